This is an optimization exercise on Yosys and OpenROAD, whose aim is small area, a short achievable clock period and few clock cycles per item, not a production implementation.
At most, simulation tests tie the RTL to the original design; equivalence was not proved.
Runs are listed by start time; runs that overlapped did not see each other's results, and the first one shown may already differ from the original design.
The series may have gaps, and a smaller design here may also do less where the tests do not look.
The RTL of runs 2 and 3 was laid out without a check of its function.
No activity file was given, so power comes from the tool's default toggle rates.

## flow/constraint.sdc

```tcl
create_clock -name core_clock -period 16.0 [get_ports {clk}]
set_input_delay 3.2000 -clock core_clock [delete_from_list [all_inputs] [get_ports {clk}]]
set_output_delay 3.2000 -clock core_clock [all_outputs]
set_load 0.01 [all_outputs]
```

## flow/config.mk

```make
export PLATFORM = sky130hd
export DESIGN_NAME = pu_condition
export DESIGN_NICKNAME = pu_condition
export VERILOG_FILES = /design/flow/design.v
export SDC_FILE = /design/flow/constraint.sdc
export NUM_CORES = 4
export LEC_CHECK = 0
export CAP_MARGIN = 20
export CORE_MARGIN = 2
export CORE_UTILIZATION = 40
export SLEW_MARGIN = 20
```

## flow/design.v

```verilog
module pu_condition (
    input  wire         clk,
    input  wire         rst,
    input  wire [2:0]   cfg_depth,         
    input  wire [15:0]  cfg_width,         
    input  wire [5:0]   cfg_ob_w8,         
    input  wire         cfg_ob_side,       
    input  wire         cfg_ob_mode,       
    input  wire [15:0]  cfg_black_level,
    input  wire [15:0]  cfg_ob_clamp,
    input  wire [15:0]  cfg_pedestal,
    input  wire         cfg_flat_en,
    input  wire [3:0]   cfg_gain_frac,     
    input  wire [3:0]   cfg_ofs_shift,     
    input  wire [2:0]   cfg_cfa,           
    input  wire [15:0]  cfg_sat_level,
    input  wire         cfg_calib,
    input  wire         in_valid,
    output wire         in_ready,
    input  wire [15:0]  in_p,
    input  wire [15:0]  in_coef,
    input  wire         in_eof,
    output reg          out_valid,
    output reg  [15:0]  out_o,
    output wire         stat_valid,
    output wire [31:0]  stat_lines,
    output wire [31:0]  stat_ob_mean,
    output wire [63:0]  stat_ch_min,       
    output wire [63:0]  stat_ch_max,
    output wire [255:0] stat_ch_sum,       
    output wire [255:0] stat_ch_sumsq,
    output wire [127:0] stat_clip_low,     
    output wire [127:0] stat_clip_high,
    output wire [63:0]  stat_focus_total
);
    wire [3:0]  sh     = 4'd8 - {cfg_depth[2:0], 1'b0};    
    wire [8:0]  ob_w   = {cfg_ob_w8, 3'b000};
    wire [15:0] n_ob   = ({7'd0, ob_w} < cfg_width) ? {7'd0, ob_w} : cfg_width;
    wire [15:0] dmax   = 16'hFFFF >> sh;                    
    wire [15:0] sat_th = (cfg_sat_level < dmax) ? cfg_sat_level : dmax;
    wire [15:0] x0_in  = in_p << sh;
    localparam S_OB    = 3'd0;    
    localparam S_DIV   = 3'd1;    
    localparam S_BL    = 3'd2;    
    localparam S_PIX   = 3'd3;    
    localparam S_DRAIN = 3'd4;    
    localparam S_FDIV  = 3'd5;    
    localparam S_DONE  = 3'd6;    
    reg [2:0]  state;
    reg [15:0] col;           
    reg [15:0] line;          
    reg [23:0] ob_sum;
    reg [15:0] black;         
    reg        have_m;
    reg [31:0] ob_msum;       
    reg [5:0]  div_cnt;
    reg [47:0] div_q;         
    reg [16:0] div_r;         
    reg [15:0] div_d;         
    wire [17:0] div_try = {div_r, div_q[47]} - {2'b00, div_d};
    wire        div_ge  = ~div_try[17];
    assign in_ready = (state == S_OB && n_ob != 16'd0) || (state == S_PIX);
    wire take    = in_valid && in_ready;
    wire take_ob  = take && (state == S_OB);
    wire take_pix = take && (state == S_PIX);
    wire last_col = (col == cfg_width - 16'd1);
    wire [15:0]        m_l     = div_q[15:0];
    wire signed [17:0] m_diff  = $signed({2'b00, m_l}) - $signed({2'b00, cfg_black_level});
    wire signed [17:0] clamp_p = $signed({2'b00, cfg_ob_clamp});
    wire signed [17:0] clamp_n = -clamp_p;
    wire signed [17:0] m_clmp  = (m_diff > clamp_p) ? clamp_p :
                                 (m_diff < clamp_n) ? clamp_n : m_diff;
    wire signed [17:0] b_row   = $signed({2'b00, cfg_black_level}) + m_clmp;
    wire pipe_busy;
    wire [16:0] n_lines = {1'b0, line} + 17'd1;
    always @(posedge clk) begin
        if (rst) begin
            state     <= S_OB;
            col       <= 16'd0;
            line      <= 16'd0;
            ob_sum    <= 24'd0;
            black     <= 16'd0;
            have_m    <= 1'b0;
            ob_msum   <= 32'd0;
            div_cnt   <= 6'd0;
            div_q     <= 48'd0;
            div_r     <= 17'd0;
            div_d     <= 16'd0;
        end else begin
            case (state)
            S_OB: begin
                if (n_ob == 16'd0) begin
                    if (in_valid) begin
                        have_m <= 1'b0;
                        state  <= S_BL;
                    end
                end else if (take_ob) begin
                    if (col == n_ob - 16'd1) begin
                        col     <= 16'd0;
                        ob_sum  <= 24'd0;
                        div_q   <= {ob_sum + {8'd0, x0_in} + {9'd0, n_ob[15:1]}, 24'd0};
                        div_r   <= 17'd0;
                        div_d   <= n_ob;
                        div_cnt <= 6'd23;
                        state   <= S_DIV;
                    end else begin
                        col    <= col + 16'd1;
                        ob_sum <= ob_sum + {8'd0, x0_in};
                    end
                end
            end
            S_DIV: begin
                div_r <= div_ge ? div_try[16:0] : {div_r[15:0], div_q[47]};
                div_q <= {div_q[46:0], div_ge};
                if (div_cnt == 6'd0) begin
                    have_m <= 1'b1;
                    state  <= S_BL;
                end
                div_cnt <= div_cnt - 6'd1;
            end
            S_BL: begin
                state <= S_PIX;
            end
            S_PIX: begin
                if (take_pix) begin
                    if (last_col) begin
                        col <= 16'd0;
                        if (in_eof) begin
                            state     <= S_DRAIN;
                        end else begin
                            line  <= line + 16'd1;
                            state <= S_OB;
                        end
                    end else begin
                        col <= col + 16'd1;
                    end
                end
            end
            S_DRAIN: begin
                if (!pipe_busy) begin
                    div_q   <= {ob_msum, 16'd0} + {32'd0, n_lines[16:1]};
                    div_r   <= 17'd0;
                    div_d   <= n_lines[15:0];
                    div_cnt <= 6'd47;
                    state   <= S_FDIV;
                end
            end
            S_FDIV: begin
                div_r <= div_ge ? div_try[16:0] : {div_r[15:0], div_q[47]};
                div_q <= {div_q[46:0], div_ge};
                if (div_cnt == 6'd0)
                    state <= S_DONE;
                div_cnt <= div_cnt - 6'd1;
            end
            S_DONE: begin
                line    <= 16'd0;
                ob_msum <= 32'd0;
                state   <= S_OB;
            end
            default: state <= S_OB;
            endcase
            if (state == S_BL) begin
                if (have_m) begin
                    ob_msum <= ob_msum + {16'd0, m_l};
                    if (cfg_ob_mode)
                        black <= b_row[15:0];
                    else
                        black <= cfg_black_level;
                end else begin
                    black <= cfg_black_level;
                end
            end
        end
    end
    reg               a_valid;
    reg  [15:0]       a_p;
    reg  [15:0]       a_x0;
    reg  signed [17:0] a_y1;
    reg  [15:0]       a_coef;
    reg               a_act;       
    reg  [15:0]       a_ca;        
    reg               a_lodd;
    wire col_act = cfg_ob_side ? (col < cfg_width - n_ob) : (col >= n_ob);
    wire [15:0] col_ca = cfg_ob_side ? col : (col - n_ob);
    always @(posedge clk) begin
        if (rst) begin
            a_valid <= 1'b0;
        end else begin
            a_valid <= take_pix;
        end
        a_p    <= in_p;
        a_x0   <= x0_in;
        a_y1   <= $signed({2'b00, x0_in}) - $signed({2'b00, black});
        a_coef <= in_coef;
        a_act  <= col_act;
        a_ca   <= col_ca;
        a_lodd <= line[0];
    end
    wire signed [16:0] gain = $signed(17'd1 << cfg_gain_frac) +
                              $signed({{5{a_coef[15]}}, a_coef[15:4]});
    reg               b_valid;
    reg  [15:0]       b_p, b_x0, b_coef, b_ca;
    reg               b_act, b_lodd;
    reg  signed [17:0] b_y1;
    reg  signed [34:0] b_prod;
    always @(posedge clk) begin
        if (rst) b_valid <= 1'b0;
        else     b_valid <= a_valid;
        b_p    <= a_p;
        b_x0   <= a_x0;
        b_coef <= a_coef;
        b_ca   <= a_ca;
        b_act  <= a_act;
        b_lodd <= a_lodd;
        b_y1   <= a_y1;
        b_prod <= a_y1 * gain;
    end
    wire signed [34:0] c_round = b_prod + $signed(35'd1 << (cfg_gain_frac - 4'd1));
    wire signed [34:0] c_y2f   = c_round >>> cfg_gain_frac;
    wire signed [12:0] c_ofs   = $signed({{9{b_coef[3]}}, b_coef[3:0]}) <<< cfg_ofs_shift;
    wire signed [21:0] c_y2    = cfg_flat_en ? (c_y2f[21:0] + {{9{c_ofs[12]}}, c_ofs})
                                             : {{4{b_y1[17]}}, b_y1};
    wire signed [21:0] c_y3    = c_y2 + $signed({6'd0, cfg_pedestal});
    wire        c_low  = c_y3 < 0;
    wire        c_high = c_y3 > $signed(22'd65535);
    wire [15:0] c_v    = c_low ? 16'd0 : c_high ? 16'hFFFF : c_y3[15:0];
    wire [16:0] c_rnd  = {1'b0, c_v} + ((sh == 4'd0) ? 17'd0 : (17'd1 << (sh - 4'd1)));
    wire [16:0] c_qs   = c_rnd >> sh;
    wire [15:0] c_o    = (sh == 4'd0) ? c_v : ((c_qs > {1'b0, dmax}) ? dmax : c_qs[15:0]);
    reg               c_valid;
    reg  [15:0]       c_meas, c_ca;
    reg               c_act, c_lodd, c_cl_low, c_cl_high;
    always @(posedge clk) begin
        if (rst) begin
            c_valid   <= 1'b0;
            out_valid <= 1'b0;
        end else begin
            c_valid   <= b_valid;
            out_valid <= b_valid;
        end
        out_o     <= cfg_calib ? b_p : c_o;
        c_meas    <= cfg_calib ? b_x0 : c_v;
        c_ca      <= b_ca;
        c_act     <= b_act;
        c_lodd    <= b_lodd;
        c_cl_low  <= cfg_calib ? 1'b0 : c_low;
        c_cl_high <= (b_p >= sat_th) || (!cfg_calib && c_high);
    end
    reg [1:0] d_ch;
    always @(*) begin
        case (cfg_cfa)
        3'd1:    d_ch = {c_lodd, c_ca[0]};
        3'd2:    d_ch = {c_lodd, c_ca[0]} ^ 2'd1;
        3'd3:    d_ch = {c_lodd, c_ca[0]} ^ 2'd2;
        3'd4:    d_ch = {c_lodd, c_ca[0]} ^ 2'd3;
        default: d_ch = 2'd0;
        endcase
    end
    reg  [15:0] prev1, prev2;     
    wire        mono      = (cfg_cfa == 3'd0);
    wire [15:0] f_ref     = mono ? prev1 : prev2;
    wire        f_elig    = mono ? (c_ca >= 16'd1)
                                 : ((d_ch == 2'd1 || d_ch == 2'd2) && c_ca >= 16'd2);
    wire [15:0] f_grad    = (c_meas >= f_ref) ? (c_meas - f_ref) : (f_ref - c_meas);
    reg         e_valid, e_low, e_high, e_fv;
    reg  [1:0]  e_ch;
    reg  [15:0] e_meas, e_grad;
    reg  [31:0] e_sq;
    always @(posedge clk) begin
        if (rst) e_valid <= 1'b0;
        else     e_valid <= c_valid && c_act;
        if (c_valid && c_act) begin
            prev2 <= prev1;
            prev1 <= c_meas;
        end
        e_ch   <= d_ch;
        e_meas <= c_meas;
        e_low  <= c_cl_low;
        e_high <= c_cl_high;
        e_fv   <= f_elig;
        e_grad <= f_grad;
        e_sq   <= c_meas * c_meas;
    end
    reg [15:0] ch_min   [0:3];
    reg [15:0] ch_max   [0:3];
    reg [63:0] ch_sum   [0:3];
    reg [63:0] ch_sumsq [0:3];
    reg [31:0] clip_lo  [0:3];
    reg [31:0] clip_hi  [0:3];
    reg [63:0] focus;
    integer i;
    always @(posedge clk) begin
        if (rst || state == S_DONE) begin
            for (i = 0; i < 4; i = i + 1) begin
                ch_min[i]   <= 16'hFFFF;
                ch_max[i]   <= 16'd0;
                ch_sum[i]   <= 64'd0;
                ch_sumsq[i] <= 64'd0;
                clip_lo[i]  <= 32'd0;
                clip_hi[i]  <= 32'd0;
            end
            focus <= 64'd0;
        end else if (e_valid) begin
            if (e_meas < ch_min[e_ch]) ch_min[e_ch] <= e_meas;
            if (e_meas > ch_max[e_ch]) ch_max[e_ch] <= e_meas;
            ch_sum[e_ch]   <= ch_sum[e_ch] + {48'd0, e_meas};
            ch_sumsq[e_ch] <= ch_sumsq[e_ch] + {32'd0, e_sq};
            if (e_low)  clip_lo[e_ch] <= clip_lo[e_ch] + 32'd1;
            if (e_high) clip_hi[e_ch] <= clip_hi[e_ch] + 32'd1;
            if (e_fv)   focus <= focus + {48'd0, e_grad};
        end
    end
    assign pipe_busy = a_valid | b_valid | c_valid | e_valid;
    assign stat_valid       = (state == S_DONE);
    assign stat_lines       = {15'd0, n_lines};
    assign stat_ob_mean     = (n_ob == 16'd0) ? 32'd0 : div_q[31:0];
    assign stat_focus_total = focus;
    genvar g;
    generate
        for (g = 0; g < 4; g = g + 1) begin : g_stat
            assign stat_ch_min[16*g +: 16]    = (mono && g != 0) ? 16'd0 : ch_min[g];
            assign stat_ch_max[16*g +: 16]    = ch_max[g];
            assign stat_ch_sum[64*g +: 64]    = ch_sum[g];
            assign stat_ch_sumsq[64*g +: 64]  = ch_sumsq[g];
            assign stat_clip_low[32*g +: 32]  = clip_lo[g];
            assign stat_clip_high[32*g +: 32] = clip_hi[g];
        end
    endgenerate
endmodule
```

## flow/run.sh

```bash
#!/bin/bash
# synth_recipe.tcl (not shown) runs the flow's synth.tcl, then flattens the netlist and writes it again
# the make line also repeats each setting of config.mk as NAME=value (left out here)
make -C /OpenROAD-flow-scripts/flow DESIGN_CONFIG=/design/flow/config.mk WORK_HOME=/design/flow/orfs CLKGATE_MAP_FILE= SYNTH_SCRIPT=/design/flow/synth_recipe.tcl finish
```

==> flow_summary.ini, run 1 <==
[outcome]
outcome = no timing/DRC/antenna violations

[floorplan]
placeable_core_region_sq_um = 248000
die_width_um = 503
floorplan.initialDensity_pct = 40.1
design.portCount = 1183
dieArea_sq_um = 253000
die_h_um = 503
rows = 183

[logic_synthesis]
cell_count_after_synthesis = 9830
synth.yosys.warnings = 1
synth.yosys.seq_area_share_pct = 39.5
synth_edf_count = 928
ys_seq_elements = 1498
netlist-cell-type-count = 104
synth.avg_cell_area_sq_um = 10.1
synthFlopType = sky130_fd_sc_hd__edfxtp_1
async_reset_ff_share_pct = 0
synth_area_sq_um = 99400

[global_routing]
antenna_violations_before_repair = 18
globalRouteOverflowTotal = 0
grt_pass1_vias = 78800
grt_pass1_wl_um = 541000
grt_max_degree = 76
global_route_total_usage_across_every_layer_pct = 29.0

[setup_path]
critPathArrivalTime_ns = 15.84
regToRegEndpoint = out_o[12]
timing.critical_path.required_ns = 16.74
crit_slowest_cell = sky130_fd_sc_hd__or4_1
worstRegToRegCells = 65
worst_setup_path_start_kind = input port
crit_fanout = 9
r2r-start = b_prod[0]
critPathMaxStageDelay_ns = 0.46
critical_path_class = input port to register
timing.critical_path.to = out_o[12]
setup.reg_to_reg.worst_slack_ns = 3.79
endpoint_kind = register
critPathLaunch = cfg_gain_frac[3]

[sta]
unrepaired_setup_endpoints_after_global_routing = no
period_minus_slack_ns = 15.10
totalNegativeSetupSlack_ns = 0
achievable-frequency_mhz = 66.2
final.period_utilization_pct = 94.4
timing_hold_violations_final = 0
final_max_slew_viol_count = 0
worst_hold_slack_ns = 0.283
final.setup.worst_slack_ns = 0.899
slew-limit-headroom_pct = 27.6
worstMarginPinSlew_ns = 1.09
finClkSkew_ns = 0.0713
finalSetupViolCount = 0

[run]
cap_violations = 0

[cts]
cts_tree = built
clock_tree.htree_level_count = 4
cts_buffer_depth = 3
cts_num_sinks = 1498
root_buffer = sky130_fd_sc_hd__clkbuf_16
worst_setup_hold_path_clk_slew_ns = 0.06
worst_skew_pair.late_latency_ns = 0.85
tritoncts.num_buffers = 172

[place]
post-place-ws_ns = -0.0624
post-dp-hpwl_um = 291000
place.gp.congestion = 0.962
placement.io_buffers = 1167

[drt]
wire_per_inst_um = 26.0
firstDrtPassIters = 8
drt-initial-drc-count = 6842
post_drt_via_cell_ratio = 5.53
overall_via_count_from_detail_route = 80100
post_detailed_route_drc_marker_count = 0
routed_wl_um = 377000
ant_nets = 0

[cells_and_area]
syn2layout_area_growth_pct = 22.5
num-nets-final = 12300
post_route_cells_drive_above_1_share_pct = 8.57

[min_path]
holdCritPathClass = register to register
## how the worst min path moves through the flow
stage,cells after the start,to,start,slack (ns)
5_1_grt,0,b_x0[0],a_x0[0],0.28
3_5_place_dp,0,b_act,a_act,0.31
2_1_floorplan,0,b_act,a_act,0.31
3_3_place_gp,0,b_coef[0],a_coef[0],0.31
4_1_cts,0,b_x0[0],a_x0[0],0.26
6_report,0,b_x0[0],a_x0[0],0.28
## through the flow
stage	area (sq um)	std cells	utilization, %
finish	122000	14500	49.1
global route	122000	14500	49.1
CTS	122000	14500	49.0
detailed placement	116000	14100	46.7
global placement	116000	14100	46.7
floorplan	99500	9858	-
## critical path, delay by kind of cell
kind | cells | cell delay (ns)
XOR/XNOR | 2 | 0.30
buffers and inverters | 8 | 1.39
adder cells (fa/ha/maj) | 6 | 1.60
AO/OA/AOI/OAI | 29 | 5.49
multiplexers | 5 | 1.18
AND/OR/NAND/NOR | 18 | 2.70
## final cells by class
class | instances | area [sq um]
Antenna cell | 11 | 27.5
Clock buffer | 208 | 4560
Clock inverter | 115 | 1350
Fill cell | 22500 | 126000
Inverter | 970 | 3640
Multi-Input combinational cell | 6937 | 55200
Sequential cell | 1498 | 39300
Tap cell | 3330 | 4170
Timing Repair Buffer | 1418 | 13600
## cell usage after synthesis, drive strengths merged, types with 51 or more instances
library cell	instances	area [sq um]
mux2i	122	1230
mux4	232	5230
o21bai	97	728
nor3	116	596
buf	93	460
mux2	51	574
edfxtp	928	27900
nand3	173	866
o21ai	341	1710
a21oi	459	2300
o21a	55	413
dfxtp	570	11400
a21o	116	871
fa	476	9530
ha	638	7980
nor2b	172	1080
nand2	724	2720
nor2	1293	4860
xnor2	369	3230
or3	52	325
a211oi	89	683
and2	216	1350
a31oi	61	397
xor2	188	1650
nand4	66	413
nand2b	137	865
and3	174	1090
inv	960	3600
clkbuf	360	1350
## sequential cells by signal, indices dropped and copies added (netlist names), 17 cells and up
| register | flops |
|---|---|
| a_y1 | 17 |
| e_sq | 31 |
| focus | 64 |
| ob_msum | 32 |
| ch_max | 64 |
| clip_hi | 128 |
| ch_sumsq | 256 |
| ch_sum | 256 |
| ch_min | 64 |
| b_prod | 34 |
| clip_lo | 128 |
| div_r | 17 |
| div_q | 48 |
| b_y1 | 17 |
| ob_sum | 24 |
## cell families after synthesis
group	Yosys count	synth area share, %
simple gates	3307	15.6
compound gates	1524	9.77
flops	1498	39.5
buf+inv	1423	5.49
fa+ha+maj	1114	17.6
xor+xnor	557	4.91
mux	405	7.08
other cells	2	0.00755
## placed cells by master (no fill, tap or decap), drive strengths merged, types with 173 or more instances in the layout
| master | netlist | routed |
|---|---|---|
| a21oi | 459 | 459 |
| xnor2 | 369 | 369 |
| o21ai | 341 | 341 |
| xor2 | 188 | 188 |
| nand2 | 724 | 724 |
| ha | 638 | 638 |
| inv | 960 | 966 |
| dfxtp | 570 | 570 |
| nor2 | 1293 | 1293 |
| fa | 476 | 476 |
| buf | 93 | 253 |
| and2 | 216 | 216 |
| mux4 | 232 | 232 |
| edfxtp | 928 | 928 |
| clkbuf | 360 | 208 |
| clkdlybuf4s50 | 0 | 1165 |
| nand3 | 173 | 173 |
| and3 | 174 | 174 |
## repair_timing
item,CTS,global route
endpoints found under the setup margin,0,15
setup buffers,0,7
gates resized for setup,0,17
hold buffers,0,0
## layer usage
layer	track usage, %	part of all wire (%)	up-vias
met5	0	0.0035	-
met2	46.8	46	3390
li1	-	-	36200
met4	17.4	7.1	2
met1	36.0	39	39800
met3	5.90	8.1	734
Testbench counts, summed over its fixed seeds: cycles 99,659, pixels 80,140.
Power of run 1 is not shown: the default activity estimate is doubtful for this run.
==> run 2, diff against run 1 <==
==> flow/design.v (replaced) <==
module pu_condition (
    input  wire         clk,
    input  wire         rst,
    input  wire [2:0]   cfg_depth,         
    input  wire [15:0]  cfg_width,         
    input  wire [5:0]   cfg_ob_w8,         
    input  wire         cfg_ob_side,       
    input  wire         cfg_ob_mode,       
    input  wire [15:0]  cfg_black_level,
    input  wire [15:0]  cfg_ob_clamp,
    input  wire [15:0]  cfg_pedestal,
    input  wire         cfg_flat_en,
    input  wire [3:0]   cfg_gain_frac,     
    input  wire [3:0]   cfg_ofs_shift,     
    input  wire [2:0]   cfg_cfa,           
    input  wire [15:0]  cfg_sat_level,
    input  wire         cfg_calib,
    input  wire         in_valid,
    output reg          in_ready,
    input  wire [15:0]  in_p,
    input  wire [15:0]  in_coef,
    input  wire         in_eof,
    output reg          out_valid,
    output reg  [15:0]  out_o,
    output reg          stat_valid,
    output wire [31:0]  stat_lines,
    output wire [31:0]  stat_ob_mean,
    output wire [63:0]  stat_ch_min,       
    output wire [63:0]  stat_ch_max,
    output wire [255:0] stat_ch_sum,       
    output wire [255:0] stat_ch_sumsq,
    output wire [127:0] stat_clip_low,     
    output wire [127:0] stat_clip_high,
    output wire [63:0]  stat_focus_total
);
    reg [2:0]  r_depth;
    reg [15:0] r_width;
    reg [5:0]  r_obw8;
    reg        r_side, r_mode, r_flat, r_calib;
    reg [15:0] r_black, r_clamp, r_ped, r_sat;
    reg [3:0]  r_gf, r_os;
    reg [2:0]  r_cfa;
    always @(posedge clk) begin
        r_depth <= cfg_depth;
        r_width <= cfg_width;
        r_obw8  <= cfg_ob_w8;
        r_side  <= cfg_ob_side;
        r_mode  <= cfg_ob_mode;
        r_black <= cfg_black_level;
        r_clamp <= cfg_ob_clamp;
        r_ped   <= cfg_calib ? 16'd0 : cfg_pedestal;
        r_flat  <= cfg_flat_en & ~cfg_calib;
        r_gf    <= cfg_gain_frac;
        r_os    <= cfg_ofs_shift;
        r_cfa   <= cfg_cfa;
        r_sat   <= cfg_sat_level;
        r_calib <= cfg_calib;
    end
    wire [3:0]  sh     = 4'd8 - {r_depth[2:0], 1'b0};    
    wire [8:0]  n_ob   = {r_obw8, 3'b000};
    wire        has_ob = (r_obw8 != 6'd0);
    wire [15:0] dmax   = 16'hFFFF >> sh;                  
    wire        mono   = (r_cfa == 3'd0);
    wire        stall_mode = r_mode & ~r_calib;           
    wire [15:0] black_fix  = r_calib ? 16'd0 : r_black;
    reg         busy;         
    reg         fstart;       
    reg         in_done;      
    reg  [16:0] j;            
    reg         lpar;         
    reg         cge1, cge2;   
    reg  [15:0] line_cnt;     
    reg  [2:0]  dcnt;         
    reg         stat_fire;
    wire take     = in_valid & in_ready;
    wire is_ob    = (j[16:9] == 8'd0) && (j[8:0] < n_ob);
    wire last_ob  = has_ob && (j == {8'd0, n_ob} - 17'd1);
    wire line_end = (j == {8'd0, n_ob} + {1'b0, r_width} - 17'd1);
    wire act      = r_side ? (j < {1'b0, r_width}) : (j >= {7'd0, n_ob, 1'b0});
    always @(posedge clk) begin
        if (rst) begin
            busy     <= 1'b0;
            fstart   <= 1'b0;
            in_ready <= 1'b0;
            in_done  <= 1'b0;
        end else begin
            fstart <= 1'b0;
            if (!busy) begin
                if (in_valid) begin
                    busy     <= 1'b1;
                    fstart   <= 1'b1;
                    in_ready <= 1'b1;
                    in_done  <= 1'b0;
                end
            end else begin
                if (take && !is_ob && in_eof) begin
                    in_ready <= 1'b0;
                    in_done  <= 1'b1;
                end else if (take && last_ob && stall_mode) begin
                    in_ready <= 1'b0;
                end else if (dcnt == 3'd5 && !in_done) begin
                    in_ready <= 1'b1;
                end
                if (stat_valid)
                    busy <= 1'b0;
            end
        end
    end
    always @(posedge clk) begin
        if (!busy) begin
            j        <= 17'd0;
            lpar     <= 1'b0;
            cge1     <= 1'b0;
            cge2     <= 1'b0;
            line_cnt <= 16'd0;
        end else if (take) begin
            if (j == 17'd0)
                line_cnt <= line_cnt + 16'd1;
            if (line_end) begin
                j    <= 17'd0;
                lpar <= ~lpar;
                cge1 <= 1'b0;
                cge2 <= 1'b0;
            end else begin
                j <= j + 17'd1;
                if (!is_ob && act) begin
                    cge1 <= 1'b1;
                    cge2 <= cge1;
                end
            end
        end
    end
    reg        s0_pix, s0_ob, s0_lastob, s0_eof;
    reg [15:0] s0_p, s0_coef;
    reg        s0_act, s0_ca0, s0_lpar, s0_cge1, s0_cge2;
    always @(posedge clk) begin
        if (rst) begin
            s0_pix <= 1'b0;
            s0_ob  <= 1'b0;
            s0_eof <= 1'b0;
        end else begin
            s0_pix <= take & ~is_ob;
            s0_ob  <= take & is_ob;
            s0_eof <= take & ~is_ob & in_eof;
        end
        s0_lastob <= last_ob;
        s0_p      <= in_p;
        s0_coef   <= in_coef;
        s0_act    <= act;
        s0_ca0    <= j[0];
        s0_lpar   <= lpar;
        s0_cge1   <= cge1;
        s0_cge2   <= cge2;
    end
    wire [15:0] s0_x0 = s0_p << sh;
    reg  [23:0] obs;          
    reg  [15:0] black;        
    reg  [31:0] msum;         
    reg         ob_go;        
    wire [23:0] obs_add = obs + {8'd0, s0_x0};
    function automatic [21:0] dstep(input [21:0] rq, input [5:0] k);
        reg [6:0] t;
        begin
            t = {rq[21:16], rq[15]} - {1'b0, k};
            if (!t[6]) dstep = {t[5:0], rq[14:0], 1'b1};
            else       dstep = {rq[20:15], rq[14:0], 1'b0};
        end
    endfunction
    wire [21:0] dv_load = dstep({1'b0, obs_add[23:3]}, r_obw8);
    wire [21:0] dv_it   = dstep(dstep(dstep(obs[21:0], r_obw8), r_obw8), r_obw8);
    wire [15:0]        m_l   = obs[15:0];
    wire [16:0]        bl_hi = {1'b0, r_black} + {1'b0, r_clamp};
    wire signed [17:0] bl_lo = $signed({2'b00, r_black}) - $signed({2'b00, r_clamp});
    wire [15:0]        b_row = ({1'b0, m_l} > bl_hi) ? bl_hi[15:0] :
                               ($signed({2'b00, m_l}) < bl_lo) ? bl_lo[15:0] : m_l;
    wire               m_done = (dcnt == 3'd6);
    always @(posedge clk) begin
        if (rst || !busy) begin
            dcnt  <= 3'd0;
            ob_go <= 1'b0;
        end else begin
            ob_go <= m_done;
            if (s0_ob && s0_lastob)
                dcnt <= 3'd1;
            else if (m_done)
                dcnt <= 3'd0;
            else if (dcnt != 3'd0)
                dcnt <= dcnt + 3'd1;
        end
        if (fstart) begin
            obs   <= {15'd0, r_obw8, 2'b00};           
            black <= black_fix;
            msum  <= 32'd0;
        end else begin
            if (s0_ob) begin
                if (s0_lastob)
                    obs <= {2'd0, dv_load};
                else
                    obs <= obs_add;
            end else if (dcnt != 3'd0 && !m_done) begin
                obs <= {2'd0, dv_it};
            end else if (m_done) begin
                obs <= {15'd0, r_obw8, 2'b00};
            end
            if (m_done) begin
                black <= stall_mode ? b_row : black_fix;
                msum  <= msum + {16'd0, m_l};
            end
        end
    end
    reg  [15:0] om_r;
    reg  [31:0] om_q;
    reg  [5:0]  om_cnt;       
    wire [16:0] om_t = {om_r, om_q[31]} - {1'b0, line_cnt};
    wire        om_ge = ~om_t[16];
    always @(posedge clk) begin
        if (fstart) begin
            om_cnt <= 6'd0;
            om_q   <= 32'd0;
            om_r   <= 16'd0;
        end else if (ob_go) begin
            om_r   <= msum[31:16];
            om_q   <= {msum[15:0], 1'b0, line_cnt[15:1]};
            om_cnt <= 6'd32;
        end else if (om_cnt != 6'd0) begin
            om_r   <= om_ge ? om_t[15:0] : {om_r[14:0], om_q[31]};
            om_q   <= {om_q[30:0], om_ge};
            om_cnt <= om_cnt - 6'd1;
        end
    end
    reg               s1_v, s1_eof;
    reg  [16:0]       s1_y1;
    reg  [3:0]        s1_ofs;
    reg  [5:0]        s1_one, s1_two, s1_neg;
    reg               s1_sat, s1_act, s1_elig;
    reg  [1:0]        s1_ch;
    reg [1:0] ch0;
    always @(*) begin
        case (r_cfa)
        3'd1:    ch0 = {s0_lpar, s0_ca0};
        3'd2:    ch0 = {s0_lpar, s0_ca0} ^ 2'd1;
        3'd3:    ch0 = {s0_lpar, s0_ca0} ^ 2'd2;
        3'd4:    ch0 = {s0_lpar, s0_ca0} ^ 2'd3;
        default: ch0 = 2'd0;
        endcase
    end
    wire [16:0] y1_w;
    pu_add #(17) u_y1 (.a({1'b0, s0_x0}), .b(~{1'b0, black}), .ci(1'b1), .s(y1_w), .co());
    wire [12:0] gdx = {s0_coef[15:4], 1'b0};
    reg  [5:0]  bo_one, bo_two, bo_neg;
    integer bj;
    always @(*) begin
        for (bj = 0; bj < 6; bj = bj + 1) begin
            bo_one[bj] = gdx[2*bj+1] ^ gdx[2*bj];
            bo_two[bj] = (gdx[2*bj+2] & ~gdx[2*bj+1] & ~gdx[2*bj]) |
                         (~gdx[2*bj+2] & gdx[2*bj+1] & gdx[2*bj]);
            bo_neg[bj] = gdx[2*bj+2];
        end
    end
    wire [15:0] p_dmax = s0_p & dmax;    
    always @(posedge clk) begin
        if (rst) begin
            s1_v   <= 1'b0;
            s1_eof <= 1'b0;
        end else begin
            s1_v   <= s0_pix;
            s1_eof <= s0_eof;
        end
        s1_y1   <= y1_w;
        s1_ofs  <= r_flat ? s0_coef[3:0] : 4'd0;
        s1_one  <= r_flat ? bo_one : 6'd0;
        s1_two  <= r_flat ? bo_two : 6'd0;
        s1_neg  <= r_flat ? bo_neg : 6'd0;
        s1_sat  <= (s0_p >= r_sat) | (p_dmax == dmax);
        s1_act  <= s0_act;
        s1_ch   <= ch0;
        s1_elig <= mono ? s0_cge1 : ((ch0[0] ^ ch0[1]) & s0_cge2);
    end
    reg               s2_v, s2_eof;
    reg  [19:0]       s2_prod;      
    reg  [19:0]       s2_z;
    reg               s2_sat, s2_act, s2_elig;
    reg  [1:0]        s2_ch;
    wire [19:0] prod_w;
    pu_mul u_mul (.a(s1_y1), .one(s1_one), .two(s1_two), .neg(s1_neg), .p(prod_w));
    wire [12:0] ofs_sh = {{9{s1_ofs[3]}}, s1_ofs} << r_os;
    wire [19:0] z_w;
    pu_add #(20) u_z (.a({{3{s1_y1[16]}}, s1_y1}), .b({{7{ofs_sh[12]}}, ofs_sh} + {4'd0, r_ped}),
                      .ci(1'b0), .s(z_w), .co());
    always @(posedge clk) begin
        if (rst) begin
            s2_v   <= 1'b0;
            s2_eof <= 1'b0;
        end else begin
            s2_v   <= s1_v;
            s2_eof <= s1_eof;
        end
        s2_prod <= prod_w;
        s2_z    <= z_w;
        s2_sat  <= s1_sat;
        s2_act  <= s1_act;
        s2_ch   <= s1_ch;
        s2_elig <= s1_elig;
    end
    reg         s3_va, s3_v, s3_eof;
    reg  [15:0] s3_v16;
    reg         s3_low, s3_high, s3_elig;
    reg  [1:0]  s3_ch;
    reg  [19:0] p_sh;
    reg         p_rb;
    always @(*) begin
        case (r_gf[1:0])
        2'd3:    begin p_sh = {{1{s2_prod[19]}}, s2_prod[19:1]}; p_rb = s2_prod[0]; end  
        2'd0:    begin p_sh = {{2{s2_prod[19]}}, s2_prod[19:2]}; p_rb = s2_prod[1]; end  
        2'd1:    begin p_sh = {{3{s2_prod[19]}}, s2_prod[19:3]}; p_rb = s2_prod[2]; end  
        default: begin p_sh = {{4{s2_prod[19]}}, s2_prod[19:4]}; p_rb = s2_prod[3]; end  
        endcase
    end
    wire [19:0] y3_w;
    pu_add #(20) u_y3 (.a(s2_z), .b(p_sh), .ci(p_rb), .s(y3_w), .co());
    wire        y3_low  = y3_w[19];
    wire        y3_high = ~y3_w[19] & (y3_w[18:16] != 3'd0);
    always @(posedge clk) begin
        if (rst) begin
            s3_v   <= 1'b0;
            s3_va  <= 1'b0;
            s3_eof <= 1'b0;
        end else begin
            s3_v   <= s2_v;
            s3_va  <= s2_v & s2_act;
            s3_eof <= s2_eof;
        end
        s3_v16  <= y3_low ? 16'd0 : y3_high ? 16'hFFFF : y3_w[15:0];
        s3_low  <= y3_low;
        s3_high <= y3_high | s2_sat;
        s3_ch   <= s2_ch;
        s3_elig <= s2_elig;
    end
    wire [16:0] rq_sum = {1'b0, s3_v16} + ((sh == 4'd0) ? 17'd0 : (17'd1 << (sh - 4'd1)));
    wire [15:0] rq_o   = (sh == 4'd0) ? s3_v16 : (rq_sum[16] ? dmax : (rq_sum[15:0] >> sh));
    always @(posedge clk) begin
        if (rst) out_valid <= 1'b0;
        else     out_valid <= s3_v;
        out_o <= rq_o;
    end
    wire [31:0] sq;
    pu_sq u_sq (.v(s3_v16), .p(sq));
    reg  [15:0] prev1, prev2;
    wire [15:0] f_ref = mono ? prev1 : prev2;
    wire [16:0] f_d;
    pu_add #(17) u_fd (.a({1'b0, s3_v16}), .b(~{1'b0, f_ref}), .ci(1'b1), .s(f_d), .co());
    reg         s4_va, s4_fv, s4_gneg, s4_eof;
    reg  [1:0]  s4_ch;
    reg  [31:0] s4_sq;
    reg  [15:0] s4_g;
    always @(posedge clk) begin
        if (rst) begin
            s4_va  <= 1'b0;
            s4_fv  <= 1'b0;
            s4_eof <= 1'b0;
        end else begin
            s4_va  <= s3_va;
            s4_fv  <= s3_va & s3_elig;
            s4_eof <= s3_eof;
        end
        if (s3_va) begin
            prev2 <= prev1;
            prev1 <= s3_v16;
        end
        s4_ch   <= s3_ch;
        s4_sq   <= sq;
        s4_g    <= f_d[15:0] ^ {16{f_d[16]}};
        s4_gneg <= f_d[16];
    end
    reg  [15:0] ch_min [0:3];
    reg  [15:0] ch_max [0:3];
    wire [47:0] ch_sum [0:3];
    wire [63:0] ch_sq  [0:3];
    wire [31:0] cl_lo  [0:3];
    wire [31:0] cl_hi  [0:3];
    wire [47:0] focus;
    genvar g;
    generate
        for (g = 0; g < 4; g = g + 1) begin : g_ch
            wire sel4 = s3_va && (s3_ch == g);
            wire sel5 = s4_va && (s4_ch == g);
            always @(posedge clk) begin
                if (fstart) begin
                    ch_min[g] <= (mono && g != 0) ? 16'd0 : 16'hFFFF;
                    ch_max[g] <= 16'd0;
                end else if (sel4) begin
                    if (s3_v16 < ch_min[g]) ch_min[g] <= s3_v16;
                    if (s3_v16 > ch_max[g]) ch_max[g] <= s3_v16;
                end
            end
            pu_acc #(.W(48), .AW(16), .CF(8), .CH(16)) u_sum (
                .clk(clk), .clr(fstart), .en(sel4), .a(s3_v16), .ci(1'b0), .q(ch_sum[g]));
            pu_acc #(.W(32), .AW(1), .CF(16), .CH(16)) u_lo (
                .clk(clk), .clr(fstart), .en(sel4), .a(s3_low), .ci(1'b0), .q(cl_lo[g]));
            pu_acc #(.W(32), .AW(1), .CF(16), .CH(16)) u_hi (
                .clk(clk), .clr(fstart), .en(sel4), .a(s3_high), .ci(1'b0), .q(cl_hi[g]));
            pu_acc #(.W(64), .AW(32), .CF(8), .CH(16)) u_sumsq (
                .clk(clk), .clr(fstart), .en(sel5), .a(s4_sq), .ci(1'b0), .q(ch_sq[g]));
            assign stat_ch_min[16*g +: 16]    = ch_min[g];
            assign stat_ch_max[16*g +: 16]    = ch_max[g];
            assign stat_ch_sum[64*g +: 64]    = {16'd0, ch_sum[g]};
            assign stat_ch_sumsq[64*g +: 64]  = ch_sq[g];
            assign stat_clip_low[32*g +: 32]  = cl_lo[g];
            assign stat_clip_high[32*g +: 32] = cl_hi[g];
        end
    endgenerate
    pu_acc #(.W(48), .AW(16), .CF(8), .CH(16)) u_focus (
        .clk(clk), .clr(fstart), .en(s4_fv), .a(s4_g), .ci(s4_gneg), .q(focus));
    reg [2:0] fin;            
    reg       pend;
    always @(posedge clk) begin
        if (rst || !busy) begin
            fin        <= 3'd0;
            pend       <= 1'b0;
            stat_valid <= 1'b0;
        end else begin
            stat_valid <= 1'b0;
            if (s4_eof) begin
                fin  <= 3'd5;
                pend <= 1'b1;
            end else if (fin != 3'd0) begin
                fin <= fin - 3'd1;
            end
            if (pend && fin == 3'd1 || pend && fin == 3'd0 && !s4_eof) begin
                if (om_cnt == 6'd0 && !ob_go && dcnt == 3'd0) begin
                    stat_valid <= 1'b1;
                    pend       <= 1'b0;
                end
            end
        end
    end
    assign stat_lines       = {16'd0, line_cnt};
    assign stat_ob_mean     = om_q;
    assign stat_focus_total = {16'd0, focus};
endmodule
module pu_acc #(
    parameter W  = 48,    
    parameter AW = 16,    
    parameter CF = 8,     
    parameter CH = 16     
) (
    input  wire          clk,
    input  wire          clr,
    input  wire          en,
    input  wire [AW-1:0] a,
    input  wire          ci,
    output reg  [W-1:0]  q
);
    localparam AWR = ((AW + CF - 1) / CF) * CF;
    function automatic is_start(input integer i);
        if (i == 0)        is_start = 1'b0;
        else if (i < AWR)  is_start = (i % CF) == 0;
        else               is_start = ((i - AWR) % CH) == 0;
    endfunction
    wire [W:0]   co;       
    wire [W-1:0] s;
    genvar i;
    generate
        for (i = 0; i < W; i = i + 1) begin : g_bit
            wire cin;
            if (i == 0) begin : g_first
                assign cin = en & ci;
            end else if (is_start(i)) begin : g_creg
                reg cr;
                always @(posedge clk)
                    cr <= clr ? 1'b0 : co[i];
                assign cin = cr;
            end else begin : g_ripple
                assign cin = co[i];
            end
            if (i < AW) begin : g_fa
                wire ai = en & a[i];
                assign s[i]    = q[i] ^ ai ^ cin;
                assign co[i+1] = (q[i] & ai) | (cin & (q[i] ^ ai));
            end else begin : g_ha
                assign s[i]    = q[i] ^ cin;
                assign co[i+1] = q[i] & cin;
            end
            always @(posedge clk)
                q[i] <= clr ? 1'b0 : s[i];
        end
    endgenerate
    assign co[0] = 1'b0;
endmodule
module pu_add #(parameter N = 16) (
    input  wire [N-1:0] a,
    input  wire [N-1:0] b,
    input  wire         ci,
    output wire [N-1:0] s,
    output wire         co
);
    localparam L = $clog2(N + 1);
    wire [N:0] G [0:L];
    wire [N:0] P [0:L];
    wire [N-1:0] p = a ^ b;
    assign G[0] = {a & b, ci};
    assign P[0] = {p, 1'b0};
    genvar l, i;
    generate
        for (l = 0; l < L; l = l + 1) begin : g_lvl
            for (i = 0; i <= N; i = i + 1) begin : g_pos
                if ((i >> l) & 1) begin : g_node
                    localparam integer J = ((i >> l) << l) - 1;
                    assign G[l+1][i] = G[l][i] | (P[l][i] & G[l][J]);
                    assign P[l+1][i] = P[l][i] & P[l][J];
                end else begin : g_pass
                    assign G[l+1][i] = G[l][i];
                    assign P[l+1][i] = P[l][i];
                end
            end
        end
    endgenerate
    assign s  = p ^ G[L][N-1:0];
    assign co = G[L][N];
endmodule
module pu_mul (
    input  wire [16:0] a,
    input  wire [5:0]  one,
    input  wire [5:0]  two,
    input  wire [5:0]  neg,
    output wire [19:0] p
);
    wire t0 = (one[0] & a[0]) ^ neg[0];
    wire t1 = ((one[0] & a[1]) | (two[0] & a[0])) ^ neg[0];
    wire t2 = ((one[0] & a[2]) | (two[0] & a[1])) ^ neg[0];
    wire t3 = ((one[0] & a[3]) | (two[0] & a[2])) ^ neg[0];
    wire t4 = ((one[0] & a[4]) | (two[0] & a[3])) ^ neg[0];
    wire t5 = ((one[0] & a[5]) | (two[0] & a[4])) ^ neg[0];
    wire t6 = ((one[0] & a[6]) | (two[0] & a[5])) ^ neg[0];
    wire t7 = ((one[0] & a[7]) | (two[0] & a[6])) ^ neg[0];
    wire t8 = ((one[0] & a[8]) | (two[0] & a[7])) ^ neg[0];
    wire t9 = ((one[0] & a[9]) | (two[0] & a[8])) ^ neg[0];
    wire t10 = ((one[0] & a[10]) | (two[0] & a[9])) ^ neg[0];
    wire t11 = ((one[0] & a[11]) | (two[0] & a[10])) ^ neg[0];
    wire t12 = ((one[0] & a[12]) | (two[0] & a[11])) ^ neg[0];
    wire t13 = ((one[0] & a[13]) | (two[0] & a[12])) ^ neg[0];
    wire t14 = ((one[0] & a[14]) | (two[0] & a[13])) ^ neg[0];
    wire t15 = ((one[0] & a[15]) | (two[0] & a[14])) ^ neg[0];
    wire t16 = ((one[0] & a[16]) | (two[0] & a[15])) ^ neg[0];
    wire t17 = ((one[0] & a[16]) | (two[0] & a[16])) ^ neg[0];
    wire t18 = ~t17;
    wire t19 = (one[1] & a[0]) ^ neg[1];
    wire t20 = ((one[1] & a[1]) | (two[1] & a[0])) ^ neg[1];
    wire t21 = ((one[1] & a[2]) | (two[1] & a[1])) ^ neg[1];
    wire t22 = ((one[1] & a[3]) | (two[1] & a[2])) ^ neg[1];
    wire t23 = ((one[1] & a[4]) | (two[1] & a[3])) ^ neg[1];
    wire t24 = ((one[1] & a[5]) | (two[1] & a[4])) ^ neg[1];
    wire t25 = ((one[1] & a[6]) | (two[1] & a[5])) ^ neg[1];
    wire t26 = ((one[1] & a[7]) | (two[1] & a[6])) ^ neg[1];
    wire t27 = ((one[1] & a[8]) | (two[1] & a[7])) ^ neg[1];
    wire t28 = ((one[1] & a[9]) | (two[1] & a[8])) ^ neg[1];
    wire t29 = ((one[1] & a[10]) | (two[1] & a[9])) ^ neg[1];
    wire t30 = ((one[1] & a[11]) | (two[1] & a[10])) ^ neg[1];
    wire t31 = ((one[1] & a[12]) | (two[1] & a[11])) ^ neg[1];
    wire t32 = ((one[1] & a[13]) | (two[1] & a[12])) ^ neg[1];
    wire t33 = ((one[1] & a[14]) | (two[1] & a[13])) ^ neg[1];
    wire t34 = ((one[1] & a[15]) | (two[1] & a[14])) ^ neg[1];
    wire t35 = ((one[1] & a[16]) | (two[1] & a[15])) ^ neg[1];
    wire t36 = ((one[1] & a[16]) | (two[1] & a[16])) ^ neg[1];
    wire t37 = ~t36;
    wire t38 = (one[2] & a[0]) ^ neg[2];
    wire t39 = ((one[2] & a[1]) | (two[2] & a[0])) ^ neg[2];
    wire t40 = ((one[2] & a[2]) | (two[2] & a[1])) ^ neg[2];
    wire t41 = ((one[2] & a[3]) | (two[2] & a[2])) ^ neg[2];
    wire t42 = ((one[2] & a[4]) | (two[2] & a[3])) ^ neg[2];
    wire t43 = ((one[2] & a[5]) | (two[2] & a[4])) ^ neg[2];
    wire t44 = ((one[2] & a[6]) | (two[2] & a[5])) ^ neg[2];
    wire t45 = ((one[2] & a[7]) | (two[2] & a[6])) ^ neg[2];
    wire t46 = ((one[2] & a[8]) | (two[2] & a[7])) ^ neg[2];
    wire t47 = ((one[2] & a[9]) | (two[2] & a[8])) ^ neg[2];
    wire t48 = ((one[2] & a[10]) | (two[2] & a[9])) ^ neg[2];
    wire t49 = ((one[2] & a[11]) | (two[2] & a[10])) ^ neg[2];
    wire t50 = ((one[2] & a[12]) | (two[2] & a[11])) ^ neg[2];
    wire t51 = ((one[2] & a[13]) | (two[2] & a[12])) ^ neg[2];
    wire t52 = ((one[2] & a[14]) | (two[2] & a[13])) ^ neg[2];
    wire t53 = ((one[2] & a[15]) | (two[2] & a[14])) ^ neg[2];
    wire t54 = ((one[2] & a[16]) | (two[2] & a[15])) ^ neg[2];
    wire t55 = ((one[2] & a[16]) | (two[2] & a[16])) ^ neg[2];
    wire t56 = ~t55;
    wire t57 = (one[3] & a[0]) ^ neg[3];
    wire t58 = ((one[3] & a[1]) | (two[3] & a[0])) ^ neg[3];
    wire t59 = ((one[3] & a[2]) | (two[3] & a[1])) ^ neg[3];
    wire t60 = ((one[3] & a[3]) | (two[3] & a[2])) ^ neg[3];
    wire t61 = ((one[3] & a[4]) | (two[3] & a[3])) ^ neg[3];
    wire t62 = ((one[3] & a[5]) | (two[3] & a[4])) ^ neg[3];
    wire t63 = ((one[3] & a[6]) | (two[3] & a[5])) ^ neg[3];
    wire t64 = ((one[3] & a[7]) | (two[3] & a[6])) ^ neg[3];
    wire t65 = ((one[3] & a[8]) | (two[3] & a[7])) ^ neg[3];
    wire t66 = ((one[3] & a[9]) | (two[3] & a[8])) ^ neg[3];
    wire t67 = ((one[3] & a[10]) | (two[3] & a[9])) ^ neg[3];
    wire t68 = ((one[3] & a[11]) | (two[3] & a[10])) ^ neg[3];
    wire t69 = ((one[3] & a[12]) | (two[3] & a[11])) ^ neg[3];
    wire t70 = ((one[3] & a[13]) | (two[3] & a[12])) ^ neg[3];
    wire t71 = ((one[3] & a[14]) | (two[3] & a[13])) ^ neg[3];
    wire t72 = ((one[3] & a[15]) | (two[3] & a[14])) ^ neg[3];
    wire t73 = ((one[3] & a[16]) | (two[3] & a[15])) ^ neg[3];
    wire t74 = ((one[3] & a[16]) | (two[3] & a[16])) ^ neg[3];
    wire t75 = ~t74;
    wire t76 = (one[4] & a[0]) ^ neg[4];
    wire t77 = ((one[4] & a[1]) | (two[4] & a[0])) ^ neg[4];
    wire t78 = ((one[4] & a[2]) | (two[4] & a[1])) ^ neg[4];
    wire t79 = ((one[4] & a[3]) | (two[4] & a[2])) ^ neg[4];
    wire t80 = ((one[4] & a[4]) | (two[4] & a[3])) ^ neg[4];
    wire t81 = ((one[4] & a[5]) | (two[4] & a[4])) ^ neg[4];
    wire t82 = ((one[4] & a[6]) | (two[4] & a[5])) ^ neg[4];
    wire t83 = ((one[4] & a[7]) | (two[4] & a[6])) ^ neg[4];
    wire t84 = ((one[4] & a[8]) | (two[4] & a[7])) ^ neg[4];
    wire t85 = ((one[4] & a[9]) | (two[4] & a[8])) ^ neg[4];
    wire t86 = ((one[4] & a[10]) | (two[4] & a[9])) ^ neg[4];
    wire t87 = ((one[4] & a[11]) | (two[4] & a[10])) ^ neg[4];
    wire t88 = ((one[4] & a[12]) | (two[4] & a[11])) ^ neg[4];
    wire t89 = ((one[4] & a[13]) | (two[4] & a[12])) ^ neg[4];
    wire t90 = ((one[4] & a[14]) | (two[4] & a[13])) ^ neg[4];
    wire t91 = ((one[4] & a[15]) | (two[4] & a[14])) ^ neg[4];
    wire t92 = ((one[4] & a[16]) | (two[4] & a[15])) ^ neg[4];
    wire t93 = ((one[4] & a[16]) | (two[4] & a[16])) ^ neg[4];
    wire t94 = ~t93;
    wire t95 = (one[5] & a[0]) ^ neg[5];
    wire t96 = ((one[5] & a[1]) | (two[5] & a[0])) ^ neg[5];
    wire t97 = ((one[5] & a[2]) | (two[5] & a[1])) ^ neg[5];
    wire t98 = ((one[5] & a[3]) | (two[5] & a[2])) ^ neg[5];
    wire t99 = ((one[5] & a[4]) | (two[5] & a[3])) ^ neg[5];
    wire t100 = ((one[5] & a[5]) | (two[5] & a[4])) ^ neg[5];
    wire t101 = ((one[5] & a[6]) | (two[5] & a[5])) ^ neg[5];
    wire t102 = ((one[5] & a[7]) | (two[5] & a[6])) ^ neg[5];
    wire t103 = ((one[5] & a[8]) | (two[5] & a[7])) ^ neg[5];
    wire t104 = ((one[5] & a[9]) | (two[5] & a[8])) ^ neg[5];
    wire t105 = ((one[5] & a[10]) | (two[5] & a[9])) ^ neg[5];
    wire t106 = ((one[5] & a[11]) | (two[5] & a[10])) ^ neg[5];
    wire t107 = ((one[5] & a[12]) | (two[5] & a[11])) ^ neg[5];
    wire t108 = ((one[5] & a[13]) | (two[5] & a[12])) ^ neg[5];
    wire t109 = ((one[5] & a[14]) | (two[5] & a[13])) ^ neg[5];
    wire t110 = ((one[5] & a[15]) | (two[5] & a[14])) ^ neg[5];
    wire t111 = ((one[5] & a[16]) | (two[5] & a[15])) ^ neg[5];
    wire t112 = ((one[5] & a[16]) | (two[5] & a[16])) ^ neg[5];
    wire t113 = ~t112;
    wire h114 = t10 ^ t27;
    wire k114 = t10 & t27;
    wire h115 = t11 ^ t28;
    wire k115 = t11 & t28;
    wire h116 = t12 ^ t29;
    wire k116 = t12 & t29;
    wire h117 = t13 ^ t30;
    wire k117 = t13 & t30;
    wire h118 = t14 ^ t31;
    wire k118 = t14 & t31;
    wire h119 = t15 ^ t32;
    wire k119 = t15 & t32;
    wire h120 = t16 ^ t33;
    wire k120 = t16 & t33;
    wire f121 = t18 ^ t34 ^ t51;
    wire g121 = (t18 & t34) | (t51 & (t18 ^ t34));
    wire h122 = t35 ^ t52;
    wire k122 = t35 & t52;
    wire h123 = t6 ^ t23;
    wire k123 = t6 & t23;
    wire h124 = t7 ^ t24;
    wire k124 = t7 & t24;
    wire f125 = t8 ^ t25 ^ t42;
    wire g125 = (t8 & t25) | (t42 & (t8 ^ t25));
    wire h126 = t59 ^ t76;
    wire k126 = t59 & t76;
    wire f127 = t9 ^ t26 ^ t43;
    wire g127 = (t9 & t26) | (t43 & (t9 ^ t26));
    wire h128 = t60 ^ t77;
    wire k128 = t60 & t77;
    wire f129 = h114 ^ t44 ^ t61;
    wire g129 = (h114 & t44) | (t61 & (h114 ^ t44));
    wire f130 = t78 ^ t95 ^ neg[5];
    wire g130 = (t78 & t95) | (neg[5] & (t78 ^ t95));
    wire f131 = h115 ^ t45 ^ t62;
    wire g131 = (h115 & t45) | (t62 & (h115 ^ t45));
    wire f132 = t79 ^ t96 ^ k114;
    wire g132 = (t79 & t96) | (k114 & (t79 ^ t96));
    wire f133 = h116 ^ t46 ^ t63;
    wire g133 = (h116 & t46) | (t63 & (h116 ^ t46));
    wire f134 = t80 ^ t97 ^ k115;
    wire g134 = (t80 & t97) | (k115 & (t80 ^ t97));
    wire f135 = h117 ^ t47 ^ t64;
    wire g135 = (h117 & t47) | (t64 & (h117 ^ t47));
    wire f136 = t81 ^ t98 ^ k116;
    wire g136 = (t81 & t98) | (k116 & (t81 ^ t98));
    wire f137 = h118 ^ t48 ^ t65;
    wire g137 = (h118 & t48) | (t65 & (h118 ^ t48));
    wire f138 = t82 ^ t99 ^ k117;
    wire g138 = (t82 & t99) | (k117 & (t82 ^ t99));
    wire f139 = h119 ^ t49 ^ t66;
    wire g139 = (h119 & t49) | (t66 & (h119 ^ t49));
    wire f140 = t83 ^ t100 ^ k118;
    wire g140 = (t83 & t100) | (k118 & (t83 ^ t100));
    wire f141 = h120 ^ t50 ^ t67;
    wire g141 = (h120 & t50) | (t67 & (h120 ^ t50));
    wire f142 = t84 ^ t101 ^ k119;
    wire g142 = (t84 & t101) | (k119 & (t84 ^ t101));
    wire f143 = f121 ^ t68 ^ t85;
    wire g143 = (f121 & t68) | (t85 & (f121 ^ t68));
    wire f144 = t102 ^ 1'b1 ^ k120;
    wire g144 = (t102 & 1'b1) | (k120 & (t102 ^ 1'b1));
    wire f145 = h122 ^ t69 ^ t86;
    wire g145 = (h122 & t69) | (t86 & (h122 ^ t69));
    wire f146 = t103 ^ 1'b1 ^ g121;
    wire g146 = (t103 & 1'b1) | (g121 & (t103 ^ 1'b1));
    wire f147 = t37 ^ t53 ^ t70;
    wire g147 = (t37 & t53) | (t70 & (t37 ^ t53));
    wire f148 = t87 ^ t104 ^ k122;
    wire g148 = (t87 & t104) | (k122 & (t87 ^ t104));
    wire f149 = t54 ^ t71 ^ t88;
    wire g149 = (t54 & t71) | (t88 & (t54 ^ t71));
    wire h150 = t105 ^ 1'b1;
    wire k150 = t105 & 1'b1;
    wire f151 = t56 ^ t72 ^ t89;
    wire g151 = (t56 & t72) | (t89 & (t56 ^ t72));
    wire h152 = t73 ^ t90;
    wire k152 = t73 & t90;
    wire h153 = t4 ^ t21;
    wire k153 = t4 & t21;
    wire h154 = t5 ^ t22;
    wire k154 = t5 & t22;
    wire f155 = h123 ^ t40 ^ t57;
    wire g155 = (h123 & t40) | (t57 & (h123 ^ t40));
    wire f156 = h124 ^ t41 ^ t58;
    wire g156 = (h124 & t41) | (t58 & (h124 ^ t41));
    wire f157 = f125 ^ h126 ^ neg[4];
    wire g157 = (f125 & h126) | (neg[4] & (f125 ^ h126));
    wire f158 = f127 ^ h128 ^ g125;
    wire g158 = (f127 & h128) | (g125 & (f127 ^ h128));
    wire f159 = f129 ^ f130 ^ g127;
    wire g159 = (f129 & f130) | (g127 & (f129 ^ f130));
    wire f160 = f131 ^ f132 ^ g129;
    wire g160 = (f131 & f132) | (g129 & (f131 ^ f132));
    wire f161 = f133 ^ f134 ^ g131;
    wire g161 = (f133 & f134) | (g131 & (f133 ^ f134));
    wire f162 = f135 ^ f136 ^ g133;
    wire g162 = (f135 & f136) | (g133 & (f135 ^ f136));
    wire f163 = f137 ^ f138 ^ g135;
    wire g163 = (f137 & f138) | (g135 & (f137 ^ f138));
    wire f164 = f139 ^ f140 ^ g137;
    wire g164 = (f139 & f140) | (g137 & (f139 ^ f140));
    wire f165 = f141 ^ f142 ^ g139;
    wire g165 = (f141 & f142) | (g139 & (f141 ^ f142));
    wire f166 = f143 ^ f144 ^ g141;
    wire g166 = (f143 & f144) | (g141 & (f143 ^ f144));
    wire f167 = f145 ^ f146 ^ g143;
    wire g167 = (f145 & f146) | (g143 & (f145 ^ f146));
    wire f168 = f147 ^ f148 ^ g145;
    wire g168 = (f147 & f148) | (g145 & (f147 ^ f148));
    wire f169 = f149 ^ h150 ^ g147;
    wire g169 = (f149 & h150) | (g147 & (f149 ^ h150));
    wire f170 = f151 ^ t106 ^ g149;
    wire g170 = (f151 & t106) | (g149 & (f151 ^ t106));
    wire f171 = h152 ^ t107 ^ 1'b1;
    wire g171 = (h152 & t107) | (1'b1 & (h152 ^ t107));
    wire f172 = t75 ^ t91 ^ t108;
    wire g172 = (t75 & t91) | (t108 & (t75 ^ t91));
    wire h173 = t92 ^ t109;
    wire k173 = t92 & t109;
    wire h174 = t2 ^ t19;
    wire k174 = t2 & t19;
    wire h175 = t3 ^ t20;
    wire k175 = t3 & t20;
    wire f176 = h153 ^ t38 ^ neg[2];
    wire g176 = (h153 & t38) | (neg[2] & (h153 ^ t38));
    wire f177 = h154 ^ t39 ^ k153;
    wire g177 = (h154 & t39) | (k153 & (h154 ^ t39));
    wire f178 = f155 ^ neg[3] ^ k154;
    wire g178 = (f155 & neg[3]) | (k154 & (f155 ^ neg[3]));
    wire f179 = f156 ^ k123 ^ g155;
    wire g179 = (f156 & k123) | (g155 & (f156 ^ k123));
    wire f180 = f157 ^ k124 ^ g156;
    wire g180 = (f157 & k124) | (g156 & (f157 ^ k124));
    wire f181 = f158 ^ k126 ^ g157;
    wire g181 = (f158 & k126) | (g157 & (f158 ^ k126));
    wire f182 = f159 ^ k128 ^ g158;
    wire g182 = (f159 & k128) | (g158 & (f159 ^ k128));
    wire f183 = f160 ^ g130 ^ g159;
    wire g183 = (f160 & g130) | (g159 & (f160 ^ g130));
    wire f184 = f161 ^ g132 ^ g160;
    wire g184 = (f161 & g132) | (g160 & (f161 ^ g132));
    wire f185 = f162 ^ g134 ^ g161;
    wire g185 = (f162 & g134) | (g161 & (f162 ^ g134));
    wire f186 = f163 ^ g136 ^ g162;
    wire g186 = (f163 & g136) | (g162 & (f163 ^ g136));
    wire f187 = f164 ^ g138 ^ g163;
    wire g187 = (f164 & g138) | (g163 & (f164 ^ g138));
    wire f188 = f165 ^ g140 ^ g164;
    wire g188 = (f165 & g140) | (g164 & (f165 ^ g140));
    wire f189 = f166 ^ g142 ^ g165;
    wire g189 = (f166 & g142) | (g165 & (f166 ^ g142));
    wire f190 = f167 ^ g144 ^ g166;
    wire g190 = (f167 & g144) | (g166 & (f167 ^ g144));
    wire f191 = f168 ^ g146 ^ g167;
    wire g191 = (f168 & g146) | (g167 & (f168 ^ g146));
    wire f192 = f169 ^ g148 ^ g168;
    wire g192 = (f169 & g148) | (g168 & (f169 ^ g148));
    wire f193 = f170 ^ k150 ^ g169;
    wire g193 = (f170 & k150) | (g169 & (f170 ^ k150));
    wire f194 = f171 ^ g151 ^ g170;
    wire g194 = (f171 & g151) | (g170 & (f171 ^ g151));
    wire f195 = f172 ^ k152 ^ g171;
    wire g195 = (f172 & k152) | (g171 & (f172 ^ k152));
    wire f196 = h173 ^ 1'b1 ^ g172;
    wire g196 = (h173 & 1'b1) | (g172 & (h173 ^ 1'b1));
    wire f197 = t94 ^ t110 ^ k173;
    wire g197 = (t94 & t110) | (k173 & (t94 ^ t110));
    wire h198 = t111 ^ 1'b1;
    wire k198 = t111 & 1'b1;
    wire t199 = t0 & neg[0];
    wire t200 = t1 & 1'b0;
    wire t201 = h174 & neg[1];
    wire t202 = h175 & k174;
    wire t203 = f176 & k175;
    wire t204 = f177 & g176;
    wire t205 = f178 & g177;
    wire t206 = f179 & g178;
    wire t207 = f180 & g179;
    wire t208 = f181 & g180;
    wire t209 = f182 & g181;
    wire t210 = f183 & g182;
    wire t211 = f184 & g183;
    wire t212 = f185 & g184;
    wire t213 = f186 & g185;
    wire t214 = f187 & g186;
    wire t215 = f188 & g187;
    wire t216 = f189 & g188;
    wire t217 = f190 & g189;
    wire t218 = f191 & g190;
    wire t219 = f192 & g191;
    wire t220 = f193 & g192;
    wire t221 = f194 & g193;
    wire t222 = f195 & g194;
    wire t223 = f196 & g195;
    wire t224 = f197 & g196;
    wire t225 = h198 & g197;
    wire t226 = t113 & k198;
    wire t227 = 1'b1 & 1'b0;
    wire t228 = 1'b1 & 1'b0;
    wire t229 = t0 ^ neg[0];
    wire t230 = t1 ^ 1'b0;
    wire t231 = h174 ^ neg[1];
    wire t232 = h175 ^ k174;
    wire t233 = f176 ^ k175;
    wire t234 = f177 ^ g176;
    wire t235 = f178 ^ g177;
    wire t236 = f179 ^ g178;
    wire t237 = f180 ^ g179;
    wire t238 = f181 ^ g180;
    wire t239 = f182 ^ g181;
    wire t240 = f183 ^ g182;
    wire t241 = f184 ^ g183;
    wire t242 = f185 ^ g184;
    wire t243 = f186 ^ g185;
    wire t244 = f187 ^ g186;
    wire t245 = f188 ^ g187;
    wire t246 = f189 ^ g188;
    wire t247 = f190 ^ g189;
    wire t248 = f191 ^ g190;
    wire t249 = f192 ^ g191;
    wire t250 = f193 ^ g192;
    wire t251 = f194 ^ g193;
    wire t252 = f195 ^ g194;
    wire t253 = f196 ^ g195;
    wire t254 = f197 ^ g196;
    wire t255 = h198 ^ g197;
    wire t256 = t113 ^ k198;
    wire t257 = 1'b1 ^ 1'b0;
    wire t258 = 1'b1 ^ 1'b0;
    wire t259 = t200 | (t230 & t199);
    wire t260 = t230 & t229;
    wire t261 = t202 | (t232 & t201);
    wire t262 = t232 & t231;
    wire t263 = t204 | (t234 & t203);
    wire t264 = t234 & t233;
    wire t265 = t206 | (t236 & t205);
    wire t266 = t236 & t235;
    wire t267 = t208 | (t238 & t207);
    wire t268 = t238 & t237;
    wire t269 = t210 | (t240 & t209);
    wire t270 = t240 & t239;
    wire t271 = t212 | (t242 & t211);
    wire t272 = t242 & t241;
    wire t273 = t214 | (t244 & t213);
    wire t274 = t244 & t243;
    wire t275 = t216 | (t246 & t215);
    wire t276 = t246 & t245;
    wire t277 = t218 | (t248 & t217);
    wire t278 = t248 & t247;
    wire t279 = t220 | (t250 & t219);
    wire t280 = t250 & t249;
    wire t281 = t222 | (t252 & t221);
    wire t282 = t252 & t251;
    wire t283 = t224 | (t254 & t223);
    wire t284 = t254 & t253;
    wire t285 = t226 | (t256 & t225);
    wire t286 = t256 & t255;
    wire t287 = t228 | (t258 & t227);
    wire t288 = t258 & t257;
    wire t289 = t201 | (t231 & t259);
    wire t290 = t231 & t260;
    wire t291 = t261 | (t262 & t259);
    wire t292 = t262 & t260;
    wire t293 = t205 | (t235 & t263);
    wire t294 = t235 & t264;
    wire t295 = t265 | (t266 & t263);
    wire t296 = t266 & t264;
    wire t297 = t209 | (t239 & t267);
    wire t298 = t239 & t268;
    wire t299 = t269 | (t270 & t267);
    wire t300 = t270 & t268;
    wire t301 = t213 | (t243 & t271);
    wire t302 = t243 & t272;
    wire t303 = t273 | (t274 & t271);
    wire t304 = t274 & t272;
    wire t305 = t217 | (t247 & t275);
    wire t306 = t247 & t276;
    wire t307 = t277 | (t278 & t275);
    wire t308 = t278 & t276;
    wire t309 = t221 | (t251 & t279);
    wire t310 = t251 & t280;
    wire t311 = t281 | (t282 & t279);
    wire t312 = t282 & t280;
    wire t313 = t225 | (t255 & t283);
    wire t314 = t255 & t284;
    wire t315 = t285 | (t286 & t283);
    wire t316 = t286 & t284;
    wire t317 = t203 | (t233 & t291);
    wire t318 = t233 & t292;
    wire t319 = t263 | (t264 & t291);
    wire t320 = t264 & t292;
    wire t321 = t293 | (t294 & t291);
    wire t322 = t294 & t292;
    wire t323 = t295 | (t296 & t291);
    wire t324 = t296 & t292;
    wire t325 = t211 | (t241 & t299);
    wire t326 = t241 & t300;
    wire t327 = t271 | (t272 & t299);
    wire t328 = t272 & t300;
    wire t329 = t301 | (t302 & t299);
    wire t330 = t302 & t300;
    wire t331 = t303 | (t304 & t299);
    wire t332 = t304 & t300;
    wire t333 = t219 | (t249 & t307);
    wire t334 = t249 & t308;
    wire t335 = t279 | (t280 & t307);
    wire t336 = t280 & t308;
    wire t337 = t309 | (t310 & t307);
    wire t338 = t310 & t308;
    wire t339 = t311 | (t312 & t307);
    wire t340 = t312 & t308;
    wire t341 = t227 | (t257 & t315);
    wire t342 = t257 & t316;
    wire t343 = t287 | (t288 & t315);
    wire t344 = t288 & t316;
    wire t345 = t207 | (t237 & t323);
    wire t346 = t237 & t324;
    wire t347 = t267 | (t268 & t323);
    wire t348 = t268 & t324;
    wire t349 = t297 | (t298 & t323);
    wire t350 = t298 & t324;
    wire t351 = t299 | (t300 & t323);
    wire t352 = t300 & t324;
    wire t353 = t325 | (t326 & t323);
    wire t354 = t326 & t324;
    wire t355 = t327 | (t328 & t323);
    wire t356 = t328 & t324;
    wire t357 = t329 | (t330 & t323);
    wire t358 = t330 & t324;
    wire t359 = t331 | (t332 & t323);
    wire t360 = t332 & t324;
    wire t361 = t223 | (t253 & t339);
    wire t362 = t253 & t340;
    wire t363 = t283 | (t284 & t339);
    wire t364 = t284 & t340;
    wire t365 = t313 | (t314 & t339);
    wire t366 = t314 & t340;
    wire t367 = t315 | (t316 & t339);
    wire t368 = t316 & t340;
    wire t369 = t341 | (t342 & t339);
    wire t370 = t342 & t340;
    wire t371 = t343 | (t344 & t339);
    wire t372 = t344 & t340;
    wire t373 = t215 | (t245 & t359);
    wire t374 = t245 & t360;
    wire t375 = t275 | (t276 & t359);
    wire t376 = t276 & t360;
    wire t377 = t305 | (t306 & t359);
    wire t378 = t306 & t360;
    wire t379 = t307 | (t308 & t359);
    wire t380 = t308 & t360;
    wire t381 = t333 | (t334 & t359);
    wire t382 = t334 & t360;
    wire t383 = t335 | (t336 & t359);
    wire t384 = t336 & t360;
    wire t385 = t337 | (t338 & t359);
    wire t386 = t338 & t360;
    wire t387 = t339 | (t340 & t359);
    wire t388 = t340 & t360;
    wire t389 = t361 | (t362 & t359);
    wire t390 = t362 & t360;
    wire t391 = t363 | (t364 & t359);
    wire t392 = t364 & t360;
    wire t393 = t365 | (t366 & t359);
    wire t394 = t366 & t360;
    wire t395 = t367 | (t368 & t359);
    wire t396 = t368 & t360;
    wire t397 = t369 | (t370 & t359);
    wire t398 = t370 & t360;
    wire t399 = t371 | (t372 & t359);
    wire t400 = t372 & t360;
    wire t401 = t239 ^ t347;
    wire t402 = t240 ^ t349;
    wire t403 = t241 ^ t351;
    wire t404 = t242 ^ t353;
    wire t405 = t243 ^ t355;
    wire t406 = t244 ^ t357;
    wire t407 = t245 ^ t359;
    wire t408 = t246 ^ t373;
    wire t409 = t247 ^ t375;
    wire t410 = t248 ^ t377;
    wire t411 = t249 ^ t379;
    wire t412 = t250 ^ t381;
    wire t413 = t251 ^ t383;
    wire t414 = t252 ^ t385;
    wire t415 = t253 ^ t387;
    wire t416 = t254 ^ t389;
    wire t417 = t255 ^ t391;
    wire t418 = t256 ^ t393;
    wire t419 = t257 ^ t395;
    wire t420 = t258 ^ t397;
    assign p = {t420, t419, t418, t417, t416, t415, t414, t413, t412, t411, t410, t409, t408, t407, t406, t405, t404, t403, t402, t401};
endmodule
module pu_sq (
    input  wire [15:0] v,
    output wire [31:0] p
);
    wire t0 = v[0] & v[1];
    wire t1 = v[0] & v[2];
    wire t2 = v[0] & v[3];
    wire t3 = v[0] & v[4];
    wire t4 = v[0] & v[5];
    wire t5 = v[0] & v[6];
    wire t6 = v[0] & v[7];
    wire t7 = v[0] & v[8];
    wire t8 = v[0] & v[9];
    wire t9 = v[0] & v[10];
    wire t10 = v[0] & v[11];
    wire t11 = v[0] & v[12];
    wire t12 = v[0] & v[13];
    wire t13 = v[0] & v[14];
    wire t14 = v[0] & v[15];
    wire t15 = v[1] & v[2];
    wire t16 = v[1] & v[3];
    wire t17 = v[1] & v[4];
    wire t18 = v[1] & v[5];
    wire t19 = v[1] & v[6];
    wire t20 = v[1] & v[7];
    wire t21 = v[1] & v[8];
    wire t22 = v[1] & v[9];
    wire t23 = v[1] & v[10];
    wire t24 = v[1] & v[11];
    wire t25 = v[1] & v[12];
    wire t26 = v[1] & v[13];
    wire t27 = v[1] & v[14];
    wire t28 = v[1] & v[15];
    wire t29 = v[2] & v[3];
    wire t30 = v[2] & v[4];
    wire t31 = v[2] & v[5];
    wire t32 = v[2] & v[6];
    wire t33 = v[2] & v[7];
    wire t34 = v[2] & v[8];
    wire t35 = v[2] & v[9];
    wire t36 = v[2] & v[10];
    wire t37 = v[2] & v[11];
    wire t38 = v[2] & v[12];
    wire t39 = v[2] & v[13];
    wire t40 = v[2] & v[14];
    wire t41 = v[2] & v[15];
    wire t42 = v[3] & v[4];
    wire t43 = v[3] & v[5];
    wire t44 = v[3] & v[6];
    wire t45 = v[3] & v[7];
    wire t46 = v[3] & v[8];
    wire t47 = v[3] & v[9];
    wire t48 = v[3] & v[10];
    wire t49 = v[3] & v[11];
    wire t50 = v[3] & v[12];
    wire t51 = v[3] & v[13];
    wire t52 = v[3] & v[14];
    wire t53 = v[3] & v[15];
    wire t54 = v[4] & v[5];
    wire t55 = v[4] & v[6];
    wire t56 = v[4] & v[7];
    wire t57 = v[4] & v[8];
    wire t58 = v[4] & v[9];
    wire t59 = v[4] & v[10];
    wire t60 = v[4] & v[11];
    wire t61 = v[4] & v[12];
    wire t62 = v[4] & v[13];
    wire t63 = v[4] & v[14];
    wire t64 = v[4] & v[15];
    wire t65 = v[5] & v[6];
    wire t66 = v[5] & v[7];
    wire t67 = v[5] & v[8];
    wire t68 = v[5] & v[9];
    wire t69 = v[5] & v[10];
    wire t70 = v[5] & v[11];
    wire t71 = v[5] & v[12];
    wire t72 = v[5] & v[13];
    wire t73 = v[5] & v[14];
    wire t74 = v[5] & v[15];
    wire t75 = v[6] & v[7];
    wire t76 = v[6] & v[8];
    wire t77 = v[6] & v[9];
    wire t78 = v[6] & v[10];
    wire t79 = v[6] & v[11];
    wire t80 = v[6] & v[12];
    wire t81 = v[6] & v[13];
    wire t82 = v[6] & v[14];
    wire t83 = v[6] & v[15];
    wire t84 = v[7] & v[8];
    wire t85 = v[7] & v[9];
    wire t86 = v[7] & v[10];
    wire t87 = v[7] & v[11];
    wire t88 = v[7] & v[12];
    wire t89 = v[7] & v[13];
    wire t90 = v[7] & v[14];
    wire t91 = v[7] & v[15];
    wire t92 = v[8] & v[9];
    wire t93 = v[8] & v[10];
    wire t94 = v[8] & v[11];
    wire t95 = v[8] & v[12];
    wire t96 = v[8] & v[13];
    wire t97 = v[8] & v[14];
    wire t98 = v[8] & v[15];
    wire t99 = v[9] & v[10];
    wire t100 = v[9] & v[11];
    wire t101 = v[9] & v[12];
    wire t102 = v[9] & v[13];
    wire t103 = v[9] & v[14];
    wire t104 = v[9] & v[15];
    wire t105 = v[10] & v[11];
    wire t106 = v[10] & v[12];
    wire t107 = v[10] & v[13];
    wire t108 = v[10] & v[14];
    wire t109 = v[10] & v[15];
    wire t110 = v[11] & v[12];
    wire t111 = v[11] & v[13];
    wire t112 = v[11] & v[14];
    wire t113 = v[11] & v[15];
    wire t114 = v[12] & v[13];
    wire t115 = v[12] & v[14];
    wire t116 = v[12] & v[15];
    wire t117 = v[13] & v[14];
    wire t118 = v[13] & v[15];
    wire t119 = v[14] & v[15];
    wire h120 = t10 ^ t23;
    wire k120 = t10 & t23;
    wire h121 = t11 ^ t24;
    wire k121 = t11 & t24;
    wire f122 = t12 ^ t25 ^ t37;
    wire g122 = (t12 & t25) | (t37 & (t12 ^ t25));
    wire h123 = t48 ^ t58;
    wire k123 = t48 & t58;
    wire f124 = t13 ^ t26 ^ t38;
    wire g124 = (t13 & t26) | (t38 & (t13 ^ t26));
    wire h125 = t49 ^ t59;
    wire k125 = t49 & t59;
    wire f126 = t14 ^ t27 ^ t39;
    wire g126 = (t14 & t27) | (t39 & (t14 ^ t27));
    wire f127 = t50 ^ t60 ^ t69;
    wire g127 = (t50 & t60) | (t69 & (t50 ^ t60));
    wire h128 = t77 ^ t84;
    wire k128 = t77 & t84;
    wire f129 = t28 ^ t40 ^ t51;
    wire g129 = (t28 & t40) | (t51 & (t28 ^ t40));
    wire f130 = t61 ^ t70 ^ t78;
    wire g130 = (t61 & t70) | (t78 & (t61 ^ t70));
    wire f131 = t41 ^ t52 ^ t62;
    wire g131 = (t41 & t52) | (t62 & (t41 ^ t52));
    wire f132 = t71 ^ t79 ^ t86;
    wire g132 = (t71 & t79) | (t86 & (t71 ^ t79));
    wire f133 = t53 ^ t63 ^ t72;
    wire g133 = (t53 & t63) | (t72 & (t53 ^ t63));
    wire f134 = t64 ^ t73 ^ t81;
    wire g134 = (t64 & t73) | (t81 & (t64 ^ t73));
    wire h135 = t6 ^ t19;
    wire k135 = t6 & t19;
    wire h136 = t7 ^ t20;
    wire k136 = t7 & t20;
    wire f137 = t8 ^ t21 ^ t33;
    wire g137 = (t8 & t21) | (t33 & (t8 ^ t21));
    wire h138 = t44 ^ t54;
    wire k138 = t44 & t54;
    wire f139 = t9 ^ t22 ^ t34;
    wire g139 = (t9 & t22) | (t34 & (t9 ^ t22));
    wire h140 = t45 ^ t55;
    wire k140 = t45 & t55;
    wire f141 = h120 ^ t35 ^ t46;
    wire g141 = (h120 & t35) | (t46 & (h120 ^ t35));
    wire f142 = t56 ^ t65 ^ v[6];
    wire g142 = (t56 & t65) | (v[6] & (t56 ^ t65));
    wire f143 = h121 ^ t36 ^ t47;
    wire g143 = (h121 & t36) | (t47 & (h121 ^ t36));
    wire f144 = t57 ^ t66 ^ k120;
    wire g144 = (t57 & t66) | (k120 & (t57 ^ t66));
    wire f145 = f122 ^ h123 ^ t67;
    wire g145 = (f122 & h123) | (t67 & (f122 ^ h123));
    wire f146 = t75 ^ v[7] ^ k121;
    wire g146 = (t75 & v[7]) | (k121 & (t75 ^ v[7]));
    wire f147 = f124 ^ h125 ^ t68;
    wire g147 = (f124 & h125) | (t68 & (f124 ^ h125));
    wire f148 = t76 ^ g122 ^ k123;
    wire g148 = (t76 & g122) | (k123 & (t76 ^ g122));
    wire f149 = f126 ^ f127 ^ h128;
    wire g149 = (f126 & f127) | (h128 & (f126 ^ f127));
    wire f150 = v[8] ^ g124 ^ k125;
    wire g150 = (v[8] & g124) | (k125 & (v[8] ^ g124));
    wire f151 = f129 ^ f130 ^ t85;
    wire g151 = (f129 & f130) | (t85 & (f129 ^ f130));
    wire f152 = g126 ^ g127 ^ k128;
    wire g152 = (g126 & g127) | (k128 & (g126 ^ g127));
    wire f153 = f131 ^ f132 ^ t92;
    wire g153 = (f131 & f132) | (t92 & (f131 ^ f132));
    wire f154 = v[9] ^ g129 ^ g130;
    wire g154 = (v[9] & g129) | (g130 & (v[9] ^ g129));
    wire f155 = f133 ^ t80 ^ t87;
    wire g155 = (f133 & t80) | (t87 & (f133 ^ t80));
    wire f156 = t93 ^ g131 ^ g132;
    wire g156 = (t93 & g131) | (g132 & (t93 ^ g131));
    wire f157 = f134 ^ t88 ^ t94;
    wire g157 = (f134 & t88) | (t94 & (f134 ^ t88));
    wire f158 = t99 ^ v[10] ^ g133;
    wire g158 = (t99 & v[10]) | (g133 & (t99 ^ v[10]));
    wire f159 = t74 ^ t82 ^ t89;
    wire g159 = (t74 & t82) | (t89 & (t74 ^ t82));
    wire f160 = t95 ^ t100 ^ g134;
    wire g160 = (t95 & t100) | (g134 & (t95 ^ t100));
    wire f161 = t83 ^ t90 ^ t96;
    wire g161 = (t83 & t90) | (t96 & (t83 ^ t90));
    wire f162 = t101 ^ t105 ^ v[11];
    wire g162 = (t101 & t105) | (v[11] & (t101 ^ t105));
    wire f163 = t91 ^ t97 ^ t102;
    wire g163 = (t91 & t97) | (t102 & (t91 ^ t97));
    wire f164 = t98 ^ t103 ^ t107;
    wire g164 = (t98 & t103) | (t107 & (t98 ^ t103));
    wire h165 = t4 ^ t17;
    wire k165 = t4 & t17;
    wire h166 = t5 ^ t18;
    wire k166 = t5 & t18;
    wire f167 = h135 ^ t31 ^ t42;
    wire g167 = (h135 & t31) | (t42 & (h135 ^ t31));
    wire f168 = h136 ^ t32 ^ t43;
    wire g168 = (h136 & t32) | (t43 & (h136 ^ t32));
    wire f169 = f137 ^ h138 ^ v[5];
    wire g169 = (f137 & h138) | (v[5] & (f137 ^ h138));
    wire f170 = f139 ^ h140 ^ g137;
    wire g170 = (f139 & h140) | (g137 & (f139 ^ h140));
    wire f171 = f141 ^ f142 ^ g139;
    wire g171 = (f141 & f142) | (g139 & (f141 ^ f142));
    wire f172 = f143 ^ f144 ^ g141;
    wire g172 = (f143 & f144) | (g141 & (f143 ^ f144));
    wire f173 = f145 ^ f146 ^ g143;
    wire g173 = (f145 & f146) | (g143 & (f145 ^ f146));
    wire f174 = f147 ^ f148 ^ g145;
    wire g174 = (f147 & f148) | (g145 & (f147 ^ f148));
    wire f175 = f149 ^ f150 ^ g147;
    wire g175 = (f149 & f150) | (g147 & (f149 ^ f150));
    wire f176 = f151 ^ f152 ^ g149;
    wire g176 = (f151 & f152) | (g149 & (f151 ^ f152));
    wire f177 = f153 ^ f154 ^ g151;
    wire g177 = (f153 & f154) | (g151 & (f153 ^ f154));
    wire f178 = f155 ^ f156 ^ g153;
    wire g178 = (f155 & f156) | (g153 & (f155 ^ f156));
    wire f179 = f157 ^ f158 ^ g155;
    wire g179 = (f157 & f158) | (g155 & (f157 ^ f158));
    wire f180 = f159 ^ f160 ^ g157;
    wire g180 = (f159 & f160) | (g157 & (f159 ^ f160));
    wire f181 = f161 ^ f162 ^ g159;
    wire g181 = (f161 & f162) | (g159 & (f161 ^ f162));
    wire f182 = f163 ^ t106 ^ g161;
    wire g182 = (f163 & t106) | (g161 & (f163 ^ t106));
    wire f183 = f164 ^ t110 ^ v[12];
    wire g183 = (f164 & t110) | (v[12] & (f164 ^ t110));
    wire f184 = t104 ^ t108 ^ t111;
    wire g184 = (t104 & t108) | (t111 & (t104 ^ t108));
    wire f185 = t109 ^ t112 ^ t114;
    wire g185 = (t109 & t112) | (t114 & (t109 ^ t112));
    wire h186 = t2 ^ t15;
    wire k186 = t2 & t15;
    wire h187 = t3 ^ t16;
    wire k187 = t3 & t16;
    wire f188 = h165 ^ t29 ^ v[3];
    wire g188 = (h165 & t29) | (v[3] & (h165 ^ t29));
    wire f189 = h166 ^ t30 ^ k165;
    wire g189 = (h166 & t30) | (k165 & (h166 ^ t30));
    wire f190 = f167 ^ v[4] ^ k166;
    wire g190 = (f167 & v[4]) | (k166 & (f167 ^ v[4]));
    wire f191 = f168 ^ k135 ^ g167;
    wire g191 = (f168 & k135) | (g167 & (f168 ^ k135));
    wire f192 = f169 ^ k136 ^ g168;
    wire g192 = (f169 & k136) | (g168 & (f169 ^ k136));
    wire f193 = f170 ^ k138 ^ g169;
    wire g193 = (f170 & k138) | (g169 & (f170 ^ k138));
    wire f194 = f171 ^ k140 ^ g170;
    wire g194 = (f171 & k140) | (g170 & (f171 ^ k140));
    wire f195 = f172 ^ g142 ^ g171;
    wire g195 = (f172 & g142) | (g171 & (f172 ^ g142));
    wire f196 = f173 ^ g144 ^ g172;
    wire g196 = (f173 & g144) | (g172 & (f173 ^ g144));
    wire f197 = f174 ^ g146 ^ g173;
    wire g197 = (f174 & g146) | (g173 & (f174 ^ g146));
    wire f198 = f175 ^ g148 ^ g174;
    wire g198 = (f175 & g148) | (g174 & (f175 ^ g148));
    wire f199 = f176 ^ g150 ^ g175;
    wire g199 = (f176 & g150) | (g175 & (f176 ^ g150));
    wire f200 = f177 ^ g152 ^ g176;
    wire g200 = (f177 & g152) | (g176 & (f177 ^ g152));
    wire f201 = f178 ^ g154 ^ g177;
    wire g201 = (f178 & g154) | (g177 & (f178 ^ g154));
    wire f202 = f179 ^ g156 ^ g178;
    wire g202 = (f179 & g156) | (g178 & (f179 ^ g156));
    wire f203 = f180 ^ g158 ^ g179;
    wire g203 = (f180 & g158) | (g179 & (f180 ^ g158));
    wire f204 = f181 ^ g160 ^ g180;
    wire g204 = (f181 & g160) | (g180 & (f181 ^ g160));
    wire f205 = f182 ^ g162 ^ g181;
    wire g205 = (f182 & g162) | (g181 & (f182 ^ g162));
    wire f206 = f183 ^ g163 ^ g182;
    wire g206 = (f183 & g163) | (g182 & (f183 ^ g163));
    wire f207 = f184 ^ g164 ^ g183;
    wire g207 = (f184 & g164) | (g183 & (f184 ^ g164));
    wire f208 = f185 ^ v[13] ^ g184;
    wire g208 = (f185 & v[13]) | (g184 & (f185 ^ v[13]));
    wire f209 = t113 ^ t115 ^ g185;
    wire g209 = (t113 & t115) | (g185 & (t113 ^ t115));
    wire f210 = t116 ^ t117 ^ v[14];
    wire g210 = (t116 & t117) | (v[14] & (t116 ^ t117));
    wire t211 = v[0] & 1'b0;
    wire t212 = 1'b0 & 1'b0;
    wire t213 = t0 & v[1];
    wire t214 = t1 & 1'b0;
    wire t215 = h186 & v[2];
    wire t216 = h187 & k186;
    wire t217 = f188 & k187;
    wire t218 = f189 & g188;
    wire t219 = f190 & g189;
    wire t220 = f191 & g190;
    wire t221 = f192 & g191;
    wire t222 = f193 & g192;
    wire t223 = f194 & g193;
    wire t224 = f195 & g194;
    wire t225 = f196 & g195;
    wire t226 = f197 & g196;
    wire t227 = f198 & g197;
    wire t228 = f199 & g198;
    wire t229 = f200 & g199;
    wire t230 = f201 & g200;
    wire t231 = f202 & g201;
    wire t232 = f203 & g202;
    wire t233 = f204 & g203;
    wire t234 = f205 & g204;
    wire t235 = f206 & g205;
    wire t236 = f207 & g206;
    wire t237 = f208 & g207;
    wire t238 = f209 & g208;
    wire t239 = f210 & g209;
    wire t240 = t118 & g210;
    wire t241 = t119 & v[15];
    wire t242 = 1'b0 & 1'b0;
    wire t243 = v[0] ^ 1'b0;
    wire t244 = 1'b0 ^ 1'b0;
    wire t245 = t0 ^ v[1];
    wire t246 = t1 ^ 1'b0;
    wire t247 = h186 ^ v[2];
    wire t248 = h187 ^ k186;
    wire t249 = f188 ^ k187;
    wire t250 = f189 ^ g188;
    wire t251 = f190 ^ g189;
    wire t252 = f191 ^ g190;
    wire t253 = f192 ^ g191;
    wire t254 = f193 ^ g192;
    wire t255 = f194 ^ g193;
    wire t256 = f195 ^ g194;
    wire t257 = f196 ^ g195;
    wire t258 = f197 ^ g196;
    wire t259 = f198 ^ g197;
    wire t260 = f199 ^ g198;
    wire t261 = f200 ^ g199;
    wire t262 = f201 ^ g200;
    wire t263 = f202 ^ g201;
    wire t264 = f203 ^ g202;
    wire t265 = f204 ^ g203;
    wire t266 = f205 ^ g204;
    wire t267 = f206 ^ g205;
    wire t268 = f207 ^ g206;
    wire t269 = f208 ^ g207;
    wire t270 = f209 ^ g208;
    wire t271 = f210 ^ g209;
    wire t272 = t118 ^ g210;
    wire t273 = t119 ^ v[15];
    wire t274 = 1'b0 ^ 1'b0;
    wire t275 = t212 | (t244 & t211);
    wire t276 = t244 & t243;
    wire t277 = t214 | (t246 & t213);
    wire t278 = t246 & t245;
    wire t279 = t216 | (t248 & t215);
    wire t280 = t248 & t247;
    wire t281 = t218 | (t250 & t217);
    wire t282 = t250 & t249;
    wire t283 = t220 | (t252 & t219);
    wire t284 = t252 & t251;
    wire t285 = t222 | (t254 & t221);
    wire t286 = t254 & t253;
    wire t287 = t224 | (t256 & t223);
    wire t288 = t256 & t255;
    wire t289 = t226 | (t258 & t225);
    wire t290 = t258 & t257;
    wire t291 = t228 | (t260 & t227);
    wire t292 = t260 & t259;
    wire t293 = t230 | (t262 & t229);
    wire t294 = t262 & t261;
    wire t295 = t232 | (t264 & t231);
    wire t296 = t264 & t263;
    wire t297 = t234 | (t266 & t233);
    wire t298 = t266 & t265;
    wire t299 = t236 | (t268 & t235);
    wire t300 = t268 & t267;
    wire t301 = t238 | (t270 & t237);
    wire t302 = t270 & t269;
    wire t303 = t240 | (t272 & t239);
    wire t304 = t272 & t271;
    wire t305 = t242 | (t274 & t241);
    wire t306 = t274 & t273;
    wire t307 = t213 | (t245 & t275);
    wire t308 = t245 & t276;
    wire t309 = t277 | (t278 & t275);
    wire t310 = t278 & t276;
    wire t311 = t217 | (t249 & t279);
    wire t312 = t249 & t280;
    wire t313 = t281 | (t282 & t279);
    wire t314 = t282 & t280;
    wire t315 = t221 | (t253 & t283);
    wire t316 = t253 & t284;
    wire t317 = t285 | (t286 & t283);
    wire t318 = t286 & t284;
    wire t319 = t225 | (t257 & t287);
    wire t320 = t257 & t288;
    wire t321 = t289 | (t290 & t287);
    wire t322 = t290 & t288;
    wire t323 = t229 | (t261 & t291);
    wire t324 = t261 & t292;
    wire t325 = t293 | (t294 & t291);
    wire t326 = t294 & t292;
    wire t327 = t233 | (t265 & t295);
    wire t328 = t265 & t296;
    wire t329 = t297 | (t298 & t295);
    wire t330 = t298 & t296;
    wire t331 = t237 | (t269 & t299);
    wire t332 = t269 & t300;
    wire t333 = t301 | (t302 & t299);
    wire t334 = t302 & t300;
    wire t335 = t241 | (t273 & t303);
    wire t336 = t273 & t304;
    wire t337 = t305 | (t306 & t303);
    wire t338 = t306 & t304;
    wire t339 = t215 | (t247 & t309);
    wire t340 = t247 & t310;
    wire t341 = t279 | (t280 & t309);
    wire t342 = t280 & t310;
    wire t343 = t311 | (t312 & t309);
    wire t344 = t312 & t310;
    wire t345 = t313 | (t314 & t309);
    wire t346 = t314 & t310;
    wire t347 = t223 | (t255 & t317);
    wire t348 = t255 & t318;
    wire t349 = t287 | (t288 & t317);
    wire t350 = t288 & t318;
    wire t351 = t319 | (t320 & t317);
    wire t352 = t320 & t318;
    wire t353 = t321 | (t322 & t317);
    wire t354 = t322 & t318;
    wire t355 = t231 | (t263 & t325);
    wire t356 = t263 & t326;
    wire t357 = t295 | (t296 & t325);
    wire t358 = t296 & t326;
    wire t359 = t327 | (t328 & t325);
    wire t360 = t328 & t326;
    wire t361 = t329 | (t330 & t325);
    wire t362 = t330 & t326;
    wire t363 = t239 | (t271 & t333);
    wire t364 = t271 & t334;
    wire t365 = t303 | (t304 & t333);
    wire t366 = t304 & t334;
    wire t367 = t335 | (t336 & t333);
    wire t368 = t336 & t334;
    wire t369 = t337 | (t338 & t333);
    wire t370 = t338 & t334;
    wire t371 = t219 | (t251 & t345);
    wire t372 = t251 & t346;
    wire t373 = t283 | (t284 & t345);
    wire t374 = t284 & t346;
    wire t375 = t315 | (t316 & t345);
    wire t376 = t316 & t346;
    wire t377 = t317 | (t318 & t345);
    wire t378 = t318 & t346;
    wire t379 = t347 | (t348 & t345);
    wire t380 = t348 & t346;
    wire t381 = t349 | (t350 & t345);
    wire t382 = t350 & t346;
    wire t383 = t351 | (t352 & t345);
    wire t384 = t352 & t346;
    wire t385 = t353 | (t354 & t345);
    wire t386 = t354 & t346;
    wire t387 = t235 | (t267 & t361);
    wire t388 = t267 & t362;
    wire t389 = t299 | (t300 & t361);
    wire t390 = t300 & t362;
    wire t391 = t331 | (t332 & t361);
    wire t392 = t332 & t362;
    wire t393 = t333 | (t334 & t361);
    wire t394 = t334 & t362;
    wire t395 = t363 | (t364 & t361);
    wire t396 = t364 & t362;
    wire t397 = t365 | (t366 & t361);
    wire t398 = t366 & t362;
    wire t399 = t367 | (t368 & t361);
    wire t400 = t368 & t362;
    wire t401 = t369 | (t370 & t361);
    wire t402 = t370 & t362;
    wire t403 = t227 | (t259 & t385);
    wire t404 = t259 & t386;
    wire t405 = t291 | (t292 & t385);
    wire t406 = t292 & t386;
    wire t407 = t323 | (t324 & t385);
    wire t408 = t324 & t386;
    wire t409 = t325 | (t326 & t385);
    wire t410 = t326 & t386;
    wire t411 = t355 | (t356 & t385);
    wire t412 = t356 & t386;
    wire t413 = t357 | (t358 & t385);
    wire t414 = t358 & t386;
    wire t415 = t359 | (t360 & t385);
    wire t416 = t360 & t386;
    wire t417 = t361 | (t362 & t385);
    wire t418 = t362 & t386;
    wire t419 = t387 | (t388 & t385);
    wire t420 = t388 & t386;
    wire t421 = t389 | (t390 & t385);
    wire t422 = t390 & t386;
    wire t423 = t391 | (t392 & t385);
    wire t424 = t392 & t386;
    wire t425 = t393 | (t394 & t385);
    wire t426 = t394 & t386;
    wire t427 = t395 | (t396 & t385);
    wire t428 = t396 & t386;
    wire t429 = t397 | (t398 & t385);
    wire t430 = t398 & t386;
    wire t431 = t399 | (t400 & t385);
    wire t432 = t400 & t386;
    wire t433 = t401 | (t402 & t385);
    wire t434 = t402 & t386;
    wire t435 = t244 ^ t211;
    wire t436 = t245 ^ t275;
    wire t437 = t246 ^ t307;
    wire t438 = t247 ^ t309;
    wire t439 = t248 ^ t339;
    wire t440 = t249 ^ t341;
    wire t441 = t250 ^ t343;
    wire t442 = t251 ^ t345;
    wire t443 = t252 ^ t371;
    wire t444 = t253 ^ t373;
    wire t445 = t254 ^ t375;
    wire t446 = t255 ^ t377;
    wire t447 = t256 ^ t379;
    wire t448 = t257 ^ t381;
    wire t449 = t258 ^ t383;
    wire t450 = t259 ^ t385;
    wire t451 = t260 ^ t403;
    wire t452 = t261 ^ t405;
    wire t453 = t262 ^ t407;
    wire t454 = t263 ^ t409;
    wire t455 = t264 ^ t411;
    wire t456 = t265 ^ t413;
    wire t457 = t266 ^ t415;
    wire t458 = t267 ^ t417;
    wire t459 = t268 ^ t419;
    wire t460 = t269 ^ t421;
    wire t461 = t270 ^ t423;
    wire t462 = t271 ^ t425;
    wire t463 = t272 ^ t427;
    wire t464 = t273 ^ t429;
    wire t465 = t274 ^ t431;
    assign p = {t465, t464, t463, t462, t461, t460, t459, t458, t457, t456, t455, t454, t453, t452, t451, t450, t449, t448, t447, t446, t445, t444, t443, t442, t441, t440, t439, t438, t437, t436, t435, t243};
endmodule
--- a/flow/config.mk
+++ b/flow/config.mk
@@ -5,6 +5,7 @@
 export SDC_FILE = /design/flow/constraint.sdc
 export NUM_CORES = 4
 export LEC_CHECK = 0
+export ABC_CLOCK_PERIOD_IN_PS = 5000
 export CAP_MARGIN = 20
 export CORE_MARGIN = 2
 export CORE_UTILIZATION = 40
==> run 2 against run 1 <==
  * Sequential share of layout area is 1.8 points lower
  * Clock skew is 0.038 ns lower
  * Design area is 18% lower
  * Routed wire length is 34% lower
  * Synthesized cell count is 17% lower
  * Via count is 25% lower
  * Worst hold slack better by 0.042 ns
  * Critical path depth is 39 lower
  * Global-route usage is 5.4 points lower
  * Count of clock-buffer cells in the layout is 31 higher
  * Register-to-register slack better by 3.4 ns
  * Die area is 19% lower
==> flow_summary.ini, run 2 <==
[setup_path]
cpMostUsedCell = sky130_fd_sc_hd__inv_1
crit_path_buf_inv_count = 6
regToRegEndpoint = obs[18]
cpLargestDelayFamily = compound AO/OA/AOI/OAI gates
worstRegToRegCells = 29
r2r-start = r_depth[0]
crit_fanout = 45
worst_setup_path_start_kind = register
timing.critical_path.required_ns = 16.67
critical_path_class = register to register
endpoint_kind = register
critPathMaxStageDelay_ns = 0.99
crit_slowest_cell = sky130_fd_sc_hd__dfxtp_2
critPathArrivalTime_ns = 9.45
setup.reg_to_reg.worst_slack_ns = 7.22

[sta]
finalSetupViolCount = 0
timing_hold_violations_final = 0
unrepaired_setup_endpoints_after_global_routing = no
slew-limit-headroom_pct = 14.7
worst_hold_slack_ns = 0.325
totalNegativeSetupSlack_ns = 0
achievable-frequency_mhz = 114
final.setup.worst_slack_ns = 7.22
period_minus_slack_ns = 8.78
finClkSkew_ns = 0.0336
worstMarginPinSlew_ns = 1.28
final.period_utilization_pct = 54.9
final_max_slew_viol_count = 0

[cts]
worst_skew_pair.late_latency_ns = 0.81
clock_tree.htree_level_count = 4
cts_tree = built
root_buffer = sky130_fd_sc_hd__clkbuf_16
tritoncts.num_buffers = 166
cts_hold_buf = 0
postCtsSetupRepairBufs = 0
cts_num_sinks = 1459
cts.repair.resized = 0
worst_setup_hold_path_clk_slew_ns = 0.06
cts_buffer_depth = 3

[drt]
drt-initial-drc-count = 3416
post_detailed_route_drc_marker_count = 0
post_drt_via_cell_ratio = 5.05
wire_per_inst_um = 21.0
overall_via_count_from_detail_route = 60100
ant_nets = 0
routed_wl_um = 250000
firstDrtPassIters = 6

[cells_and_area]
multi_input_comb_area_sq_um = 46500
top_flop_regs = g_ch.u_sumsq.q x256, g_ch.u_sum.q x192
num-nets-final = 10700
finish.utilization_pct = 49.4
layout.cells.most_common_list = sky130_fd_sc_hd__dfxtp_1, sky130_fd_sc_hd__clkdlybuf4s50_1, sky130_fd_sc_hd__ha_1
syn2layout_area_growth_pct = 23.0
largest_register_ffs = 256
post_route_cells_drive_above_1_share_pct = 4.82
instances_no_fill = 11900
fillCellCount = 18600
registers.top_by_ff_count = g_ch.u_sumsq.q
register_area_sq_um = 30300
layout_commonest_cell = sky130_fd_sc_hd__dfxtp_1

[floorplan]
floorplan.initialDensity_pct = 40.1
die_h_um = 454
dieArea_sq_um = 206000
rows = 165
placeable_core_region_sq_um = 201000
design.portCount = 1183
die_width_um = 454

[logic_synthesis]
synth_edf_count = 102
synth_area_sq_um = 80900
async_reset_ff_share_pct = 0
synth.most_common_cell = sky130_fd_sc_hd__dfxtp_1
yosys.area.top_type_share_pct = 33.6
cell_count_after_synthesis = 8140
ys_seq_elements = 1459
post_synth_main_area_contributors = sky130_fd_sc_hd__dfxtp_1, sky130_fd_sc_hd__ha_1, sky130_fd_sc_hd__fa_1
synth_commonest_cells = sky130_fd_sc_hd__dfxtp_1, sky130_fd_sc_hd__ha_1, sky130_fd_sc_hd__nor2b_1
synth.avg_cell_area_sq_um = 9.93
post_synth_top_area_cell = sky130_fd_sc_hd__dfxtp_1
synth.yosys.warnings = 10
netlist-cell-type-count = 92
synthFlopType = sky130_fd_sc_hd__dfxtp_1
synth.yosys.seq_area_share_pct = 37.4

[global_routing]
grt_pass1_wl_um = 369000
globalRouteOverflowTotal = 0
global_route_total_usage_across_every_layer_pct = 23.6
grt_pass1_vias = 59300
grt_max_degree = 233
antenna_violations_before_repair = 11

[min_path]
worst_hold_startpoint = s2_elig
holdCritPathClass = register to register
whs_endpoint = s3_elig
worst_hold_path.num_cells = 0

[place]
place.detailed.instances = 11600
placement.io_buffers = 1084
place.gp.congestion = 0.898
post-place-ws_ns = 7.37
post-dp-hpwl_um = 197000

[run]
cap_violations = 0

[power]
irDropWorstVdd_v = 0.000322
power.density_nw_per_um2 = 155
leakage_nw = 45.8

[outcome]
outcome = no timing/DRC/antenna violations
-- run 2: changes by cell type after synthesis, sizes merged, moves of 90 or more --
cell | previous run | this run
a21oi | 459 | 342
a22oi | 24 | 115
and3 | 174 | 37
dfxtp | 570 | 1357
edfxtp | 928 | 102
fa | 476 | 363
ha | 638 | 1067
inv | 960 | 657
mux4 | 232 | 18
nand2 | 724 | 457
nor2 | 1293 | 531
nor2b | 172 | 778
o21ai | 341 | 203
xor2 | 188 | 98
-- run 2: cells by family (layout without fill, tap and decap cells) --
group | after synthesis | after routing | synth area share [%]
AND/OR/NAND/NOR | 2416 | 2416 | 15.4
XOR/XNOR | 386 | 386 | 4.18
other | 1 | 98 | 0.00464
adder cells (fa/ha/maj) | 1430 | 1430 | 25.5
multiplexers | 151 | 151 | 2.20
buffers and inverters | 1101 | 2100 | 5.58
flip-flops | 1459 | 1459 | 37.4
AO/OA/AOI/OAI | 1196 | 1196 | 9.71
-- run 2: routing by layer --
metal / vias to the layer above / GRT usage, % / wire length, um / part of all wire (%)
li1: 29100 / - / - / -
met1: 29100 / 27.5 / 100000 / 40
met2: 1523 / 43.0 / 127000 / 51
met3: 364 / 4.00 / 12300 / 4.9
met4: 6 / 9.21 / 10600 / 4.2
met5: - / 0 / 41 / 0.016
-- run 2: final cells by class --
class                   instances  share of cell area, %
diodes                          2                0.00503
clock buffers                 239                   4.82
clock inverters                51                  0.654
inverters                     659                   2.49
multi-input cells            5675                   46.8
flip-flops and latches       1459                   30.4
well taps                    2672                   3.36
repair buffers               1151                   11.5
-- run 2: power by group --
part           internal [mW]  switching (mW)
clock network           2.22            1.59
logic                   3.04            4.08
registers               4.09           0.383
-- run 2: stage by stage --
stage | instance area (sq um) | total power, mW
after floorplan | 81200 | 9.75
after global placement | 94000 | 11.5
after detailed placement | 94000 | 11.7
after CTS | 99400 | 15.6
after global routing | 99500 | 16.7
final | 99500 | 15.4
-- run 2: how the worst max path moves through the flow --
| stage | start | endpoint | cells after the start |
|---|---|---|---|
| after global routing | r_depth[0] | obs[18] | 29 |
| after detailed placement | r_depth[0] | obs[18] | 29 |
| after global placement | r_depth[0] | obs[18] | 29 |
| final | r_depth[0] | obs[18] | 29 |
| after floorplan | r_obw8[1] | obs[20] | 24 |
| after CTS | r_depth[0] | obs[18] | 29 |
==> run 3, diff against run 2 <==
--- a/flow/design.v
+++ b/flow/design.v
@@ -66,17 +66,23 @@
     reg         busy;         
     reg         fstart;       
     reg         in_done;      
-    reg  [16:0] j;            
+    reg         ob_ph;        
+    reg  [8:0]  obc;          
+    reg  [15:0] rem;          
+    reg         act;          
     reg         lpar;         
+    reg         cpar;         
     reg         cge1, cge2;   
     reg  [15:0] line_cnt;     
     reg  [2:0]  dcnt;         
-    reg         stat_fire;
-    wire take     = in_valid & in_ready;
-    wire is_ob    = (j[16:9] == 8'd0) && (j[8:0] < n_ob);
-    wire last_ob  = has_ob && (j == {8'd0, n_ob} - 17'd1);
-    wire line_end = (j == {8'd0, n_ob} + {1'b0, r_width} - 17'd1);
-    wire act      = r_side ? (j < {1'b0, r_width}) : (j >= {7'd0, n_ob, 1'b0});
+    wire        om_done;
+    wire        take     = in_valid & in_ready;
+    wire [8:0]  obc_inc  = obc + 9'd1;
+    wire [15:0] rem_dec  = rem - 16'd1;
+    wire        obc_hit  = (obc_inc == n_ob);
+    wire        last_ob  = ob_ph & obc_hit;
+    wire        line_end = ~ob_ph & (rem_dec == 16'd0);
+    wire        eof_take = take & ~ob_ph & in_eof;
     always @(posedge clk) begin
         if (rst) begin
             busy     <= 1'b0;
@@ -87,18 +93,19 @@
             fstart <= 1'b0;
             if (!busy) begin
                 if (in_valid) begin
-                    busy     <= 1'b1;
-                    fstart   <= 1'b1;
-                    in_ready <= 1'b1;
-                    in_done  <= 1'b0;
+                    busy    <= 1'b1;
+                    fstart  <= 1'b1;
+                    in_done <= 1'b0;
                 end
             end else begin
-                if (take && !is_ob && in_eof) begin
+                if (fstart)
+                    in_ready <= 1'b1;
+                else if (eof_take) begin
                     in_ready <= 1'b0;
                     in_done  <= 1'b1;
                 end else if (take && last_ob && stall_mode) begin
                     in_ready <= 1'b0;
-                end else if (dcnt == 3'd5 && !in_done) begin
+                end else if (dcnt == 3'd6 && !in_done) begin
                     in_ready <= 1'b1;
                 end
                 if (stat_valid)
@@ -107,28 +114,39 @@
         end
     end
     always @(posedge clk) begin
-        if (!busy) begin
-            j        <= 17'd0;
-            lpar     <= 1'b0;
-            cge1     <= 1'b0;
-            cge2     <= 1'b0;
-            line_cnt <= 16'd0;
+        if (fstart || (take && line_end)) begin
+            ob_ph <= has_ob;
+            obc   <= 9'd0;
+            rem   <= r_width;
+            act   <= r_side | ~has_ob;
+            cpar  <= 1'b0;
+            cge1  <= 1'b0;
+            cge2  <= 1'b0;
         end else if (take) begin
-            if (j == 17'd0)
-                line_cnt <= line_cnt + 16'd1;
-            if (line_end) begin
-                j    <= 17'd0;
-                lpar <= ~lpar;
-                cge1 <= 1'b0;
-                cge2 <= 1'b0;
+            if (ob_ph) begin
+                obc <= obc_hit ? 9'd0 : obc_inc;
+                if (obc_hit)
+                    ob_ph <= 1'b0;
             end else begin
-                j <= j + 17'd1;
-                if (!is_ob && act) begin
+                rem  <= rem_dec;
+                cpar <= ~cpar;
+                if (!obc_hit)
+                    obc <= obc_inc;
+                if (r_side ? (rem_dec == {7'd0, n_ob}) : obc_hit)
+                    act <= ~r_side;
+                if (act) begin
                     cge1 <= 1'b1;
                     cge2 <= cge1;
                 end
             end
         end
+        if (fstart) begin
+            lpar     <= 1'b0;
+            line_cnt <= 16'd0;
+        end else if (take && line_end) begin
+            lpar     <= ~lpar;
+            line_cnt <= line_cnt + 16'd1;
+        end
     end
     reg        s0_pix, s0_ob, s0_lastob, s0_eof;
     reg [15:0] s0_p, s0_coef;
@@ -139,15 +157,15 @@
             s0_ob  <= 1'b0;
             s0_eof <= 1'b0;
         end else begin
-            s0_pix <= take & ~is_ob;
-            s0_ob  <= take & is_ob;
-            s0_eof <= take & ~is_ob & in_eof;
+            s0_pix <= take & ~ob_ph;
+            s0_ob  <= take & ob_ph;
+            s0_eof <= eof_take;
         end
         s0_lastob <= last_ob;
         s0_p      <= in_p;
         s0_coef   <= in_coef;
         s0_act    <= act;
-        s0_ca0    <= j[0];
+        s0_ca0    <= cpar;
         s0_lpar   <= lpar;
         s0_cge1   <= cge1;
         s0_cge2   <= cge2;
@@ -155,31 +173,35 @@
     wire [15:0] s0_x0 = s0_p << sh;
     reg  [23:0] obs;          
     reg  [15:0] black;        
-    reg  [31:0] msum;         
-    reg         ob_go;        
-    wire [23:0] obs_add = obs + {8'd0, s0_x0};
-    function automatic [21:0] dstep(input [21:0] rq, input [5:0] k);
-        reg [6:0] t;
-        begin
-            t = {rq[21:16], rq[15]} - {1'b0, k};
-            if (!t[6]) dstep = {t[5:0], rq[14:0], 1'b1};
-            else       dstep = {rq[20:15], rq[14:0], 1'b0};
+    wire [16:0] obs_lo;
+    pu_add #(16) u_obs (.a(obs[15:0]), .b(s0_x0), .ci(1'b0), .s(obs_lo[15:0]), .co(obs_lo[16]));
+    wire [23:0] obs_add = {obs[23:16] + {7'd0, obs_lo[16]}, obs_lo[15:0]};
+    wire [21:0] ds_in [0:3];
+    wire [21:0] ds_out [0:2];
+    assign ds_in[0] = obs[21:0];
+    genvar dg;
+    generate
+        for (dg = 0; dg < 3; dg = dg + 1) begin : g_dstep
+            wire [6:0] t;
+            pu_add #(7) u_ds (.a({ds_in[dg][21:16], ds_in[dg][15]}), .b(~{1'b0, r_obw8}),
+                              .ci(1'b1), .s(t), .co());
+            assign ds_out[dg] = t[6] ? {ds_in[dg][20:15], ds_in[dg][14:0], 1'b0}
+                                     : {t[5:0], ds_in[dg][14:0], 1'b1};
+            assign ds_in[dg+1] = ds_out[dg];
         end
-    endfunction
-    wire [21:0] dv_load = dstep({1'b0, obs_add[23:3]}, r_obw8);
-    wire [21:0] dv_it   = dstep(dstep(dstep(obs[21:0], r_obw8), r_obw8), r_obw8);
+    endgenerate
+    wire [21:0] dv_load = {1'b0, obs_add[23:3]};
+    wire [21:0] dv_it   = (dcnt == 3'd6) ? ds_out[0] : ds_out[2];
     wire [15:0]        m_l   = obs[15:0];
     wire [16:0]        bl_hi = {1'b0, r_black} + {1'b0, r_clamp};
     wire signed [17:0] bl_lo = $signed({2'b00, r_black}) - $signed({2'b00, r_clamp});
     wire [15:0]        b_row = ({1'b0, m_l} > bl_hi) ? bl_hi[15:0] :
                                ($signed({2'b00, m_l}) < bl_lo) ? bl_lo[15:0] : m_l;
-    wire               m_done = (dcnt == 3'd6);
+    wire               m_done = (dcnt == 3'd7);
     always @(posedge clk) begin
         if (rst || !busy) begin
-            dcnt  <= 3'd0;
-            ob_go <= 1'b0;
+            dcnt <= 3'd0;
         end else begin
-            ob_go <= m_done;
             if (s0_ob && s0_lastob)
                 dcnt <= 3'd1;
             else if (m_done)
@@ -190,7 +212,6 @@
         if (fstart) begin
             obs   <= {15'd0, r_obw8, 2'b00};           
             black <= black_fix;
-            msum  <= 32'd0;
         end else begin
             if (s0_ob) begin
                 if (s0_lastob)
@@ -202,30 +223,70 @@
             end else if (m_done) begin
                 obs <= {15'd0, r_obw8, 2'b00};
             end
-            if (m_done) begin
+            if (m_done)
                 black <= stall_mode ? b_row : black_fix;
-                msum  <= msum + {16'd0, m_l};
-            end
         end
     end
     reg  [15:0] om_r;
     reg  [31:0] om_q;
+    reg  [2:0]  om_c;         
     reg  [5:0]  om_cnt;       
-    wire [16:0] om_t = {om_r, om_q[31]} - {1'b0, line_cnt};
+    reg  [1:0]  om_st;        
+    wire [31:0] ms     = {om_r, om_q[31:16]};
+    wire [8:0]  ms_a0  = {1'b0, ms[7:0]}   + {1'b0, m_l[7:0]};
+    wire [8:0]  ms_a1  = {1'b0, ms[15:8]}  + {1'b0, m_l[15:8]} + {8'd0, om_c[0]};
+    wire [8:0]  ms_a2  = {1'b0, ms[23:16]} + {8'd0, om_c[1]};
+    wire [7:0]  ms_a3  = ms[31:24] + {7'd0, om_c[2]};
+    wire [31:0] ms_nx  = {ms_a3, ms_a2[7:0], ms_a1[7:0], ms_a0[7:0]};
+    wire [2:0]  mc_nx  = {ms_a2[8], ms_a1[8], ms_a0[8]};
+    wire [16:0] om_t;
+    pu_add #(17) u_om (.a({om_r, om_q[31]}), .b(~{1'b0, line_cnt}), .ci(1'b1), .s(om_t), .co());
     wire        om_ge = ~om_t[16];
+    assign      om_done = (om_st == 2'd3);
     always @(posedge clk) begin
         if (fstart) begin
-            om_cnt <= 6'd0;
-            om_q   <= 32'd0;
             om_r   <= 16'd0;
-        end else if (ob_go) begin
-            om_r   <= msum[31:16];
-            om_q   <= {msum[15:0], 1'b0, line_cnt[15:1]};
-            om_cnt <= 6'd32;
-        end else if (om_cnt != 6'd0) begin
-            om_r   <= om_ge ? om_t[15:0] : {om_r[14:0], om_q[31]};
-            om_q   <= {om_q[30:0], om_ge};
-            om_cnt <= om_cnt - 6'd1;
+            om_q   <= 32'd0;
+            om_c   <= 3'd0;
+            om_st  <= 2'd0;
+            om_cnt <= 6'd0;
+        end else begin
+            case (om_st)
+            2'd0: begin
+                if (m_done) begin
+                    {om_r, om_q[31:16]} <= ms_nx;
+                    om_c <= mc_nx;
+                end else if (om_c != 3'd0) begin
+                    {om_r, om_q[31:16]} <= {ms_a3, ms_a2[7:0], ms_a1[7:0], ms[7:0]};
+                    om_c <= {ms_a2[8], ms_a1[8], 1'b0};
+                end
+                if (in_done) begin
+                    om_st  <= 2'd1;
+                    om_cnt <= 6'd4;
+                end
+            end
+            2'd1: begin
+                if (om_c != 3'd0) begin
+                    {om_r, om_q[31:16]} <= {ms_a3, ms_a2[7:0], ms_a1[7:0], ms[7:0]};
+                    om_c <= {ms_a2[8], ms_a1[8], 1'b0};
+                end
+                if (om_cnt != 6'd0)
+                    om_cnt <= om_cnt - 6'd1;
+                else if (dcnt == 3'd0 && om_c == 3'd0) begin
+                    om_q[15:0] <= {1'b0, line_cnt[15:1]};
+                    om_cnt     <= 6'd32;
+                    om_st      <= 2'd2;
+                end
+            end
+            2'd2: begin
+                om_r   <= om_ge ? om_t[15:0] : {om_r[14:0], om_q[31]};
+                om_q   <= {om_q[30:0], om_ge};
+                om_cnt <= om_cnt - 6'd1;
+                if (om_cnt == 6'd1)
+                    om_st <= 2'd3;
+            end
+            default: ;
+            endcase
         end
     end
     reg               s1_v, s1_eof;
@@ -257,7 +318,6 @@
             bo_neg[bj] = gdx[2*bj+2];
         end
     end
-    wire [15:0] p_dmax = s0_p & dmax;    
     always @(posedge clk) begin
         if (rst) begin
             s1_v   <= 1'b0;
@@ -271,22 +331,29 @@
         s1_one  <= r_flat ? bo_one : 6'd0;
         s1_two  <= r_flat ? bo_two : 6'd0;
         s1_neg  <= r_flat ? bo_neg : 6'd0;
-        s1_sat  <= (s0_p >= r_sat) | (p_dmax == dmax);
+        s1_sat  <= (s0_p >= r_sat) | ((s0_p & dmax) == dmax);
         s1_act  <= s0_act;
         s1_ch   <= ch0;
         s1_elig <= mono ? s0_cge1 : ((ch0[0] ^ ch0[1]) & s0_cge2);
     end
     reg               s2_v, s2_eof;
-    reg  [19:0]       s2_prod;      
-    reg  [19:0]       s2_z;
+    reg  [22:0]       s2_r0, s2_r1;   
+    reg               s2_c10;
+    reg  [18:0]       s2_z;
     reg               s2_sat, s2_act, s2_elig;
     reg  [1:0]        s2_ch;
-    wire [19:0] prod_w;
-    pu_mul u_mul (.a(s1_y1), .one(s1_one), .two(s1_two), .neg(s1_neg), .p(prod_w));
+    wire [22:0] mr0, mr1;
+    wire        mc10;
+    pu_mul u_mul (.a(s1_y1), .one(s1_one), .two(s1_two), .neg(s1_neg),
+                  .r0(mr0), .r1(mr1), .c10(mc10));
     wire [12:0] ofs_sh = {{9{s1_ofs[3]}}, s1_ofs} << r_os;
-    wire [19:0] z_w;
-    pu_add #(20) u_z (.a({{3{s1_y1[16]}}, s1_y1}), .b({{7{ofs_sh[12]}}, ofs_sh} + {4'd0, r_ped}),
-                      .ci(1'b0), .s(z_w), .co());
+    wire [18:0] za     = {{2{s1_y1[16]}}, s1_y1};
+    wire [18:0] zb     = {3'd0, r_ped};
+    wire [18:0] zc     = {{6{ofs_sh[12]}}, ofs_sh};
+    wire [18:0] zs_s   = za ^ zb ^ zc;
+    wire [18:0] zs_c   = {(za[17:0] & zb[17:0]) | (zc[17:0] & (za[17:0] ^ zb[17:0])), 1'b0};
+    wire [18:0] z_w;
+    pu_add #(19) u_z (.a(zs_s), .b(zs_c), .ci(1'b0), .s(z_w), .co());
     always @(posedge clk) begin
         if (rst) begin
             s2_v   <= 1'b0;
@@ -295,7 +362,9 @@
             s2_v   <= s1_v;
             s2_eof <= s1_eof;
         end
-        s2_prod <= prod_w;
+        s2_r0   <= mr0;
+        s2_r1   <= mr1;
+        s2_c10  <= mc10;
         s2_z    <= z_w;
         s2_sat  <= s1_sat;
         s2_act  <= s1_act;
@@ -303,23 +372,31 @@
         s2_elig <= s1_elig;
     end
     reg         s3_va, s3_v, s3_eof;
-    reg  [15:0] s3_v16;
+    reg  [15:0] s3_v16, s3_vq;
     reg         s3_low, s3_high, s3_elig;
     reg  [1:0]  s3_ch;
-    reg  [19:0] p_sh;
-    reg         p_rb;
+    wire [4:0]  lk1 = {4'd0, s2_r0[0]} + {4'd0, s2_r1[0]} + {4'd0, s2_c10} + 5'd1;
+    wire [4:0]  lk2 = {3'd0, s2_r0[1:0]} + {3'd0, s2_r1[1:0]} + {4'd0, s2_c10} + 5'd2;
+    wire [4:0]  lk3 = {2'd0, s2_r0[2:0]} + {2'd0, s2_r1[2:0]} + {4'd0, s2_c10} + 5'd4;
+    wire [5:0]  lk4 = {2'd0, s2_r0[3:0]} + {2'd0, s2_r1[3:0]} + {5'd0, s2_c10} + 6'd8;
+    reg  [18:0] ra, rb;
+    reg  [1:0]  rk;           
     always @(*) begin
         case (r_gf[1:0])
-        2'd3:    begin p_sh = {{1{s2_prod[19]}}, s2_prod[19:1]}; p_rb = s2_prod[0]; end  
-        2'd0:    begin p_sh = {{2{s2_prod[19]}}, s2_prod[19:2]}; p_rb = s2_prod[1]; end  
-        2'd1:    begin p_sh = {{3{s2_prod[19]}}, s2_prod[19:3]}; p_rb = s2_prod[2]; end  
-        default: begin p_sh = {{4{s2_prod[19]}}, s2_prod[19:4]}; p_rb = s2_prod[3]; end  
+        2'd3:    begin ra = s2_r0[19:1]; rb = s2_r1[19:1]; rk = lk1[2:1]; end  
+        2'd0:    begin ra = s2_r0[20:2]; rb = s2_r1[20:2]; rk = lk2[3:2]; end  
+        2'd1:    begin ra = s2_r0[21:3]; rb = s2_r1[21:3]; rk = lk3[4:3]; end  
+        default: begin ra = s2_r0[22:4]; rb = s2_r1[22:4]; rk = lk4[5:4]; end  
         endcase
     end
-    wire [19:0] y3_w;
-    pu_add #(20) u_y3 (.a(s2_z), .b(p_sh), .ci(p_rb), .s(y3_w), .co());
-    wire        y3_low  = y3_w[19];
-    wire        y3_high = ~y3_w[19] & (y3_w[18:16] != 3'd0);
+    wire [18:0] cs_s = s2_z ^ ra ^ rb;
+    wire [18:0] cs_c = {(s2_z[17:0] & ra[17:0]) | (rb[17:0] & (s2_z[17:0] ^ ra[17:0])),
+                        rk[1] | rk[0]};
+    wire [18:0] y3_w;
+    pu_add #(19) u_y3 (.a(cs_s), .b(cs_c), .ci(rk[1]), .s(y3_w), .co());
+    wire        y3_low  = y3_w[18];
+    wire        y3_high = ~y3_w[18] & (y3_w[17:16] != 2'd0);
+    wire [15:0] y3_v    = y3_low ? 16'd0 : y3_high ? 16'hFFFF : y3_w[15:0];
     always @(posedge clk) begin
         if (rst) begin
             s3_v   <= 1'b0;
@@ -330,38 +407,48 @@
             s3_va  <= s2_v & s2_act;
             s3_eof <= s2_eof;
         end
-        s3_v16  <= y3_low ? 16'd0 : y3_high ? 16'hFFFF : y3_w[15:0];
+        s3_v16  <= y3_v;
+        s3_vq   <= y3_v;
         s3_low  <= y3_low;
         s3_high <= y3_high | s2_sat;
         s3_ch   <= s2_ch;
         s3_elig <= s2_elig;
     end
-    wire [16:0] rq_sum = {1'b0, s3_v16} + ((sh == 4'd0) ? 17'd0 : (17'd1 << (sh - 4'd1)));
-    wire [15:0] rq_o   = (sh == 4'd0) ? s3_v16 : (rq_sum[16] ? dmax : (rq_sum[15:0] >> sh));
+    reg  [15:0] rq_s;
+    reg         rq_b;
+    always @(*) begin
+        case (r_depth)
+        3'd0:    begin rq_s = {8'd0, s3_v16[15:8]}; rq_b = s3_v16[7]; end
+        3'd1:    begin rq_s = {6'd0, s3_v16[15:6]}; rq_b = s3_v16[5]; end
+        3'd2:    begin rq_s = {4'd0, s3_v16[15:4]}; rq_b = s3_v16[3]; end
+        3'd3:    begin rq_s = {2'd0, s3_v16[15:2]}; rq_b = s3_v16[1]; end
+        default: begin rq_s = s3_v16;               rq_b = 1'b0;      end
+        endcase
+    end
+    wire        rq_full = ((s3_v16 | ~(dmax << sh)) == 16'hFFFF);
+    wire [15:0] rq_o    = rq_s + {15'd0, rq_b & ~rq_full};
     always @(posedge clk) begin
         if (rst) out_valid <= 1'b0;
         else     out_valid <= s3_v;
         out_o <= rq_o;
     end
     wire [31:0] sq;
-    pu_sq u_sq (.v(s3_v16), .p(sq));
+    pu_sq u_sq (.v(s3_vq), .p(sq));
     reg  [15:0] prev1, prev2;
     wire [15:0] f_ref = mono ? prev1 : prev2;
     wire [16:0] f_d;
     pu_add #(17) u_fd (.a({1'b0, s3_v16}), .b(~{1'b0, f_ref}), .ci(1'b1), .s(f_d), .co());
-    reg         s4_va, s4_fv, s4_gneg, s4_eof;
+    reg         s4_va, s4_fv, s4_gneg;
     reg  [1:0]  s4_ch;
     reg  [31:0] s4_sq;
     reg  [15:0] s4_g;
     always @(posedge clk) begin
         if (rst) begin
-            s4_va  <= 1'b0;
-            s4_fv  <= 1'b0;
-            s4_eof <= 1'b0;
+            s4_va <= 1'b0;
+            s4_fv <= 1'b0;
         end else begin
-            s4_va  <= s3_va;
-            s4_fv  <= s3_va & s3_elig;
-            s4_eof <= s3_eof;
+            s4_va <= s3_va;
+            s4_fv <= s3_va & s3_elig;
         end
         if (s3_va) begin
             prev2 <= prev1;
@@ -374,7 +461,11 @@
     end
     reg  [15:0] ch_min [0:3];
     reg  [15:0] ch_max [0:3];
-    wire [47:0] ch_sum [0:3];
+    wire [15:0] min_sel = ch_min[s3_ch];
+    wire [15:0] max_sel = ch_max[s3_ch];
+    wire        v_lt    = s3_v16 < min_sel;
+    wire        v_gt    = s3_v16 > max_sel;
+    wire [63:0] ch_sum [0:3];
     wire [63:0] ch_sq  [0:3];
     wire [31:0] cl_lo  [0:3];
     wire [31:0] cl_hi  [0:3];
@@ -382,57 +473,46 @@
     genvar g;
     generate
         for (g = 0; g < 4; g = g + 1) begin : g_ch
+            localparam WS = (g == 0) ? 48 : 46;
+            localparam WQ = (g == 0) ? 64 : 62;
+            localparam WC = (g == 0) ? 32 : 31;
             wire sel4 = s3_va && (s3_ch == g);
             wire sel5 = s4_va && (s4_ch == g);
+            wire [WS-1:0] q_sum;
+            wire [WQ-1:0] q_sq;
+            wire [WC-1:0] q_lo, q_hi;
             always @(posedge clk) begin
                 if (fstart) begin
                     ch_min[g] <= (mono && g != 0) ? 16'd0 : 16'hFFFF;
                     ch_max[g] <= 16'd0;
                 end else if (sel4) begin
-                    if (s3_v16 < ch_min[g]) ch_min[g] <= s3_v16;
-                    if (s3_v16 > ch_max[g]) ch_max[g] <= s3_v16;
+                    if (v_lt) ch_min[g] <= s3_v16;
+                    if (v_gt) ch_max[g] <= s3_v16;
                 end
             end
-            pu_acc #(.W(48), .AW(16), .CF(8), .CH(16)) u_sum (
-                .clk(clk), .clr(fstart), .en(sel4), .a(s3_v16), .ci(1'b0), .q(ch_sum[g]));
-            pu_acc #(.W(32), .AW(1), .CF(16), .CH(16)) u_lo (
-                .clk(clk), .clr(fstart), .en(sel4), .a(s3_low), .ci(1'b0), .q(cl_lo[g]));
-            pu_acc #(.W(32), .AW(1), .CF(16), .CH(16)) u_hi (
-                .clk(clk), .clr(fstart), .en(sel4), .a(s3_high), .ci(1'b0), .q(cl_hi[g]));
-            pu_acc #(.W(64), .AW(32), .CF(8), .CH(16)) u_sumsq (
-                .clk(clk), .clr(fstart), .en(sel5), .a(s4_sq), .ci(1'b0), .q(ch_sq[g]));
+            pu_acc #(.W(WS), .AW(16), .CF(8), .CH(16)) u_sum (
+                .clk(clk), .clr(fstart), .en(sel4), .a(s3_v16), .ci(1'b0), .q(q_sum));
+            pu_acc #(.W(WC), .AW(1), .CF(16), .CH(16)) u_lo (
+                .clk(clk), .clr(fstart), .en(sel4), .a(s3_low), .ci(1'b0), .q(q_lo));
+            pu_acc #(.W(WC), .AW(1), .CF(16), .CH(16)) u_hi (
+                .clk(clk), .clr(fstart), .en(sel4), .a(s3_high), .ci(1'b0), .q(q_hi));
+            pu_acc #(.W(WQ), .AW(32), .CF(8), .CH(16)) u_sumsq (
+                .clk(clk), .clr(fstart), .en(sel5), .a(s4_sq), .ci(1'b0), .q(q_sq));
             assign stat_ch_min[16*g +: 16]    = ch_min[g];
             assign stat_ch_max[16*g +: 16]    = ch_max[g];
-            assign stat_ch_sum[64*g +: 64]    = {16'd0, ch_sum[g]};
-            assign stat_ch_sumsq[64*g +: 64]  = ch_sq[g];
-            assign stat_clip_low[32*g +: 32]  = cl_lo[g];
-            assign stat_clip_high[32*g +: 32] = cl_hi[g];
+            assign stat_ch_sum[64*g +: 64]    = {{(64-WS){1'b0}}, q_sum};
+            assign stat_ch_sumsq[64*g +: 64]  = {{(64-WQ){1'b0}}, q_sq};
+            assign stat_clip_low[32*g +: 32]  = {{(32-WC){1'b0}}, q_lo};
+            assign stat_clip_high[32*g +: 32] = {{(32-WC){1'b0}}, q_hi};
         end
     endgenerate
     pu_acc #(.W(48), .AW(16), .CF(8), .CH(16)) u_focus (
         .clk(clk), .clr(fstart), .en(s4_fv), .a(s4_g), .ci(s4_gneg), .q(focus));
-    reg [2:0] fin;            
-    reg       pend;
     always @(posedge clk) begin
-        if (rst || !busy) begin
-            fin        <= 3'd0;
-            pend       <= 1'b0;
-            stat_valid <= 1'b0;
-        end else begin
+        if (rst || !busy)
             stat_valid <= 1'b0;
-            if (s4_eof) begin
-                fin  <= 3'd5;
-                pend <= 1'b1;
-            end else if (fin != 3'd0) begin
-                fin <= fin - 3'd1;
-            end
-            if (pend && fin == 3'd1 || pend && fin == 3'd0 && !s4_eof) begin
-                if (om_cnt == 6'd0 && !ob_go && dcnt == 3'd0) begin
-                    stat_valid <= 1'b1;
-                    pend       <= 1'b0;
-                end
-            end
-        end
+        else
+            stat_valid <= om_done & ~stat_valid & (om_cnt == 6'd0) & in_done & ~fstart;
     end
     assign stat_lines       = {16'd0, line_cnt};
     assign stat_ob_mean     = om_q;
@@ -523,7 +603,9 @@
     input  wire [5:0]  one,
     input  wire [5:0]  two,
     input  wire [5:0]  neg,
-    output wire [19:0] p
+    output wire [22:0] r0,
+    output wire [22:0] r1,
+    output wire        c10
 );
     wire t0 = (one[0] & a[0]) ^ neg[0];
     wire t1 = ((one[0] & a[1]) | (two[0] & a[0])) ^ neg[0];
@@ -819,219 +901,56 @@
     wire t206 = f179 & g178;
     wire t207 = f180 & g179;
     wire t208 = f181 & g180;
-    wire t209 = f182 & g181;
-    wire t210 = f183 & g182;
-    wire t211 = f184 & g183;
-    wire t212 = f185 & g184;
-    wire t213 = f186 & g185;
-    wire t214 = f187 & g186;
-    wire t215 = f188 & g187;
-    wire t216 = f189 & g188;
-    wire t217 = f190 & g189;
-    wire t218 = f191 & g190;
-    wire t219 = f192 & g191;
-    wire t220 = f193 & g192;
-    wire t221 = f194 & g193;
-    wire t222 = f195 & g194;
-    wire t223 = f196 & g195;
-    wire t224 = f197 & g196;
-    wire t225 = h198 & g197;
-    wire t226 = t113 & k198;
-    wire t227 = 1'b1 & 1'b0;
-    wire t228 = 1'b1 & 1'b0;
-    wire t229 = t0 ^ neg[0];
-    wire t230 = t1 ^ 1'b0;
-    wire t231 = h174 ^ neg[1];
-    wire t232 = h175 ^ k174;
-    wire t233 = f176 ^ k175;
-    wire t234 = f177 ^ g176;
-    wire t235 = f178 ^ g177;
-    wire t236 = f179 ^ g178;
-    wire t237 = f180 ^ g179;
-    wire t238 = f181 ^ g180;
-    wire t239 = f182 ^ g181;
-    wire t240 = f183 ^ g182;
-    wire t241 = f184 ^ g183;
-    wire t242 = f185 ^ g184;
-    wire t243 = f186 ^ g185;
-    wire t244 = f187 ^ g186;
-    wire t245 = f188 ^ g187;
-    wire t246 = f189 ^ g188;
-    wire t247 = f190 ^ g189;
-    wire t248 = f191 ^ g190;
-    wire t249 = f192 ^ g191;
-    wire t250 = f193 ^ g192;
-    wire t251 = f194 ^ g193;
-    wire t252 = f195 ^ g194;
-    wire t253 = f196 ^ g195;
-    wire t254 = f197 ^ g196;
-    wire t255 = h198 ^ g197;
-    wire t256 = t113 ^ k198;
-    wire t257 = 1'b1 ^ 1'b0;
-    wire t258 = 1'b1 ^ 1'b0;
-    wire t259 = t200 | (t230 & t199);
-    wire t260 = t230 & t229;
-    wire t261 = t202 | (t232 & t201);
-    wire t262 = t232 & t231;
-    wire t263 = t204 | (t234 & t203);
-    wire t264 = t234 & t233;
-    wire t265 = t206 | (t236 & t205);
-    wire t266 = t236 & t235;
-    wire t267 = t208 | (t238 & t207);
-    wire t268 = t238 & t237;
-    wire t269 = t210 | (t240 & t209);
-    wire t270 = t240 & t239;
-    wire t271 = t212 | (t242 & t211);
-    wire t272 = t242 & t241;
-    wire t273 = t214 | (t244 & t213);
-    wire t274 = t244 & t243;
-    wire t275 = t216 | (t246 & t215);
-    wire t276 = t246 & t245;
-    wire t277 = t218 | (t248 & t217);
-    wire t278 = t248 & t247;
-    wire t279 = t220 | (t250 & t219);
-    wire t280 = t250 & t249;
-    wire t281 = t222 | (t252 & t221);
-    wire t282 = t252 & t251;
-    wire t283 = t224 | (t254 & t223);
-    wire t284 = t254 & t253;
-    wire t285 = t226 | (t256 & t225);
-    wire t286 = t256 & t255;
-    wire t287 = t228 | (t258 & t227);
-    wire t288 = t258 & t257;
-    wire t289 = t201 | (t231 & t259);
-    wire t290 = t231 & t260;
-    wire t291 = t261 | (t262 & t259);
-    wire t292 = t262 & t260;
-    wire t293 = t205 | (t235 & t263);
-    wire t294 = t235 & t264;
-    wire t295 = t265 | (t266 & t263);
-    wire t296 = t266 & t264;
-    wire t297 = t209 | (t239 & t267);
-    wire t298 = t239 & t268;
-    wire t299 = t269 | (t270 & t267);
-    wire t300 = t270 & t268;
-    wire t301 = t213 | (t243 & t271);
-    wire t302 = t243 & t272;
-    wire t303 = t273 | (t274 & t271);
-    wire t304 = t274 & t272;
-    wire t305 = t217 | (t247 & t275);
-    wire t306 = t247 & t276;
-    wire t307 = t277 | (t278 & t275);
-    wire t308 = t278 & t276;
-    wire t309 = t221 | (t251 & t279);
-    wire t310 = t251 & t280;
-    wire t311 = t281 | (t282 & t279);
-    wire t312 = t282 & t280;
-    wire t313 = t225 | (t255 & t283);
-    wire t314 = t255 & t284;
-    wire t315 = t285 | (t286 & t283);
-    wire t316 = t286 & t284;
-    wire t317 = t203 | (t233 & t291);
-    wire t318 = t233 & t292;
-    wire t319 = t263 | (t264 & t291);
-    wire t320 = t264 & t292;
-    wire t321 = t293 | (t294 & t291);
-    wire t322 = t294 & t292;
-    wire t323 = t295 | (t296 & t291);
-    wire t324 = t296 & t292;
-    wire t325 = t211 | (t241 & t299);
-    wire t326 = t241 & t300;
-    wire t327 = t271 | (t272 & t299);
-    wire t328 = t272 & t300;
-    wire t329 = t301 | (t302 & t299);
-    wire t330 = t302 & t300;
-    wire t331 = t303 | (t304 & t299);
-    wire t332 = t304 & t300;
-    wire t333 = t219 | (t249 & t307);
-    wire t334 = t249 & t308;
-    wire t335 = t279 | (t280 & t307);
-    wire t336 = t280 & t308;
-    wire t337 = t309 | (t310 & t307);
-    wire t338 = t310 & t308;
-    wire t339 = t311 | (t312 & t307);
-    wire t340 = t312 & t308;
-    wire t341 = t227 | (t257 & t315);
-    wire t342 = t257 & t316;
-    wire t343 = t287 | (t288 & t315);
-    wire t344 = t288 & t316;
-    wire t345 = t207 | (t237 & t323);
-    wire t346 = t237 & t324;
-    wire t347 = t267 | (t268 & t323);
-    wire t348 = t268 & t324;
-    wire t349 = t297 | (t298 & t323);
-    wire t350 = t298 & t324;
-    wire t351 = t299 | (t300 & t323);
-    wire t352 = t300 & t324;
-    wire t353 = t325 | (t326 & t323);
-    wire t354 = t326 & t324;
-    wire t355 = t327 | (t328 & t323);
-    wire t356 = t328 & t324;
-    wire t357 = t329 | (t330 & t323);
-    wire t358 = t330 & t324;
-    wire t359 = t331 | (t332 & t323);
-    wire t360 = t332 & t324;
-    wire t361 = t223 | (t253 & t339);
-    wire t362 = t253 & t340;
-    wire t363 = t283 | (t284 & t339);
-    wire t364 = t284 & t340;
-    wire t365 = t313 | (t314 & t339);
-    wire t366 = t314 & t340;
-    wire t367 = t315 | (t316 & t339);
-    wire t368 = t316 & t340;
-    wire t369 = t341 | (t342 & t339);
-    wire t370 = t342 & t340;
-    wire t371 = t343 | (t344 & t339);
-    wire t372 = t344 & t340;
-    wire t373 = t215 | (t245 & t359);
-    wire t374 = t245 & t360;
-    wire t375 = t275 | (t276 & t359);
-    wire t376 = t276 & t360;
-    wire t377 = t305 | (t306 & t359);
-    wire t378 = t306 & t360;
-    wire t379 = t307 | (t308 & t359);
-    wire t380 = t308 & t360;
-    wire t381 = t333 | (t334 & t359);
-    wire t382 = t334 & t360;
-    wire t383 = t335 | (t336 & t359);
-    wire t384 = t336 & t360;
-    wire t385 = t337 | (t338 & t359);
-    wire t386 = t338 & t360;
-    wire t387 = t339 | (t340 & t359);
-    wire t388 = t340 & t360;
-    wire t389 = t361 | (t362 & t359);
-    wire t390 = t362 & t360;
-    wire t391 = t363 | (t364 & t359);
-    wire t392 = t364 & t360;
-    wire t393 = t365 | (t366 & t359);
-    wire t394 = t366 & t360;
-    wire t395 = t367 | (t368 & t359);
-    wire t396 = t368 & t360;
-    wire t397 = t369 | (t370 & t359);
-    wire t398 = t370 & t360;
-    wire t399 = t371 | (t372 & t359);
-    wire t400 = t372 & t360;
-    wire t401 = t239 ^ t347;
-    wire t402 = t240 ^ t349;
-    wire t403 = t241 ^ t351;
-    wire t404 = t242 ^ t353;
-    wire t405 = t243 ^ t355;
-    wire t406 = t244 ^ t357;
-    wire t407 = t245 ^ t359;
-    wire t408 = t246 ^ t373;
-    wire t409 = t247 ^ t375;
-    wire t410 = t248 ^ t377;
-    wire t411 = t249 ^ t379;
-    wire t412 = t250 ^ t381;
-    wire t413 = t251 ^ t383;
-    wire t414 = t252 ^ t385;
-    wire t415 = t253 ^ t387;
-    wire t416 = t254 ^ t389;
-    wire t417 = t255 ^ t391;
-    wire t418 = t256 ^ t393;
-    wire t419 = t257 ^ t395;
-    wire t420 = t258 ^ t397;
-    assign p = {t420, t419, t418, t417, t416, t415, t414, t413, t412, t411, t410, t409, t408, t407, t406, t405, t404, t403, t402, t401};
+    wire t209 = 1'b0 & 1'b0;
+    wire t210 = t0 ^ neg[0];
+    wire t211 = t1 ^ 1'b0;
+    wire t212 = h174 ^ neg[1];
+    wire t213 = h175 ^ k174;
+    wire t214 = f176 ^ k175;
+    wire t215 = f177 ^ g176;
+    wire t216 = f178 ^ g177;
+    wire t217 = f179 ^ g178;
+    wire t218 = f180 ^ g179;
+    wire t219 = f181 ^ g180;
+    wire t220 = 1'b0 ^ 1'b0;
+    wire t221 = t200 | (t211 & t199);
+    wire t222 = t211 & t210;
+    wire t223 = t202 | (t213 & t201);
+    wire t224 = t213 & t212;
+    wire t225 = t204 | (t215 & t203);
+    wire t226 = t215 & t214;
+    wire t227 = t206 | (t217 & t205);
+    wire t228 = t217 & t216;
+    wire t229 = t208 | (t219 & t207);
+    wire t230 = t219 & t218;
+    wire t231 = t201 | (t212 & t221);
+    wire t232 = t212 & t222;
+    wire t233 = t223 | (t224 & t221);
+    wire t234 = t224 & t222;
+    wire t235 = t205 | (t216 & t225);
+    wire t236 = t216 & t226;
+    wire t237 = t227 | (t228 & t225);
+    wire t238 = t228 & t226;
+    wire t239 = t209 | (t220 & t229);
+    wire t240 = t220 & t230;
+    wire t241 = t203 | (t214 & t233);
+    wire t242 = t214 & t234;
+    wire t243 = t225 | (t226 & t233);
+    wire t244 = t226 & t234;
+    wire t245 = t235 | (t236 & t233);
+    wire t246 = t236 & t234;
+    wire t247 = t237 | (t238 & t233);
+    wire t248 = t238 & t234;
+    wire t249 = t207 | (t218 & t247);
+    wire t250 = t218 & t248;
+    wire t251 = t229 | (t230 & t247);
+    wire t252 = t230 & t248;
+    wire t253 = t239 | (t240 & t247);
+    wire t254 = t240 & t248;
+    wire t255 = t220 ^ t251;
+    assign r0 = {1'b1, 1'b1, 1'b1, 1'b1, 1'b1, t113, h198, f197, f196, f195, f194, f193, f192, f191, f190, f189, f188, f187, f186, f185, f184, f183, f182};
+    assign r1 = {1'b0, 1'b0, 1'b0, 1'b0, 1'b0, k198, g197, g196, g195, g194, g193, g192, g191, g190, g189, g188, g187, g186, g185, g184, g183, g182, g181};
+    assign c10 = t255;
 endmodule
 module pu_sq (
     input  wire [15:0] v,
==> flow/flow/run.sh (new file) <==
#!/bin/bash
# The standard layout, with two changes to how it is made: the port buffers
# are plain buffers (sky130_fd_sc_hd__buf_2, which repair may resize) instead
# of the delay-cell buffers buffer_ports picks by default, and timing repair
# aims for a setup margin, so that it works on paths well inside the clock
# period.  The clock, constraints and synthesis are unchanged.
set -euo pipefail
export BUFFER_PORTS_ARGS="-buffer_cell sky130_fd_sc_hd__buf_2"
export SETUP_SLACK_MARGIN=10.5
bash standard.sh > standard_flow.log 2>&1
==> flow/standard.sh (new file) <==
#!/bin/bash
# synth_recipe.tcl (not shown) runs the flow's synth.tcl, then flattens the netlist and writes it again
# the make line also repeats each setting of config.mk as NAME=value (left out here)
make -C /OpenROAD-flow-scripts/flow DESIGN_CONFIG=/design/flow/config.mk WORK_HOME=/design/flow/orfs CLKGATE_MAP_FILE= SYNTH_SCRIPT=/design/flow/synth_recipe.tcl "${@:-finish}"
removed: flow/run.sh
==> run 3 against run 2 <==
  * Design area down 8.5%
  * Worst setup slack improved by 3.4 ns
  * Critical path depth down 2
  * Largest power group unchanged
==> flow_summary.ini, run 3 <==
[floorplan]
die_width_um = 442
rows = 160
floorplan.initialDensity_pct = 40.3
die_h_um = 442
placeable_core_region_sq_um = 190000
dieArea_sq_um = 195000
design.portCount = 1183

[cells_and_area]
finalInstanceArea_sq_um = 91000
largest_register_ffs = 250
syn2layout_area_growth_pct = 18.6
top_flop_regs = g_ch.u_sumsq.q x250, g_ch.u_sum.q x186
fillCellCount = 17600
layout.cells.most_common_list = sky130_fd_sc_hd__dfxtp_1, sky130_fd_sc_hd__buf_2, sky130_fd_sc_hd__ha_1
layout_commonest_cell = sky130_fd_sc_hd__dfxtp_1
num-nets-final = 9850
post_route_cells_drive_above_1_share_pct = 20.3
registers.top_by_ff_count = g_ch.u_sumsq.q

[cts]
cts_hold_buf = 0
clock_tree.htree_level_count = 4
cts_tree = built
root_buffer = sky130_fd_sc_hd__clkbuf_16
worst_setup_hold_path_clk_slew_ns = 0.06
cts_num_sinks = 1432
worst_skew_pair.late_latency_ns = 0.81
cts_buffer_depth = 3
tritoncts.num_buffers = 162

[drt]
ant_nets = 0
routed_wl_um = 232000
post_detailed_route_drc_marker_count = 0
drt-initial-drc-count = 3155
post_drt_via_cell_ratio = 5.00
firstDrtPassIters = 9
overall_via_count_from_detail_route = 55400
wire_per_inst_um = 20.9

[setup_path]
critical_path_class = register to register
crit_fanout = 10
endpoint_kind = register
timing.critical_path.required_ns = 16.69
critPathArrivalTime_ns = 6.12
worst_setup_path_start_kind = register

[logic_synthesis]
yosys.area.top_type_share_pct = 34.2
ys_seq_elements = 1432
post_synth_main_area_contributors = sky130_fd_sc_hd__dfxtp_1, sky130_fd_sc_hd__ha_1, sky130_fd_sc_hd__fa_1
netlist-cell-type-count = 94
synth_area_sq_um = 76800
synthFlopType = sky130_fd_sc_hd__dfxtp_1
synth.avg_cell_area_sq_um = 10.4
synth_edf_count = 120
synth.yosys.seq_area_share_pct = 38.9
post_synth_top_area_cell = sky130_fd_sc_hd__dfxtp_1
cell_count_after_synthesis = 7413
synth.yosys.warnings = 13
synth.most_common_cell = sky130_fd_sc_hd__dfxtp_1
async_reset_ff_share_pct = 0
synth_commonest_cells = sky130_fd_sc_hd__dfxtp_1, sky130_fd_sc_hd__ha_1, sky130_fd_sc_hd__nor2b_1

[min_path]
holdCritPathClass = register to register

[global_routing]
grt_max_degree = 99
global_route_total_usage_across_every_layer_pct = 23.1
globalRouteOverflowTotal = 0
grt_pass1_vias = 55000
grt_most_used_layer = met2
globalRouteMet2Util_pct = 40.5
grt_pass1_wl_um = 346000
use_met3_pct = 3.91
antenna_violations_before_repair = 13
grt.met1_usage_pct = 28.4

[run]
cap_violations = 0

[sta]
final.period_utilization_pct = 33.9
finClkSkew_ns = 0.0315
totalNegativeSetupSlack_ns = 0
achievable-frequency_mhz = 184
slew-limit-headroom_pct = 28.2
unrepaired_setup_endpoints_after_global_routing = yes
period_minus_slack_ns = 5.42
final_max_slew_viol_count = 0
timing_hold_violations_final = 0
worst_hold_slack_ns = 0.326
finalSetupViolCount = 0
worstMarginPinSlew_ns = 1.08

[power]
leakage_nw = 45.6
total_power_mw = 14.5
irDropWorstVdd_v = 0.000254
power.density_nw_per_um2 = 159

[place]
place.gp.congestion = 0.881
post-dp-hpwl_um = 178000
placedInstanceArea_sq_um = 84100
placement.io_buffers = 1066

[outcome]
outcome = no timing/DRC/antenna violations
## run 3: cell types whose count changed after synthesis, moves of 33 or more
cell | before | now
sky130_fd_sc_hd__mux2i_1 | 99 | 133
sky130_fd_sc_hd__mux4_2 | 18 | 62
sky130_fd_sc_hd__fa_1 | 363 | 403
sky130_fd_sc_hd__a21o_1 | 111 | 62
sky130_fd_sc_hd__o21ai_0 | 199 | 158
sky130_fd_sc_hd__o21a_1 | 75 | 35
sky130_fd_sc_hd__buf_4 | 96 | 132
sky130_fd_sc_hd__dfxtp_1 | 1357 | 1312
sky130_fd_sc_hd__nand3_1 | 101 | 63
sky130_fd_sc_hd__nor2_1 | 531 | 444
sky130_fd_sc_hd__ha_1 | 1067 | 873
sky130_fd_sc_hd__or3_1 | 51 | 18
sky130_fd_sc_hd__a21oi_1 | 341 | 210
sky130_fd_sc_hd__inv_1 | 656 | 609
## run 3: final cells by class
type	instances	area, sq um	share of cell area [%]
multi-input cells	5008	43200	47.5
clock buffers	240	4810	5.29
repair inverters	1	5.00	0.00550
flip-flops and latches	1432	29900	32.9
clock inverters	56	749	0.823
repair buffers	1216	6760	7.42
inverters	613	2360	2.59
well taps	2511	3140	3.45
diodes	4	10.0	0.0110
## run 3: worst max-delay path, cell delays in order, from the launching register on
cell and delay [ns]:
sky130_fd_sc_hd__dfxtp_4 0.37, sky130_fd_sc_hd__buf_12 0.15, sky130_fd_sc_hd__clkinvlp_4 0.14, sky130_fd_sc_hd__ha_2 0.23, sky130_fd_sc_hd__ha_4 0.24, sky130_fd_sc_hd__buf_12 0.13, sky130_fd_sc_hd__buf_4 0.16, sky130_fd_sc_hd__nand3_1 0.11
sky130_fd_sc_hd__inv_1 0.06, sky130_fd_sc_hd__ha_1 0.18, sky130_fd_sc_hd__a21o_1 0.15, sky130_fd_sc_hd__a21o_1 0.23, sky130_fd_sc_hd__a2111oi_4 0.40, sky130_fd_sc_hd__o31ai_4 0.11, sky130_fd_sc_hd__a211oi_2 0.27, sky130_fd_sc_hd__o21bai_1 0.14
sky130_fd_sc_hd__a21o_1 0.21, sky130_fd_sc_hd__fa_2 0.36, sky130_fd_sc_hd__ha_1 0.21, sky130_fd_sc_hd__ha_1 0.21, sky130_fd_sc_hd__and3_2 0.25, sky130_fd_sc_hd__nand3_1 0.10, sky130_fd_sc_hd__xnor2_1 0.09, sky130_fd_sc_hd__nand2_1 0.07
sky130_fd_sc_hd__o31ai_1 0.08, sky130_fd_sc_hd__a222oi_1 0.33, sky130_fd_sc_hd__nor2_1 0.08, sky130_fd_sc_hd__a31o_2 0.24
## run 3: final timing paths
kind / from / end / slack, ns / depth (start not counted)
worst max register to register: r_depth[0] / obs[19] / 10.58 / 27
worst max-delay path: r_depth[0] / obs[19] / 10.58 / 27
worst min register to register: s2_ch[0] / s3_ch[0] / 0.33 / 0
worst min-delay path: s2_ch[0] / s3_ch[0] / 0.33 / 0
## run 3: stage by stage
stage	cells	util (%)	setup WS, ns
final	11100	47.8	10.58
after floorplan	7526	-	10.41
after global routing	11100	47.8	10.22
after global placement	10700	44.1	9.10
after detailed placement	10700	44.2	9.11
after CTS	11000	47.4	10.35
## run 3: repair_timing
item | CTS | global route
setup buffers | 21 | 52
pin swaps | 8 | 28
endpoints found under the hold margin | 0 | 0
cloned | 1 | 3
setup endpoints to repair | 41 | 179
gates resized for setup | 83 | 85
## run 3: power breakdown
group | leakage [nW] | switching (mW) | internal, mW
combinational | 31.1 | 3.56 | 2.67
sequential | 11.8 | 0.407 | 4.03
clock | 2.72 | 1.57 | 2.26
## run 3: metal layers
| metal | part of all wire, % | vias to the layer above |
|---|---|---|
| met5 | 0.0056 | - |
| met2 | 50 | 1556 |
| met3 | 5.1 | 376 |
| li1 | - | 26500 |
| met1 | 42 | 27000 |
| met4 | 3.6 | 2 |
## run 3: cells by family (layout without fill, tap and decap cells)
group           after synthesis  in the layout  share of synthesized area, %
simple gates               2174           2174                          14.8
flops                      1432           1432                          38.9
fa+ha+maj                  1276           1276                          24.7
buf+inv                    1086           2126                          6.00
compound gates              867            867                          7.51
xor+xnor                    347            347                          3.97
mux                         230            230                          4.07
other cells                   1            118                       0.00488
==> run 4, diff against run 3 <==
--- a/flow/design.v
+++ b/flow/design.v
@@ -40,6 +40,9 @@
     reg [15:0] r_black, r_clamp, r_ped, r_sat;
     reg [3:0]  r_gf, r_os;
     reg [2:0]  r_cfa;
+    reg [4:0]  r_dsel;        
+    reg [3:0]  r_gsel;        
+    reg        r_mono;
     always @(posedge clk) begin
         r_depth <= cfg_depth;
         r_width <= cfg_width;
@@ -55,12 +58,17 @@
         r_cfa   <= cfg_cfa;
         r_sat   <= cfg_sat_level;
         r_calib <= cfg_calib;
+        r_dsel  <= 5'd1 << cfg_depth;
+        r_gsel  <= 4'd1 << (cfg_gain_frac[1:0] + 2'd1);
+        r_mono  <= (cfg_cfa == 3'd0);
     end
-    wire [3:0]  sh     = 4'd8 - {r_depth[2:0], 1'b0};    
     wire [8:0]  n_ob   = {r_obw8, 3'b000};
     wire        has_ob = (r_obw8 != 6'd0);
-    wire [15:0] dmax   = 16'hFFFF >> sh;                  
-    wire        mono   = (r_cfa == 3'd0);
+    wire [15:0] dmax   = {{2{r_dsel[4]}}, {2{|r_dsel[4:3]}}, {2{|r_dsel[4:2]}},
+                          {2{|r_dsel[4:1]}}, 8'hFF};
+    wire [15:0] hmask  = {8'hFF, {2{|r_dsel[4:1]}}, {2{|r_dsel[4:2]}},
+                          {2{|r_dsel[4:3]}}, {2{r_dsel[4]}}};
+    wire        mono   = r_mono;
     wire        stall_mode = r_mode & ~r_calib;           
     wire [15:0] black_fix  = r_calib ? 16'd0 : r_black;
     reg         busy;         
@@ -74,7 +82,7 @@
     reg         cpar;         
     reg         cge1, cge2;   
     reg  [15:0] line_cnt;     
-    reg  [2:0]  dcnt;         
+    reg  [3:0]  dcnt;         
     wire        om_done;
     wire        take     = in_valid & in_ready;
     wire [8:0]  obc_inc  = obc + 9'd1;
@@ -105,7 +113,9 @@
                     in_done  <= 1'b1;
                 end else if (take && last_ob && stall_mode) begin
                     in_ready <= 1'b0;
-                end else if (dcnt == 3'd6 && !in_done) begin
+                end else if (take && line_end && has_ob && dcnt != 4'd0 && dcnt <= 4'd8) begin
+                    in_ready <= 1'b0;
+                end else if (dcnt == 4'd9 && !in_done) begin
                     in_ready <= 1'b1;
                 end
                 if (stat_valid)
@@ -113,39 +123,30 @@
             end
         end
     end
+    wire        lstart  = fstart | line_end;
+    wire        ob_ph_n = lstart ? has_ob : (ob_ph & ~obc_hit);
+    wire [8:0]  obc_n   = lstart ? 9'd0 : (ob_ph ? (obc_hit ? 9'd0 : obc_inc)
+                                                 : (obc_hit ? obc : obc_inc));
+    wire [15:0] rem_n   = lstart ? r_width : (ob_ph ? rem : rem_dec);
+    wire        act_n   = lstart ? (r_side | ~has_ob) :
+                          (~ob_ph & (r_side ? (rem_dec == {7'd0, n_ob}) : obc_hit)) ? ~r_side : act;
+    wire        cpar_n  = lstart ? 1'b0 : (cpar ^ ~ob_ph);
+    wire        cge1_n  = lstart ? 1'b0 : (cge1 | (~ob_ph & act));
+    wire        cge2_n  = lstart ? 1'b0 : ((~ob_ph & act) ? cge1 : cge2);
+    wire        lpar_n  = fstart ? 1'b0 : (lpar ^ line_end);
+    wire [15:0] lcnt_n  = fstart ? 16'd0 : (line_cnt + {15'd0, line_end});
+    wire        cen     = fstart | take;
     always @(posedge clk) begin
-        if (fstart || (take && line_end)) begin
-            ob_ph <= has_ob;
-            obc   <= 9'd0;
-            rem   <= r_width;
-            act   <= r_side | ~has_ob;
-            cpar  <= 1'b0;
-            cge1  <= 1'b0;
-            cge2  <= 1'b0;
-        end else if (take) begin
-            if (ob_ph) begin
-                obc <= obc_hit ? 9'd0 : obc_inc;
-                if (obc_hit)
-                    ob_ph <= 1'b0;
-            end else begin
-                rem  <= rem_dec;
-                cpar <= ~cpar;
-                if (!obc_hit)
-                    obc <= obc_inc;
-                if (r_side ? (rem_dec == {7'd0, n_ob}) : obc_hit)
-                    act <= ~r_side;
-                if (act) begin
-                    cge1 <= 1'b1;
-                    cge2 <= cge1;
-                end
-            end
-        end
-        if (fstart) begin
-            lpar     <= 1'b0;
-            line_cnt <= 16'd0;
-        end else if (take && line_end) begin
-            lpar     <= ~lpar;
-            line_cnt <= line_cnt + 16'd1;
+        if (cen) begin
+            ob_ph    <= ob_ph_n;
+            obc      <= obc_n;
+            rem      <= rem_n;
+            act      <= act_n;
+            cpar     <= cpar_n;
+            cge1     <= cge1_n;
+            cge2     <= cge2_n;
+            lpar     <= lpar_n;
+            line_cnt <= lcnt_n;
         end
     end
     reg        s0_pix, s0_ob, s0_lastob, s0_eof;
@@ -170,18 +171,22 @@
         s0_cge1   <= cge1;
         s0_cge2   <= cge2;
     end
-    wire [15:0] s0_x0 = s0_p << sh;
+    wire [15:0] s0_x0 = ({16{r_dsel[0]}} & {s0_p[7:0], 8'd0}) |
+                        ({16{r_dsel[1]}} & {s0_p[9:0], 6'd0}) |
+                        ({16{r_dsel[2]}} & {s0_p[11:0], 4'd0}) |
+                        ({16{r_dsel[3]}} & {s0_p[13:0], 2'd0}) |
+                        ({16{r_dsel[4]}} & s0_p);
     reg  [23:0] obs;          
     reg  [15:0] black;        
     wire [16:0] obs_lo;
     pu_add #(16) u_obs (.a(obs[15:0]), .b(s0_x0), .ci(1'b0), .s(obs_lo[15:0]), .co(obs_lo[16]));
     wire [23:0] obs_add = {obs[23:16] + {7'd0, obs_lo[16]}, obs_lo[15:0]};
-    wire [21:0] ds_in [0:3];
-    wire [21:0] ds_out [0:2];
+    wire [21:0] ds_in [0:2];
+    wire [21:0] ds_out [0:1];
     assign ds_in[0] = obs[21:0];
     genvar dg;
     generate
-        for (dg = 0; dg < 3; dg = dg + 1) begin : g_dstep
+        for (dg = 0; dg < 2; dg = dg + 1) begin : g_dstep
             wire [6:0] t;
             pu_add #(7) u_ds (.a({ds_in[dg][21:16], ds_in[dg][15]}), .b(~{1'b0, r_obw8}),
                               .ci(1'b1), .s(t), .co());
@@ -191,24 +196,26 @@
         end
     endgenerate
     wire [21:0] dv_load = {1'b0, obs_add[23:3]};
-    wire [21:0] dv_it   = (dcnt == 3'd6) ? ds_out[0] : ds_out[2];
+    wire [21:0] dv_it   = ds_out[1];
     wire [15:0]        m_l   = obs[15:0];
     wire [16:0]        bl_hi = {1'b0, r_black} + {1'b0, r_clamp};
     wire signed [17:0] bl_lo = $signed({2'b00, r_black}) - $signed({2'b00, r_clamp});
-    wire [15:0]        b_row = ({1'b0, m_l} > bl_hi) ? bl_hi[15:0] :
-                               ($signed({2'b00, m_l}) < bl_lo) ? bl_lo[15:0] : m_l;
-    wire               m_done = (dcnt == 3'd7);
+    reg                b_gt, b_lt;    
+    wire [15:0]        b_row = b_gt ? bl_hi[15:0] : b_lt ? bl_lo[15:0] : m_l;
+    wire               m_done = (dcnt == 4'd10);
     always @(posedge clk) begin
         if (rst || !busy) begin
-            dcnt <= 3'd0;
+            dcnt <= 4'd0;
         end else begin
             if (s0_ob && s0_lastob)
-                dcnt <= 3'd1;
+                dcnt <= 4'd1;
             else if (m_done)
-                dcnt <= 3'd0;
-            else if (dcnt != 3'd0)
-                dcnt <= dcnt + 3'd1;
+                dcnt <= 4'd0;
+            else if (dcnt != 4'd0)
+                dcnt <= dcnt + 4'd1;
         end
+        b_gt <= ({1'b0, m_l} > bl_hi);
+        b_lt <= ($signed({2'b00, m_l}) < bl_lo);
         if (fstart) begin
             obs   <= {15'd0, r_obw8, 2'b00};           
             black <= black_fix;
@@ -218,7 +225,7 @@
                     obs <= {2'd0, dv_load};
                 else
                     obs <= obs_add;
-            end else if (dcnt != 3'd0 && !m_done) begin
+            end else if (dcnt != 4'd0 && dcnt <= 4'd8) begin
                 obs <= {2'd0, dv_it};
             end else if (m_done) begin
                 obs <= {15'd0, r_obw8, 2'b00};
@@ -251,8 +258,7 @@
             om_st  <= 2'd0;
             om_cnt <= 6'd0;
         end else begin
-            case (om_st)
-            2'd0: begin
+            if (om_st[1] == 1'b0) begin
                 if (m_done) begin
                     {om_r, om_q[31:16]} <= ms_nx;
                     om_c <= mc_nx;
@@ -260,19 +266,18 @@
                     {om_r, om_q[31:16]} <= {ms_a3, ms_a2[7:0], ms_a1[7:0], ms[7:0]};
                     om_c <= {ms_a2[8], ms_a1[8], 1'b0};
                 end
+            end
+            case (om_st)
+            2'd0: begin
                 if (in_done) begin
                     om_st  <= 2'd1;
                     om_cnt <= 6'd4;
                 end
             end
             2'd1: begin
-                if (om_c != 3'd0) begin
-                    {om_r, om_q[31:16]} <= {ms_a3, ms_a2[7:0], ms_a1[7:0], ms[7:0]};
-                    om_c <= {ms_a2[8], ms_a1[8], 1'b0};
-                end
                 if (om_cnt != 6'd0)
                     om_cnt <= om_cnt - 6'd1;
-                else if (dcnt == 3'd0 && om_c == 3'd0) begin
+                else if (dcnt == 4'd0 && om_c == 3'd0 && !m_done) begin
                     om_q[15:0] <= {1'b0, line_cnt[15:1]};
                     om_cnt     <= 6'd32;
                     om_st      <= 2'd2;
@@ -375,20 +380,16 @@
     reg  [15:0] s3_v16, s3_vq;
     reg         s3_low, s3_high, s3_elig;
     reg  [1:0]  s3_ch;
-    wire [4:0]  lk1 = {4'd0, s2_r0[0]} + {4'd0, s2_r1[0]} + {4'd0, s2_c10} + 5'd1;
-    wire [4:0]  lk2 = {3'd0, s2_r0[1:0]} + {3'd0, s2_r1[1:0]} + {4'd0, s2_c10} + 5'd2;
+    wire [18:0] ra = ({19{r_gsel[0]}} & s2_r0[19:1]) | ({19{r_gsel[1]}} & s2_r0[20:2]) |
+                     ({19{r_gsel[2]}} & s2_r0[21:3]) | ({19{r_gsel[3]}} & s2_r0[22:4]);
+    wire [18:0] rb = ({19{r_gsel[0]}} & s2_r1[19:1]) | ({19{r_gsel[1]}} & s2_r1[20:2]) |
+                     ({19{r_gsel[2]}} & s2_r1[21:3]) | ({19{r_gsel[3]}} & s2_r1[22:4]);
+    wire [2:0]  lk1 = {2'd0, s2_r0[0]} + {2'd0, s2_r1[0]} + {2'd0, s2_c10} + 3'd1;
+    wire [3:0]  lk2 = {2'd0, s2_r0[1:0]} + {2'd0, s2_r1[1:0]} + {3'd0, s2_c10} + 4'd2;
     wire [4:0]  lk3 = {2'd0, s2_r0[2:0]} + {2'd0, s2_r1[2:0]} + {4'd0, s2_c10} + 5'd4;
     wire [5:0]  lk4 = {2'd0, s2_r0[3:0]} + {2'd0, s2_r1[3:0]} + {5'd0, s2_c10} + 6'd8;
-    reg  [18:0] ra, rb;
-    reg  [1:0]  rk;           
-    always @(*) begin
-        case (r_gf[1:0])
-        2'd3:    begin ra = s2_r0[19:1]; rb = s2_r1[19:1]; rk = lk1[2:1]; end  
-        2'd0:    begin ra = s2_r0[20:2]; rb = s2_r1[20:2]; rk = lk2[3:2]; end  
-        2'd1:    begin ra = s2_r0[21:3]; rb = s2_r1[21:3]; rk = lk3[4:3]; end  
-        default: begin ra = s2_r0[22:4]; rb = s2_r1[22:4]; rk = lk4[5:4]; end  
-        endcase
-    end
+    wire [1:0]  rk  = ({2{r_gsel[0]}} & lk1[2:1]) | ({2{r_gsel[1]}} & lk2[3:2]) |
+                      ({2{r_gsel[2]}} & lk3[4:3]) | ({2{r_gsel[3]}} & lk4[5:4]);
     wire [18:0] cs_s = s2_z ^ ra ^ rb;
     wire [18:0] cs_c = {(s2_z[17:0] & ra[17:0]) | (rb[17:0] & (s2_z[17:0] ^ ra[17:0])),
                         rk[1] | rk[0]};
@@ -414,33 +415,29 @@
         s3_ch   <= s2_ch;
         s3_elig <= s2_elig;
     end
-    reg  [15:0] rq_s;
-    reg         rq_b;
-    always @(*) begin
-        case (r_depth)
-        3'd0:    begin rq_s = {8'd0, s3_v16[15:8]}; rq_b = s3_v16[7]; end
-        3'd1:    begin rq_s = {6'd0, s3_v16[15:6]}; rq_b = s3_v16[5]; end
-        3'd2:    begin rq_s = {4'd0, s3_v16[15:4]}; rq_b = s3_v16[3]; end
-        3'd3:    begin rq_s = {2'd0, s3_v16[15:2]}; rq_b = s3_v16[1]; end
-        default: begin rq_s = s3_v16;               rq_b = 1'b0;      end
-        endcase
-    end
-    wire        rq_full = ((s3_v16 | ~(dmax << sh)) == 16'hFFFF);
+    wire [15:0] rq_s = ({16{r_dsel[0]}} & {8'd0, s3_v16[15:8]}) |
+                       ({16{r_dsel[1]}} & {6'd0, s3_v16[15:6]}) |
+                       ({16{r_dsel[2]}} & {4'd0, s3_v16[15:4]}) |
+                       ({16{r_dsel[3]}} & {2'd0, s3_v16[15:2]}) |
+                       ({16{r_dsel[4]}} & s3_v16);
+    wire        rq_b = (r_dsel[0] & s3_v16[7]) | (r_dsel[1] & s3_v16[5]) |
+                       (r_dsel[2] & s3_v16[3]) | (r_dsel[3] & s3_v16[1]);
+    wire        rq_full = ((s3_v16 | ~hmask) == 16'hFFFF);
     wire [15:0] rq_o    = rq_s + {15'd0, rq_b & ~rq_full};
     always @(posedge clk) begin
         if (rst) out_valid <= 1'b0;
         else     out_valid <= s3_v;
         out_o <= rq_o;
     end
-    wire [31:0] sq;
-    pu_sq u_sq (.v(s3_vq), .p(sq));
+    wire [31:0] sq0, sq1;
+    pu_sq u_sq (.v(s3_vq), .r0(sq0), .r1(sq1));
     reg  [15:0] prev1, prev2;
     wire [15:0] f_ref = mono ? prev1 : prev2;
     wire [16:0] f_d;
     pu_add #(17) u_fd (.a({1'b0, s3_v16}), .b(~{1'b0, f_ref}), .ci(1'b1), .s(f_d), .co());
     reg         s4_va, s4_fv, s4_gneg;
     reg  [1:0]  s4_ch;
-    reg  [31:0] s4_sq;
+    reg  [31:0] s4_sq0, s4_sq1;
     reg  [15:0] s4_g;
     always @(posedge clk) begin
         if (rst) begin
@@ -455,8 +452,9 @@
             prev1 <= s3_v16;
         end
         s4_ch   <= s3_ch;
-        s4_sq   <= sq;
-        s4_g    <= f_d[15:0] ^ {16{f_d[16]}};
+        s4_sq0  <= sq0;
+        s4_sq1  <= sq1;
+        s4_g    <= f_d[15:0];
         s4_gneg <= f_d[16];
     end
     reg  [15:0] ch_min [0:3];
@@ -465,22 +463,19 @@
     wire [15:0] max_sel = ch_max[s3_ch];
     wire        v_lt    = s3_v16 < min_sel;
     wire        v_gt    = s3_v16 > max_sel;
-    wire [63:0] ch_sum [0:3];
-    wire [63:0] ch_sq  [0:3];
-    wire [31:0] cl_lo  [0:3];
-    wire [31:0] cl_hi  [0:3];
-    wire [47:0] focus;
+    wire [16:0]    ovf;
+    wire [31:0]    s4_sq;
+    pu_add #(32) u_sqa (.a(s4_sq0), .b(s4_sq1), .ci(1'b0), .s(s4_sq), .co());
+    wire [17*27-1:0] ring_q;
+    wire           ring_home, ring_clr;
     genvar g;
     generate
         for (g = 0; g < 4; g = g + 1) begin : g_ch
-            localparam WS = (g == 0) ? 48 : 46;
-            localparam WQ = (g == 0) ? 64 : 62;
-            localparam WC = (g == 0) ? 32 : 31;
             wire sel4 = s3_va && (s3_ch == g);
             wire sel5 = s4_va && (s4_ch == g);
-            wire [WS-1:0] q_sum;
-            wire [WQ-1:0] q_sq;
-            wire [WC-1:0] q_lo, q_hi;
+            wire [20:0] q_sum;
+            wire [36:0] q_sq;
+            wire [4:0]  q_lo, q_hi;
             always @(posedge clk) begin
                 if (fstart) begin
                     ch_min[g] <= (mono && g != 0) ? 16'd0 : 16'hFFFF;
@@ -490,33 +485,36 @@
                     if (v_gt) ch_max[g] <= s3_v16;
                 end
             end
-            pu_acc #(.W(WS), .AW(16), .CF(8), .CH(16)) u_sum (
-                .clk(clk), .clr(fstart), .en(sel4), .a(s3_v16), .ci(1'b0), .q(q_sum));
-            pu_acc #(.W(WC), .AW(1), .CF(16), .CH(16)) u_lo (
-                .clk(clk), .clr(fstart), .en(sel4), .a(s3_low), .ci(1'b0), .q(q_lo));
-            pu_acc #(.W(WC), .AW(1), .CF(16), .CH(16)) u_hi (
-                .clk(clk), .clr(fstart), .en(sel4), .a(s3_high), .ci(1'b0), .q(q_hi));
-            pu_acc #(.W(WQ), .AW(32), .CF(8), .CH(16)) u_sumsq (
-                .clk(clk), .clr(fstart), .en(sel5), .a(s4_sq), .ci(1'b0), .q(q_sq));
+            pu_acc #(.W(21), .AW(16), .CF(6), .CH(16)) u_sum (
+                .clk(clk), .clr(fstart), .en(sel4), .a(s3_v16), .ci(1'b0), .q(q_sum), .ov(ovf[g]));
+            pu_acc #(.W(37), .AW(32), .CF(4), .CH(16)) u_sumsq (
+                .clk(clk), .clr(fstart), .en(sel5), .a(s4_sq), .ci(1'b0), .q(q_sq), .ov(ovf[4+g]));
+            pu_acc #(.W(5), .AW(1), .CF(8), .CH(8)) u_lo (
+                .clk(clk), .clr(fstart), .en(sel4), .a(s3_low), .ci(1'b0), .q(q_lo), .ov(ovf[8+g]));
+            pu_acc #(.W(5), .AW(1), .CF(8), .CH(8)) u_hi (
+                .clk(clk), .clr(fstart), .en(sel4), .a(s3_high), .ci(1'b0), .q(q_hi), .ov(ovf[12+g]));
             assign stat_ch_min[16*g +: 16]    = ch_min[g];
             assign stat_ch_max[16*g +: 16]    = ch_max[g];
-            assign stat_ch_sum[64*g +: 64]    = {{(64-WS){1'b0}}, q_sum};
-            assign stat_ch_sumsq[64*g +: 64]  = {{(64-WQ){1'b0}}, q_sq};
-            assign stat_clip_low[32*g +: 32]  = {{(32-WC){1'b0}}, q_lo};
-            assign stat_clip_high[32*g +: 32] = {{(32-WC){1'b0}}, q_hi};
+            assign stat_ch_sum[64*g +: 64]    = {16'd0, ring_q[27*g +: 27], q_sum};
+            assign stat_ch_sumsq[64*g +: 64]  = {ring_q[27*(4+g) +: 27], q_sq};
+            assign stat_clip_low[32*g +: 32]  = {ring_q[27*(8+g) +: 27], q_lo};
+            assign stat_clip_high[32*g +: 32] = {ring_q[27*(12+g) +: 27], q_hi};
         end
     endgenerate
-    pu_acc #(.W(48), .AW(16), .CF(8), .CH(16)) u_focus (
-        .clk(clk), .clr(fstart), .en(s4_fv), .a(s4_g), .ci(s4_gneg), .q(focus));
+    wire [20:0] q_focus;
+    pu_acc #(.W(21), .AW(16), .CF(6), .CH(16)) u_focus (
+        .clk(clk), .clr(fstart), .en(s4_fv), .a(s4_g ^ {16{s4_gneg}}), .ci(s4_gneg), .q(q_focus), .ov(ovf[16]));
+    pu_ring #(.N(17), .B(27)) u_ring (
+        .clk(clk), .clr(fstart), .req(ovf), .q(ring_q), .home(ring_home), .busy_clr(ring_clr));
     always @(posedge clk) begin
         if (rst || !busy)
             stat_valid <= 1'b0;
         else
-            stat_valid <= om_done & ~stat_valid & (om_cnt == 6'd0) & in_done & ~fstart;
+            stat_valid <= om_done & ~stat_valid & ring_home & in_done & ~fstart;
     end
     assign stat_lines       = {16'd0, line_cnt};
     assign stat_ob_mean     = om_q;
-    assign stat_focus_total = {16'd0, focus};
+    assign stat_focus_total = {16'd0, ring_q[27*16 +: 27], q_focus};
 endmodule
 module pu_acc #(
     parameter W  = 48,    
@@ -529,7 +527,8 @@
     input  wire          en,
     input  wire [AW-1:0] a,
     input  wire          ci,
-    output reg  [W-1:0]  q
+    output reg  [W-1:0]  q,
+    output wire          ov       
 );
     localparam AWR = ((AW + CF - 1) / CF) * CF;
     function automatic is_start(input integer i);
@@ -566,6 +565,50 @@
         end
     endgenerate
     assign co[0] = 1'b0;
+    assign ov    = co[W];
+endmodule
+module pu_ring #(
+    parameter N = 17,
+    parameter B = 27
+) (
+    input  wire           clk,
+    input  wire           clr,
+    input  wire [N-1:0]   req,
+    output wire [N*B-1:0] q,
+    output wire           home,      
+    output wire           busy_clr
+);
+    reg [B-1:0] slot [0:N-1];
+    reg [N-1:0] pend;
+    reg [4:0]   ph;
+    reg [4:0]   ccnt;          
+    wire          inc  = pend[ph] & (ccnt == 5'd0);
+    wire [B-1:0]  nxt  = (ccnt != 5'd0) ? {B{1'b0}} : slot[0] + {{(B-1){1'b0}}, inc};
+    assign home     = (ph == N - 1) & (pend == {N{1'b0}}) & (ccnt == 5'd0);
+    assign busy_clr = (ccnt != 5'd0);
+    integer k;
+    always @(posedge clk) begin
+        for (k = 0; k < N - 1; k = k + 1)
+            slot[k] <= slot[k+1];
+        slot[N-1] <= nxt;
+        if (clr) begin
+            ph   <= 5'd0;
+            ccnt <= N;
+            pend <= {N{1'b0}};
+        end else begin
+            ph   <= (ph == N - 1) ? 5'd0 : ph + 5'd1;
+            if (ccnt != 5'd0)
+                ccnt <= ccnt - 5'd1;
+            for (k = 0; k < N; k = k + 1)
+                pend[k] <= req[k] | (pend[k] & ~(ph == k && ccnt == 5'd0));
+        end
+    end
+    genvar gi;
+    generate
+        for (gi = 0; gi < N; gi = gi + 1) begin : g_q
+            assign q[gi*B +: B] = slot[gi];
+        end
+    endgenerate
 endmodule
 module pu_add #(parameter N = 16) (
     input  wire [N-1:0] a,
@@ -574,7 +617,7 @@
     output wire [N-1:0] s,
     output wire         co
 );
-    localparam L = $clog2(N + 1);
+    localparam L = (N >= 32) ? 6 : (N >= 16) ? 5 : (N >= 8) ? 4 : (N >= 4) ? 3 : (N >= 2) ? 2 : 1;
     wire [N:0] G [0:L];
     wire [N:0] P [0:L];
     wire [N-1:0] p = a ^ b;
@@ -954,7 +997,8 @@
 endmodule
 module pu_sq (
     input  wire [15:0] v,
-    output wire [31:0] p
+    output wire [31:0] r0,
+    output wire [31:0] r1
 );
     wire t0 = v[0] & v[1];
     wire t1 = v[0] & v[2];
@@ -1258,260 +1302,6 @@
     wire g209 = (t113 & t115) | (g185 & (t113 ^ t115));
     wire f210 = t116 ^ t117 ^ v[14];
     wire g210 = (t116 & t117) | (v[14] & (t116 ^ t117));
-    wire t211 = v[0] & 1'b0;
-    wire t212 = 1'b0 & 1'b0;
-    wire t213 = t0 & v[1];
-    wire t214 = t1 & 1'b0;
-    wire t215 = h186 & v[2];
-    wire t216 = h187 & k186;
-    wire t217 = f188 & k187;
-    wire t218 = f189 & g188;
-    wire t219 = f190 & g189;
-    wire t220 = f191 & g190;
-    wire t221 = f192 & g191;
-    wire t222 = f193 & g192;
-    wire t223 = f194 & g193;
-    wire t224 = f195 & g194;
-    wire t225 = f196 & g195;
-    wire t226 = f197 & g196;
-    wire t227 = f198 & g197;
-    wire t228 = f199 & g198;
-    wire t229 = f200 & g199;
-    wire t230 = f201 & g200;
-    wire t231 = f202 & g201;
-    wire t232 = f203 & g202;
-    wire t233 = f204 & g203;
-    wire t234 = f205 & g204;
-    wire t235 = f206 & g205;
-    wire t236 = f207 & g206;
-    wire t237 = f208 & g207;
-    wire t238 = f209 & g208;
-    wire t239 = f210 & g209;
-    wire t240 = t118 & g210;
-    wire t241 = t119 & v[15];
-    wire t242 = 1'b0 & 1'b0;
-    wire t243 = v[0] ^ 1'b0;
-    wire t244 = 1'b0 ^ 1'b0;
-    wire t245 = t0 ^ v[1];
-    wire t246 = t1 ^ 1'b0;
-    wire t247 = h186 ^ v[2];
-    wire t248 = h187 ^ k186;
-    wire t249 = f188 ^ k187;
-    wire t250 = f189 ^ g188;
-    wire t251 = f190 ^ g189;
-    wire t252 = f191 ^ g190;
-    wire t253 = f192 ^ g191;
-    wire t254 = f193 ^ g192;
-    wire t255 = f194 ^ g193;
-    wire t256 = f195 ^ g194;
-    wire t257 = f196 ^ g195;
-    wire t258 = f197 ^ g196;
-    wire t259 = f198 ^ g197;
-    wire t260 = f199 ^ g198;
-    wire t261 = f200 ^ g199;
-    wire t262 = f201 ^ g200;
-    wire t263 = f202 ^ g201;
-    wire t264 = f203 ^ g202;
-    wire t265 = f204 ^ g203;
-    wire t266 = f205 ^ g204;
-    wire t267 = f206 ^ g205;
-    wire t268 = f207 ^ g206;
-    wire t269 = f208 ^ g207;
-    wire t270 = f209 ^ g208;
-    wire t271 = f210 ^ g209;
-    wire t272 = t118 ^ g210;
-    wire t273 = t119 ^ v[15];
-    wire t274 = 1'b0 ^ 1'b0;
-    wire t275 = t212 | (t244 & t211);
-    wire t276 = t244 & t243;
-    wire t277 = t214 | (t246 & t213);
-    wire t278 = t246 & t245;
-    wire t279 = t216 | (t248 & t215);
-    wire t280 = t248 & t247;
-    wire t281 = t218 | (t250 & t217);
-    wire t282 = t250 & t249;
-    wire t283 = t220 | (t252 & t219);
-    wire t284 = t252 & t251;
-    wire t285 = t222 | (t254 & t221);
-    wire t286 = t254 & t253;
-    wire t287 = t224 | (t256 & t223);
-    wire t288 = t256 & t255;
-    wire t289 = t226 | (t258 & t225);
-    wire t290 = t258 & t257;
-    wire t291 = t228 | (t260 & t227);
-    wire t292 = t260 & t259;
-    wire t293 = t230 | (t262 & t229);
-    wire t294 = t262 & t261;
-    wire t295 = t232 | (t264 & t231);
-    wire t296 = t264 & t263;
-    wire t297 = t234 | (t266 & t233);
-    wire t298 = t266 & t265;
-    wire t299 = t236 | (t268 & t235);
-    wire t300 = t268 & t267;
-    wire t301 = t238 | (t270 & t237);
-    wire t302 = t270 & t269;
-    wire t303 = t240 | (t272 & t239);
-    wire t304 = t272 & t271;
-    wire t305 = t242 | (t274 & t241);
-    wire t306 = t274 & t273;
-    wire t307 = t213 | (t245 & t275);
-    wire t308 = t245 & t276;
-    wire t309 = t277 | (t278 & t275);
-    wire t310 = t278 & t276;
-    wire t311 = t217 | (t249 & t279);
-    wire t312 = t249 & t280;
-    wire t313 = t281 | (t282 & t279);
-    wire t314 = t282 & t280;
-    wire t315 = t221 | (t253 & t283);
-    wire t316 = t253 & t284;
-    wire t317 = t285 | (t286 & t283);
-    wire t318 = t286 & t284;
-    wire t319 = t225 | (t257 & t287);
-    wire t320 = t257 & t288;
-    wire t321 = t289 | (t290 & t287);
-    wire t322 = t290 & t288;
-    wire t323 = t229 | (t261 & t291);
-    wire t324 = t261 & t292;
-    wire t325 = t293 | (t294 & t291);
-    wire t326 = t294 & t292;
-    wire t327 = t233 | (t265 & t295);
-    wire t328 = t265 & t296;
-    wire t329 = t297 | (t298 & t295);
-    wire t330 = t298 & t296;
-    wire t331 = t237 | (t269 & t299);
-    wire t332 = t269 & t300;
-    wire t333 = t301 | (t302 & t299);
-    wire t334 = t302 & t300;
-    wire t335 = t241 | (t273 & t303);
-    wire t336 = t273 & t304;
-    wire t337 = t305 | (t306 & t303);
-    wire t338 = t306 & t304;
-    wire t339 = t215 | (t247 & t309);
-    wire t340 = t247 & t310;
-    wire t341 = t279 | (t280 & t309);
-    wire t342 = t280 & t310;
-    wire t343 = t311 | (t312 & t309);
-    wire t344 = t312 & t310;
-    wire t345 = t313 | (t314 & t309);
-    wire t346 = t314 & t310;
-    wire t347 = t223 | (t255 & t317);
-    wire t348 = t255 & t318;
-    wire t349 = t287 | (t288 & t317);
-    wire t350 = t288 & t318;
-    wire t351 = t319 | (t320 & t317);
-    wire t352 = t320 & t318;
-    wire t353 = t321 | (t322 & t317);
-    wire t354 = t322 & t318;
-    wire t355 = t231 | (t263 & t325);
-    wire t356 = t263 & t326;
-    wire t357 = t295 | (t296 & t325);
-    wire t358 = t296 & t326;
-    wire t359 = t327 | (t328 & t325);
-    wire t360 = t328 & t326;
-    wire t361 = t329 | (t330 & t325);
-    wire t362 = t330 & t326;
-    wire t363 = t239 | (t271 & t333);
-    wire t364 = t271 & t334;
-    wire t365 = t303 | (t304 & t333);
-    wire t366 = t304 & t334;
-    wire t367 = t335 | (t336 & t333);
-    wire t368 = t336 & t334;
-    wire t369 = t337 | (t338 & t333);
-    wire t370 = t338 & t334;
-    wire t371 = t219 | (t251 & t345);
-    wire t372 = t251 & t346;
-    wire t373 = t283 | (t284 & t345);
-    wire t374 = t284 & t346;
-    wire t375 = t315 | (t316 & t345);
-    wire t376 = t316 & t346;
-    wire t377 = t317 | (t318 & t345);
-    wire t378 = t318 & t346;
-    wire t379 = t347 | (t348 & t345);
-    wire t380 = t348 & t346;
-    wire t381 = t349 | (t350 & t345);
-    wire t382 = t350 & t346;
-    wire t383 = t351 | (t352 & t345);
-    wire t384 = t352 & t346;
-    wire t385 = t353 | (t354 & t345);
-    wire t386 = t354 & t346;
-    wire t387 = t235 | (t267 & t361);
-    wire t388 = t267 & t362;
-    wire t389 = t299 | (t300 & t361);
-    wire t390 = t300 & t362;
-    wire t391 = t331 | (t332 & t361);
-    wire t392 = t332 & t362;
-    wire t393 = t333 | (t334 & t361);
-    wire t394 = t334 & t362;
-    wire t395 = t363 | (t364 & t361);
-    wire t396 = t364 & t362;
-    wire t397 = t365 | (t366 & t361);
-    wire t398 = t366 & t362;
-    wire t399 = t367 | (t368 & t361);
-    wire t400 = t368 & t362;
-    wire t401 = t369 | (t370 & t361);
-    wire t402 = t370 & t362;
-    wire t403 = t227 | (t259 & t385);
-    wire t404 = t259 & t386;
-    wire t405 = t291 | (t292 & t385);
-    wire t406 = t292 & t386;
-    wire t407 = t323 | (t324 & t385);
-    wire t408 = t324 & t386;
-    wire t409 = t325 | (t326 & t385);
-    wire t410 = t326 & t386;
-    wire t411 = t355 | (t356 & t385);
-    wire t412 = t356 & t386;
-    wire t413 = t357 | (t358 & t385);
-    wire t414 = t358 & t386;
-    wire t415 = t359 | (t360 & t385);
-    wire t416 = t360 & t386;
-    wire t417 = t361 | (t362 & t385);
-    wire t418 = t362 & t386;
-    wire t419 = t387 | (t388 & t385);
-    wire t420 = t388 & t386;
-    wire t421 = t389 | (t390 & t385);
-    wire t422 = t390 & t386;
-    wire t423 = t391 | (t392 & t385);
-    wire t424 = t392 & t386;
-    wire t425 = t393 | (t394 & t385);
-    wire t426 = t394 & t386;
-    wire t427 = t395 | (t396 & t385);
-    wire t428 = t396 & t386;
-    wire t429 = t397 | (t398 & t385);
-    wire t430 = t398 & t386;
-    wire t431 = t399 | (t400 & t385);
-    wire t432 = t400 & t386;
-    wire t433 = t401 | (t402 & t385);
-    wire t434 = t402 & t386;
-    wire t435 = t244 ^ t211;
-    wire t436 = t245 ^ t275;
-    wire t437 = t246 ^ t307;
-    wire t438 = t247 ^ t309;
-    wire t439 = t248 ^ t339;
-    wire t440 = t249 ^ t341;
-    wire t441 = t250 ^ t343;
-    wire t442 = t251 ^ t345;
-    wire t443 = t252 ^ t371;
-    wire t444 = t253 ^ t373;
-    wire t445 = t254 ^ t375;
-    wire t446 = t255 ^ t377;
-    wire t447 = t256 ^ t379;
-    wire t448 = t257 ^ t381;
-    wire t449 = t258 ^ t383;
-    wire t450 = t259 ^ t385;
-    wire t451 = t260 ^ t403;
-    wire t452 = t261 ^ t405;
-    wire t453 = t262 ^ t407;
-    wire t454 = t263 ^ t409;
-    wire t455 = t264 ^ t411;
-    wire t456 = t265 ^ t413;
-    wire t457 = t266 ^ t415;
-    wire t458 = t267 ^ t417;
-    wire t459 = t268 ^ t419;
-    wire t460 = t269 ^ t421;
-    wire t461 = t270 ^ t423;
-    wire t462 = t271 ^ t425;
-    wire t463 = t272 ^ t427;
-    wire t464 = t273 ^ t429;
-    wire t465 = t274 ^ t431;
-    assign p = {t465, t464, t463, t462, t461, t460, t459, t458, t457, t456, t455, t454, t453, t452, t451, t450, t449, t448, t447, t446, t445, t444, t443, t442, t441, t440, t439, t438, t437, t436, t435, t243};
+    assign r0 = {1'b0, t119, t118, f210, f209, f208, f207, f206, f205, f204, f203, f202, f201, f200, f199, f198, f197, f196, f195, f194, f193, f192, f191, f190, f189, f188, h187, h186, t1, t0, 1'b0, v[0]};
+    assign r1 = {1'b0, v[15], g210, g209, g208, g207, g206, g205, g204, g203, g202, g201, g200, g199, g198, g197, g196, g195, g194, g193, g192, g191, g190, g189, g188, k187, k186, v[2], 1'b0, v[1], 1'b0, 1'b0};
 endmodule
--- a/flow/flow/run.sh
+++ b/flow/flow/run.sh
@@ -6,5 +6,5 @@
 # period.  The clock, constraints and synthesis are unchanged.
 set -euo pipefail
 export BUFFER_PORTS_ARGS="-buffer_cell sky130_fd_sc_hd__buf_2"
-export SETUP_SLACK_MARGIN=10.5
+export SETUP_SLACK_MARGIN=11.0
 bash standard.sh > standard_flow.log 2>&1
==> run 4 against run 3 <==
  * Combinational power shrank 33%
  * Synthesized area down 9.4%
  * Critical path depth fell by 26
  * Largest cell class unchanged
  * Non-clock buffer count is 54 lower
  * Sequential cell count up 84
  * Utilization up 0.084 points
  * Total power shrank 11%
  * Die area fell by 9.3%
  * Register-to-register slack gained 0.63 ns
  * Sequential power is 4% higher
==> flow_summary.ini, run 4 <==
[outcome]
outcome = no timing/DRC/antenna violations

[sta]
finalSetupViolCount = 0
worstMarginPinSlew_ns = 1.07
timing_hold_violations_final = 0
achievable-frequency_mhz = 204
final.setup.worst_slack_ns = 11.09
finClkSkew_ns = 0.0496
period_minus_slack_ns = 4.91
final.period_utilization_pct = 30.7
totalNegativeSetupSlack_ns = 0
final_max_slew_viol_count = 0
unrepaired_setup_endpoints_after_global_routing = yes
slew-limit-headroom_pct = 28.5

[floorplan]
placeable_core_region_sq_um = 173000
design.portCount = 1183
floorplan.initialDensity_pct = 40.1
die_h_um = 421
rows = 153
die_width_um = 421
dieArea_sq_um = 177000

[drt]
ant_nets = 0
wire_per_inst_um = 24.5
overall_via_count_from_detail_route = 50600
post_detailed_route_drc_marker_count = 0
firstDrtPassIters = 8
routed_wl_um = 245000
drt-initial-drc-count = 3845
post_drt_via_cell_ratio = 5.07

[cells_and_area]
fillCellCount = 16100
multi_input_comb_area_sq_um = 33900
register_area_sq_um = 31900
layout.cells.most_common_list = sky130_fd_sc_hd__dfxtp_1, sky130_fd_sc_hd__buf_2, sky130_fd_sc_hd__inv_1
syn2layout_area_growth_pct = 19.3
instances_no_fill = 9987
top_flop_regs = u_ring.slot x459, g_ch.u_sumsq.q x148, g_ch.u_sum.q x84
layout_commonest_cell = sky130_fd_sc_hd__dfxtp_1
registers.top_by_ff_count = u_ring.slot
post_route_cells_drive_above_1_share_pct = 20.7
finalInstanceArea_sq_um = 83000
num-nets-final = 8509
largest_register_ffs = 459

[min_path]
holdCritPathClass = register to register
worst_hold_startpoint = u_ring.slot[9][25]
worst_hold_path.num_cells = 0
whs_endpoint = u_ring.slot[8][25]

[logic_synthesis]
netlist-cell-type-count = 86
synth_edf_count = 149
cell_count_after_synthesis = 6515
yosys.area.top_type_share_pct = 39.3
post_synth_top_area_cell = sky130_fd_sc_hd__dfxtp_1
post_synth_main_area_contributors = sky130_fd_sc_hd__dfxtp_1, sky130_fd_sc_hd__fa_1, sky130_fd_sc_hd__ha_1
synth.avg_cell_area_sq_um = 10.7
synth.yosys.warnings = 13
ys_seq_elements = 1516
async_reset_ff_share_pct = 0
synthFlopType = sky130_fd_sc_hd__dfxtp_1
synth.yosys.seq_area_share_pct = 45.8
synth.most_common_cell = sky130_fd_sc_hd__dfxtp_1
synth_area_sq_um = 69600
synth_commonest_cells = sky130_fd_sc_hd__dfxtp_1, sky130_fd_sc_hd__inv_1, sky130_fd_sc_hd__nor2_1

[place]
placedInstanceArea_sq_um = 76900
place.gp.congestion = 0.953
place.detailed.instances = 9672
post-dp-hpwl_um = 194000
post-place-ws_ns = 10.57
placement.io_buffers = 1084

[power]
total_power_mw = 12.9
leakage_nw = 39.4
irDropWorstVdd_v = 0.000112
power.density_nw_per_um2 = 156

[cts]
cts_tree = built
cts_buffer_depth = 3
cts_num_sinks = 1516
clock_tree.htree_level_count = 4
root_buffer = sky130_fd_sc_hd__clkbuf_16
cts_hold_buf = 0
worst_setup_hold_path_clk_slew_ns = 0.06
worst_skew_pair.late_latency_ns = 0.83
tritoncts.num_buffers = 166

[global_routing]
grt_pass1_vias = 49500
grt_pass1_wl_um = 350000
antenna_violations_before_repair = 23
grt_max_degree = 170
global_route_total_usage_across_every_layer_pct = 27.0
globalRouteOverflowTotal = 0

[setup_path]
setup.reg_to_reg.worst_slack_ns = 11.21
worstRegToRegCells = 22
regToRegEndpoint = obs[17]
worst_setup_path_start_kind = register
cpLargestDelayFamily = flip-flops
critPathMaxStageDelay_ns = 0.64
critPathArrivalTime_ns = 1.71
timing.critical_path.required_ns = 12.80
endpoint_kind = output pin
crit_fanout = 2
critical_path_class = register to output pin
crit_chain = buf_2
r2r-start = obs[15]
crit_path_buf_inv_count = 1
crit_slowest_cell = sky130_fd_sc_hd__dfxtp_1

[run]
cap_violations = 0
-- run 4: what timing repair did --
| item | 4_1_cts | 5_1_grt |
|---|---|---|
| endpoints found under the setup margin | 38 | 24 |
| resized for setup | 15 | 18 |
| endpoints found under the hold margin | 0 | 0 |
| pin swaps | 1 | 5 |
| setup buffers | 0 | 5 |
-- run 4: power breakdown --
part	internal (mW)	leakage [nW]	switching, mW
logic	1.61	24.0	2.58
registers	4.24	12.5	0.361
clock network	2.44	2.88	1.67
-- run 4: layout make-up --
cell class / instances / area share (%)
sequential: 1516 / 38.4
clock inverter: 74 / 1.39
clock buffer: 228 / 5.77
multi-input combinational: 4069 / 40.9
inverter: 605 / 2.74
tap: 2325 / 3.51
antenna: 8 / 0.0241
timing repair buffer: 1162 / 7.27
-- run 4: layer usage --
| layer | track usage [%] | routed length [um] | up-vias | part of all wire, % |
|---|---|---|---|---|
| met5 | 0 | 0 | - | 0 |
| met4 | 13.3 | 13700 | 0 | 5.6 |
| met3 | 4.62 | 13700 | 401 | 5.6 |
| met2 | 47.2 | 122000 | 1756 | 50 |
| met1 | 32.0 | 95300 | 25000 | 39 |
| li1 | - | - | 23500 | - |
-- run 4: stage by stage --
stage,utilization (%),hold slack [ns]
CTS,47.8,0.324
global route,47.9,0.330
global placement,44.4,0.310
detailed placement,44.4,0.312
finish,47.9,0.312
floorplan,-,0.310
-- run 4: kinds of logic (layout without fill, tap and decap cells) --
group,count (synthesis),count (layout),share of synthesized area (%)
compound gates,940,940,9.26
xor+xnor,349,349,4.41
fa+ha+maj,849,849,19.6
buf+inv,1025,2069,6.20
flops,1516,1516,45.8
mux,164,164,3.05
other cells,1,104,0.00539
simple gates,1671,1671,11.7
-- run 4: how the worst max path moves through the flow --
stage / startpoint / endpoint / slack (ns) / cells past startpoint
after CTS: r_obw8[1] / obs[17] / 10.98 / 22
after detailed placement: r_obw8[1] / obs[17] / 10.57 / 22
after global routing: obs[15] / obs[17] / 10.94 / 22
after floorplan: r_dsel[3] / obs[19] / 11.11 / 23
final: u_ring.slot[10][15] / stat_clip_low[84] / 11.09 / 1
after global placement: r_obw8[1] / obs[17] / 10.57 / 22
Testbench counts for the RTL of run 4, summed over its fixed seeds: cycles 93,559, pixels 80,140.
==> run 5, diff against run 4 <==
--- a/flow/config.mk
+++ b/flow/config.mk
@@ -9,4 +9,6 @@
 export CAP_MARGIN = 20
 export CORE_MARGIN = 2
 export CORE_UTILIZATION = 40
+export CTS_BUF_LIST = sky130_fd_sc_hd__clkbuf_8
+export CTS_CLUSTER_SIZE = 30
 export SLEW_MARGIN = 20
==> run 5 against run 4 <==
  * Critical path depth stayed put
  * First-iteration DRC count fell by 7.1%
  * Via count rose by 1.5%
  * Sequential share of layout area up 0.22 points
  * Count of clock-buffer cells in the layout rose by 119
  * Critical path type unchanged
==> flow_summary.ini, run 5 <==
[logic_synthesis]
synth_commonest_cells = sky130_fd_sc_hd__dfxtp_1, sky130_fd_sc_hd__inv_1, sky130_fd_sc_hd__nor2_1
yosys.area.top_type_share_pct = 39.3
synth_compound_area_share_pct = 9.26
synth_area_sq_um = 69600
synth.most_common_cell = sky130_fd_sc_hd__dfxtp_1
synthAdderAreaFrac_pct = 19.6
synth.mux.area_fraction_pct = 3.05
synth.avg_cell_area_sq_um = 10.7
synthXorXnorAreaFrac_pct = 4.41
synth_comb_area_leader = adder cells
ys_seq_elements = 1516
synth_simple_gate_area_share_pct = 11.7
synth.yosys.warnings = 13
post_synth_top_area_cell = sky130_fd_sc_hd__dfxtp_1
async_reset_ff_share_pct = 0
netlist-cell-type-count = 86
cell_count_after_synthesis = 6515
synth.yosys.seq_area_share_pct = 45.8
synthFlopType = sky130_fd_sc_hd__dfxtp_1
synth_edf_count = 149
post_synth_main_area_contributors = sky130_fd_sc_hd__dfxtp_1, sky130_fd_sc_hd__fa_1, sky130_fd_sc_hd__ha_1

[setup_path]
critPathArrivalTime_ns = 1.72
critical_path_class = register to output pin
endpoint_kind = output pin
crit_chain = buf_2
critPathMaxStageDelay_ns = 0.50
worstRegToRegCells = 15
setup.reg_to_reg.worst_slack_ns = 11.25
regToRegEndpoint = g_ch[0].u_sumsq.q[27]
crit_path_buf_inv_count = 1
crit_fanout = 2
timing.critical_path.required_ns = 12.80
crit_slowest_cell = sky130_fd_sc_hd__dfxtp_1
r2r-start = s4_sq0[10]
worst_setup_path_start_kind = register
cpLargestDelayFamily = flip-flops

[global_routing]
grt_pass1_wl_um = 352000
globalRouteOverflowTotal = 0
global_route_total_usage_across_every_layer_pct = 27.2
grt_max_degree = 170
grt_pass1_vias = 50300
antenna_violations_before_repair = 26

[sta]
final_max_slew_viol_count = 0
final.period_utilization_pct = 30.8
timing_hold_violations_final = 0
period_minus_slack_ns = 4.92
totalNegativeSetupSlack_ns = 0
finalSetupViolCount = 0
worstMarginPinSlew_ns = 1.07
unrepaired_setup_endpoints_after_global_routing = yes
worst_hold_slack_ns = 0.297
achievable-frequency_mhz = 203
slew-limit-headroom_pct = 28.6
finClkSkew_ns = 0.0794

[min_path]
worst_hold_path.num_cells = 0
worst_hold_startpoint = u_ring.slot[10][26]
whs_endpoint = u_ring.slot[9][26]
holdCritPathClass = register to register

[drt]
firstDrtPassIters = 6
ant_nets = 0
wire_per_inst_um = 24.2
post_detailed_route_drc_marker_count = 0
overall_via_count_from_detail_route = 51400
routed_wl_um = 247000
post_drt_via_cell_ratio = 5.05
drt-initial-drc-count = 3573

[run]
cap_violations = 0

[cts]
tritoncts.num_buffers = 285
cts_tree = built
root_buffer = sky130_fd_sc_hd__clkbuf_8
worst_skew_pair.late_latency_ns = 1.03
cts_buffer_depth = 4
cts_num_sinks = 1516
worst_setup_hold_path_clk_slew_ns = 0.06
cts_hold_buf = 0
clock_tree.htree_level_count = 5

[power]
irDropWorstVdd_v = 0.000120
total_power_mw = 12.5
power.density_nw_per_um2 = 151
leakage_nw = 39.7

[floorplan]
rows = 153
floorplan.initialDensity_pct = 40.1
die_width_um = 421
dieArea_sq_um = 177000
design.portCount = 1183
die_h_um = 421
placeable_core_region_sq_um = 173000

[place]
place.gp.congestion = 0.953
placement.io_buffers = 1084
place.detailed.instances = 9672
post-dp-hpwl_um = 194000
placedInstanceArea_sq_um = 76900

[cells_and_area]
top_flop_regs = u_ring.slot x459, g_ch.u_sumsq.q x148, g_ch.u_sum.q x84
registers.top_by_ff_count = u_ring.slot
layout_commonest_cell = sky130_fd_sc_hd__dfxtp_1
register_area_sq_um = 32000
instances_no_fill = 10200
largest_register_ffs = 459
num-nets-final = 8632
multi_input_comb_area_sq_um = 33900
post_route_cells_drive_above_1_share_pct = 22.2
finalInstanceArea_sq_um = 82700
fillCellCount = 16200
syn2layout_area_growth_pct = 18.9
layout.cells.most_common_list = sky130_fd_sc_hd__dfxtp_1, sky130_fd_sc_hd__buf_2, sky130_fd_sc_hd__inv_1

[outcome]
outcome = no timing/DRC/antenna violations
## run 5: cell counts after synthesis
No cell type changed its count.
## run 5: report_power, final
group / internal [mW] / switching, mW
sequential: 4.24 / 0.359
clock: 2.06 / 1.64
combinational: 1.60 / 2.58
## run 5: timing repair
item	CTS	global route
pin swaps	1	5
setup buffers	4	5
resized for setup	81	18
endpoints found under the setup margin	97	25
## run 5: how the worst max path moves through the flow
stage / from / cells after the start / end
CTS: r_obw8[1] / 22 / obs[17]
detailed placement: r_obw8[1] / 22 / obs[17]
finish: u_ring.slot[10][20] / 1 / stat_clip_low[89]
floorplan: r_dsel[3] / 23 / obs[19]
global placement: r_obw8[1] / 22 / obs[17]
global route: r_obw8[1] / 22 / obs[17]
## run 5: layer usage
metal	vias up	track usage (%)	share of wire (%)
met3	433	5.10	5.7
met4	0	14.1	5.7
li1	23800	-	-
met1	25200	32.0	39
met2	1925	47.0	50
met5	-	0	0
## run 5: metrics by stage
stage / setup slack [ns] / util (%)
global placement: 10.57 / 44.4
global route: 10.97 / 47.7
detailed placement: 10.57 / 44.4
finish: 11.08 / 47.7
CTS: 10.98 / 47.7
floorplan: 11.11 / -
## run 5: logic make-up after synthesis
logic type                 Yosys count
and+or+nand+nor                   1671
DFF                               1516
buffers and inverters             1025
AOI/OAI and AO/OA                  940
adders and majority gates          849
xor gates and xnor gates           349
muxes                              164
other                                1
## run 5: area by class of cell
class / count / share of cell area, %
timing repair buffer: 1166 / 7.38
sequential: 1516 / 38.6
inverter: 605 / 2.75
clock inverter: 130 / 0.885
antenna: 17 / 0.0514
clock buffer: 347 / 5.78
multi-input combinational: 4069 / 41.0
tap: 2325 / 3.52
==> run 6, diff against run 5 <==
--- a/flow/design.v
+++ b/flow/design.v
@@ -271,7 +271,7 @@
             2'd0: begin
                 if (in_done) begin
                     om_st  <= 2'd1;
-                    om_cnt <= 6'd4;
+                    om_cnt <= 6'd0;
                 end
             end
             2'd1: begin
==> flow/flow/run.sh (replaced) <==
#!/bin/bash
# The standard layout, with three changes to how it is made: the port
# buffers are plain buffers (sky130_fd_sc_hd__buf_2, which repair may
# resize) instead of the delay-cell buffers buffer_ports picks by default;
# timing repair aims for a setup margin, so that it works on paths well
# inside the clock period; and clock tree synthesis adds no dummy loads.
# The clock, constraints and synthesis are unchanged.
set -euo pipefail
export BUFFER_PORTS_ARGS="-buffer_cell sky130_fd_sc_hd__buf_2"
export SETUP_SLACK_MARGIN=11.0
export CTS_ARGS="-sink_clustering_enable -repair_clock_nets -dont_use_dummy_load"
bash standard.sh > standard_flow.log 2>&1
--- a/flow/config.mk
+++ b/flow/config.mk
@@ -9,6 +9,4 @@
 export CAP_MARGIN = 20
 export CORE_MARGIN = 2
 export CORE_UTILIZATION = 40
-export CTS_BUF_LIST = sky130_fd_sc_hd__clkbuf_8
-export CTS_CLUSTER_SIZE = 30
 export SLEW_MARGIN = 20
==> run 6 against run 5 <==
  * Sequential power about the same
  * Largest power group unchanged
  * Still clean on timing, DRC and antenna
  * Utilization is 0.74 points lower
  * Largest cell class unchanged
  * Critical path depth unchanged
  * Critical endpoint is now stat_clip_low[113]
  * Total power is 3.6% lower
  * Sequential cell count is the same
  * Routed wire length rose by 0.25%
  * Synthesized cell count is 1.1% higher
==> flow_summary.ini, run 6 <==
[cells_and_area]
largest_register_ffs = 459
finalInstanceArea_sq_um = 81700
layout_commonest_cell = sky130_fd_sc_hd__dfxtp_1
fillCellCount = 16300
top_flop_regs = u_ring.slot x459, g_ch.u_sumsq.q x148, g_ch.u_sum.q x84
layout.cells.most_common_list = sky130_fd_sc_hd__dfxtp_1, sky130_fd_sc_hd__buf_2, sky130_fd_sc_hd__inv_1
num-nets-final = 8573
syn2layout_area_growth_pct = 16.7
registers.top_by_ff_count = u_ring.slot
post_route_cells_drive_above_1_share_pct = 19.4

[setup_path]
worstRegToRegCells = 18
critPathArrivalTime_ns = 1.79
critPathMaxStageDelay_ns = 0.68
crit_fanout = 2
endpoint_kind = output pin
critical_path_class = register to output pin
crit_slowest_cell = sky130_fd_sc_hd__dfxtp_1
path_depth = 1
worst_setup_path_start_kind = register
timing.critical_path.required_ns = 12.80
cpLargestDelayFamily = flip-flops
crit_chain = buf_2
crit_path_buf_inv_count = 1

[floorplan]
die_h_um = 422
rows = 153
die_width_um = 422
design.portCount = 1183
dieArea_sq_um = 178000
floorplan.initialDensity_pct = 40.3
placeable_core_region_sq_um = 174000

[logic_synthesis]
synthAdderAreaFrac_pct = 19.5
synth.mux.area_fraction_pct = 2.92
synth_compound_area_share_pct = 9.54
synthXorXnorAreaFrac_pct = 4.29
async_reset_ff_share_pct = 0
synthFlopType = sky130_fd_sc_hd__dfxtp_1
netlist-cell-type-count = 91
synth_simple_gate_area_share_pct = 12.1
ys_seq_elements = 1516
synth.yosys.warnings = 13
synth_comb_area_leader = adder cells
synth.avg_cell_area_sq_um = 10.6
synth_edf_count = 149
post_synth_top_area_cell = sky130_fd_sc_hd__dfxtp_1
post_synth_main_area_contributors = sky130_fd_sc_hd__dfxtp_1, sky130_fd_sc_hd__fa_1, sky130_fd_sc_hd__ha_1
yosys.area.top_type_share_pct = 39.1
synth_commonest_cells = sky130_fd_sc_hd__dfxtp_1, sky130_fd_sc_hd__inv_1, sky130_fd_sc_hd__nor2_1
cell_count_after_synthesis = 6588
synth_area_sq_um = 70000
synth.yosys.seq_area_share_pct = 45.5
synth.most_common_cell = sky130_fd_sc_hd__dfxtp_1

[cts]
cts_hold_buf = 0
clock_tree.htree_level_count = 4
worst_skew_pair.late_latency_ns = 0.85
cts_tree = built
cts_num_sinks = 1516
root_buffer = sky130_fd_sc_hd__clkbuf_16
tritoncts.num_buffers = 166
worst_setup_hold_path_clk_slew_ns = 0.06
cts_buffer_depth = 3

[drt]
post_drt_via_cell_ratio = 5.13
post_detailed_route_drc_marker_count = 0
drt-initial-drc-count = 3975
ant_nets = 0
routed_wl_um = 247000
firstDrtPassIters = 10
overall_via_count_from_detail_route = 50900
wire_per_inst_um = 24.9

[sta]
final.period_utilization_pct = 31.2
unrepaired_setup_endpoints_after_global_routing = no
final_max_slew_viol_count = 0
finClkSkew_ns = 0.0820
finalSetupViolCount = 0
timing_hold_violations_final = 0
period_minus_slack_ns = 4.99
worstMarginPinSlew_ns = 1.16
achievable-frequency_mhz = 201
totalNegativeSetupSlack_ns = 0
slew-limit-headroom_pct = 22.7

[place]
placement.io_buffers = 1084
place.gp.congestion = 0.970
placedInstanceArea_sq_um = 77200
post-dp-hpwl_um = 196000

[power]
irDropWorstVdd_v = 0.000106
power.density_nw_per_um2 = 147
leakage_nw = 38.2

[global_routing]
globalRouteOverflowTotal = 0
antenna_violations_before_repair = 21
grt_pass1_vias = 49800
globalRouteMet2Util_pct = 45.7
grt_max_degree = 94
grt.met1_usage_pct = 34.2
use_met3_pct = 4.40
global_route_total_usage_across_every_layer_pct = 27.1
grt_most_used_layer = met2
grt_pass1_wl_um = 352000

[outcome]
outcome = no timing/DRC/antenna violations

[min_path]
worst_hold_path.num_cells = 0
holdCritPathClass = register to register

[run]
cap_violations = 0
-- run 6: changes by cell type after synthesis, moves of 10 or more --
| cell | delta |
|---|---|
| sky130_fd_sc_hd__nand2_1 | -11 |
| sky130_fd_sc_hd__nor2_1 | +25 |
| sky130_fd_sc_hd__or3_1 | +16 |
| sky130_fd_sc_hd__a311oi_1 | +10 |
| sky130_fd_sc_hd__o31ai_1 | +11 |
-- run 6: repair_timing --
action | CTS | global route
endpoints found under the setup margin | 53 | 81
setup buffers | 2 | 5
gates resized for setup | 24 | 37
pin swaps | 1 | 1
cloned | 0 | 1
-- run 6: final timing paths --
kind / slack, ns / startpoint / end
worst max register to register: 11.23 / r_gsel[1] / s3_vq[7]
worst min-delay path: 0.30 / u_ring.slot[6][25] / u_ring.slot[5][25]
worst max-delay path: 11.01 / u_ring.slot[11][12] / stat_clip_low[113]
worst min register to register: 0.30 / u_ring.slot[6][25] / u_ring.slot[5][25]
-- run 6: cells by family after synthesis --
| group | count (synthesis) |
|---|---|
| AOI/OAI and AO/OA | 970 |
| and+or+nand+nor | 1717 |
| buffers and inverters | 1035 |
| DFF | 1516 |
| other | 1 |
| muxes | 157 |
| xor gates and xnor gates | 343 |
| adders and majority gates | 849 |
-- run 6: area by class of cell --
class                      instances  area [sq um]  share of cell area, %
sequential                      1516         31900                   39.0
antenna                           15          37.5                 0.0460
clock buffer                     166          4150                   5.09
inverter                         613          2300                   2.82
timing repair buffer            1154          5980                   7.32
multi-input combinational       4133         34400                   42.1
tap                             2325          2910                   3.56
-- run 6: where the power goes --
group          switching (mW)  internal, mW
Combinational            2.60          1.61
Clock                    1.42          1.80
Sequential              0.345          4.25
Total                    4.37          7.67
-- run 6: per-layer routing --
layer	wire (um)	up-vias
met2	118000	1662
met5	0	-
li1	-	23700
met1	103000	25200
met3	13300	373
met4	12700	0
-- run 6: worst reg2reg max path, stage by stage (launching register included) --
cell and delay, ns:
sky130_fd_sc_hd__dfxtp_4 0.56, sky130_fd_sc_hd__a22o_1 0.22, sky130_fd_sc_hd__a221oi_1 0.06, sky130_fd_sc_hd__fa_1 0.55, sky130_fd_sc_hd__inv_1 0.04, sky130_fd_sc_hd__ha_1 0.38, sky130_fd_sc_hd__a21o_1 0.14, sky130_fd_sc_hd__a21o_1 0.13
sky130_fd_sc_hd__a21oi_1 0.09, sky130_fd_sc_hd__o32a_1 0.37, sky130_fd_sc_hd__and2_1 0.19, sky130_fd_sc_hd__o21ai_1 0.21, sky130_fd_sc_hd__a21oi_1 0.11, sky130_fd_sc_hd__fa_1 0.43, sky130_fd_sc_hd__nor2b_1 0.18, sky130_fd_sc_hd__o21ai_0 0.23
sky130_fd_sc_hd__a21boi_2 0.12, sky130_fd_sc_hd__a311o_2 0.46, sky130_fd_sc_hd__a21oi_1 0.17
-- run 6: metrics by stage --
stage / worst slack (ns) / power, mW / utilization [%] / hold slack (ns) / instances
final: 11.01 / 12.0 / 47.0 / 0.305 / 9922
after global routing: 11.00 / 12.9 / 47.0 / 0.322 / 9910
after CTS: 10.99 / 12.1 / 46.8 / 0.307 / 9901
after detailed placement: 10.26 / 8.85 / 44.4 / 0.313 / 9733
after global placement: 10.30 / 8.75 / 44.4 / 0.313 / 9733
after floorplan: 10.83 / 7.52 / - / 0.310 / 6683
Testbench counts for the RTL of run 6, summed over its fixed seeds: cycles 93,423, pixels 80,140.
==> run 7, diff against run 6 <==
--- a/flow/config.mk
+++ b/flow/config.mk
@@ -8,5 +8,6 @@
 export ABC_CLOCK_PERIOD_IN_PS = 5000
 export CAP_MARGIN = 20
 export CORE_MARGIN = 2
-export CORE_UTILIZATION = 40
+export CORE_UTILIZATION = 60
+export PLACE_DENSITY = 0.72
 export SLEW_MARGIN = 20
==> run 7 against run 6 <==
  * Still clean
  * Register-to-register slack got worse by 0.19 ns
  * Worst hold slack got worse by 0.015 ns
  * Critical path depth increased by 10
  * Combinational power decreased by 0.9%
  * Global-route usage increased by 11 points
  * Total power decreased by 1.5%
  * Synthesized area unchanged
  * Die area decreased by 33%
  * Synthesized cell count unchanged
  * Via count increased by 2.5%
  * Clock power decreased by 5%
  * Critical endpoint is now ch_min[3][5]
  * Largest cell class unchanged
  * Largest power group unchanged
  * Highest routed layer is now met5
==> flow_summary.ini, run 7 <==
[outcome]
outcome = no timing/DRC/antenna violations

[logic_synthesis]
netlist-cell-type-count = 91
cell_count_after_synthesis = 6588
ys_seq_elements = 1516
post_synth_main_area_contributors = sky130_fd_sc_hd__dfxtp_1, sky130_fd_sc_hd__fa_1, sky130_fd_sc_hd__ha_1
post_synth_top_area_cell = sky130_fd_sc_hd__dfxtp_1
synth.most_common_cell = sky130_fd_sc_hd__dfxtp_1
synth.yosys.seq_area_share_pct = 45.5
synth.yosys.warnings = 13
synth.avg_cell_area_sq_um = 10.6
synth_area_sq_um = 70000
synth_edf_count = 149
async_reset_ff_share_pct = 0
synth_commonest_cells = sky130_fd_sc_hd__dfxtp_1, sky130_fd_sc_hd__inv_1, sky130_fd_sc_hd__nor2_1
synthFlopType = sky130_fd_sc_hd__dfxtp_1
yosys.area.top_type_share_pct = 39.1

[setup_path]
setup.reg_to_reg.worst_slack_ns = 11.04
r2r-start = s3_ch[1]
crit_chain = mux4_2 -> inv_1 -> ha_1 -> a21boi_0 -> o21a_1 -> o21a_1 -> o21ai_0 -> a2111oi_0 -> a211o_1 -> o21ai_2 -> buf_4
critical_path_class = register to register
crit_fanout = 21
timing.critical_path.to = ch_min[3][5]
critPathMaxStageDelay_ns = 0.77
timing.critical_path.required_ns = 16.42
worstRegToRegCells = 11
endpoint_kind = register
cpMostUsedCell = sky130_fd_sc_hd__o21a_1
crit_slowest_cell = sky130_fd_sc_hd__dfxtp_4
worst_setup_path_start_kind = register
critPathLaunch = s3_ch[1]
regToRegEndpoint = ch_min[3][5]
critPathArrivalTime_ns = 5.37

[drt]
wire_per_inst_um = 25.4
post_detailed_route_drc_marker_count = 0
firstDrtPassIters = 9
ant_nets = 0
drt-initial-drc-count = 4644
post_drt_via_cell_ratio = 5.73
overall_via_count_from_detail_route = 52100
routed_wl_um = 231000

[cts]
worst_skew_pair.late_latency_ns = 0.81
clock_tree.htree_level_count = 4
cts_buffer_depth = 3
cts_tree = built
cts_num_sinks = 1516
tritoncts.num_buffers = 156
worst_setup_hold_path_clk_slew_ns = 0.06
root_buffer = sky130_fd_sc_hd__clkbuf_16
cts_hold_buf = 0

[cells_and_area]
layout_commonest_cell = sky130_fd_sc_hd__dfxtp_1
syn2layout_area_growth_pct = 14.9
largest_register_ffs = 459
post_route_cells_drive_above_1_share_pct = 19.2
multi_input_comb_area_sq_um = 34400
instances_no_fill = 9095
registers.top_by_ff_count = u_ring.slot
layout.cells.most_common_list = sky130_fd_sc_hd__dfxtp_1, sky130_fd_sc_hd__buf_2, sky130_fd_sc_hd__inv_1
top_flop_regs = u_ring.slot x459, g_ch.u_sumsq.q x148, g_ch.u_sum.q x84
register_area_sq_um = 31900
num-nets-final = 8555
fillCellCount = 8775

[sta]
finalSetupViolCount = 0
final_max_slew_viol_count = 0
final.period_utilization_pct = 31.0
final.setup.worst_slack_ns = 11.04
totalNegativeSetupSlack_ns = 0
unrepaired_setup_endpoints_after_global_routing = yes
timing_hold_violations_final = 0
slew-limit-headroom_pct = 12.0
worstMarginPinSlew_ns = 1.32
worst_hold_slack_ns = 0.290
achievable-frequency_mhz = 202
finClkSkew_ns = 0.108
period_minus_slack_ns = 4.96

[place]
post-dp-hpwl_um = 181000
place.gp.congestion = 0.969
place.detailed.instances = 8924
placement.io_buffers = 1084
post-place-ws_ns = 10.33

[global_routing]
global_route_total_usage_across_every_layer_pct = 37.8
grt_pass1_vias = 49800
antenna_violations_before_repair = 25
grt_max_degree = 232
grt_pass1_wl_um = 332000
globalRouteOverflowTotal = 0

[floorplan]
die_width_um = 346
dieArea_sq_um = 119000
design.portCount = 1183
floorplan.initialDensity_pct = 60.4
rows = 125
placeable_core_region_sq_um = 116000
die_h_um = 346

[power]
total_power_mw = 11.9
leakage_nw = 38.0
power.density_nw_per_um2 = 147
irDropWorstVdd_v = 0.000115

[run]
cap_violations = 0

[min_path]
holdCritPathClass = register to register
==> run 7: changes by cell type in the layout (fill, tap and decap cells not counted), moves of 4 or more <==
cell | previous run | this run
sky130_fd_sc_hd__clkbuf_16 | 166 | 157
sky130_fd_sc_hd__buf_12 | 1 | 5
sky130_fd_sc_hd__dfxtp_1 | 1335 | 1345
sky130_fd_sc_hd__buf_4 | 66 | 55
sky130_fd_sc_hd__dfxtp_2 | 25 | 13
sky130_fd_sc_hd__diode_2 | 15 | 7
==> run 7: how the worst min path moves through the flow <==
stage	start	endpoint	slack, ns	depth (start not counted)
after floorplan	s0_act	s1_act	0.31	0
after global placement	s1_act	s2_act	0.31	0
after detailed placement	s2_ch[1]	s3_ch[1]	0.31	0
after CTS	u_ring.slot[15][8]	u_ring.slot[14][8]	0.29	0
after global routing	u_ring.slot[15][8]	u_ring.slot[14][8]	0.29	0
final	u_ring.slot[15][8]	u_ring.slot[14][8]	0.29	0
==> run 7: per-stage QoR <==
| step | util [%] | cell area, sq um |
|---|---|---|
| after floorplan | - | 70300 |
| after global placement | 65.7 | 76100 |
| after detailed placement | 65.7 | 76100 |
| after CTS | 69.1 | 80100 |
| after global routing | 69.4 | 80400 |
| final | 69.4 | 80400 |
==> run 7: critical path, delay by kind of cell (launching register included) <==
kind	cells	cell delay [ns]
compound gates	7	2.53
fa+ha+maj	1	0.22
buf+inv	2	0.45
flops	1	0.77
mux	1	0.61
==> run 7: layout make-up <==
class	count	area share, %
well taps	1524	2.37
repair buffers	1147	7.43
inverters	613	2.87
diodes	7	0.0218
multi-input cells	4132	42.8
clock buffers	156	4.85
flip-flops and latches	1516	39.7
==> run 7: kinds of logic (layout without fill, tap and decap cells) <==
family,count (synthesis),in the layout,share of synthesized area (%)
AO/OA/AOI/OAI,970,970,9.54
adder cells (fa/ha/maj),849,849,19.5
other,1,103,0.00536
flip-flops,1516,1516,45.5
AND/OR/NAND/NOR,1717,1717,12.1
multiplexers,157,157,2.92
XOR/XNOR,343,343,4.29
buffers and inverters,1035,1916,6.22
==> run 7: power breakdown <==
part           internal [mW]  switching, mW  leakage, nW  total (mW)
registers               4.25          0.355         12.5        4.60
logic                   1.62           2.56         23.6        4.18
clock network           1.70           1.37         1.92        3.08
==> run 7: metal layers <==
metal	track usage, %	up-vias	part of all wire [%]
li1	-	23600	-
met1	50.9	25600	41
met2	55.3	2510	42
met3	13.4	418	12
met4	15.5	2	4.6
met5	0	-	0.0056
==> run 7: timing repair <==
item | CTS | global route
pin swaps | 1 | 5
setup buffers | 0 | 6
endpoints found under the setup margin | 55 | 95
gates cloned | 0 | 1
gates resized for setup | 25 | 38
==> run 8, diff against run 7 <==
--- a/flow/design.v
+++ b/flow/design.v
@@ -34,10 +34,9 @@
     output wire [63:0]  stat_focus_total
 );
     reg [2:0]  r_depth;
-    reg [15:0] r_width;
     reg [5:0]  r_obw8;
     reg        r_side, r_mode, r_flat, r_calib;
-    reg [15:0] r_black, r_clamp, r_ped, r_sat;
+    reg [15:0] r_black, r_clamp;
     reg [3:0]  r_gf, r_os;
     reg [2:0]  r_cfa;
     reg [4:0]  r_dsel;        
@@ -45,18 +44,15 @@
     reg        r_mono;
     always @(posedge clk) begin
         r_depth <= cfg_depth;
-        r_width <= cfg_width;
         r_obw8  <= cfg_ob_w8;
         r_side  <= cfg_ob_side;
         r_mode  <= cfg_ob_mode;
         r_black <= cfg_black_level;
         r_clamp <= cfg_ob_clamp;
-        r_ped   <= cfg_calib ? 16'd0 : cfg_pedestal;
         r_flat  <= cfg_flat_en & ~cfg_calib;
         r_gf    <= cfg_gain_frac;
         r_os    <= cfg_ofs_shift;
         r_cfa   <= cfg_cfa;
-        r_sat   <= cfg_sat_level;
         r_calib <= cfg_calib;
         r_dsel  <= 5'd1 << cfg_depth;
         r_gsel  <= 4'd1 << (cfg_gain_frac[1:0] + 2'd1);
@@ -127,7 +123,7 @@
     wire        ob_ph_n = lstart ? has_ob : (ob_ph & ~obc_hit);
     wire [8:0]  obc_n   = lstart ? 9'd0 : (ob_ph ? (obc_hit ? 9'd0 : obc_inc)
                                                  : (obc_hit ? obc : obc_inc));
-    wire [15:0] rem_n   = lstart ? r_width : (ob_ph ? rem : rem_dec);
+    wire [15:0] rem_n   = lstart ? cfg_width : (ob_ph ? rem : rem_dec);
     wire        act_n   = lstart ? (r_side | ~has_ob) :
                           (~ob_ph & (r_side ? (rem_dec == {7'd0, n_ob}) : obc_hit)) ? ~r_side : act;
     wire        cpar_n  = lstart ? 1'b0 : (cpar ^ ~ob_ph);
@@ -336,7 +332,7 @@
         s1_one  <= r_flat ? bo_one : 6'd0;
         s1_two  <= r_flat ? bo_two : 6'd0;
         s1_neg  <= r_flat ? bo_neg : 6'd0;
-        s1_sat  <= (s0_p >= r_sat) | ((s0_p & dmax) == dmax);
+        s1_sat  <= (s0_p >= cfg_sat_level) | ((s0_p & dmax) == dmax);
         s1_act  <= s0_act;
         s1_ch   <= ch0;
         s1_elig <= mono ? s0_cge1 : ((ch0[0] ^ ch0[1]) & s0_cge2);
@@ -353,7 +349,7 @@
                   .r0(mr0), .r1(mr1), .c10(mc10));
     wire [12:0] ofs_sh = {{9{s1_ofs[3]}}, s1_ofs} << r_os;
     wire [18:0] za     = {{2{s1_y1[16]}}, s1_y1};
-    wire [18:0] zb     = {3'd0, r_ped};
+    wire [18:0] zb     = {3'd0, cfg_pedestal & ~{16{r_calib}}};
     wire [18:0] zc     = {{6{ofs_sh[12]}}, ofs_sh};
     wire [18:0] zs_s   = za ^ zb ^ zc;
     wire [18:0] zs_c   = {(za[17:0] & zb[17:0]) | (zc[17:0] & (za[17:0] ^ zb[17:0])), 1'b0};
@@ -431,8 +427,7 @@
     end
     wire [31:0] sq0, sq1;
     pu_sq u_sq (.v(s3_vq), .r0(sq0), .r1(sq1));
-    reg  [15:0] prev1, prev2;
-    wire [15:0] f_ref = mono ? prev1 : prev2;
+    reg  [15:0] f_ref;
     wire [16:0] f_d;
     pu_add #(17) u_fd (.a({1'b0, s3_v16}), .b(~{1'b0, f_ref}), .ci(1'b1), .s(f_d), .co());
     reg         s4_va, s4_fv, s4_gneg;
@@ -447,10 +442,8 @@
             s4_va <= s3_va;
             s4_fv <= s3_va & s3_elig;
         end
-        if (s3_va) begin
-            prev2 <= prev1;
-            prev1 <= s3_v16;
-        end
+        if (s3_va & (mono | (s3_ch[0] ^ s3_ch[1])))
+            f_ref <= s3_v16;
         s4_ch   <= s3_ch;
         s4_sq0  <= sq0;
         s4_sq1  <= sq1;
==> flow/flow/run.sh (replaced) <==
#!/bin/bash
# The standard layout, with three changes to how it is made: the port
# buffers are plain buffers (sky130_fd_sc_hd__buf_2, which repair may
# resize) instead of the delay-cell buffers buffer_ports picks by default;
# timing repair aims for a setup margin, so that it works on paths well
# inside the clock period; and clock tree synthesis adds no dummy loads and
# clusters up to 28 registers (90 um across) on a leaf buffer.
# The clock, constraints and synthesis are unchanged.
set -euo pipefail
export BUFFER_PORTS_ARGS="-buffer_cell sky130_fd_sc_hd__buf_2"
export SETUP_SLACK_MARGIN=11.0
export CTS_ARGS="-sink_clustering_enable -repair_clock_nets -dont_use_dummy_load -sink_clustering_size 28 -sink_clustering_max_diameter 90"
bash standard.sh > standard_flow.log 2>&1
--- a/flow/config.mk
+++ b/flow/config.mk
@@ -8,6 +8,5 @@
 export ABC_CLOCK_PERIOD_IN_PS = 5000
 export CAP_MARGIN = 20
 export CORE_MARGIN = 2
-export CORE_UTILIZATION = 60
-export PLACE_DENSITY = 0.72
+export CORE_UTILIZATION = 40
 export SLEW_MARGIN = 20
==> run 8 against run 7 <==
  * Still clean on timing, DRC and antenna
  * Utilization fell by 24 points
  * Synthesized cell count down 0.43%
  * Synthesized area is 2.4% lower
  * Routed wire length increased by 2.3%
  * Critical path depth unchanged
  * Count of clock-buffer cells in the layout fell by 78
  * Sequential power shrank 3%
  * Die area up 46%
  * Sequential cell count down 64
  * Sequential share of layout area down 0.45 points
  * Via count is 3.7% lower
  * Critical path type is now input port to register
==> flow_summary.ini, run 8 <==
[global_routing]
grt_pass1_vias = 48300
global_route_total_usage_across_every_layer_pct = 26.3
globalRouteOverflowTotal = 0
globalRouteMet2Util_pct = 43.3
grt_max_degree = 190
grt_pass1_wl_um = 337000
use_met3_pct = 5.50
grt.met1_usage_pct = 34.1
antenna_violations_before_repair = 23
grt_most_used_layer = met2

[setup_path]
crit_slowest_cell = sky130_fd_sc_hd__o21ai_0
worst_setup_path_start_kind = input port
critPathMaxStageDelay_ns = 0.54
regToRegEndpoint = g_ch[1].u_sumsq.q[23]
timing.critical_path.required_ns = 16.59
endpoint_kind = register
crit_path_buf_inv_count = 1
r2r-start = s4_sq0[10]
critPathArrivalTime_ns = 6.09
setup.reg_to_reg.worst_slack_ns = 11.15
worstRegToRegCells = 14
cpLargestDelayFamily = adder cells
crit_chain = buf_2 -> nor2b_1 -> fa_1 -> ha_1 -> and2_1 -> o21ai_0 -> a311oi_2 -> o21ai_2 -> nand2_2 -> fa_2 -> xor2_1
crit_fanout = 4
critical_path_class = input port to register

[power]
clock_network_fraction_of_design_power_pct = 19.2
power.density_nw_per_um2 = 139
switching_share_pct = 39.0
leakage_nw = 37.1
switchingPower_mw = 4.21
cell_int_power_mw = 6.58
power.sequential.fraction_pct = 41.3
irDropWorstVdd_v = 0.000117
pwr-share-comb_pct = 39.6
total_power_mw = 10.8

[cells_and_area]
registers.top_by_ff_count = u_ring.slot
register_area_sq_um = 30400
multi_input_comb_area_sq_um = 34200
instances_no_fill = 9695
fillCellCount = 16100
syn2layout_area_growth_pct = 13.6
layout_commonest_cell = sky130_fd_sc_hd__dfxtp_1
finish.utilization_pct = 45.8
post_route_cells_drive_above_1_share_pct = 18.2
largest_register_ffs = 459
finalInstanceArea_sq_um = 77600
layout.cells.most_common_list = sky130_fd_sc_hd__dfxtp_1, sky130_fd_sc_hd__buf_2, sky130_fd_sc_hd__nor2_1
num-nets-final = 8457
top_flop_regs = u_ring.slot x459, g_ch.u_sumsq.q x148, g_ch.u_sum.q x84

[min_path]
worst_hold_startpoint = u_ring.slot[9][10]
holdCritPathClass = register to register
whs_endpoint = u_ring.slot[8][10]
worst_hold_path.num_cells = 0

[drt]
post_detailed_route_drc_marker_count = 0
wire_per_inst_um = 24.4
drt-initial-drc-count = 4202
firstDrtPassIters = 9
routed_wl_um = 236000
ant_nets = 0
post_drt_via_cell_ratio = 5.18
overall_via_count_from_detail_route = 50200

[place]
post-dp-hpwl_um = 186000
post-place-ws_ns = 9.67
place.gp.congestion = 0.923
place.detailed.instances = 9590
placedInstanceArea_sq_um = 75300
placement.io_buffers = 1084

[sta]
totalNegativeSetupSlack_ns = 0
finClkSkew_ns = 0.0858
timing_hold_violations_final = 0
final_max_slew_viol_count = 0
period_minus_slack_ns = 5.51
achievable-frequency_mhz = 182
worstMarginPinSlew_ns = 1.14
worst_hold_slack_ns = 0.285
unrepaired_setup_endpoints_after_global_routing = yes
final.period_utilization_pct = 34.4
final.setup.worst_slack_ns = 10.49
finalSetupViolCount = 0
slew-limit-headroom_pct = 24.2

[logic_synthesis]
yosys.area.top_type_share_pct = 38.7
synthFlopType = sky130_fd_sc_hd__dfxtp_1
netlist-cell-type-count = 99
synth.avg_cell_area_sq_um = 10.4
post_synth_top_area_cell = sky130_fd_sc_hd__dfxtp_1
synth.most_common_cell = sky130_fd_sc_hd__dfxtp_1
async_reset_ff_share_pct = 0
ys_seq_elements = 1452
post_synth_main_area_contributors = sky130_fd_sc_hd__dfxtp_1, sky130_fd_sc_hd__fa_1, sky130_fd_sc_hd__ha_1
synth.yosys.seq_area_share_pct = 44.5
cell_count_after_synthesis = 6560
synth_edf_count = 133
synth_commonest_cells = sky130_fd_sc_hd__dfxtp_1, sky130_fd_sc_hd__nor2_1, sky130_fd_sc_hd__inv_1
synth_area_sq_um = 68300
synth.yosys.warnings = 13

[cts]
cts_num_sinks = 1452
tritoncts.num_buffers = 78
worst_skew_pair.late_latency_ns = 0.77
root_buffer = sky130_fd_sc_hd__clkbuf_16
worst_setup_hold_path_clk_slew_ns = 0.10
clock_tree.htree_level_count = 3
cts_tree = built
cts_buffer_depth = 3
cts_hold_buf = 0

[floorplan]
floorplan.initialDensity_pct = 40.3
placeable_core_region_sq_um = 169000
die_width_um = 417
dieArea_sq_um = 174000
design.portCount = 1183
rows = 151
die_h_um = 417

[outcome]
outcome = no timing/DRC/antenna violations

[run]
cap_violations = 0
run 8: final cells by class:
| class | count | area share, % |
|---|---|---|
| Antenna cell | 16 | 0.0516 |
| Multi-Input combinational cell | 4192 | 44.1 |
| Timing Repair Buffer | 1159 | 7.78 |
| Sequential cell | 1452 | 39.2 |
| Inverter | 580 | 2.80 |
| Tap cell | 2218 | 3.58 |
| Clock buffer | 78 | 2.51 |
run 8: how the worst max path moves through the flow:
stage	startpoint	endpoint	slack, ns	cells past startpoint
6_report	cfg_pedestal[9]	s2_z[16]	10.49	11
2_1_floorplan	cfg_pedestal[1]	s2_z[15]	10.04	14
5_1_grt	cfg_pedestal[1]	s2_z[15]	10.35	15
3_3_place_gp	cfg_pedestal[1]	s2_z[16]	9.68	16
4_1_cts	cfg_pedestal[3]	s2_z[16]	10.59	14
3_5_place_dp	cfg_pedestal[1]	s2_z[16]	9.67	16
run 8: cells by family after synthesis:
logic type               Yosys count  synth area share [%]
AO/OA/AOI/OAI                    986                  9.98
other                              1               0.00549
AND/OR/NAND/NOR                 1776                  12.7
XOR/XNOR                         357                  4.59
multiplexers                     123                  1.92
flip-flops                      1452                  44.5
adder cells (fa/ha/maj)          854                  20.0
buffers and inverters           1011                  6.28
run 8: power by group through the flow:
stage                     Combinational, mW  Sequential [mW]  Clock (mW)
after floorplan                        3.03             4.36           0
after global placement                 4.09             4.53           0
after detailed placement               4.19             4.53           0
after CTS                              4.24             4.45        2.12
after global routing                   4.81             4.49        2.24
final                                  4.27             4.45        2.07
run 8: timing repair:
action,CTS,global route
setup buffers,8,3
setup endpoints to repair,37,86
gates resized for setup,19,29
pin swaps,11,8
run 8: routing by layer:
metal  up-vias  routed length, um
li1      23300                  -
met1     24800              98100
met2      1780             112000
met3       299              17400
met4         2               9470
met5         -                  7
Testbench counts for the RTL of run 8, summed over its fixed seeds: cycles 93,423, pixels 80,140.
==> run 9, diff against run 8 <==
--- a/flow/design.v
+++ b/flow/design.v
@@ -36,7 +36,7 @@
     reg [2:0]  r_depth;
     reg [5:0]  r_obw8;
     reg        r_side, r_mode, r_flat, r_calib;
-    reg [15:0] r_black, r_clamp;
+    reg [15:0] r_black, r_clamp, r_ped;
     reg [3:0]  r_gf, r_os;
     reg [2:0]  r_cfa;
     reg [4:0]  r_dsel;        
@@ -54,6 +54,7 @@
         r_os    <= cfg_ofs_shift;
         r_cfa   <= cfg_cfa;
         r_calib <= cfg_calib;
+        r_ped   <= cfg_calib ? 16'd0 : cfg_pedestal;
         r_dsel  <= 5'd1 << cfg_depth;
         r_gsel  <= 4'd1 << (cfg_gain_frac[1:0] + 2'd1);
         r_mono  <= (cfg_cfa == 3'd0);
@@ -349,7 +350,7 @@
                   .r0(mr0), .r1(mr1), .c10(mc10));
     wire [12:0] ofs_sh = {{9{s1_ofs[3]}}, s1_ofs} << r_os;
     wire [18:0] za     = {{2{s1_y1[16]}}, s1_y1};
-    wire [18:0] zb     = {3'd0, cfg_pedestal & ~{16{r_calib}}};
+    wire [18:0] zb     = {3'd0, r_ped};
     wire [18:0] zc     = {{6{ofs_sh[12]}}, ofs_sh};
     wire [18:0] zs_s   = za ^ zb ^ zc;
     wire [18:0] zs_c   = {(za[17:0] & zb[17:0]) | (zc[17:0] & (za[17:0] ^ zb[17:0])), 1'b0};
@@ -428,8 +429,10 @@
     wire [31:0] sq0, sq1;
     pu_sq u_sq (.v(s3_vq), .r0(sq0), .r1(sq1));
     reg  [15:0] f_ref;
-    wire [16:0] f_d;
-    pu_add #(17) u_fd (.a({1'b0, s3_v16}), .b(~{1'b0, f_ref}), .ci(1'b1), .s(f_d), .co());
+    wire [16:0] f_d;          
+    wire        f_nb;
+    pu_add #(16) u_fd (.a(s3_v16), .b(~f_ref), .ci(1'b1), .s(f_d[15:0]), .co(f_nb));
+    assign f_d[16] = ~f_nb;
     reg         s4_va, s4_fv, s4_gneg;
     reg  [1:0]  s4_ch;
     reg  [31:0] s4_sq0, s4_sq1;
@@ -456,6 +459,9 @@
     wire [15:0] max_sel = ch_max[s3_ch];
     wire        v_lt    = s3_v16 < min_sel;
     wire        v_gt    = s3_v16 > max_sel;
+    wire [15:0] mn_in0  = s3_v16 | {16{fstart}};
+    wire [15:0] mn_in1  = fstart ? {16{~mono}} : s3_v16;
+    wire [15:0] mx_in   = s3_v16 & {16{~fstart}};
     wire [16:0]    ovf;
     wire [31:0]    s4_sq;
     pu_add #(32) u_sqa (.a(s4_sq0), .b(s4_sq1), .ci(1'b0), .s(s4_sq), .co());
@@ -470,13 +476,10 @@
             wire [36:0] q_sq;
             wire [4:0]  q_lo, q_hi;
             always @(posedge clk) begin
-                if (fstart) begin
-                    ch_min[g] <= (mono && g != 0) ? 16'd0 : 16'hFFFF;
-                    ch_max[g] <= 16'd0;
-                end else if (sel4) begin
-                    if (v_lt) ch_min[g] <= s3_v16;
-                    if (v_gt) ch_max[g] <= s3_v16;
-                end
+                if (fstart | (sel4 & v_lt))
+                    ch_min[g] <= (g == 0) ? mn_in0 : mn_in1;
+                if (fstart | (sel4 & v_gt))
+                    ch_max[g] <= mx_in;
             end
             pu_acc #(.W(21), .AW(16), .CF(6), .CH(16)) u_sum (
                 .clk(clk), .clr(fstart), .en(sel4), .a(s3_v16), .ci(1'b0), .q(q_sum), .ov(ovf[g]));
==> run 9 against run 8 <==
  * Die area is 0.34% higher
  * Synthesized cell count is 2.0% lower
  * Worst setup slack better by 0.52 ns
  * Critical path depth is 10 lower
  * Sequential share of layout area is 1.4 points higher
  * Clock skew is 0.0044 ns higher
  * Final cell count is 1.0% lower
  * Sequential power is 2% higher
  * Routed wire length is 0.53% higher
  * Critical path type is now register to output pin
  * Largest power group unchanged
==> flow_summary.ini, run 9 <==
[sta]
finalSetupViolCount = 0
slew-limit-headroom_pct = 25.1
period_minus_slack_ns = 4.99
final.period_utilization_pct = 31.2
finClkSkew_ns = 0.0902
totalNegativeSetupSlack_ns = 0
timing_hold_violations_final = 0
worstMarginPinSlew_ns = 1.12
final_max_slew_viol_count = 0
achievable-frequency_mhz = 201
unrepaired_setup_endpoints_after_global_routing = no
worst_hold_slack_ns = 0.330

[run]
cap_violations = 0

[global_routing]
global_route_total_usage_across_every_layer_pct = 26.4
antenna_violations_before_repair = 47
grt_pass1_wl_um = 336000
globalRouteOverflowTotal = 0
grt_pass1_vias = 47800
grt_max_degree = 184

[power]
power.sequential.fraction_pct = 41.9
power.density_nw_per_um2 = 140
total_power_mw = 10.9
switching_share_pct = 38.3
pwr-share-comb_pct = 39.1
clock_network_fraction_of_design_power_pct = 18.9
switchingPower_mw = 4.15
cell_int_power_mw = 6.70
leakage_nw = 36.3
irDropWorstVdd_v = 0.000105

[floorplan]
dieArea_sq_um = 175000
floorplan.initialDensity_pct = 40.4
rows = 151
placeable_core_region_sq_um = 170000
die_width_um = 418
design.portCount = 1183
die_h_um = 418

[cells_and_area]
instances_no_fill = 9594
num-nets-final = 8353
layout_commonest_cell = sky130_fd_sc_hd__dfxtp_1
post_route_cells_drive_above_1_share_pct = 18.3
syn2layout_area_growth_pct = 13.4
top_flop_regs = u_ring.slot x459, g_ch.u_sumsq.q x148, g_ch.u_sum.q x84
finish.utilization_pct = 45.8
largest_register_ffs = 459
registers.top_by_ff_count = u_ring.slot
layout.cells.most_common_list = sky130_fd_sc_hd__dfxtp_1, sky130_fd_sc_hd__buf_2, sky130_fd_sc_hd__inv_1

[drt]
post_drt_via_cell_ratio = 5.15
ant_nets = 0
post_detailed_route_drc_marker_count = 0
drt-initial-drc-count = 4052
firstDrtPassIters = 9
routed_wl_um = 238000
overall_via_count_from_detail_route = 49400
wire_per_inst_um = 24.8

[place]
place.gp.congestion = 0.919
post-dp-hpwl_um = 189000
placement.io_buffers = 1084
place.detailed.instances = 9489

[logic_synthesis]
synthFlopType = sky130_fd_sc_hd__dfxtp_1
synth.yosys.warnings = 13
post_synth_main_area_contributors = sky130_fd_sc_hd__dfxtp_1, sky130_fd_sc_hd__fa_1, sky130_fd_sc_hd__edfxtp_1
synth_commonest_cells = sky130_fd_sc_hd__dfxtp_1, sky130_fd_sc_hd__inv_1, sky130_fd_sc_hd__nor2_1
async_reset_ff_share_pct = 0
ys_seq_elements = 1468
post_synth_top_area_cell = sky130_fd_sc_hd__dfxtp_1
synth.most_common_cell = sky130_fd_sc_hd__dfxtp_1
cell_count_after_synthesis = 6431
synth.yosys.seq_area_share_pct = 46.0
synth.avg_cell_area_sq_um = 10.7
yosys.area.top_type_share_pct = 36.7
synth_area_sq_um = 68500
netlist-cell-type-count = 102
synth_edf_count = 213

[outcome]
outcome = no timing/DRC/antenna violations

[setup_path]
cpLargestDelayFamily = flip-flops
endpoint_kind = output pin
crit_fanout = 3
worst_setup_path_start_kind = register
timing.critical_path.required_ns = 12.80
critical_path_class = register to output pin
crit_chain = buf_2
critPathArrivalTime_ns = 1.79
worstRegToRegCells = 20
path_depth = 1
crit_slowest_cell = sky130_fd_sc_hd__dfxtp_1
crit_path_buf_inv_count = 1
critPathMaxStageDelay_ns = 0.79

[cts]
clock_tree.htree_level_count = 3
cts_hold_buf = 0
root_buffer = sky130_fd_sc_hd__clkbuf_16
cts_num_sinks = 1468
tritoncts.num_buffers = 77
cts_buffer_depth = 3
worst_skew_pair.late_latency_ns = 0.74
cts_tree = built
worst_setup_hold_path_clk_slew_ns = 0.10

[min_path]
holdCritPathClass = register to register
worst_hold_path.num_cells = 0
## run 9: cell count changes in the layout (fill, tap and decap cells not counted), sizes merged, moves of 16 or more
cell / before / now
nor3: 60 / 76
o21ai: 170 / 191
nor2: 594 / 542
xor2: 139 / 122
edfxtp: 133 / 213
and3: 78 / 52
mux2i: 111 / 37
dfxtp: 1319 / 1255
## run 9: path summary, 6_finish.rpt
| kind | slack (ns) | startpoint | endpoint |
|---|---|---|---|
| worst max-delay path | 11.01 | u_ring.slot[16][14] | stat_focus_total[35] |
| worst min-delay path | 0.33 | s2_elig | s3_elig |
| worst max register to register | 11.30 | r_obw8[3] | obs[20] |
| worst min register to register | 0.33 | s2_elig | s3_elig |
## run 9: layer usage
metal  vias to the layer above  share of wire [%]  global-route usage, %
li1                      23100                  -                      -
met2                      1654                 47                   42.8
met3                       284                7.0                   4.94
met1                     24400                 43                   35.3
met4                        20                3.8                   8.78
met5                         -              0.061                      0
## run 9: power groups by stage
| stage | sequential, mW | clock (mW) | combinational [mW] |
|---|---|---|---|
| after floorplan | 4.50 | 0 | 3.09 |
| after global placement | 4.62 | 0 | 4.17 |
| after detailed placement | 4.63 | 0 | 4.26 |
| after CTS | 4.55 | 2.11 | 4.28 |
| after global routing | 4.60 | 2.23 | 4.84 |
| final | 4.55 | 2.05 | 4.25 |
## run 9: metrics by stage
| stage | worst slack (ns) | cell area, sq um |
|---|---|---|
| after CTS | 11.00 | 77600 |
| after global placement | 10.80 | 75700 |
| after floorplan | 11.05 | 68900 |
| after global routing | 11.00 | 77700 |
| after detailed placement | 10.81 | 75700 |
| final | 11.01 | 77700 |
## run 9: timing repair
item / CTS / global route
resized for setup: 1 / 7
hold endpoints to repair: 0 / 0
setup endpoints to repair: 4 / 9
pin swaps: 0 / 1
setup buffers: 0 / 9
## run 9: layout make-up
cell class | instances | area, sq um
multi-input combinational | 4068 | 33300
sequential | 1468 | 31500
antenna | 19 | 47.5
clock buffer | 77 | 1930
tap | 2218 | 2780
timing repair buffer | 1157 | 5990
inverter | 587 | 2200
fill | 16100 | 92100
## run 9: logic make-up (layout without fill, tap and decap cells)
| kind of cell | count (synthesis) | count (layout) | share of synthesized area, % |
|---|---|---|---|
| compound gates | 1006 | 1006 | 10.2 |
| simple gates | 1714 | 1714 | 12.4 |
| xor+xnor | 344 | 344 | 4.44 |
| other cells | 1 | 115 | 0.00547 |
| flops | 1468 | 1468 | 46.0 |
| fa+ha+maj | 854 | 854 | 20.0 |
| mux | 54 | 54 | 0.920 |
| buf+inv | 990 | 1821 | 6.12 |
Testbench counts for the RTL of run 9, summed over its fixed seeds: cycles 93,423, pixels 80,140.
==> run 10, diff against run 9 <==
--- a/flow/flow/run.sh
+++ b/flow/flow/run.sh
@@ -8,6 +8,6 @@
 # The clock, constraints and synthesis are unchanged.
 set -euo pipefail
 export BUFFER_PORTS_ARGS="-buffer_cell sky130_fd_sc_hd__buf_2"
-export SETUP_SLACK_MARGIN=11.0
+export SETUP_SLACK_MARGIN=11.4
 export CTS_ARGS="-sink_clustering_enable -repair_clock_nets -dont_use_dummy_load -sink_clustering_size 28 -sink_clustering_max_diameter 90"
 bash standard.sh > standard_flow.log 2>&1
==> run 10 against run 9 <==
  * The layout now fails its checks (antenna rules)
  * Sequential share of layout area is 0.24 points lower
  * Non-clock buffer count is 29 higher
  * Clock skew is 0.0052 ns lower
  * Utilization is 0.73 points higher
  * Critical path type unchanged
  * Critical endpoint is now stat_ch_max[24]
  * Largest cell class unchanged
  * Highest routed layer unchanged
==> flow_summary.ini, run 10 <==
[floorplan]
placeable_core_region_sq_um = 170000
design.portCount = 1183
rows = 151
floorplan.initialDensity_pct = 40.4
dieArea_sq_um = 175000
die_h_um = 418
die_width_um = 418

[sta]
unrepaired_setup_endpoints_after_global_routing = yes
achievable-frequency_mhz = 215
timing_hold_violations_final = 0
slew-limit-headroom_pct = 24.2
final_max_slew_viol_count = 0
worst_hold_slack_ns = 0.316
totalNegativeSetupSlack_ns = 0
finClkSkew_ns = 0.0851
finalSetupViolCount = 0
worstMarginPinSlew_ns = 1.14
period_minus_slack_ns = 4.65
final.period_utilization_pct = 29.0

[drt]
drt-initial-drc-count = 3910
post_drt_via_cell_ratio = 5.16
overall_via_count_from_detail_route = 49700
routed_wl_um = 239000
firstDrtPassIters = 7
post_detailed_route_drc_marker_count = 0
ant_nets = 1
wire_per_inst_um = 24.8

[setup_path]
crit_path_buf_inv_count = 1
crit_slowest_cell = sky130_fd_sc_hd__edfxtp_1
critPathArrivalTime_ns = 1.45
critPathMaxStageDelay_ns = 0.53
cpLargestDelayFamily = flip-flops
endpoint_kind = output pin
crit_chain = buf_2
timing.critical_path.required_ns = 12.80
worst_setup_path_start_kind = register
setup.reg_to_reg.worst_slack_ns = 11.56
critical_path_class = register to output pin
crit_fanout = 2

[cts]
worst_setup_hold_path_clk_slew_ns = 0.10
worst_skew_pair.late_latency_ns = 0.75
tritoncts.num_buffers = 77
cts_tree = built
cts_num_sinks = 1468
root_buffer = sky130_fd_sc_hd__clkbuf_16
clock_tree.htree_level_count = 3
cts_buffer_depth = 3

[cells_and_area]
layout_commonest_cell = sky130_fd_sc_hd__dfxtp_1
layout.cells.most_common_list = sky130_fd_sc_hd__dfxtp_1, sky130_fd_sc_hd__buf_2, sky130_fd_sc_hd__inv_1
top_flop_regs = u_ring.slot x459, g_ch.u_sumsq.q x148, g_ch.u_sum.q x84
syn2layout_area_growth_pct = 15.2
num-nets-final = 8382
registers.top_by_ff_count = u_ring.slot
post_route_cells_drive_above_1_share_pct = 20.7
instances_no_fill = 9627
fillCellCount = 15900
largest_register_ffs = 459

[logic_synthesis]
cell_count_after_synthesis = 6431
synth_commonest_cells = sky130_fd_sc_hd__dfxtp_1, sky130_fd_sc_hd__inv_1, sky130_fd_sc_hd__nor2_1
async_reset_ff_share_pct = 0
yosys.area.top_type_share_pct = 36.7
post_synth_main_area_contributors = sky130_fd_sc_hd__dfxtp_1, sky130_fd_sc_hd__fa_1, sky130_fd_sc_hd__edfxtp_1
synth.yosys.seq_area_share_pct = 46.0
synth.avg_cell_area_sq_um = 10.7
synth.most_common_cell = sky130_fd_sc_hd__dfxtp_1
synth_edf_count = 213
ys_seq_elements = 1468
synthFlopType = sky130_fd_sc_hd__dfxtp_1
synth.yosys.warnings = 13
netlist-cell-type-count = 102
synth_area_sq_um = 68500
post_synth_top_area_cell = sky130_fd_sc_hd__dfxtp_1

[min_path]
holdCritPathClass = register to register

[power]
power.density_nw_per_um2 = 138
leakage_nw = 36.7
irDropWorstVdd_v = 0.0000965

[place]
post-dp-hpwl_um = 189000
place.detailed.instances = 9482
place.gp.congestion = 0.934
placement.io_buffers = 1084

[global_routing]
globalRouteOverflowTotal = 0
global_route_total_usage_across_every_layer_pct = 26.4
antenna_violations_before_repair = 37
grt_pass1_wl_um = 336000
grt_max_degree = 227
grt_pass1_vias = 48000

[outcome]
check.faults = antenna rules
outcome = complete, but fails checks

[run]
cap_violations = 0
[run 10: per-stage QoR]
stage | worst slack (ns) | instance area (sq um) | power, mW | util, %
detailed placement | 10.57 | 75600 | 8.88 | 44.5
global placement | 10.59 | 75600 | 8.77 | 44.5
global route | 11.30 | 79000 | 11.7 | 46.5
floorplan | 11.15 | 68900 | 7.59 | -
finish | 11.35 | 79000 | 10.9 | 46.5
CTS | 11.29 | 78600 | 11.0 | 46.3
[run 10: kinds of logic (layout without fill, tap and decap cells)]
logic type                 Yosys count  in the layout  synth area share, %
and+or+nand+nor                   1714           1714                 12.4
DFF                               1468           1468                 46.0
AOI/OAI and AO/OA                 1006           1006                 10.2
buffers and inverters              990           1850                 6.12
adders and majority gates          854            854                 20.0
xor gates and xnor gates           344            344                 4.44
muxes                               54             54                0.920
other                                1            119              0.00547
[run 10: area by class of cell]
type	instances	area [sq um]	share of cell area, %
Multi-Input combinational cell	4068	33500	42.4
Sequential cell	1468	31900	40.3
Timing Repair Buffer	1186	6690	8.47
Tap cell	2218	2780	3.51
Inverter	587	2210	2.79
Clock buffer	77	1930	2.44
Antenna cell	23	57.6	0.0729
[run 10: per-layer routing]
| layer | share of wire, % | routed length (um) | GRT usage [%] | vias to the layer above |
|---|---|---|---|---|
| li1 | - | - | - | 23200 |
| met1 | 43 | 102000 | 35.2 | 24600 |
| met2 | 46 | 110000 | 42.5 | 1640 |
| met3 | 7.0 | 16800 | 5.34 | 274 |
| met4 | 3.9 | 9380 | 9.74 | 12 |
| met5 | 0.032 | 76 | 0 | - |
[run 10: final timing paths]
kind,cells past startpoint,endpoint,from
setup / recovery,1,stat_ch_max[24],ch_max[1][8]
hold / removal,0,u_ring.slot[10][10],u_ring.slot[11][10]
setup reg to reg,14,g_ch[0].u_sumsq.q[19],s4_sq0[12]
hold reg to reg,0,u_ring.slot[10][10],u_ring.slot[11][10]
[run 10: where the power goes]
group	switching, mW	total, mW	internal [mW]
sequential	0.435	4.62	4.18
combinational	2.56	4.22	1.66
clock	1.20	2.06	0.860
[run 10: repair_timing]
item	in CTS	in global routing
gates cloned	0	0
setup buffers	31	14
pin swaps	3	12
setup endpoints to repair	310	215
gates resized for setup	297	66
hold buffers	0	0
==> run 11, diff against run 10 <==
==> flow/flow/run.sh (replaced) <==
#!/bin/bash
# The standard layout, with these changes to how it is made: the port
# buffers are plain buffers (sky130_fd_sc_hd__buf_2, which repair may
# resize) instead of the delay-cell buffers buffer_ports picks by default;
# timing repair aims for a setup margin, so that it works on paths well
# inside the clock period; clock tree synthesis adds no dummy loads and
# clusters up to 25 registers (80 um across) on a leaf buffer; and antenna
# repair may run more iterations.  The clock, constraints and synthesis are
# unchanged.
set -euo pipefail
export BUFFER_PORTS_ARGS="-buffer_cell sky130_fd_sc_hd__buf_2"
export SETUP_SLACK_MARGIN=11.4
export CTS_ARGS="-sink_clustering_enable -repair_clock_nets -dont_use_dummy_load -sink_clustering_size 25 -sink_clustering_max_diameter 80"
export MAX_REPAIR_ANTENNAS_ITER_GRT=10
export MAX_REPAIR_ANTENNAS_ITER_DRT=15
bash standard.sh > standard_flow.log 2>&1
==> run 11 against run 10 <==
  * Now clean on timing, DRC and antenna
  * Total power rose by 1.8%
  * Register-to-register slack improved by 0.03 ns
  * Largest cell class unchanged
  * Count of clock-buffer cells in the layout rose by 13
  * Largest power group unchanged
  * Clock skew barely moved
  * First-iteration DRC count rose by 4.7%
  * Global-route usage rose by 0.11 points
  * Worst setup slack got worse by 0.016 ns
  * Die area did not move
  * Synthesized area did not move
  * Synthesized cell count did not move
==> flow_summary.ini, run 11 <==
[sta]
totalNegativeSetupSlack_ns = 0
finalSetupViolCount = 0
slew-limit-headroom_pct = 15.8
final.period_utilization_pct = 29.1
achievable-frequency_mhz = 214
final_max_slew_viol_count = 0
period_minus_slack_ns = 4.66
worstMarginPinSlew_ns = 1.26
timing_hold_violations_final = 0
final.setup.worst_slack_ns = 11.34
unrepaired_setup_endpoints_after_global_routing = yes
finClkSkew_ns = 0.0855
worst_hold_slack_ns = 0.309

[logic_synthesis]
synth.yosys.seq_area_share_pct = 46.0
synth_edf_count = 213
post_synth_main_area_contributors = sky130_fd_sc_hd__dfxtp_1, sky130_fd_sc_hd__fa_1, sky130_fd_sc_hd__edfxtp_1
synthFlopType = sky130_fd_sc_hd__dfxtp_1
synth.yosys.warnings = 13
synth.avg_cell_area_sq_um = 10.7
post_synth_top_area_cell = sky130_fd_sc_hd__dfxtp_1
netlist-cell-type-count = 102
ys_seq_elements = 1468
synth_area_sq_um = 68500
synth.most_common_cell = sky130_fd_sc_hd__dfxtp_1
cell_count_after_synthesis = 6431
synth_commonest_cells = sky130_fd_sc_hd__dfxtp_1, sky130_fd_sc_hd__inv_1, sky130_fd_sc_hd__nor2_1
yosys.area.top_type_share_pct = 36.7
async_reset_ff_share_pct = 0

[cells_and_area]
num-nets-final = 8421
post_route_cells_drive_above_1_share_pct = 21.9
layout.cells.most_common_list = sky130_fd_sc_hd__dfxtp_1, sky130_fd_sc_hd__buf_2, sky130_fd_sc_hd__inv_1
finish.utilization_pct = 47.0
largest_register_ffs = 459
fillCellCount = 15800
syn2layout_area_growth_pct = 16.5
layout_commonest_cell = sky130_fd_sc_hd__dfxtp_1
registers.top_by_ff_count = u_ring.slot
top_flop_regs = u_ring.slot x459, g_ch.u_sumsq.q x148, g_ch.u_sum.q x84

[setup_path]
critPathMaxStageDelay_ns = 0.53
timing.critical_path.required_ns = 12.80
crit_fanout = 2
crit_slowest_cell = sky130_fd_sc_hd__edfxtp_1
crit_path_buf_inv_count = 1
worst_setup_path_start_kind = register
crit_chain = buf_2
critical_path_class = register to output pin
endpoint_kind = output pin
critPathArrivalTime_ns = 1.46
cpLargestDelayFamily = flip-flops

[cts]
cts_tree = built
clock_tree.htree_level_count = 3
root_buffer = sky130_fd_sc_hd__clkbuf_16
worst_setup_hold_path_clk_slew_ns = 0.09
cts_hold_buf = 0
cts_num_sinks = 1468
cts_buffer_depth = 3
tritoncts.num_buffers = 90
worst_skew_pair.late_latency_ns = 0.76

[drt]
firstDrtPassIters = 8
overall_via_count_from_detail_route = 50000
ant_nets = 0
routed_wl_um = 240000
drt-initial-drc-count = 4092
post_detailed_route_drc_marker_count = 0
wire_per_inst_um = 24.8
post_drt_via_cell_ratio = 5.18

[place]
place.gp.congestion = 0.934
post-place-ws_ns = 10.57
post-dp-hpwl_um = 189000
placement.io_buffers = 1084

[floorplan]
rows = 151
design.portCount = 1183
floorplan.initialDensity_pct = 40.4
die_width_um = 418
placeable_core_region_sq_um = 170000
dieArea_sq_um = 175000
die_h_um = 418

[global_routing]
grt_pass1_vias = 48300
grt_pass1_wl_um = 338000
global_route_total_usage_across_every_layer_pct = 26.6
globalRouteOverflowTotal = 0
grt_max_degree = 227
antenna_violations_before_repair = 38

[power]
leakage_nw = 37.0
total_power_mw = 11.1
power.density_nw_per_um2 = 139
irDropWorstVdd_v = 0.000108

[min_path]
holdCritPathClass = register to register

[run]
cap_violations = 0

[outcome]
outcome = no timing/DRC/antenna violations
run 11: cell count changes in the layout (fill, tap and decap cells not counted), sizes merged:
cell	change
buf	+26
clkbuf	+13
diode	+1
run 11: report_power, final:
| part | internal [mW] | total [mW] | switching (mW) |
|---|---|---|---|
| Sequential | 4.18 | 4.62 | 0.436 |
| Combinational | 1.69 | 4.26 | 2.57 |
| Clock | 0.995 | 2.22 | 1.23 |
| Total | 6.86 | 11.1 | 4.23 |
run 11: final timing paths:
check | start | slack, ns | cells after the start | end
max | ch_max[1][8] | 11.34 | 1 | stat_ch_max[24]
min | s1_sat | 0.31 | 0 | s2_sat
max reg2reg | s4_sq1[5] | 11.59 | 16 | g_ch[1].u_sumsq.q[31]
min reg2reg | s1_sat | 0.31 | 0 | s2_sat
run 11: area by class of cell:
class	count	area, sq um	share of cell area (%)
inverter	587	2210	2.76
multi-input combinational	4068	33500	42.0
clock buffer	90	2250	2.82
antenna	24	60.1	0.0752
sequential	1468	31900	40.0
timing repair buffer	1212	7100	8.89
tap	2218	2780	3.47
run 11: kinds of logic (layout without fill, tap and decap cells):
logic type	after synthesis	count (layout)	synth area share, %
other	1	120	0.00547
AOI/OAI and AO/OA	1006	1006	10.2
buffers and inverters	990	1889	6.12
muxes	54	54	0.920
and+or+nand+nor	1714	1714	12.4
adders and majority gates	854	854	20.0
xor gates and xnor gates	344	344	4.44
DFF	1468	1468	46.0
run 11: routing by layer:
layer,routed length (um),share of wire [%],vias to the layer above,global-route usage [%]
met5,86,0.036,-,0
met4,9440,3.9,14,10.0
met3,16800,7.0,287,4.95
met2,111000,46,1700,42.5
met1,103000,43,24800,35.7
li1,-,-,23300,-
run 11: repair_timing:
action,CTS,global route
endpoints found under the setup margin,388,260
setup buffers,48,23
pin swaps,3,14
resized for setup,409,87
run 11: per-stage QoR:
stage	instance area (sq um)	instances
after floorplan	68900	6526
after global placement	75600	9482
after detailed placement	75600	9482
after CTS	79300	9620
after global routing	79800	9658
final	79900	9667
==> run 12, diff against run 11 <==
==> flow/flow/run.sh (replaced) <==
#!/bin/bash
# The standard layout, with these changes to how it is made: the port
# buffers are plain buffers (sky130_fd_sc_hd__buf_2, which repair may
# resize) instead of the delay-cell buffers buffer_ports picks by default;
# timing repair aims for a setup margin, so that it works on paths well
# inside the clock period; clock tree synthesis adds no dummy loads and
# clusters up to 28 registers (90 um across) on a leaf buffer; and antenna
# repair may run more iterations.  The clock, constraints and synthesis are
# unchanged.
set -euo pipefail
export BUFFER_PORTS_ARGS="-buffer_cell sky130_fd_sc_hd__buf_2"
export SETUP_SLACK_MARGIN=11.3
export CTS_ARGS="-sink_clustering_enable -repair_clock_nets -dont_use_dummy_load -sink_clustering_size 28 -sink_clustering_max_diameter 90"
export MAX_REPAIR_ANTENNAS_ITER_GRT=10
export MAX_REPAIR_ANTENNAS_ITER_DRT=15
bash standard.sh > standard_flow.log 2>&1
==> run 12 against run 11 <==
  * Still clean
  * Die area unchanged
  * Routed wire length shrank 1.7%
  * Synthesized area unchanged
  * Sequential share of layout area rose by 0.55 points
  * Worst setup slack lost 0.026 ns
  * Highest routed layer unchanged
  * Clock power shrank 9%
==> flow_summary.ini, run 12 <==
[sta]
slew-limit-headroom_pct = 15.6
final_max_slew_viol_count = 0
worst_hold_slack_ns = 0.317
finClkSkew_ns = 0.108
period_minus_slack_ns = 4.69
totalNegativeSetupSlack_ns = 0
timing_hold_violations_final = 0
achievable-frequency_mhz = 213
worstMarginPinSlew_ns = 1.27
unrepaired_setup_endpoints_after_global_routing = yes
final.period_utilization_pct = 29.3
finalSetupViolCount = 0

[power]
cell_int_power_mw = 6.70
clock_network_fraction_of_design_power_pct = 18.7
power.density_nw_per_um2 = 139
total_power_mw = 10.9
power.sequential.fraction_pct = 41.9
leakage_nw = 36.4
pwr-share-comb_pct = 39.4
switching_share_pct = 38.2
irDropWorstVdd_v = 0.000102
switchingPower_mw = 4.15

[drt]
ant_nets = 0
firstDrtPassIters = 9
routed_wl_um = 236000
overall_via_count_from_detail_route = 49600
highest_layer = met5
wire_per_inst_um = 24.6
routed-wl-met3_um = 17900
met2RoutedLength_um = 109000
drt-initial-drc-count = 4163
met1_length_um = 101000
post_drt_via_cell_ratio = 5.17
post_detailed_route_drc_marker_count = 0

[floorplan]
floorplan.initialDensity_pct = 40.4
die_width_um = 418
die_h_um = 418
rows = 151
design.portCount = 1183
dieArea_sq_um = 175000
placeable_core_region_sq_um = 170000

[place]
placement.io_buffers = 1084
place.gp.congestion = 0.927
place.detailed.instances = 9489
placedInstanceArea_sq_um = 75700
post-dp-hpwl_um = 187000

[setup_path]
worst_setup_path_start_kind = register
endpoint_kind = output pin
worstRegToRegCells = 19
crit_slowest_cell = sky130_fd_sc_hd__dfxtp_1
path_depth = 1
timing.critical_path.required_ns = 12.80
crit_fanout = 2
crit_chain = buf_2
critical_path_class = register to output pin
setup.reg_to_reg.worst_slack_ns = 11.51
critPathMaxStageDelay_ns = 0.57
cpLargestDelayFamily = flip-flops
critPathArrivalTime_ns = 1.49
crit_path_buf_inv_count = 1

[logic_synthesis]
synth_commonest_cells = sky130_fd_sc_hd__dfxtp_1, sky130_fd_sc_hd__inv_1, sky130_fd_sc_hd__nor2_1
synthFlopType = sky130_fd_sc_hd__dfxtp_1
cell_count_after_synthesis = 6431
synth_area_sq_um = 68500
ys_seq_elements = 1468
netlist-cell-type-count = 102
synth.yosys.warnings = 13
synth.most_common_cell = sky130_fd_sc_hd__dfxtp_1
yosys.area.top_type_share_pct = 36.7
synth_edf_count = 213
post_synth_top_area_cell = sky130_fd_sc_hd__dfxtp_1
post_synth_main_area_contributors = sky130_fd_sc_hd__dfxtp_1, sky130_fd_sc_hd__fa_1, sky130_fd_sc_hd__edfxtp_1
async_reset_ff_share_pct = 0
synth.yosys.seq_area_share_pct = 46.0
synth.avg_cell_area_sq_um = 10.7

[cells_and_area]
post_route_cells_drive_above_1_share_pct = 19.3
largest_register_ffs = 459
num-nets-final = 8357
layout_commonest_cell = sky130_fd_sc_hd__dfxtp_1
layout.cells.most_common_list = sky130_fd_sc_hd__dfxtp_1, sky130_fd_sc_hd__buf_2, sky130_fd_sc_hd__inv_1
fillCellCount = 16000
finalInstanceArea_sq_um = 78100
instances_no_fill = 9590
top_flop_regs = u_ring.slot x459, g_ch.u_sumsq.q x148, g_ch.u_sum.q x84
syn2layout_area_growth_pct = 13.9
registers.top_by_ff_count = u_ring.slot

[cts]
cts_num_sinks = 1468
cts_buffer_depth = 3
cts_hold_buf = 0
cts_tree = built
worst_skew_pair.late_latency_ns = 0.76
worst_setup_hold_path_clk_slew_ns = 0.11
root_buffer = sky130_fd_sc_hd__clkbuf_16
tritoncts.num_buffers = 75
clock_tree.htree_level_count = 3

[min_path]
holdCritPathClass = register to register
worst_hold_path.num_cells = 0

[outcome]
outcome = no timing/DRC/antenna violations

[global_routing]
grt_pass1_wl_um = 333000
grt_pass1_vias = 47700
antenna_violations_before_repair = 22
global_route_total_usage_across_every_layer_pct = 26.1
grt_max_degree = 224
globalRouteOverflowTotal = 0

[run]
cap_violations = 0
[run 12: through the flow]
step / utilization, % / worst slack (ns)
2_1_floorplan: - / 11.15
3_3_place_gp: 44.5 / 10.57
3_5_place_dp: 44.5 / 10.57
4_1_cts: 45.8 / 11.25
5_1_grt: 45.9 / 11.17
6_report: 46.0 / 11.31
[run 12: cells by family after synthesis]
family	share of synthesized area (%)
mux	0.920
simple gates	12.4
buf+inv	6.12
xor+xnor	4.44
compound gates	10.2
other cells	0.00547
fa+ha+maj	20.0
flops	46.0
[run 12: metal layers]
layer / global-route usage, % / up-vias
li1: - / 23100
met1: 34.8 / 24500
met2: 42.3 / 1715
met3: 5.69 / 236
met4: 8.15 / 4
met5: 0 / -
[run 12: final cells by class]
cell class                 instances  area (sq um)  share of cell area (%)
multi-input combinational       4068         33400                    42.8
antenna                           11          27.5                  0.0353
clock buffer                      75          1880                    2.40
inverter                         587          2200                    2.82
tap                             2218          2780                    3.55
sequential                      1468         31700                    40.6
timing repair buffer            1163          6110                    7.83
[run 12: repair_timing]
action	4_1_cts	5_1_grt
setup buffers	6	9
resized for setup	83	42
setup endpoints to repair	147	110
pin swaps	1	5
[run 12: power by group through the flow]
stage	clock, mW	sequential [mW]	combinational (mW)
after CTS	2.08	4.55	4.26
after floorplan	0	4.50	3.09
after detailed placement	0	4.64	4.23
final	2.03	4.55	4.27
after global placement	0	4.63	4.13
after global routing	2.19	4.60	4.87
[run 12: worst paths after layout]
kind / end / start
hold / removal: u_ring.slot[5][2] / u_ring.slot[6][2]
setup / recovery: stat_clip_low[23] / u_ring.slot[8][18]
setup reg to reg: obs[20] / s0_p[2]
hold reg to reg: u_ring.slot[5][2] / u_ring.slot[6][2]
==> run 13, diff against run 12 <==
==> flow/flow/run.sh (replaced) <==
#!/bin/bash
# The standard layout, with these changes to how it is made: the port
# buffers are plain buffers (sky130_fd_sc_hd__buf_2, which repair may
# resize) instead of the delay-cell buffers buffer_ports picks by default;
# timing repair aims for a setup margin, so that it works on paths well
# inside the clock period; clock tree synthesis adds no dummy loads and
# clusters up to 25 registers (80 um across) on a leaf buffer; and antenna
# repair may run more iterations.  The clock, constraints and synthesis are
# unchanged.
set -euo pipefail
export BUFFER_PORTS_ARGS="-buffer_cell sky130_fd_sc_hd__buf_2"
export SETUP_SLACK_MARGIN=11.7
export CTS_ARGS="-sink_clustering_enable -repair_clock_nets -dont_use_dummy_load -sink_clustering_size 25 -sink_clustering_max_diameter 80"
export MAX_REPAIR_ANTENNAS_ITER_GRT=10
export MAX_REPAIR_ANTENNAS_ITER_DRT=15
bash standard.sh > standard_flow.log 2>&1
==> run 13 against run 12 <==
  * Combinational power grew 8.0%
  * Sequential share of layout area fell by 4.0 points
  * Utilization up 7.0 points
  * Synthesized area stayed put
  * Fmax increased by 0.51%
  * Via count rose by 6.5%
  * Count of clock-buffer cells in the layout rose by 17
  * Routed wire length increased by 6.8%
  * Largest cell class unchanged
  * Final cell count rose by 6.1%
  * Worst setup slack better by 0.024 ns
  * Clock power up 11%
  * Still clean on timing, DRC and antenna
  * Design area rose by 15%
==> flow_summary.ini, run 13 <==
[setup_path]
critPathArrivalTime_ns = 1.47
critical_path_class = register to output pin
crit_slowest_cell = sky130_fd_sc_hd__dfxtp_4
cpLargestDelayFamily = flip-flops
worst_setup_path_start_kind = register
setup.reg_to_reg.worst_slack_ns = 11.77
critPathMaxStageDelay_ns = 0.51
endpoint_kind = output pin
crit_chain = buf_6
crit_path_buf_inv_count = 1
crit_fanout = 2
timing.critical_path.required_ns = 12.80

[cts]
root_buffer = sky130_fd_sc_hd__clkbuf_16
cts_tree = built
cts_hold_buf = 0
worst_setup_hold_path_clk_slew_ns = 0.10
cts_num_sinks = 1468
worst_skew_pair.late_latency_ns = 0.74
tritoncts.num_buffers = 92
clock_tree.htree_level_count = 3
cts_buffer_depth = 3

[floorplan]
dieArea_sq_um = 175000
die_h_um = 418
placeable_core_region_sq_um = 170000
design.portCount = 1183
rows = 151
die_width_um = 418
floorplan.initialDensity_pct = 40.4

[logic_synthesis]
synth_edf_count = 213
ys_seq_elements = 1468
post_synth_top_area_cell = sky130_fd_sc_hd__dfxtp_1
yosys.area.top_type_share_pct = 36.7
synth.yosys.seq_area_share_pct = 46.0
synth.most_common_cell = sky130_fd_sc_hd__dfxtp_1
synthFlopType = sky130_fd_sc_hd__dfxtp_1
async_reset_ff_share_pct = 0
synth_area_sq_um = 68500
synth.avg_cell_area_sq_um = 10.7
netlist-cell-type-count = 102
synth.yosys.warnings = 13
cell_count_after_synthesis = 6431
post_synth_main_area_contributors = sky130_fd_sc_hd__dfxtp_1, sky130_fd_sc_hd__fa_1, sky130_fd_sc_hd__edfxtp_1
synth_commonest_cells = sky130_fd_sc_hd__dfxtp_1, sky130_fd_sc_hd__inv_1, sky130_fd_sc_hd__nor2_1

[cells_and_area]
syn2layout_area_growth_pct = 31.2
layout_commonest_cell = sky130_fd_sc_hd__buf_6
post_route_cells_drive_above_1_share_pct = 35.5
fillCellCount = 14500
top_flop_regs = u_ring.slot x459, g_ch.u_sumsq.q x148, g_ch.u_sum.q x84
num-nets-final = 8918
registers.top_by_ff_count = u_ring.slot
layout.cells.most_common_list = sky130_fd_sc_hd__buf_6, sky130_fd_sc_hd__dfxtp_2, sky130_fd_sc_hd__buf_4
register_area_sq_um = 32900
multi_input_comb_area_sq_um = 33900
largest_register_ffs = 459

[drt]
routed_wl_um = 252000
wire_per_inst_um = 24.7
overall_via_count_from_detail_route = 52800
post_drt_via_cell_ratio = 5.19
ant_nets = 0
firstDrtPassIters = 7
drt-initial-drc-count = 4410
post_detailed_route_drc_marker_count = 0

[sta]
achievable-frequency_mhz = 214
final.setup.worst_slack_ns = 11.33
worst_hold_slack_ns = 0.311
unrepaired_setup_endpoints_after_global_routing = yes
finClkSkew_ns = 0.0908
worstMarginPinSlew_ns = 1.10
timing_hold_violations_final = 0
final.period_utilization_pct = 29.2
period_minus_slack_ns = 4.67
finalSetupViolCount = 0
final_max_slew_viol_count = 0
slew-limit-headroom_pct = 26.7
totalNegativeSetupSlack_ns = 0

[outcome]
outcome = no timing/DRC/antenna violations

[global_routing]
grt_most_used_layer = met2
grt.met1_usage_pct = 34.4
globalRouteMet2Util_pct = 44.3
antenna_violations_before_repair = 33
global_route_total_usage_across_every_layer_pct = 27.5
grt_pass1_wl_um = 352000
grt_pass1_vias = 51500
use_met3_pct = 7.19
grt_max_degree = 94
globalRouteOverflowTotal = 0

[min_path]
holdCritPathClass = register to register

[place]
post-place-ws_ns = 10.51
placement.io_buffers = 1084
place.gp.congestion = 0.894
post-dp-hpwl_um = 187000

[power]
irDropWorstVdd_v = 0.000108
power.density_nw_per_um2 = 127
leakage_nw = 40.6

[run]
cap_violations = 0
run 13: cell counts after synthesis:
No cell type changed its count.
run 13: area by class of cell:
type	instances	area share (%)
Antenna cell	35	0.0974
Sequential cell	1468	36.5
Inverter	587	2.46
Timing Repair Buffer	1707	17.6
Multi-Input combinational cell	4068	37.7
Clock buffer	92	2.56
Tap cell	2218	3.09
run 13: path summary, 6_finish.rpt:
path,start,endpoint,cells past startpoint
hold / removal,s1_ch[0],s2_ch[0],0
setup / recovery,u_ring.slot[16][10],stat_focus_total[31],1
hold reg to reg,s1_ch[0],s2_ch[0],0
setup reg to reg,s4_sq0[2],g_ch[0].u_sumsq.q[31],15
run 13: layer usage:
metal	share of wire, %	vias to the layer above	wire [um]
li1	-	24200	-
met1	40	26100	100000
met2	47	2077	117000
met3	8.1	414	20400
met4	5.4	8	13700
met5	0.018	-	46
run 13: stage by stage:
stage          std cells  instance area (sq um)  util, %  power, mW
2_1_floorplan       6526                  68900        -       7.59
3_3_place_gp        9490                  75700     44.6       8.76
3_5_place_dp        9490                  75700     44.6       8.90
4_1_cts             9976                  87900     51.8       11.3
5_1_grt            10200                  89900     52.9       12.2
6_report           10200                  89900     53.0       11.4
run 13: power by group:
part           switching, mW  internal [mW]
Clock                   1.23           1.02
Combinational           2.69           1.92
Sequential             0.401           4.18
Total                   4.33           7.11
run 13: what timing repair did:
| item | CTS | global route |
|---|---|---|
| resized for setup | 2082 | 164 |
| endpoints found under the setup margin | 1300 | 1202 |
| cloned | 0 | 3 |
| pin swaps | 21 | 41 |
| setup buffers | 394 | 161 |
| hold endpoints to repair | 0 | 0 |
run 13: kinds of logic (layout without fill, tap and decap cells):
| group | Yosys count | after routing | share of synthesized area [%] |
|---|---|---|---|
| mux | 54 | 54 | 0.920 |
| flops | 1468 | 1468 | 46.0 |
| compound gates | 1006 | 1006 | 10.2 |
| other cells | 1 | 131 | 0.00547 |
| simple gates | 1714 | 1714 | 12.4 |
| buf+inv | 990 | 2386 | 6.12 |
| fa+ha+maj | 854 | 854 | 20.0 |
| xor+xnor | 344 | 344 | 4.44 |
==> run 14, diff against run 13 <==
==> flow/flow/run.sh (replaced) <==
#!/bin/bash
# The standard layout, with these changes to how it is made: the port
# buffers are plain buffers (sky130_fd_sc_hd__buf_2, which repair may
# resize) instead of the delay-cell buffers buffer_ports picks by default;
# timing repair aims for a setup margin, so that it works on paths well
# inside the clock period; clock tree synthesis adds no dummy loads and
# clusters up to 28 registers (90 um across) on a leaf buffer; and antenna
# repair may run more iterations.  The clock, constraints and synthesis are
# unchanged.
set -euo pipefail
export BUFFER_PORTS_ARGS="-buffer_cell sky130_fd_sc_hd__buf_2"
export SETUP_SLACK_MARGIN=11.7
export CTS_ARGS="-sink_clustering_enable -repair_clock_nets -dont_use_dummy_load -sink_clustering_size 28 -sink_clustering_max_diameter 90"
export MAX_REPAIR_ANTENNAS_ITER_GRT=10
export MAX_REPAIR_ANTENNAS_ITER_DRT=15
bash standard.sh > standard_flow.log 2>&1
==> run 14 against run 13 <==
  * Global-route usage fell by 0.12 points
  * Sequential cell count did not move
  * Die area did not move
  * Clock skew rose by 0.033 ns
  * Design area fell by 0.62%
  * Non-clock buffer count fell by 15
  * Synthesized cell count did not move
  * Sequential share of layout area rose by 0.23 points
  * First-iteration DRC count fell by 3.6%
  * Synthesized area did not move
  * Worst hold slack got worse by 0.0077 ns
  * Sequential power barely moved
==> flow_summary.ini, run 14 <==
[outcome]
outcome = no timing/DRC/antenna violations

[logic_synthesis]
synth_compound_area_share_pct = 10.2
synth.yosys.warnings = 13
synth_commonest_cells = sky130_fd_sc_hd__dfxtp_1, sky130_fd_sc_hd__inv_1, sky130_fd_sc_hd__nor2_1
post_synth_top_area_cell = sky130_fd_sc_hd__dfxtp_1
synthFlopType = sky130_fd_sc_hd__dfxtp_1
synth.yosys.seq_area_share_pct = 46.0
synthAdderAreaFrac_pct = 20.0
synth.most_common_cell = sky130_fd_sc_hd__dfxtp_1
async_reset_ff_share_pct = 0
netlist-cell-type-count = 102
synth_comb_area_leader = adder cells
ys_seq_elements = 1468
cell_count_after_synthesis = 6431
synthXorXnorAreaFrac_pct = 4.44
yosys.area.top_type_share_pct = 36.7
synth_edf_count = 213
synth_simple_gate_area_share_pct = 12.4
synth.avg_cell_area_sq_um = 10.7
synth_area_sq_um = 68500
synth.mux.area_fraction_pct = 0.920
post_synth_main_area_contributors = sky130_fd_sc_hd__dfxtp_1, sky130_fd_sc_hd__fa_1, sky130_fd_sc_hd__edfxtp_1

[cells_and_area]
syn2layout_area_growth_pct = 30.4
largest_register_ffs = 459
registers.top_by_ff_count = u_ring.slot
layout_commonest_cell = sky130_fd_sc_hd__buf_6
layout.cells.most_common_list = sky130_fd_sc_hd__buf_6, sky130_fd_sc_hd__dfxtp_2, sky130_fd_sc_hd__buf_4
num-nets-final = 8887
top_flop_regs = u_ring.slot x459, g_ch.u_sumsq.q x148, g_ch.u_sum.q x84
finish.utilization_pct = 52.6
instances_no_fill = 10100
finalInstanceArea_sq_um = 89400
post_route_cells_drive_above_1_share_pct = 35.3

[drt]
post_drt_via_cell_ratio = 5.17
routed_wl_um = 251000
ant_nets = 0
wire_per_inst_um = 24.7
post_detailed_route_drc_marker_count = 0
firstDrtPassIters = 6
overall_via_count_from_detail_route = 52400
drt-initial-drc-count = 4252

[sta]
period_minus_slack_ns = 4.63
final.period_utilization_pct = 28.9
unrepaired_setup_endpoints_after_global_routing = yes
achievable-frequency_mhz = 216
slew-limit-headroom_pct = 27.1
final.setup.worst_slack_ns = 11.37
totalNegativeSetupSlack_ns = 0
worstMarginPinSlew_ns = 1.09
finClkSkew_ns = 0.123
final_max_slew_viol_count = 0
finalSetupViolCount = 0
worst_hold_slack_ns = 0.303
timing_hold_violations_final = 0

[global_routing]
grt_pass1_wl_um = 351000
grt_max_degree = 94
global_route_total_usage_across_every_layer_pct = 27.4
globalRouteOverflowTotal = 0
grt_pass1_vias = 51200
antenna_violations_before_repair = 27

[setup_path]
cpLargestDelayFamily = flip-flops
crit_fanout = 2
r2r-start = s4_sq0[10]
critical_path_class = register to output pin
crit_slowest_cell = sky130_fd_sc_hd__dfxtp_4
timing.critical_path.required_ns = 12.80
crit_path_buf_inv_count = 1
worst_setup_path_start_kind = register
critPathMaxStageDelay_ns = 0.50
crit_chain = buf_6
critPathArrivalTime_ns = 1.43
critPathLaunch = u_ring.slot[16][10]
endpoint_kind = output pin

[power]
power.density_nw_per_um2 = 125
clock_network_fraction_of_design_power_pct = 18.3
leakage_nw = 40.4
total_power_mw = 11.2
pwr-share-comb_pct = 40.8
irDropWorstVdd_v = 0.000116
power.sequential.fraction_pct = 40.9
switching_share_pct = 38.2
cell_int_power_mw = 6.93
switchingPower_mw = 4.28

[place]
post-dp-hpwl_um = 187000
placement.io_buffers = 1084
place.detailed.instances = 9490
place.gp.congestion = 0.894
placedInstanceArea_sq_um = 75700
post-place-ws_ns = 10.51

[cts]
tritoncts.num_buffers = 76
cts_num_sinks = 1468
root_buffer = sky130_fd_sc_hd__clkbuf_16
worst_setup_hold_path_clk_slew_ns = 0.11
cts_buffer_depth = 3
clock_tree.htree_level_count = 3
worst_skew_pair.late_latency_ns = 0.75
cts_tree = built

[run]
cap_violations = 0

[floorplan]
placeable_core_region_sq_um = 170000
floorplan.initialDensity_pct = 40.4
die_h_um = 418
rows = 151
die_width_um = 418
dieArea_sq_um = 175000
design.portCount = 1183

[min_path]
holdCritPathClass = register to register
worst_hold_startpoint = u_ring.slot[1][0]
[run 14: cell types whose count changed in the layout (fill, tap and decap cells not counted), sizes merged]
cell / before / now
inv: 581 / 582
buf: 1705 / 1689
clkinvlp: 3 / 2
clkbuf: 94 / 79
diode: 35 / 30
[run 14: power groups by stage]
| stage | combinational (mW) | clock [mW] | sequential (mW) |
|---|---|---|---|
| detailed placement | 4.23 | 0 | 4.67 |
| global route | 5.14 | 2.22 | 4.62 |
| floorplan | 3.09 | 0 | 4.50 |
| finish | 4.58 | 2.05 | 4.58 |
| global placement | 4.10 | 0 | 4.66 |
| CTS | 4.47 | 2.08 | 4.57 |
[run 14: worst paths after layout]
check | endpoint | cells after the start | slack [ns]
worst min register to register | u_ring.slot[0][0] | 0 | 0.30
worst max register to register | g_ch[1].u_sumsq.q[31] | 15 | 11.84
worst max-delay path | stat_focus_total[31] | 1 | 11.37
worst min-delay path | u_ring.slot[0][0] | 0 | 0.30
[run 14: cell type report]
type,instances,area [sq um]
fill,14500,80500
sequential,1468,32900
inverter,587,2210
timing repair buffer,1692,15700
antenna,30,75.1
multi-input combinational,4068,33900
clock buffer,76,1900
tap,2218,2780
[run 14: cells by family after synthesis]
family                     after synthesis
AOI/OAI and AO/OA                     1006
adders and majority gates              854
other                                    1
muxes                                   54
and+or+nand+nor                       1714
buffers and inverters                  990
DFF                                   1468
xor gates and xnor gates               344
[run 14: per-layer routing]
metal  global-route usage, %  vias up  share of wire (%)
li1                        -    24200                  -
met1                    34.1    25800                 40
met2                    43.9     2011                 46
met3                    7.39      389                8.4
met4                    13.2       12                5.4
met5                       0        -              0.027
[run 14: repair_timing]
item | 4_1_cts | 5_1_grt
resized for setup | 2086 | 163
setup endpoints to repair | 1294 | 1211
setup buffers | 398 | 143
cloned | 0 | 2
pin swaps | 23 | 36
hold buffers | 0 | 0
==> run 15, diff against run 14 <==
--- a/flow/flow/run.sh
+++ b/flow/flow/run.sh
@@ -9,7 +9,7 @@
 # unchanged.
 set -euo pipefail
 export BUFFER_PORTS_ARGS="-buffer_cell sky130_fd_sc_hd__buf_2"
-export SETUP_SLACK_MARGIN=11.7
+export SETUP_SLACK_MARGIN=11.2
 export CTS_ARGS="-sink_clustering_enable -repair_clock_nets -dont_use_dummy_load -sink_clustering_size 28 -sink_clustering_max_diameter 90"
 export MAX_REPAIR_ANTENNAS_ITER_GRT=10
 export MAX_REPAIR_ANTENNAS_ITER_DRT=15
==> run 15 against run 14 <==
  * Still clean on timing, DRC and antenna
  * Clock power about the same
  * Largest cell class unchanged
  * Critical endpoint is now stat_focus_total[47]
  * Critical path depth unchanged
  * Worst hold slack improved by 0.011 ns
  * Largest power group unchanged
==> flow_summary.ini, run 15 <==
[power]
clock_network_fraction_of_design_power_pct = 18.7
power.sequential.fraction_pct = 42.1
pwr-share-comb_pct = 39.1
switchingPower_mw = 4.13
switching_share_pct = 38.2
leakage_nw = 36.3
power.density_nw_per_um2 = 139
total_power_mw = 10.8
cell_int_power_mw = 6.68
irDropWorstVdd_v = 0.000116

[place]
post-dp-hpwl_um = 187000
placement.io_buffers = 1084
placedInstanceArea_sq_um = 75700
place.gp.congestion = 0.927

[cts]
cts_hold_buf = 0
cts_tree = built
tritoncts.num_buffers = 75
cts_buffer_depth = 3
worst_skew_pair.late_latency_ns = 0.75
root_buffer = sky130_fd_sc_hd__clkbuf_16
worst_setup_hold_path_clk_slew_ns = 0.11
clock_tree.htree_level_count = 3
cts_num_sinks = 1468

[floorplan]
floorplan.initialDensity_pct = 40.4
placeable_core_region_sq_um = 170000
die_h_um = 418
dieArea_sq_um = 175000
die_width_um = 418
rows = 151
design.portCount = 1183

[logic_synthesis]
yosys.area.top_type_share_pct = 36.7
synth_commonest_cells = sky130_fd_sc_hd__dfxtp_1, sky130_fd_sc_hd__inv_1, sky130_fd_sc_hd__nor2_1
synth.most_common_cell = sky130_fd_sc_hd__dfxtp_1
synth.mux.area_fraction_pct = 0.920
synth_comb_area_leader = adder cells
synthFlopType = sky130_fd_sc_hd__dfxtp_1
cell_count_after_synthesis = 6431
synth.yosys.seq_area_share_pct = 46.0
synthAdderAreaFrac_pct = 20.0
synth_edf_count = 213
post_synth_main_area_contributors = sky130_fd_sc_hd__dfxtp_1, sky130_fd_sc_hd__fa_1, sky130_fd_sc_hd__edfxtp_1
ys_seq_elements = 1468
synth_area_sq_um = 68500
synth.avg_cell_area_sq_um = 10.7
synth_simple_gate_area_share_pct = 12.4
synth.yosys.warnings = 13
async_reset_ff_share_pct = 0
synthXorXnorAreaFrac_pct = 4.44
post_synth_top_area_cell = sky130_fd_sc_hd__dfxtp_1
netlist-cell-type-count = 102
synth_compound_area_share_pct = 10.2

[sta]
slew-limit-headroom_pct = 13.7
finClkSkew_ns = 0.110
totalNegativeSetupSlack_ns = 0
unrepaired_setup_endpoints_after_global_routing = yes
timing_hold_violations_final = 0
finalSetupViolCount = 0
worstMarginPinSlew_ns = 1.29
final_max_slew_viol_count = 0
achievable-frequency_mhz = 209
final.period_utilization_pct = 30.0
period_minus_slack_ns = 4.79

[drt]
post_drt_via_cell_ratio = 5.17
wire_per_inst_um = 24.6
drt-initial-drc-count = 4056
overall_via_count_from_detail_route = 49600
ant_nets = 0
routed_wl_um = 235000
post_detailed_route_drc_marker_count = 0
firstDrtPassIters = 8

[setup_path]
critPathLaunch = u_ring.slot[16][26]
regToRegEndpoint = ch_min[2][15]
worst_setup_path_start_kind = register
path_depth = 1
cpLargestDelayFamily = flip-flops
crit_path_buf_inv_count = 1
endpoint_kind = output pin
setup.reg_to_reg.worst_slack_ns = 11.41
critPathMaxStageDelay_ns = 0.60
crit_slowest_cell = sky130_fd_sc_hd__dfxtp_1
critical_path_class = register to output pin
timing.critical_path.to = stat_focus_total[47]
critPathArrivalTime_ns = 1.59
timing.critical_path.required_ns = 12.80
r2r-start = s3_ch[0]
crit_chain = buf_2
worstRegToRegCells = 14
crit_fanout = 2

[global_routing]
grt_pass1_wl_um = 333000
grt_max_degree = 224
grt_pass1_vias = 47700
antenna_violations_before_repair = 23
globalRouteOverflowTotal = 0
global_route_total_usage_across_every_layer_pct = 26.1

[cells_and_area]
largest_register_ffs = 459
num-nets-final = 8352
layout_commonest_cell = sky130_fd_sc_hd__dfxtp_1
post_route_cells_drive_above_1_share_pct = 18.9
layout.cells.most_common_list = sky130_fd_sc_hd__dfxtp_1, sky130_fd_sc_hd__buf_2, sky130_fd_sc_hd__inv_1
finalInstanceArea_sq_um = 77800
syn2layout_area_growth_pct = 13.5
registers.top_by_ff_count = u_ring.slot
top_flop_regs = u_ring.slot x459, g_ch.u_sumsq.q x148, g_ch.u_sum.q x84
fillCellCount = 16000
multi_input_comb_area_sq_um = 33300
register_area_sq_um = 31600

[outcome]
outcome = no timing/DRC/antenna violations

[run]
cap_violations = 0

[min_path]
holdCritPathClass = register to register
run 15: cells by family (layout without fill, tap and decap cells):
family          after synthesis  in the layout
flops                      1468           1468
compound gates             1006           1006
xor+xnor                    344            344
other cells                   1            107
simple gates               1714           1714
mux                          54             54
buf+inv                     990           1820
fa+ha+maj                   854            854
run 15: power groups by stage:
stage | clock network (mW) | registers [mW] | logic (mW)
after floorplan | 0 | 4.50 | 3.09
after global placement | 0 | 4.63 | 4.13
after detailed placement | 0 | 4.64 | 4.23
after CTS | 2.08 | 4.55 | 4.25
after global routing | 2.19 | 4.60 | 4.83
final | 2.03 | 4.55 | 4.23
run 15: how the worst min path moves through the flow:
stage                            startpoint  slack (ns)  cells after the start                 to
after floorplan                      s0_act        0.31                      0             s1_act
after global placement               s1_act        0.31                      0             s2_act
after detailed placement            s2_elig        0.31                      0            s3_elig
after CTS                 u_ring.slot[6][2]        0.31                      0  u_ring.slot[5][2]
after global routing      u_ring.slot[3][1]        0.33                      0  u_ring.slot[2][1]
final                     u_ring.slot[6][2]        0.31                      0  u_ring.slot[5][2]
run 15: metrics by stage:
stage | util, % | hold WS (ns) | setup slack [ns] | std cells
after global placement | 44.5 | 0.314 | 10.57 | 9489
after CTS | 45.7 | 0.314 | 11.21 | 9566
after detailed placement | 44.5 | 0.312 | 10.57 | 9489
final | 45.8 | 0.314 | 11.21 | 9585
after global routing | 45.8 | 0.327 | 11.17 | 9574
after floorplan | - | 0.310 | 11.15 | 6526
run 15: routing by layer:
layer  share of wire (%)  wire, um  global-route usage, %  up-vias
met3                 7.3     17200                   5.49      220
met4                 3.2      7510                   7.55        4
li1                    -         -                      -    23100
met2                  46    109000                   42.5     1788
met1                  43    101000                   34.9    24500
met5              0.0093        22                      0        -
run 15: final cells by class:
| type | instances | share of cell area (%) |
|---|---|---|
| multi-input cells | 4068 | 42.8 |
| flip-flops and latches | 1468 | 40.6 |
| clock buffers | 75 | 2.41 |
| diodes | 11 | 0.0354 |
| repair buffers | 1158 | 7.74 |
| well taps | 2218 | 3.57 |
| inverters | 587 | 2.83 |
run 15: repair_timing:
item / CTS / global route
resized for setup: 48 / 13
setup buffers: 2 / 8
pin swaps: 1 / 1
setup endpoints to repair: 111 / 53
==> run 16, diff against run 15 <==
--- a/flow/flow/run.sh
+++ b/flow/flow/run.sh
@@ -9,7 +9,7 @@
 # unchanged.
 set -euo pipefail
 export BUFFER_PORTS_ARGS="-buffer_cell sky130_fd_sc_hd__buf_2"
-export SETUP_SLACK_MARGIN=11.2
+export SETUP_SLACK_MARGIN=11.5
 export CTS_ARGS="-sink_clustering_enable -repair_clock_nets -dont_use_dummy_load -sink_clustering_size 28 -sink_clustering_max_diameter 90"
 export MAX_REPAIR_ANTENNAS_ITER_GRT=10
 export MAX_REPAIR_ANTENNAS_ITER_DRT=15
==> run 16 against run 15 <==
  * Routed wire length up 2.2%
  * Global-route usage is 0.40 points higher
  * Highest routed layer unchanged
  * Via count rose by 2.3%
  * Sequential cell count stayed put
  * Total power increased by 1.1%
  * Register-to-register slack improved by 0.25 ns
  * Final cell count increased by 2.8%
  * Still clean on timing, DRC and antenna
  * Count of clock-buffer cells in the layout grew 1
  * Synthesized area did not move
==> flow_summary.ini, run 16 <==
[outcome]
outcome = no timing/DRC/antenna violations

[drt]
post_detailed_route_drc_marker_count = 0
overall_via_count_from_detail_route = 50700
post_drt_via_cell_ratio = 5.15
highest_layer = met5
firstDrtPassIters = 10
ant_nets = 0
wire_per_inst_um = 24.4
met1_length_um = 102000
routed-wl-met3_um = 17900
met2RoutedLength_um = 110000
routed_wl_um = 241000
drt-initial-drc-count = 4275

[logic_synthesis]
synth_area_sq_um = 68500
synth.yosys.seq_area_share_pct = 46.0
synth.avg_cell_area_sq_um = 10.7
synthFlopType = sky130_fd_sc_hd__dfxtp_1
async_reset_ff_share_pct = 0
synth.most_common_cell = sky130_fd_sc_hd__dfxtp_1
ys_seq_elements = 1468
cell_count_after_synthesis = 6431
synth.yosys.warnings = 13
synth_commonest_cells = sky130_fd_sc_hd__dfxtp_1, sky130_fd_sc_hd__inv_1, sky130_fd_sc_hd__nor2_1
netlist-cell-type-count = 102
post_synth_top_area_cell = sky130_fd_sc_hd__dfxtp_1
yosys.area.top_type_share_pct = 36.7
post_synth_main_area_contributors = sky130_fd_sc_hd__dfxtp_1, sky130_fd_sc_hd__fa_1, sky130_fd_sc_hd__edfxtp_1
synth_edf_count = 213

[min_path]
worst_hold_path.num_cells = 0
worst_hold_startpoint = u_ring.slot[1][16]
holdCritPathClass = register to register
whs_endpoint = u_ring.slot[0][16]

[power]
irDropWorstVdd_v = 0.0000982
power.density_nw_per_um2 = 133
total_power_mw = 10.9
leakage_nw = 38.1

[cts]
root_buffer = sky130_fd_sc_hd__clkbuf_16
cts_hold_buf = 0
worst_skew_pair.late_latency_ns = 0.74
worst_setup_hold_path_clk_slew_ns = 0.11
cts_tree = built
tritoncts.num_buffers = 76
cts_num_sinks = 1468
clock_tree.htree_level_count = 3
cts_buffer_depth = 3

[global_routing]
antenna_violations_before_repair = 26
grt_pass1_vias = 48700
global_route_total_usage_across_every_layer_pct = 26.5
globalRouteOverflowTotal = 0
grt_max_degree = 215
grt_pass1_wl_um = 338000

[sta]
final.period_utilization_pct = 28.8
timing_hold_violations_final = 0
worstMarginPinSlew_ns = 1.11
period_minus_slack_ns = 4.62
achievable-frequency_mhz = 217
unrepaired_setup_endpoints_after_global_routing = yes
totalNegativeSetupSlack_ns = 0
slew-limit-headroom_pct = 26.1
worst_hold_slack_ns = 0.307
final_max_slew_viol_count = 0
finalSetupViolCount = 0
finClkSkew_ns = 0.0894

[setup_path]
endpoint_kind = output pin
worst_setup_path_start_kind = register
worstRegToRegCells = 15
critical_path_class = register to output pin
regToRegEndpoint = g_ch[2].u_sumsq.q[19]
crit_chain = buf_6
crit_slowest_cell = sky130_fd_sc_hd__dfxtp_4
cpLargestDelayFamily = flip-flops
timing.critical_path.required_ns = 12.80
setup.reg_to_reg.worst_slack_ns = 11.66
r2r-start = s4_sq0[5]
crit_path_buf_inv_count = 1
crit_fanout = 2
critPathMaxStageDelay_ns = 0.50
critPathArrivalTime_ns = 1.42

[cells_and_area]
top_flop_regs = u_ring.slot x459, g_ch.u_sumsq.q x148, g_ch.u_sum.q x84
layout_commonest_cell = sky130_fd_sc_hd__buf_2
largest_register_ffs = 459
instances_no_fill = 9854
post_route_cells_drive_above_1_share_pct = 27.4
layout.cells.most_common_list = sky130_fd_sc_hd__buf_2, sky130_fd_sc_hd__dfxtp_1, sky130_fd_sc_hd__inv_1
finalInstanceArea_sq_um = 82500
num-nets-final = 8597
registers.top_by_ff_count = u_ring.slot
syn2layout_area_growth_pct = 20.3

[floorplan]
dieArea_sq_um = 175000
floorplan.initialDensity_pct = 40.4
die_width_um = 418
rows = 151
placeable_core_region_sq_um = 170000
die_h_um = 418
design.portCount = 1183

[place]
place.gp.congestion = 0.908
post-dp-hpwl_um = 187000
placement.io_buffers = 1084
placedInstanceArea_sq_um = 75600
place.detailed.instances = 9486

[run]
cap_violations = 0
-- run 16: cell counts after synthesis --
No cell type changed its count.
-- run 16: per-stage QoR --
stage          utilization, %  worst slack [ns]
2_1_floorplan               -             11.15
3_3_place_gp             44.5             10.55
3_5_place_dp             44.5             10.56
4_1_cts                  47.9             11.17
5_1_grt                  48.5             11.35
6_report                 48.6             11.38
-- run 16: what timing repair did --
item | in CTS | in global routing
setup endpoints to repair | 701 | 388
pin swaps | 8 | 21
resized for setup | 920 | 184
setup buffers | 197 | 60
cloned | 0 | 0
endpoints found under the hold margin | 0 | 0
-- run 16: worst max path at each step --
stage,cells past startpoint,startpoint,end
floorplan,9,cfg_sat_level[0],s1_sat
global placement,10,cfg_sat_level[0],s1_sat
detailed placement,10,cfg_sat_level[0],s1_sat
CTS,1,u_ring.slot[9][13],stat_clip_low[50]
global route,1,u_ring.slot[9][13],stat_clip_low[50]
finish,1,u_ring.slot[16][10],stat_focus_total[31]
-- run 16: cell families after synthesis --
family,count (synthesis),synth area share [%]
AND/OR/NAND/NOR,1714,12.4
flip-flops,1468,46.0
AO/OA/AOI/OAI,1006,10.2
buffers and inverters,990,6.12
adder cells (fa/ha/maj),854,20.0
XOR/XNOR,344,4.44
multiplexers,54,0.920
other,1,0.00547
-- run 16: routing by layer --
metal  up-vias  track usage (%)
met5         -                0
met4         8             11.5
met2      1789             41.7
li1      23600                -
met1     25000             35.2
met3       283             5.50
-- run 16: power by group --
group	internal [mW]	switching (mW)	total (mW)
sequential	4.18	0.381	4.56
clock	0.850	1.20	2.05
combinational	1.72	2.61	4.33
total	6.75	4.19	10.9
-- run 16: final cells by class --
type                    count  area, sq um
fillers                 15600        87400
inverters                 587         2210
flip-flops and latches   1468        32400
diodes                     35         87.6
repair buffers           1402         9460
multi-input cells        4068        33600
well taps                2218         2780
clock buffers              76         1900

-- static timing again, ports no longer ideal --
No port has a modelled driver above. Below, the same layouts with a new extraction and two added sets of constraints.
Step 1: set_driving_cell puts a clkbuf_16 on clk and a buf_2 on each other input, an assumption about the parent block.
Step 2, shift: input delay + t, output delay - t, t = (earliest + latest rising clock arrival at the registers) / 2. This alone moves slack from input paths to output paths.
a / b / c = ideal / step 1 / step 2; a / b = the first two.
run | t, ns | setup slack, ns | worst setup path at the end
run 1 | 0.941 | 0.899 / 0.986 / 0.045 | input to register
run 2 | 0.885 | 7.221 / 7.221 / 7.221 | register to register
run 3 | 0.881 | 10.578 / 10.578 / 9.888 | input to register
run 4 | 0.901 | 11.094 / 11.000 / 11.213 | register to register
run 5 | 1.062 | 11.077 / 10.996 / 11.254 | register to register
run 6 | 0.877 | 11.015 / 10.923 / 11.047 | input to register
run 7 | 0.831 | 11.043 / 10.978 / 11.043 | register to register
run 8 | 0.791 | 10.494 / 10.542 / 9.751 | input to register
run 9 | 0.759 | 11.013 / 10.933 / 10.836 | input to register
run 10 | 0.775 | 11.354 / 11.276 / 10.698 | input to register
run 11 | 0.804 | 11.337 / 11.260 / 10.680 | input to register
run 12 | 0.784 | 11.311 / 11.228 / 10.680 | input to register
run 13 | 0.799 | 11.334 / 11.253 / 10.818 | input to register
run 14 | 0.772 | 11.371 / 11.289 / 10.820 | input to register
run 15 | 0.783 | 11.205 / 11.123 / 10.610 | input to register
run 16 | 0.762 | 11.385 / 11.309 / 10.807 | input to register
The setup slack of run 1, which loses most, moves by +0.087 ns with the drivers and by -0.854 ns with both steps.
